Source: an optimization exercise on an open RTL-to-GDS flow (aim: small area, a short achievable clock period and few clock cycles). Production flows keep margins and buffers that such runs may drop.
Where RTL was checked, it was by simulation tests only, not by an equivalence proof against the original.
Runs are listed by start time; runs that overlapped did not see each other's results, and the first one shown may already differ from the original design.
Not every run is shown, and edits may drop behaviour that the tests do not exercise.
No functional check of the RTL was part of runs 3 to 7, 9, 11, 16 to 18 and 25 to 28.
Power is estimated from default activity; no workload was simulated.

===== flow/config.mk =====
export PLATFORM = sky130hd
export DESIGN_NAME = turf_dec
export DESIGN_NICKNAME = turf_dec
export VERILOG_FILES = /design/flow/design.v
export SDC_FILE = /design/flow/constraint.sdc
export NUM_CORES = 4
export LEC_CHECK = 0
export CAP_MARGIN = 20
export CORE_MARGIN = 2
export CORE_UTILIZATION = 40
export PLACE_DENSITY = 0.6
export SLEW_MARGIN = 20

===== flow/constraint.sdc =====
create_clock -name core_clock -period 8.0 [get_ports {clk}]
set_input_delay 1.6000 -clock core_clock [delete_from_list [all_inputs] [get_ports {clk}]]
set_output_delay 1.6000 -clock core_clock [all_outputs]
set_load 0.01 [all_outputs]

===== flow/design.v =====
module turf_dec (
    input  wire       clk,
    input  wire       rst,         
    input  wire       start,       
    input  wire [6:0] width_m1,    
    input  wire       in_valid,
    input  wire [7:0] in_data,
    output wire       in_ready,
    output reg        out_valid,
    output reg  [7:0] out_data,
    output reg        out_last,    
    input  wire       out_ready,
    output wire       err
);
    localparam [3:0] S_IDLE = 4'd0,
                     S_HDR  = 4'd1,    
                     S_RAW  = 4'd2,    
                     S_RPT  = 4'd3,    
                     S_TOK  = 4'd4,    
                     S_EXT1 = 4'd5,    
                     S_EXT2 = 4'd6,    
                     S_MCHK = 4'd7,    
                     S_LIT  = 4'd8,    
                     S_REPV = 4'd9,    
                     S_REPE = 4'd10,   
                     S_ABV  = 4'd11,   
                     S_DLO  = 4'd12,   
                     S_DHI  = 4'd13,   
                     S_ERR  = 4'd14;
    localparam [1:0] T_LIT = 2'd0, T_REP = 2'd1, T_ABV = 2'd2, T_DLT = 2'd3;
    reg  [3:0]  state;
    reg  [1:0]  hcnt;          
    reg  [23:0] hdr;           
    reg  [7:0]  width;         
    reg         first_row;     
    reg  [7:0]  x;             
    reg  [23:0] blen;          
    reg  [23:0] bcnt;          
    reg  [7:0]  ntok;          
    reg  [1:0]  ttype;
    reg  [5:0]  tcode;
    reg  [7:0]  ext0;
    reg  [16:0] rem;           
    reg  [7:0]  prev;          
    reg  [7:0]  rval;          
    reg  [3:0]  dhi;           
    reg  [7:0]  rowbuf [0:127];
    wire [7:0] above    = first_row ? 8'd0 : rowbuf[x[6:0]];
    wire [7:0] tok_lim  = {1'b0, width[7:1]} + {7'd0, width[0]} + 8'd16;
    wire       can_emit = !out_valid || out_ready;
    wire       body_end = (bcnt == blen);
    wire [7:0] x_left   = width - x;
    wire [16:0] m_len = (tcode < 6'd62) ? {11'd0, tcode} + 17'd1 :
                        (tcode == 6'd62) ? {9'd0, ext0} + 17'd63 :
                                           {1'b0, in_data, ext0} + 17'd319;
    wire [7:0] lo_pix = prev + {{4{in_data[3]}}, in_data[3:0]};
    wire [7:0] hi_pix = prev + {{4{dhi[3]}}, dhi};
    wire want_body = (state == S_TOK) || (state == S_EXT1) || (state == S_EXT2) ||
                     (state == S_REPV) ||
                     ((state == S_LIT || state == S_DLO || state == S_RAW) && can_emit);
    assign in_ready = (state == S_HDR) || (want_body && !body_end);
    wire   take     = in_valid && in_ready;
    assign err      = (state == S_ERR);
    reg       emit;
    reg [7:0] pix;
    always @(*) begin
        emit = 1'b0;
        pix  = 8'd0;
        case (state)
            S_RAW:  begin emit = take;     pix = in_data; end
            S_RPT:  begin emit = can_emit; pix = above;   end
            S_LIT:  begin emit = take;     pix = in_data; end
            S_REPE: begin emit = can_emit; pix = rval;    end
            S_ABV:  begin emit = can_emit; pix = above;   end
            S_DLO:  begin emit = take;     pix = lo_pix;  end
            S_DHI:  begin emit = can_emit; pix = hi_pix;  end
            default: ;
        endcase
    end
    wire row_last = (x == width - 8'd1);
    wire tok_last = (rem == 17'd1);
    always @(posedge clk) begin
        if (rst || start) begin
            out_valid <= 1'b0;
        end else if (emit) begin
            out_valid <= 1'b1;
            out_data  <= pix;
            out_last  <= row_last;
        end else if (out_ready) begin
            out_valid <= 1'b0;
        end
    end
    always @(posedge clk) begin
        if (emit)
            rowbuf[x[6:0]] <= pix;
    end
    always @(posedge clk) begin
        if (rst) begin
            state <= S_IDLE;
        end else if (start) begin
            state     <= S_HDR;
            hcnt      <= 2'd0;
            width     <= {1'b0, width_m1} + 8'd1;
            first_row <= 1'b1;
        end else begin
            if (emit) begin
                x    <= x + 8'd1;
                prev <= pix;
            end
            if (take && state != S_HDR)
                bcnt <= bcnt + 24'd1;
            case (state)
                S_HDR: if (take) begin
                    hcnt <= hcnt + 2'd1;
                    if (hcnt != 2'd3) begin
                        hdr <= {in_data, hdr[23:8]};
                    end else begin
                        blen <= hdr;
                        bcnt <= 24'd0;
                        x    <= 8'd0;
                        ntok <= 8'd0;
                        prev <= 8'd0;
                        if (in_data[7:2] != 6'd0 || in_data[1:0] == 2'b11)
                            state <= S_ERR;
                        else if (in_data[1:0] == 2'b01)
                            state <= (hdr == {16'd0, width}) ? S_RAW : S_ERR;
                        else if (in_data[1:0] == 2'b10)
                            state <= (hdr == 24'd0) ? S_RPT : S_ERR;
                        else
                            state <= S_TOK;
                    end
                end
                S_RAW, S_RPT: if (emit && row_last) begin
                    state     <= S_HDR;
                    first_row <= 1'b0;
                end
                S_TOK: begin
                    if (body_end)
                        state <= S_ERR;
                    else if (take) begin
                        ntok  <= ntok + 8'd1;
                        ttype <= in_data[7:6];
                        tcode <= in_data[5:0];
                        if (ntok >= tok_lim)
                            state <= S_ERR;
                        else if (in_data[5:0] >= 6'd62)
                            state <= S_EXT1;
                        else
                            state <= S_MCHK;
                    end
                end
                S_EXT1: begin
                    if (body_end)
                        state <= S_ERR;
                    else if (take) begin
                        ext0  <= in_data;
                        state <= (tcode == 6'd63) ? S_EXT2 : S_MCHK;
                    end
                end
                S_EXT2: begin
                    if (body_end)
                        state <= S_ERR;
                    else if (take) begin
                        rem   <= m_len;
                        state <= S_MCHK;
                    end
                end
                S_MCHK: begin
                    if (tcode != 6'd63)
                        rem <= m_len;
                    if (((tcode != 6'd63) ? m_len : rem) > {9'd0, x_left})
                        state <= S_ERR;
                    else case (ttype)
                        T_LIT: state <= S_LIT;
                        T_REP: state <= S_REPV;
                        T_ABV: state <= S_ABV;
                        T_DLT: state <= S_DLO;
                    endcase
                end
                S_REPV: begin
                    if (body_end)
                        state <= S_ERR;
                    else if (take) begin
                        rval  <= in_data;
                        state <= S_REPE;
                    end
                end
                S_DLO: begin
                    if (body_end && can_emit)
                        state <= S_ERR;
                    else if (take) begin
                        dhi <= in_data[7:4];
                        rem <= rem - 17'd1;
                        if (tok_last) begin
                            if (in_data[7:4] != 4'd0)
                                state <= S_ERR;
                            else
                                state <= S_TOK;
                        end else begin
                            state <= S_DHI;
                        end
                    end
                end
                S_DHI, S_LIT, S_REPE, S_ABV: begin
                    if (state == S_LIT && body_end && can_emit)
                        state <= S_ERR;
                    else if (emit) begin
                        rem <= rem - 17'd1;
                        if (tok_last)
                            state <= S_TOK;
                        else if (state == S_DHI)
                            state <= S_DLO;
                    end
                end
                default: ;
            endcase
            if (emit && row_last && state != S_RAW && state != S_RPT &&
                !(state == S_DLO && tok_last && in_data[7:4] != 4'd0)) begin
                if (state == S_DHI || state == S_REPE || state == S_ABV || tok_last) begin
                    if (bcnt + {23'd0, take} == blen) begin
                        state     <= S_HDR;
                        first_row <= 1'b0;
                    end else begin
                        state <= S_ERR;
                    end
                end
            end
        end
    end
endmodule

===== flow/run.sh =====
#!/bin/bash
# synth_recipe.tcl (not shown) runs the flow's synth.tcl, then flattens the netlist and writes it again
# the make line also repeats each setting of config.mk as NAME=value (left out here)
make -C /OpenROAD-flow-scripts/flow DESIGN_CONFIG=/design/flow/config.mk WORK_HOME=/design/flow/orfs CLKGATE_MAP_FILE= SYNTH_SCRIPT=/design/flow/synth_recipe.tcl finish

==> results of run 1 <==
[area by class of cell]
cell class | count | area, um2 | area share (%)
Multi-Input combinational cell | 1486 | 14000 | 24.5
Inverter | 54 | 203 | 0.356
Clock buffer | 147 | 3100 | 5.46
Clock inverter | 69 | 764 | 1.34
Tap cell | 1650 | 2060 | 3.63
Timing Repair Buffer | 104 | 945 | 1.66
Sequential cell | 1197 | 35800 | 63.0
[layer usage]
| layer | share of wire [%] | vias up | track usage [%] |
|---|---|---|---|
| met2 | 48 | 1166 | 31.1 |
| li1 | - | 11800 | - |
| met1 | 42 | 14400 | 26.5 |
| met3 | 6.9 | 251 | 3.31 |
| met5 | 0 | - | 0 |
| met4 | 3.2 | 0 | 6.29 |
[final timing paths]
kind	to	slack, ns	depth (start not counted)
max reg2reg	rowbuf[20][7]	2.56	11
max	first_row	2.22	17
min	hdr[6]	0.49	0
min reg2reg	hdr[6]	0.49	0
[sequential cells by signal, summed over array words and instances, names as in the netlist, 17 cells and up, named ones only]
name	cells
blen	24
hdr	24
rowbuf	1024
rem	17
bcnt	24
[kinds of logic after synthesis]
group	share of synthesized area (%)
DFF	70.9
and+or+nand+nor	6.05
AOI/OAI and AO/OA	4.93
muxes	12.7
buffers and inverters	1.74
xor gates and xnor gates	2.40
adders and majority gates	1.32
[where the power goes]
group          internal (mW)  switching (mW)  total [mW]
sequential              6.83          0.0521        6.88
clock                   3.17            2.36        5.53
combinational          0.264           0.336       0.600
total                   10.3            2.75        13.0
[synthesized netlist by cell type (11+ instances only)]
cell type                     n
sky130_fd_sc_hd__a21oi_1     83
sky130_fd_sc_hd__nor2b_1     20
sky130_fd_sc_hd__nand2_1    104
sky130_fd_sc_hd__mux2i_1     11
sky130_fd_sc_hd__dfxtp_1     12
sky130_fd_sc_hd__nor2_1     263
sky130_fd_sc_hd__a22oi_1     88
sky130_fd_sc_hd__or3_1       18
sky130_fd_sc_hd__ha_1        50
sky130_fd_sc_hd__xor2_1      61
sky130_fd_sc_hd__mux4_2     276
sky130_fd_sc_hd__nor3_1      33
sky130_fd_sc_hd__nand4_1     29
sky130_fd_sc_hd__and3_1      12
sky130_fd_sc_hd__buf_1       13
sky130_fd_sc_hd__inv_1       53
sky130_fd_sc_hd__or2_2       13
sky130_fd_sc_hd__nand2b_1    12
sky130_fd_sc_hd__edfxtp_1  1185
sky130_fd_sc_hd__o21ai_0     59
sky130_fd_sc_hd__xnor2_1     72
sky130_fd_sc_hd__buf_2       37
sky130_fd_sc_hd__o22ai_1     15
sky130_fd_sc_hd__nor4_1      35
sky130_fd_sc_hd__clkbuf_1   104
sky130_fd_sc_hd__nand3_1     59
==> insert_results.sql, run 1 <==
INSERT INTO impl_metrics (metric_group, metric, value, unit) VALUES
('placed_design', 'place.detailed.hpwl', '81000', 'um'),
('clock_tree', 'h-tree-depth', '3', ''),
('grt', 'vias_in_the_first_global_route', '27900', ''),
('finish', 'layout-drive-gt1-share', '18.6', '%'),
('synth', 'post_synthesis_sequential_element_count', '1197', ''),
('floorplan', 'io-pin-count', '32', ''),
('synth', 'synth.yosys.seq_area_share', '70.9', '%'),
('floorplan', 'num_rows', '130', ''),
('clock_tree', 'post_cts.resized_instances', '0', ''),
('synth', 'synth.largest_area_cell', 'sky130_fd_sc_hd__edfxtp_1', ''),
('sta', 'post-route-worst-setup-slack', '2.22', 'ns'),
('synth', 'synth-async-reset-ratio', '0', '%'),
('finish', 'num-nets-final', '3033', ''),
('clock_tree', 'cts_post_setup_buffers_inserted', '0', ''),
('floorplan', 'floorplan.initialDensity', '40.2', '%'),
('pwr', 'leakage', '17.3', 'nW'),
('sta', 'tightestPinTransition', '1.15', 'ns'),
('critical_path', 'timing.critical_path.buf_inv', '3', ''),
('placed_design', 'dpl_cell_area', '53000', 'um2'),
('sta', 'number_of_failing_hold_endpoints_at_the_final_stage', '0', ''),
('finish', 'finalNonFillerCells', '4707', ''),
('sta', 'final-max-slew-violation-count', '0', ''),
('clock_tree', 'insertion_delay', '0.73', 'ns'),
('placed_design', 'dp.cells', '4490', ''),
('detailed_routing', 'route.vias.total', '27700', ''),
('critical_path', 'cp.arrival', '6.25', 'ns'),
('sta', 'clock.fmax', '173', 'MHz'),
('synth', 'synth-edff-count', '1185', ''),
('floorplan', 'fp.dieW', '359', 'um'),
('critical_path', 'critical_path.max_stage_delay', '0.58', 'ns'),
('synth', 'synth_top_cells_by_area', 'sky130_fd_sc_hd__edfxtp_1 (70%), sky130_fd_sc_hd__mux4_2 (12%), sky130_fd_sc_hd__nor2_1 (2.0%), sky130_fd_sc_hd__a22oi_1 (1.3%), sky130_fd_sc_hd__xnor2_1 (1.2%)', ''),
('pwr', 'max-vdd-ir-drop', '0.160', 'mV'),
('floorplan', 'die_h', '359', 'um'),
('pwr', 'power_per_cell_area', '229', 'nW/um2'),
('detailed_routing', 'drt-initial-drc-count', '3455', ''),
('floorplan', 'core_region_area', '126000', 'um2'),
('finish', 'final.fill_count', '10700', ''),
('finish', 'flow.area_growth_from_synthesis', '12.6', '%'),
('clock_tree', 'cts_buffers', '118', ''),
('grt', 'grt_first_pass_wirelength', '187000', 'um'),
('grt', 'grt_start_max_net_pins', '114', ''),
('clock_tree', 'clock-root-buffer', 'sky130_fd_sc_hd__clkbuf_16', ''),
('clock_tree', 'cts_tree', 'built', ''),
('synth', 'synth_cell_types', '86', ''),
('critical_path', 'crit_path_end_kind', 'flip-flop', ''),
('floorplan', 'die-area', '129000', 'um2'),
('finish', 'final_area', '56900', 'um2'),
('synth', 'yosys_warnings', '1', ''),
('placed_design', 'dpl_worst_slack', '1.58', 'ns'),
('detailed_routing', 'wl_per_cell', '26.7', 'um'),
('critical_path', 'cp_cell_sequence', 'clkdlybuf4s50_1 -> nand2b_1 -> a21oi_1 -> o32ai_1 -> nand2_1 -> a21oi_1 -> ha_1 -> ha_1 -> inv_1 -> nor4_1 -> mux2i_1 -> a211oi_1 -> nand4_1 -> nor4_1 -> buf_4 -> a211oi_1 -> or2_1', ''),
('min_path', 'hold_path_class', 'reg -> reg', ''),
('sta', 'unrepaired_setup_endpoints_after_global_routing', 'no', ''),
('status', 'status', 'no timing/DRC/antenna violations', ''),
('sta', 'layout_min_cycle_time', '5.78', 'ns'),
('placed_design', 'buffer_ports.inserted', '31', ''),
('pwr', 'post-layout-total-power', '13.0', 'mW'),
('critical_path', 'setup.worst_path.start_class', 'input pin', ''),
('synth', 'synthDominantCellAreaShare', '70.4', '%'),
('min_path', 'hold_path.startpoint', 'hdr[14]', ''),
('grt', 'antenna_found_initial', '2', ''),
('sta', 'final.setup.tns', '0', 'ns'),
('finish', 'fin_util', '45.3', '%'),
('detailed_routing', 'drcViolationCount', '0', ''),
('critical_path', 'crit_slowest_cell', 'sky130_fd_sc_hd__a21oi_1', ''),
('clock_tree', 'clkSinkCount', '1197', ''),
('critical_path', 'worst-path-max-fanout', '8', ''),
('critical_path', 'required', '8.47', 'ns'),
('synth', 'synthFlopType', 'sky130_fd_sc_hd__edfxtp_1', ''),
('sta', 'fin_worst_skew', '0.0667', 'ns'),
('detailed_routing', 'drtPass1Iterations', '6', '');
Testbench counts, summed over its fixed seeds: cycles 77,819.
==> inputs of run 2 (changes only) <==
==> flow/design.v (replaced) <==
module turf_dec (
    input  wire       clk,
    input  wire       rst,         
    input  wire       start,       
    input  wire [6:0] width_m1,    
    input  wire       in_valid,
    input  wire [7:0] in_data,
    output wire       in_ready,
    output reg        out_valid,
    output reg  [7:0] out_data,
    output reg        out_last,    
    input  wire       out_ready,
    output wire       err
);
    localparam QD = 3;             
    localparam [1:0] G_LIT = 2'd0,   
                     G_ABV = 2'd2,   
                     G_DLT = 2'd3;   
    localparam [2:0] P_IDLE = 3'd0,
                     P_HDR  = 3'd1,    
                     P_RAW  = 3'd2,    
                     P_TOK  = 3'd3,    
                     P_EXT  = 3'd4,    
                     P_LIT  = 3'd5,    
                     P_REPV = 3'd6,    
                     P_DLT  = 3'd7;    
    reg  [6:0] wm;                 
    wire [7:0] wid = {1'b0, wm} + 8'd1;
    reg        bv;
    reg  [7:0] bd;
    reg  [2:0] ps;
    reg        perr;
    reg  [1:0] hcnt;
    reg  [8:0] brem;               
    reg        big;                
    reg  [7:0] xr;                 
    reg  [6:0] tokl;               
    reg  [1:0] ttyp;
    reg  [7:0] tm;                 
    reg  [6:0] rm;                 
    reg  [1:0] qt [0:QD-1];
    reg  [6:0] qc [0:QD-1];
    reg  [7:0] qv [0:QD-1];
    reg  [QD:0] qn;                
    wire q_space = (qn != QD);
    wire p_run   = !perr && ps != P_IDLE;
    wire p_nopush = (ps == P_HDR && hcnt != 2'd3) ||
                    (ps == P_TOK && (bd[7:6] != 2'd2 || bd[5:0] >= 6'd62)) ||
                    (ps == P_EXT && ttyp != 2'd2);
    wire p_pop   = bv && p_run && (q_space || p_nopush);
    assign in_ready = !bv || p_pop;
    assign err      = perr;
    wire body_end = !big && brem == 9'd0;
    wire body_one = !big && brem == 9'd1;    
    wire [8:0] m_len = (ps == P_EXT) ? {1'b0, bd} + 9'd63 : {3'd0, bd[5:0]} + 9'd1;
    wire       m_ok  = m_len <= {1'b0, xr};
    wire [7:0] xr_m  = xr - m_len[7:0];
    reg        push;
    reg  [1:0] push_t;
    reg  [6:0] push_c;
    reg  [7:0] push_v;
    reg  [2:0] ps_n;
    reg        perr_n;
    always @(*) begin
        push   = 1'b0;
        push_t = G_LIT;
        push_c = 7'd0;
        push_v = bd;
        ps_n   = ps;
        perr_n = 1'b0;
        case (ps)
            P_HDR: if (p_pop && hcnt == 2'd3) begin
                if (bd[7:2] != 6'd0 || bd[1:0] == 2'b11)
                    perr_n = 1'b1;
                else if (bd[1:0] == 2'b01) begin
                    if (!big && brem == {1'b0, wid}) ps_n = P_RAW;
                    else perr_n = 1'b1;
                end else if (bd[1:0] == 2'b10) begin
                    if (body_end) begin
                        push   = 1'b1;
                        push_t = G_ABV;
                        push_c = wm;
                    end else
                        perr_n = 1'b1;
                end else
                    ps_n = P_TOK;
            end
            P_RAW: if (p_pop) begin
                push = 1'b1;
                if (xr == 8'd1) ps_n = P_HDR;
            end
            P_TOK, P_EXT: begin
                if (body_end)
                    perr_n = 1'b1;
                else if (p_pop) begin
                    if (ps == P_TOK && (tokl == 7'd0 || bd[5:0] == 6'd63))
                        perr_n = 1'b1;
                    else if (ps == P_TOK && bd[5:0] == 6'd62)
                        ps_n = P_EXT;
                    else if (!m_ok)
                        perr_n = 1'b1;
                    else begin
                        case ((ps == P_TOK) ? bd[7:6] : ttyp)
                            2'd0: ps_n = P_LIT;
                            2'd1: ps_n = P_REPV;
                            2'd3: ps_n = P_DLT;
                            default: begin
                                push   = 1'b1;
                                push_t = G_ABV;
                                push_c = m_len[6:0] - 7'd1;
                                if (xr_m == 8'd0)
                                    if (body_one) ps_n = P_HDR;
                                    else perr_n = 1'b1;
                                else
                                    ps_n = P_TOK;
                            end
                        endcase
                    end
                end
            end
            P_LIT, P_REPV, P_DLT: begin
                if (body_end)
                    perr_n = 1'b1;
                else if (p_pop) begin
                    push = 1'b1;
                    if (ps == P_REPV)
                        push_c = rm;
                    else if (ps == P_DLT) begin
                        push_t = G_DLT;
                        push_c = (tm == 8'd1) ? 7'd0 : 7'd1;
                    end
                    if (ps == P_DLT && tm == 8'd1 && bd[7:4] != 4'd0)
                        perr_n = 1'b1;
                    else if (ps == P_REPV || tm == 8'd1 || (ps == P_DLT && tm == 8'd2)) begin
                        if (xr == 8'd0)
                            if (body_one) ps_n = P_HDR;
                            else perr_n = 1'b1;
                        else
                            ps_n = P_TOK;
                    end
                end
            end
            default: ;
        endcase
    end
    always @(posedge clk) begin
        if (rst) begin
            ps   <= P_IDLE;
            perr <= 1'b0;
            bv   <= 1'b0;
        end else if (start) begin
            ps   <= P_HDR;
            perr <= 1'b0;
            bv   <= 1'b0;
            hcnt <= 2'd0;
            wm   <= width_m1;
        end else begin
            if (in_valid && in_ready) begin
                bv <= 1'b1;
                bd <= in_data;
            end else if (p_pop)
                bv <= 1'b0;
            if (perr_n)
                perr <= 1'b1;
            ps <= ps_n;
            if (p_pop) begin
                if (ps != P_HDR)
                    brem <= brem - 9'd1;
                case (ps)
                    P_HDR: begin
                        hcnt <= hcnt + 2'd1;
                        case (hcnt)
                            2'd0: begin brem[7:0] <= bd; big <= 1'b0; end
                            2'd1: begin brem[8] <= bd[0]; big <= bd[7:1] != 7'd0; end
                            2'd2: if (bd != 8'd0) big <= 1'b1;
                            default: begin
                                xr   <= wid;
                                tokl <= {1'b0, wm[6:1]} + 7'd17;
                            end
                        endcase
                    end
                    P_RAW: xr <= xr - 8'd1;
                    P_TOK, P_EXT: begin
                        if (ps == P_TOK) begin
                            tokl <= tokl - 7'd1;
                            ttyp <= bd[7:6];
                        end
                        if (ps == P_EXT || bd[5:0] < 6'd62) begin
                            xr <= xr_m;
                            tm <= m_len[7:0];
                            rm <= m_len[6:0] - 7'd1;
                        end
                    end
                    P_LIT: tm <= tm - 8'd1;
                    P_DLT: tm <= tm - 8'd2;
                    default: ;
                endcase
            end
        end
    end
    reg        frow;               
    reg        rs;                 
    reg  [6:0] ex;                 
    reg  [7:0] dl1;                
    reg  [7:0] dl2;                
    wire       can_out = !out_valid || out_ready;
    wire       emit    = (qn != 0) && can_out;
    wire [7:0] prev    = rs ? 8'd0 : dl1;
    wire [7:0] above   = frow ? 8'd0 : dl2;
    wire [7:0] dpix    = prev + {{4{qv[0][3]}}, qv[0][3:0]};
    wire [7:0] pix     = (qt[0] == G_ABV) ? above :
                         (qt[0] == G_DLT) ? dpix : qv[0];
    wire       last    = (ex == wm);
    wire       hdone   = (qc[0] == 7'd0);   
    wire [6:0] dsel = wm - 7'd1;
    wire [7:0] tap [0:7];
    assign tap[0] = dl1;
    genvar gi;
    generate
        for (gi = 0; gi < 7; gi = gi + 1) begin : g_seg
            localparam integer L = 1 << (6 - gi);             
            reg [8*L-1:0] sr;
            if (L == 1) begin : g_one
                always @(posedge clk)
                    if (emit) sr <= tap[gi];
            end else begin : g_many
                always @(posedge clk)
                    if (emit) sr <= {sr[8*L-9:0], tap[gi]};
            end
            assign tap[gi + 1] = dsel[6 - gi] ? sr[8*L-1 -: 8] : tap[gi];
        end
    endgenerate
    always @(posedge clk) begin
        if (emit) begin
            dl1 <= pix;
            dl2 <= (wm == 7'd0) ? pix : tap[7];
        end
    end
    integer j;
    always @(posedge clk) begin
        if (rst || start) begin
            qn   <= 0;
            frow <= 1'b1;
            rs   <= 1'b1;
            ex   <= 7'd0;
        end else begin
            if (emit) begin
                rs <= last;
                if (last) begin
                    ex   <= 7'd0;
                    frow <= 1'b0;
                end else
                    ex <= ex + 7'd1;
            end
            if (emit && hdone) begin
                for (j = 0; j < QD - 1; j = j + 1) begin
                    qt[j] <= qt[j + 1];
                    qc[j] <= qc[j + 1];
                    qv[j] <= qv[j + 1];
                end
                if (push) begin
                    qt[qn - 1] <= push_t;
                    qc[qn - 1] <= push_c;
                    qv[qn - 1] <= push_v;
                end else
                    qn <= qn - 1;
            end else begin
                if (emit) begin
                    qc[0] <= qc[0] - 7'd1;
                    if (qt[0] == G_DLT)
                        qv[0] <= {4'd0, qv[0][7:4]};
                end
                if (push) begin
                    qt[qn] <= push_t;
                    qc[qn] <= push_c;
                    qv[qn] <= push_v;
                    qn <= qn + 1;
                end
            end
        end
    end
    always @(posedge clk) begin
        if (rst || start) begin
            out_valid <= 1'b0;
        end else if (emit) begin
            out_valid <= 1'b1;
            out_data  <= pix;
            out_last  <= last;
        end else if (out_ready) begin
            out_valid <= 1'b0;
        end
    end
endmodule
==> insert_results.sql, run 2 <==
INSERT INTO impl_metrics (metric_group, metric, value, unit) VALUES
('min_path', 'hold_path_class', 'reg -> reg', ''),
('clock_tree', 'cts_post_setup_buffers_inserted', '0', ''),
('synth', 'synth.yosys.seq_area_share', '84.6', '%'),
('floorplan', 'io-pin-count', '32', ''),
('sta', 'post-route-worst-setup-slack', '1.60', 'ns'),
('synth', 'synth.largest_area_cell', 'sky130_fd_sc_hd__edfxtp_1', ''),
('sta', 'fin_worst_skew', '0.0433', 'ns'),
('sta', 'final.setup.tns', '0', 'ns'),
('critical_path', 'launch_point_of_the_critical_path', 'bd[0]', ''),
('detailed_routing', 'drcViolationCount', '0', ''),
('critical_path', 'setup.worst_path.end', 'qv[0][1]', ''),
('clock_tree', 'max-clock-path-buffers', '3', ''),
('synth', 'synth_cell_types', '86', ''),
('detailed_routing', 'route.vias.total', '18800', ''),
('synth', 'post_synthesis_sequential_element_count', '1170', ''),
('sta', 'number_of_failing_hold_endpoints_at_the_final_stage', '0', ''),
('grt', 'vias_in_the_first_global_route', '18300', ''),
('sta', 'unrepaired_setup_endpoints_after_global_routing', 'no', ''),
('finish', 'layout-drive-gt1-share', '9.20', '%'),
('placed_design', 'place.detailed.hpwl', '42100', 'um'),
('status', 'status', 'no timing/DRC/antenna violations', ''),
('critical_path', 'required', '8.38', 'ns'),
('pwr', 'max-vdd-ir-drop', '0.199', 'mV'),
('sta', 'layout_min_cycle_time', '6.40', 'ns'),
('critical_path', 'cp.arrival', '6.78', 'ns'),
('clock_tree', 'cts_buffers', '113', ''),
('floorplan', 'die-area', '106000', 'um2'),
('sta', 'tightestPinTransition', '1.20', 'ns'),
('sta', 'final_min_period_over_clock_period', '80.0', '%'),
('finish', 'largest_registers', 'g_seg.sr (1016), qv (24), qc (21)', ''),
('finish', 'final_cell_mix', 'sky130_fd_sc_hd__edfxtp_1 (1151), sky130_fd_sc_hd__nor2_1 (123), sky130_fd_sc_hd__nand2_1 (122)', ''),
('floorplan', 'num_rows', '117', ''),
('synth', 'top_count_cell_post_synth', 'sky130_fd_sc_hd__edfxtp_1', ''),
('critical_path', 'critPathKind', 'reg -> reg', ''),
('synth', 'synth_top_cells_by_area', 'sky130_fd_sc_hd__edfxtp_1 (84%), sky130_fd_sc_hd__ha_1 (1.7%), sky130_fd_sc_hd__nor2_1 (1.1%), sky130_fd_sc_hd__nand2_1 (1.1%), sky130_fd_sc_hd__a21oi_1 (0.96%)', ''),
('synth', 'syn-mean-instance-area', '18.8', 'um2'),
('critical_path', 'crit_path_end_kind', 'flip-flop', ''),
('clock_tree', 'clkSinkCount', '1170', ''),
('sta', 'setup_viol', '0', ''),
('finish', 'n_antenna_cell', '0', ''),
('finish', 'layout_commonest_cell', 'sky130_fd_sc_hd__edfxtp_1', ''),
('sta', 'final-max-slew-violation-count', '0', ''),
('finish', 'flow.area_growth_from_synthesis', '14.0', '%'),
('detailed_routing', 'drt-initial-drc-count', '2030', ''),
('grt', 'grt_start_max_net_pins', '226', ''),
('critical_path', 'worstReg2RegEnd', 'qv[0][1]', ''),
('grt', 'groute.usage.overall', '13.2', '%'),
('placed_design', 'dpl_cell_area', '43400', 'um2'),
('finish', 'num-nets-final', '2387', ''),
('sta', 'clock.fmax', '156', 'MHz'),
('critical_path', 'r2r.worst_path.cells', '21', ''),
('detailed_routing', 'drt.antenna.violating_nets', '0', ''),
('critical_path', 'r2r_slack', '1.60', 'ns'),
('critical_path', 'worst-path-max-fanout', '20', ''),
('grt', 'grt_first_pass_wirelength', '110000', 'um'),
('synth', 'synthDominantCellAreaShare', '83.6', '%'),
('finish', 'final.fill_count', '8718', ''),
('pwr', 'power_per_cell_area', '263', 'nW/um2'),
('synth', 'netlist_instances', '2195', ''),
('floorplan', 'fp.dieW', '325', 'um'),
('pwr', 'post-layout-total-power', '12.4', 'mW'),
('clock_tree', 'cts-hold-fix-buffers', '0', ''),
('critical_path', 'crit_slowest_cell', 'sky130_fd_sc_hd__edfxtp_1', ''),
('floorplan', 'core_region_area', '102000', 'um2'),
('critical_path', 'cpMostUsedCell', 'sky130_fd_sc_hd__ha_1', ''),
('floorplan', 'floorplan.initialDensity', '40.4', '%'),
('clock_tree', 'post_cts.resized_instances', '0', ''),
('clock_tree', 'insertion_delay', '0.69', 'ns'),
('critical_path', 'setup.worst_path.start_class', 'flip-flop', ''),
('clock_tree', 'clock-root-buffer', 'sky130_fd_sc_hd__clkbuf_16', ''),
('clock_tree', 'clkTransAtPathRegs', '0.06', 'ns'),
('critical_path', 'cp_cell_sequence', 'inv_1 -> ha_1 -> or3b_2 -> mux2i_1 -> xnor2_1 -> ha_1 -> o21ai_0 -> a21oi_1 -> o221ai_1 -> nand3_1 -> nor2_2 -> nor2_1 -> o21ai_1 -> ha_1 -> nor2b_1 -> nand2_1 -> nor2_1 -> o21ai_2 -> buf_4 -> nand2_1 -> or2_2', ''),
('clock_tree', 'cts_tree', 'built', ''),
('detailed_routing', 'vias_per_cell', '4.99', ''),
('grt', 'antenna_found_initial', '1', ''),
('synth', 'synthFlopType', 'sky130_fd_sc_hd__edfxtp_1', ''),
('synth', 'synth-edff-count', '1151', ''),
('run', 'max_cap_violations', '0', ''),
('detailed_routing', 'aggregate_routed_wire_length', '71200', 'um'),
('placed_design', 'dpl_worst_slack', '1.67', 'ns'),
('synth', 'syn-num-nets', '2274', ''),
('synth', 'synth.cells.most_frequent', 'sky130_fd_sc_hd__edfxtp_1 (1151), sky130_fd_sc_hd__nor2_1 (123), sky130_fd_sc_hd__nand2_1 (122)', ''),
('critical_path', 'rr_startpoint', 'bd[0]', ''),
('synth', 'synth_area', '41300', 'um2'),
('detailed_routing', 'drtPass1Iterations', '7', ''),
('pwr', 'leakage', '15.2', 'nW'),
('synth', 'synth-async-reset-ratio', '0', '%'),
('placed_design', 'place.gp.congestion', '0.861', ''),
('finish', 'fin_util', '46.1', '%'),
('critical_path', 'critical_path.max_stage_delay', '0.66', 'ns'),
('finish', 'largest_register_ffs', '1016', ''),
('finish', 'final_area', '47100', 'um2'),
('synth', 'yosys_warnings', '1', ''),
('placed_design', 'buffer_ports.inserted', '31', ''),
('sta', 'max_slew_margin', '18.1', '%'),
('floorplan', 'die_h', '325', 'um'),
('clock_tree', 'h-tree-depth', '3', ''),
('grt', 'global_route.overflow_total', '0', ''),
('detailed_routing', 'wl_per_cell', '18.9', 'um');
run 2: changes by cell type in the layout (fill, tap and decap cells not counted), sizes merged, moves of 16 or more:
cell / change
nand4: -16
nor2: -139
mux4: -276
buf: -50
a22oi: -86
edfxtp: -34
inv: +30
nand3: -37
xnor2: -25
nand2: +18
clkbuf: -16
xor2: -29
run 2: cells by family after synthesis:
group	share of synthesized area, %
compound gates	4.73
xor+xnor	1.81
mux	0.575
buf+inv	1.31
fa+ha+maj	1.82
flops	84.6
simple gates	5.18
run 2: worst max-delay path: cells and delay by family, from the launching register on:
family	cells	cell delay, ns
adders and majority gates	3	0.93
muxes	1	0.17
DFF	1	0.66
buffers and inverters	2	0.71
xor gates and xnor gates	1	0.35
AOI/OAI and AO/OA	5	1.36
and+or+nand+nor	9	1.94
run 2: through the flow:
stage,hold slack [ns],cells
2_1_floorplan,0.400,2195
3_3_place_gp,0.401,3560
3_5_place_dp,0.405,3560
4_1_cts,0.374,3769
5_1_grt,0.378,3770
6_report,0.380,3770
run 2: final cells by class:
type / instances / area, um2 / area share (%)
clock buffer: 131 / 2900 / 6.15
multi-input combinational: 888 / 5890 / 12.5
inverter: 81 / 304 / 0.645
sequential: 1170 / 34900 / 74.2
tap: 1368 / 1710 / 3.63
timing repair buffer: 54 / 553 / 1.17
clock inverter: 78 / 813 / 1.73
run 2: worst min path at each step:
stage | startpoint | end | cells past startpoint
6_report | g_seg[3].sr[36] | g_seg[3].sr[44] | 0
3_5_place_dp | g_seg[0].sr[107] | g_seg[0].sr[115] | 0
4_1_cts | g_seg[3].sr[36] | g_seg[3].sr[44] | 0
5_1_grt | g_seg[1].sr[168] | g_seg[1].sr[176] | 0
3_3_place_gp | g_seg[4].sr[13] | g_seg[4].sr[21] | 0
2_1_floorplan | g_seg[0].sr[92] | g_seg[0].sr[100] | 0
run 2: power by group:
group | switching (mW) | internal, mW | total (mW)
Combinational | 0.221 | 0.100 | 0.321
Clock | 2.25 | 3.02 | 5.28
Sequential | 0.0392 | 6.76 | 6.80
Total | 2.51 | 9.89 | 12.4
run 2: per-layer routing:
metal	GRT usage, %	vias to the layer above	wire length (um)
met1	20.5	9560	35800
met5	0	-	0
met2	18.9	378	30700
li1	-	8729	-
met3	2.36	129	2810
met4	4.36	0	1950
Testbench counts for the RTL of run 2, summed over its fixed seeds: cycles 66,280.
==> inputs of run 3 (changes only) <==
==> flow/design.v (replaced) <==
module turf_dec (
    input  wire       clk,
    input  wire       rst,         
    input  wire       start,       
    input  wire [6:0] width_m1,    
    input  wire       in_valid,
    input  wire [7:0] in_data,
    output wire       in_ready,
    output reg        out_valid,
    output reg  [7:0] out_data,
    output reg        out_last,    
    input  wire       out_ready,
    output wire       err
);
    localparam QN = 2;             
    localparam QW = 1;             
    localparam [1:0] G_LIT = 2'd0,   
                     G_ABV = 2'd2,   
                     G_DLT = 2'd3;   
    localparam [2:0] P_IDLE = 3'd0,
                     P_HDR  = 3'd1,    
                     P_RAW  = 3'd2,    
                     P_TOK  = 3'd3,    
                     P_EXT  = 3'd4,    
                     P_LIT  = 3'd5,    
                     P_REPV = 3'd6,    
                     P_DLT  = 3'd7;    
    reg  [6:0] wm;                 
    reg        bv, skv;
    reg  [7:0] bd, sk;
    reg        p_pop;
    assign in_ready = !skv;
    wire   take     = in_valid && !skv;
    always @(posedge clk) begin
        if (rst || start) begin
            bv  <= 1'b0;
            skv <= 1'b0;
        end else begin
            if (!bv || p_pop) begin
                bv <= skv || take;
                bd <= skv ? sk : in_data;
                skv <= 1'b0;
            end else if (take) begin
                skv <= 1'b1;
                sk  <= in_data;
            end
        end
    end
    reg  [2:0] ps;
    reg        perr;
    reg  [1:0] hcnt;
    reg  [8:0] brem;               
    reg        big;                
    reg  [7:0] xq;                 
    reg  [6:0] tokl;               
    reg  [1:0] ttyp;
    reg  [6:0] tq;                 
    reg        dodd;               
    reg        rdone;              
    reg        q_full;
    reg        push;
    reg  [1:0] push_t;
    reg  [6:0] push_c;
    reg  [2:0] ps_n;
    reg        perr_n;
    assign err = perr;
    wire body_end = !big && brem == 9'd0;
    wire body_one = !big && brem == 9'd1;    
    wire ext      = bd[5:1] == 5'b11111;      
    wire is_tok   = (ps == P_TOK);
    wire [7:0] lq    = is_tok ? {2'd0, bd[5:0]} : bd;       
    wire [6:0] mq    = is_tok ? {1'b0, bd[5:0]} : bd[6:0] + 7'd62;
    wire       m_ok  = !xq[7] && lq <= xq;
    wire       m_end = lq == xq;
    wire [7:0] xq_n  = xq + ~lq;
    wire       tend  = rdone ? body_one : 1'b0;
    wire p_nopush = (ps == P_HDR && hcnt != 2'd3) ||
                    (is_tok && (bd[7:6] != 2'd2 || ext)) ||
                    (ps == P_EXT && ttyp != 2'd2);
    wire p_run    = !perr && ps != P_IDLE;
    always @(*) begin
        p_pop  = bv && p_run && (!q_full || p_nopush);
        push   = 1'b0;
        push_t = G_LIT;
        push_c = 7'd0;
        ps_n   = ps;
        perr_n = 1'b0;
        case (ps)
            P_HDR: if (p_pop && hcnt == 2'd3) begin
                if (bd[7:2] != 6'd0 || bd[1:0] == 2'b11)
                    perr_n = 1'b1;
                if (bd[1:0] == 2'b01) begin
                    ps_n = P_RAW;
                    if (big || brem != {2'b0, wm} + 9'd1)
                        perr_n = 1'b1;
                end else if (bd[1:0] == 2'b10) begin
                    push   = 1'b1;
                    push_t = G_ABV;
                    push_c = wm;
                    if (!body_end)
                        perr_n = 1'b1;
                end else
                    ps_n = P_TOK;
            end
            P_RAW: if (p_pop) begin
                push = 1'b1;
                if (xq == 8'd0) ps_n = P_HDR;
            end
            P_TOK, P_EXT: begin
                if (body_end)
                    perr_n = 1'b1;
                if (p_pop) begin
                    if (is_tok && (tokl == 7'd0 || bd[5:0] == 6'd63))
                        perr_n = 1'b1;
                    if (is_tok && ext)
                        ps_n = P_EXT;
                    else begin
                        if (!m_ok)
                            perr_n = 1'b1;
                        case (is_tok ? bd[7:6] : ttyp)
                            2'd0: ps_n = P_LIT;
                            2'd1: ps_n = P_REPV;
                            2'd3: ps_n = P_DLT;
                            default: begin
                                push   = 1'b1;
                                push_t = G_ABV;
                                push_c = mq;
                                if (m_end) begin
                                    ps_n = P_HDR;
                                    if (!body_one) perr_n = 1'b1;
                                end else
                                    ps_n = P_TOK;
                            end
                        endcase
                    end
                end
            end
            P_LIT, P_REPV, P_DLT: begin
                if (body_end)
                    perr_n = 1'b1;
                if (p_pop) begin
                    push = 1'b1;
                    if (ps == P_REPV)
                        push_c = tq;
                    else if (ps == P_DLT) begin
                        push_t = G_DLT;
                        push_c = (tq == 7'd0 && dodd) ? 7'd0 : 7'd1;
                        if (tq == 7'd0 && dodd && bd[7:4] != 4'd0)
                            perr_n = 1'b1;
                    end
                    if (ps == P_REPV || tq == 7'd0) begin
                        if (rdone) begin
                            ps_n = P_HDR;
                            if (!body_one) perr_n = 1'b1;
                        end else
                            ps_n = P_TOK;
                    end
                end
            end
            default: ;
        endcase
    end
    always @(posedge clk) begin
        if (rst) begin
            ps   <= P_IDLE;
            perr <= 1'b0;
        end else if (start) begin
            ps   <= P_HDR;
            perr <= 1'b0;
            hcnt <= 2'd0;
            wm   <= width_m1;
        end else begin
            if (perr_n)
                perr <= 1'b1;
            ps <= ps_n;
            if (p_pop) begin
                if (ps != P_HDR)
                    brem <= brem - 9'd1;
                case (ps)
                    P_HDR: begin
                        hcnt <= hcnt + 2'd1;
                        case (hcnt)
                            2'd0: begin brem[7:0] <= bd; big <= 1'b0; end
                            2'd1: begin brem[8] <= bd[0]; big <= bd[7:1] != 7'd0; end
                            2'd2: if (bd != 8'd0) big <= 1'b1;
                            default: begin
                                xq   <= {1'b0, wm};
                                tokl <= {1'b0, wm[6:1]} + 7'd17;
                            end
                        endcase
                    end
                    P_RAW: xq <= xq - 8'd1;
                    P_TOK: begin
                        tokl <= tokl - 7'd1;
                        ttyp <= bd[7:6];
                        if (ext)
                            xq <= xq - 8'd62;
                        else
                            xq <= xq_n;
                    end
                    P_EXT: xq <= xq_n;
                    P_LIT, P_DLT: tq <= tq - 7'd1;
                    default: ;
                endcase
                if ((is_tok && !ext) || ps == P_EXT) begin
                    tq    <= ((is_tok ? bd[7:6] : ttyp) == 2'd3) ? {1'b0, mq[6:1]} : mq;
                    dodd  <= !mq[0];
                    rdone <= m_end;
                end
            end
        end
    end
    reg  [1:0] qt [0:QN-1];
    reg  [6:0] qc [0:QN-1];
    reg  [7:0] qv [0:QN-1];
    reg  [QW-1:0] qwp, qrp;
    reg  [QW:0]   qn;
    reg        cv;                 
    reg  [1:0] ct;
    reg  [6:0] cc;
    reg  [7:0] cval;
    wire       can_out = !out_valid || out_ready;
    wire       emit    = cv && can_out;
    wire       cfree   = !cv || (emit && cc == 7'd0);
    wire       q_empty = (qn == 0);
    wire       q_pop   = cfree && !q_empty;
    wire       q_push  = push && !(cfree && q_empty);
    always @(posedge clk) begin
        if (rst || start) begin
            cv     <= 1'b0;
            qn     <= 0;
            qwp    <= 0;
            qrp    <= 0;
            q_full <= 1'b0;
        end else begin
            if (q_push) begin
                qt[qwp] <= push_t;
                qc[qwp] <= push_c;
                qv[qwp] <= bd;
                qwp     <= (qwp == QN - 1) ? 0 : qwp + 1;
            end
            if (q_pop)
                qrp <= (qrp == QN - 1) ? 0 : qrp + 1;
            if (q_push && !q_pop) begin
                qn     <= qn + 1;
                q_full <= (qn == QN - 1);
            end else if (q_pop && !q_push) begin
                qn     <= qn - 1;
                q_full <= 1'b0;
            end
            if (cfree) begin
                cv <= !q_empty || push;
                if (!q_empty) begin
                    ct   <= qt[qrp];
                    cc   <= qc[qrp];
                    cval <= qv[qrp];
                end else begin
                    ct   <= push_t;
                    cc   <= push_c;
                    cval <= bd;
                end
            end else if (emit) begin
                cc <= cc - 7'd1;
                if (ct == G_DLT)
                    cval <= {4'd0, cval[7:4]};
            end
        end
    end
    reg        frow;               
    reg        rs;                 
    reg  [6:0] ex;                 
    reg  [7:0] dl2;                
    wire [7:0] prev    = rs ? 8'd0 : out_data;
    wire [7:0] above   = frow ? 8'd0 : dl2;
    wire [7:0] dpix    = prev + {{4{cval[3]}}, cval[3:0]};
    wire [7:0] pix     = (ct == G_ABV) ? above :
                         (ct == G_DLT) ? dpix : cval;
    wire       last    = (ex == wm);
    wire [6:0] dsel = wm - 7'd1;
    wire [7:0] tap [0:7];
    assign tap[0] = out_data;
    genvar gi;
    generate
        for (gi = 0; gi < 7; gi = gi + 1) begin : g_seg
            localparam integer L = 1 << (6 - gi);             
            reg [8*L-1:0] sr;
            if (L == 1) begin : g_one
                always @(posedge clk)
                    if (emit) sr <= tap[gi];
            end else begin : g_many
                always @(posedge clk)
                    if (emit) sr <= {sr[8*L-9:0], tap[gi]};
            end
            assign tap[gi + 1] = dsel[6 - gi] ? sr[8*L-1 -: 8] : tap[gi];
        end
    endgenerate
    always @(posedge clk) begin
        if (emit) begin
            out_data <= pix;
            out_last <= last;
            dl2      <= (wm == 7'd0) ? pix : tap[7];
        end
    end
    always @(posedge clk) begin
        if (rst || start) begin
            out_valid <= 1'b0;
            frow      <= 1'b1;
            rs        <= 1'b1;
            ex        <= 7'd0;
        end else begin
            if (emit) begin
                out_valid <= 1'b1;
                rs        <= last;
                if (last) begin
                    ex   <= 7'd0;
                    frow <= 1'b0;
                end else
                    ex <= ex + 7'd1;
            end else if (out_ready)
                out_valid <= 1'b0;
        end
    end
endmodule
==> insert_results.sql, run 3 <==
INSERT INTO impl_metrics (metric_group, metric, value, unit) VALUES
('synth', 'top_count_cell_post_synth', 'sky130_fd_sc_hd__edfxtp_1', ''),
('pwr', 'power_per_cell_area', '271', 'nW/um2'),
('finish', 'multi_input_comb_area', '5500', 'um2'),
('clock_tree', 'cts-hold-fix-buffers', '0', ''),
('floorplan', 'num_rows', '117', ''),
('synth', 'syn-num-nets', '2146', ''),
('placed_design', 'buffer_ports.inserted', '31', ''),
('clock_tree', 'post_cts.resized_instances', '0', ''),
('critical_path', 'cp.arrival', '4.34', 'ns'),
('finish', 'final_cell_mix', 'sky130_fd_sc_hd__edfxtp_1 (1145), sky130_fd_sc_hd__nor2_1 (135), sky130_fd_sc_hd__clkbuf_16 (113)', ''),
('sta', 'max_slew_margin', '25.0', '%'),
('floorplan', 'io-pin-count', '32', ''),
('pwr', 'max-vdd-ir-drop', '0.180', 'mV'),
('critical_path', 'crit_path_end_kind', 'flip-flop', ''),
('finish', 'layout_commonest_cell', 'sky130_fd_sc_hd__edfxtp_1', ''),
('floorplan', 'fp.dieW', '323', 'um'),
('grt', 'groute.usage.overall', '12.5', '%'),
('sta', 'final_min_period_over_clock_period', '50.5', '%'),
('floorplan', 'floorplan.initialDensity', '40.2', '%'),
('synth', 'synth-edff-count', '1145', ''),
('placed_design', 'dp.cells', '3447', ''),
('grt', 'vias_in_the_first_global_route', '17600', ''),
('synth', 'post_synthesis_sequential_element_count', '1168', ''),
('status', 'status', 'no timing/DRC/antenna violations', ''),
('clock_tree', 'cts_buffers', '112', ''),
('detailed_routing', 'wl_per_cell', '17.9', 'um'),
('clock_tree', 'h-tree-depth', '3', ''),
('grt', 'antenna_found_initial', '5', ''),
('synth', 'synth_top_cells_by_area', 'sky130_fd_sc_hd__edfxtp_1 (84%), sky130_fd_sc_hd__ha_1 (1.5%), sky130_fd_sc_hd__nor2_1 (1.2%), sky130_fd_sc_hd__dfxtp_1 (1.1%), sky130_fd_sc_hd__xnor2_1 (1.1%)', ''),
('detailed_routing', 'route.vias.total', '18000', ''),
('synth', 'synth.largest_area_cell', 'sky130_fd_sc_hd__edfxtp_1', ''),
('finish', 'num-nets-final', '2265', ''),
('clock_tree', 'clkTransAtPathRegs', '0.06', 'ns'),
('critical_path', 'setup.worst_path.start_class', 'input pin', ''),
('run', 'max_cap_violations', '0', ''),
('clock_tree', 'cts_tree', 'built', ''),
('finish', 'final-seq-area', '34800', 'um2'),
('finish', 'largest_register_ffs', '1016', ''),
('detailed_routing', 'vias_per_cell', '4.92', ''),
('floorplan', 'core_region_area', '101000', 'um2'),
('critical_path', 'critPathKind', 'in -> reg', ''),
('clock_tree', 'insertion_delay', '0.67', 'ns'),
('finish', 'n_antenna_cell', '0', ''),
('sta', 'tightestPinTransition', '1.13', 'ns'),
('critical_path', 'worst-path-max-fanout', '212', ''),
('critical_path', 'required', '8.31', 'ns'),
('finish', 'layout-drive-gt1-share', '11.6', '%'),
('sta', 'clock.fmax', '248', 'MHz'),
('synth', 'synth-async-reset-ratio', '0', '%'),
('sta', 'setup_viol', '0', ''),
('clock_tree', 'max-clock-path-buffers', '3', ''),
('pwr', 'leakage', '14.4', 'nW'),
('synth', 'synth_area', '40700', 'um2'),
('finish', 'largest_registers', 'g_seg.sr (1016), qv (16), qc (14)', ''),
('placed_design', 'place.detailed.hpwl', '37200', 'um'),
('detailed_routing', 'drcViolationCount', '0', ''),
('grt', 'grt_start_max_net_pins', '213', ''),
('floorplan', 'die-area', '104000', 'um2'),
('detailed_routing', 'drtPass1Iterations', '5', ''),
('sta', 'fin_worst_skew', '0.0231', 'ns'),
('sta', 'final-max-slew-violation-count', '0', ''),
('synth', 'synth.cells.most_frequent', 'sky130_fd_sc_hd__edfxtp_1 (1145), sky130_fd_sc_hd__nor2_1 (135), sky130_fd_sc_hd__nand2_1 (87)', ''),
('finish', 'flow.area_growth_from_synthesis', '14.6', '%'),
('sta', 'unrepaired_setup_endpoints_after_global_routing', 'no', ''),
('synth', 'netlist_instances', '2074', ''),
('finish', 'finalNonFillerCells', '3658', ''),
('synth', 'synth_cell_types', '84', ''),
('finish', 'final.fill_count', '8442', ''),
('detailed_routing', 'aggregate_routed_wire_length', '65600', 'um'),
('clock_tree', 'clkSinkCount', '1168', ''),
('clock_tree', 'cts_post_setup_buffers_inserted', '0', ''),
('detailed_routing', 'drt-initial-drc-count', '1788', ''),
('sta', 'final.setup.tns', '0', 'ns'),
('min_path', 'hold_path_class', 'reg -> reg', ''),
('grt', 'global_route.overflow_total', '0', ''),
('placed_design', 'place.gp.congestion', '0.838', ''),
('synth', 'synthDominantCellAreaShare', '84.4', '%'),
('sta', 'layout_min_cycle_time', '4.04', 'ns'),
('sta', 'number_of_failing_hold_endpoints_at_the_final_stage', '0', ''),
('synth', 'yosys_warnings', '1', ''),
('detailed_routing', 'drt.antenna.violating_nets', '0', ''),
('synth', 'synth.yosys.seq_area_share', '85.5', '%'),
('clock_tree', 'clock-root-buffer', 'sky130_fd_sc_hd__clkbuf_16', ''),
('grt', 'grt_first_pass_wirelength', '102000', 'um'),
('synth', 'syn-mean-instance-area', '19.6', 'um2'),
('synth', 'synthFlopType', 'sky130_fd_sc_hd__edfxtp_1', ''),
('floorplan', 'die_h', '323', 'um');
[run 3: cell types whose count changed after synthesis, sizes merged, moves of 16 or more]
| cell | change |
|---|---|
| inv | -23 |
| mux2 | +26 |
| mux2i | +16 |
| nand2 | -34 |
| o211ai | -19 |
| o21ai | -23 |
[run 3: kinds of logic after synthesis]
kind of cell               synth area share [%]
adders and majority gates                  1.63
xor gates and xnor gates                   1.68
muxes                                      1.70
DFF                                        85.5
and+or+nand+nor                            4.29
buffers and inverters                      1.10
AOI/OAI and AO/OA                          4.07
[run 3: worst paths after layout]
check                                startpoint              end  slack [ns]  cells after the start
worst max register to register            ps[0]         qv[0][1]        4.02                      6
worst max-delay path                  out_ready  g_seg[0].sr[89]        3.96                      5
worst min-delay path            g_seg[0].sr[10]  g_seg[0].sr[18]        0.41                      0
worst min register to register  g_seg[0].sr[10]  g_seg[0].sr[18]        0.41                      0
[run 3: final cells by class]
class / instances / share of cell area (%)
Sequential cell: 1168 / 74.7
Multi-Input combinational cell: 795 / 11.8
Clock buffer: 124 / 6.15
Tap cell: 1368 / 3.67
Clock inverter: 87 / 2.02
Timing Repair Buffer: 59 / 1.25
Inverter: 57 / 0.459
[run 3: power breakdown]
part | switching, mW | total, mW | internal (mW) | leakage [nW]
sequential | 0.0612 | 6.91 | 6.84 | 10.1
clock | 2.21 | 5.38 | 3.17 | 1.86
combinational | 0.250 | 0.369 | 0.119 | 2.49
total | 2.52 | 12.7 | 10.1 | 14.4
[run 3: worst max-delay path: stages]
cell and delay (ns):
sky130_fd_sc_hd__clkdlybuf4s50_1 0.46, sky130_fd_sc_hd__nor2b_1 0.10, sky130_fd_sc_hd__nor2b_4 0.62, sky130_fd_sc_hd__buf_12 0.71
sky130_fd_sc_hd__buf_4 0.57
[run 3: metal layers]
| layer | wire [um] | track usage [%] |
|---|---|---|
| met5 | 0 | 0 |
| met4 | 1940 | 4.58 |
| met3 | 3720 | 2.42 |
| met2 | 28600 | 18.0 |
| met1 | 31300 | 19.0 |
[run 3: metrics by stage]
stage | total power [mW] | hold slack, ns | setup slack (ns) | utilization (%) | instance area [um2]
final | 12.7 | 0.412 | 3.96 | 46.0 | 46700
after global routing | 13.1 | 0.415 | 3.81 | 46.0 | 46700
after CTS | 12.8 | 0.399 | 4.05 | 46.0 | 46700
after detailed placement | 7.40 | 0.405 | 3.31 | 42.2 | 42800
after global placement | 7.39 | 0.400 | 3.37 | 42.2 | 42800
after floorplan | 7.30 | 0.400 | 0.926 | - | 40700
==> inputs of run 4 (changes only) <==
--- a/flow/config.mk
+++ b/flow/config.mk
@@ -5,8 +5,10 @@
 export SDC_FILE = /design/flow/constraint.sdc
 export NUM_CORES = 4
 export LEC_CHECK = 0
+export ABC_CLOCK_PERIOD_IN_PS = 3000
 export CAP_MARGIN = 20
 export CORE_MARGIN = 2
 export CORE_UTILIZATION = 40
 export PLACE_DENSITY = 0.6
+export SETUP_SLACK_MARGIN = 4.5
 export SLEW_MARGIN = 20
==> insert_results.sql, run 4 <==
INSERT INTO impl_metrics (metric_group, metric, value, unit) VALUES
('status', 'status', 'no timing/DRC/antenna violations', ''),
('detailed_routing', 'vias_per_cell', '4.93', ''),
('finish', 'multi_input_comb_area', '5530', 'um2'),
('clock_tree', 'max-clock-path-buffers', '3', ''),
('synth', 'synthFlopType', 'sky130_fd_sc_hd__edfxtp_1', ''),
('floorplan', 'core_region_area', '101000', 'um2'),
('min_path', 'hold_path_class', 'reg -> reg', ''),
('synth', 'synth_top_cells_by_area', 'sky130_fd_sc_hd__edfxtp_1 (84%), sky130_fd_sc_hd__ha_1 (1.5%), sky130_fd_sc_hd__nor2_1 (1.2%), sky130_fd_sc_hd__dfxtp_1 (1.1%), sky130_fd_sc_hd__xnor2_1 (1.1%)', ''),
('detailed_routing', 'top_layer_used', 'met5', ''),
('sta', 'final_min_period_over_clock_period', '43.5', '%'),
('synth', 'synth.largest_area_cell', 'sky130_fd_sc_hd__edfxtp_1', ''),
('detailed_routing', 'route.met2.wl', '29000', 'um'),
('critical_path', 'crit_path_end_kind', 'flip-flop', ''),
('clock_tree', 'clkTransAtPathRegs', '0.06', 'ns'),
('detailed_routing', 'drt.antenna.violating_nets', '0', ''),
('finish', 'final-seq-area', '34800', 'um2'),
('detailed_routing', 'wl_per_cell', '18.2', 'um'),
('finish', 'layout-drive-gt1-share', '12.8', '%'),
('finish', 'largest_register_ffs', '1016', ''),
('critical_path', 'cp.arrival', '3.80', 'ns'),
('synth', 'synth_area', '40700', 'um2'),
('detailed_routing', 'met3WireLength', '4510', 'um'),
('floorplan', 'die_h', '323', 'um'),
('critical_path', 'critical_path.max_stage_delay', '0.58', 'ns'),
('critical_path', 'required', '8.32', 'ns'),
('clock_tree', 'clkSinkCount', '1168', ''),
('grt', 'vias_in_the_first_global_route', '17500', ''),
('critical_path', 'worst-path-max-fanout', '8', ''),
('sta', 'clock.fmax', '287', 'MHz'),
('floorplan', 'io-pin-count', '32', ''),
('placed_design', 'place.detailed.hpwl', '37200', 'um'),
('synth', 'synth_cell_types', '84', ''),
('placed_design', 'buffer_ports.inserted', '31', ''),
('finish', 'fin_util', '46.3', '%'),
('detailed_routing', 'drtPass1Iterations', '6', ''),
('finish', 'flow.area_growth_from_synthesis', '15.4', '%'),
('clock_tree', 'h-tree-depth', '3', ''),
('clock_tree', 'clock-root-buffer', 'sky130_fd_sc_hd__clkbuf_16', ''),
('finish', 'n_antenna_cell', '0', ''),
('floorplan', 'floorplan.initialDensity', '40.2', '%'),
('synth', 'syn-num-nets', '2146', ''),
('finish', 'layout_commonest_cell', 'sky130_fd_sc_hd__edfxtp_1', ''),
('placed_design', 'dp.cells', '3440', ''),
('grt', 'grt_start_max_net_pins', '221', ''),
('synth', 'post_synthesis_sequential_element_count', '1168', ''),
('floorplan', 'fp.dieW', '323', 'um'),
('finish', 'final_cell_mix', 'sky130_fd_sc_hd__edfxtp_1 (1145), sky130_fd_sc_hd__nor2_1 (134), sky130_fd_sc_hd__clkbuf_16 (114)', ''),
('critical_path', 'setup.worst_path.start_class', 'input pin', ''),
('clock_tree', 'insertion_delay', '0.67', 'ns'),
('finish', 'largest_registers', 'g_seg.sr (1016), qv (16), qc (14)', ''),
('detailed_routing', 'aggregate_routed_wire_length', '67000', 'um'),
('critical_path', 'critPathTopFamily', 'simple AND/OR/NAND/NOR gates', ''),
('finish', 'num-nets-final', '2278', ''),
('floorplan', 'die-area', '104000', 'um2'),
('sta', 'max_slew_margin', '30.5', '%'),
('grt', 'global_route.overflow_total', '0', ''),
('floorplan', 'num_rows', '117', ''),
('placed_design', 'place.gp.congestion', '0.839', ''),
('finish', 'finalNonFillerCells', '3670', ''),
('synth', 'synth-edff-count', '1145', ''),
('sta', 'hold_slack', '0.408', 'ns'),
('sta', 'final.setup.tns', '0', 'ns'),
('pwr', 'leakage', '14.6', 'nW'),
('detailed_routing', 'met1Wirelength', '31400', 'um'),
('synth', 'synth.yosys.seq_area_share', '85.5', '%'),
('critical_path', 'crit_slowest_cell', 'sky130_fd_sc_hd__nor2_1', ''),
('critical_path', 'timing.critical_path.buf_inv', '1', ''),
('critical_path', 'cp_cell_sequence', 'clkdlybuf4s50_1 -> nor2_1 -> nand2b_1 -> a21oi_2', ''),
('sta', 'setup_viol', '0', ''),
('synth', 'synthDominantCellAreaShare', '84.4', '%'),
('grt', 'groute.usage.overall', '12.7', '%'),
('sta', 'number_of_failing_hold_endpoints_at_the_final_stage', '0', ''),
('detailed_routing', 'route.vias.total', '18100', ''),
('clock_tree', 'cts_tree', 'built', ''),
('detailed_routing', 'drt-initial-drc-count', '2070', ''),
('clock_tree', 'cts_buffers', '111', ''),
('synth', 'synth-async-reset-ratio', '0', '%'),
('detailed_routing', 'drcViolationCount', '0', ''),
('synth', 'netlist_instances', '2074', ''),
('synth', 'yosys_warnings', '1', ''),
('sta', 'fin_worst_skew', '0.0304', 'ns'),
('synth', 'syn-mean-instance-area', '19.6', 'um2'),
('sta', 'layout_min_cycle_time', '3.48', 'ns'),
('synth', 'top_count_cell_post_synth', 'sky130_fd_sc_hd__edfxtp_1', ''),
('critical_path', 'cp.depth', '4', ''),
('sta', 'tightestPinTransition', '1.04', 'ns'),
('min_path', 'whs_path_depth', '0', ''),
('synth', 'synth.cells.most_frequent', 'sky130_fd_sc_hd__edfxtp_1 (1145), sky130_fd_sc_hd__nor2_1 (135), sky130_fd_sc_hd__nand2_1 (87)', ''),
('grt', 'grt_first_pass_wirelength', '103000', 'um'),
('sta', 'unrepaired_setup_endpoints_after_global_routing', 'no', ''),
('critical_path', 'critPathKind', 'in -> reg', ''),
('finish', 'final.fill_count', '8410', ''),
('critical_path', 'r2r.worst_path.cells', '5', ''),
('run', 'max_cap_violations', '0', ''),
('sta', 'final-max-slew-violation-count', '0', ''),
('pwr', 'power_per_cell_area', '272', 'nW/um2'),
('pwr', 'max-vdd-ir-drop', '0.188', 'mV'),
('grt', 'antenna_found_initial', '6', '');
## run 4: cell counts after synthesis
No cell type changed its count.
## run 4: worst reg2reg max path: stages, from the launching register on
cell and delay, ns:
sky130_fd_sc_hd__edfxtp_1 0.76, sky130_fd_sc_hd__and4_1 0.48, sky130_fd_sc_hd__o21ai_1 0.16, sky130_fd_sc_hd__a311o_2 0.54
sky130_fd_sc_hd__nand2b_1 0.52, sky130_fd_sc_hd__a21oi_2 0.54
## run 4: layout make-up
type | count | share of cell area, %
Timing Repair Buffer | 72 | 1.72
Clock buffer | 132 | 6.12
Inverter | 57 | 0.468
Multi-Input combinational cell | 796 | 11.8
Clock inverter | 77 | 2.15
Tap cell | 1368 | 3.64
Sequential cell | 1168 | 74.1
## run 4: cells by family after synthesis
| kind of cell | after synthesis | synth area share (%) |
|---|---|---|
| adder cells (fa/ha/maj) | 52 | 1.63 |
| flip-flops | 1168 | 85.5 |
| buffers and inverters | 111 | 1.10 |
| AO/OA/AOI/OAI | 245 | 4.07 |
| AND/OR/NAND/NOR | 358 | 4.29 |
| multiplexers | 65 | 1.70 |
| XOR/XNOR | 75 | 1.68 |
## run 4: report_power, final
part	internal [mW]	switching (mW)	total, mW
clock network	3.26	2.22	5.48
logic	0.128	0.249	0.376
registers	6.84	0.0637	6.91
total	10.2	2.53	12.8
## run 4: routing by layer
| metal | up-vias | track usage (%) |
|---|---|---|
| li1 | 8303 | - |
| met5 | - | 0 |
| met1 | 9117 | 19.0 |
| met3 | 145 | 3.07 |
| met2 | 540 | 18.2 |
| met4 | 2 | 4.57 |
## run 4: final timing paths
path                                       from               to  slack, ns
worst max-delay path                      start            tq[5]       4.52
worst min-delay path            g_seg[3].sr[20]  g_seg[3].sr[28]       0.41
worst max register to register            bd[3]            tq[5]       4.63
worst min register to register  g_seg[3].sr[20]  g_seg[3].sr[28]       0.41
## run 4: repair_timing
item                                    4_1_cts  5_1_grt
gates resized for setup                       7       10
endpoints found under the setup margin      626      256
hold buffers                                  0        0
setup buffers                                10        7
gates cloned                                  1        2
## run 4: stage by stage
stage	setup slack [ns]	total power [mW]	area, um2
final	4.52	12.8	47000
after global routing	4.50	13.2	47000
after CTS	4.50	12.9	46800
after detailed placement	3.57	7.40	42800
after global placement	3.65	7.39	42800
after floorplan	2.72	7.28	40800
==> inputs of run 5 (changes only) <==
==> flow/config.mk (replaced) <==
export PLATFORM = sky130hd
export DESIGN_NAME = turf_dec
export DESIGN_NICKNAME = turf_dec
export VERILOG_FILES = /design/flow/design.v
export SDC_FILE = /design/flow/constraint.sdc
export NUM_CORES = 4
export LEC_CHECK = 0
export ABC_CLOCK_PERIOD_IN_PS = 2000
export CAP_MARGIN = 20
export CORE_MARGIN = 2
export CORE_UTILIZATION = 60
export PLACE_DENSITY = 0.75
export SETUP_SLACK_MARGIN = 5
export SLEW_MARGIN = 20
==> insert_results.sql, run 5 <==
INSERT INTO impl_metrics (metric_group, metric, value, unit) VALUES
('floorplan', 'num_rows', '95', ''),
('finish', 'layout_commonest_cell', 'sky130_fd_sc_hd__edfxtp_1', ''),
('pwr', 'leakage', '14.6', 'nW'),
('clock_tree', 'cts_tree', 'built', ''),
('clock_tree', 'max-clock-path-buffers', '3', ''),
('critical_path', 'critPathTopFamily', 'simple AND/OR/NAND/NOR gates', ''),
('sta', 'max_slew_margin', '35.7', '%'),
('synth', 'synth.cells.most_frequent', 'sky130_fd_sc_hd__edfxtp_1 (1145), sky130_fd_sc_hd__nor2_1 (135), sky130_fd_sc_hd__nand2_1 (87)', ''),
('detailed_routing', 'drt-initial-drc-count', '2041', ''),
('sta', 'layout_min_cycle_time', '3.00', 'ns'),
('synth', 'synthFlopType', 'sky130_fd_sc_hd__edfxtp_1', ''),
('finish', 'final_area', '46500', 'um2'),
('sta', 'final.setup.tns', '0', 'ns'),
('sta', 'unrepaired_setup_endpoints_after_global_routing', 'yes', ''),
('synth', 'netlist_instances', '2074', ''),
('clock_tree', 'clock-root-buffer', 'sky130_fd_sc_hd__clkbuf_16', ''),
('floorplan', 'core_region_area', '67200', 'um2'),
('floorplan', 'die-area', '70000', 'um2'),
('status', 'status', 'no timing/DRC/antenna violations', ''),
('clock_tree', 'clkSinkCount', '1168', ''),
('detailed_routing', 'drt.antenna.violating_nets', '0', ''),
('floorplan', 'die_h', '265', 'um'),
('synth', 'synth_top_cells_by_area', 'sky130_fd_sc_hd__edfxtp_1 (84%), sky130_fd_sc_hd__ha_1 (1.5%), sky130_fd_sc_hd__nor2_1 (1.2%), sky130_fd_sc_hd__dfxtp_1 (1.1%), sky130_fd_sc_hd__xnor2_1 (1.1%)', ''),
('synth', 'synth.yosys.seq_area_share', '85.5', '%'),
('placed_design', 'dpl_cell_area', '42100', 'um2'),
('finish', 'layout-drive-gt1-share', '14.2', '%'),
('grt', 'grt_start_max_net_pins', '192', ''),
('sta', 'fin_worst_skew', '0.0275', 'ns'),
('critical_path', 'timing.critical_path.buf_inv', '2', ''),
('clock_tree', 'h-tree-depth', '3', ''),
('finish', 'flow.area_growth_from_synthesis', '14.2', '%'),
('sta', 'tightestPinTransition', '0.963', 'ns'),
('placed_design', 'place.detailed.hpwl', '36500', 'um'),
('detailed_routing', 'wl_per_cell', '22.8', 'um'),
('grt', 'groute.usage.overall', '20.6', '%'),
('detailed_routing', 'vias_per_cell', '5.78', ''),
('synth', 'yosys_warnings', '1', ''),
('synth', 'post_synthesis_sequential_element_count', '1168', ''),
('floorplan', 'fp.dieW', '265', 'um'),
('critical_path', 'critPathKind', 'in -> reg', ''),
('synth', 'syn-mean-instance-area', '19.6', 'um2'),
('synth', 'syn-num-nets', '2146', ''),
('synth', 'synth-edff-count', '1145', ''),
('grt', 'vias_in_the_first_global_route', '18300', ''),
('critical_path', 'cp_cell_sequence', 'clkdlybuf4s50_1 -> nor2b_4 -> o31ai_2 -> nand2_1 -> nand2_2 -> nor3_4 -> buf_4', ''),
('placed_design', 'dp.cells', '2939', ''),
('synth', 'synth_area', '40700', 'um2'),
('detailed_routing', 'drtPass1Iterations', '6', ''),
('placed_design', 'place.gp.congestion', '0.893', ''),
('floorplan', 'io-pin-count', '32', ''),
('clock_tree', 'cts_buffers', '108', ''),
('clock_tree', 'insertion_delay', '0.68', 'ns'),
('critical_path', 'required', '8.37', 'ns'),
('synth', 'synth-async-reset-ratio', '0', '%'),
('grt', 'grt_first_pass_wirelength', '109000', 'um'),
('pwr', 'post-layout-total-power', '12.5', 'mW'),
('critical_path', 'crit_path_end_kind', 'flip-flop', ''),
('finish', 'final_cell_mix', 'sky130_fd_sc_hd__edfxtp_1 (1145), sky130_fd_sc_hd__nor2_1 (133), sky130_fd_sc_hd__clkbuf_16 (110)', ''),
('critical_path', 'setup.worst_path.start_class', 'input pin', ''),
('synth', 'synth.largest_area_cell', 'sky130_fd_sc_hd__edfxtp_1', ''),
('finish', 'num-nets-final', '2295', ''),
('synth', 'synth_cell_types', '84', ''),
('run', 'max_cap_violations', '0', ''),
('critical_path', 'worst-path-max-fanout', '11', ''),
('grt', 'global_route.overflow_total', '0', ''),
('critical_path', 'cp.arrival', '3.37', 'ns'),
('finish', 'finalNonFillerCells', '3191', ''),
('finish', 'largest_registers', 'g_seg.sr (1016), qv (16), qc (14)', ''),
('sta', 'final_min_period_over_clock_period', '37.5', '%'),
('placed_design', 'dpl_worst_slack', '3.47', 'ns'),
('detailed_routing', 'aggregate_routed_wire_length', '72600', 'um'),
('critical_path', 'critical_path.max_stage_delay', '0.45', 'ns'),
('clock_tree', 'clkTransAtPathRegs', '0.06', 'ns'),
('critical_path', 'crit_slowest_cell', 'sky130_fd_sc_hd__clkdlybuf4s50_1', ''),
('min_path', 'hold_path_class', 'reg -> reg', ''),
('synth', 'top_count_cell_post_synth', 'sky130_fd_sc_hd__edfxtp_1', ''),
('pwr', 'power_per_cell_area', '269', 'nW/um2'),
('clock_tree', 'cts-hold-fix-buffers', '0', ''),
('grt', 'antenna_found_initial', '0', ''),
('synth', 'synthDominantCellAreaShare', '84.4', '%'),
('sta', 'number_of_failing_hold_endpoints_at_the_final_stage', '0', ''),
('sta', 'setup_viol', '0', ''),
('finish', 'largest_register_ffs', '1016', ''),
('detailed_routing', 'route.vias.total', '18400', ''),
('sta', 'final-max-slew-violation-count', '0', ''),
('placed_design', 'buffer_ports.inserted', '31', ''),
('sta', 'clock.fmax', '333', 'MHz'),
('pwr', 'max-vdd-ir-drop', '0.251', 'mV'),
('finish', 'n_antenna_cell', '0', ''),
('detailed_routing', 'drcViolationCount', '0', ''),
('floorplan', 'floorplan.initialDensity', '60.7', '%'),
('sta', 'post-route-worst-setup-slack', '5.00', 'ns');
==> run 5: cell count changes in the layout (fill, tap and decap cells not counted), moves of 4 or more <==
| cell | before | now |
|---|---|---|
| sky130_fd_sc_hd__buf_16 | 2 | 7 |
| sky130_fd_sc_hd__clkbuf_1 | 20 | 24 |
| sky130_fd_sc_hd__mux2i_4 | 0 | 7 |
| sky130_fd_sc_hd__buf_4 | 28 | 46 |
| sky130_fd_sc_hd__clkdlybuf4s50_1 | 30 | 19 |
| sky130_fd_sc_hd__buf_12 | 9 | 3 |
| sky130_fd_sc_hd__clkbuf_16 | 114 | 110 |
| sky130_fd_sc_hd__mux2i_1 | 30 | 25 |
| sky130_fd_sc_hd__bufinv_16 | 21 | 13 |
| sky130_fd_sc_hd__buf_2 | 0 | 8 |
==> run 5: cell families (layout without fill, tap and decap cells) <==
| logic type | count (synthesis) | count (layout) | synth area share (%) |
|---|---|---|---|
| AO/OA/AOI/OAI | 245 | 245 | 4.07 |
| XOR/XNOR | 75 | 76 | 1.68 |
| adder cells (fa/ha/maj) | 52 | 52 | 1.63 |
| buffers and inverters | 111 | 352 | 1.10 |
| flip-flops | 1168 | 1168 | 85.5 |
| multiplexers | 65 | 65 | 1.70 |
| AND/OR/NAND/NOR | 358 | 360 | 4.29 |
==> run 5: repair_timing <==
action                     4_1_cts  5_1_grt
setup endpoints to repair     1156      514
cloned                           6        2
resized for setup               82       13
pin swaps                        4        0
setup buffers                   30        9
==> run 5: through the flow <==
step	hold WS [ns]	util, %
after global placement	0.401	62.7
after detailed placement	0.405	62.8
after floorplan	0.400	-
after CTS	0.404	69.0
final	0.396	69.2
after global routing	0.416	69.2
==> run 5: where the power goes <==
group	switching, mW	internal, mW	leakage (nW)	total, mW
registers	0.0652	6.84	10.1	6.91
logic	0.270	0.141	2.75	0.411
clock network	2.23	2.97	1.77	5.20
==> run 5: metal layers <==
metal	up-vias	track usage [%]	share of wire (%)
met5	-	0	0
met4	0	6.63	3.1
met3	157	3.49	5.7
met2	722	32.4	47
met1	9246	29.9	44
li1	8321	-	-
==> run 5: final cells by class <==
| class | instances | area [um2] |
|---|---|---|
| clock buffers | 136 | 2860 |
| clock inverters | 69 | 766 |
| fillers | 4018 | 20700 |
| inverters | 57 | 224 |
| multi-input cells | 798 | 5770 |
| flip-flops and latches | 1168 | 34900 |
| well taps | 873 | 1090 |
| repair buffers | 90 | 933 |
==> run 5: worst paths after layout <==
path                                       from               to  slack (ns)  cells past startpoint
worst max register to register            wm[0]   g_seg[6].sr[2]        5.01                     10
worst max-delay path                  out_ready         qv[1][7]        5.00                      7
worst min-delay path            g_seg[2].sr[77]  g_seg[2].sr[85]        0.40                      0
worst min register to register  g_seg[2].sr[77]  g_seg[2].sr[85]        0.40                      0
==> inputs of run 6 (changes only) <==
==> flow/config.mk (replaced) <==
export PLATFORM = sky130hd
export DESIGN_NAME = turf_dec
export DESIGN_NICKNAME = turf_dec
export VERILOG_FILES = /design/flow/design.v
export SDC_FILE = /design/flow/constraint.sdc
export NUM_CORES = 4
export LEC_CHECK = 0
export ABC_CLOCK_PERIOD_IN_PS = 3000
export CAP_MARGIN = 20
export CORE_MARGIN = 2
export CORE_UTILIZATION = 40
export PLACE_DENSITY = 0.6
export SETUP_SLACK_MARGIN = 5
export SLEW_MARGIN = 20
==> insert_results.sql, run 6 <==
INSERT INTO impl_metrics (metric_group, metric, value, unit) VALUES
('grt', 'antenna_found_initial', '5', ''),
('detailed_routing', 'drtPass1Iterations', '7', ''),
('grt', 'grt_start_max_net_pins', '202', ''),
('synth', 'synth.cells.most_frequent', 'sky130_fd_sc_hd__edfxtp_1 (1145), sky130_fd_sc_hd__nor2_1 (135), sky130_fd_sc_hd__nand2_1 (87)', ''),
('critical_path', 'critPathKind', 'reg -> out', ''),
('sta', 'final.setup.tns', '0', 'ns'),
('sta', 'fin_worst_skew', '0.0300', 'ns'),
('min_path', 'whs_path_depth', '0', ''),
('sta', 'max_slew_margin', '28.4', '%'),
('synth', 'synth-async-reset-ratio', '0', '%'),
('clock_tree', 'cts_tree', 'built', ''),
('synth', 'yosys_warnings', '1', ''),
('synth', 'syn-mean-instance-area', '19.6', 'um2'),
('grt', 'vias_in_the_first_global_route', '17500', ''),
('synth', 'synthFlopType', 'sky130_fd_sc_hd__edfxtp_1', ''),
('placed_design', 'place.gp.congestion', '0.890', ''),
('synth', 'synth_cell_types', '84', ''),
('detailed_routing', 'drt-initial-drc-count', '1759', ''),
('finish', 'layout-drive-gt1-share', '14.0', '%'),
('finish', 'largest_registers', 'g_seg.sr (1016), qv (16), qc (14)', ''),
('placed_design', 'place.detailed.hpwl', '37200', 'um'),
('sta', 'clock.fmax', '329', 'MHz'),
('floorplan', 'core_region_area', '101000', 'um2'),
('sta', 'number_of_failing_hold_endpoints_at_the_final_stage', '0', ''),
('floorplan', 'floorplan.initialDensity', '40.2', '%'),
('critical_path', 'setup.worst_path.start_class', 'flip-flop', ''),
('floorplan', 'io-pin-count', '32', ''),
('synth', 'synth-edff-count', '1145', ''),
('finish', 'final_cell_mix', 'sky130_fd_sc_hd__edfxtp_1 (1145), sky130_fd_sc_hd__nor2_1 (133), sky130_fd_sc_hd__clkbuf_16 (108)', ''),
('sta', 'unrepaired_setup_endpoints_after_global_routing', 'yes', ''),
('pwr', 'post-layout-total-power', '12.5', 'mW'),
('critical_path', 'crit_path_end_kind', 'output pin', ''),
('detailed_routing', 'aggregate_routed_wire_length', '66600', 'um'),
('critical_path', 'timing.critical_path.buf_inv', '1', ''),
('placed_design', 'buffer_ports.inserted', '31', ''),
('finish', 'largest_register_ffs', '1016', ''),
('min_path', 'hold_path_class', 'reg -> reg', ''),
('critical_path', 'cp_cell_sequence', 'buf_2', ''),
('run', 'max_cap_violations', '0', ''),
('synth', 'synthDominantCellAreaShare', '84.4', '%'),
('clock_tree', 'clkSinkCount', '1168', ''),
('grt', 'groute.usage.overall', '12.6', '%'),
('finish', 'final.fill_count', '8410', ''),
('pwr', 'max-vdd-ir-drop', '0.173', 'mV'),
('floorplan', 'die_h', '323', 'um'),
('finish', 'n_antenna_cell', '0', ''),
('floorplan', 'fp.dieW', '323', 'um'),
('synth', 'synth_area', '40700', 'um2'),
('detailed_routing', 'vias_per_cell', '4.92', ''),
('detailed_routing', 'wl_per_cell', '18.1', 'um'),
('synth', 'post_synthesis_sequential_element_count', '1168', ''),
('synth', 'synth.largest_area_cell', 'sky130_fd_sc_hd__edfxtp_1', ''),
('pwr', 'leakage', '14.5', 'nW'),
('synth', 'synth_top_cells_by_area', 'sky130_fd_sc_hd__edfxtp_1 (84%), sky130_fd_sc_hd__ha_1 (1.5%), sky130_fd_sc_hd__nor2_1 (1.2%), sky130_fd_sc_hd__dfxtp_1 (1.1%), sky130_fd_sc_hd__xnor2_1 (1.1%)', ''),
('critical_path', 'worst-path-max-fanout', '2', ''),
('sta', 'layout_min_cycle_time', '3.04', 'ns'),
('sta', 'tightestPinTransition', '1.07', 'ns'),
('grt', 'grt_first_pass_wirelength', '103000', 'um'),
('sta', 'final_min_period_over_clock_period', '38.0', '%'),
('synth', 'syn-num-nets', '2146', ''),
('detailed_routing', 'route.vias.total', '18100', ''),
('floorplan', 'die-area', '104000', 'um2'),
('synth', 'synth.yosys.seq_area_share', '85.5', '%'),
('critical_path', 'cp.arrival', '1.44', 'ns'),
('finish', 'flow.area_growth_from_synthesis', '15.0', '%'),
('clock_tree', 'cts_buffers', '108', ''),
('clock_tree', 'h-tree-depth', '3', ''),
('pwr', 'power_per_cell_area', '266', 'nW/um2'),
('synth', 'netlist_instances', '2074', ''),
('clock_tree', 'clock-root-buffer', 'sky130_fd_sc_hd__clkbuf_16', ''),
('placed_design', 'dp.cells', '3442', ''),
('detailed_routing', 'drt.antenna.violating_nets', '0', ''),
('clock_tree', 'insertion_delay', '0.69', 'ns'),
('synth', 'top_count_cell_post_synth', 'sky130_fd_sc_hd__edfxtp_1', ''),
('clock_tree', 'clkTransAtPathRegs', '0.06', 'ns'),
('sta', 'final-max-slew-violation-count', '0', ''),
('clock_tree', 'cts-hold-fix-buffers', '0', ''),
('grt', 'global_route.overflow_total', '0', ''),
('finish', 'layout_commonest_cell', 'sky130_fd_sc_hd__edfxtp_1', ''),
('finish', 'num-nets-final', '2283', ''),
('critical_path', 'r2r.worst_path.cells', '7', ''),
('critical_path', 'critical_path.max_stage_delay', '0.54', 'ns'),
('status', 'status', 'no timing/DRC/antenna violations', ''),
('finish', 'finalNonFillerCells', '3671', ''),
('clock_tree', 'max-clock-path-buffers', '3', ''),
('critical_path', 'critPathTopFamily', 'flip-flops', ''),
('floorplan', 'num_rows', '117', ''),
('critical_path', 'required', '6.40', 'ns'),
('detailed_routing', 'drcViolationCount', '0', ''),
('critical_path', 'cp.depth', '1', ''),
('sta', 'setup_viol', '0', ''),
('critical_path', 'crit_slowest_cell', 'sky130_fd_sc_hd__edfxtp_1', '');
[run 6: cell counts after synthesis]
No cell type changed its count.
[run 6: power by group]
group,switching [mW],internal (mW)
sequential,0.0620,6.84
combinational,0.258,0.131
clock,2.20,2.96
[run 6: cells by family (layout without fill, tap and decap cells)]
group | count (synthesis) | in the layout | synth area share [%]
compound gates | 245 | 245 | 4.07
xor+xnor | 75 | 75 | 1.68
fa+ha+maj | 52 | 52 | 1.63
buf+inv | 111 | 339 | 1.10
flops | 1168 | 1168 | 85.5
mux | 65 | 65 | 1.70
simple gates | 358 | 359 | 4.29
[run 6: cell type report]
cell class              instances  area (um2)  share of cell area (%)
flip-flops and latches       1168       34900                    74.4
multi-input cells             796        5670                    12.1
clock buffers                 128        2790                    5.95
well taps                    1368        1710                    3.65
clock inverters                74         828                    1.77
repair buffers                 80         768                    1.64
inverters                      57         229                   0.489
[run 6: metal layers]
| layer | global-route usage [%] | share of wire, % | vias to the layer above |
|---|---|---|---|
| li1 | - | - | 8302 |
| met1 | 19.1 | 48 | 9136 |
| met2 | 18.1 | 43 | 487 |
| met3 | 2.87 | 6.3 | 142 |
| met4 | 4.06 | 2.6 | 2 |
| met5 | 0 | 0.020 | - |
[run 6: worst paths after layout]
path / start / endpoint / slack, ns
hold / removal: g_seg[0].sr[486] / g_seg[0].sr[494] / 0.41
setup reg to reg: bd[1] / tokl[5] / 5.00
hold reg to reg: g_seg[0].sr[486] / g_seg[0].sr[494] / 0.41
setup / recovery: out_data[7] / out_data[7] / 4.96
[run 6: timing repair]
item	in CTS	in global routing
gates cloned	0	1
setup buffers	23	3
pin swaps	3	1
hold endpoints to repair	0	0
gates resized for setup	71	19
setup endpoints to repair	1134	305
[run 6: per-stage QoR]
stage	instance area, um2	utilization [%]	hold slack, ns	setup WS [ns]
2_1_floorplan	40800	-	0.400	2.72
3_3_place_gp	42800	42.2	0.401	3.87
3_5_place_dp	42800	42.2	0.405	3.85
4_1_cts	46700	46.1	0.413	4.92
5_1_grt	46800	46.2	0.415	4.90
6_report	46800	46.2	0.411	4.96
==> inputs of run 7 (changes only) <==
--- a/flow/config.mk
+++ b/flow/config.mk
@@ -9,6 +9,8 @@
 export CAP_MARGIN = 20
 export CORE_MARGIN = 2
 export CORE_UTILIZATION = 40
+export CTS_BUF_LIST = sky130_fd_sc_hd__clkbuf_4 sky130_fd_sc_hd__clkbuf_8 sky130_fd_sc_hd__clkbuf_16
+export CTS_CLUSTER_SIZE = 20
 export PLACE_DENSITY = 0.6
 export SETUP_SLACK_MARGIN = 5
 export SLEW_MARGIN = 20
==> insert_results.sql, run 7 <==
INSERT INTO impl_metrics (metric_group, metric, value, unit) VALUES
('sta', 'unrepaired_setup_endpoints_after_global_routing', 'yes', ''),
('placed_design', 'dp.cells', '3442', ''),
('finish', 'largest_registers', 'g_seg.sr (1016), qv (16), qc (14)', ''),
('finish', 'final.fill_count', '8404', ''),
('detailed_routing', 'drt-initial-drc-count', '1819', ''),
('floorplan', 'die_h', '323', 'um'),
('grt', 'global_route.overflow_total', '0', ''),
('grt', 'vias_in_the_first_global_route', '17500', ''),
('synth', 'post_synthesis_sequential_element_count', '1168', ''),
('clock_tree', 'clkTransAtPathRegs', '0.06', 'ns'),
('clock_tree', 'cts_buffers', '108', ''),
('critical_path', 'cp.arrival', '3.36', 'ns'),
('finish', 'finalNonFillerCells', '3671', ''),
('clock_tree', 'clock-root-buffer', 'sky130_fd_sc_hd__clkbuf_16', ''),
('placed_design', 'place.gp.congestion', '0.890', ''),
('detailed_routing', 'aggregate_routed_wire_length', '66600', 'um'),
('pwr', 'power_per_cell_area', '267', 'nW/um2'),
('synth', 'synthDominantCellAreaShare', '84.4', '%'),
('critical_path', 'cpMostUsedCell', 'sky130_fd_sc_hd__nor2b_4', ''),
('synth', 'yosys_warnings', '1', ''),
('finish', 'multi_input_comb_area', '5670', 'um2'),
('finish', 'layout_commonest_cell', 'sky130_fd_sc_hd__edfxtp_1', ''),
('synth', 'synth-async-reset-ratio', '0', '%'),
('critical_path', 'setup.worst_path.start_class', 'input pin', ''),
('sta', 'setup_viol', '0', ''),
('detailed_routing', 'route.vias.total', '18100', ''),
('finish', 'final-seq-area', '34900', 'um2'),
('placed_design', 'buffer_ports.inserted', '31', ''),
('clock_tree', 'cts_tree', 'built', ''),
('clock_tree', 'clkSinkCount', '1168', ''),
('detailed_routing', 'wl_per_cell', '18.1', 'um'),
('detailed_routing', 'vias_per_cell', '4.93', ''),
('finish', 'largest_register_ffs', '1016', ''),
('sta', 'number_of_failing_hold_endpoints_at_the_final_stage', '0', ''),
('finish', 'n_antenna_cell', '0', ''),
('clock_tree', 'insertion_delay', '0.69', 'ns'),
('floorplan', 'floorplan.initialDensity', '40.2', '%'),
('grt', 'groute.usage.overall', '12.6', '%'),
('critical_path', 'crit_slowest_cell', 'sky130_fd_sc_hd__clkdlybuf4s50_1', ''),
('synth', 'synth-edff-count', '1145', ''),
('synth', 'syn-num-nets', '2146', ''),
('synth', 'synth.yosys.seq_area_share', '85.5', '%'),
('synth', 'syn-mean-instance-area', '19.6', 'um2'),
('grt', 'grt_start_max_net_pins', '202', ''),
('floorplan', 'io-pin-count', '32', ''),
('grt', 'gr-usage-met2', '18.1', '%'),
('critical_path', 'crit_path_end_kind', 'flip-flop', ''),
('critical_path', 'critPathKind', 'in -> reg', ''),
('synth', 'synth.cells.most_frequent', 'sky130_fd_sc_hd__edfxtp_1 (1145), sky130_fd_sc_hd__nor2_1 (135), sky130_fd_sc_hd__nand2_1 (87)', ''),
('pwr', 'leakage', '14.6', 'nW'),
('grt', 'global_route.usage.met1', '19.1', '%'),
('clock_tree', 'h-tree-depth', '3', ''),
('placed_design', 'place.detailed.hpwl', '37200', 'um'),
('critical_path', 'critPathTopFamily', 'buffers and inverters', ''),
('grt', 'grt_use_met3', '2.87', '%'),
('finish', 'final_cell_mix', 'sky130_fd_sc_hd__edfxtp_1 (1145), sky130_fd_sc_hd__nor2_1 (133), sky130_fd_sc_hd__clkbuf_16 (108)', ''),
('grt', 'grt_first_pass_wirelength', '103000', 'um'),
('clock_tree', 'max-clock-path-buffers', '3', ''),
('synth', 'synth_cell_types', '84', ''),
('critical_path', 'required', '8.29', 'ns'),
('synth', 'synth.largest_area_cell', 'sky130_fd_sc_hd__edfxtp_1', ''),
('finish', 'flow.area_growth_from_synthesis', '15.2', '%'),
('critical_path', 'critical_path.max_stage_delay', '0.51', 'ns'),
('sta', 'fin_worst_skew', '0.0278', 'ns'),
('synth', 'netlist_instances', '2074', ''),
('detailed_routing', 'drcViolationCount', '0', ''),
('synth', 'synthFlopType', 'sky130_fd_sc_hd__edfxtp_1', ''),
('min_path', 'hold_path_class', 'reg -> reg', ''),
('status', 'status', 'no timing/DRC/antenna violations', ''),
('sta', 'final_min_period_over_clock_period', '38.4', '%'),
('synth', 'synth_top_cells_by_area', 'sky130_fd_sc_hd__edfxtp_1 (84%), sky130_fd_sc_hd__ha_1 (1.5%), sky130_fd_sc_hd__nor2_1 (1.2%), sky130_fd_sc_hd__dfxtp_1 (1.1%), sky130_fd_sc_hd__xnor2_1 (1.1%)', ''),
('sta', 'tightestPinTransition', '1.15', 'ns'),
('pwr', 'max-vdd-ir-drop', '0.173', 'mV'),
('finish', 'num-nets-final', '2283', ''),
('detailed_routing', 'drtPass1Iterations', '5', ''),
('floorplan', 'core_region_area', '101000', 'um2'),
('sta', 'clock.fmax', '326', 'MHz'),
('synth', 'synth_area', '40700', 'um2'),
('sta', 'max_slew_margin', '23.4', '%'),
('sta', 'final-max-slew-violation-count', '0', ''),
('critical_path', 'cp_cell_sequence', 'clkdlybuf4s50_1 -> nor2b_4 -> nor2b_4 -> buf_12 -> buf_16', ''),
('sta', 'final.setup.tns', '0', 'ns'),
('run', 'max_cap_violations', '0', ''),
('critical_path', 'timing.critical_path.buf_inv', '3', ''),
('grt', 'antenna_found_initial', '5', ''),
('grt', 'peak_usage_layer_in_the_global_routing_report', 'met1', ''),
('floorplan', 'fp.dieW', '323', 'um'),
('finish', 'fin_util', '46.3', '%'),
('critical_path', 'worst-path-max-fanout', '201', ''),
('detailed_routing', 'drt.antenna.violating_nets', '0', ''),
('floorplan', 'num_rows', '117', ''),
('finish', 'layout-drive-gt1-share', '14.9', '%'),
('floorplan', 'die-area', '104000', 'um2'),
('synth', 'top_count_cell_post_synth', 'sky130_fd_sc_hd__edfxtp_1', ''),
('sta', 'layout_min_cycle_time', '3.07', 'ns');
run 7: where the power goes:
part | switching (mW) | total, mW | internal, mW | leakage, nW
combinational | 0.259 | 0.390 | 0.132 | 2.66
sequential | 0.0619 | 6.91 | 6.84 | 10.1
clock | 2.20 | 5.23 | 3.03 | 1.85
run 7: logic make-up (layout without fill, tap and decap cells):
logic type | after synthesis | after routing | share of synthesized area, %
buffers and inverters | 111 | 339 | 1.10
muxes | 65 | 65 | 1.70
and+or+nand+nor | 358 | 359 | 4.29
DFF | 1168 | 1168 | 85.5
xor gates and xnor gates | 75 | 75 | 1.68
adders and majority gates | 52 | 52 | 1.63
AOI/OAI and AO/OA | 245 | 245 | 4.07
run 7: stage by stage:
step                      worst slack, ns  total power, mW  hold WS [ns]  instance area [um2]
after floorplan                      2.72             7.28         0.400                40800
after global placement               3.87             7.39         0.401                42800
after detailed placement             3.85             7.40         0.405                42800
after CTS                            4.92             12.7         0.413                46800
after global routing                 4.90             13.0         0.415                46900
final                                4.93             12.5         0.412                46900
run 7: repair_timing:
item                       4_1_cts  5_1_grt
setup buffers                   23        3
gates resized for setup         71       21
cloned                           0        1
pin swaps                        3        1
setup endpoints to repair     1134      349
hold buffers                     0        0
run 7: area by class of cell:
cell class / count / area share [%]
Clock buffer: 128 / 6.09
Multi-Input combinational cell: 796 / 12.1
Timing Repair Buffer: 80 / 1.67
Inverter: 57 / 0.488
Clock inverter: 74 / 1.76
Sequential cell: 1168 / 74.3
Tap cell: 1368 / 3.65
run 7: final timing paths:
path | from | cells after the start | slack [ns] | end
setup reg to reg | bd[1] | 7 | 5.02 | tokl[5]
setup / recovery | out_ready | 5 | 4.93 | g_seg[3].sr[18]
hold / removal | g_seg[1].sr[244] | 0 | 0.41 | g_seg[1].sr[252]
hold reg to reg | g_seg[1].sr[244] | 0 | 0.41 | g_seg[1].sr[252]
run 7: routing by layer:
metal,share of wire [%],vias to the layer above
met4,2.5,2
li1,-,8308
met3,6.1,133
met2,43,493
met5,0.020,-
met1,48,9164
run 7: worst reg2reg max path, stage by stage, from the launching register on:
cell	delay (ns)
sky130_fd_sc_hd__edfxtp_1	0.32
sky130_fd_sc_hd__buf_4	0.24
sky130_fd_sc_hd__ha_1	0.21
sky130_fd_sc_hd__and4_2	0.34
sky130_fd_sc_hd__o21ai_1	0.14
sky130_fd_sc_hd__a311o_2	0.54
sky130_fd_sc_hd__nand2b_2	0.42
sky130_fd_sc_hd__a21oi_2	0.44
==> inputs of run 8 (changes only) <==
--- a/flow/design.v
+++ b/flow/design.v
@@ -219,8 +219,10 @@
     reg  [1:0] ct;
     reg  [6:0] cc;
     reg  [7:0] cval;
-    wire       can_out = !out_valid || out_ready;
-    wire       emit    = cv && can_out;
+    reg        okv;                
+    reg  [7:0] okd;
+    reg        okl;
+    wire       emit    = cv && !okv;
     wire       cfree   = !cv || (emit && cc == 7'd0);
     wire       q_empty = (qn == 0);
     wire       q_pop   = cfree && !q_empty;
@@ -269,8 +271,9 @@
     reg        frow;               
     reg        rs;                 
     reg  [6:0] ex;                 
+    reg  [7:0] dl1;                
     reg  [7:0] dl2;                
-    wire [7:0] prev    = rs ? 8'd0 : out_data;
+    wire [7:0] prev    = rs ? 8'd0 : dl1;
     wire [7:0] above   = frow ? 8'd0 : dl2;
     wire [7:0] dpix    = prev + {{4{cval[3]}}, cval[3:0]};
     wire [7:0] pix     = (ct == G_ABV) ? above :
@@ -278,7 +281,7 @@
     wire       last    = (ex == wm);
     wire [6:0] dsel = wm - 7'd1;
     wire [7:0] tap [0:7];
-    assign tap[0] = out_data;
+    assign tap[0] = dl1;
     genvar gi;
     generate
         for (gi = 0; gi < 7; gi = gi + 1) begin : g_seg
@@ -296,28 +299,37 @@
     endgenerate
     always @(posedge clk) begin
         if (emit) begin
-            out_data <= pix;
-            out_last <= last;
-            dl2      <= (wm == 7'd0) ? pix : tap[7];
+            dl1 <= pix;
+            dl2 <= (wm == 7'd0) ? pix : tap[7];
+        end
+    end
+    always @(posedge clk) begin
+        if (rst || start) begin
+            frow <= 1'b1;
+            rs   <= 1'b1;
+            ex   <= 7'd0;
+        end else if (emit) begin
+            rs <= last;
+            if (last) begin
+                ex   <= 7'd0;
+                frow <= 1'b0;
+            end else
+                ex <= ex + 7'd1;
         end
     end
     always @(posedge clk) begin
         if (rst || start) begin
             out_valid <= 1'b0;
-            frow      <= 1'b1;
-            rs        <= 1'b1;
-            ex        <= 7'd0;
-        end else begin
-            if (emit) begin
-                out_valid <= 1'b1;
-                rs        <= last;
-                if (last) begin
-                    ex   <= 7'd0;
-                    frow <= 1'b0;
-                end else
-                    ex <= ex + 7'd1;
-            end else if (out_ready)
-                out_valid <= 1'b0;
+            okv       <= 1'b0;
+        end else if (!out_valid || out_ready) begin
+            out_valid <= okv || emit;
+            okv       <= 1'b0;
+            out_data  <= okv ? okd : pix;
+            out_last  <= okv ? okl : last;
+        end else if (emit) begin
+            okv <= 1'b1;
+            okd <= pix;
+            okl <= last;
         end
     end
 endmodule
--- a/flow/config.mk
+++ b/flow/config.mk
@@ -9,8 +9,9 @@
 export CAP_MARGIN = 20
 export CORE_MARGIN = 2
 export CORE_UTILIZATION = 40
-export CTS_BUF_LIST = sky130_fd_sc_hd__clkbuf_4 sky130_fd_sc_hd__clkbuf_8 sky130_fd_sc_hd__clkbuf_16
-export CTS_CLUSTER_SIZE = 20
+export CTS_BUF_LIST = sky130_fd_sc_hd__clkbuf_16
+export CTS_CLUSTER_DIAMETER = 60
+export CTS_CLUSTER_SIZE = 30
 export PLACE_DENSITY = 0.6
 export SETUP_SLACK_MARGIN = 5
 export SLEW_MARGIN = 20
==> insert_results.sql, run 8 <==
INSERT INTO impl_metrics (metric_group, metric, value, unit) VALUES
('floorplan', 'die_h', '328', 'um'),
('placed_design', 'place.gp.congestion', '0.848', ''),
('critical_path', 'crit_slowest_cell', 'sky130_fd_sc_hd__clkdlybuf4s50_1', ''),
('critical_path', 'cp.arrival', '3.25', 'ns'),
('grt', 'antenna_found_initial', '6', ''),
('sta', 'tightestPinTransition', '1.17', 'ns'),
('grt', 'grt_first_pass_wirelength', '109000', 'um'),
('sta', 'layout_min_cycle_time', '2.94', 'ns'),
('critical_path', 'worst-path-max-fanout', '19', ''),
('min_path', 'hold_path_class', 'reg -> reg', ''),
('synth', 'synth.largest_area_cell', 'sky130_fd_sc_hd__edfxtp_1', ''),
('finish', 'flow.area_growth_from_synthesis', '12.9', '%'),
('run', 'max_cap_violations', '0', ''),
('status', 'status', 'no timing/DRC/antenna violations', ''),
('floorplan', 'core_region_area', '104000', 'um2'),
('floorplan', 'io-pin-count', '32', ''),
('clock_tree', 'max-clock-path-buffers', '3', ''),
('synth', 'yosys_warnings', '1', ''),
('detailed_routing', 'vias_per_cell', '5.05', ''),
('detailed_routing', 'drt-initial-drc-count', '1835', ''),
('detailed_routing', 'drtPass1Iterations', '6', ''),
('finish', 'final_cell_mix', 'sky130_fd_sc_hd__edfxtp_1 (1162), sky130_fd_sc_hd__nor2_1 (121), sky130_fd_sc_hd__nand2_1 (95)', ''),
('pwr', 'max-vdd-ir-drop', '0.249', 'mV'),
('sta', 'fin_worst_skew', '0.0435', 'ns'),
('synth', 'synth_cell_types', '94', ''),
('finish', 'multi_input_comb_area', '6170', 'um2'),
('placed_design', 'buffer_ports.inserted', '31', ''),
('critical_path', 'required', '8.31', 'ns'),
('synth', 'synthFlopType', 'sky130_fd_sc_hd__edfxtp_1', ''),
('placed_design', 'place.detailed.hpwl', '41100', 'um'),
('clock_tree', 'cts-hold-fix-buffers', '0', ''),
('finish', 'layout_commonest_cell', 'sky130_fd_sc_hd__edfxtp_1', ''),
('sta', 'final_min_period_over_clock_period', '36.8', '%'),
('critical_path', 'setup.worst_path.start_class', 'input pin', ''),
('pwr', 'post-layout-total-power', '11.6', 'mW'),
('sta', 'number_of_failing_hold_endpoints_at_the_final_stage', '0', ''),
('finish', 'final.fill_count', '8670', ''),
('detailed_routing', 'drcViolationCount', '0', ''),
('synth', 'post_synthesis_sequential_element_count', '1186', ''),
('grt', 'grt_start_max_net_pins', '208', ''),
('clock_tree', 'clkSinkCount', '1186', ''),
('grt', 'vias_in_the_first_global_route', '18400', ''),
('pwr', 'leakage', '15.0', 'nW'),
('grt', 'global_route.overflow_total', '0', ''),
('sta', 'final-max-slew-violation-count', '0', ''),
('critical_path', 'r2r_slack', '5.10', 'ns'),
('sta', 'unrepaired_setup_endpoints_after_global_routing', 'yes', ''),
('sta', 'setup_viol', '0', ''),
('critical_path', 'crit_path_end_kind', 'flip-flop', ''),
('pwr', 'power_per_cell_area', '245', 'nW/um2'),
('synth', 'synth_top_cells_by_area', 'sky130_fd_sc_hd__edfxtp_1 (83%), sky130_fd_sc_hd__ha_1 (1.5%), sky130_fd_sc_hd__dfxtp_1 (1.1%), sky130_fd_sc_hd__nor2_1 (1.1%), sky130_fd_sc_hd__a21oi_1 (1.0%)', ''),
('finish', 'final_area', '47300', 'um2'),
('detailed_routing', 'aggregate_routed_wire_length', '70800', 'um'),
('sta', 'hold_slack', '0.399', 'ns'),
('sta', 'clock.fmax', '340', 'MHz'),
('floorplan', 'fp.dieW', '328', 'um'),
('synth', 'syn-mean-instance-area', '19.0', 'um2'),
('finish', 'n_antenna_cell', '0', ''),
('clock_tree', 'cts_buffers', '83', ''),
('synth', 'synthDominantCellAreaShare', '83.3', '%'),
('clock_tree', 'h-tree-depth', '3', ''),
('detailed_routing', 'wl_per_cell', '18.9', 'um'),
('finish', 'layout-drive-gt1-share', '12.0', '%'),
('detailed_routing', 'drt.antenna.violating_nets', '0', ''),
('finish', 'largest_register_ffs', '1016', ''),
('finish', 'num-nets-final', '2372', ''),
('grt', 'groute.usage.overall', '13.0', '%'),
('floorplan', 'die-area', '107000', 'um2'),
('critical_path', 'cp_cell_sequence', 'clkdlybuf4s50_1 -> or2_4 -> a21oi_4 -> and2_1', ''),
('sta', 'final.setup.tns', '0', 'ns'),
('critical_path', 'critical_path.max_stage_delay', '0.50', 'ns'),
('sta', 'max_slew_margin', '21.7', '%'),
('synth', 'top_count_cell_post_synth', 'sky130_fd_sc_hd__edfxtp_1', ''),
('floorplan', 'floorplan.initialDensity', '40.4', '%'),
('synth', 'synth_area', '41900', 'um2'),
('synth', 'synth-edff-count', '1162', ''),
('synth', 'synth.cells.most_frequent', 'sky130_fd_sc_hd__edfxtp_1 (1162), sky130_fd_sc_hd__nor2_1 (121), sky130_fd_sc_hd__nand2_1 (98)', ''),
('placed_design', 'dpl_cell_area', '43900', 'um2'),
('finish', 'final-seq-area', '35400', 'um2'),
('clock_tree', 'clkTransAtPathRegs', '0.10', 'ns'),
('synth', 'netlist_instances', '2202', ''),
('floorplan', 'num_rows', '118', ''),
('synth', 'synth.yosys.seq_area_share', '84.4', '%'),
('synth', 'synth-async-reset-ratio', '0', '%'),
('finish', 'largest_registers', 'g_seg.sr (1016), qv (16), qc (14)', ''),
('detailed_routing', 'route.vias.total', '18900', ''),
('synth', 'syn-num-nets', '2274', ''),
('clock_tree', 'clock-root-buffer', 'sky130_fd_sc_hd__clkbuf_16', ''),
('clock_tree', 'insertion_delay', '0.68', 'ns'),
('critical_path', 'critPathKind', 'in -> reg', ''),
('clock_tree', 'cts_tree', 'built', '');
[run 8: cell types whose count changed after synthesis, moves of 11 or more]
cell and delta:
sky130_fd_sc_hd__inv_1 +12, sky130_fd_sc_hd__edfxtp_1 +17, sky130_fd_sc_hd__or3_1 +12, sky130_fd_sc_hd__nand2_1 +11
sky130_fd_sc_hd__nor2_1 -14, sky130_fd_sc_hd__o21ai_0 +16, sky130_fd_sc_hd__nand3_1 +14
[run 8: cells by family after synthesis]
| logic type | count (synthesis) | share of synthesized area [%] |
|---|---|---|
| fa+ha+maj | 52 | 1.59 |
| flops | 1186 | 84.4 |
| compound gates | 301 | 4.89 |
| simple gates | 421 | 5.22 |
| mux | 51 | 1.30 |
| buf+inv | 130 | 1.33 |
| xor+xnor | 61 | 1.27 |
[run 8: report_power, final]
part | leakage [nW] | internal [mW] | total [mW] | switching [mW]
sequential | 10.7 | 6.76 | 6.79 | 0.0246
combinational | 2.88 | 0.0984 | 0.269 | 0.171
clock | 1.47 | 2.13 | 4.54 | 2.40
[run 8: what timing repair did]
item | CTS | global route
pin swaps | 4 | 3
resized for setup | 38 | 10
cloned | 0 | 3
setup buffers | 18 | 2
endpoints found under the setup margin | 265 | 190
[run 8: final cells by class]
cell class | count | area share [%]
multi-input cells | 888 | 13.0
inverters | 69 | 0.619
flip-flops and latches | 1186 | 74.7
clock inverters | 70 | 1.97
clock buffers | 84 | 4.44
repair buffers | 72 | 1.54
well taps | 1380 | 3.65
[run 8: worst max-delay path: cells and delay by family]
family                 cells  cell delay [ns]
AOI/OAI and AO/OA          1             0.31
buffers and inverters      1             0.50
and+or+nand+nor            2             0.83
[run 8: final timing paths]
path                    startpoint          endpoint  depth (start not counted)
setup reg to reg                rs       out_data[7]                          9
hold / removal    g_seg[0].sr[261]  g_seg[0].sr[269]                          0
hold reg to reg   g_seg[0].sr[261]  g_seg[0].sr[269]                          0
setup / recovery             start           cval[3]                          4
[run 8: stage by stage]
step	setup slack [ns]	util [%]	instances
6_report	5.06	45.6	3749
3_3_place_gp	4.17	42.3	3571
2_1_floorplan	4.68	-	2202
4_1_cts	5.00	45.5	3743
3_5_place_dp	4.04	42.3	3571
5_1_grt	4.96	45.6	3749
[run 8: per-layer routing]
metal | track usage, % | vias to the layer above | part of all wire (%)
met5 | 0 | - | 0
met2 | 18.2 | 406 | 42
met4 | 4.60 | 0 | 2.5
met3 | 2.58 | 117 | 5.4
met1 | 20.1 | 9681 | 50
li1 | - | 8742 | -
Testbench counts for the RTL of run 8, summed over its fixed seeds: cycles 66,280.
==> inputs of run 9 (changes only) <==
--- a/flow/design.v
+++ b/flow/design.v
@@ -222,11 +222,14 @@
     reg        okv;                
     reg  [7:0] okd;
     reg        okl;
-    wire       emit    = cv && !okv;
+    wire       byp     = !cv && push && !okv;
+    wire       emit    = (cv || push) && !okv;
     wire       cfree   = !cv || (emit && cc == 7'd0);
     wire       q_empty = (qn == 0);
     wire       q_pop   = cfree && !q_empty;
     wire       q_push  = push && !(cfree && q_empty);
+    wire [1:0] st      = cv ? ct : push_t;        
+    wire [7:0] sv      = cv ? cval : bd;
     always @(posedge clk) begin
         if (rst || start) begin
             cv     <= 1'b0;
@@ -256,6 +259,11 @@
                     ct   <= qt[qrp];
                     cc   <= qc[qrp];
                     cval <= qv[qrp];
+                end else if (byp) begin
+                    cv   <= push_c != 7'd0;
+                    ct   <= push_t;
+                    cc   <= push_c - 7'd1;
+                    cval <= (push_t == G_DLT) ? {4'd0, bd[7:4]} : bd;
                 end else begin
                     ct   <= push_t;
                     cc   <= push_c;
@@ -275,9 +283,9 @@
     reg  [7:0] dl2;                
     wire [7:0] prev    = rs ? 8'd0 : dl1;
     wire [7:0] above   = frow ? 8'd0 : dl2;
-    wire [7:0] dpix    = prev + {{4{cval[3]}}, cval[3:0]};
-    wire [7:0] pix     = (ct == G_ABV) ? above :
-                         (ct == G_DLT) ? dpix : cval;
+    wire [7:0] dpix    = prev + {{4{sv[3]}}, sv[3:0]};
+    wire [7:0] pix     = (st == G_ABV) ? above :
+                         (st == G_DLT) ? dpix : sv;
     wire       last    = (ex == wm);
     wire [6:0] dsel = wm - 7'd1;
     wire [7:0] tap [0:7];
--- a/flow/config.mk
+++ b/flow/config.mk
@@ -9,9 +9,9 @@
 export CAP_MARGIN = 20
 export CORE_MARGIN = 2
 export CORE_UTILIZATION = 40
-export CTS_BUF_LIST = sky130_fd_sc_hd__clkbuf_16
-export CTS_CLUSTER_DIAMETER = 60
-export CTS_CLUSTER_SIZE = 30
+export CTS_BUF_LIST = sky130_fd_sc_hd__clkbuf_8
+export CTS_CLUSTER_DIAMETER = 50
+export CTS_CLUSTER_SIZE = 15
 export PLACE_DENSITY = 0.6
 export SETUP_SLACK_MARGIN = 5
 export SLEW_MARGIN = 20
==> insert_results.sql, run 9 <==
INSERT INTO impl_metrics (metric_group, metric, value, unit) VALUES
('synth', 'synth.cells.most_frequent', 'sky130_fd_sc_hd__edfxtp_1 (1162), sky130_fd_sc_hd__nand2_1 (106), sky130_fd_sc_hd__nor2_1 (101)', ''),
('pwr', 'leakage', '15.4', 'nW'),
('placed_design', 'buffer_ports.inserted', '31', ''),
('synth', 'syn-num-nets', '2197', ''),
('floorplan', 'die_h', '326', 'um'),
('critical_path', 'r2r.worst_path.cells', '14', ''),
('floorplan', 'fp.dieW', '326', 'um'),
('synth', 'netlist_instances', '2128', ''),
('grt', 'grt_first_pass_wirelength', '113000', 'um'),
('synth', 'synth_simple_gate_area_share', '4.26', '%'),
('synth', 'synth.largest_area_cell', 'sky130_fd_sc_hd__edfxtp_1', ''),
('critical_path', 'timing.critical_path.buf_inv', '1', ''),
('finish', 'largest_registers', 'g_seg.sr (1016), qv (16), qc (14)', ''),
('finish', 'largest_register_ffs', '1016', ''),
('detailed_routing', 'wl_per_cell', '19.9', 'um'),
('placed_design', 'place.detailed.hpwl', '40000', 'um'),
('synth', 'synth_cell_types', '87', ''),
('synth', 'synth_adder_area_share', '1.52', '%'),
('critical_path', 'r2r_slack', '4.95', 'ns'),
('synth', 'synth_compound_gate_area_share', '4.13', '%'),
('clock_tree', 'clock-root-buffer', 'sky130_fd_sc_hd__clkbuf_8', ''),
('placed_design', 'dpl_cell_area', '43500', 'um2'),
('grt', 'vias_in_the_first_global_route', '18600', ''),
('grt', 'groute.usage.overall', '13.9', '%'),
('critical_path', 'rr_startpoint', 'cv', ''),
('critical_path', 'critPathTopFamily', 'flip-flops', ''),
('critical_path', 'launch_point_of_the_critical_path', 'out_data[4]', ''),
('sta', 'clock.fmax', '318', 'MHz'),
('synth', 'top_count_cell_post_synth', 'sky130_fd_sc_hd__edfxtp_1', ''),
('finish', 'num-nets-final', '2419', ''),
('synth', 'yosys_warnings', '1', ''),
('detailed_routing', 'drt.antenna.violating_nets', '0', ''),
('floorplan', 'io-pin-count', '32', ''),
('synth', 'post_synthesis_sequential_element_count', '1186', ''),
('synth', 'synth_area', '41400', 'um2'),
('min_path', 'hold_path_class', 'reg -> reg', ''),
('clock_tree', 'clkSinkCount', '1186', ''),
('sta', 'final.setup.tns', '0', 'ns'),
('synth', 'synth-async-reset-ratio', '0', '%'),
('finish', 'layout_commonest_cell', 'sky130_fd_sc_hd__edfxtp_1', ''),
('synth', 'synth.yosys.seq_area_share', '85.4', '%'),
('clock_tree', 'max-clock-path-buffers', '3', ''),
('pwr', 'max-vdd-ir-drop', '0.137', 'mV'),
('finish', 'final.fill_count', '8684', ''),
('critical_path', 'crit_path_end_kind', 'output pin', ''),
('sta', 'setup_viol', '0', ''),
('sta', 'number_of_failing_hold_endpoints_at_the_final_stage', '0', ''),
('floorplan', 'num_rows', '118', ''),
('clock_tree', 'insertion_delay', '0.80', 'ns'),
('sta', 'max_slew_margin', '24.4', '%'),
('critical_path', 'setup.worst_path.start_class', 'flip-flop', ''),
('critical_path', 'worstReg2RegEnd', 'dl2[6]', ''),
('clock_tree', 'cts-hold-fix-buffers', '0', ''),
('detailed_routing', 'route.vias.total', '19100', ''),
('grt', 'antenna_found_initial', '3', ''),
('floorplan', 'floorplan.initialDensity', '40.2', '%'),
('detailed_routing', 'aggregate_routed_wire_length', '75300', 'um'),
('clock_tree', 'cts_buffers', '107', ''),
('finish', 'final_area', '47900', 'um2'),
('critical_path', 'crit_slowest_cell', 'sky130_fd_sc_hd__edfxtp_1', ''),
('sta', 'final_min_period_over_clock_period', '39.3', '%'),
('sta', 'final-max-slew-violation-count', '0', ''),
('synth', 'synthFlopType', 'sky130_fd_sc_hd__edfxtp_1', ''),
('sta', 'fin_worst_skew', '0.0928', 'ns'),
('placed_design', 'place.gp.congestion', '0.850', ''),
('critical_path', 'required', '6.40', 'ns'),
('synth', 'synth.mux.area_fraction', '1.63', '%'),
('finish', 'final_cell_mix', 'sky130_fd_sc_hd__edfxtp_1 (1162), sky130_fd_sc_hd__clkbuf_8 (109), sky130_fd_sc_hd__nand2_1 (101)', ''),
('critical_path', 'worst-path-max-fanout', '1', ''),
('sta', 'layout_min_cycle_time', '3.15', 'ns'),
('synth', 'synth_top_cells_by_area', 'sky130_fd_sc_hd__edfxtp_1 (84%), sky130_fd_sc_hd__ha_1 (1.4%), sky130_fd_sc_hd__dfxtp_1 (1.2%), sky130_fd_sc_hd__mux2i_1 (1.1%), sky130_fd_sc_hd__nand2_1 (0.96%)', ''),
('critical_path', 'critical_path.max_stage_delay', '0.53', 'ns'),
('detailed_routing', 'drtPass1Iterations', '5', ''),
('detailed_routing', 'drcViolationCount', '0', ''),
('finish', 'layout-drive-gt1-share', '19.1', '%'),
('synth', 'combinational_family_with_the_most_area_after_synthesis', 'simple AND/OR/NAND/NOR gates', ''),
('grt', 'grt_start_max_net_pins', '104', ''),
('synth', 'synthDominantCellAreaShare', '84.3', '%'),
('synth', 'synth-edff-count', '1162', ''),
('clock_tree', 'clkTransAtPathRegs', '0.10', 'ns'),
('floorplan', 'die-area', '106000', 'um2'),
('critical_path', 'critPathKind', 'reg -> out', ''),
('floorplan', 'core_region_area', '103000', 'um2'),
('critical_path', 'cp.arrival', '1.55', 'ns'),
('critical_path', 'setup.worst_path.end', 'out_data[4]', ''),
('synth', 'synth_xor_xnor_area_share', '1.71', '%'),
('status', 'status', 'no timing/DRC/antenna violations', ''),
('finish', 'fin_util', '46.5', '%'),
('grt', 'global_route.overflow_total', '0', ''),
('pwr', 'power_per_cell_area', '234', 'nW/um2'),
('finish', 'flow.area_growth_from_synthesis', '15.7', '%'),
('clock_tree', 'cts_tree', 'built', ''),
('detailed_routing', 'drt-initial-drc-count', '1802', ''),
('clock_tree', 'h-tree-depth', '3', ''),
('critical_path', 'cp.depth', '1', ''),
('synth', 'syn-mean-instance-area', '19.5', 'um2'),
('sta', 'tightestPinTransition', '1.13', 'ns'),
('run', 'max_cap_violations', '0', ''),
('detailed_routing', 'vias_per_cell', '5.03', ''),
('sta', 'unrepaired_setup_endpoints_after_global_routing', 'yes', ''),
('critical_path', 'cp_cell_sequence', 'buf_2', '');
-- run 9: report_power, final --
part / switching (mW) / leakage, nW / internal, mW
clock: 2.05 / 1.14 / 1.62
combinational: 0.312 / 3.57 / 0.185
sequential: 0.0676 / 10.7 / 6.99
total: 2.43 / 15.4 / 8.79
-- run 9: per-layer routing --
layer,wire (um),GRT usage [%]
met5,0,0
met3,4170,2.45
met2,32500,19.8
met1,36300,21.5
met4,2290,4.48
-- run 9: cell type report --
cell class / count / area (um2) / area share, %
timing repair inverter: 5 / 85.1 / 0.178
clock inverter: 59 / 682 / 1.42
clock buffer: 109 / 1500 / 3.13
antenna: 2 / 5.00 / 0.0104
inverter: 78 / 338 / 0.705
tap: 1380 / 1730 / 3.61
sequential: 1186 / 35400 / 73.9
multi-input combinational: 810 / 6260 / 13.1
timing repair buffer: 162 / 1900 / 3.96
-- run 9: what timing repair did --
item                       in CTS  in global routing
pin swaps                      27                 28
gates resized for setup       162                 86
gates cloned                   19                  8
setup endpoints to repair    1260                633
setup buffers                  63                 27
-- run 9: cells by family (layout without fill, tap and decap cells) --
kind of cell,after synthesis,in the layout
flops,1186,1186
xor+xnor,80,81
simple gates,356,358
buf+inv,135,413
compound gates,257,257
mux,65,65
other cells,0,2
fa+ha+maj,49,49
-- run 9: worst register-to-register path, stage by stage (launching register included) --
cell                       delay, ns
sky130_fd_sc_hd__dfxtp_4        0.37
sky130_fd_sc_hd__buf_12         0.13
sky130_fd_sc_hd__buf_12         0.13
sky130_fd_sc_hd__buf_4          0.14
sky130_fd_sc_hd__nand2_1        0.09
sky130_fd_sc_hd__o21ai_4        0.09
sky130_fd_sc_hd__ha_1           0.35
sky130_fd_sc_hd__nor2b_1        0.15
sky130_fd_sc_hd__o21ai_1        0.26
sky130_fd_sc_hd__a21boi_2       0.12
sky130_fd_sc_hd__o21ai_2        0.22
sky130_fd_sc_hd__a211oi_2       0.12
sky130_fd_sc_hd__nor4_4         0.23
sky130_fd_sc_hd__a21oi_2        0.08
sky130_fd_sc_hd__o221a_1        0.26
-- run 9: how the worst min path moves through the flow --
| stage | end | startpoint | depth (start not counted) | slack (ns) |
|---|---|---|---|---|
| final | g_seg[4].sr[17] | g_seg[4].sr[9] | 0 | 0.36 |
| after global routing | g_seg[4].sr[17] | g_seg[4].sr[9] | 0 | 0.38 |
| after CTS | g_seg[4].sr[17] | g_seg[4].sr[9] | 0 | 0.36 |
| after detailed placement | g_seg[0].sr[115] | g_seg[0].sr[107] | 0 | 0.40 |
| after global placement | g_seg[2].sr[47] | g_seg[2].sr[39] | 0 | 0.40 |
| after floorplan | g_seg[0].sr[100] | g_seg[0].sr[92] | 0 | 0.40 |
-- run 9: metrics by stage --
stage	total power, mW	cells	worst slack [ns]	hold slack [ns]
final	11.2	3791	4.85	0.358
after global routing	11.6	3791	4.79	0.381
after CTS	11.3	3754	4.77	0.358
after detailed placement	7.58	3504	3.26	0.405
after global placement	7.56	3502	3.47	0.401
after floorplan	7.44	2128	3.28	0.400
==> inputs of run 10 (changes only) <==
--- a/flow/design.v
+++ b/flow/design.v
@@ -222,14 +222,11 @@
     reg        okv;                
     reg  [7:0] okd;
     reg        okl;
-    wire       byp     = !cv && push && !okv;
-    wire       emit    = (cv || push) && !okv;
+    wire       emit    = cv && !okv;
     wire       cfree   = !cv || (emit && cc == 7'd0);
     wire       q_empty = (qn == 0);
     wire       q_pop   = cfree && !q_empty;
     wire       q_push  = push && !(cfree && q_empty);
-    wire [1:0] st      = cv ? ct : push_t;        
-    wire [7:0] sv      = cv ? cval : bd;
     always @(posedge clk) begin
         if (rst || start) begin
             cv     <= 1'b0;
@@ -259,11 +256,6 @@
                     ct   <= qt[qrp];
                     cc   <= qc[qrp];
                     cval <= qv[qrp];
-                end else if (byp) begin
-                    cv   <= push_c != 7'd0;
-                    ct   <= push_t;
-                    cc   <= push_c - 7'd1;
-                    cval <= (push_t == G_DLT) ? {4'd0, bd[7:4]} : bd;
                 end else begin
                     ct   <= push_t;
                     cc   <= push_c;
@@ -283,9 +275,9 @@
     reg  [7:0] dl2;                
     wire [7:0] prev    = rs ? 8'd0 : dl1;
     wire [7:0] above   = frow ? 8'd0 : dl2;
-    wire [7:0] dpix    = prev + {{4{sv[3]}}, sv[3:0]};
-    wire [7:0] pix     = (st == G_ABV) ? above :
-                         (st == G_DLT) ? dpix : sv;
+    wire [7:0] dpix    = prev + {{4{cval[3]}}, cval[3:0]};
+    wire [7:0] pix     = (ct == G_ABV) ? above :
+                         (ct == G_DLT) ? dpix : cval;
     wire       last    = (ex == wm);
     wire [6:0] dsel = wm - 7'd1;
     wire [7:0] tap [0:7];
--- a/flow/config.mk
+++ b/flow/config.mk
@@ -9,9 +9,6 @@
 export CAP_MARGIN = 20
 export CORE_MARGIN = 2
 export CORE_UTILIZATION = 40
-export CTS_BUF_LIST = sky130_fd_sc_hd__clkbuf_8
-export CTS_CLUSTER_DIAMETER = 50
-export CTS_CLUSTER_SIZE = 15
 export PLACE_DENSITY = 0.6
 export SETUP_SLACK_MARGIN = 5
 export SLEW_MARGIN = 20
==> insert_results.sql, run 10 <==
INSERT INTO impl_metrics (metric_group, metric, value, unit) VALUES
('finish', 'largest_register_ffs', '1016', ''),
('synth', 'synth_area', '41900', 'um2'),
('critical_path', 'rr_startpoint', 'rs', ''),
('clock_tree', 'clkSinkCount', '1186', ''),
('sta', 'final_min_period_over_clock_period', '36.6', '%'),
('clock_tree', 'insertion_delay', '0.71', 'ns'),
('synth', 'synth-async-reset-ratio', '0', '%'),
('clock_tree', 'h-tree-depth', '3', ''),
('status', 'status', 'no timing/DRC/antenna violations', ''),
('sta', 'final.setup.tns', '0', 'ns'),
('run', 'max_cap_violations', '0', ''),
('synth', 'synth-edff-count', '1162', ''),
('synth', 'synth_cell_types', '94', ''),
('finish', 'n_antenna_cell', '0', ''),
('detailed_routing', 'drt.antenna.violating_nets', '0', ''),
('clock_tree', 'cts-hold-fix-buffers', '0', ''),
('sta', 'hold_slack', '0.356', 'ns'),
('sta', 'fin_worst_skew', '0.0610', 'ns'),
('synth', 'synth_adder_area_share', '1.59', '%'),
('sta', 'layout_min_cycle_time', '2.93', 'ns'),
('synth', 'synthFlopType', 'sky130_fd_sc_hd__edfxtp_1', ''),
('synth', 'yosys_warnings', '1', ''),
('finish', 'final_cell_mix', 'sky130_fd_sc_hd__edfxtp_1 (1162), sky130_fd_sc_hd__nor2_1 (121), sky130_fd_sc_hd__clkbuf_16 (118)', ''),
('pwr', 'power.switching_fraction', '19.9', '%'),
('detailed_routing', 'route.vias.total', '19200', ''),
('pwr', 'leakage', '15.4', 'nW'),
('grt', 'antenna_found_initial', '7', ''),
('pwr', 'p_switching', '2.47', 'mW'),
('pwr', 'power_per_cell_area', '257', 'nW/um2'),
('critical_path', 'required', '6.40', 'ns'),
('clock_tree', 'cts_buffers', '116', ''),
('critical_path', 'critical_path.max_stage_delay', '0.38', 'ns'),
('critical_path', 'critPathKind', 'reg -> out', ''),
('sta', 'final-max-slew-violation-count', '0', ''),
('critical_path', 'cp_cell_sequence', 'clkdlybuf4s15_1', ''),
('synth', 'synthDominantCellAreaShare', '83.3', '%'),
('min_path', 'hold_path.startpoint', 'g_seg[1].sr[243]', ''),
('grt', 'vias_in_the_first_global_route', '18900', ''),
('finish', 'num-nets-final', '2410', ''),
('synth', 'top_count_cell_post_synth', 'sky130_fd_sc_hd__edfxtp_1', ''),
('finish', 'layout_commonest_cell', 'sky130_fd_sc_hd__edfxtp_1', ''),
('placed_design', 'buffer_ports.inserted', '31', ''),
('floorplan', 'core_region_area', '104000', 'um2'),
('sta', 'setup_viol', '0', ''),
('sta', 'max_slew_margin', '25.9', '%'),
('pwr', 'sequentialPowerShare', '55.0', '%'),
('detailed_routing', 'aggregate_routed_wire_length', '71700', 'um'),
('critical_path', 'launch_point_of_the_critical_path', 'out_data[2]', ''),
('clock_tree', 'cts_tree', 'built', ''),
('grt', 'grt_first_pass_wirelength', '111000', 'um'),
('detailed_routing', 'drtPass1Iterations', '5', ''),
('placed_design', 'place.gp.congestion', '0.848', ''),
('critical_path', 'setup.worst_path.start_class', 'flip-flop', ''),
('synth', 'synth_top_cells_by_area', 'sky130_fd_sc_hd__edfxtp_1 (83%), sky130_fd_sc_hd__ha_1 (1.5%), sky130_fd_sc_hd__dfxtp_1 (1.1%), sky130_fd_sc_hd__nor2_1 (1.1%), sky130_fd_sc_hd__a21oi_1 (1.0%)', ''),
('synth', 'synth.mux.area_fraction', '1.30', '%'),
('clock_tree', 'max-clock-path-buffers', '3', ''),
('synth', 'synth_simple_gate_area_share', '5.22', '%'),
('grt', 'global_route.overflow_total', '0', ''),
('grt', 'groute.usage.overall', '13.2', '%'),
('synth', 'synth_compound_gate_area_share', '4.89', '%'),
('finish', 'flow.area_growth_from_synthesis', '14.8', '%'),
('synth', 'netlist_instances', '2202', ''),
('sta', 'unrepaired_setup_endpoints_after_global_routing', 'no', ''),
('floorplan', 'die_h', '328', 'um'),
('synth', 'post_synthesis_sequential_element_count', '1186', ''),
('synth', 'syn-mean-instance-area', '19.0', 'um2'),
('pwr', 'combPwrFrac', '2.2', '%'),
('critical_path', 'worst-path-max-fanout', '1', ''),
('detailed_routing', 'drcViolationCount', '0', ''),
('floorplan', 'die-area', '107000', 'um2'),
('synth', 'synth.largest_area_cell', 'sky130_fd_sc_hd__edfxtp_1', ''),
('floorplan', 'floorplan.initialDensity', '40.4', '%'),
('detailed_routing', 'drt-initial-drc-count', '1985', ''),
('sta', 'clock.fmax', '342', 'MHz'),
('pwr', 'power.clock.fraction', '42.9', '%'),
('floorplan', 'io-pin-count', '32', ''),
('finish', 'largest_registers', 'g_seg.sr (1016), qv (16), qc (14)', ''),
('synth', 'syn-num-nets', '2274', ''),
('synth', 'synth.cells.most_frequent', 'sky130_fd_sc_hd__edfxtp_1 (1162), sky130_fd_sc_hd__nor2_1 (121), sky130_fd_sc_hd__nand2_1 (98)', ''),
('finish', 'layout-drive-gt1-share', '12.9', '%'),
('critical_path', 'crit_slowest_cell', 'sky130_fd_sc_hd__edfxtp_1', ''),
('critical_path', 'crit_path_end_kind', 'output pin', ''),
('clock_tree', 'clock-root-buffer', 'sky130_fd_sc_hd__clkbuf_16', ''),
('sta', 'tightestPinTransition', '1.11', 'ns'),
('grt', 'grt_start_max_net_pins', '208', ''),
('critical_path', 'critPathTopFamily', 'flip-flops', ''),
('synth', 'synth_xor_xnor_area_share', '1.27', '%'),
('critical_path', 'timing.critical_path.buf_inv', '1', ''),
('finish', 'fin_util', '46.4', '%'),
('floorplan', 'fp.dieW', '328', 'um'),
('min_path', 'hold_path_class', 'reg -> reg', ''),
('critical_path', 'cp.arrival', '1.33', 'ns'),
('synth', 'combinational_family_with_the_most_area_after_synthesis', 'simple AND/OR/NAND/NOR gates', ''),
('detailed_routing', 'wl_per_cell', '18.8', 'um'),
('clock_tree', 'clkTransAtPathRegs', '0.06', 'ns'),
('detailed_routing', 'vias_per_cell', '5.03', ''),
('pwr', 'power.internal', '9.91', 'mW'),
('placed_design', 'place.detailed.hpwl', '41100', 'um'),
('floorplan', 'num_rows', '118', ''),
('sta', 'number_of_failing_hold_endpoints_at_the_final_stage', '0', ''),
('synth', 'synth.yosys.seq_area_share', '84.4', '%'),
('pwr', 'max-vdd-ir-drop', '0.195', 'mV');
==> run 10: cell types whose count changed in the layout (fill, tap and decap cells not counted), sizes merged, moves of 20 or more <==
| cell | before | now |
|---|---|---|
| buf | 134 | 45 |
| clkbuf | 117 | 152 |
| inv | 101 | 71 |
| a21oi | 60 | 87 |
| nor2 | 101 | 124 |
| clkinv | 26 | 48 |
| mux2i | 45 | 25 |
==> run 10: final timing paths <==
path,end,depth (start not counted),slack [ns]
hold / removal,g_seg[1].sr[251],0,0.36
hold reg to reg,g_seg[1].sr[251],0,0.36
setup / recovery,out_data[2],1,5.07
setup reg to reg,out_data[7],9,5.14
==> run 10: worst register-to-register path, stage by stage, from the launching register on <==
cell                       delay (ns)
sky130_fd_sc_hd__dfxtp_1         0.53
sky130_fd_sc_hd__nand2b_1        0.21
sky130_fd_sc_hd__inv_1           0.06
sky130_fd_sc_hd__ha_1            0.27
sky130_fd_sc_hd__a21oi_1         0.25
sky130_fd_sc_hd__o211ai_1        0.16
sky130_fd_sc_hd__a31oi_1         0.24
sky130_fd_sc_hd__xnor2_1         0.09
sky130_fd_sc_hd__o21ai_0         0.65
sky130_fd_sc_hd__mux2_2          0.29
==> run 10: routing by layer <==
| metal | up-vias | share of wire (%) | global-route usage, % |
|---|---|---|---|
| met5 | - | 0 | 0 |
| met2 | 446 | 43 | 18.6 |
| met4 | 0 | 2.4 | 4.11 |
| met1 | 9783 | 49 | 20.3 |
| li1 | 8815 | - | - |
| met3 | 129 | 5.4 | 2.91 |
==> run 10: cell families after synthesis <==
| family | after synthesis |
|---|---|
| multiplexers | 51 |
| AO/OA/AOI/OAI | 301 |
| flip-flops | 1186 |
| XOR/XNOR | 61 |
| adder cells (fa/ha/maj) | 52 |
| buffers and inverters | 130 |
| AND/OR/NAND/NOR | 421 |
==> run 10: what timing repair did <==
item,in CTS,in global routing
gates cloned,1,2
gates resized for setup,44,14
pin swaps,4,2
endpoints found under the setup margin,268,196
setup buffers,15,11
==> run 10: layout make-up <==
| cell class | instances | area [um2] |
|---|---|---|
| Multi-Input combinational cell | 888 | 6170 |
| Clock inverter | 62 | 627 |
| Timing Repair Buffer | 77 | 756 |
| Fill cell | 8607 | 55700 |
| Sequential cell | 1186 | 35400 |
| Clock buffer | 151 | 3170 |
| Inverter | 69 | 293 |
| Tap cell | 1380 | 1730 |
==> run 10: metrics by stage <==
stage                     setup slack [ns]  power, mW  cells  cell area [um2]
after global routing                  5.00       12.8   3813            48100
after global placement                4.17       7.18   3571            43900
after floorplan                       4.68       7.09   2202            42000
after CTS                             4.96       12.5   3800            48000
final                                 5.07       12.4   3813            48100
after detailed placement              4.04       7.19   3571            43900
==> run 10: power groups by stage <==
stage,registers (mW),clock network [mW],logic [mW]
floorplan,6.92,0,0.171
global placement,6.93,0,0.245
detailed placement,6.94,0,0.251
CTS,6.80,5.48,0.264
global route,6.80,5.72,0.296
finish,6.80,5.30,0.272
Testbench counts for the RTL of run 10, summed over its fixed seeds: cycles 66,280.
==> inputs of run 11 (changes only) <==
--- a/flow/design.v
+++ b/flow/design.v
@@ -222,11 +222,15 @@
     reg        okv;                
     reg  [7:0] okd;
     reg        okl;
-    wire       emit    = cv && !okv;
+    wire       pushb   = bv && !perr && (ps == P_RAW || ps == P_LIT || ps == P_REPV || ps == P_DLT);
+    wire       byp     = !cv && pushb && !okv;
+    wire       emit    = (cv || pushb) && !okv;
     wire       cfree   = !cv || (emit && cc == 7'd0);
     wire       q_empty = (qn == 0);
     wire       q_pop   = cfree && !q_empty;
     wire       q_push  = push && !(cfree && q_empty);
+    wire [1:0] st      = cv ? ct : push_t;        
+    wire [7:0] sv      = cv ? cval : bd;
     always @(posedge clk) begin
         if (rst || start) begin
             cv     <= 1'b0;
@@ -256,6 +260,11 @@
                     ct   <= qt[qrp];
                     cc   <= qc[qrp];
                     cval <= qv[qrp];
+                end else if (byp) begin
+                    cv   <= push_c != 7'd0;
+                    ct   <= push_t;
+                    cc   <= push_c - 7'd1;
+                    cval <= (push_t == G_DLT) ? {4'd0, bd[7:4]} : bd;
                 end else begin
                     ct   <= push_t;
                     cc   <= push_c;
@@ -275,9 +284,9 @@
     reg  [7:0] dl2;                
     wire [7:0] prev    = rs ? 8'd0 : dl1;
     wire [7:0] above   = frow ? 8'd0 : dl2;
-    wire [7:0] dpix    = prev + {{4{cval[3]}}, cval[3:0]};
-    wire [7:0] pix     = (ct == G_ABV) ? above :
-                         (ct == G_DLT) ? dpix : cval;
+    wire [7:0] dpix    = prev + {{4{sv[3]}}, sv[3:0]};
+    wire [7:0] pix     = (st == G_ABV) ? above :
+                         (st == G_DLT) ? dpix : sv;
     wire       last    = (ex == wm);
     wire [6:0] dsel = wm - 7'd1;
     wire [7:0] tap [0:7];
--- a/flow/config.mk
+++ b/flow/config.mk
@@ -9,6 +9,9 @@
 export CAP_MARGIN = 20
 export CORE_MARGIN = 2
 export CORE_UTILIZATION = 40
+export CTS_BUF_LIST = sky130_fd_sc_hd__clkbuf_8
+export CTS_CLUSTER_DIAMETER = 50
+export CTS_CLUSTER_SIZE = 15
 export PLACE_DENSITY = 0.6
 export SETUP_SLACK_MARGIN = 5
 export SLEW_MARGIN = 20
==> insert_results.sql, run 11 <==
INSERT INTO impl_metrics (metric_group, metric, value, unit) VALUES
('critical_path', 'crit_path_end_kind', 'flip-flop', ''),
('clock_tree', 'max-clock-path-buffers', '3', ''),
('run', 'max_cap_violations', '0', ''),
('floorplan', 'num_rows', '118', ''),
('grt', 'grt_first_pass_wirelength', '119000', 'um'),
('floorplan', 'die_h', '328', 'um'),
('detailed_routing', 'drcViolationCount', '0', ''),
('grt', 'grt_start_max_net_pins', '161', ''),
('synth', 'synth_area', '42000', 'um2'),
('grt', 'groute.usage.overall', '14.3', '%'),
('sta', 'max_slew_margin', '27.8', '%'),
('sta', 'fin_worst_skew', '0.0737', 'ns'),
('synth', 'synth-async-reset-ratio', '0', '%'),
('clock_tree', 'clock-root-buffer', 'sky130_fd_sc_hd__clkbuf_8', ''),
('synth', 'synth_compound_gate_area_share', '5.35', '%'),
('sta', 'final.setup.tns', '0', 'ns'),
('finish', 'largest_registers', 'g_seg.sr (1016), qv (16), qc (14)', ''),
('sta', 'post-route-worst-setup-slack', '5.01', 'ns'),
('critical_path', 'worst-path-max-fanout', '152', ''),
('finish', 'layout-drive-gt1-share', '18.0', '%'),
('sta', 'setup_viol', '0', ''),
('finish', 'final_area', '47900', 'um2'),
('clock_tree', 'cts_tree', 'built', ''),
('sta', 'unrepaired_setup_endpoints_after_global_routing', 'yes', ''),
('synth', 'syn-mean-instance-area', '18.8', 'um2'),
('placed_design', 'place.detailed.hpwl', '45400', 'um'),
('synth', 'synth_xor_xnor_area_share', '1.36', '%'),
('synth', 'netlist_instances', '2229', ''),
('synth', 'synth.largest_area_cell', 'sky130_fd_sc_hd__edfxtp_1', ''),
('finish', 'fin_util', '46.2', '%'),
('clock_tree', 'cts_buffers', '108', ''),
('synth', 'syn-num-nets', '2299', ''),
('sta', 'final-max-slew-violation-count', '0', ''),
('finish', 'finalNonFillerCells', '3879', ''),
('pwr', 'max-vdd-ir-drop', '0.138', 'mV'),
('finish', 'layout_commonest_cell', 'sky130_fd_sc_hd__edfxtp_1', ''),
('clock_tree', 'cts-hold-fix-buffers', '0', ''),
('detailed_routing', 'wl_per_cell', '20.4', 'um'),
('clock_tree', 'clkTransAtPathRegs', '0.09', 'ns'),
('synth', 'synth.cells.most_frequent', 'sky130_fd_sc_hd__edfxtp_1 (1162), sky130_fd_sc_hd__nand2_1 (107), sky130_fd_sc_hd__nor2_1 (104)', ''),
('critical_path', 'setup.worst_path.start_class', 'flip-flop', ''),
('detailed_routing', 'route.vias.total', '19900', ''),
('synth', 'synthDominantCellAreaShare', '83.1', '%'),
('floorplan', 'die-area', '108000', 'um2'),
('pwr', 'leakage', '15.4', 'nW'),
('placed_design', 'dpl_cell_area', '44200', 'um2'),
('synth', 'synth_top_cells_by_area', 'sky130_fd_sc_hd__edfxtp_1 (83%), sky130_fd_sc_hd__ha_1 (1.4%), sky130_fd_sc_hd__dfxtp_1 (1.1%), sky130_fd_sc_hd__a21oi_1 (1.0%), sky130_fd_sc_hd__nand2_1 (0.96%)', ''),
('sta', 'hold_slack', '0.402', 'ns'),
('synth', 'yosys_warnings', '1', ''),
('detailed_routing', 'drt.antenna.violating_nets', '0', ''),
('finish', 'num-nets-final', '2511', ''),
('synth', 'synthFlopType', 'sky130_fd_sc_hd__edfxtp_1', ''),
('placed_design', 'dpl_worst_slack', '3.62', 'ns'),
('grt', 'global_route.overflow_total', '0', ''),
('synth', 'synth.mux.area_fraction', '1.44', '%'),
('clock_tree', 'insertion_delay', '0.79', 'ns'),
('clock_tree', 'h-tree-depth', '3', ''),
('synth', 'post_synthesis_sequential_element_count', '1186', ''),
('floorplan', 'fp.dieW', '328', 'um'),
('grt', 'antenna_found_initial', '1', ''),
('critical_path', 'required', '8.40', 'ns'),
('sta', 'tightestPinTransition', '1.08', 'ns'),
('floorplan', 'floorplan.initialDensity', '40.5', '%'),
('pwr', 'power_per_cell_area', '234', 'nW/um2'),
('min_path', 'hold_path_class', 'reg -> reg', ''),
('grt', 'vias_in_the_first_global_route', '19500', ''),
('sta', 'layout_min_cycle_time', '2.99', 'ns'),
('synth', 'synth_adder_area_share', '1.53', '%'),
('critical_path', 'cp.arrival', '3.39', 'ns'),
('pwr', 'post-layout-total-power', '11.2', 'mW'),
('finish', 'flow.area_growth_from_synthesis', '14.2', '%'),
('sta', 'number_of_failing_hold_endpoints_at_the_final_stage', '0', ''),
('finish', 'largest_register_ffs', '1016', ''),
('detailed_routing', 'drt-initial-drc-count', '1936', ''),
('sta', 'final_min_period_over_clock_period', '37.4', '%'),
('detailed_routing', 'vias_per_cell', '5.13', ''),
('finish', 'final_cell_mix', 'sky130_fd_sc_hd__edfxtp_1 (1162), sky130_fd_sc_hd__clkbuf_8 (110), sky130_fd_sc_hd__nand2_1 (103)', ''),
('placed_design', 'buffer_ports.inserted', '31', ''),
('floorplan', 'io-pin-count', '32', ''),
('synth', 'synth_cell_types', '86', ''),
('sta', 'clock.fmax', '334', 'MHz'),
('floorplan', 'core_region_area', '104000', 'um2'),
('placed_design', 'dp.cells', '3608', ''),
('synth', 'top_count_cell_post_synth', 'sky130_fd_sc_hd__edfxtp_1', ''),
('synth', 'synth_simple_gate_area_share', '4.77', '%'),
('detailed_routing', 'aggregate_routed_wire_length', '79100', 'um'),
('synth', 'synth.yosys.seq_area_share', '84.3', '%'),
('clock_tree', 'clkSinkCount', '1186', ''),
('synth', 'combinational_family_with_the_most_area_after_synthesis', 'compound AO/OA/AOI/OAI gates', ''),
('placed_design', 'place.gp.congestion', '0.918', ''),
('status', 'status', 'no timing/DRC/antenna violations', ''),
('critical_path', 'critPathKind', 'reg -> reg', ''),
('detailed_routing', 'drtPass1Iterations', '6', ''),
('synth', 'synth-edff-count', '1162', '');
run 11: cell types whose count changed in the layout (fill, tap and decap cells not counted), sizes merged, moves of 7 or more:
cell | previous run | this run
a211oi | 12 | 24
a22o | 7 | 0
buf | 45 | 134
clkbuf | 152 | 115
clkdlybuf4s15 | 10 | 1
clkinv | 48 | 26
inv | 71 | 96
mux2i | 25 | 32
nand2 | 98 | 107
nand3 | 27 | 18
nor2 | 124 | 104
run 11: critical path: stages, from the launching register on:
cell and delay (ns):
sky130_fd_sc_hd__dfxtp_1 0.45, sky130_fd_sc_hd__nor2b_1 0.29, sky130_fd_sc_hd__nand2_2 0.16, sky130_fd_sc_hd__a21oi_4 0.45, sky130_fd_sc_hd__clkbuf_16 0.44, sky130_fd_sc_hd__buf_16 0.56
run 11: area by class of cell:
class	instances	area [um2]
antenna	2	5.00
clock buffer	110	1510
clock inverter	56	653
fill	8688	55900
inverter	81	325
multi-input combinational	905	6740
sequential	1186	35400
tap	1380	1730
timing repair buffer	159	1580
run 11: final timing paths:
kind	cells after the start	end	slack, ns	from
max	5	g_seg[4].sr[22]	5.01	bv
min	0	g_seg[0].sr[19]	0.40	g_seg[0].sr[11]
max reg2reg	5	g_seg[4].sr[22]	5.01	bv
min reg2reg	0	g_seg[0].sr[19]	0.40	g_seg[0].sr[11]
run 11: kinds of logic after synthesis:
group / count (synthesis)
compound gates: 331
simple gates: 400
fa+ha+maj: 50
flops: 1186
buf+inv: 140
mux: 57
xor+xnor: 65
run 11: per-layer routing:
layer	track usage (%)	vias up	part of all wire (%)
li1	-	9046	-
met5	0	-	0
met2	21.2	510	45
met3	2.57	186	4.6
met1	21.0	10200	47
met4	5.86	0	3.6
run 11: repair_timing:
action	4_1_cts	5_1_grt
setup buffers	54	41
gates cloned	2	6
gates resized for setup	152	59
setup endpoints to repair	987	778
pin swaps	19	21
run 11: power breakdown:
part           leakage (nW)  switching (mW)  total (mW)  internal, mW
Clock                  1.11            2.07        3.64          1.57
Sequential             10.7          0.0669        7.07          7.00
Combinational          3.53           0.338       0.519         0.180
==> inputs of run 12 (changes only) <==
--- a/flow/design.v
+++ b/flow/design.v
@@ -222,15 +222,11 @@
     reg        okv;                
     reg  [7:0] okd;
     reg        okl;
-    wire       pushb   = bv && !perr && (ps == P_RAW || ps == P_LIT || ps == P_REPV || ps == P_DLT);
-    wire       byp     = !cv && pushb && !okv;
-    wire       emit    = (cv || pushb) && !okv;
+    wire       emit    = cv && !okv;
     wire       cfree   = !cv || (emit && cc == 7'd0);
     wire       q_empty = (qn == 0);
     wire       q_pop   = cfree && !q_empty;
     wire       q_push  = push && !(cfree && q_empty);
-    wire [1:0] st      = cv ? ct : push_t;        
-    wire [7:0] sv      = cv ? cval : bd;
     always @(posedge clk) begin
         if (rst || start) begin
             cv     <= 1'b0;
@@ -260,11 +256,6 @@
                     ct   <= qt[qrp];
                     cc   <= qc[qrp];
                     cval <= qv[qrp];
-                end else if (byp) begin
-                    cv   <= push_c != 7'd0;
-                    ct   <= push_t;
-                    cc   <= push_c - 7'd1;
-                    cval <= (push_t == G_DLT) ? {4'd0, bd[7:4]} : bd;
                 end else begin
                     ct   <= push_t;
                     cc   <= push_c;
@@ -284,9 +275,9 @@
     reg  [7:0] dl2;                
     wire [7:0] prev    = rs ? 8'd0 : dl1;
     wire [7:0] above   = frow ? 8'd0 : dl2;
-    wire [7:0] dpix    = prev + {{4{sv[3]}}, sv[3:0]};
-    wire [7:0] pix     = (st == G_ABV) ? above :
-                         (st == G_DLT) ? dpix : sv;
+    wire [7:0] dpix    = prev + {{4{cval[3]}}, cval[3:0]};
+    wire [7:0] pix     = (ct == G_ABV) ? above :
+                         (ct == G_DLT) ? dpix : cval;
     wire       last    = (ex == wm);
     wire [6:0] dsel = wm - 7'd1;
     wire [7:0] tap [0:7];
==> flow/flow/run.sh (new file) <==
#!/bin/bash
set -euo pipefail
bash standard.sh SETUP_SLACK_MARGIN=5.4 synth > make_synth.log 2>&1
bash standard.sh SETUP_SLACK_MARGIN=5.4 finish > make_finish.log 2>&1
==> flow/standard.sh (new file) <==
#!/bin/bash
# synth_recipe.tcl (not shown) runs the flow's synth.tcl, then flattens the netlist and writes it again
# the make line also repeats each setting of config.mk as NAME=value (left out here)
make -C /OpenROAD-flow-scripts/flow DESIGN_CONFIG=/design/flow/config.mk WORK_HOME=/design/flow/orfs CLKGATE_MAP_FILE= SYNTH_SCRIPT=/design/flow/synth_recipe.tcl "${@:-finish}"
==> flow/config.mk (replaced) <==
export PLATFORM = sky130hd
export DESIGN_NAME = turf_dec
export DESIGN_NICKNAME = turf_dec
export VERILOG_FILES = /design/flow/design.v
export SDC_FILE = /design/flow/constraint.sdc
export NUM_CORES = 4
export LEC_CHECK = 0
export ABC_CLOCK_PERIOD_IN_PS = 2700
export CAP_MARGIN = 20
export CORE_MARGIN = 2
export CORE_UTILIZATION = 40
export PLACE_DENSITY = 0.6
export SLEW_MARGIN = 20
removed: flow/run.sh
==> insert_results.sql, run 12 <==
INSERT INTO impl_metrics (metric_group, metric, value, unit) VALUES
('critical_path', 'cp_cell_sequence', 'buf_2', ''),
('sta', 'number_of_failing_hold_endpoints_at_the_final_stage', '0', ''),
('floorplan', 'floorplan.initialDensity', '40.4', '%'),
('pwr', 'combPwrFrac', '2.4', '%'),
('grt', 'vias_in_the_first_global_route', '19100', ''),
('clock_tree', 'clkTransAtPathRegs', '0.06', 'ns'),
('pwr', 'power.switching_fraction', '20.1', '%'),
('grt', 'global_route.overflow_total', '0', ''),
('floorplan', 'die-area', '107000', 'um2'),
('critical_path', 'required', '6.40', 'ns'),
('grt', 'antenna_found_initial', '3', ''),
('synth', 'synth_area', '41900', 'um2'),
('critical_path', 'worst-path-max-fanout', '1', ''),
('synth', 'synth.mux.area_fraction', '1.30', '%'),
('clock_tree', 'h-tree-depth', '3', ''),
('critical_path', 'crit_slowest_cell', 'sky130_fd_sc_hd__edfxtp_1', ''),
('finish', 'final.fill_count', '8539', ''),
('min_path', 'hold_path_class', 'reg -> reg', ''),
('pwr', 'leakage', '15.7', 'nW'),
('synth', 'synth.yosys.seq_area_share', '84.4', '%'),
('synth', 'combinational_family_with_the_most_area_after_synthesis', 'simple AND/OR/NAND/NOR gates', ''),
('synth', 'post_synthesis_sequential_element_count', '1186', ''),
('sta', 'fin_worst_skew', '0.0641', 'ns'),
('critical_path', 'critical_path.max_stage_delay', '0.37', 'ns'),
('critical_path', 'critPathTopFamily', 'flip-flops', ''),
('finish', 'largest_register_ffs', '1016', ''),
('critical_path', 'r2r_slack', '5.45', 'ns'),
('clock_tree', 'cts_buffers', '115', ''),
('pwr', 'power.internal', '9.80', 'mW'),
('sta', 'final.setup.tns', '0', 'ns'),
('detailed_routing', 'aggregate_routed_wire_length', '73100', 'um'),
('clock_tree', 'insertion_delay', '0.71', 'ns'),
('synth', 'top_count_cell_post_synth', 'sky130_fd_sc_hd__edfxtp_1', ''),
('placed_design', 'place.gp.congestion', '0.858', ''),
('synth', 'yosys_warnings', '1', ''),
('critical_path', 'critPathKind', 'reg -> out', ''),
('placed_design', 'buffer_ports.inserted', '31', ''),
('sta', 'final-max-slew-violation-count', '0', ''),
('detailed_routing', 'drt.antenna.violating_nets', '0', ''),
('grt', 'grt_start_max_net_pins', '188', ''),
('detailed_routing', 'wl_per_cell', '18.9', 'um'),
('detailed_routing', 'drtPass1Iterations', '5', ''),
('detailed_routing', 'drcViolationCount', '0', ''),
('pwr', 'power.clock.fraction', '42.2', '%'),
('clock_tree', 'clock-root-buffer', 'sky130_fd_sc_hd__clkbuf_16', ''),
('pwr', 'p_switching', '2.47', 'mW'),
('critical_path', 'cp.arrival', '1.24', 'ns'),
('pwr', 'post-layout-total-power', '12.3', 'mW'),
('synth', 'synth.largest_area_cell', 'sky130_fd_sc_hd__edfxtp_1', ''),
('detailed_routing', 'route.vias.total', '19400', ''),
('detailed_routing', 'drt-initial-drc-count', '2156', ''),
('finish', 'final_cell_mix', 'sky130_fd_sc_hd__edfxtp_1 (1162), sky130_fd_sc_hd__nor2_1 (120), sky130_fd_sc_hd__clkbuf_16 (115)', ''),
('grt', 'grt_first_pass_wirelength', '112000', 'um'),
('finish', 'largest_registers', 'g_seg.sr (1016), qv (16), qc (14)', ''),
('clock_tree', 'cts_tree', 'built', ''),
('sta', 'layout_min_cycle_time', '2.84', 'ns'),
('synth', 'synthDominantCellAreaShare', '83.3', '%'),
('floorplan', 'num_rows', '118', ''),
('clock_tree', 'cts-hold-fix-buffers', '0', ''),
('synth', 'syn-mean-instance-area', '19.0', 'um2'),
('sta', 'unrepaired_setup_endpoints_after_global_routing', 'yes', ''),
('finish', 'finalNonFillerCells', '3869', ''),
('pwr', 'sequentialPowerShare', '55.4', '%'),
('synth', 'synth.cells.most_frequent', 'sky130_fd_sc_hd__edfxtp_1 (1162), sky130_fd_sc_hd__nor2_1 (121), sky130_fd_sc_hd__nand2_1 (98)', ''),
('sta', 'setup_viol', '0', ''),
('critical_path', 'rr_startpoint', 'wm[0]', ''),
('critical_path', 'timing.critical_path.buf_inv', '1', ''),
('floorplan', 'die_h', '328', 'um'),
('sta', 'final_min_period_over_clock_period', '35.4', '%'),
('placed_design', 'place.detailed.hpwl', '41200', 'um'),
('sta', 'max_slew_margin', '22.5', '%'),
('synth', 'synth_top_cells_by_area', 'sky130_fd_sc_hd__edfxtp_1 (83%), sky130_fd_sc_hd__ha_1 (1.5%), sky130_fd_sc_hd__dfxtp_1 (1.1%), sky130_fd_sc_hd__nor2_1 (1.1%), sky130_fd_sc_hd__a21oi_1 (1.0%)', ''),
('synth', 'synth-edff-count', '1162', ''),
('critical_path', 'worstReg2RegEnd', 'g_seg[6].sr[5]', ''),
('synth', 'synth-async-reset-ratio', '0', '%'),
('floorplan', 'fp.dieW', '328', 'um'),
('critical_path', 'r2r.worst_path.cells', '8', ''),
('clock_tree', 'clkSinkCount', '1186', ''),
('critical_path', 'setup.worst_path.end', 'out_data[1]', ''),
('finish', 'layout_commonest_cell', 'sky130_fd_sc_hd__edfxtp_1', ''),
('synth', 'synth_cell_types', '94', ''),
('synth', 'netlist_instances', '2202', ''),
('sta', 'tightestPinTransition', '1.16', 'ns'),
('floorplan', 'io-pin-count', '32', ''),
('critical_path', 'launch_point_of_the_critical_path', 'out_data[1]', ''),
('synth', 'synthFlopType', 'sky130_fd_sc_hd__edfxtp_1', ''),
('synth', 'syn-num-nets', '2274', ''),
('synth', 'synth_adder_area_share', '1.59', '%'),
('clock_tree', 'max-clock-path-buffers', '3', ''),
('synth', 'synth_compound_gate_area_share', '4.89', '%'),
('sta', 'hold_slack', '0.361', 'ns'),
('run', 'max_cap_violations', '0', ''),
('sta', 'clock.fmax', '353', 'MHz'),
('detailed_routing', 'vias_per_cell', '5.01', ''),
('synth', 'synth_xor_xnor_area_share', '1.27', '%'),
('critical_path', 'setup.worst_path.start_class', 'flip-flop', ''),
('finish', 'layout-drive-gt1-share', '16.8', '%'),
('finish', 'flow.area_growth_from_synthesis', '16.5', '%'),
('floorplan', 'core_region_area', '104000', 'um2'),
('pwr', 'max-vdd-ir-drop', '0.196', 'mV'),
('critical_path', 'crit_path_end_kind', 'output pin', ''),
('placed_design', 'dp.cells', '3571', ''),
('finish', 'num-nets-final', '2465', ''),
('pwr', 'power_per_cell_area', '251', 'nW/um2'),
('synth', 'synth_simple_gate_area_share', '5.22', '%'),
('critical_path', 'cp.depth', '1', ''),
('status', 'status', 'no timing/DRC/antenna violations', ''),
('grt', 'groute.usage.overall', '13.4', '%');
==> run 12: power groups by stage <==
stage                     Combinational (mW)  Clock, mW  Sequential [mW]
after floorplan                        0.172          0             6.92
after global placement                 0.234          0             6.94
after detailed placement               0.241          0             6.94
after CTS                              0.270       5.37             6.80
after global routing                   0.327       5.60             6.79
final                                  0.300       5.17             6.80
==> run 12: worst min-delay path by stage <==
| stage | from | depth (start not counted) | to |
|---|---|---|---|
| after floorplan | g_seg[0].sr[92] | 0 | g_seg[0].sr[100] |
| after global placement | g_seg[1].sr[223] | 0 | g_seg[1].sr[231] |
| after detailed placement | g_seg[0].sr[184] | 0 | g_seg[0].sr[192] |
| after CTS | g_seg[0].sr[2] | 0 | g_seg[0].sr[10] |
| after global routing | g_seg[0].sr[2] | 0 | g_seg[0].sr[10] |
| final | g_seg[0].sr[2] | 0 | g_seg[0].sr[10] |
==> run 12: per-layer routing <==
metal	GRT usage, %	part of all wire, %
met1	20.4	48
met2	19.4	43
met3	2.92	6.2
met4	3.97	1.9
met5	0	0
==> run 12: what timing repair did <==
item | CTS | global route
resized for setup | 111 | 67
pin swaps | 11 | 11
hold endpoints to repair | 0 | 0
endpoints found under the setup margin | 689 | 239
setup buffers | 47 | 32
cloned | 6 | 0
==> run 12: cell families after synthesis <==
logic type,after synthesis
and+or+nand+nor,421
adders and majority gates,52
AOI/OAI and AO/OA,301
buffers and inverters,130
xor gates and xnor gates,61
muxes,51
DFF,1186
==> run 12: through the flow <==
stage                     worst slack (ns)  util (%)  instance area (um2)
after floorplan                       4.68         -                42000
after global placement                4.16      42.3                43900
after detailed placement              3.98      42.3                43900
after CTS                             5.10      46.5                48300
after global routing                  5.09      47.1                48800
final                                 5.16      47.1                48800
==> run 12: final cells by class <==
| type | count | area, um2 | area share [%] |
|---|---|---|---|
| Tap cell | 1380 | 1730 | 3.53 |
| Clock buffer | 132 | 2940 | 6.02 |
| Antenna cell | 2 | 5.00 | 0.0102 |
| Sequential cell | 1186 | 35400 | 72.4 |
| Clock inverter | 79 | 727 | 1.49 |
| Timing Repair Buffer | 131 | 1240 | 2.55 |
| Inverter | 69 | 308 | 0.630 |
| Multi-Input combinational cell | 889 | 6490 | 13.3 |
| Timing Repair inverter | 1 | 16.3 | 0.0333 |
Testbench counts for the RTL of run 12, summed over its fixed seeds: cycles 66,280.
==> inputs of run 13 (changes only) <==
--- a/flow/config.mk
+++ b/flow/config.mk
@@ -9,5 +9,8 @@
 export CAP_MARGIN = 20
 export CORE_MARGIN = 2
 export CORE_UTILIZATION = 40
+export CTS_BUF_LIST = sky130_fd_sc_hd__clkbuf_16
+export CTS_CLUSTER_DIAMETER = 60
+export CTS_CLUSTER_SIZE = 35
 export PLACE_DENSITY = 0.6
 export SLEW_MARGIN = 20
==> insert_results.sql, run 13 <==
INSERT INTO impl_metrics (metric_group, metric, value, unit) VALUES
('pwr', 'power.clock.fraction', '40.5', '%'),
('min_path', 'hold_path_class', 'reg -> reg', ''),
('grt', 'groute.usage.overall', '13.1', '%'),
('synth', 'synth_cell_types', '94', ''),
('pwr', 'combPwrFrac', '2.5', '%'),
('sta', 'final.setup.tns', '0', 'ns'),
('detailed_routing', 'vias_per_cell', '5.03', ''),
('grt', 'global_route.overflow_total', '0', ''),
('synth', 'synth-async-reset-ratio', '0', '%'),
('sta', 'number_of_failing_hold_endpoints_at_the_final_stage', '0', ''),
('detailed_routing', 'route.vias.total', '19200', ''),
('synth', 'synth.largest_area_cell', 'sky130_fd_sc_hd__edfxtp_1', ''),
('critical_path', 'required', '6.40', 'ns'),
('clock_tree', 'clkTransAtPathRegs', '0.10', 'ns'),
('grt', 'vias_in_the_first_global_route', '18600', ''),
('floorplan', 'floorplan.initialDensity', '40.4', '%'),
('synth', 'synth_top_cells_by_area', 'sky130_fd_sc_hd__edfxtp_1 (83%), sky130_fd_sc_hd__ha_1 (1.5%), sky130_fd_sc_hd__dfxtp_1 (1.1%), sky130_fd_sc_hd__nor2_1 (1.1%), sky130_fd_sc_hd__a21oi_1 (1.0%)', ''),
('pwr', 'power.switching_fraction', '22.1', '%'),
('critical_path', 'timing.critical_path.buf_inv', '1', ''),
('finish', 'final_area', '48400', 'um2'),
('critical_path', 'critPathTopFamily', 'flip-flops', ''),
('pwr', 'max-vdd-ir-drop', '0.190', 'mV'),
('pwr', 'power_per_cell_area', '246', 'nW/um2'),
('critical_path', 'crit_slowest_cell', 'sky130_fd_sc_hd__edfxtp_1', ''),
('placed_design', 'dpl_worst_slack', '3.98', 'ns'),
('clock_tree', 'clock-root-buffer', 'sky130_fd_sc_hd__clkbuf_16', ''),
('critical_path', 'cp_cell_sequence', 'buf_2', ''),
('floorplan', 'die_h', '328', 'um'),
('sta', 'final-max-slew-violation-count', '0', ''),
('critical_path', 'r2r_slack', '5.49', 'ns'),
('finish', 'largest_registers', 'g_seg.sr (1016), qv (16), qc (14)', ''),
('pwr', 'post-layout-total-power', '11.9', 'mW'),
('finish', 'layout_commonest_cell', 'sky130_fd_sc_hd__edfxtp_1', ''),
('pwr', 'p_switching', '2.64', 'mW'),
('grt', 'antenna_found_initial', '2', ''),
('detailed_routing', 'aggregate_routed_wire_length', '72200', 'um'),
('detailed_routing', 'drt-initial-drc-count', '1818', ''),
('sta', 'setup_viol', '0', ''),
('placed_design', 'buffer_ports.inserted', '31', ''),
('synth', 'yosys_warnings', '1', ''),
('sta', 'final_min_period_over_clock_period', '35.0', '%'),
('sta', 'clock.fmax', '357', 'MHz'),
('grt', 'grt_first_pass_wirelength', '109000', 'um'),
('pwr', 'power.internal', '9.27', 'mW'),
('sta', 'fin_worst_skew', '0.0383', 'ns'),
('sta', 'max_slew_margin', '27.8', '%'),
('pwr', 'leakage', '15.5', 'nW'),
('synth', 'synth_area', '41900', 'um2'),
('synth', 'synth.cells.most_frequent', 'sky130_fd_sc_hd__edfxtp_1 (1162), sky130_fd_sc_hd__nor2_1 (121), sky130_fd_sc_hd__nand2_1 (98)', ''),
('floorplan', 'io-pin-count', '32', ''),
('floorplan', 'num_rows', '118', ''),
('sta', 'post-route-worst-setup-slack', '5.20', 'ns'),
('critical_path', 'setup.worst_path.start_class', 'flip-flop', ''),
('critical_path', 'critPathKind', 'reg -> out', ''),
('detailed_routing', 'drcViolationCount', '0', ''),
('floorplan', 'core_region_area', '104000', 'um2'),
('sta', 'layout_min_cycle_time', '2.80', 'ns'),
('finish', 'flow.area_growth_from_synthesis', '15.6', '%'),
('synth', 'synthDominantCellAreaShare', '83.3', '%'),
('placed_design', 'place.gp.congestion', '0.858', ''),
('critical_path', 'cp.arrival', '1.20', 'ns'),
('run', 'max_cap_violations', '0', ''),
('clock_tree', 'cts-hold-fix-buffers', '0', ''),
('critical_path', 'worst-path-max-fanout', '1', ''),
('critical_path', 'critical_path.max_stage_delay', '0.38', 'ns'),
('placed_design', 'place.detailed.hpwl', '41200', 'um'),
('synth', 'synthFlopType', 'sky130_fd_sc_hd__edfxtp_1', ''),
('grt', 'grt_start_max_net_pins', '188', ''),
('floorplan', 'die-area', '107000', 'um2'),
('finish', 'num-nets-final', '2425', ''),
('finish', 'largest_register_ffs', '1016', ''),
('detailed_routing', 'wl_per_cell', '19.0', 'um'),
('detailed_routing', 'drtPass1Iterations', '6', ''),
('floorplan', 'fp.dieW', '328', 'um'),
('pwr', 'sequentialPowerShare', '57.0', '%'),
('detailed_routing', 'drt.antenna.violating_nets', '0', ''),
('sta', 'unrepaired_setup_endpoints_after_global_routing', 'yes', ''),
('clock_tree', 'max-clock-path-buffers', '3', ''),
('synth', 'synth.yosys.seq_area_share', '84.4', '%'),
('finish', 'layout-drive-gt1-share', '16.8', '%'),
('clock_tree', 'h-tree-depth', '3', ''),
('clock_tree', 'cts_buffers', '85', ''),
('synth', 'synth-edff-count', '1162', ''),
('clock_tree', 'clkSinkCount', '1186', ''),
('clock_tree', 'insertion_delay', '0.67', 'ns'),
('finish', 'final_cell_mix', 'sky130_fd_sc_hd__edfxtp_1 (1162), sky130_fd_sc_hd__nor2_1 (119), sky130_fd_sc_hd__nand2_1 (95)', ''),
('synth', 'syn-num-nets', '2274', ''),
('synth', 'post_synthesis_sequential_element_count', '1186', ''),
('synth', 'netlist_instances', '2202', ''),
('placed_design', 'dpl_cell_area', '43900', 'um2'),
('sta', 'tightestPinTransition', '1.08', 'ns'),
('critical_path', 'crit_path_end_kind', 'output pin', ''),
('synth', 'syn-mean-instance-area', '19.0', 'um2'),
('clock_tree', 'cts_tree', 'built', ''),
('synth', 'top_count_cell_post_synth', 'sky130_fd_sc_hd__edfxtp_1', ''),
('status', 'status', 'no timing/DRC/antenna violations', '');
## run 13: through the flow
step	utilization (%)	hold slack, ns	cells
after floorplan	-	0.400	2202
after global placement	42.3	0.401	3571
after detailed placement	42.3	0.405	3571
after CTS	46.1	0.378	3774
after global routing	46.7	0.401	3804
final	46.7	0.378	3806
## run 13: logic make-up (layout without fill, tap and decap cells)
kind of cell	Yosys count	after routing	synth area share (%)
xor gates and xnor gates	61	62	1.27
adders and majority gates	52	52	1.59
and+or+nand+nor	421	423	5.22
other	0	2	0
DFF	1186	1186	84.4
muxes	51	51	1.30
buffers and inverters	130	348	1.33
AOI/OAI and AO/OA	301	302	4.89
## run 13: power groups by stage
stage	combinational, mW	clock, mW	sequential (mW)
floorplan	0.172	0	6.92
global placement	0.234	0	6.94
detailed placement	0.241	0	6.94
CTS	0.272	4.99	6.79
global route	0.329	5.19	6.79
finish	0.303	4.82	6.78
## run 13: path summary, 6_finish.rpt
kind	start	endpoint	cells after the start
setup / recovery	out_data[1]	out_data[1]	1
hold / removal	g_seg[0].sr[125]	g_seg[0].sr[133]	0
setup reg to reg	cc[0]	qn[0]	9
hold reg to reg	g_seg[0].sr[125]	g_seg[0].sr[133]	0
## run 13: repair_timing
item,CTS,global route
pin swaps,10,10
gates cloned,5,2
setup endpoints to repair,877,335
gates resized for setup,119,63
setup buffers,40,28
## run 13: final cells by class
type / count / area [um2]
fill: 8533 / 55300
multi-input combinational: 890 / 6520
clock inverter: 72 / 1140
tap: 1380 / 1730
timing repair inverter: 1 / 16.3
antenna: 2 / 5.00
timing repair buffer: 120 / 1190
inverter: 69 / 307
clock buffer: 86 / 2150
sequential: 1186 / 35400
## run 13: metal layers
metal / wire, um / GRT usage, % / vias to the layer above
met5: 0 / 0 / -
met4: 1490 / 3.56 / 0
met3: 3350 / 2.66 / 115
met2: 31500 / 19.1 / 402
met1: 35900 / 19.9 / 9813
li1: - / - / 8832
==> inputs of run 14 (changes only) <==
--- a/flow/config.mk
+++ b/flow/config.mk
@@ -8,9 +8,9 @@
 export ABC_CLOCK_PERIOD_IN_PS = 2700
 export CAP_MARGIN = 20
 export CORE_MARGIN = 2
-export CORE_UTILIZATION = 40
+export CORE_UTILIZATION = 55
 export CTS_BUF_LIST = sky130_fd_sc_hd__clkbuf_16
-export CTS_CLUSTER_DIAMETER = 60
-export CTS_CLUSTER_SIZE = 35
-export PLACE_DENSITY = 0.6
+export CTS_CLUSTER_DIAMETER = 100
+export CTS_CLUSTER_SIZE = 30
+export PLACE_DENSITY = 0.7
 export SLEW_MARGIN = 20
==> insert_results.sql, run 14 <==
INSERT INTO impl_metrics (metric_group, metric, value, unit) VALUES
('sta', 'hold_slack', '0.393', 'ns'),
('floorplan', 'die_h', '280', 'um'),
('critical_path', 'crit_slowest_cell', 'sky130_fd_sc_hd__edfxtp_1', ''),
('detailed_routing', 'aggregate_routed_wire_length', '67900', 'um'),
('finish', 'final_cell_mix', 'sky130_fd_sc_hd__edfxtp_1 (1162), sky130_fd_sc_hd__nor2_1 (120), sky130_fd_sc_hd__nand2_1 (95)', ''),
('finish', 'final.fill_count', '5279', ''),
('clock_tree', 'h-tree-depth', '2', ''),
('clock_tree', 'clkTransAtPathRegs', '0.11', 'ns'),
('floorplan', 'io-pin-count', '32', ''),
('detailed_routing', 'drt-initial-drc-count', '2071', ''),
('sta', 'unrepaired_setup_endpoints_after_global_routing', 'yes', ''),
('synth', 'synthDominantCellAreaShare', '83.3', '%'),
('sta', 'max_slew_margin', '28.5', '%'),
('placed_design', 'place.gp.congestion', '0.880', ''),
('synth', 'synth_area', '41900', 'um2'),
('synth', 'synth-edff-count', '1162', ''),
('sta', 'fin_worst_skew', '0.0472', 'ns'),
('sta', 'layout_min_cycle_time', '2.77', 'ns'),
('synth', 'synth.largest_area_cell', 'sky130_fd_sc_hd__edfxtp_1', ''),
('sta', 'post-route-worst-setup-slack', '5.23', 'ns'),
('clock_tree', 'cts_tree', 'built', ''),
('critical_path', 'setup.worst_path.start_class', 'flip-flop', ''),
('sta', 'final.setup.tns', '0', 'ns'),
('synth', 'syn-num-nets', '2274', ''),
('finish', 'finalNonFillerCells', '3313', ''),
('pwr', 'power_per_cell_area', '215', 'nW/um2'),
('grt', 'grt_first_pass_wirelength', '103000', 'um'),
('finish', 'flow.area_growth_from_synthesis', '9.65', '%'),
('sta', 'clock.fmax', '361', 'MHz'),
('clock_tree', 'insertion_delay', '0.64', 'ns'),
('sta', 'final_min_period_over_clock_period', '34.7', '%'),
('critical_path', 'cp_cell_sequence', 'buf_2', ''),
('pwr', 'max-vdd-ir-drop', '0.174', 'mV'),
('clock_tree', 'clock-root-buffer', 'sky130_fd_sc_hd__clkbuf_16', ''),
('detailed_routing', 'drtPass1Iterations', '7', ''),
('floorplan', 'core_region_area', '75700', 'um2'),
('synth', 'synth_cell_types', '94', ''),
('run', 'max_cap_violations', '0', ''),
('placed_design', 'dpl_cell_area', '43400', 'um2'),
('detailed_routing', 'wl_per_cell', '20.5', 'um'),
('synth', 'synth-async-reset-ratio', '0', '%'),
('synth', 'synth.cells.most_frequent', 'sky130_fd_sc_hd__edfxtp_1 (1162), sky130_fd_sc_hd__nor2_1 (121), sky130_fd_sc_hd__nand2_1 (98)', ''),
('critical_path', 'critical_path.max_stage_delay', '0.38', 'ns'),
('synth', 'post_synthesis_sequential_element_count', '1186', ''),
('finish', 'largest_registers', 'g_seg.sr (1016), qv (16), qc (14)', ''),
('grt', 'groute.usage.overall', '17.0', '%'),
('synth', 'synthFlopType', 'sky130_fd_sc_hd__edfxtp_1', ''),
('pwr', 'leakage', '14.6', 'nW'),
('detailed_routing', 'route.vias.total', '18900', ''),
('grt', 'antenna_found_initial', '3', ''),
('grt', 'global_route.overflow_total', '0', ''),
('detailed_routing', 'drt.antenna.violating_nets', '0', ''),
('sta', 'final-max-slew-violation-count', '0', ''),
('synth', 'synth.yosys.seq_area_share', '84.4', '%'),
('placed_design', 'dp.cells', '3168', ''),
('clock_tree', 'cts_buffers', '46', ''),
('finish', 'num-nets-final', '2397', ''),
('sta', 'number_of_failing_hold_endpoints_at_the_final_stage', '0', ''),
('finish', 'fin_util', '60.7', '%'),
('synth', 'syn-mean-instance-area', '19.0', 'um2'),
('critical_path', 'critPathTopFamily', 'flip-flops', ''),
('placed_design', 'place.detailed.hpwl', '39100', 'um'),
('critical_path', 'required', '6.40', 'ns'),
('finish', 'final_area', '46000', 'um2'),
('min_path', 'hold_path_class', 'reg -> reg', ''),
('finish', 'largest_register_ffs', '1016', ''),
('floorplan', 'die-area', '78400', 'um2'),
('critical_path', 'timing.critical_path.buf_inv', '1', ''),
('grt', 'grt_start_max_net_pins', '231', ''),
('synth', 'netlist_instances', '2202', ''),
('detailed_routing', 'vias_per_cell', '5.72', ''),
('status', 'status', 'no timing/DRC/antenna violations', ''),
('critical_path', 'critPathKind', 'reg -> out', ''),
('floorplan', 'floorplan.initialDensity', '55.4', '%'),
('placed_design', 'dpl_worst_slack', '4.02', 'ns'),
('floorplan', 'num_rows', '101', ''),
('critical_path', 'cp.arrival', '1.17', 'ns'),
('sta', 'setup_viol', '0', ''),
('critical_path', 'worst-path-max-fanout', '1', ''),
('critical_path', 'crit_path_end_kind', 'output pin', ''),
('grt', 'vias_in_the_first_global_route', '17900', ''),
('detailed_routing', 'drcViolationCount', '0', ''),
('pwr', 'post-layout-total-power', '9.88', 'mW'),
('synth', 'yosys_warnings', '1', ''),
('clock_tree', 'clkSinkCount', '1186', ''),
('synth', 'synth_top_cells_by_area', 'sky130_fd_sc_hd__edfxtp_1 (83%), sky130_fd_sc_hd__ha_1 (1.5%), sky130_fd_sc_hd__dfxtp_1 (1.1%), sky130_fd_sc_hd__nor2_1 (1.1%), sky130_fd_sc_hd__a21oi_1 (1.0%)', ''),
('placed_design', 'buffer_ports.inserted', '31', ''),
('floorplan', 'fp.dieW', '280', 'um'),
('synth', 'top_count_cell_post_synth', 'sky130_fd_sc_hd__edfxtp_1', ''),
('sta', 'tightestPinTransition', '1.07', 'ns'),
('finish', 'layout-drive-gt1-share', '13.0', '%'),
('clock_tree', 'max-clock-path-buffers', '3', ''),
('finish', 'layout_commonest_cell', 'sky130_fd_sc_hd__edfxtp_1', '');
[run 14: cell type report]
class                   count  area [um2]  area share, %
diodes                      1        2.50        0.00545
clock buffers              48        1200           2.61
clock inverters             9        92.6          0.201
inverters                  69         307          0.667
multi-input cells         891        6450           14.0
flip-flops and latches   1186       35400           77.0
well taps                 978        1220           2.66
repair buffers            131        1280           2.79
[run 14: where the power goes]
| group | internal, mW | switching [mW] |
|---|---|---|
| Sequential | 6.76 | 0.0191 |
| Clock | 1.11 | 1.68 |
| Combinational | 0.118 | 0.184 |
[run 14: path summary, 6_finish.rpt]
path / start / end / slack (ns) / cells after the start
worst max register to register: wm[2] / g_seg[3].sr[6] / 5.38 / 6
worst max-delay path: out_data[5] / out_data[5] / 5.23 / 1
worst min-delay path: g_seg[3].sr[45] / g_seg[3].sr[53] / 0.39 / 0
worst min register to register: g_seg[3].sr[45] / g_seg[3].sr[53] / 0.39 / 0
[run 14: timing repair]
item / in CTS / in global routing
setup buffers: 44 / 35
cloned: 3 / 3
hold buffers: 0 / 0
endpoints found under the hold margin: 0 / 0
pin swaps: 13 / 11
resized for setup: 119 / 52
endpoints found under the setup margin: 469 / 767
[run 14: worst register-to-register path: stages (launching register included)]
cell and delay (ns):
sky130_fd_sc_hd__edfxtp_1 0.51, sky130_fd_sc_hd__buf_4 0.27, sky130_fd_sc_hd__and2b_1 0.35, sky130_fd_sc_hd__nand2_1 0.17, sky130_fd_sc_hd__a311oi_2 0.49, sky130_fd_sc_hd__a21oi_1 0.24
sky130_fd_sc_hd__mux2_2 0.32
[run 14: layer usage]
metal,up-vias,routed length (um),share of wire [%],GRT usage [%]
met5,-,0,0,0
li1,8703,-,-,-
met4,0,1660,2.4,4.37
met1,9647,33200,49,27.6
met3,96,3620,5.3,2.41
met2,495,29400,43,24.2
[run 14: kinds of logic after synthesis]
group,count (synthesis),share of synthesized area [%]
flip-flops,1186,84.4
AND/OR/NAND/NOR,421,5.22
AO/OA/AOI/OAI,301,4.89
buffers and inverters,130,1.33
XOR/XNOR,61,1.27
adder cells (fa/ha/maj),52,1.59
multiplexers,51,1.30
==> inputs of run 15 (changes only) <==
--- a/flow/config.mk
+++ b/flow/config.mk
@@ -8,9 +8,9 @@
 export ABC_CLOCK_PERIOD_IN_PS = 2700
 export CAP_MARGIN = 20
 export CORE_MARGIN = 2
-export CORE_UTILIZATION = 55
+export CORE_UTILIZATION = 65
 export CTS_BUF_LIST = sky130_fd_sc_hd__clkbuf_16
 export CTS_CLUSTER_DIAMETER = 100
 export CTS_CLUSTER_SIZE = 30
-export PLACE_DENSITY = 0.7
+export PLACE_DENSITY = 0.8
 export SLEW_MARGIN = 20
==> insert_results.sql, run 15 <==
INSERT INTO impl_metrics (metric_group, metric, value, unit) VALUES
('status', 'status', 'no timing/DRC/antenna violations', ''),
('detailed_routing', 'vias_per_cell', '6.15', ''),
('clock_tree', 'h-tree-depth', '2', ''),
('sta', 'final.setup.tns', '0', 'ns'),
('placed_design', 'place.detailed.hpwl', '41400', 'um'),
('min_path', 'hold_path_class', 'reg -> reg', ''),
('grt', 'grt_start_max_net_pins', '223', ''),
('synth', 'synth.cells.most_frequent', 'sky130_fd_sc_hd__edfxtp_1 (1162), sky130_fd_sc_hd__nor2_1 (121), sky130_fd_sc_hd__nand2_1 (98)', ''),
('critical_path', 'cp.arrival', '1.17', 'ns'),
('detailed_routing', 'wl_per_cell', '24.2', 'um'),
('grt', 'grt_first_pass_wirelength', '112000', 'um'),
('synth', 'synth_xor_xnor_area_share', '1.27', '%'),
('clock_tree', 'clkTransAtPathRegs', '0.12', 'ns'),
('finish', 'num-nets-final', '2425', ''),
('finish', 'layout-drive-gt1-share', '15.2', '%'),
('synth', 'synth-edff-count', '1162', ''),
('critical_path', 'timing.critical_path.buf_inv', '1', ''),
('critical_path', 'crit_slowest_cell', 'sky130_fd_sc_hd__edfxtp_1', ''),
('synth', 'synth_area', '41900', 'um2'),
('critical_path', 'critPathKind', 'reg -> out', ''),
('synth', 'netlist_instances', '2202', ''),
('synth', 'synth_top_cells_by_area', 'sky130_fd_sc_hd__edfxtp_1 (83%), sky130_fd_sc_hd__ha_1 (1.5%), sky130_fd_sc_hd__dfxtp_1 (1.1%), sky130_fd_sc_hd__nor2_1 (1.1%), sky130_fd_sc_hd__a21oi_1 (1.0%)', ''),
('sta', 'tightestPinTransition', '1.01', 'ns'),
('sta', 'clock.fmax', '361', 'MHz'),
('floorplan', 'die_h', '258', 'um'),
('finish', 'flow.area_growth_from_synthesis', '10.3', '%'),
('synth', 'synthDominantCellAreaShare', '83.3', '%'),
('synth', 'top_count_cell_post_synth', 'sky130_fd_sc_hd__edfxtp_1', ''),
('sta', 'hold_slack', '0.401', 'ns'),
('synth', 'syn-num-nets', '2274', ''),
('sta', 'unrepaired_setup_endpoints_after_global_routing', 'yes', ''),
('synth', 'combinational_family_with_the_most_area_after_synthesis', 'simple AND/OR/NAND/NOR gates', ''),
('synth', 'post_synthesis_sequential_element_count', '1186', ''),
('detailed_routing', 'route.vias.total', '19800', ''),
('detailed_routing', 'drtPass1Iterations', '6', ''),
('sta', 'max_slew_margin', '32.8', '%'),
('synth', 'synth_compound_gate_area_share', '4.89', '%'),
('critical_path', 'required', '6.40', 'ns'),
('finish', 'largest_registers', 'g_seg.sr (1016), qv (16), qc (14)', ''),
('synth', 'synth_simple_gate_area_share', '5.22', '%'),
('critical_path', 'crit_path_end_kind', 'output pin', ''),
('sta', 'fin_worst_skew', '0.0370', 'ns'),
('critical_path', 'setup.worst_path.start_class', 'flip-flop', ''),
('floorplan', 'floorplan.initialDensity', '65.4', '%'),
('pwr', 'leakage', '14.8', 'nW'),
('clock_tree', 'cts_buffers', '46', ''),
('sta', 'number_of_failing_hold_endpoints_at_the_final_stage', '0', ''),
('synth', 'synth_cell_types', '94', ''),
('finish', 'largest_register_ffs', '1016', ''),
('clock_tree', 'cts_tree', 'built', ''),
('detailed_routing', 'drt.antenna.violating_nets', '0', ''),
('sta', 'layout_min_cycle_time', '2.77', 'ns'),
('detailed_routing', 'drcViolationCount', '0', ''),
('critical_path', 'critPathTopFamily', 'flip-flops', ''),
('pwr', 'power_per_cell_area', '215', 'nW/um2'),
('sta', 'final_min_period_over_clock_period', '34.7', '%'),
('detailed_routing', 'drt-initial-drc-count', '2453', ''),
('clock_tree', 'max-clock-path-buffers', '3', ''),
('synth', 'synth-async-reset-ratio', '0', '%'),
('grt', 'groute.usage.overall', '22.3', '%'),
('finish', 'fin_util', '72.1', '%'),
('sta', 'setup_viol', '0', ''),
('grt', 'vias_in_the_first_global_route', '18900', ''),
('floorplan', 'io-pin-count', '32', ''),
('floorplan', 'num_rows', '93', ''),
('clock_tree', 'insertion_delay', '0.64', 'ns'),
('synth', 'synth.yosys.seq_area_share', '84.4', '%'),
('floorplan', 'core_region_area', '64100', 'um2'),
('run', 'max_cap_violations', '0', ''),
('critical_path', 'cp_cell_sequence', 'buf_2', ''),
('critical_path', 'worst-path-max-fanout', '1', ''),
('finish', 'layout_commonest_cell', 'sky130_fd_sc_hd__edfxtp_1', ''),
('grt', 'antenna_found_initial', '2', ''),
('critical_path', 'critical_path.max_stage_delay', '0.39', 'ns'),
('finish', 'final_cell_mix', 'sky130_fd_sc_hd__edfxtp_1 (1162), sky130_fd_sc_hd__nor2_1 (119), sky130_fd_sc_hd__buf_4 (103)', ''),
('grt', 'global_route.overflow_total', '0', ''),
('synth', 'synth.largest_area_cell', 'sky130_fd_sc_hd__edfxtp_1', ''),
('synth', 'synth_adder_area_share', '1.59', '%'),
('placed_design', 'place.gp.congestion', '0.909', ''),
('synth', 'yosys_warnings', '1', ''),
('synth', 'synthFlopType', 'sky130_fd_sc_hd__edfxtp_1', ''),
('clock_tree', 'clkSinkCount', '1186', ''),
('finish', 'n_antenna_cell', '0', ''),
('sta', 'final-max-slew-violation-count', '0', ''),
('pwr', 'post-layout-total-power', '9.96', 'mW'),
('placed_design', 'buffer_ports.inserted', '31', ''),
('clock_tree', 'clock-root-buffer', 'sky130_fd_sc_hd__clkbuf_16', ''),
('floorplan', 'fp.dieW', '258', 'um'),
('detailed_routing', 'aggregate_routed_wire_length', '77800', 'um'),
('synth', 'syn-mean-instance-area', '19.0', 'um2'),
('synth', 'synth.mux.area_fraction', '1.30', '%'),
('pwr', 'max-vdd-ir-drop', '0.383', 'mV'),
('floorplan', 'die-area', '66500', 'um2');
run 15: cell counts after synthesis:
No cell type changed its count.
run 15: cells by family (layout without fill, tap and decap cells):
logic type,count (synthesis),after routing
AO/OA/AOI/OAI,301,302
XOR/XNOR,61,63
adder cells (fa/ha/maj),52,52
buffers and inverters,130,286
flip-flops,1186,1186
multiplexers,51,51
AND/OR/NAND/NOR,421,423
run 15: timing repair:
action	CTS	global route
hold buffers	0	0
endpoints found under the setup margin	599	595
setup buffers	67	40
gates resized for setup	126	79
pin swaps	18	29
gates cloned	5	4
run 15: per-layer routing:
metal | global-route usage, % | wire length, um
met1 | 34.4 | 33400
met2 | 34.9 | 36700
met3 | 2.79 | 5680
met4 | 5.48 | 1980
met5 | 0 | 0
run 15: area by class of cell:
class / instances / area [um2]
Clock buffer: 47 / 1180
Clock inverter: 11 / 98.8
Fill cell: 3640 / 17900
Inverter: 69 / 298
Multi-Input combinational cell: 891 / 6670
Sequential cell: 1186 / 35400
Tap cell: 855 / 1070
Timing Repair Buffer: 158 / 1500
Timing Repair inverter: 1 / 11.3
run 15: metrics by stage:
stage	setup WS, ns	instance area, um2	std cells
after floorplan	4.68	42000	2202
after global placement	4.18	43200	3043
after detailed placement	4.04	43200	3043
after CTS	5.20	45400	3173
after global routing	5.19	46200	3218
final	5.23	46200	3218
run 15: report_power, final:
group          switching [mW]  leakage, nW  internal (mW)
logic                   0.205         3.49          0.141
clock network            1.73        0.649           1.09
registers              0.0223         10.7           6.76
run 15: worst reg2reg max path, cell delays in order (launching register included):
cell and delay, ns:
sky130_fd_sc_hd__edfxtp_1 0.47, sky130_fd_sc_hd__clkinvlp_4 0.19, sky130_fd_sc_hd__ha_4 0.22, sky130_fd_sc_hd__nor3b_4 0.16, sky130_fd_sc_hd__buf_12 0.13, sky130_fd_sc_hd__buf_12 0.14
sky130_fd_sc_hd__xnor2_4 0.27, sky130_fd_sc_hd__buf_4 0.18, sky130_fd_sc_hd__o2111ai_2 0.12, sky130_fd_sc_hd__a22oi_2 0.33, sky130_fd_sc_hd__o211ai_1 0.13, sky130_fd_sc_hd__a22oi_1 0.18
run 15: path summary, 6_finish.rpt:
path	from	end	slack [ns]	depth (start not counted)
setup / recovery	out_data[3]	out_data[3]	5.23	1
hold / removal	g_seg[4].sr[8]	g_seg[4].sr[16]	0.40	0
setup reg to reg	wm[0]	dl2[6]	5.32	11
hold reg to reg	g_seg[4].sr[8]	g_seg[4].sr[16]	0.40	0
==> inputs of run 16 (changes only) <==
--- a/flow/design.v
+++ b/flow/design.v
@@ -272,15 +272,14 @@
     reg        rs;                 
     reg  [6:0] ex;                 
     reg  [7:0] dl1;                
-    reg  [7:0] dl2;                
     wire [7:0] prev    = rs ? 8'd0 : dl1;
-    wire [7:0] above   = frow ? 8'd0 : dl2;
+    wire [7:0] tap [0:7];
+    wire [7:0] above   = frow ? 8'd0 : tap[7];
     wire [7:0] dpix    = prev + {{4{cval[3]}}, cval[3:0]};
     wire [7:0] pix     = (ct == G_ABV) ? above :
                          (ct == G_DLT) ? dpix : cval;
     wire       last    = (ex == wm);
-    wire [6:0] dsel = wm - 7'd1;
-    wire [7:0] tap [0:7];
+    wire [6:0] dsel = wm;
     assign tap[0] = dl1;
     genvar gi;
     generate
@@ -300,7 +299,6 @@
     always @(posedge clk) begin
         if (emit) begin
             dl1 <= pix;
-            dl2 <= (wm == 7'd0) ? pix : tap[7];
         end
     end
     always @(posedge clk) begin
--- a/flow/config.mk
+++ b/flow/config.mk
@@ -8,9 +8,9 @@
 export ABC_CLOCK_PERIOD_IN_PS = 2700
 export CAP_MARGIN = 20
 export CORE_MARGIN = 2
-export CORE_UTILIZATION = 65
+export CORE_UTILIZATION = 55
 export CTS_BUF_LIST = sky130_fd_sc_hd__clkbuf_16
 export CTS_CLUSTER_DIAMETER = 100
 export CTS_CLUSTER_SIZE = 30
-export PLACE_DENSITY = 0.8
+export PLACE_DENSITY = 0.7
 export SLEW_MARGIN = 20
==> insert_results.sql, run 16 <==
INSERT INTO impl_metrics (metric_group, metric, value, unit) VALUES
('sta', 'layout_min_cycle_time', '2.84', 'ns'),
('synth', 'synthFlopType', 'sky130_fd_sc_hd__edfxtp_1', ''),
('critical_path', 'crit_path_end_kind', 'output pin', ''),
('pwr', 'p_switching', '2.03', 'mW'),
('clock_tree', 'clock-root-buffer', 'sky130_fd_sc_hd__clkbuf_16', ''),
('sta', 'fin_worst_skew', '0.0257', 'ns'),
('pwr', 'max-vdd-ir-drop', '0.220', 'mV'),
('grt', 'grt_start_max_net_pins', '219', ''),
('sta', 'setup_viol', '0', ''),
('detailed_routing', 'wl_per_cell', '20.9', 'um'),
('sta', 'tightestPinTransition', '1.08', 'ns'),
('sta', 'max_slew_margin', '28.2', '%'),
('sta', 'final-max-slew-violation-count', '0', ''),
('grt', 'global_route.overflow_total', '0', ''),
('floorplan', 'die-area', '76800', 'um2'),
('grt', 'grt_first_pass_wirelength', '100000', 'um'),
('finish', 'num-nets-final', '2256', ''),
('synth', 'top_count_cell_post_synth', 'sky130_fd_sc_hd__edfxtp_1', ''),
('detailed_routing', 'aggregate_routed_wire_length', '66400', 'um'),
('clock_tree', 'max-clock-path-buffers', '3', ''),
('synth', 'syn-mean-instance-area', '19.6', 'um2'),
('synth', 'synth-edff-count', '1154', ''),
('sta', 'unrepaired_setup_endpoints_after_global_routing', 'yes', ''),
('detailed_routing', 'vias_per_cell', '5.65', ''),
('synth', 'syn-num-nets', '2158', ''),
('status', 'status', 'no timing/DRC/antenna violations', ''),
('finish', 'largest_register_ffs', '1016', ''),
('detailed_routing', 'route.vias.total', '18000', ''),
('grt', 'antenna_found_initial', '4', ''),
('pwr', 'power.clock.fraction', '27.4', '%'),
('min_path', 'hold_path_class', 'reg -> reg', ''),
('floorplan', 'fp.dieW', '277', 'um'),
('floorplan', 'die_h', '277', 'um'),
('pwr', 'power.internal', '8.12', 'mW'),
('clock_tree', 'clkSinkCount', '1178', ''),
('sta', 'number_of_failing_hold_endpoints_at_the_final_stage', '0', ''),
('critical_path', 'critPathTopFamily', 'flip-flops', ''),
('detailed_routing', 'drt-initial-drc-count', '1777', ''),
('critical_path', 'timing.critical_path.buf_inv', '1', ''),
('placed_design', 'place.detailed.hpwl', '38400', 'um'),
('finish', 'finalNonFillerCells', '3179', ''),
('critical_path', 'critPathKind', 'reg -> out', ''),
('critical_path', 'worst-path-max-fanout', '1', ''),
('finish', 'layout-drive-gt1-share', '11.9', '%'),
('critical_path', 'crit_slowest_cell', 'sky130_fd_sc_hd__edfxtp_1', ''),
('floorplan', 'io-pin-count', '32', ''),
('clock_tree', 'insertion_delay', '0.64', 'ns'),
('clock_tree', 'cts_tree', 'built', ''),
('critical_path', 'critical_path.max_stage_delay', '0.44', 'ns'),
('clock_tree', 'cts-hold-fix-buffers', '0', ''),
('finish', 'largest_registers', 'g_seg.sr (1016), qv (16), qc (14)', ''),
('finish', 'layout_commonest_cell', 'sky130_fd_sc_hd__edfxtp_1', ''),
('finish', 'flow.area_growth_from_synthesis', '8.96', '%'),
('floorplan', 'core_region_area', '74200', 'um2'),
('synth', 'post_synthesis_sequential_element_count', '1178', ''),
('critical_path', 'required', '6.40', 'ns'),
('sta', 'hold_slack', '0.416', 'ns'),
('clock_tree', 'h-tree-depth', '2', ''),
('grt', 'vias_in_the_first_global_route', '17100', ''),
('synth', 'synth_area', '41000', 'um2'),
('critical_path', 'setup.worst_path.start_class', 'flip-flop', ''),
('finish', 'final_cell_mix', 'sky130_fd_sc_hd__edfxtp_1 (1154), sky130_fd_sc_hd__nand2_1 (97), sky130_fd_sc_hd__nor2_1 (82)', ''),
('synth', 'yosys_warnings', '1', ''),
('pwr', 'power.switching_fraction', '20.0', '%'),
('grt', 'groute.usage.overall', '17.0', '%'),
('placed_design', 'buffer_ports.inserted', '31', ''),
('finish', 'fin_util', '60.3', '%'),
('run', 'max_cap_violations', '0', ''),
('critical_path', 'cp_cell_sequence', 'buf_2', ''),
('floorplan', 'floorplan.initialDensity', '55.3', '%'),
('detailed_routing', 'drt.antenna.violating_nets', '0', ''),
('synth', 'netlist_instances', '2090', ''),
('placed_design', 'dp.cells', '3058', ''),
('synth', 'synth_top_cells_by_area', 'sky130_fd_sc_hd__edfxtp_1 (84%), sky130_fd_sc_hd__ha_1 (1.4%), sky130_fd_sc_hd__dfxtp_1 (1.2%), sky130_fd_sc_hd__nand2_1 (0.91%), sky130_fd_sc_hd__a21oi_1 (0.82%)', ''),
('pwr', 'sequentialPowerShare', '68.6', '%'),
('synth', 'synth_cell_types', '84', ''),
('synth', 'synth.largest_area_cell', 'sky130_fd_sc_hd__edfxtp_1', ''),
('synth', 'synthDominantCellAreaShare', '84.4', '%'),
('clock_tree', 'cts_buffers', '46', ''),
('floorplan', 'num_rows', '100', ''),
('detailed_routing', 'drcViolationCount', '0', ''),
('pwr', 'combPwrFrac', '4.0', '%'),
('clock_tree', 'clkTransAtPathRegs', '0.12', 'ns'),
('synth', 'synth.cells.most_frequent', 'sky130_fd_sc_hd__edfxtp_1 (1154), sky130_fd_sc_hd__nand2_1 (99), sky130_fd_sc_hd__nor2_1 (83)', ''),
('pwr', 'leakage', '14.0', 'nW'),
('synth', 'synth.yosys.seq_area_share', '85.6', '%'),
('sta', 'final_min_period_over_clock_period', '35.5', '%'),
('pwr', 'power_per_cell_area', '227', 'nW/um2'),
('sta', 'final.setup.tns', '0', 'ns'),
('placed_design', 'place.gp.congestion', '0.863', ''),
('sta', 'clock.fmax', '352', 'MHz'),
('synth', 'synth-async-reset-ratio', '0', '%'),
('detailed_routing', 'drtPass1Iterations', '7', ''),
('critical_path', 'cp.arrival', '1.24', 'ns');
==> run 16: kinds of logic after synthesis <==
logic type,share of synthesized area [%]
DFF,85.6
and+or+nand+nor,4.24
AOI/OAI and AO/OA,4.78
buffers and inverters,1.13
muxes,1.62
xor gates and xnor gates,1.13
adders and majority gates,1.50
==> run 16: repair_timing <==
item / 4_1_cts / 5_1_grt
pin swaps: 9 / 6
gates cloned: 1 / 0
setup endpoints to repair: 367 / 497
setup buffers: 26 / 23
gates resized for setup: 123 / 34
==> run 16: layout make-up <==
type | instances | area, um2
Timing Repair Buffer | 107 | 1030
Antenna cell | 1 | 2.50
Inverter | 58 | 254
Clock buffer | 46 | 1150
Tap cell | 969 | 1210
Fill cell | 5175 | 29500
Multi-Input combinational cell | 797 | 5750
Clock inverter | 23 | 174
Sequential cell | 1178 | 35200
==> run 16: power groups by stage <==
stage	sequential [mW]	clock [mW]	combinational [mW]
after global routing	6.98	3.08	0.441
after CTS	6.97	2.90	0.383
after global placement	7.11	0	0.348
after floorplan	7.20	0	0.248
final	6.96	2.78	0.405
after detailed placement	7.11	0	0.359
==> run 16: through the flow <==
stage | area (um2) | power, mW | setup slack [ns]
global route | 44700 | 10.5 | 5.09
global placement | 42600 | 7.46 | 3.54
CTS | 44400 | 10.2 | 5.11
finish | 44700 | 10.1 | 5.16
floorplan | 41100 | 7.44 | -8.47
detailed placement | 42600 | 7.47 | 3.35
==> run 16: path summary, 6_finish.rpt <==
kind                         from         endpoint  slack [ns]  cells after the start
setup / recovery      out_data[5]      out_data[5]        5.16                      1
hold / removal    g_seg[4].sr[15]  g_seg[4].sr[23]        0.42                      0
setup reg to reg            wm[6]      out_data[3]        5.44                      7
hold reg to reg   g_seg[4].sr[15]  g_seg[4].sr[23]        0.42                      0
==> run 16: worst register-to-register path: stages, from the launching register on <==
cell and delay, ns:
sky130_fd_sc_hd__edfxtp_1 0.43, sky130_fd_sc_hd__buf_12 0.19, sky130_fd_sc_hd__mux2_4 0.35, sky130_fd_sc_hd__or4_1 0.42
sky130_fd_sc_hd__o211ai_2 0.15, sky130_fd_sc_hd__o21ai_2 0.14, sky130_fd_sc_hd__a211o_1 0.34, sky130_fd_sc_hd__mux2_2 0.30
==> run 16: layer usage <==
layer  up-vias  part of all wire, %  GRT usage, %
li1       8284                    -             -
met1      9131                   50          28.0
met2       469                   43          24.1
met3        78                  5.6          2.65
met4         0                  1.7          3.79
met5         -                    0             0
==> inputs of run 17 (changes only) <==
--- a/flow/design.v
+++ b/flow/design.v
@@ -61,6 +61,7 @@
     reg        push;
     reg  [1:0] push_t;
     reg  [6:0] push_c;
+    reg        push_l;             
     reg  [2:0] ps_n;
     reg        perr_n;
     assign err = perr;
@@ -83,6 +84,7 @@
         push   = 1'b0;
         push_t = G_LIT;
         push_c = 7'd0;
+        push_l = 1'b0;
         ps_n   = ps;
         perr_n = 1'b0;
         case (ps)
@@ -97,13 +99,15 @@
                     push   = 1'b1;
                     push_t = G_ABV;
                     push_c = wm;
+                    push_l = 1'b1;
                     if (!body_end)
                         perr_n = 1'b1;
                 end else
                     ps_n = P_TOK;
             end
             P_RAW: if (p_pop) begin
-                push = 1'b1;
+                push   = 1'b1;
+                push_l = xq == 8'd0;
                 if (xq == 8'd0) ps_n = P_HDR;
             end
             P_TOK, P_EXT: begin
@@ -125,6 +129,7 @@
                                 push   = 1'b1;
                                 push_t = G_ABV;
                                 push_c = mq;
+                                push_l = m_end;
                                 if (m_end) begin
                                     ps_n = P_HDR;
                                     if (!body_one) perr_n = 1'b1;
@@ -149,6 +154,7 @@
                             perr_n = 1'b1;
                     end
                     if (ps == P_REPV || tq == 7'd0) begin
+                        push_l = rdone;
                         if (rdone) begin
                             ps_n = P_HDR;
                             if (!body_one) perr_n = 1'b1;
@@ -213,20 +219,26 @@
     reg  [1:0] qt [0:QN-1];
     reg  [6:0] qc [0:QN-1];
     reg  [7:0] qv [0:QN-1];
+    reg        ql [0:QN-1];
     reg  [QW-1:0] qwp, qrp;
     reg  [QW:0]   qn;
     reg        cv;                 
     reg  [1:0] ct;
     reg  [6:0] cc;
     reg  [7:0] cval;
+    reg        cl;                 
     reg        okv;                
     reg  [7:0] okd;
     reg        okl;
-    wire       emit    = cv && !okv;
+    wire       pushb   = bv && !perr && (ps == P_RAW || ps == P_LIT || ps == P_REPV || ps == P_DLT);
+    wire       byp     = !cv && pushb && !okv;
+    wire       emit    = (cv || pushb) && !okv;
     wire       cfree   = !cv || (emit && cc == 7'd0);
     wire       q_empty = (qn == 0);
     wire       q_pop   = cfree && !q_empty;
     wire       q_push  = push && !(cfree && q_empty);
+    wire [1:0] st      = cv ? ct : push_t;        
+    wire [7:0] sv      = cv ? cval : bd;
     always @(posedge clk) begin
         if (rst || start) begin
             cv     <= 1'b0;
@@ -239,6 +251,7 @@
                 qt[qwp] <= push_t;
                 qc[qwp] <= push_c;
                 qv[qwp] <= bd;
+                ql[qwp] <= push_l;
                 qwp     <= (qwp == QN - 1) ? 0 : qwp + 1;
             end
             if (q_pop)
@@ -256,10 +269,18 @@
                     ct   <= qt[qrp];
                     cc   <= qc[qrp];
                     cval <= qv[qrp];
+                    cl   <= ql[qrp];
+                end else if (byp) begin
+                    cv   <= push_c != 7'd0;
+                    ct   <= push_t;
+                    cc   <= push_c - 7'd1;
+                    cval <= (push_t == G_DLT) ? {4'd0, bd[7:4]} : bd;
+                    cl   <= push_l;
                 end else begin
                     ct   <= push_t;
                     cc   <= push_c;
                     cval <= bd;
+                    cl   <= push_l;
                 end
             end else if (emit) begin
                 cc <= cc - 7'd1;
@@ -270,15 +291,14 @@
     end
     reg        frow;               
     reg        rs;                 
-    reg  [6:0] ex;                 
     reg  [7:0] dl1;                
     wire [7:0] prev    = rs ? 8'd0 : dl1;
     wire [7:0] tap [0:7];
     wire [7:0] above   = frow ? 8'd0 : tap[7];
-    wire [7:0] dpix    = prev + {{4{cval[3]}}, cval[3:0]};
-    wire [7:0] pix     = (ct == G_ABV) ? above :
-                         (ct == G_DLT) ? dpix : cval;
-    wire       last    = (ex == wm);
+    wire [7:0] dpix    = prev + {{4{sv[3]}}, sv[3:0]};
+    wire [7:0] pix     = (st == G_ABV) ? above :
+                         (st == G_DLT) ? dpix : sv;
+    wire       last    = cv ? (cl && cc == 7'd0) : (push_l && push_c == 7'd0);
     wire [6:0] dsel = wm;
     assign tap[0] = dl1;
     genvar gi;
@@ -305,14 +325,10 @@
         if (rst || start) begin
             frow <= 1'b1;
             rs   <= 1'b1;
-            ex   <= 7'd0;
         end else if (emit) begin
             rs <= last;
-            if (last) begin
-                ex   <= 7'd0;
+            if (last)
                 frow <= 1'b0;
-            end else
-                ex <= ex + 7'd1;
         end
     end
     always @(posedge clk) begin
==> insert_results.sql, run 17 <==
INSERT INTO impl_metrics (metric_group, metric, value, unit) VALUES
('pwr', 'sequentialPowerShare', '68.4', '%'),
('placed_design', 'buffer_ports.inserted', '31', ''),
('critical_path', 'r2r.worst_path.cells', '8', ''),
('critical_path', 'worstReg2RegEnd', 'cc[5]', ''),
('detailed_routing', 'drt-initial-drc-count', '1939', ''),
('clock_tree', 'clkTransAtPathRegs', '0.11', 'ns'),
('detailed_routing', 'vias_per_cell', '5.71', ''),
('clock_tree', 'cts_buffers', '46', ''),
('status', 'status', 'no timing/DRC/antenna violations', ''),
('min_path', 'hold_path_class', 'reg -> reg', ''),
('critical_path', 'setup.worst_path.end', 'cc[5]', ''),
('detailed_routing', 'aggregate_routed_wire_length', '73900', 'um'),
('synth', 'synth.yosys.seq_area_share', '85.6', '%'),
('synth', 'netlist_instances', '2087', ''),
('pwr', 'post-layout-total-power', '10.2', 'mW'),
('floorplan', 'num_rows', '100', ''),
('critical_path', 'critPathKind', 'reg -> reg', ''),
('sta', 'unrepaired_setup_endpoints_after_global_routing', 'yes', ''),
('critical_path', 'cp.depth', '8', ''),
('synth', 'synth_area', '41000', 'um2'),
('grt', 'vias_in_the_first_global_route', '17800', ''),
('placed_design', 'dp.cells', '3057', ''),
('sta', 'max_slew_margin', '40.3', '%'),
('sta', 'number_of_failing_hold_endpoints_at_the_final_stage', '0', ''),
('sta', 'final.setup.tns', '0', 'ns'),
('critical_path', 'setup.worst_path.start_class', 'flip-flop', ''),
('pwr', 'max-vdd-ir-drop', '0.182', 'mV'),
('pwr', 'combPwrFrac', '4.7', '%'),
('critical_path', 'required', '8.38', 'ns'),
('synth', 'synth.largest_area_cell', 'sky130_fd_sc_hd__edfxtp_1', ''),
('sta', 'setup_viol', '0', ''),
('grt', 'antenna_found_initial', '2', ''),
('pwr', 'p_switching', '2.03', 'mW'),
('finish', 'layout_commonest_cell', 'sky130_fd_sc_hd__edfxtp_1', ''),
('synth', 'synth-async-reset-ratio', '0', '%'),
('sta', 'final_min_period_over_clock_period', '37.5', '%'),
('clock_tree', 'clkSinkCount', '1174', ''),
('placed_design', 'place.gp.congestion', '0.899', ''),
('floorplan', 'io-pin-count', '32', ''),
('floorplan', 'fp.dieW', '277', 'um'),
('synth', 'synth_top_cells_by_area', 'sky130_fd_sc_hd__edfxtp_1 (85%), sky130_fd_sc_hd__ha_1 (1.3%), sky130_fd_sc_hd__mux2_2 (1.0%), sky130_fd_sc_hd__a21oi_1 (0.88%), sky130_fd_sc_hd__dfxtp_1 (0.83%)', ''),
('finish', 'final_cell_mix', 'sky130_fd_sc_hd__edfxtp_1 (1157), sky130_fd_sc_hd__buf_4 (138), sky130_fd_sc_hd__nand2_1 (72)', ''),
('synth', 'synth.cells.most_frequent', 'sky130_fd_sc_hd__edfxtp_1 (1157), sky130_fd_sc_hd__nor2_1 (89), sky130_fd_sc_hd__nand2_1 (79)', ''),
('placed_design', 'place.detailed.hpwl', '40400', 'um'),
('clock_tree', 'max-clock-path-buffers', '3', ''),
('critical_path', 'crit_path_end_kind', 'flip-flop', ''),
('critical_path', 'cpMostUsedCell', 'sky130_fd_sc_hd__or3_4', ''),
('sta', 'layout_min_cycle_time', '3.00', 'ns'),
('run', 'max_cap_violations', '0', ''),
('finish', 'final_area', '47100', 'um2'),
('grt', 'groute.usage.overall', '18.4', '%'),
('critical_path', 'cp.arrival', '3.38', 'ns'),
('sta', 'post-route-worst-setup-slack', '5.00', 'ns'),
('finish', 'finalNonFillerCells', '3306', ''),
('critical_path', 'critPathTopFamily', 'simple AND/OR/NAND/NOR gates', ''),
('finish', 'largest_register_ffs', '1016', ''),
('floorplan', 'floorplan.initialDensity', '55.3', '%'),
('finish', 'final.fill_count', '4982', ''),
('sta', 'hold_slack', '0.412', 'ns'),
('sta', 'fin_worst_skew', '0.0290', 'ns'),
('detailed_routing', 'drt.antenna.violating_nets', '0', ''),
('sta', 'tightestPinTransition', '0.892', 'ns'),
('pwr', 'power.clock.fraction', '26.9', '%'),
('pwr', 'power.internal', '8.17', 'mW'),
('clock_tree', 'insertion_delay', '0.64', 'ns'),
('detailed_routing', 'route.vias.total', '18900', ''),
('synth', 'synth_cell_types', '79', ''),
('placed_design', 'dpl_cell_area', '42600', 'um2'),
('sta', 'final-max-slew-violation-count', '0', ''),
('detailed_routing', 'drtPass1Iterations', '6', ''),
('clock_tree', 'h-tree-depth', '2', ''),
('detailed_routing', 'drcViolationCount', '0', ''),
('grt', 'grt_start_max_net_pins', '96', ''),
('floorplan', 'core_region_area', '74100', 'um2'),
('grt', 'grt_first_pass_wirelength', '108000', 'um'),
('critical_path', 'cp_cell_sequence', 'buf_6 -> or3_4 -> o21a_1 -> a211o_1 -> a32o_2 -> or3_4 -> or4b_1 -> and3_1', ''),
('pwr', 'power_per_cell_area', '217', 'nW/um2'),
('critical_path', 'r2r_slack', '5.00', 'ns'),
('floorplan', 'die-area', '76700', 'um2'),
('detailed_routing', 'wl_per_cell', '22.4', 'um'),
('floorplan', 'die_h', '277', 'um'),
('finish', 'largest_registers', 'g_seg.sr (1016), qv (16), qc (14)', ''),
('finish', 'layout-drive-gt1-share', '21.8', '%'),
('synth', 'syn-mean-instance-area', '19.6', 'um2'),
('synth', 'post_synthesis_sequential_element_count', '1174', ''),
('sta', 'clock.fmax', '333', 'MHz'),
('pwr', 'power.switching_fraction', '19.9', '%'),
('synth', 'top_count_cell_post_synth', 'sky130_fd_sc_hd__edfxtp_1', ''),
('synth', 'synthFlopType', 'sky130_fd_sc_hd__edfxtp_1', ''),
('critical_path', 'rr_startpoint', 'bd[2]', ''),
('grt', 'global_route.overflow_total', '0', ''),
('critical_path', 'launch_point_of_the_critical_path', 'bd[2]', ''),
('finish', 'num-nets-final', '2396', ''),
('critical_path', 'worst-path-max-fanout', '3', ''),
('placed_design', 'dpl_worst_slack', '3.18', 'ns'),
('synth', 'synthDominantCellAreaShare', '84.8', '%'),
('clock_tree', 'cts-hold-fix-buffers', '0', ''),
('synth', 'synth-edff-count', '1157', ''),
('pwr', 'leakage', '15.1', 'nW'),
('synth', 'yosys_warnings', '1', ''),
('finish', 'fin_util', '63.6', '%'),
('critical_path', 'timing.critical_path.buf_inv', '1', ''),
('synth', 'syn-num-nets', '2152', ''),
('min_path', 'whs_path_depth', '0', ''),
('critical_path', 'crit_slowest_cell', 'sky130_fd_sc_hd__or4b_1', ''),
('finish', 'flow.area_growth_from_synthesis', '14.9', '%'),
('clock_tree', 'clock-root-buffer', 'sky130_fd_sc_hd__clkbuf_16', ''),
('clock_tree', 'cts_tree', 'built', ''),
('critical_path', 'critical_path.max_stage_delay', '0.45', 'ns');
-- run 17: changes by cell type in the layout (fill, tap and decap cells not counted), moves of 8 or more --
cell and change:
sky130_fd_sc_hd__inv_1 -11, sky130_fd_sc_hd__buf_12 +8, sky130_fd_sc_hd__o21ai_2 +10, sky130_fd_sc_hd__ha_1 -11, sky130_fd_sc_hd__nand2_1 -25, sky130_fd_sc_hd__buf_4 +77, sky130_fd_sc_hd__a31oi_1 -8, sky130_fd_sc_hd__nor2_4 +13
sky130_fd_sc_hd__ha_4 +9, sky130_fd_sc_hd__nor2_1 -11, sky130_fd_sc_hd__buf_6 +47, sky130_fd_sc_hd__dfxtp_1 -8, sky130_fd_sc_hd__clkbuf_16 +9
-- run 17: worst min-delay path by stage --
stage | from | end
after CTS | g_seg[0].sr[484] | g_seg[0].sr[492]
after detailed placement | g_seg[0].sr[94] | g_seg[0].sr[102]
after floorplan | g_seg[0].sr[92] | g_seg[0].sr[100]
after global routing | g_seg[0].sr[93] | g_seg[0].sr[101]
final | g_seg[0].sr[480] | g_seg[0].sr[488]
after global placement | g_seg[4].sr[1] | g_seg[4].sr[9]
-- run 17: power by group through the flow --
stage	clock network (mW)	logic [mW]	registers (mW)
final	2.74	0.484	6.97
after floorplan	0	0.226	7.19
after global routing	3.03	0.519	6.99
after global placement	0	0.322	7.12
after detailed placement	0	0.332	7.12
after CTS	2.84	0.434	6.98
-- run 17: final cells by class --
class                           instances  area (um2)  area share (%)
Sequential cell                      1174       35100            74.6
Clock inverter                          6        81.3           0.173
Inverter                               60         251           0.534
Timing Repair Buffer                  250        2680            5.69
Multi-Input combinational cell        799        6600            14.0
Tap cell                              969        1210            2.57
Antenna cell                            2        5.00          0.0106
Clock buffer                           46        1150            2.44
-- run 17: what timing repair did --
action / in CTS / in global routing
setup buffers: 138 / 40
gates cloned: 6 / 11
pin swaps: 71 / 74
endpoints found under the setup margin: 1266 / 716
gates resized for setup: 285 / 116
-- run 17: cells by family (layout without fill, tap and decap cells) --
family,count (synthesis),in the layout,synth area share [%]
flip-flops,1174,1174,85.6
AND/OR/NAND/NOR,338,340,4.18
AO/OA/AOI/OAI,294,294,4.77
buffers and inverters,116,362,1.10
multiplexers,68,68,1.77
XOR/XNOR,52,52,1.11
adder cells (fa/ha/maj),45,45,1.41
other,0,2,0
-- run 17: per-layer routing --
metal	share of wire [%]	vias to the layer above	GRT usage, %	wire length [um]
met5	0	-	0	0
met2	45	511	27.4	33300
met1	46	9668	28.5	34300
met4	3.5	0	6.62	2580
li1	-	8574	-	-
met3	4.9	135	2.29	3650
==> inputs of run 18 (changes only) <==
--- a/flow/design.v
+++ b/flow/design.v
@@ -29,21 +29,21 @@
     reg        bv, skv;
     reg  [7:0] bd, sk;
     reg        p_pop;
-    assign in_ready = !skv;
-    wire   take     = in_valid && !skv;
+    reg        irdy;               
+    assign in_ready = irdy;
+    wire   take     = in_valid && irdy;
+    wire   skv_n    = !(rst || start) && !(!bv || p_pop) && (skv || take);
     always @(posedge clk) begin
+        skv  <= skv_n;
+        irdy <= !skv_n;
         if (rst || start) begin
-            bv  <= 1'b0;
-            skv <= 1'b0;
+            bv <= 1'b0;
         end else begin
             if (!bv || p_pop) begin
                 bv <= skv || take;
                 bd <= skv ? sk : in_data;
-                skv <= 1'b0;
-            end else if (take) begin
-                skv <= 1'b1;
-                sk  <= in_data;
-            end
+            end else if (take)
+                sk <= in_data;
         end
     end
     reg  [2:0] ps;
@@ -61,7 +61,6 @@
     reg        push;
     reg  [1:0] push_t;
     reg  [6:0] push_c;
-    reg        push_l;             
     reg  [2:0] ps_n;
     reg        perr_n;
     assign err = perr;
@@ -84,7 +83,6 @@
         push   = 1'b0;
         push_t = G_LIT;
         push_c = 7'd0;
-        push_l = 1'b0;
         ps_n   = ps;
         perr_n = 1'b0;
         case (ps)
@@ -99,15 +97,13 @@
                     push   = 1'b1;
                     push_t = G_ABV;
                     push_c = wm;
-                    push_l = 1'b1;
                     if (!body_end)
                         perr_n = 1'b1;
                 end else
                     ps_n = P_TOK;
             end
             P_RAW: if (p_pop) begin
-                push   = 1'b1;
-                push_l = xq == 8'd0;
+                push = 1'b1;
                 if (xq == 8'd0) ps_n = P_HDR;
             end
             P_TOK, P_EXT: begin
@@ -129,7 +125,6 @@
                                 push   = 1'b1;
                                 push_t = G_ABV;
                                 push_c = mq;
-                                push_l = m_end;
                                 if (m_end) begin
                                     ps_n = P_HDR;
                                     if (!body_one) perr_n = 1'b1;
@@ -154,7 +149,6 @@
                             perr_n = 1'b1;
                     end
                     if (ps == P_REPV || tq == 7'd0) begin
-                        push_l = rdone;
                         if (rdone) begin
                             ps_n = P_HDR;
                             if (!body_one) perr_n = 1'b1;
@@ -176,8 +170,7 @@
             hcnt <= 2'd0;
             wm   <= width_m1;
         end else begin
-            if (perr_n)
-                perr <= 1'b1;
+            perr <= perr || perr_n;
             ps <= ps_n;
             if (p_pop) begin
                 if (ps != P_HDR)
@@ -219,26 +212,24 @@
     reg  [1:0] qt [0:QN-1];
     reg  [6:0] qc [0:QN-1];
     reg  [7:0] qv [0:QN-1];
-    reg        ql [0:QN-1];
     reg  [QW-1:0] qwp, qrp;
     reg  [QW:0]   qn;
     reg        cv;                 
     reg  [1:0] ct;
     reg  [6:0] cc;
     reg  [7:0] cval;
-    reg        cl;                 
     reg        okv;                
     reg  [7:0] okd;
     reg        okl;
-    wire       pushb   = bv && !perr && (ps == P_RAW || ps == P_LIT || ps == P_REPV || ps == P_DLT);
+    wire       pushb   = bv && !perr && (ps == P_RAW || ps == P_LIT || ps == P_DLT);
     wire       byp     = !cv && pushb && !okv;
     wire       emit    = (cv || pushb) && !okv;
+    wire [1:0] st      = cv ? ct : push_t;        
+    wire [7:0] sv      = cv ? cval : bd;
     wire       cfree   = !cv || (emit && cc == 7'd0);
     wire       q_empty = (qn == 0);
     wire       q_pop   = cfree && !q_empty;
     wire       q_push  = push && !(cfree && q_empty);
-    wire [1:0] st      = cv ? ct : push_t;        
-    wire [7:0] sv      = cv ? cval : bd;
     always @(posedge clk) begin
         if (rst || start) begin
             cv     <= 1'b0;
@@ -251,7 +242,6 @@
                 qt[qwp] <= push_t;
                 qc[qwp] <= push_c;
                 qv[qwp] <= bd;
-                ql[qwp] <= push_l;
                 qwp     <= (qwp == QN - 1) ? 0 : qwp + 1;
             end
             if (q_pop)
@@ -269,18 +259,15 @@
                     ct   <= qt[qrp];
                     cc   <= qc[qrp];
                     cval <= qv[qrp];
-                    cl   <= ql[qrp];
                 end else if (byp) begin
-                    cv   <= push_c != 7'd0;
-                    ct   <= push_t;
-                    cc   <= push_c - 7'd1;
-                    cval <= (push_t == G_DLT) ? {4'd0, bd[7:4]} : bd;
-                    cl   <= push_l;
+                    cv   <= push_t == G_DLT && push_c != 7'd0;
+                    ct   <= G_DLT;
+                    cc   <= 7'd0;
+                    cval <= {4'd0, bd[7:4]};
                 end else begin
                     ct   <= push_t;
                     cc   <= push_c;
                     cval <= bd;
-                    cl   <= push_l;
                 end
             end else if (emit) begin
                 cc <= cc - 7'd1;
@@ -291,6 +278,7 @@
     end
     reg        frow;               
     reg        rs;                 
+    reg  [6:0] ex;                 
     reg  [7:0] dl1;                
     wire [7:0] prev    = rs ? 8'd0 : dl1;
     wire [7:0] tap [0:7];
@@ -298,7 +286,7 @@
     wire [7:0] dpix    = prev + {{4{sv[3]}}, sv[3:0]};
     wire [7:0] pix     = (st == G_ABV) ? above :
                          (st == G_DLT) ? dpix : sv;
-    wire       last    = cv ? (cl && cc == 7'd0) : (push_l && push_c == 7'd0);
+    wire       last    = (ex == wm);
     wire [6:0] dsel = wm;
     assign tap[0] = dl1;
     genvar gi;
@@ -325,22 +313,30 @@
         if (rst || start) begin
             frow <= 1'b1;
             rs   <= 1'b1;
+            ex   <= 7'd0;
         end else if (emit) begin
             rs <= last;
-            if (last)
+            if (last) begin
+                ex   <= 7'd0;
                 frow <= 1'b0;
+            end else
+                ex <= ex + 7'd1;
         end
     end
+    reg  [7:0] ohd;
+    reg        ohl;
+    wire       ostall = out_valid && !out_ready;
+    wire [7:0] onew   = okv ? okd : pix;
+    wire       olnew  = okv ? okl : last;
     always @(posedge clk) begin
-        if (rst || start) begin
-            out_valid <= 1'b0;
-            okv       <= 1'b0;
-        end else if (!out_valid || out_ready) begin
-            out_valid <= okv || emit;
-            okv       <= 1'b0;
-            out_data  <= okv ? okd : pix;
-            out_last  <= okv ? okl : last;
-        end else if (emit) begin
+        out_valid <= !(rst || start) && (ostall || okv || emit);
+        out_data  <= ostall ? ohd : onew;
+        out_last  <= ostall ? ohl : olnew;
+        ohd       <= ostall ? out_data : onew;
+        ohl       <= ostall ? out_last : olnew;
+        if (rst || start || !ostall)
+            okv <= 1'b0;
+        else if (emit) begin
             okv <= 1'b1;
             okd <= pix;
             okl <= last;
==> insert_results.sql, run 18 <==
INSERT INTO impl_metrics (metric_group, metric, value, unit) VALUES
('critical_path', 'critPathTopFamily', 'flip-flops', ''),
('synth', 'synth.largest_area_cell', 'sky130_fd_sc_hd__edfxtp_1', ''),
('finish', 'final.fill_count', '5112', ''),
('min_path', 'hold_path_class', 'reg -> reg', ''),
('floorplan', 'num_rows', '100', ''),
('clock_tree', 'max-clock-path-buffers', '3', ''),
('pwr', 'max-vdd-ir-drop', '0.164', 'mV'),
('grt', 'groute.usage.overall', '17.3', '%'),
('placed_design', 'dpl_worst_slack', '3.94', 'ns'),
('finish', 'final-seq-area', '35300', 'um2'),
('clock_tree', 'clkTransAtPathRegs', '0.11', 'ns'),
('detailed_routing', 'route.vias.total', '18800', ''),
('clock_tree', 'insertion_delay', '0.63', 'ns'),
('placed_design', 'place.gp.congestion', '0.874', ''),
('clock_tree', 'cts-hold-fix-buffers', '0', ''),
('critical_path', 'timing.critical_path.buf_inv', '1', ''),
('sta', 'fin_worst_skew', '0.0360', 'ns'),
('synth', 'synthFlopType', 'sky130_fd_sc_hd__edfxtp_1', ''),
('pwr', 'leakage', '14.9', 'nW'),
('finish', 'layout_commonest_cell', 'sky130_fd_sc_hd__edfxtp_1', ''),
('synth', 'post_synthesis_sequential_element_count', '1188', ''),
('finish', 'num-nets-final', '2393', ''),
('grt', 'grt_first_pass_wirelength', '104000', 'um'),
('clock_tree', 'h-tree-depth', '2', ''),
('detailed_routing', 'drt.antenna.violating_nets', '0', ''),
('critical_path', 'critical_path.max_stage_delay', '0.38', 'ns'),
('sta', 'setup_viol', '0', ''),
('sta', 'hold_slack', '0.407', 'ns'),
('finish', 'final_cell_mix', 'sky130_fd_sc_hd__edfxtp_1 (1145), sky130_fd_sc_hd__buf_4 (112), sky130_fd_sc_hd__nor2_1 (93)', ''),
('synth', 'synth_area', '41500', 'um2'),
('floorplan', 'die-area', '77700', 'um2'),
('placed_design', 'place.detailed.hpwl', '37400', 'um'),
('synth', 'synth_top_cells_by_area', 'sky130_fd_sc_hd__edfxtp_1 (83%), sky130_fd_sc_hd__dfxtp_1 (2.1%), sky130_fd_sc_hd__ha_1 (1.4%), sky130_fd_sc_hd__mux2_2 (1.3%), sky130_fd_sc_hd__a21oi_1 (0.93%)', ''),
('placed_design', 'dp.cells', '3113', ''),
('critical_path', 'crit_path_end_kind', 'output pin', ''),
('sta', 'final-max-slew-violation-count', '0', ''),
('finish', 'finalNonFillerCells', '3309', ''),
('detailed_routing', 'drt-initial-drc-count', '2022', ''),
('critical_path', 'worst-path-max-fanout', '2', ''),
('sta', 'clock.fmax', '368', 'MHz'),
('synth', 'synth_cell_types', '83', ''),
('finish', 'flow.area_growth_from_synthesis', '12.4', '%'),
('floorplan', 'die_h', '279', 'um'),
('finish', 'fin_util', '62.6', '%'),
('grt', 'antenna_found_initial', '1', ''),
('clock_tree', 'cts_buffers', '48', ''),
('synth', 'synth.cells.most_frequent', 'sky130_fd_sc_hd__edfxtp_1 (1145), sky130_fd_sc_hd__nor2_1 (99), sky130_fd_sc_hd__nand2_1 (95)', ''),
('floorplan', 'io-pin-count', '32', ''),
('detailed_routing', 'aggregate_routed_wire_length', '68300', 'um'),
('sta', 'tightestPinTransition', '0.984', 'ns'),
('finish', 'largest_register_ffs', '1016', ''),
('synth', 'yosys_warnings', '1', ''),
('sta', 'post-route-worst-setup-slack', '5.28', 'ns'),
('sta', 'layout_min_cycle_time', '2.72', 'ns'),
('grt', 'vias_in_the_first_global_route', '18000', ''),
('synth', 'synth-async-reset-ratio', '0', '%'),
('pwr', 'power_per_cell_area', '224', 'nW/um2'),
('sta', 'final_min_period_over_clock_period', '34.0', '%'),
('detailed_routing', 'vias_per_cell', '5.67', ''),
('clock_tree', 'cts_tree', 'built', ''),
('critical_path', 'setup.worst_path.start_class', 'flip-flop', ''),
('synth', 'top_count_cell_post_synth', 'sky130_fd_sc_hd__edfxtp_1', ''),
('critical_path', 'cp_cell_sequence', 'buf_6', ''),
('synth', 'netlist_instances', '2149', ''),
('clock_tree', 'clkSinkCount', '1188', ''),
('grt', 'global_route.overflow_total', '0', ''),
('grt', 'grt_start_max_net_pins', '111', ''),
('finish', 'layout-drive-gt1-share', '18.2', '%'),
('synth', 'synth-edff-count', '1145', ''),
('critical_path', 'critPathKind', 'reg -> out', ''),
('synth', 'synthDominantCellAreaShare', '82.8', '%'),
('synth', 'synth.yosys.seq_area_share', '84.8', '%'),
('detailed_routing', 'wl_per_cell', '20.6', 'um'),
('floorplan', 'floorplan.initialDensity', '55.7', '%'),
('status', 'status', 'no timing/DRC/antenna violations', ''),
('sta', 'max_slew_margin', '34.3', '%'),
('detailed_routing', 'drtPass1Iterations', '7', ''),
('sta', 'unrepaired_setup_endpoints_after_global_routing', 'yes', ''),
('floorplan', 'core_region_area', '74600', 'um2'),
('placed_design', 'buffer_ports.inserted', '31', ''),
('sta', 'number_of_failing_hold_endpoints_at_the_final_stage', '0', ''),
('floorplan', 'fp.dieW', '279', 'um'),
('sta', 'final.setup.tns', '0', 'ns'),
('finish', 'largest_registers', 'g_seg.sr (1016), qv (16), qc (14)', ''),
('synth', 'syn-num-nets', '2218', ''),
('detailed_routing', 'drcViolationCount', '0', ''),
('clock_tree', 'clock-root-buffer', 'sky130_fd_sc_hd__clkbuf_16', ''),
('run', 'max_cap_violations', '0', ''),
('synth', 'syn-mean-instance-area', '19.3', 'um2'),
('critical_path', 'cp.arrival', '1.12', 'ns'),
('finish', 'multi_input_comb_area', '6640', 'um2'),
('critical_path', 'required', '6.40', 'ns'),
('critical_path', 'r2r_slack', '5.29', 'ns'),
('critical_path', 'crit_slowest_cell', 'sky130_fd_sc_hd__dfxtp_4', '');
[run 18: through the flow]
| stage | area [um2] | total power [mW] |
|---|---|---|
| after global placement | 43100 | 7.62 |
| after detailed placement | 43100 | 7.63 |
| after global routing | 46700 | 10.8 |
| final | 46700 | 10.5 |
| after floorplan | 41600 | 7.64 |
| after CTS | 46000 | 10.6 |
[run 18: timing repair]
action	CTS	global route
setup buffers	71	45
gates resized for setup	211	62
pin swaps	30	39
cloned	12	2
setup endpoints to repair	1247	786
[run 18: layout make-up]
class	count	area share [%]
repair inverters	2	0.0268
repair buffers	177	4.10
clock buffers	49	2.63
flip-flops and latches	1188	75.6
well taps	969	2.60
inverters	55	0.483
multi-input cells	852	14.2
clock inverters	16	0.343
diodes	1	0.00536
[run 18: report_power, final]
part,internal (mW),total (mW),switching [mW]
clock network,1.15,2.87,1.72
registers,7.02,7.09,0.0730
logic,0.189,0.500,0.312
total,8.35,10.5,2.11
[run 18: logic make-up after synthesis]
family,after synthesis,share of synthesized area [%]
xor gates and xnor gates,62,1.31
DFF,1188,84.8
AOI/OAI and AO/OA,284,4.64
adders and majority gates,49,1.51
muxes,83,2.15
and+or+nand+nor,371,4.47
buffers and inverters,112,1.08
[run 18: final timing paths]
check                   from         endpoint  depth (start not counted)
min reg2reg  g_seg[1].sr[65]  g_seg[1].sr[73]                          0
max                out_valid        out_valid                          1
max reg2reg            bd[1]           dl1[6]                         11
min          g_seg[1].sr[65]  g_seg[1].sr[73]                          0
[run 18: per-layer routing]
layer,vias up,global-route usage (%),routed length [um]
met4,0,5.17,2070
met3,140,2.67,3260
met2,469,27.1,31500
met5,-,0,0
met1,9524,25.6,31500
li1,8618,-,-
==> inputs of run 19 (changes only) <==
--- a/flow/design.v
+++ b/flow/design.v
@@ -221,11 +221,7 @@
     reg        okv;                
     reg  [7:0] okd;
     reg        okl;
-    wire       pushb   = bv && !perr && (ps == P_RAW || ps == P_LIT || ps == P_DLT);
-    wire       byp     = !cv && pushb && !okv;
-    wire       emit    = (cv || pushb) && !okv;
-    wire [1:0] st      = cv ? ct : push_t;        
-    wire [7:0] sv      = cv ? cval : bd;
+    wire       emit    = cv && !okv;
     wire       cfree   = !cv || (emit && cc == 7'd0);
     wire       q_empty = (qn == 0);
     wire       q_pop   = cfree && !q_empty;
@@ -259,11 +255,6 @@
                     ct   <= qt[qrp];
                     cc   <= qc[qrp];
                     cval <= qv[qrp];
-                end else if (byp) begin
-                    cv   <= push_t == G_DLT && push_c != 7'd0;
-                    ct   <= G_DLT;
-                    cc   <= 7'd0;
-                    cval <= {4'd0, bd[7:4]};
                 end else begin
                     ct   <= push_t;
                     cc   <= push_c;
@@ -283,9 +274,9 @@
     wire [7:0] prev    = rs ? 8'd0 : dl1;
     wire [7:0] tap [0:7];
     wire [7:0] above   = frow ? 8'd0 : tap[7];
-    wire [7:0] dpix    = prev + {{4{sv[3]}}, sv[3:0]};
-    wire [7:0] pix     = (st == G_ABV) ? above :
-                         (st == G_DLT) ? dpix : sv;
+    wire [7:0] dpix    = prev + {{4{cval[3]}}, cval[3:0]};
+    wire [7:0] pix     = (ct == G_ABV) ? above :
+                         (ct == G_DLT) ? dpix : cval;
     wire       last    = (ex == wm);
     wire [6:0] dsel = wm;
     assign tap[0] = dl1;
==> insert_results.sql, run 19 <==
INSERT INTO impl_metrics (metric_group, metric, value, unit) VALUES
('synth', 'yosys_warnings', '1', ''),
('grt', 'grt_start_max_net_pins', '109', ''),
('placed_design', 'buffer_ports.inserted', '31', ''),
('finish', 'multi_input_comb_area', '5820', 'um2'),
('clock_tree', 'max-clock-path-buffers', '3', ''),
('synth', 'synth_top_cells_by_area', 'sky130_fd_sc_hd__edfxtp_1 (83%), sky130_fd_sc_hd__dfxtp_1 (2.1%), sky130_fd_sc_hd__ha_1 (1.4%), sky130_fd_sc_hd__nand2_1 (0.97%), sky130_fd_sc_hd__nor2_1 (0.91%)', ''),
('sta', 'setup_viol', '0', ''),
('status', 'status', 'no timing/DRC/antenna violations', ''),
('sta', 'final-max-slew-violation-count', '0', ''),
('grt', 'global_route.overflow_total', '0', ''),
('clock_tree', 'clkSinkCount', '1188', ''),
('placed_design', 'dp.cells', '3099', ''),
('floorplan', 'core_region_area', '74400', 'um2'),
('critical_path', 'launch_point_of_the_critical_path', 'out_data[1]', ''),
('synth', 'synth_area', '41300', 'um2'),
('pwr', 'max-vdd-ir-drop', '0.151', 'mV'),
('critical_path', 'critPathKind', 'reg -> out', ''),
('grt', 'antenna_found_initial', '4', ''),
('floorplan', 'num_rows', '100', ''),
('finish', 'layout-drive-gt1-share', '11.5', '%'),
('clock_tree', 'insertion_delay', '0.63', 'ns'),
('critical_path', 'crit_path_end_kind', 'output pin', ''),
('critical_path', 'worst-path-max-fanout', '2', ''),
('min_path', 'hold_path_class', 'reg -> reg', ''),
('critical_path', 'crit_slowest_cell', 'sky130_fd_sc_hd__dfxtp_4', ''),
('finish', 'final.fill_count', '5234', ''),
('clock_tree', 'clkTransAtPathRegs', '0.11', 'ns'),
('sta', 'final_min_period_over_clock_period', '34.3', '%'),
('placed_design', 'place.detailed.hpwl', '38400', 'um'),
('critical_path', 'cp.arrival', '1.14', 'ns'),
('floorplan', 'io-pin-count', '32', ''),
('synth', 'synth_cell_types', '81', ''),
('detailed_routing', 'drtPass1Iterations', '5', ''),
('floorplan', 'fp.dieW', '278', 'um'),
('floorplan', 'die_h', '278', 'um'),
('synth', 'post_synthesis_sequential_element_count', '1188', ''),
('critical_path', 'setup.worst_path.start_class', 'flip-flop', ''),
('clock_tree', 'cts-hold-fix-buffers', '0', ''),
('min_path', 'hold_path.startpoint', 'g_seg[0].sr[117]', ''),
('critical_path', 'critical_path.max_stage_delay', '0.37', 'ns'),
('sta', 'final.setup.tns', '0', 'ns'),
('synth', 'synth.cells.most_frequent', 'sky130_fd_sc_hd__edfxtp_1 (1145), sky130_fd_sc_hd__nand2_1 (107), sky130_fd_sc_hd__nor2_1 (100)', ''),
('sta', 'max_slew_margin', '31.4', '%'),
('detailed_routing', 'drt.antenna.violating_nets', '0', ''),
('synth', 'synth.largest_area_cell', 'sky130_fd_sc_hd__edfxtp_1', ''),
('critical_path', 'timing.critical_path.buf_inv', '1', ''),
('finish', 'finalNonFillerCells', '3243', ''),
('detailed_routing', 'route.vias.total', '18300', ''),
('floorplan', 'floorplan.initialDensity', '55.5', '%'),
('synth', 'synth.yosys.seq_area_share', '85.3', '%'),
('sta', 'layout_min_cycle_time', '2.74', 'ns'),
('finish', 'flow.area_growth_from_synthesis', '9.10', '%'),
('grt', 'grt_first_pass_wirelength', '102000', 'um'),
('sta', 'clock.fmax', '365', 'MHz'),
('critical_path', 'r2r_slack', '5.37', 'ns'),
('sta', 'tightestPinTransition', '1.03', 'ns'),
('critical_path', 'critPathTopFamily', 'flip-flops', ''),
('critical_path', 'rr_startpoint', 'dl1[0]', ''),
('critical_path', 'cp_cell_sequence', 'buf_6', ''),
('run', 'max_cap_violations', '0', ''),
('synth', 'synthDominantCellAreaShare', '83.2', '%'),
('synth', 'netlist_instances', '2145', ''),
('pwr', 'leakage', '14.4', 'nW'),
('finish', 'largest_register_ffs', '1016', ''),
('detailed_routing', 'drt-initial-drc-count', '1805', ''),
('detailed_routing', 'vias_per_cell', '5.64', ''),
('clock_tree', 'clock-root-buffer', 'sky130_fd_sc_hd__clkbuf_16', ''),
('synth', 'synth-edff-count', '1145', ''),
('clock_tree', 'h-tree-depth', '2', ''),
('synth', 'syn-num-nets', '2213', ''),
('finish', 'final-seq-area', '35300', 'um2'),
('synth', 'synth-async-reset-ratio', '0', '%'),
('finish', 'num-nets-final', '2307', ''),
('clock_tree', 'cts_buffers', '48', ''),
('detailed_routing', 'wl_per_cell', '20.5', 'um'),
('critical_path', 'required', '6.40', 'ns'),
('synth', 'top_count_cell_post_synth', 'sky130_fd_sc_hd__edfxtp_1', ''),
('synth', 'synthFlopType', 'sky130_fd_sc_hd__edfxtp_1', ''),
('pwr', 'power_per_cell_area', '221', 'nW/um2'),
('floorplan', 'die-area', '77300', 'um2'),
('finish', 'layout_commonest_cell', 'sky130_fd_sc_hd__edfxtp_1', ''),
('synth', 'syn-mean-instance-area', '19.3', 'um2'),
('finish', 'final_cell_mix', 'sky130_fd_sc_hd__edfxtp_1 (1145), sky130_fd_sc_hd__nand2_1 (105), sky130_fd_sc_hd__nor2_1 (96)', ''),
('grt', 'vias_in_the_first_global_route', '17500', ''),
('clock_tree', 'cts_tree', 'built', ''),
('detailed_routing', 'drcViolationCount', '0', ''),
('sta', 'fin_worst_skew', '0.0207', 'ns'),
('placed_design', 'place.gp.congestion', '0.860', ''),
('detailed_routing', 'aggregate_routed_wire_length', '66500', 'um'),
('finish', 'largest_registers', 'g_seg.sr (1016), qv (16), qc (14)', ''),
('sta', 'number_of_failing_hold_endpoints_at_the_final_stage', '0', ''),
('sta', 'unrepaired_setup_endpoints_after_global_routing', 'yes', ''),
('grt', 'groute.usage.overall', '17.1', '%');
==> run 19: final timing paths <==
kind,cells past startpoint,end
min reg2reg,0,g_seg[0].sr[125]
max,1,out_data[1]
min,0,g_seg[0].sr[125]
max reg2reg,9,okd[6]
==> run 19: where the power goes <==
part | switching (mW) | internal [mW]
Combinational | 0.144 | 0.0878
Sequential | 0.0273 | 6.78
Clock | 1.77 | 1.14
Total | 1.94 | 8.01
==> run 19: layer usage <==
layer,vias up,part of all wire [%],global-route usage (%)
li1,8436,-,-
met1,9304,48,26.1
met2,425,44,25.1
met3,131,4.2,2.43
met4,0,4.0,6.69
met5,-,0,0
==> run 19: repair_timing <==
item,in CTS,in global routing
pin swaps,6,6
endpoints found under the setup margin,928,202
cloned,2,0
gates resized for setup,117,35
setup buffers,47,10
==> run 19: kinds of logic (layout without fill, tap and decap cells) <==
logic type	after synthesis	in the layout	synth area share, %
DFF	1188	1188	85.3
and+or+nand+nor	383	383	4.60
AOI/OAI and AO/OA	291	291	4.69
buffers and inverters	120	248	1.20
muxes	58	58	1.52
xor gates and xnor gates	57	57	1.21
adders and majority gates	48	48	1.49
other	0	1	0
==> run 19: area by class of cell <==
class | instances | area share [%]
Antenna cell | 1 | 0.00555
Clock buffer | 48 | 2.66
Clock inverter | 36 | 0.541
Inverter | 56 | 0.491
Multi-Input combinational cell | 837 | 12.9
Sequential cell | 1188 | 78.3
Tap cell | 969 | 2.69
Timing Repair Buffer | 108 | 2.43
==> run 19: metrics by stage <==
stage / power [mW] / setup slack [ns] / instance area (um2) / utilization (%) / hold slack (ns)
CTS: 10.1 / 5.21 / 44900 / 60.3 / 0.413
global route: 10.3 / 5.20 / 45100 / 60.5 / 0.428
global placement: 7.15 / 4.12 / 42800 / 57.5 / 0.401
finish: 9.95 / 5.26 / 45100 / 60.6 / 0.411
detailed placement: 7.16 / 4.06 / 42800 / 57.5 / 0.405
floorplan: 7.08 / 3.90 / 41400 / - / 0.400
Testbench counts for the RTL of run 19, summed over its fixed seeds: cycles 66,280.
==> inputs of run 20 (changes only) <==
==> flow/flow/run.sh (replaced) <==
#!/bin/bash
set -euo pipefail
bash standard.sh SETUP_SLACK_MARGIN=5.25 synth > make_synth.log 2>&1
bash standard.sh SETUP_SLACK_MARGIN=5.25 finish > make_finish.log 2>&1
==> insert_results.sql, run 20 <==
INSERT INTO impl_metrics (metric_group, metric, value, unit) VALUES
('sta', 'layout_min_cycle_time', '2.77', 'ns'),
('synth', 'synth-edff-count', '1145', ''),
('synth', 'synth_cell_types', '81', ''),
('detailed_routing', 'drtPass1Iterations', '5', ''),
('placed_design', 'dpl_cell_area', '42800', 'um2'),
('floorplan', 'die_h', '278', 'um'),
('synth', 'syn-mean-instance-area', '19.3', 'um2'),
('critical_path', 'r2r.worst_path.cells', '5', ''),
('synth', 'combinational_family_with_the_most_area_after_synthesis', 'compound AO/OA/AOI/OAI gates', ''),
('critical_path', 'cp.depth', '1', ''),
('placed_design', 'place.gp.congestion', '0.859', ''),
('clock_tree', 'h-tree-depth', '2', ''),
('sta', 'number_of_failing_hold_endpoints_at_the_final_stage', '0', ''),
('grt', 'grt_first_pass_wirelength', '99600', 'um'),
('sta', 'post-route-worst-setup-slack', '5.23', 'ns'),
('critical_path', 'critical_path.max_stage_delay', '0.41', 'ns'),
('critical_path', 'critPathTopFamily', 'flip-flops', ''),
('pwr', 'max-vdd-ir-drop', '0.176', 'mV'),
('synth', 'netlist_instances', '2145', ''),
('pwr', 'power_per_cell_area', '222', 'nW/um2'),
('grt', 'grt_start_max_net_pins', '186', ''),
('pwr', 'post-layout-total-power', '9.89', 'mW'),
('synth', 'yosys_warnings', '1', ''),
('synth', 'synth_simple_gate_area_share', '4.60', '%'),
('sta', 'setup_viol', '0', ''),
('sta', 'max_slew_margin', '31.4', '%'),
('pwr', 'leakage', '14.2', 'nW'),
('placed_design', 'place.detailed.hpwl', '37700', 'um'),
('clock_tree', 'cts_tree', 'built', ''),
('clock_tree', 'clkTransAtPathRegs', '0.11', 'ns'),
('critical_path', 'crit_path_end_kind', 'output pin', ''),
('min_path', 'timing.hold.worst_endpoint', 'g_seg[0].sr[253]', ''),
('grt', 'antenna_found_initial', '1', ''),
('finish', 'final.fill_count', '5216', ''),
('synth', 'synth_top_cells_by_area', 'sky130_fd_sc_hd__edfxtp_1 (83%), sky130_fd_sc_hd__dfxtp_1 (2.1%), sky130_fd_sc_hd__ha_1 (1.4%), sky130_fd_sc_hd__nand2_1 (0.97%), sky130_fd_sc_hd__nor2_1 (0.91%)', ''),
('detailed_routing', 'vias_per_cell', '5.57', ''),
('synth', 'synthDominantCellAreaShare', '83.2', '%'),
('critical_path', 'setup.worst_path.start_class', 'flip-flop', ''),
('floorplan', 'num_rows', '100', ''),
('floorplan', 'die-area', '77300', 'um2'),
('sta', 'final_min_period_over_clock_period', '34.6', '%'),
('critical_path', 'cp_cell_sequence', 'buf_6', ''),
('synth', 'synth.yosys.seq_area_share', '85.3', '%'),
('grt', 'vias_in_the_first_global_route', '17000', ''),
('sta', 'clock.fmax', '361', 'MHz'),
('critical_path', 'required', '6.40', 'ns'),
('critical_path', 'worstReg2RegEnd', 'qv[1][0]', ''),
('finish', 'final_area', '44600', 'um2'),
('critical_path', 'critPathKind', 'reg -> out', ''),
('floorplan', 'fp.dieW', '278', 'um'),
('grt', 'global_route.overflow_total', '0', ''),
('synth', 'synthFlopType', 'sky130_fd_sc_hd__edfxtp_1', ''),
('min_path', 'hold_path.startpoint', 'g_seg[0].sr[245]', ''),
('finish', 'multi_input_comb_area', '5720', 'um2'),
('synth', 'synth.cells.most_frequent', 'sky130_fd_sc_hd__edfxtp_1 (1145), sky130_fd_sc_hd__nand2_1 (107), sky130_fd_sc_hd__nor2_1 (100)', ''),
('finish', 'layout_commonest_cell', 'sky130_fd_sc_hd__edfxtp_1', ''),
('critical_path', 'timing.critical_path.buf_inv', '1', ''),
('synth', 'synth.largest_area_cell', 'sky130_fd_sc_hd__edfxtp_1', ''),
('synth', 'top_count_cell_post_synth', 'sky130_fd_sc_hd__edfxtp_1', ''),
('critical_path', 'rr_startpoint', 'cc[3]', ''),
('critical_path', 'worst-path-max-fanout', '2', ''),
('finish', 'flow.area_growth_from_synthesis', '7.95', '%'),
('clock_tree', 'cts_buffers', '47', ''),
('floorplan', 'io-pin-count', '32', ''),
('finish', 'final_cell_mix', 'sky130_fd_sc_hd__edfxtp_1 (1145), sky130_fd_sc_hd__nand2_1 (106), sky130_fd_sc_hd__nor2_1 (97)', ''),
('finish', 'num-nets-final', '2275', ''),
('min_path', 'hold_path_class', 'reg -> reg', ''),
('critical_path', 'crit_slowest_cell', 'sky130_fd_sc_hd__dfxtp_4', ''),
('critical_path', 'cp.arrival', '1.17', 'ns'),
('finish', 'n_antenna_cell', '0', ''),
('detailed_routing', 'wl_per_cell', '20.2', 'um'),
('run', 'max_cap_violations', '0', ''),
('sta', 'tightestPinTransition', '1.03', 'ns'),
('critical_path', 'r2r_slack', '5.31', 'ns'),
('sta', 'fin_worst_skew', '0.0354', 'ns'),
('detailed_routing', 'drcViolationCount', '0', ''),
('synth', 'synth_compound_gate_area_share', '4.69', '%'),
('clock_tree', 'clock-root-buffer', 'sky130_fd_sc_hd__clkbuf_16', ''),
('finish', 'layout-drive-gt1-share', '9.38', '%'),
('clock_tree', 'max-clock-path-buffers', '3', ''),
('clock_tree', 'clkSinkCount', '1188', ''),
('status', 'status', 'no timing/DRC/antenna violations', ''),
('grt', 'groute.usage.overall', '16.5', '%'),
('finish', 'largest_register_ffs', '1016', ''),
('detailed_routing', 'aggregate_routed_wire_length', '64700', 'um'),
('floorplan', 'floorplan.initialDensity', '55.5', '%'),
('finish', 'final-seq-area', '35300', 'um2'),
('min_path', 'whs_path_depth', '0', ''),
('synth', 'post_synthesis_sequential_element_count', '1188', ''),
('placed_design', 'dpl_worst_slack', '3.95', 'ns'),
('sta', 'final.setup.tns', '0', 'ns'),
('floorplan', 'core_region_area', '74400', 'um2'),
('synth', 'synth.mux.area_fraction', '1.52', '%'),
('synth', 'synth_adder_area_share', '1.49', '%'),
('synth', 'syn-num-nets', '2213', ''),
('finish', 'largest_registers', 'g_seg.sr (1016), qv (16), qc (14)', ''),
('detailed_routing', 'route.vias.total', '17900', ''),
('clock_tree', 'insertion_delay', '0.65', 'ns'),
('synth', 'synth_xor_xnor_area_share', '1.21', '%'),
('placed_design', 'buffer_ports.inserted', '31', ''),
('detailed_routing', 'drt.antenna.violating_nets', '0', ''),
('detailed_routing', 'drt-initial-drc-count', '1860', ''),
('sta', 'unrepaired_setup_endpoints_after_global_routing', 'yes', ''),
('synth', 'synth-async-reset-ratio', '0', '%'),
('sta', 'final-max-slew-violation-count', '0', ''),
('synth', 'synth_area', '41300', 'um2');
run 20: cell counts after synthesis:
No cell type changed its count.
run 20: cell families after synthesis:
| family | Yosys count |
|---|---|
| adder cells (fa/ha/maj) | 48 |
| buffers and inverters | 120 |
| AND/OR/NAND/NOR | 383 |
| flip-flops | 1188 |
| XOR/XNOR | 57 |
| AO/OA/AOI/OAI | 291 |
| multiplexers | 58 |
run 20: power by group:
| group | total [mW] | internal (mW) | switching, mW |
|---|---|---|---|
| clock | 2.87 | 1.12 | 1.75 |
| combinational | 0.217 | 0.0789 | 0.138 |
| sequential | 6.81 | 6.78 | 0.0266 |
run 20: timing repair:
item	CTS	global route
pin swaps	4	1
hold buffers	0	0
resized for setup	92	19
endpoints found under the setup margin	317	111
setup buffers	23	5
run 20: per-layer routing:
metal  track usage [%]  wire length (um)  part of all wire, %  vias to the layer above
li1                  -                 -                    -                     8333
met1              26.1             31600                   49                     9041
met2              23.9             28300                   44                      403
met3              2.11              2720                  4.2                      104
met4              5.99              2180                  3.4                        0
met5                 0                 0                    0                        -
run 20: area by class of cell:
type	count	area share, %
clock buffers	47	2.64
clock inverters	35	0.525
inverters	56	0.488
multi-input cells	837	12.8
flip-flops and latches	1188	79.1
well taps	969	2.72
repair buffers	77	1.72
run 20: worst max-delay path by stage:
| stage | from | to | slack [ns] |
|---|---|---|---|
| floorplan | cv | ex[5] | 3.90 |
| global placement | start | tokl[3] | 4.02 |
| detailed placement | start | tokl[3] | 3.95 |
| CTS | out_data[7] | out_data[7] | 5.09 |
| global route | out_data[5] | out_data[5] | 5.17 |
| finish | out_data[5] | out_data[5] | 5.23 |
run 20: stage by stage:
| stage | instances | utilization, % | hold WS, ns |
|---|---|---|---|
| 3_5_place_dp | 3099 | 57.5 | 0.405 |
| 2_1_floorplan | 2145 | - | 0.400 |
| 3_3_place_gp | 3099 | 57.5 | 0.401 |
| 6_report | 3209 | 59.9 | 0.402 |
| 4_1_cts | 3204 | 59.8 | 0.405 |
| 5_1_grt | 3209 | 59.9 | 0.408 |
==> inputs of run 21 (changes only) <==
==> flow/flow/run.sh (replaced) <==
#!/bin/bash
set -euo pipefail
bash standard.sh SETUP_SLACK_MARGIN=5.60 synth > make_synth.log 2>&1
bash standard.sh SETUP_SLACK_MARGIN=5.60 finish > make_finish.log 2>&1
==> insert_results.sql, run 21 <==
INSERT INTO impl_metrics (metric_group, metric, value, unit) VALUES
('clock_tree', 'max-clock-path-buffers', '3', ''),
('pwr', 'power.clock.fraction', '28.9', '%'),
('clock_tree', 'insertion_delay', '0.64', 'ns'),
('pwr', 'sequentialPowerShare', '68.5', '%'),
('placed_design', 'place.detailed.hpwl', '37400', 'um'),
('synth', 'synth.cells.most_frequent', 'sky130_fd_sc_hd__edfxtp_1 (1145), sky130_fd_sc_hd__nand2_1 (107), sky130_fd_sc_hd__nor2_1 (100)', ''),
('floorplan', 'num_rows', '100', ''),
('sta', 'final_min_period_over_clock_period', '34.2', '%'),
('run', 'max_cap_violations', '0', ''),
('min_path', 'hold_path_class', 'reg -> reg', ''),
('placed_design', 'dpl_cell_area', '42800', 'um2'),
('detailed_routing', 'drtPass1Iterations', '5', ''),
('clock_tree', 'clkTransAtPathRegs', '0.11', 'ns'),
('grt', 'global_route.overflow_total', '0', ''),
('placed_design', 'buffer_ports.inserted', '31', ''),
('synth', 'top_count_cell_post_synth', 'sky130_fd_sc_hd__edfxtp_1', ''),
('sta', 'layout_min_cycle_time', '2.74', 'ns'),
('grt', 'grt_first_pass_wirelength', '102000', 'um'),
('finish', 'fin_util', '61.7', '%'),
('floorplan', 'die-area', '77300', 'um2'),
('synth', 'synth_cell_types', '81', ''),
('pwr', 'power_per_cell_area', '217', 'nW/um2'),
('critical_path', 'critPathTopFamily', 'flip-flops', ''),
('sta', 'tightestPinTransition', '1.05', 'ns'),
('detailed_routing', 'route.vias.total', '18600', ''),
('critical_path', 'crit_path_end_kind', 'output pin', ''),
('pwr', 'leakage', '14.7', 'nW'),
('detailed_routing', 'drt-initial-drc-count', '1932', ''),
('synth', 'synth_top_cells_by_area', 'sky130_fd_sc_hd__edfxtp_1 (83%), sky130_fd_sc_hd__dfxtp_1 (2.1%), sky130_fd_sc_hd__ha_1 (1.4%), sky130_fd_sc_hd__nand2_1 (0.97%), sky130_fd_sc_hd__nor2_1 (0.91%)', ''),
('synth', 'synthFlopType', 'sky130_fd_sc_hd__edfxtp_1', ''),
('synth', 'synth-edff-count', '1145', ''),
('finish', 'largest_registers', 'g_seg.sr (1016), qv (16), qc (14)', ''),
('pwr', 'power.internal', '8.02', 'mW'),
('synth', 'synth.yosys.seq_area_share', '85.3', '%'),
('finish', 'n_antenna_cell', '0', ''),
('detailed_routing', 'aggregate_routed_wire_length', '68200', 'um'),
('sta', 'unrepaired_setup_endpoints_after_global_routing', 'yes', ''),
('finish', 'layout-drive-gt1-share', '15.3', '%'),
('sta', 'post-route-worst-setup-slack', '5.26', 'ns'),
('sta', 'number_of_failing_hold_endpoints_at_the_final_stage', '0', ''),
('finish', 'largest_register_ffs', '1016', ''),
('sta', 'final.setup.tns', '0', 'ns'),
('pwr', 'max-vdd-ir-drop', '0.152', 'mV'),
('synth', 'synth.largest_area_cell', 'sky130_fd_sc_hd__edfxtp_1', ''),
('pwr', 'power.switching_fraction', '19.3', '%'),
('grt', 'groute.usage.overall', '17.0', '%'),
('critical_path', 'worst-path-max-fanout', '2', ''),
('pwr', 'post-layout-total-power', '9.94', 'mW'),
('critical_path', 'critical_path.max_stage_delay', '0.37', 'ns'),
('sta', 'final-max-slew-violation-count', '0', ''),
('synth', 'synth-async-reset-ratio', '0', '%'),
('floorplan', 'core_region_area', '74400', 'um2'),
('finish', 'flow.area_growth_from_synthesis', '11.1', '%'),
('critical_path', 'setup.worst_path.start_class', 'flip-flop', ''),
('pwr', 'p_switching', '1.92', 'mW'),
('floorplan', 'die_h', '278', 'um'),
('critical_path', 'cp_cell_sequence', 'buf_6', ''),
('placed_design', 'place.gp.congestion', '0.900', ''),
('detailed_routing', 'vias_per_cell', '5.64', ''),
('floorplan', 'fp.dieW', '278', 'um'),
('sta', 'setup_viol', '0', ''),
('placed_design', 'dp.cells', '3096', ''),
('detailed_routing', 'drcViolationCount', '0', ''),
('placed_design', 'dpl_worst_slack', '4.08', 'ns'),
('sta', 'hold_slack', '0.410', 'ns'),
('sta', 'clock.fmax', '365', 'MHz'),
('finish', 'layout_commonest_cell', 'sky130_fd_sc_hd__edfxtp_1', ''),
('finish', 'finalNonFillerCells', '3290', ''),
('sta', 'fin_worst_skew', '0.0250', 'ns'),
('critical_path', 'critPathKind', 'reg -> out', ''),
('synth', 'synth_area', '41300', 'um2'),
('grt', 'grt_start_max_net_pins', '227', ''),
('clock_tree', 'clkSinkCount', '1188', ''),
('finish', 'num-nets-final', '2353', ''),
('status', 'status', 'no timing/DRC/antenna violations', ''),
('clock_tree', 'cts_buffers', '47', ''),
('synth', 'netlist_instances', '2145', ''),
('synth', 'post_synthesis_sequential_element_count', '1188', ''),
('clock_tree', 'cts_tree', 'built', ''),
('synth', 'synthDominantCellAreaShare', '83.2', '%'),
('critical_path', 'crit_slowest_cell', 'sky130_fd_sc_hd__dfxtp_4', ''),
('floorplan', 'io-pin-count', '32', ''),
('detailed_routing', 'drt.antenna.violating_nets', '0', ''),
('pwr', 'combPwrFrac', '2.6', '%'),
('synth', 'yosys_warnings', '1', ''),
('finish', 'final_cell_mix', 'sky130_fd_sc_hd__edfxtp_1 (1145), sky130_fd_sc_hd__nand2_1 (103), sky130_fd_sc_hd__nor2_1 (93)', ''),
('detailed_routing', 'wl_per_cell', '20.7', 'um'),
('critical_path', 'timing.critical_path.buf_inv', '1', ''),
('clock_tree', 'clock-root-buffer', 'sky130_fd_sc_hd__clkbuf_16', ''),
('critical_path', 'cp.arrival', '1.14', 'ns'),
('synth', 'syn-mean-instance-area', '19.3', 'um2'),
('synth', 'syn-num-nets', '2213', ''),
('floorplan', 'floorplan.initialDensity', '55.5', '%'),
('clock_tree', 'h-tree-depth', '2', ''),
('critical_path', 'required', '6.40', 'ns'),
('critical_path', 'r2r_slack', '5.59', 'ns'),
('grt', 'vias_in_the_first_global_route', '17500', ''),
('grt', 'antenna_found_initial', '2', ''),
('sta', 'max_slew_margin', '29.9', '%'),
('finish', 'final_area', '45900', 'um2');
## run 21: cell counts after synthesis
No cell type changed its count.
## run 21: worst register-to-register path, stage by stage (launching register included)
cell	delay [ns]
sky130_fd_sc_hd__edfxtp_1	0.43
sky130_fd_sc_hd__buf_6	0.16
sky130_fd_sc_hd__ha_2	0.17
sky130_fd_sc_hd__and4_4	0.20
sky130_fd_sc_hd__buf_4	0.14
sky130_fd_sc_hd__nor4_1	0.26
sky130_fd_sc_hd__a21oi_1	0.08
sky130_fd_sc_hd__a21oi_1	0.49
sky130_fd_sc_hd__a21oi_2	0.14
sky130_fd_sc_hd__mux2i_1	0.18
## run 21: logic make-up (layout without fill, tap and decap cells)
family	after synthesis	in the layout	synth area share, %
flops	1188	1188	85.3
simple gates	383	385	4.60
compound gates	291	292	4.69
buf+inv	120	293	1.20
mux	58	58	1.52
xor+xnor	57	57	1.21
fa+ha+maj	48	48	1.49
## run 21: path summary, 6_finish.rpt
path                                  startpoint          endpoint  cells after the start
worst max-delay path                 out_data[5]       out_data[5]                      1
worst max register to register             bd[2]             cc[1]                      9
worst min register to register  g_seg[0].sr[111]  g_seg[0].sr[119]                      0
worst min-delay path            g_seg[0].sr[111]  g_seg[0].sr[119]                      0
## run 21: metal layers
metal / track usage (%) / vias to the layer above / share of wire (%)
met5: 0 / - / 0
met1: 26.1 / 9441 / 48
met3: 2.26 / 123 / 4.4
met2: 25.2 / 485 / 45
met4: 6.04 / 0 / 3.1
li1: - / 8512 / -
## run 21: area by class of cell
cell class                 count  area (um2)
tap                          969        1210
clock buffer                  48        1200
timing repair buffer         152        1590
fill                        5119       28500
inverter                      56         229
clock inverter                37         226
multi-input combinational    840        6160
sequential                  1188       35300
## run 21: power groups by stage
stage	Combinational (mW)	Clock, mW	Sequential (mW)
2_1_floorplan	0.138	0	6.94
3_3_place_gp	0.199	0	6.95
3_5_place_dp	0.205	0	6.95
4_1_cts	0.237	3.00	6.81
5_1_grt	0.280	3.19	6.81
6_report	0.260	2.87	6.80
## run 21: repair_timing
item                                   4_1_cts  5_1_grt
setup endpoints to repair                 1239      548
resized for setup                          174       63
endpoints found under the hold margin        0        0
pin swaps                                   19       29
setup buffers                               64       34
hold buffers                                 0        0
cloned                                       5        4
==> inputs of run 22 (changes only) <==
==> flow/flow/run.sh (replaced) <==
#!/bin/bash
set -euo pipefail
M=SETUP_SLACK_MARGIN=5.3
C="CTS_ARGS=-sink_clustering_enable -repair_clock_nets -sink_clustering_size 30 -sink_clustering_max_diameter 100 -buf_list sky130_fd_sc_hd__clkbuf_16 -root_buf sky130_fd_sc_hd__clkbuf_16 -sink_clustering_levels 1 -num_static_layers 1"
bash standard.sh $M "$C" synth > make_synth.log 2>&1
bash standard.sh $M "$C" finish > make_finish.log 2>&1
==> insert_results.sql, run 22 <==
INSERT INTO impl_metrics (metric_group, metric, value, unit) VALUES
('finish', 'final_cell_mix', 'sky130_fd_sc_hd__edfxtp_1 (1145), sky130_fd_sc_hd__nand2_1 (105), sky130_fd_sc_hd__nor2_1 (96)', ''),
('floorplan', 'num_rows', '100', ''),
('pwr', 'max-vdd-ir-drop', '0.182', 'mV'),
('sta', 'setup_viol', '0', ''),
('synth', 'syn-num-nets', '2213', ''),
('finish', 'largest_register_ffs', '1016', ''),
('clock_tree', 'max-clock-path-buffers', '3', ''),
('grt', 'grt_start_max_net_pins', '205', ''),
('finish', 'fin_util', '60.1', '%'),
('detailed_routing', 'wl_per_cell', '20.6', 'um'),
('grt', 'groute.usage.overall', '16.9', '%'),
('synth', 'synthDominantCellAreaShare', '83.2', '%'),
('grt', 'grt_first_pass_wirelength', '101000', 'um'),
('synth', 'synth_area', '41300', 'um2'),
('critical_path', 'setup.worst_path.start_class', 'flip-flop', ''),
('grt', 'antenna_found_initial', '2', ''),
('sta', 'post-route-worst-setup-slack', '5.23', 'ns'),
('sta', 'final.setup.tns', '0', 'ns'),
('synth', 'synth_top_cells_by_area', 'sky130_fd_sc_hd__edfxtp_1 (83%), sky130_fd_sc_hd__dfxtp_1 (2.1%), sky130_fd_sc_hd__ha_1 (1.4%), sky130_fd_sc_hd__nand2_1 (0.97%), sky130_fd_sc_hd__nor2_1 (0.91%)', ''),
('floorplan', 'io-pin-count', '32', ''),
('finish', 'finalNonFillerCells', '3215', ''),
('synth', 'post_synthesis_sequential_element_count', '1188', ''),
('synth', 'synthFlopType', 'sky130_fd_sc_hd__edfxtp_1', ''),
('status', 'status', 'no timing/DRC/antenna violations', ''),
('run', 'max_cap_violations', '0', ''),
('floorplan', 'floorplan.initialDensity', '55.5', '%'),
('detailed_routing', 'drcViolationCount', '0', ''),
('min_path', 'hold_path_class', 'reg -> reg', ''),
('floorplan', 'die_h', '278', 'um'),
('finish', 'flow.area_growth_from_synthesis', '8.35', '%'),
('floorplan', 'fp.dieW', '278', 'um'),
('placed_design', 'buffer_ports.inserted', '31', ''),
('grt', 'vias_in_the_first_global_route', '17400', ''),
('synth', 'yosys_warnings', '1', ''),
('sta', 'number_of_failing_hold_endpoints_at_the_final_stage', '0', ''),
('clock_tree', 'clkTransAtPathRegs', '0.11', 'ns'),
('pwr', 'post-layout-total-power', '9.92', 'mW'),
('clock_tree', 'clkSinkCount', '1188', ''),
('detailed_routing', 'drt-initial-drc-count', '1893', ''),
('placed_design', 'place.detailed.hpwl', '38300', 'um'),
('critical_path', 'required', '8.26', 'ns'),
('clock_tree', 'cts-hold-fix-buffers', '0', ''),
('finish', 'n_antenna_cell', '0', ''),
('pwr', 'leakage', '14.2', 'nW'),
('sta', 'clock.fmax', '362', 'MHz'),
('sta', 'unrepaired_setup_endpoints_after_global_routing', 'yes', ''),
('detailed_routing', 'vias_per_cell', '5.64', ''),
('critical_path', 'worst-path-max-fanout', '204', ''),
('pwr', 'sequentialPowerShare', '68.7', '%'),
('synth', 'synth-async-reset-ratio', '0', '%'),
('pwr', 'power.clock.fraction', '29.1', '%'),
('synth', 'synth.largest_area_cell', 'sky130_fd_sc_hd__edfxtp_1', ''),
('clock_tree', 'insertion_delay', '0.63', 'ns'),
('sta', 'layout_min_cycle_time', '2.77', 'ns'),
('pwr', 'p_switching', '1.91', 'mW'),
('synth', 'synth.cells.most_frequent', 'sky130_fd_sc_hd__edfxtp_1 (1145), sky130_fd_sc_hd__nand2_1 (107), sky130_fd_sc_hd__nor2_1 (100)', ''),
('sta', 'final_min_period_over_clock_period', '34.6', '%'),
('placed_design', 'place.gp.congestion', '0.856', ''),
('detailed_routing', 'route.vias.total', '18100', ''),
('floorplan', 'core_region_area', '74400', 'um2'),
('sta', 'tightestPinTransition', '1.10', 'ns'),
('placed_design', 'dpl_worst_slack', '4.03', 'ns'),
('synth', 'netlist_instances', '2145', ''),
('synth', 'synth.yosys.seq_area_share', '85.3', '%'),
('clock_tree', 'cts_tree', 'built', ''),
('clock_tree', 'h-tree-depth', '2', ''),
('grt', 'global_route.overflow_total', '0', ''),
('synth', 'synth-edff-count', '1145', ''),
('critical_path', 'critPathKind', 'reg -> reg', ''),
('finish', 'largest_registers', 'g_seg.sr (1016), qv (16), qc (14)', ''),
('finish', 'num-nets-final', '2284', ''),
('synth', 'synth_cell_types', '81', ''),
('placed_design', 'dp.cells', '3100', ''),
('floorplan', 'die-area', '77300', 'um2'),
('detailed_routing', 'aggregate_routed_wire_length', '66100', 'um'),
('critical_path', 'cp.arrival', '3.03', 'ns'),
('pwr', 'power_per_cell_area', '222', 'nW/um2'),
('synth', 'top_count_cell_post_synth', 'sky130_fd_sc_hd__edfxtp_1', ''),
('clock_tree', 'clock-root-buffer', 'sky130_fd_sc_hd__clkbuf_16', ''),
('clock_tree', 'cts_buffers', '47', ''),
('sta', 'max_slew_margin', '26.5', '%'),
('pwr', 'combPwrFrac', '2.2', '%'),
('sta', 'final-max-slew-violation-count', '0', ''),
('detailed_routing', 'drtPass1Iterations', '7', ''),
('detailed_routing', 'drt.antenna.violating_nets', '0', ''),
('pwr', 'power.internal', '8.01', 'mW'),
('finish', 'layout_commonest_cell', 'sky130_fd_sc_hd__edfxtp_1', ''),
('sta', 'fin_worst_skew', '0.0333', 'ns'),
('critical_path', 'crit_path_end_kind', 'flip-flop', ''),
('finish', 'layout-drive-gt1-share', '10.0', '%'),
('pwr', 'power.switching_fraction', '19.2', '%'),
('synth', 'syn-mean-instance-area', '19.3', 'um2');
## run 22: what timing repair did
item / CTS / global route
setup buffers: 24 / 10
endpoints found under the setup margin: 689 / 549
resized for setup: 111 / 25
pin swaps: 4 / 4
cloned: 1 / 1
hold endpoints to repair: 0 / 0
## run 22: cell type report
class                      instances  area [um2]
clock inverter                    30         194
sequential                      1188       35300
inverter                          56         221
fill                            5198       29700
clock buffer                      49        1230
tap                              969        1210
timing repair buffer              85         865
multi-input combinational        838        5780
## run 22: metal layers
layer	routed length [um]	track usage, %	up-vias
li1	-	-	8362
met1	31300	26.5	9169
met2	29900	25.3	484
met3	3160	2.21	104
met4	1750	4.82	0
met5	0	0	-
## run 22: path summary, 6_finish.rpt
check             cells past startpoint                to  slack [ns]        startpoint
hold / removal                        0  g_seg[1].sr[175]        0.41  g_seg[1].sr[167]
setup / recovery                      3  g_seg[1].sr[188]        5.23               okv
hold reg to reg                       0  g_seg[1].sr[175]        0.41  g_seg[1].sr[167]
setup reg to reg                      3  g_seg[1].sr[188]        5.23               okv
## run 22: cell families after synthesis
kind of cell	share of synthesized area, %
AO/OA/AOI/OAI	4.69
multiplexers	1.52
flip-flops	85.3
buffers and inverters	1.20
AND/OR/NAND/NOR	4.60
adder cells (fa/ha/maj)	1.49
XOR/XNOR	1.21
## run 22: metrics by stage
step	hold WS, ns	instance area [um2]
final	0.412	44800
after global routing	0.419	44800
after CTS	0.414	44600
after detailed placement	0.405	42800
after global placement	0.401	42800
after floorplan	0.400	41400
## run 22: critical path, cell delays in order, from the launching register on
cell and delay, ns:
sky130_fd_sc_hd__dfxtp_1 0.54, sky130_fd_sc_hd__nor2b_4 0.38, sky130_fd_sc_hd__buf_16 0.53, sky130_fd_sc_hd__buf_6 0.61
## run 22: power by group through the flow
stage | combinational (mW) | sequential [mW] | clock (mW)
4_1_cts | 0.214 | 6.81 | 3.01
2_1_floorplan | 0.137 | 6.94 | 0
6_report | 0.222 | 6.81 | 2.89
3_3_place_gp | 0.195 | 6.96 | 0
3_5_place_dp | 0.200 | 6.96 | 0
5_1_grt | 0.240 | 6.81 | 3.20
==> inputs of run 23 (changes only) <==
==> flow/flow/run.sh (replaced) <==
#!/bin/bash
set -euo pipefail
M=SETUP_SLACK_MARGIN=5.3
C="CTS_ARGS=-sink_clustering_enable -repair_clock_nets -sink_clustering_size 30 -sink_clustering_max_diameter 100 -buf_list sky130_fd_sc_hd__clkbuf_16 -root_buf sky130_fd_sc_hd__clkbuf_16 -distance_between_buffers 1000 -branching_point_buffers_distance 1000"
bash standard.sh $M "$C" synth > make_synth.log 2>&1
bash standard.sh $M "$C" finish > make_finish.log 2>&1
==> insert_results.sql, run 23 <==
INSERT INTO impl_metrics (metric_group, metric, value, unit) VALUES
('finish', 'layout-drive-gt1-share', '10.1', '%'),
('sta', 'layout_min_cycle_time', '2.76', 'ns'),
('synth', 'synth_simple_gate_area_share', '4.60', '%'),
('detailed_routing', 'route.met2.wl', '29900', 'um'),
('detailed_routing', 'top_layer_used', 'met4', ''),
('critical_path', 'setup.worst_path.start_class', 'flip-flop', ''),
('floorplan', 'fp.dieW', '278', 'um'),
('clock_tree', 'cts_tree', 'built', ''),
('finish', 'n_antenna_cell', '0', ''),
('finish', 'largest_registers', 'g_seg.sr (1016), qv (16), qc (14)', ''),
('grt', 'grt_start_max_net_pins', '205', ''),
('clock_tree', 'h-tree-depth', '2', ''),
('finish', 'final.fill_count', '5196', ''),
('detailed_routing', 'drtPass1Iterations', '5', ''),
('synth', 'synth-async-reset-ratio', '0', '%'),
('sta', 'hold_slack', '0.412', 'ns'),
('clock_tree', 'clock-root-buffer', 'sky130_fd_sc_hd__clkbuf_16', ''),
('critical_path', 'critPathKind', 'reg -> reg', ''),
('grt', 'grt_first_pass_wirelength', '101000', 'um'),
('grt', 'groute.usage.overall', '16.9', '%'),
('pwr', 'post-layout-total-power', '9.91', 'mW'),
('status', 'status', 'no timing/DRC/antenna violations', ''),
('placed_design', 'dpl_cell_area', '42800', 'um2'),
('sta', 'clock.fmax', '363', 'MHz'),
('synth', 'synth_xor_xnor_area_share', '1.21', '%'),
('sta', 'fin_worst_skew', '0.0443', 'ns'),
('placed_design', 'place.gp.congestion', '0.856', ''),
('finish', 'layout_commonest_cell', 'sky130_fd_sc_hd__edfxtp_1', ''),
('clock_tree', 'clkSinkCount', '1188', ''),
('min_path', 'hold_path_class', 'reg -> reg', ''),
('sta', 'final.setup.tns', '0', 'ns'),
('synth', 'synthDominantCellAreaShare', '83.2', '%'),
('synth', 'synth_cell_types', '81', ''),
('clock_tree', 'clkTransAtPathRegs', '0.11', 'ns'),
('critical_path', 'launch_point_of_the_critical_path', 'okv', ''),
('run', 'max_cap_violations', '0', ''),
('min_path', 'timing.hold.worst_endpoint', 'g_seg[1].sr[175]', ''),
('clock_tree', 'insertion_delay', '0.63', 'ns'),
('critical_path', 'r2r_slack', '5.24', 'ns'),
('synth', 'synth.largest_area_cell', 'sky130_fd_sc_hd__edfxtp_1', ''),
('critical_path', 'r2r.worst_path.cells', '3', ''),
('sta', 'final_min_period_over_clock_period', '34.5', '%'),
('finish', 'flow.area_growth_from_synthesis', '8.39', '%'),
('finish', 'final_area', '44800', 'um2'),
('critical_path', 'cp_cell_sequence', 'nor2b_4 -> buf_16 -> buf_6', ''),
('clock_tree', 'cts_buffers', '47', ''),
('synth', 'synth-edff-count', '1145', ''),
('critical_path', 'cp.arrival', '3.01', 'ns'),
('synth', 'yosys_warnings', '1', ''),
('grt', 'vias_in_the_first_global_route', '17400', ''),
('min_path', 'hold_path.startpoint', 'g_seg[1].sr[167]', ''),
('finish', 'final_cell_mix', 'sky130_fd_sc_hd__edfxtp_1 (1145), sky130_fd_sc_hd__nand2_1 (105), sky130_fd_sc_hd__nor2_1 (96)', ''),
('detailed_routing', 'drt-initial-drc-count', '1942', ''),
('floorplan', 'core_region_area', '74400', 'um2'),
('floorplan', 'die-area', '77300', 'um2'),
('synth', 'top_count_cell_post_synth', 'sky130_fd_sc_hd__edfxtp_1', ''),
('critical_path', 'worst-path-max-fanout', '204', ''),
('floorplan', 'io-pin-count', '32', ''),
('detailed_routing', 'vias_per_cell', '5.63', ''),
('detailed_routing', 'wl_per_cell', '20.5', 'um'),
('detailed_routing', 'drt.antenna.violating_nets', '0', ''),
('synth', 'post_synthesis_sequential_element_count', '1188', ''),
('placed_design', 'buffer_ports.inserted', '31', ''),
('finish', 'fin_util', '60.2', '%'),
('sta', 'unrepaired_setup_endpoints_after_global_routing', 'yes', ''),
('synth', 'synth_top_cells_by_area', 'sky130_fd_sc_hd__edfxtp_1 (83%), sky130_fd_sc_hd__dfxtp_1 (2.1%), sky130_fd_sc_hd__ha_1 (1.4%), sky130_fd_sc_hd__nand2_1 (0.97%), sky130_fd_sc_hd__nor2_1 (0.91%)', ''),
('sta', 'setup_viol', '0', ''),
('synth', 'netlist_instances', '2145', ''),
('floorplan', 'num_rows', '100', ''),
('detailed_routing', 'route.vias.total', '18100', ''),
('critical_path', 'crit_slowest_cell', 'sky130_fd_sc_hd__buf_6', ''),
('synth', 'synthFlopType', 'sky130_fd_sc_hd__edfxtp_1', ''),
('synth', 'synth_adder_area_share', '1.49', '%'),
('critical_path', 'rr_startpoint', 'okv', ''),
('detailed_routing', 'met1Wirelength', '31500', 'um'),
('critical_path', 'required', '8.25', 'ns'),
('synth', 'synth.cells.most_frequent', 'sky130_fd_sc_hd__edfxtp_1 (1145), sky130_fd_sc_hd__nand2_1 (107), sky130_fd_sc_hd__nor2_1 (100)', ''),
('critical_path', 'crit_path_end_kind', 'flip-flop', ''),
('synth', 'combinational_family_with_the_most_area_after_synthesis', 'compound AO/OA/AOI/OAI gates', ''),
('critical_path', 'critical_path.max_stage_delay', '0.60', 'ns'),
('finish', 'num-nets-final', '2287', ''),
('synth', 'syn-mean-instance-area', '19.3', 'um2'),
('sta', 'max_slew_margin', '29.3', '%'),
('pwr', 'leakage', '14.2', 'nW'),
('min_path', 'whs_path_depth', '0', ''),
('synth', 'synth_compound_gate_area_share', '4.69', '%'),
('synth', 'synth.mux.area_fraction', '1.52', '%'),
('grt', 'antenna_found_initial', '2', ''),
('detailed_routing', 'met3WireLength', '3080', 'um'),
('synth', 'synth.yosys.seq_area_share', '85.3', '%'),
('synth', 'synth_area', '41300', 'um2'),
('placed_design', 'place.detailed.hpwl', '38300', 'um'),
('pwr', 'max-vdd-ir-drop', '0.175', 'mV'),
('sta', 'tightestPinTransition', '1.06', 'ns'),
('grt', 'global_route.overflow_total', '0', ''),
('floorplan', 'floorplan.initialDensity', '55.5', '%'),
('finish', 'largest_register_ffs', '1016', ''),
('detailed_routing', 'drcViolationCount', '0', ''),
('sta', 'number_of_failing_hold_endpoints_at_the_final_stage', '0', ''),
('clock_tree', 'max-clock-path-buffers', '3', ''),
('floorplan', 'die_h', '278', 'um'),
('critical_path', 'worstReg2RegEnd', 'g_seg[1].sr[188]', ''),
('synth', 'syn-num-nets', '2213', ''),
('sta', 'final-max-slew-violation-count', '0', ''),
('detailed_routing', 'aggregate_routed_wire_length', '66100', 'um'),
('pwr', 'power_per_cell_area', '221', 'nW/um2');
-- run 23: cell counts after synthesis --
Identical to the previous run, type by type.
-- run 23: worst max-delay path by stage --
stage / end / depth (start not counted)
floorplan: ex[5] / 5
global placement: brem[5] / 4
detailed placement: brem[4] / 4
CTS: g_seg[1].sr[167] / 3
global route: g_seg[1].sr[207] / 3
finish: g_seg[1].sr[188] / 3
-- run 23: kinds of logic (layout without fill, tap and decap cells) --
family	after synthesis	count (layout)
flops	1188	1188
simple gates	383	384
xor+xnor	57	57
compound gates	291	291
fa+ha+maj	48	48
buf+inv	120	223
mux	58	58
-- run 23: through the flow --
step                cells  setup WS, ns
global route         3218          5.09
CTS                  3204          5.19
floorplan            2145          3.90
global placement     3100          4.09
finish               3218          5.24
detailed placement   3100          4.03
-- run 23: repair_timing --
item / CTS / global route
gates cloned: 1 / 1
pin swaps: 4 / 5
hold buffers: 0 / 0
endpoints found under the setup margin: 686 / 549
setup buffers: 24 / 13
resized for setup: 110 / 25
-- run 23: area by class of cell --
| cell class | count | area [um2] | area share (%) |
|---|---|---|---|
| inverters | 56 | 221 | 0.494 |
| multi-input cells | 838 | 5770 | 12.9 |
| well taps | 969 | 1210 | 2.71 |
| clock inverters | 30 | 194 | 0.433 |
| clock buffers | 49 | 1230 | 2.74 |
| flip-flops and latches | 1188 | 35300 | 78.8 |
| repair buffers | 88 | 887 | 1.98 |
-- run 23: critical path: cells and delay by family (launching register included) --
kind | cells | cell delay [ns]
buffers and inverters | 2 | 1.18
AND/OR/NAND/NOR | 1 | 0.39
flip-flops | 1 | 0.54
-- run 23: per-layer routing --
layer / vias to the layer above / global-route usage (%)
li1: 8359 / -
met1: 9184 / 26.4
met2: 484 / 25.3
met3: 98 / 2.17
met4: 0 / 4.59
met5: - / 0
-- run 23: power by group --
part | total [mW] | switching [mW] | leakage, nW | internal, mW
Sequential | 6.81 | 0.0293 | 10.7 | 6.78
Combinational | 0.223 | 0.140 | 2.75 | 0.0830
Clock | 2.88 | 1.73 | 0.780 | 1.15
Total | 9.91 | 1.90 | 14.2 | 8.01
==> inputs of run 24 (changes only) <==
==> flow/flow/run.sh (replaced) <==
#!/bin/bash
set -euo pipefail
bash standard.sh SETUP_SLACK_MARGIN=5.3 synth > make_synth.log 2>&1
bash standard.sh SETUP_SLACK_MARGIN=5.3 finish > make_finish.log 2>&1
--- a/flow/config.mk
+++ b/flow/config.mk
@@ -5,7 +5,7 @@
 export SDC_FILE = /design/flow/constraint.sdc
 export NUM_CORES = 4
 export LEC_CHECK = 0
-export ABC_CLOCK_PERIOD_IN_PS = 2700
+export ABC_CLOCK_PERIOD_IN_PS = 2000
 export CAP_MARGIN = 20
 export CORE_MARGIN = 2
 export CORE_UTILIZATION = 55
==> insert_results.sql, run 24 <==
INSERT INTO impl_metrics (metric_group, metric, value, unit) VALUES
('finish', 'largest_register_ffs', '1016', ''),
('sta', 'number_of_failing_hold_endpoints_at_the_final_stage', '0', ''),
('synth', 'synth_area', '41300', 'um2'),
('detailed_routing', 'drcViolationCount', '0', ''),
('synth', 'synthFlopType', 'sky130_fd_sc_hd__edfxtp_1', ''),
('sta', 'unrepaired_setup_endpoints_after_global_routing', 'yes', ''),
('finish', 'final_cell_mix', 'sky130_fd_sc_hd__edfxtp_1 (1145), sky130_fd_sc_hd__nand2_1 (105), sky130_fd_sc_hd__nor2_1 (96)', ''),
('synth', 'netlist_instances', '2145', ''),
('grt', 'antenna_found_initial', '2', ''),
('critical_path', 'setup.worst_path.start_class', 'flip-flop', ''),
('sta', 'final-max-slew-violation-count', '0', ''),
('synth', 'post_synthesis_sequential_element_count', '1188', ''),
('synth', 'syn-num-nets', '2213', ''),
('floorplan', 'fp.dieW', '278', 'um'),
('detailed_routing', 'drtPass1Iterations', '5', ''),
('synth', 'synthDominantCellAreaShare', '83.2', '%'),
('sta', 'final_min_period_over_clock_period', '34.5', '%'),
('floorplan', 'die-area', '77300', 'um2'),
('synth', 'synth.cells.most_frequent', 'sky130_fd_sc_hd__edfxtp_1 (1145), sky130_fd_sc_hd__nand2_1 (107), sky130_fd_sc_hd__nor2_1 (100)', ''),
('critical_path', 'crit_path_end_kind', 'flip-flop', ''),
('sta', 'setup_viol', '0', ''),
('sta', 'fin_worst_skew', '0.0443', 'ns'),
('sta', 'post-route-worst-setup-slack', '5.24', 'ns'),
('finish', 'n_antenna_cell', '0', ''),
('clock_tree', 'max-clock-path-buffers', '3', ''),
('synth', 'yosys_warnings', '1', ''),
('synth', 'combinational_family_with_the_most_area_after_synthesis', 'compound AO/OA/AOI/OAI gates', ''),
('finish', 'layout_commonest_cell', 'sky130_fd_sc_hd__edfxtp_1', ''),
('floorplan', 'num_rows', '100', ''),
('grt', 'groute.usage.overall', '16.9', '%'),
('grt', 'grt_start_max_net_pins', '205', ''),
('floorplan', 'io-pin-count', '32', ''),
('sta', 'tightestPinTransition', '1.06', 'ns'),
('detailed_routing', 'route.vias.total', '18100', ''),
('grt', 'peak_usage_layer_in_the_global_routing_report', 'met1', ''),
('synth', 'synth_top_cells_by_area', 'sky130_fd_sc_hd__edfxtp_1 (83%), sky130_fd_sc_hd__dfxtp_1 (2.1%), sky130_fd_sc_hd__ha_1 (1.4%), sky130_fd_sc_hd__nand2_1 (0.97%), sky130_fd_sc_hd__nor2_1 (0.91%)', ''),
('placed_design', 'place.detailed.hpwl', '38300', 'um'),
('placed_design', 'dpl_worst_slack', '4.03', 'ns'),
('floorplan', 'floorplan.initialDensity', '55.5', '%'),
('pwr', 'power_per_cell_area', '221', 'nW/um2'),
('finish', 'flow.area_growth_from_synthesis', '8.39', '%'),
('sta', 'final.setup.tns', '0', 'ns'),
('detailed_routing', 'vias_per_cell', '5.63', ''),
('finish', 'largest_registers', 'g_seg.sr (1016), qv (16), qc (14)', ''),
('detailed_routing', 'wl_per_cell', '20.5', 'um'),
('synth', 'syn-mean-instance-area', '19.3', 'um2'),
('synth', 'synth-edff-count', '1145', ''),
('critical_path', 'worst-path-max-fanout', '204', ''),
('synth', 'synth.yosys.seq_area_share', '85.3', '%'),
('clock_tree', 'insertion_delay', '0.63', 'ns'),
('clock_tree', 'clock-root-buffer', 'sky130_fd_sc_hd__clkbuf_16', ''),
('clock_tree', 'h-tree-depth', '2', ''),
('grt', 'gr-usage-met2', '25.3', '%'),
('floorplan', 'die_h', '278', 'um'),
('detailed_routing', 'aggregate_routed_wire_length', '66100', 'um'),
('run', 'max_cap_violations', '0', ''),
('placed_design', 'place.gp.congestion', '0.856', ''),
('grt', 'global_route.usage.met1', '26.4', '%'),
('detailed_routing', 'drt.antenna.violating_nets', '0', ''),
('critical_path', 'cp.arrival', '3.01', 'ns'),
('clock_tree', 'cts_buffers', '47', ''),
('sta', 'clock.fmax', '363', 'MHz'),
('placed_design', 'buffer_ports.inserted', '31', ''),
('clock_tree', 'clkTransAtPathRegs', '0.11', 'ns'),
('sta', 'max_slew_margin', '29.3', '%'),
('finish', 'final.fill_count', '5196', ''),
('grt', 'grt_first_pass_wirelength', '101000', 'um'),
('clock_tree', 'cts_tree', 'built', ''),
('detailed_routing', 'drt-initial-drc-count', '1942', ''),
('min_path', 'hold_path_class', 'reg -> reg', ''),
('synth', 'synth_compound_gate_area_share', '4.69', '%'),
('synth', 'synth_simple_gate_area_share', '4.60', '%'),
('grt', 'global_route.overflow_total', '0', ''),
('synth', 'synth.mux.area_fraction', '1.52', '%'),
('pwr', 'leakage', '14.2', 'nW'),
('synth', 'synth_xor_xnor_area_share', '1.21', '%'),
('synth', 'synth_cell_types', '81', ''),
('synth', 'top_count_cell_post_synth', 'sky130_fd_sc_hd__edfxtp_1', ''),
('clock_tree', 'clkSinkCount', '1188', ''),
('finish', 'num-nets-final', '2287', ''),
('floorplan', 'core_region_area', '74400', 'um2'),
('pwr', 'max-vdd-ir-drop', '0.175', 'mV'),
('synth', 'synth_adder_area_share', '1.49', '%'),
('grt', 'grt_use_met3', '2.17', '%'),
('synth', 'synth.largest_area_cell', 'sky130_fd_sc_hd__edfxtp_1', ''),
('critical_path', 'critPathKind', 'reg -> reg', ''),
('status', 'status', 'no timing/DRC/antenna violations', ''),
('synth', 'synth-async-reset-ratio', '0', '%'),
('critical_path', 'required', '8.25', 'ns'),
('finish', 'layout-drive-gt1-share', '10.1', '%'),
('sta', 'layout_min_cycle_time', '2.76', 'ns'),
('grt', 'vias_in_the_first_global_route', '17400', '');
-- run 24: cell counts in the layout (fill, tap and decap cells not counted) --
No cell type changed its count.
-- run 24: area by class of cell --
type | instances | area, um2 | share of cell area [%]
inverter | 56 | 221 | 0.494
sequential | 1188 | 35300 | 78.8
clock buffer | 49 | 1230 | 2.74
tap | 969 | 1210 | 2.71
multi-input combinational | 838 | 5770 | 12.9
timing repair buffer | 88 | 887 | 1.98
clock inverter | 30 | 194 | 0.433
-- run 24: layer usage --
metal,vias to the layer above,share of wire [%],routed length (um)
met2,484,45,29900
met5,-,0,0
met1,9184,48,31500
met4,0,2.4,1580
li1,8359,-,-
met3,98,4.7,3080
-- run 24: per-stage QoR --
stage               total power [mW]  area, um2  hold slack (ns)  cells  utilization, %
global placement                7.15      42800            0.401   3100            57.5
CTS                             10.0      44600            0.414   3204            59.9
detailed placement              7.16      42800            0.405   3100            57.5
floorplan                       7.08      41400            0.400   2145               -
global route                    10.3      44800            0.419   3218            60.2
finish                          9.91      44800            0.412   3218            60.2
-- run 24: final timing paths --
| path | from | endpoint | slack (ns) | depth (start not counted) |
|---|---|---|---|---|
| setup / recovery | okv | g_seg[1].sr[188] | 5.24 | 3 |
| hold / removal | g_seg[1].sr[167] | g_seg[1].sr[175] | 0.41 | 0 |
| setup reg to reg | okv | g_seg[1].sr[188] | 5.24 | 3 |
| hold reg to reg | g_seg[1].sr[167] | g_seg[1].sr[175] | 0.41 | 0 |
-- run 24: worst max-delay path, stage by stage (launching register included) --
cell                      delay, ns
sky130_fd_sc_hd__dfxtp_1       0.54
sky130_fd_sc_hd__nor2b_4       0.39
sky130_fd_sc_hd__buf_16        0.58
sky130_fd_sc_hd__buf_6         0.60
-- run 24: cells by family (layout without fill, tap and decap cells) --
| family | Yosys count | after routing |
|---|---|---|
| DFF | 1188 | 1188 |
| and+or+nand+nor | 383 | 384 |
| AOI/OAI and AO/OA | 291 | 291 |
| buffers and inverters | 120 | 223 |
| muxes | 58 | 58 |
| xor gates and xnor gates | 57 | 57 |
| adders and majority gates | 48 | 48 |
-- run 24: timing repair --
item,4_1_cts,5_1_grt
endpoints found under the setup margin,686,549
hold buffers,0,0
gates resized for setup,110,25
gates cloned,1,1
setup buffers,24,13
hold endpoints to repair,0,0
pin swaps,4,5
-- run 24: power breakdown --
part / leakage [nW] / internal, mW / switching, mW
Sequential: 10.7 / 6.78 / 0.0293
Combinational: 2.75 / 0.0830 / 0.140
Clock: 0.780 / 1.15 / 1.73
Total: 14.2 / 8.01 / 1.90
==> inputs of run 25 (changes only) <==
--- a/flow/design.v
+++ b/flow/design.v
@@ -51,7 +51,7 @@
     reg  [1:0] hcnt;
     reg  [8:0] brem;               
     reg        big;                
-    reg  [7:0] xq;                 
+    reg  [7:0] xr;                 
     reg  [6:0] tokl;               
     reg  [1:0] ttyp;
     reg  [6:0] tq;                 
@@ -68,12 +68,13 @@
     wire body_one = !big && brem == 9'd1;    
     wire ext      = bd[5:1] == 5'b11111;      
     wire is_tok   = (ps == P_TOK);
-    wire [7:0] lq    = is_tok ? {2'd0, bd[5:0]} : bd;       
     wire [6:0] mq    = is_tok ? {1'b0, bd[5:0]} : bd[6:0] + 7'd62;
-    wire       m_ok  = !xq[7] && lq <= xq;
-    wire       m_end = lq == xq;
-    wire [7:0] xq_n  = xq + ~lq;
-    wire       tend  = rdone ? body_one : 1'b0;
+    wire [7:0] lq    = (ps == P_RAW) ? 8'd0 : !is_tok ? bd :
+                       ext ? 8'd61 : {2'd0, bd[5:0]};
+    wire [8:0] xr_s  = {1'b0, xr} + {1'b0, ~lq};
+    wire       m_ok  = xr_s[8];
+    wire [7:0] xr_n  = xr_s[7:0];
+    wire       m_end = xr_n == 8'd0;
     wire p_nopush = (ps == P_HDR && hcnt != 2'd3) ||
                     (is_tok && (bd[7:6] != 2'd2 || ext)) ||
                     (ps == P_EXT && ttyp != 2'd2);
@@ -104,7 +105,7 @@
             end
             P_RAW: if (p_pop) begin
                 push = 1'b1;
-                if (xq == 8'd0) ps_n = P_HDR;
+                if (xr == 8'd1) ps_n = P_HDR;
             end
             P_TOK, P_EXT: begin
                 if (body_end)
@@ -112,9 +113,11 @@
                 if (p_pop) begin
                     if (is_tok && (tokl == 7'd0 || bd[5:0] == 6'd63))
                         perr_n = 1'b1;
-                    if (is_tok && ext)
+                    if (is_tok && ext) begin
                         ps_n = P_EXT;
-                    else begin
+                        if (!m_ok)
+                            perr_n = 1'b1;
+                    end else begin
                         if (!m_ok)
                             perr_n = 1'b1;
                         case (is_tok ? bd[7:6] : ttyp)
@@ -183,21 +186,18 @@
                             2'd1: begin brem[8] <= bd[0]; big <= bd[7:1] != 7'd0; end
                             2'd2: if (bd != 8'd0) big <= 1'b1;
                             default: begin
-                                xq   <= {1'b0, wm};
+                                xr   <= {1'b0, wm} + 8'd1;
                                 tokl <= {1'b0, wm[6:1]} + 7'd17;
                             end
                         endcase
                     end
-                    P_RAW: xq <= xq - 8'd1;
+                    P_RAW: xr <= xr_n;
                     P_TOK: begin
                         tokl <= tokl - 7'd1;
                         ttyp <= bd[7:6];
-                        if (ext)
-                            xq <= xq - 8'd62;
-                        else
-                            xq <= xq_n;
+                        xr   <= xr_n;
                     end
-                    P_EXT: xq <= xq_n;
+                    P_EXT: xr <= xr_n;
                     P_LIT, P_DLT: tq <= tq - 7'd1;
                     default: ;
                 endcase
@@ -269,7 +269,7 @@
     end
     reg        frow;               
     reg        rs;                 
-    reg  [6:0] ex;                 
+    reg  [6:0] exr;                
     reg  [7:0] dl1;                
     wire [7:0] prev    = rs ? 8'd0 : dl1;
     wire [7:0] tap [0:7];
@@ -277,7 +277,7 @@
     wire [7:0] dpix    = prev + {{4{cval[3]}}, cval[3:0]};
     wire [7:0] pix     = (ct == G_ABV) ? above :
                          (ct == G_DLT) ? dpix : cval;
-    wire       last    = (ex == wm);
+    wire       last    = (exr == 7'd0);
     wire [6:0] dsel = wm;
     assign tap[0] = dl1;
     genvar gi;
@@ -304,14 +304,14 @@
         if (rst || start) begin
             frow <= 1'b1;
             rs   <= 1'b1;
-            ex   <= 7'd0;
+            exr  <= width_m1;
         end else if (emit) begin
             rs <= last;
             if (last) begin
-                ex   <= 7'd0;
+                exr  <= wm;
                 frow <= 1'b0;
             end else
-                ex <= ex + 7'd1;
+                exr <= exr - 7'd1;
         end
     end
     reg  [7:0] ohd;
==> flow/flow/run.sh (replaced) <==
#!/bin/bash
set -euo pipefail
bash standard.sh SETUP_SLACK_MARGIN=5.4 synth > make_synth.log 2>&1
bash standard.sh SETUP_SLACK_MARGIN=5.4 finish > make_finish.log 2>&1
--- a/flow/config.mk
+++ b/flow/config.mk
@@ -5,7 +5,7 @@
 export SDC_FILE = /design/flow/constraint.sdc
 export NUM_CORES = 4
 export LEC_CHECK = 0
-export ABC_CLOCK_PERIOD_IN_PS = 2000
+export ABC_CLOCK_PERIOD_IN_PS = 2700
 export CAP_MARGIN = 20
 export CORE_MARGIN = 2
 export CORE_UTILIZATION = 55
==> insert_results.sql, run 25 <==
INSERT INTO impl_metrics (metric_group, metric, value, unit) VALUES
('grt', 'vias_in_the_first_global_route', '16800', ''),
('finish', 'largest_register_ffs', '1016', ''),
('critical_path', 'rr_startpoint', 'bd[1]', ''),
('grt', 'antenna_found_initial', '1', ''),
('critical_path', 'worstReg2RegEnd', 'ps[1]', ''),
('grt', 'global_route.overflow_total', '0', ''),
('floorplan', 'floorplan.initialDensity', '55.7', '%'),
('synth', 'synth.largest_area_cell', 'sky130_fd_sc_hd__edfxtp_1', ''),
('sta', 'clock.fmax', '325', 'MHz'),
('finish', 'finalNonFillerCells', '3123', ''),
('grt', 'grt_first_pass_wirelength', '97400', 'um'),
('pwr', 'max-vdd-ir-drop', '0.149', 'mV'),
('status', 'status', 'no timing/DRC/antenna violations', ''),
('sta', 'final-max-slew-violation-count', '0', ''),
('synth', 'syn-mean-instance-area', '19.9', 'um2'),
('min_path', 'whs_path_depth', '0', ''),
('synth', 'post_synthesis_sequential_element_count', '1188', ''),
('synth', 'synth.cells.most_frequent', 'sky130_fd_sc_hd__edfxtp_1 (1152), sky130_fd_sc_hd__nand2_1 (109), sky130_fd_sc_hd__nor2_1 (90)', ''),
('grt', 'groute.usage.overall', '16.5', '%'),
('synth', 'synth_area', '40800', 'um2'),
('synth', 'yosys_warnings', '1', ''),
('detailed_routing', 'aggregate_routed_wire_length', '63700', 'um'),
('placed_design', 'place.detailed.hpwl', '36300', 'um'),
('floorplan', 'die-area', '76300', 'um2'),
('finish', 'multi_input_comb_area', '5430', 'um2'),
('sta', 'post-route-worst-setup-slack', '4.92', 'ns'),
('synth', 'synth.yosys.seq_area_share', '86.6', '%'),
('synth', 'synth-async-reset-ratio', '0', '%'),
('critical_path', 'setup.worst_path.start_class', 'flip-flop', ''),
('critical_path', 'crit_path_end_kind', 'flip-flop', ''),
('sta', 'layout_min_cycle_time', '3.08', 'ns'),
('min_path', 'timing.hold.worst_endpoint', 'g_seg[0].sr[509]', ''),
('grt', 'grt_start_max_net_pins', '187', ''),
('pwr', 'post-layout-total-power', '10.2', 'mW'),
('critical_path', 'r2r_slack', '4.92', 'ns'),
('clock_tree', 'insertion_delay', '0.64', 'ns'),
('detailed_routing', 'wl_per_cell', '20.4', 'um'),
('placed_design', 'dp.cells', '2997', ''),
('synth', 'synth-edff-count', '1152', ''),
('detailed_routing', 'drtPass1Iterations', '5', ''),
('placed_design', 'buffer_ports.inserted', '31', ''),
('sta', 'setup_viol', '0', ''),
('sta', 'number_of_failing_hold_endpoints_at_the_final_stage', '0', ''),
('finish', 'fin_util', '61.0', '%'),
('critical_path', 'worst-path-max-fanout', '4', ''),
('finish', 'num-nets-final', '2210', ''),
('finish', 'final_area', '44600', 'um2'),
('clock_tree', 'clkSinkCount', '1188', ''),
('floorplan', 'core_region_area', '73200', 'um2'),
('finish', 'final.fill_count', '5029', ''),
('critical_path', 'r2r.worst_path.cells', '12', ''),
('detailed_routing', 'drcViolationCount', '0', ''),
('detailed_routing', 'drt.antenna.violating_nets', '0', ''),
('min_path', 'hold_path_class', 'reg -> reg', ''),
('floorplan', 'io-pin-count', '32', ''),
('synth', 'top_count_cell_post_synth', 'sky130_fd_sc_hd__edfxtp_1', ''),
('placed_design', 'dpl_worst_slack', '4.25', 'ns'),
('floorplan', 'num_rows', '99', ''),
('critical_path', 'critPathKind', 'reg -> reg', ''),
('placed_design', 'place.gp.congestion', '0.878', ''),
('pwr', 'power_per_cell_area', '229', 'nW/um2'),
('finish', 'layout-drive-gt1-share', '13.1', '%'),
('finish', 'final_cell_mix', 'sky130_fd_sc_hd__edfxtp_1 (1152), sky130_fd_sc_hd__nand2_1 (107), sky130_fd_sc_hd__nor2_1 (85)', ''),
('sta', 'unrepaired_setup_endpoints_after_global_routing', 'yes', ''),
('sta', 'fin_worst_skew', '0.0317', 'ns'),
('synth', 'syn-num-nets', '2103', ''),
('clock_tree', 'cts-hold-fix-buffers', '0', ''),
('finish', 'flow.area_growth_from_synthesis', '9.53', '%'),
('finish', 'largest_registers', 'g_seg.sr (1016), qv (16), qc (14)', ''),
('floorplan', 'fp.dieW', '276', 'um'),
('clock_tree', 'h-tree-depth', '2', ''),
('synth', 'synthDominantCellAreaShare', '84.9', '%'),
('clock_tree', 'clkTransAtPathRegs', '0.11', 'ns'),
('clock_tree', 'cts_tree', 'built', ''),
('sta', 'max_slew_margin', '28.7', '%'),
('finish', 'n_antenna_cell', '0', ''),
('synth', 'netlist_instances', '2047', ''),
('run', 'max_cap_violations', '0', ''),
('critical_path', 'required', '8.56', 'ns'),
('pwr', 'leakage', '14.3', 'nW'),
('detailed_routing', 'vias_per_cell', '5.64', ''),
('finish', 'final-seq-area', '35300', 'um2'),
('sta', 'tightestPinTransition', '1.07', 'ns'),
('floorplan', 'die_h', '276', 'um'),
('clock_tree', 'max-clock-path-buffers', '3', ''),
('sta', 'final_min_period_over_clock_period', '38.5', '%'),
('finish', 'layout_commonest_cell', 'sky130_fd_sc_hd__edfxtp_1', ''),
('synth', 'synth_top_cells_by_area', 'sky130_fd_sc_hd__edfxtp_1 (85%), sky130_fd_sc_hd__dfxtp_1 (1.8%), sky130_fd_sc_hd__ha_1 (1.0%), sky130_fd_sc_hd__nand2_1 (1.0%), sky130_fd_sc_hd__nor2_1 (0.83%)', ''),
('min_path', 'hold_path.startpoint', 'g_seg[0].sr[501]', ''),
('synth', 'synthFlopType', 'sky130_fd_sc_hd__edfxtp_1', ''),
('detailed_routing', 'drt-initial-drc-count', '1766', ''),
('clock_tree', 'clock-root-buffer', 'sky130_fd_sc_hd__clkbuf_16', ''),
('clock_tree', 'cts_buffers', '46', ''),
('synth', 'synth_cell_types', '88', ''),
('detailed_routing', 'route.vias.total', '17600', ''),
('critical_path', 'cp.arrival', '3.63', 'ns'),
('placed_design', 'dpl_cell_area', '42300', 'um2');
[run 25: cells by family (layout without fill, tap and decap cells)]
logic type / Yosys count / after routing / share of synthesized area (%)
fa+ha+maj: 36 / 36 / 1.14
mux: 46 / 46 / 1.23
flops: 1188 / 1188 / 86.6
xor+xnor: 51 / 51 / 1.10
simple gates: 345 / 346 / 4.12
buf+inv: 104 / 220 / 1.05
compound gates: 277 / 277 / 4.72
[run 25: timing repair]
item                       in CTS  in global routing
cloned                          5                  1
setup buffers                  34                 28
setup endpoints to repair    1168                573
pin swaps                      11                 24
gates resized for setup       112                 44
[run 25: cell type report]
cell class                      count  share of cell area [%]
Sequential cell                  1188                    79.2
Multi-Input combinational cell    756                    12.2
Timing Repair Buffer              114                    2.70
Tap cell                          959                    2.69
Clock buffer                       47                    2.63
Inverter                           47                   0.432
Clock inverter                     11                   0.207
Timing Repair inverter              1                  0.0112
[run 25: how the worst max path moves through the flow]
stage,start,endpoint,slack (ns),cells past startpoint
6_report,bd[1],ps[1],4.92,12
4_1_cts,bd[1],ps[1],4.92,12
5_1_grt,bd[1],ps[1],4.83,12
3_3_place_gp,rst,qv[0][3],4.32,3
2_1_floorplan,okv,dl1[0],-8.38,4
3_5_place_dp,start,qv[0][4],4.25,3
[run 25: where the power goes]
part	switching, mW	leakage, nW	internal (mW)
registers	0.0663	10.7	6.99
clock network	1.68	0.638	1.09
logic	0.264	2.88	0.141
total	2.01	14.3	8.22
[run 25: layer usage]
metal | global-route usage, % | share of wire [%] | up-vias
met5 | 0 | 0 | -
met3 | 2.20 | 4.4 | 94
met2 | 24.7 | 46 | 418
met1 | 25.4 | 47 | 8987
met4 | 5.32 | 2.8 | 0
li1 | - | - | 8102
[run 25: stage by stage]
stage / TNS, ns / hold WS (ns)
detailed placement: 0 / 0.405
global placement: 0 / 0.401
global route: 0 / 0.429
finish: 0 / 0.418
floorplan: -8584.69 / 0.399
CTS: 0 / 0.419
[run 25: worst max-delay path: stages (launching register included)]
cell,delay (ns)
sky130_fd_sc_hd__edfxtp_1,0.42
sky130_fd_sc_hd__ha_2,0.21
sky130_fd_sc_hd__nand4_1,0.16
sky130_fd_sc_hd__a21oi_1,0.09
sky130_fd_sc_hd__or2b_1,0.28
sky130_fd_sc_hd__ha_1,0.29
sky130_fd_sc_hd__a21o_1,0.17
sky130_fd_sc_hd__a221o_1,0.32
sky130_fd_sc_hd__or4_4,0.44
sky130_fd_sc_hd__o21ai_4,0.08
sky130_fd_sc_hd__xor2_2,0.10
sky130_fd_sc_hd__a311o_1,0.32
sky130_fd_sc_hd__a31oi_1,0.13
==> inputs of run 26 (changes only) <==
==> flow/flow/run.sh (replaced) <==
#!/bin/bash
set -euo pipefail
bash standard.sh SETUP_SLACK_MARGIN=5.3 synth > make_synth.log 2>&1
bash standard.sh SETUP_SLACK_MARGIN=5.3 finish > make_finish.log 2>&1
--- a/flow/config.mk
+++ b/flow/config.mk
@@ -5,7 +5,7 @@
 export SDC_FILE = /design/flow/constraint.sdc
 export NUM_CORES = 4
 export LEC_CHECK = 0
-export ABC_CLOCK_PERIOD_IN_PS = 2700
+export ABC_AREA = 1
 export CAP_MARGIN = 20
 export CORE_MARGIN = 2
 export CORE_UTILIZATION = 55
==> insert_results.sql, run 26 <==
INSERT INTO impl_metrics (metric_group, metric, value, unit) VALUES
('status', 'status', 'no timing/DRC/antenna violations', ''),
('finish', 'num-nets-final', '2467', ''),
('placed_design', 'dpl_worst_slack', '3.63', 'ns'),
('synth', 'synthDominantCellAreaShare', '84.7', '%'),
('critical_path', 'crit_slowest_cell', 'sky130_fd_sc_hd__dfxtp_2', ''),
('synth', 'top_count_cell_post_synth', 'sky130_fd_sc_hd__edfxtp_1', ''),
('synth', 'synth-async-reset-ratio', '0', '%'),
('synth', 'synth.cells.most_frequent', 'sky130_fd_sc_hd__edfxtp_1 (1152), sky130_fd_sc_hd__nand2_1 (362), sky130_fd_sc_hd__inv_1 (175)', ''),
('critical_path', 'setup.worst_path.start_class', 'flip-flop', ''),
('clock_tree', 'clkSinkCount', '1188', ''),
('pwr', 'post-layout-total-power', '9.92', 'mW'),
('placed_design', 'dpl_cell_area', '42400', 'um2'),
('finish', 'final_cell_mix', 'sky130_fd_sc_hd__edfxtp_1 (1152), sky130_fd_sc_hd__nand2_1 (355), sky130_fd_sc_hd__inv_1 (182)', ''),
('finish', 'largest_registers', 'g_seg.sr (1016), qv (16), qc (14)', ''),
('placed_design', 'dp.cells', '3279', ''),
('finish', 'flow.area_growth_from_synthesis', '8.83', '%'),
('synth', 'synth.yosys.seq_area_share', '86.4', '%'),
('detailed_routing', 'aggregate_routed_wire_length', '63200', 'um'),
('finish', 'final.fill_count', '5132', ''),
('grt', 'grt_start_max_net_pins', '204', ''),
('critical_path', 'critPathTopFamily', 'flip-flops', ''),
('detailed_routing', 'drcViolationCount', '0', ''),
('floorplan', 'floorplan.initialDensity', '55.8', '%'),
('sta', 'clock.fmax', '349', 'MHz'),
('sta', 'final_min_period_over_clock_period', '35.8', '%'),
('finish', 'final_area', '44500', 'um2'),
('finish', 'multi_input_comb_area', '4960', 'um2'),
('synth', 'syn-mean-instance-area', '17.7', 'um2'),
('placed_design', 'place.gp.congestion', '0.885', ''),
('pwr', 'max-vdd-ir-drop', '0.296', 'mV'),
('floorplan', 'fp.dieW', '277', 'um'),
('synth', 'syn-num-nets', '2365', ''),
('sta', 'final-max-slew-violation-count', '0', ''),
('floorplan', 'die-area', '76500', 'um2'),
('clock_tree', 'cts_tree', 'built', ''),
('pwr', 'leakage', '14.6', 'nW'),
('sta', 'unrepaired_setup_endpoints_after_global_routing', 'yes', ''),
('finish', 'final-seq-area', '35300', 'um2'),
('critical_path', 'worst-path-max-fanout', '3', ''),
('detailed_routing', 'drt-initial-drc-count', '1883', ''),
('synth', 'synth_top_cells_by_area', 'sky130_fd_sc_hd__edfxtp_1 (85%), sky130_fd_sc_hd__nand2_1 (3.3%), sky130_fd_sc_hd__dfxtp_1 (1.8%), sky130_fd_sc_hd__inv_1 (1.6%), sky130_fd_sc_hd__nor2_1 (1.2%)', ''),
('grt', 'groute.usage.overall', '16.3', '%'),
('critical_path', 'cp_cell_sequence', 'clkdlybuf4s15_2', ''),
('min_path', 'hold_path_class', 'reg -> reg', ''),
('synth', 'synth_cell_types', '58', ''),
('synth', 'netlist_instances', '2309', ''),
('floorplan', 'num_rows', '99', ''),
('sta', 'setup_viol', '0', ''),
('synth', 'post_synthesis_sequential_element_count', '1188', ''),
('clock_tree', 'h-tree-depth', '2', ''),
('sta', 'post-route-worst-setup-slack', '5.14', 'ns'),
('run', 'max_cap_violations', '0', ''),
('placed_design', 'place.detailed.hpwl', '37300', 'um'),
('clock_tree', 'clock-root-buffer', 'sky130_fd_sc_hd__clkbuf_16', ''),
('critical_path', 'required', '6.40', 'ns'),
('grt', 'global_route.overflow_total', '0', ''),
('floorplan', 'die_h', '277', 'um'),
('grt', 'grt_first_pass_wirelength', '97400', 'um'),
('synth', 'synth_area', '40900', 'um2'),
('finish', 'largest_register_ffs', '1016', ''),
('synth', 'yosys_warnings', '1', ''),
('placed_design', 'buffer_ports.inserted', '31', ''),
('critical_path', 'timing.critical_path.buf_inv', '1', ''),
('pwr', 'power_per_cell_area', '223', 'nW/um2'),
('clock_tree', 'max-clock-path-buffers', '3', ''),
('critical_path', 'crit_path_end_kind', 'output pin', ''),
('sta', 'number_of_failing_hold_endpoints_at_the_final_stage', '0', ''),
('clock_tree', 'cts_buffers', '47', ''),
('finish', 'finalNonFillerCells', '3392', ''),
('detailed_routing', 'drtPass1Iterations', '6', ''),
('detailed_routing', 'route.vias.total', '18200', ''),
('finish', 'layout_commonest_cell', 'sky130_fd_sc_hd__edfxtp_1', ''),
('floorplan', 'core_region_area', '73200', 'um2'),
('detailed_routing', 'drt.antenna.violating_nets', '0', ''),
('critical_path', 'critPathKind', 'reg -> out', ''),
('sta', 'fin_worst_skew', '0.0389', 'ns'),
('finish', 'n_antenna_cell', '0', ''),
('grt', 'antenna_found_initial', '0', ''),
('floorplan', 'io-pin-count', '32', ''),
('synth', 'synthFlopType', 'sky130_fd_sc_hd__edfxtp_1', ''),
('synth', 'synth.largest_area_cell', 'sky130_fd_sc_hd__edfxtp_1', ''),
('synth', 'synth-edff-count', '1152', ''),
('sta', 'tightestPinTransition', '1.03', 'ns'),
('clock_tree', 'clkTransAtPathRegs', '0.10', 'ns'),
('detailed_routing', 'vias_per_cell', '5.37', ''),
('critical_path', 'cp.arrival', '1.26', 'ns'),
('grt', 'vias_in_the_first_global_route', '17400', ''),
('detailed_routing', 'wl_per_cell', '18.6', 'um'),
('sta', 'max_slew_margin', '31.1', '%'),
('critical_path', 'critical_path.max_stage_delay', '0.39', 'ns'),
('sta', 'layout_min_cycle_time', '2.86', 'ns'),
('clock_tree', 'cts-hold-fix-buffers', '0', ''),
('clock_tree', 'insertion_delay', '0.64', 'ns'),
('finish', 'layout-drive-gt1-share', '10.2', '%');
==> run 26: cell count changes after synthesis, sizes merged, moves of 18 or more <==
cell    before  now
nand2      109  367
inv         46  180
nand3       14   91
nor2        90  136
nor2b       29    0
mux2        25    0
a21oi       62   41
clkbuf      40   21
xnor2       29   10
or2          7   25
==> run 26: cells by family (layout without fill, tap and decap cells) <==
logic type      after synthesis  after routing  synth area share (%)
xor+xnor                     26             26                 0.557
mux                           5              5                 0.122
flops                      1188           1188                  86.4
fa+ha+maj                    36             36                  1.14
compound gates              180            180                  2.79
simple gates                656            656                  6.88
buf+inv                     218            342                  2.09
==> run 26: worst paths after layout <==
check / slack, ns / end / startpoint / depth (start not counted)
max reg2reg: 5.19 / perr / bd[1] / 22
max: 5.14 / err / perr / 1
min: 0.42 / g_seg[2].sr[17] / g_seg[2].sr[9] / 0
min reg2reg: 0.42 / g_seg[2].sr[17] / g_seg[2].sr[9] / 0
==> run 26: stage by stage <==
stage               utilization [%]  setup TNS, ns  hold slack [ns]
finish                         60.7              0            0.416
floorplan                         -       -8276.52            0.400
global route                   60.7              0            0.418
detailed placement             58.0              0            0.405
global placement               58.0              0            0.400
CTS                            60.4              0            0.411
==> run 26: power breakdown <==
part	internal, mW	total, mW	switching [mW]	leakage (nW)
Clock	1.11	2.84	1.73	0.726
Sequential	6.79	6.81	0.0280	10.3
Combinational	0.0862	0.267	0.181	3.56
Total	7.98	9.92	1.94	14.6
==> run 26: per-layer routing <==
metal  share of wire, %  up-vias  track usage (%)
li1                   -     8575                -
met1                 49     9076             26.2
met5                  0        -                0
met4                2.6        0             5.17
met2                 43      476             22.9
met3                5.6      102             2.45
==> run 26: cell type report <==
class | count | share of cell area, %
sequential | 1188 | 79.5
multi-input combinational | 903 | 11.1
tap | 959 | 2.70
clock buffer | 47 | 2.64
timing repair buffer | 87 | 2.02
inverter | 184 | 1.58
clock inverter | 24 | 0.433
==> run 26: repair_timing <==
| item | in CTS | in global routing |
|---|---|---|
| resized for setup | 109 | 42 |
| setup endpoints to repair | 866 | 403 |
| pin swaps | 16 | 11 |
| gates cloned | 2 | 0 |
| setup buffers | 21 | 19 |
==> inputs of run 27 (changes only) <==
--- a/flow/design.v
+++ b/flow/design.v
@@ -74,7 +74,8 @@
     wire [8:0] xr_s  = {1'b0, xr} + {1'b0, ~lq};
     wire       m_ok  = xr_s[8];
     wire [7:0] xr_n  = xr_s[7:0];
-    wire       m_end = xr_n == 8'd0;
+    wire [7:0] xr_m1 = xr - 8'd1;
+    wire       m_end = lq == xr_m1;               
     wire p_nopush = (ps == P_HDR && hcnt != 2'd3) ||
                     (is_tok && (bd[7:6] != 2'd2 || ext)) ||
                     (ps == P_EXT && ttyp != 2'd2);
==> flow/flow/run.sh (replaced) <==
#!/bin/bash
set -euo pipefail
bash standard.sh SETUP_SLACK_MARGIN=5.4 synth > make_synth.log 2>&1
bash standard.sh SETUP_SLACK_MARGIN=5.4 finish > make_finish.log 2>&1
--- a/flow/config.mk
+++ b/flow/config.mk
@@ -5,7 +5,7 @@
 export SDC_FILE = /design/flow/constraint.sdc
 export NUM_CORES = 4
 export LEC_CHECK = 0
-export ABC_AREA = 1
+export ABC_CLOCK_PERIOD_IN_PS = 2700
 export CAP_MARGIN = 20
 export CORE_MARGIN = 2
 export CORE_UTILIZATION = 55
==> insert_results.sql, run 27 <==
INSERT INTO impl_metrics (metric_group, metric, value, unit) VALUES
('floorplan', 'die_h', '276', 'um'),
('floorplan', 'core_region_area', '73200', 'um2'),
('sta', 'clock.fmax', '358', 'MHz'),
('grt', 'vias_in_the_first_global_route', '17100', ''),
('synth', 'synth_top_cells_by_area', 'sky130_fd_sc_hd__edfxtp_1 (85%), sky130_fd_sc_hd__dfxtp_1 (1.8%), sky130_fd_sc_hd__ha_1 (1.1%), sky130_fd_sc_hd__nand2_1 (0.92%), sky130_fd_sc_hd__xnor2_1 (0.90%)', ''),
('sta', 'fin_worst_skew', '0.0287', 'ns'),
('grt', 'groute.usage.overall', '16.7', '%'),
('clock_tree', 'clock-root-buffer', 'sky130_fd_sc_hd__clkbuf_16', ''),
('floorplan', 'fp.dieW', '276', 'um'),
('critical_path', 'crit_path_end_kind', 'flip-flop', ''),
('synth', 'synth.largest_area_cell', 'sky130_fd_sc_hd__edfxtp_1', ''),
('pwr', 'leakage', '14.9', 'nW'),
('grt', 'antenna_found_initial', '0', ''),
('sta', 'unrepaired_setup_endpoints_after_global_routing', 'yes', ''),
('critical_path', 'critPathKind', 'reg -> reg', ''),
('sta', 'post-route-worst-setup-slack', '5.20', 'ns'),
('finish', 'final.fill_count', '4904', ''),
('critical_path', 'worst-path-max-fanout', '4', ''),
('placed_design', 'dp.cells', '3013', ''),
('clock_tree', 'cts_tree', 'built', ''),
('detailed_routing', 'drtPass1Iterations', '5', ''),
('critical_path', 'cp.arrival', '3.32', 'ns'),
('sta', 'max_slew_margin', '25.8', '%'),
('clock_tree', 'insertion_delay', '0.63', 'ns'),
('finish', 'finalNonFillerCells', '3219', ''),
('detailed_routing', 'route.vias.total', '17800', ''),
('finish', 'layout-drive-gt1-share', '16.3', '%'),
('synth', 'post_synthesis_sequential_element_count', '1188', ''),
('clock_tree', 'cts_buffers', '47', ''),
('detailed_routing', 'vias_per_cell', '5.53', ''),
('detailed_routing', 'aggregate_routed_wire_length', '65300', 'um'),
('pwr', 'power_per_cell_area', '227', 'nW/um2'),
('critical_path', 'critical_path.max_stage_delay', '0.56', 'ns'),
('synth', 'netlist_instances', '2059', ''),
('floorplan', 'die-area', '76300', 'um2'),
('synth', 'synth.cells.most_frequent', 'sky130_fd_sc_hd__edfxtp_1 (1152), sky130_fd_sc_hd__nand2_1 (100), sky130_fd_sc_hd__nor2_1 (93)', ''),
('critical_path', 'required', '8.52', 'ns'),
('critical_path', 'crit_slowest_cell', 'sky130_fd_sc_hd__edfxtp_1', ''),
('detailed_routing', 'drt.antenna.violating_nets', '0', ''),
('sta', 'final-max-slew-violation-count', '0', ''),
('synth', 'synth-edff-count', '1152', ''),
('finish', 'largest_register_ffs', '1016', ''),
('clock_tree', 'clkTransAtPathRegs', '0.11', 'ns'),
('finish', 'n_antenna_cell', '0', ''),
('placed_design', 'place.detailed.hpwl', '36600', 'um'),
('clock_tree', 'clkSinkCount', '1188', ''),
('floorplan', 'num_rows', '99', ''),
('sta', 'final_min_period_over_clock_period', '35.0', '%'),
('finish', 'layout_commonest_cell', 'sky130_fd_sc_hd__edfxtp_1', ''),
('finish', 'final_cell_mix', 'sky130_fd_sc_hd__edfxtp_1 (1152), sky130_fd_sc_hd__nand2_1 (95), sky130_fd_sc_hd__nor2_1 (84)', ''),
('sta', 'layout_min_cycle_time', '2.80', 'ns'),
('synth', 'top_count_cell_post_synth', 'sky130_fd_sc_hd__edfxtp_1', ''),
('sta', 'final.setup.tns', '0', 'ns'),
('finish', 'flow.area_growth_from_synthesis', '12.1', '%'),
('placed_design', 'buffer_ports.inserted', '31', ''),
('synth', 'synthFlopType', 'sky130_fd_sc_hd__edfxtp_1', ''),
('floorplan', 'floorplan.initialDensity', '55.7', '%'),
('floorplan', 'io-pin-count', '32', ''),
('placed_design', 'place.gp.congestion', '0.865', ''),
('critical_path', 'critPathTopFamily', 'compound AO/OA/AOI/OAI gates', ''),
('grt', 'global_route.overflow_total', '0', ''),
('grt', 'grt_first_pass_wirelength', '98800', 'um'),
('sta', 'number_of_failing_hold_endpoints_at_the_final_stage', '0', ''),
('clock_tree', 'h-tree-depth', '2', ''),
('run', 'max_cap_violations', '0', ''),
('finish', 'largest_registers', 'g_seg.sr (1016), qv (16), qc (14)', ''),
('synth', 'syn-mean-instance-area', '19.8', 'um2'),
('min_path', 'hold_path_class', 'reg -> reg', ''),
('clock_tree', 'max-clock-path-buffers', '3', ''),
('synth', 'synthDominantCellAreaShare', '84.8', '%'),
('sta', 'hold_slack', '0.414', 'ns'),
('clock_tree', 'cts-hold-fix-buffers', '0', ''),
('synth', 'synth-async-reset-ratio', '0', '%'),
('status', 'status', 'no timing/DRC/antenna violations', ''),
('finish', 'fin_util', '62.4', '%'),
('detailed_routing', 'drt-initial-drc-count', '1633', ''),
('placed_design', 'dpl_worst_slack', '3.64', 'ns'),
('pwr', 'max-vdd-ir-drop', '0.176', 'mV'),
('critical_path', 'setup.worst_path.start_class', 'flip-flop', ''),
('synth', 'synth.yosys.seq_area_share', '86.6', '%'),
('critical_path', 'timing.critical_path.buf_inv', '2', ''),
('sta', 'tightestPinTransition', '1.10', 'ns'),
('synth', 'yosys_warnings', '1', ''),
('grt', 'grt_start_max_net_pins', '182', ''),
('finish', 'num-nets-final', '2290', ''),
('critical_path', 'cp_cell_sequence', 'buf_6 -> buf_6 -> mux2_4 -> o211ai_1 -> a31oi_1 -> mux2_4 -> mux2i_4 -> o21ai_2 -> o311a_1 -> a21o_1', ''),
('synth', 'syn-num-nets', '2117', ''),
('detailed_routing', 'drcViolationCount', '0', ''),
('synth', 'synth_cell_types', '69', ''),
('sta', 'setup_viol', '0', ''),
('synth', 'synth_area', '40800', 'um2'),
('detailed_routing', 'wl_per_cell', '20.3', 'um');
-- run 27: cell count changes after synthesis, moves of 19 or more --
cell,previous run,this run
sky130_fd_sc_hd__nor2_1,130,93
sky130_fd_sc_hd__nand2_1,362,100
sky130_fd_sc_hd__clkbuf_1,21,46
sky130_fd_sc_hd__nand2b_1,0,22
sky130_fd_sc_hd__nand3_1,89,19
sky130_fd_sc_hd__or2_2,25,3
sky130_fd_sc_hd__inv_1,175,47
sky130_fd_sc_hd__mux2_2,0,32
sky130_fd_sc_hd__mux2i_1,5,31
sky130_fd_sc_hd__a21oi_1,40,69
sky130_fd_sc_hd__nor2b_1,0,19
sky130_fd_sc_hd__xnor2_1,10,42
-- run 27: path summary, 6_finish.rpt --
| check | startpoint | endpoint | slack (ns) | cells past startpoint |
|---|---|---|---|---|
| setup reg to reg | wm[6] | out_data[5] | 5.20 | 10 |
| setup / recovery | wm[6] | out_data[5] | 5.20 | 10 |
| hold / removal | g_seg[1].sr[34] | g_seg[1].sr[42] | 0.41 | 0 |
| hold reg to reg | g_seg[1].sr[34] | g_seg[1].sr[42] | 0.41 | 0 |
-- run 27: cells by family (layout without fill, tap and decap cells) --
family,count (synthesis),count (layout),share of synthesized area (%)
and+or+nand+nor,338,340,3.97
adders and majority gates,38,38,1.20
xor gates and xnor gates,68,68,1.46
buffers and inverters,105,304,0.982
AOI/OAI and AO/OA,259,259,4.13
muxes,63,63,1.64
DFF,1188,1188,86.6
-- run 27: cell type report --
cell class | instances | area (um2) | area share [%]
clock buffer | 47 | 1180 | 2.57
clock inverter | 30 | 201 | 0.441
inverter | 51 | 211 | 0.463
multi-input combinational | 768 | 5740 | 12.6
sequential | 1188 | 35400 | 77.4
tap | 959 | 1200 | 2.63
timing repair buffer | 173 | 1790 | 3.92
timing repair inverter | 3 | 15.0 | 0.0329
-- run 27: power by group --
part           internal [mW]  switching (mW)
Combinational          0.176           0.276
Clock                   1.11            1.74
Sequential              7.00          0.0757
Total                   8.28            2.09
-- run 27: what timing repair did --
action | CTS | global route
pin swaps | 52 | 59
setup endpoints to repair | 1216 | 283
gates cloned | 5 | 4
setup buffers | 80 | 40
resized for setup | 201 | 95
-- run 27: stage by stage --
step                power [mW]  area (um2)
global placement          7.55       42400
floorplan                 7.56       41000
detailed placement        7.56       42400
finish                    10.4       45700
global route              10.7       45700
CTS                       10.5       44900
-- run 27: layer usage --
layer	vias to the layer above	part of all wire [%]	GRT usage (%)
met5	-	0	0
met4	0	2.9	5.20
met3	95	4.7	2.09
met2	381	45	25.1
met1	9062	48	25.9
li1	8259	-	-
==> inputs of run 28 (changes only) <==
==> flow/flow/run.sh (replaced) <==
#!/bin/bash
set -euo pipefail
bash standard.sh SETUP_SLACK_MARGIN=5.3 synth > make_synth.log 2>&1
bash standard.sh SETUP_SLACK_MARGIN=5.3 finish > make_finish.log 2>&1
--- a/flow/config.mk
+++ b/flow/config.mk
@@ -5,7 +5,7 @@
 export SDC_FILE = /design/flow/constraint.sdc
 export NUM_CORES = 4
 export LEC_CHECK = 0
-export ABC_CLOCK_PERIOD_IN_PS = 2700
+export ABC_AREA = 1
 export CAP_MARGIN = 20
 export CORE_MARGIN = 2
 export CORE_UTILIZATION = 55
==> insert_results.sql, run 28 <==
INSERT INTO impl_metrics (metric_group, metric, value, unit) VALUES
('synth', 'synth_cell_types', '60', ''),
('critical_path', 'r2r_slack', '5.31', 'ns'),
('synth', 'synthFlopType', 'sky130_fd_sc_hd__edfxtp_1', ''),
('sta', 'tightestPinTransition', '1.13', 'ns'),
('critical_path', 'critical_path.max_stage_delay', '0.42', 'ns'),
('sta', 'setup_viol', '0', ''),
('floorplan', 'io-pin-count', '32', ''),
('floorplan', 'fp.dieW', '277', 'um'),
('synth', 'synth-edff-count', '1152', ''),
('synth', 'top_count_cell_post_synth', 'sky130_fd_sc_hd__edfxtp_1', ''),
('detailed_routing', 'drt-initial-drc-count', '1693', ''),
('clock_tree', 'cts_tree', 'built', ''),
('finish', 'layout_commonest_cell', 'sky130_fd_sc_hd__edfxtp_1', ''),
('synth', 'synth.cells.most_frequent', 'sky130_fd_sc_hd__edfxtp_1 (1152), sky130_fd_sc_hd__nand2_1 (360), sky130_fd_sc_hd__inv_1 (172)', ''),
('grt', 'vias_in_the_first_global_route', '17700', ''),
('critical_path', 'cp_cell_sequence', 'buf_6', ''),
('run', 'max_cap_violations', '0', ''),
('min_path', 'hold_path_class', 'reg -> reg', ''),
('sta', 'fin_worst_skew', '0.0375', 'ns'),
('critical_path', 'critPathTopFamily', 'flip-flops', ''),
('detailed_routing', 'drtPass1Iterations', '5', ''),
('clock_tree', 'clock-root-buffer', 'sky130_fd_sc_hd__clkbuf_16', ''),
('finish', 'num-nets-final', '2504', ''),
('finish', 'n_antenna_cell', '0', ''),
('detailed_routing', 'vias_per_cell', '5.37', ''),
('synth', 'synth_area', '40900', 'um2'),
('synth', 'synthDominantCellAreaShare', '84.5', '%'),
('finish', 'flow.area_growth_from_synthesis', '9.16', '%'),
('synth', 'yosys_warnings', '1', ''),
('synth', 'syn-mean-instance-area', '17.6', 'um2'),
('pwr', 'max-vdd-ir-drop', '0.164', 'mV'),
('synth', 'synth.yosys.seq_area_share', '86.3', '%'),
('floorplan', 'num_rows', '100', ''),
('pwr', 'leakage', '14.7', 'nW'),
('synth', 'syn-num-nets', '2383', ''),
('critical_path', 'required', '6.40', 'ns'),
('floorplan', 'die_h', '277', 'um'),
('placed_design', 'place.gp.congestion', '0.854', ''),
('synth', 'netlist_instances', '2325', ''),
('pwr', 'power_per_cell_area', '228', 'nW/um2'),
('synth', 'post_synthesis_sequential_element_count', '1188', ''),
('sta', 'number_of_failing_hold_endpoints_at_the_final_stage', '0', ''),
('status', 'status', 'no timing/DRC/antenna violations', ''),
('placed_design', 'buffer_ports.inserted', '31', ''),
('critical_path', 'cp.arrival', '1.16', 'ns'),
('finish', 'largest_registers', 'g_seg.sr (1016), qv (16), qc (14)', ''),
('clock_tree', 'h-tree-depth', '2', ''),
('finish', 'layout-drive-gt1-share', '10.0', '%'),
('sta', 'clock.fmax', '362', 'MHz'),
('detailed_routing', 'route.vias.total', '18600', ''),
('placed_design', 'dpl_worst_slack', '3.87', 'ns'),
('floorplan', 'die-area', '76600', 'um2'),
('critical_path', 'crit_path_end_kind', 'output pin', ''),
('clock_tree', 'max-clock-path-buffers', '3', ''),
('critical_path', 'setup.worst_path.start_class', 'flip-flop', ''),
('detailed_routing', 'drcViolationCount', '0', ''),
('clock_tree', 'cts-hold-fix-buffers', '0', ''),
('sta', 'final_min_period_over_clock_period', '34.5', '%'),
('critical_path', 'critPathKind', 'reg -> out', ''),
('detailed_routing', 'drt.antenna.violating_nets', '0', ''),
('sta', 'max_slew_margin', '24.9', '%'),
('clock_tree', 'insertion_delay', '0.63', 'ns'),
('critical_path', 'crit_slowest_cell', 'sky130_fd_sc_hd__dfxtp_4', ''),
('clock_tree', 'clkSinkCount', '1188', ''),
('grt', 'global_route.overflow_total', '0', ''),
('detailed_routing', 'aggregate_routed_wire_length', '66200', 'um'),
('placed_design', 'place.detailed.hpwl', '39700', 'um'),
('finish', 'final_cell_mix', 'sky130_fd_sc_hd__edfxtp_1 (1152), sky130_fd_sc_hd__nand2_1 (356), sky130_fd_sc_hd__inv_1 (198)', ''),
('critical_path', 'worst-path-max-fanout', '2', ''),
('clock_tree', 'clkTransAtPathRegs', '0.11', 'ns'),
('synth', 'synth.largest_area_cell', 'sky130_fd_sc_hd__edfxtp_1', ''),
('synth', 'synth_top_cells_by_area', 'sky130_fd_sc_hd__edfxtp_1 (85%), sky130_fd_sc_hd__nand2_1 (3.3%), sky130_fd_sc_hd__dfxtp_1 (1.8%), sky130_fd_sc_hd__inv_1 (1.6%), sky130_fd_sc_hd__nor2_1 (1.4%)', ''),
('grt', 'grt_first_pass_wirelength', '101000', 'um'),
('sta', 'unrepaired_setup_endpoints_after_global_routing', 'yes', ''),
('grt', 'antenna_found_initial', '0', ''),
('sta', 'layout_min_cycle_time', '2.76', 'ns'),
('synth', 'synth-async-reset-ratio', '0', '%'),
('placed_design', 'dp.cells', '3306', ''),
('sta', 'final-max-slew-violation-count', '0', ''),
('grt', 'grt_start_max_net_pins', '209', ''),
('sta', 'post-route-worst-setup-slack', '5.24', 'ns'),
('finish', 'finalNonFillerCells', '3453', ''),
('floorplan', 'floorplan.initialDensity', '55.3', '%'),
('finish', 'fin_util', '60.3', '%'),
('finish', 'largest_register_ffs', '1016', ''),
('floorplan', 'core_region_area', '74100', 'um2'),
('detailed_routing', 'wl_per_cell', '19.2', 'um'),
('critical_path', 'timing.critical_path.buf_inv', '1', ''),
('grt', 'groute.usage.overall', '17.0', '%'),
('clock_tree', 'cts_buffers', '46', '');
==> run 28: cell families (layout without fill, tap and decap cells) <==
| group | count (synthesis) | count (layout) | share of synthesized area (%) |
|---|---|---|---|
| compound gates | 210 | 210 | 3.21 |
| xor+xnor | 25 | 25 | 0.535 |
| fa+ha+maj | 38 | 38 | 1.20 |
| buf+inv | 215 | 373 | 2.05 |
| flops | 1188 | 1188 | 86.3 |
| mux | 3 | 3 | 0.0734 |
| simple gates | 646 | 647 | 6.67 |
==> run 28: per-layer routing <==
metal / vias up / global-route usage [%] / wire, um
met2: 458 / 26.6 / 30700
met5: - / 0 / 0
met3: 95 / 2.08 / 3090
met4: 0 / 4.33 / 1400
li1: 8708 / - / -
met1: 9294 / 25.8 / 31000
==> run 28: where the power goes <==
part | internal (mW) | switching, mW
Clock | 1.10 | 1.71
Sequential | 6.95 | 0.0595
Combinational | 0.113 | 0.267
Total | 8.17 | 2.04
==> run 28: worst paths after layout <==
| check | start | to | depth (start not counted) |
|---|---|---|---|
| max | out_data[6] | out_data[6] | 1 |
| min | g_seg[1].sr[77] | g_seg[1].sr[85] | 0 |
| max reg2reg | bd[2] | xr[6] | 16 |
| min reg2reg | g_seg[1].sr[77] | g_seg[1].sr[85] | 0 |
==> run 28: per-stage QoR <==
step / total power [mW] / hold slack, ns / cell area, um2 / setup TNS [ns]
floorplan: 7.45 / 0.400 / 40900 / -8277.21
global placement: 7.48 / 0.402 / 42500 / 0
detailed placement: 7.50 / 0.405 / 42500 / 0
CTS: 10.3 / 0.404 / 44400 / 0
global route: 10.6 / 0.409 / 44700 / 0
finish: 10.2 / 0.418 / 44700 / 0
==> run 28: timing repair <==
item | 4_1_cts | 5_1_grt
setup buffers | 33 | 24
gates resized for setup | 127 | 27
endpoints found under the setup margin | 527 | 348
gates cloned | 3 | 1
pin swaps | 6 | 19
==> run 28: final cells by class <==
cell class              count  area (um2)
flip-flops and latches   1188       35400
repair buffers            103        1070
fillers                  5333       29400
clock buffers              47        1180
inverters                 184         714
well taps                 969        1210
clock inverters            39         201
multi-input cells         923        4960
==> inputs of run 29 (changes only) <==
==> flow/design.v: back to that of run 19 <==
==> insert_results.sql, run 29 <==
INSERT INTO impl_metrics (metric_group, metric, value, unit) VALUES
('status', 'status', 'no timing/DRC/antenna violations', ''),
('sta', 'tightestPinTransition', '1.11', 'ns'),
('critical_path', 'cp.arrival', '1.13', 'ns'),
('floorplan', 'num_rows', '100', ''),
('synth', 'synth.cells.most_frequent', 'sky130_fd_sc_hd__edfxtp_1 (1145), sky130_fd_sc_hd__nand2_1 (342), sky130_fd_sc_hd__inv_1 (179)', ''),
('placed_design', 'dpl_worst_slack', '3.73', 'ns'),
('finish', 'layout-drive-gt1-share', '10.4', '%'),
('clock_tree', 'h-tree-depth', '2', ''),
('placed_design', 'buffer_ports.inserted', '31', ''),
('placed_design', 'place.detailed.hpwl', '40500', 'um'),
('clock_tree', 'cts_tree', 'built', ''),
('critical_path', 'r2r.worst_path.cells', '4', ''),
('synth', 'top_count_cell_post_synth', 'sky130_fd_sc_hd__edfxtp_1', ''),
('synth', 'synth-edff-count', '1145', ''),
('synth', 'post_synthesis_sequential_element_count', '1188', ''),
('critical_path', 'setup.worst_path.start_class', 'flip-flop', ''),
('critical_path', 'cp_cell_sequence', 'buf_6', ''),
('grt', 'global_route.overflow_total', '0', ''),
('sta', 'fin_worst_skew', '0.0203', 'ns'),
('detailed_routing', 'drt-initial-drc-count', '2074', ''),
('synth', 'synth.yosys.seq_area_share', '85.6', '%'),
('finish', 'multi_input_comb_area', '5190', 'um2'),
('sta', 'clock.fmax', '366', 'MHz'),
('pwr', 'power_per_cell_area', '218', 'nW/um2'),
('clock_tree', 'cts-hold-fix-buffers', '0', ''),
('critical_path', 'crit_path_end_kind', 'output pin', ''),
('run', 'max_cap_violations', '0', ''),
('detailed_routing', 'vias_per_cell', '5.33', ''),
('clock_tree', 'max-clock-path-buffers', '3', ''),
('clock_tree', 'clock-root-buffer', 'sky130_fd_sc_hd__clkbuf_16', ''),
('sta', 'unrepaired_setup_endpoints_after_global_routing', 'yes', ''),
('sta', 'max_slew_margin', '26.0', '%'),
('sta', 'setup_viol', '0', ''),
('detailed_routing', 'aggregate_routed_wire_length', '67000', 'um'),
('synth', 'synth_area', '41200', 'um2'),
('finish', 'n_antenna_cell', '0', ''),
('detailed_routing', 'drt.antenna.violating_nets', '0', ''),
('sta', 'post-route-worst-setup-slack', '5.27', 'ns'),
('synth', 'syn-num-nets', '2407', ''),
('critical_path', 'worst-path-max-fanout', '2', ''),
('min_path', 'hold_path_class', 'reg -> reg', ''),
('sta', 'final.setup.tns', '0', 'ns'),
('grt', 'vias_in_the_first_global_route', '17700', ''),
('sta', 'number_of_failing_hold_endpoints_at_the_final_stage', '0', ''),
('pwr', 'max-vdd-ir-drop', '0.183', 'mV'),
('synth', 'synth_top_cells_by_area', 'sky130_fd_sc_hd__edfxtp_1 (83%), sky130_fd_sc_hd__nand2_1 (3.1%), sky130_fd_sc_hd__dfxtp_1 (2.1%), sky130_fd_sc_hd__inv_1 (1.6%), sky130_fd_sc_hd__ha_1 (1.4%)', ''),
('detailed_routing', 'wl_per_cell', '19.4', 'um'),
('synth', 'netlist_instances', '2339', ''),
('finish', 'final.fill_count', '5417', ''),
('detailed_routing', 'drcViolationCount', '0', ''),
('detailed_routing', 'drtPass1Iterations', '5', ''),
('grt', 'grt_start_max_net_pins', '223', ''),
('clock_tree', 'cts_buffers', '46', ''),
('min_path', 'whs_path_depth', '0', ''),
('grt', 'grt_first_pass_wirelength', '102000', 'um'),
('critical_path', 'timing.critical_path.buf_inv', '1', ''),
('finish', 'final_cell_mix', 'sky130_fd_sc_hd__edfxtp_1 (1145), sky130_fd_sc_hd__nand2_1 (340), sky130_fd_sc_hd__inv_1 (191)', ''),
('critical_path', 'crit_slowest_cell', 'sky130_fd_sc_hd__dfxtp_4', ''),
('finish', 'finalNonFillerCells', '3455', ''),
('floorplan', 'die_h', '278', 'um'),
('synth', 'synth.largest_area_cell', 'sky130_fd_sc_hd__edfxtp_1', ''),
('finish', 'largest_registers', 'g_seg.sr (1016), qv (16), qc (14)', ''),
('finish', 'final-seq-area', '35300', 'um2'),
('sta', 'final_min_period_over_clock_period', '34.2', '%'),
('finish', 'largest_register_ffs', '1016', ''),
('floorplan', 'die-area', '77100', 'um2'),
('grt', 'antenna_found_initial', '1', ''),
('floorplan', 'fp.dieW', '278', 'um'),
('placed_design', 'place.gp.congestion', '0.852', ''),
('synth', 'synth_cell_types', '59', ''),
('clock_tree', 'clkSinkCount', '1188', ''),
('detailed_routing', 'route.vias.total', '18400', ''),
('synth', 'yosys_warnings', '1', ''),
('critical_path', 'critical_path.max_stage_delay', '0.39', 'ns'),
('synth', 'synth-async-reset-ratio', '0', '%'),
('floorplan', 'core_region_area', '74300', 'um2'),
('floorplan', 'io-pin-count', '32', ''),
('floorplan', 'floorplan.initialDensity', '55.4', '%'),
('finish', 'flow.area_growth_from_synthesis', '8.75', '%'),
('finish', 'layout_commonest_cell', 'sky130_fd_sc_hd__edfxtp_1', ''),
('clock_tree', 'clkTransAtPathRegs', '0.11', 'ns'),
('placed_design', 'dp.cells', '3320', ''),
('finish', 'num-nets-final', '2525', ''),
('sta', 'final-max-slew-violation-count', '0', ''),
('critical_path', 'cp.depth', '1', ''),
('grt', 'groute.usage.overall', '17.2', '%'),
('synth', 'synthFlopType', 'sky130_fd_sc_hd__edfxtp_1', ''),
('critical_path', 'critPathKind', 'reg -> out', ''),
('clock_tree', 'insertion_delay', '0.64', 'ns'),
('pwr', 'leakage', '15.1', 'nW'),
('synth', 'synthDominantCellAreaShare', '83.5', '%'),
('sta', 'layout_min_cycle_time', '2.73', 'ns'),
('critical_path', 'required', '6.40', 'ns'),
('critical_path', 'critPathTopFamily', 'flip-flops', ''),
('synth', 'syn-mean-instance-area', '17.6', 'um2');
-- run 29: changes by cell type after synthesis, moves of 8 or more --
cell	change
sky130_fd_sc_hd__nand2_1	-18
sky130_fd_sc_hd__nand3_1	+14
sky130_fd_sc_hd__o21ai_0	-12
sky130_fd_sc_hd__nor2_1	-11
sky130_fd_sc_hd__xor2_1	+11
sky130_fd_sc_hd__ha_1	+10
sky130_fd_sc_hd__o21ai_1	-9
sky130_fd_sc_hd__a31oi_1	-8
-- run 29: cells by family after synthesis --
family | after synthesis | share of synthesized area [%]
flops | 1188 | 85.6
buf+inv | 223 | 2.09
compound gates | 184 | 2.83
mux | 5 | 0.122
xor+xnor | 41 | 0.872
simple gates | 650 | 7.02
fa+ha+maj | 48 | 1.49
-- run 29: layout make-up --
cell class / count / area share, %
Sequential cell: 1188 / 78.8
Multi-Input combinational cell: 928 / 11.6
Tap cell: 969 / 2.71
Clock buffer: 47 / 2.63
Timing Repair Buffer: 98 / 2.26
Inverter: 194 / 1.68
Clock inverter: 30 / 0.372
Timing Repair inverter: 1 / 0.0168
-- run 29: stage by stage --
stage	util, %	hold WS [ns]	power (mW)	cell area (um2)
global placement	57.5	0.401	7.06	42800
detailed placement	57.5	0.405	7.06	42800
global route	60.3	0.400	10.1	44800
finish	60.3	0.414	9.76	44800
CTS	59.9	0.408	9.87	44500
floorplan	-	0.400	6.99	41300
-- run 29: worst paths after layout --
kind                                        from                to  slack, ns
worst max-delay path                 out_data[6]       out_data[6]       5.27
worst min-delay path            g_seg[0].sr[330]  g_seg[0].sr[338]       0.41
worst max register to register                cv  g_seg[1].sr[246]       5.44
worst min register to register  g_seg[0].sr[330]  g_seg[0].sr[338]       0.41
-- run 29: repair_timing --
| action | in CTS | in global routing |
|---|---|---|
| setup buffers | 27 | 27 |
| hold endpoints to repair | 0 | 0 |
| gates resized for setup | 100 | 20 |
| endpoints found under the setup margin | 725 | 553 |
| pin swaps | 8 | 3 |
| gates cloned | 1 | 3 |
-- run 29: where the power goes --
part	switching, mW	internal (mW)	leakage (nW)	total [mW]
Combinational	0.126	0.0684	3.70	0.194
Sequential	0.0149	6.73	10.7	6.75
Clock	1.71	1.10	0.747	2.81
Total	1.85	7.90	15.1	9.76
-- run 29: routing by layer --
layer | wire length (um) | vias to the layer above | track usage, %
met1 | 32900 | 9217 | 27.5
li1 | - | 8679 | -
met4 | 1580 | 0 | 4.99
met3 | 3410 | 91 | 2.83
met5 | 0 | - | 0
met2 | 29100 | 428 | 24.8
Testbench counts for the RTL of run 29, summed over its fixed seeds: cycles 66,280.
==> inputs of run 30 (changes only) <==
==> flow/flow/run.sh (replaced) <==
#!/bin/bash
set -euo pipefail
K=("SETUP_SLACK_MARGIN=5.6" "IO_CONSTRAINTS=$PWD/flow/io.tcl")
bash standard.sh "${K[@]}" synth > make_synth.log 2>&1
bash standard.sh "${K[@]}" finish > make_finish.log 2>&1
==> flow/flow/io.tcl (new file) <==
# Keep the pixel output port and its handshake together on the bottom edge.
set_io_pin_constraint -pin_names {out_valid out_ready out_last out_data[0] out_data[1] out_data[2] out_data[3] out_data[4] out_data[5] out_data[6] out_data[7]} -region bottom:*
==> insert_results.sql, run 30 <==
INSERT INTO impl_metrics (metric_group, metric, value, unit) VALUES
('status', 'status', 'no timing/DRC/antenna violations', ''),
('clock_tree', 'insertion_delay', '0.65', 'ns'),
('finish', 'largest_registers', 'g_seg.sr (1016), qv (16), qc (14)', ''),
('floorplan', 'io-pin-count', '32', ''),
('finish', 'largest_register_ffs', '1016', ''),
('floorplan', 'fp.dieW', '278', 'um'),
('synth', 'synth_area', '41200', 'um2'),
('pwr', 'power.switching_fraction', '19.2', '%'),
('clock_tree', 'h-tree-depth', '2', ''),
('clock_tree', 'clock-root-buffer', 'sky130_fd_sc_hd__clkbuf_16', ''),
('synth', 'synth.largest_area_cell', 'sky130_fd_sc_hd__edfxtp_1', ''),
('detailed_routing', 'aggregate_routed_wire_length', '66600', 'um'),
('finish', 'flow.area_growth_from_synthesis', '9.84', '%'),
('pwr', 'power_per_cell_area', '217', 'nW/um2'),
('critical_path', 'crit_path_end_kind', 'output pin', ''),
('synth', 'syn-mean-instance-area', '17.6', 'um2'),
('sta', 'setup_viol', '0', ''),
('sta', 'final_min_period_over_clock_period', '34.0', '%'),
('critical_path', 'r2r.worst_path.cells', '13', ''),
('floorplan', 'num_rows', '100', ''),
('synth', 'synth.cells.most_frequent', 'sky130_fd_sc_hd__edfxtp_1 (1145), sky130_fd_sc_hd__nand2_1 (342), sky130_fd_sc_hd__inv_1 (179)', ''),
('synth', 'syn-num-nets', '2407', ''),
('sta', 'post-route-worst-setup-slack', '5.28', 'ns'),
('synth', 'synth-edff-count', '1145', ''),
('critical_path', 'timing.critical_path.buf_inv', '1', ''),
('sta', 'hold_slack', '0.408', 'ns'),
('synth', 'synth_cell_types', '59', ''),
('grt', 'antenna_found_initial', '0', ''),
('detailed_routing', 'wl_per_cell', '19.1', 'um'),
('finish', 'final_cell_mix', 'sky130_fd_sc_hd__edfxtp_1 (1145), sky130_fd_sc_hd__nand2_1 (332), sky130_fd_sc_hd__inv_1 (176)', ''),
('synth', 'synthFlopType', 'sky130_fd_sc_hd__edfxtp_1', ''),
('placed_design', 'dpl_worst_slack', '3.66', 'ns'),
('clock_tree', 'clkSinkCount', '1188', ''),
('synth', 'synth-async-reset-ratio', '0', '%'),
('finish', 'final-seq-area', '35300', 'um2'),
('pwr', 'power.clock.fraction', '29.1', '%'),
('min_path', 'hold_path_class', 'reg -> reg', ''),
('critical_path', 'setup.worst_path.start_class', 'flip-flop', ''),
('finish', 'num-nets-final', '2555', ''),
('sta', 'number_of_failing_hold_endpoints_at_the_final_stage', '0', ''),
('clock_tree', 'cts_tree', 'built', ''),
('critical_path', 'cp.depth', '1', ''),
('sta', 'layout_min_cycle_time', '2.72', 'ns'),
('synth', 'netlist_instances', '2339', ''),
('clock_tree', 'max-clock-path-buffers', '3', ''),
('critical_path', 'critical_path.max_stage_delay', '0.37', 'ns'),
('sta', 'unrepaired_setup_endpoints_after_global_routing', 'yes', ''),
('pwr', 'p_switching', '1.88', 'mW'),
('grt', 'grt_first_pass_wirelength', '101000', 'um'),
('placed_design', 'place.gp.congestion', '0.886', ''),
('detailed_routing', 'drcViolationCount', '0', ''),
('sta', 'final.setup.tns', '0', 'ns'),
('pwr', 'power.internal', '7.92', 'mW'),
('sta', 'max_slew_margin', '33.0', '%'),
('finish', 'layout_commonest_cell', 'sky130_fd_sc_hd__edfxtp_1', ''),
('finish', 'finalNonFillerCells', '3479', ''),
('synth', 'yosys_warnings', '1', ''),
('placed_design', 'buffer_ports.inserted', '31', ''),
('grt', 'vias_in_the_first_global_route', '17800', ''),
('clock_tree', 'cts-hold-fix-buffers', '0', ''),
('detailed_routing', 'route.vias.total', '18600', ''),
('min_path', 'whs_path_depth', '0', ''),
('sta', 'tightestPinTransition', '1.01', 'ns'),
('critical_path', 'worst-path-max-fanout', '2', ''),
('placed_design', 'place.detailed.hpwl', '39000', 'um'),
('finish', 'n_antenna_cell', '0', ''),
('pwr', 'leakage', '15.3', 'nW'),
('floorplan', 'core_region_area', '74300', 'um2'),
('critical_path', 'critPathKind', 'reg -> out', ''),
('pwr', 'sequentialPowerShare', '68.8', '%'),
('grt', 'grt_start_max_net_pins', '196', ''),
('clock_tree', 'cts_buffers', '47', ''),
('floorplan', 'die-area', '77100', 'um2'),
('detailed_routing', 'drt.antenna.violating_nets', '0', ''),
('critical_path', 'cp_cell_sequence', 'buf_6', ''),
('synth', 'synth.yosys.seq_area_share', '85.6', '%'),
('floorplan', 'die_h', '278', 'um'),
('grt', 'groute.usage.overall', '17.0', '%'),
('grt', 'global_route.overflow_total', '0', ''),
('floorplan', 'floorplan.initialDensity', '55.4', '%'),
('finish', 'layout-drive-gt1-share', '13.2', '%'),
('synth', 'top_count_cell_post_synth', 'sky130_fd_sc_hd__edfxtp_1', ''),
('synth', 'post_synthesis_sequential_element_count', '1188', ''),
('pwr', 'max-vdd-ir-drop', '0.135', 'mV'),
('sta', 'clock.fmax', '368', 'MHz'),
('critical_path', 'cp.arrival', '1.12', 'ns'),
('detailed_routing', 'drtPass1Iterations', '5', ''),
('detailed_routing', 'drt-initial-drc-count', '1944', ''),
('critical_path', 'required', '6.40', 'ns'),
('detailed_routing', 'vias_per_cell', '5.34', ''),
('critical_path', 'critPathTopFamily', 'flip-flops', ''),
('sta', 'fin_worst_skew', '0.0445', 'ns'),
('pwr', 'combPwrFrac', '2.1', '%'),
('critical_path', 'crit_slowest_cell', 'sky130_fd_sc_hd__dfxtp_2', ''),
('synth', 'synthDominantCellAreaShare', '83.5', '%'),
('run', 'max_cap_violations', '0', ''),
('finish', 'final_area', '45200', 'um2'),
('finish', 'final.fill_count', '5316', ''),
('synth', 'synth_top_cells_by_area', 'sky130_fd_sc_hd__edfxtp_1 (83%), sky130_fd_sc_hd__nand2_1 (3.1%), sky130_fd_sc_hd__dfxtp_1 (2.1%), sky130_fd_sc_hd__inv_1 (1.6%), sky130_fd_sc_hd__ha_1 (1.4%)', ''),
('clock_tree', 'clkTransAtPathRegs', '0.11', 'ns'),
('placed_design', 'dpl_cell_area', '42800', 'um2'),
('placed_design', 'dp.cells', '3320', ''),
('sta', 'final-max-slew-violation-count', '0', ''),
('finish', 'multi_input_comb_area', '5360', 'um2');
[run 30: cell count changes in the layout (fill, tap and decap cells not counted), sizes merged]
cell         delta
buf            +31
inv             -9
clkinvlp        +4
clkbuf          -2
clkinv          +2
dlygate4sd2     -2
[run 30: kinds of logic (layout without fill, tap and decap cells)]
family	Yosys count	in the layout	synth area share, %
flops	1188	1188	85.6
simple gates	650	650	7.02
buf+inv	223	394	2.09
compound gates	184	184	2.83
fa+ha+maj	48	48	1.49
xor+xnor	41	41	0.872
mux	5	5	0.122
[run 30: timing repair]
item / in CTS / in global routing
endpoints found under the setup margin: 876 / 313
pin swaps: 14 / 27
cloned: 3 / 2
resized for setup: 128 / 56
setup buffers: 46 / 36
[run 30: power by group through the flow]
stage               sequential, mW  combinational [mW]  clock, mW
floorplan                     6.89               0.107          0
CTS                           6.75               0.190       2.97
detailed placement            6.90               0.161          0
finish                        6.75               0.205       2.85
global route                  6.75               0.225       3.16
global placement              6.90               0.158          0
[run 30: through the flow]
stage	power (mW)	util, %
floorplan	6.99	-
global placement	7.06	57.5
detailed placement	7.06	57.5
CTS	9.91	60.3
global route	10.1	60.9
finish	9.81	60.9
[run 30: layout make-up]
class                           count  share of cell area, %
Clock inverter                     25                  0.429
Clock buffer                       47                   2.60
Timing Repair Buffer              125                   2.73
Multi-Input combinational cell    928                   11.8
Inverter                          194                   1.70
Tap cell                          969                   2.68
Sequential cell                  1188                   78.0
Timing Repair inverter              3                 0.0443
[run 30: final timing paths]
path	startpoint	to	slack (ns)
setup / recovery	out_last	out_last	5.28
hold / removal	g_seg[3].sr[45]	g_seg[3].sr[53]	0.41
setup reg to reg	bd[1]	cc[6]	5.68
hold reg to reg	g_seg[3].sr[45]	g_seg[3].sr[53]	0.41
[run 30: routing by layer]
metal	part of all wire, %	wire length [um]	track usage, %
met2	47	31300	26.9
met1	45	30100	24.9
met4	2.9	1960	5.72
met5	0	0	0
met3	4.7	3140	2.27
==> inputs of run 31 (changes only) <==
==> flow/flow/run.sh (replaced) <==
#!/bin/bash
set -euo pipefail
K=("SETUP_SLACK_MARGIN=5.45" "IO_CONSTRAINTS=$PWD/flow/io.tcl")
bash standard.sh "${K[@]}" synth > make_synth.log 2>&1
bash standard.sh "${K[@]}" finish > make_finish.log 2>&1
==> insert_results.sql, run 31 <==
INSERT INTO impl_metrics (metric_group, metric, value, unit) VALUES
('pwr', 'max-vdd-ir-drop', '0.139', 'mV'),
('placed_design', 'dpl_cell_area', '42800', 'um2'),
('run', 'max_cap_violations', '0', ''),
('min_path', 'whs_path_depth', '0', ''),
('placed_design', 'dp.cells', '3319', ''),
('critical_path', 'r2r.worst_path.cells', '11', ''),
('grt', 'antenna_found_initial', '1', ''),
('clock_tree', 'max-clock-path-buffers', '3', ''),
('sta', 'layout_min_cycle_time', '2.70', 'ns'),
('grt', 'grt_start_max_net_pins', '192', ''),
('synth', 'synth_area', '41200', 'um2'),
('synth', 'synth-edff-count', '1145', ''),
('detailed_routing', 'aggregate_routed_wire_length', '67400', 'um'),
('synth', 'synth.largest_area_cell', 'sky130_fd_sc_hd__edfxtp_1', ''),
('clock_tree', 'cts-hold-fix-buffers', '0', ''),
('finish', 'flow.area_growth_from_synthesis', '9.24', '%'),
('critical_path', 'worst-path-max-fanout', '2', ''),
('critical_path', 'critPathTopFamily', 'flip-flops', ''),
('critical_path', 'crit_path_end_kind', 'output pin', ''),
('finish', 'fin_util', '60.5', '%'),
('synth', 'synth_cell_types', '59', ''),
('detailed_routing', 'drcViolationCount', '0', ''),
('clock_tree', 'clkSinkCount', '1188', ''),
('clock_tree', 'cts_tree', 'built', ''),
('synth', 'netlist_instances', '2339', ''),
('critical_path', 'rr_startpoint', 'bd[1]', ''),
('detailed_routing', 'drtPass1Iterations', '7', ''),
('sta', 'number_of_failing_hold_endpoints_at_the_final_stage', '0', ''),
('finish', 'finalNonFillerCells', '3447', ''),
('finish', 'layout_commonest_cell', 'sky130_fd_sc_hd__edfxtp_1', ''),
('clock_tree', 'clock-root-buffer', 'sky130_fd_sc_hd__clkbuf_16', ''),
('clock_tree', 'cts_buffers', '48', ''),
('synth', 'post_synthesis_sequential_element_count', '1188', ''),
('detailed_routing', 'route.met2.wl', '31500', 'um'),
('finish', 'final_area', '45000', 'um2'),
('detailed_routing', 'wl_per_cell', '19.5', 'um'),
('status', 'status', 'no timing/DRC/antenna violations', ''),
('synth', 'synth.yosys.seq_area_share', '85.6', '%'),
('finish', 'largest_registers', 'g_seg.sr (1016), qv (16), qc (14)', ''),
('min_path', 'hold_path.startpoint', 'g_seg[1].sr[60]', ''),
('critical_path', 'critPathKind', 'reg -> out', ''),
('detailed_routing', 'route.vias.total', '18600', ''),
('placed_design', 'buffer_ports.inserted', '31', ''),
('floorplan', 'io-pin-count', '32', ''),
('floorplan', 'die-area', '77100', 'um2'),
('grt', 'global_route.overflow_total', '0', ''),
('synth', 'yosys_warnings', '1', ''),
('finish', 'final.fill_count', '5304', ''),
('pwr', 'power.clock.fraction', '29.8', '%'),
('synth', 'synthFlopType', 'sky130_fd_sc_hd__edfxtp_1', ''),
('pwr', 'power.internal', '7.99', 'mW'),
('finish', 'layout-drive-gt1-share', '11.0', '%'),
('critical_path', 'timing.critical_path.buf_inv', '1', ''),
('floorplan', 'core_region_area', '74300', 'um2'),
('detailed_routing', 'top_layer_used', 'met4', ''),
('critical_path', 'crit_slowest_cell', 'sky130_fd_sc_hd__dfxtp_2', ''),
('sta', 'unrepaired_setup_endpoints_after_global_routing', 'yes', ''),
('critical_path', 'launch_point_of_the_critical_path', 'out_data[0]', ''),
('synth', 'syn-num-nets', '2407', ''),
('sta', 'tightestPinTransition', '1.06', 'ns'),
('synth', 'syn-mean-instance-area', '17.6', 'um2'),
('detailed_routing', 'vias_per_cell', '5.41', ''),
('placed_design', 'place.gp.congestion', '0.894', ''),
('grt', 'grt_first_pass_wirelength', '103000', 'um'),
('synth', 'synthDominantCellAreaShare', '83.5', '%'),
('pwr', 'p_switching', '1.90', 'mW'),
('critical_path', 'critical_path.max_stage_delay', '0.36', 'ns'),
('critical_path', 'setup.worst_path.start_class', 'flip-flop', ''),
('placed_design', 'place.detailed.hpwl', '39900', 'um'),
('sta', 'fin_worst_skew', '0.0215', 'ns'),
('critical_path', 'cp.depth', '1', '');
-- run 31: cell counts after synthesis --
Identical to the previous run, type by type.
-- run 31: logic make-up after synthesis --
logic type | Yosys count | share of synthesized area, %
DFF | 1188 | 85.6
xor gates and xnor gates | 41 | 0.872
muxes | 5 | 0.122
buffers and inverters | 223 | 2.09
AOI/OAI and AO/OA | 184 | 2.83
and+or+nand+nor | 650 | 7.02
adders and majority gates | 48 | 1.49
-- run 31: cell type report --
type | count | area [um2] | share of cell area, %
Sequential cell | 1188 | 35300 | 78.4
Multi-Input combinational cell | 929 | 5260 | 11.7
Clock buffer | 51 | 1280 | 2.84
Tap cell | 969 | 1210 | 2.69
Timing Repair Buffer | 93 | 1020 | 2.28
Inverter | 194 | 759 | 1.69
Clock inverter | 22 | 185 | 0.412
Timing Repair inverter | 1 | 7.51 | 0.0167
-- run 31: final timing paths --
check | endpoint | slack [ns]
max | out_data[0] | 5.30
max reg2reg | qc[1][1] | 5.52
min | g_seg[1].sr[68] | 0.41
min reg2reg | g_seg[1].sr[68] | 0.41
-- run 31: power groups by stage --
stage	clock [mW]	combinational, mW	sequential (mW)
finish	2.94	0.194	6.75
global route	3.25	0.214	6.75
CTS	3.05	0.191	6.75
detailed placement	0	0.165	6.90
global placement	0	0.161	6.90
floorplan	0	0.107	6.89
-- run 31: timing repair --
action	CTS	global route
gates resized for setup	103	38
pin swaps	10	6
gates cloned	5	1
setup buffers	39	10
setup endpoints to repair	596	342
-- run 31: per-layer routing --
metal	vias up	track usage, %
li1	8685	-
met1	9472	25.6
met2	383	27.3
met3	108	2.34
met4	0	5.96
met5	-	0
-- run 31: stage by stage --
stage	setup slack (ns)	TNS (ns)	hold WS, ns
finish	5.30	0	0.415
global route	5.24	0	0.415
CTS	5.25	0	0.415
detailed placement	3.76	0	0.405
global placement	3.82	0	0.400
floorplan	-10.33	-8327.18	0.400

afterwards: timing with drivers on the ports:
Ports are ideal in the flow. The routed layouts listed here were re-timed in OpenROAD.
Step 1 (the two cells are an assumption about what drives the block):
set clk [get_ports {clk}]
set_driving_cell -lib_cell sky130_fd_sc_hd__clkbuf_16 $clk
set_driving_cell -lib_cell sky130_fd_sc_hd__buf_2 [delete_from_list [all_inputs] $clk]
Step 2 times the ports against the registers' clock, not the clock port: input delays grow and output delays shrink by t, the midpoint of the rising clock arrivals with the driver on.
Three values: ideal ports, drivers, drivers and shift; two values: the first two.
| run | t (ns) | setup WS [ns] | cell pins on the clock port's net |
|---|---|---|---|
| run 1 | 0.772 | 2.221 / 2.262 / 1.491 | 1 |
| run 2 | 0.737 | 1.599 / 1.599 / 1.599 | 1 |
| run 3 | 0.722 | 3.963 / 3.953 / 3.230 | 1 |
| run 4 | 0.728 | 4.521 / 4.475 / 3.836 | 1 |
| run 5 | 0.728 | 4.999 / 4.993 / 4.310 | 1 |
| run 6 | 0.744 | 4.963 / 4.897 / 4.221 | 1 |
| run 7 | 0.742 | 4.930 / 4.909 / 4.185 | 1 |
| run 8 | 0.718 | 5.059 / 5.026 / 4.379 | 1 |
| run 9 | 0.816 | 4.853 / 4.791 / 4.218 | 1 |
| run 10 | 0.742 | 5.073 / 5.008 / 4.425 | 1 |
| run 11 | 0.826 | 5.007 / 5.007 / 4.385 | 1 |
| run 12 | 0.743 | 5.165 / 5.102 / 4.692 | 1 |
| run 13 | 0.722 | 5.196 / 5.133 / 4.902 | 1 |
| run 14 | 0.674 | 5.228 / 5.171 / 4.919 | 1 |
| run 15 | 0.681 | 5.226 / 5.166 / 4.880 | 1 |
| run 16 | 0.690 | 5.160 / 5.099 / 4.789 | 1 |
| run 17 | 0.682 | 4.997 / 4.986 / 4.756 | 1 |
| run 18 | 0.677 | 5.282 / 5.216 / 4.800 | 1 |
| run 19 | 0.686 | 5.259 / 5.198 / 4.870 | 1 |
| run 20 | 0.694 | 5.229 / 5.166 / 4.643 | 1 |
| run 21 | 0.691 | 5.262 / 5.196 / 4.979 | 1 |
| run 22 | 0.685 | 5.235 / 5.178 / 4.682 | 1 |
| run 23 | 0.672 | 5.242 / 5.185 / 4.701 | 1 |
| run 24 | 0.672 | 5.242 / 5.185 / 4.701 | 1 |
| run 25 | 0.683 | 4.920 / 4.920 / 4.660 | 1 |
| run 26 | 0.682 | 5.136 / 5.074 / 4.720 | 1 |
| run 27 | 0.688 | 5.204 / 5.172 / 4.632 | 1 |
| run 28 | 0.685 | 5.238 / 5.170 / 4.709 | 1 |
| run 29 | 0.684 | 5.267 / 5.206 / 4.730 | 1 |
| run 30 | 0.694 | 5.281 / 5.214 / 4.997 | 1 |
| run 31 | 0.693 | 5.300 / 5.238 / 4.828 | 1 |
After both steps every run listed still meets setup and hold. For run 7, which loses most, drivers alone change the setup slack by -0.021 ns; drivers and shift together by -0.745 ns.
